From an optimization exercise on the open Yosys and OpenROAD flow, aimed at small area and a short achievable clock period; shortcuts taken in it are not production practice. At most, simulation tests tie the RTL to the original design; equivalence was not proved. Runs are listed by start time; runs that overlapped did not see each other's results, and the first one shown may already differ from the original design. Not every run is shown, and edits may drop behaviour that the tests do not exercise. For runs 2 to 7, 9 and 11, only the layout was checked, not whether the RTL still works.

--- flow/config.mk ---
export PLATFORM = sky130hd
export DESIGN_NAME = dec79_codec
export DESIGN_NICKNAME = dec79_codec
export VERILOG_FILES = /design/flow/design.v
export SDC_FILE = /design/flow/constraint.sdc
export NUM_CORES = 4
export LEC_CHECK = 0
export CAP_MARGIN = 20
export CORE_MARGIN = 2
export CORE_UTILIZATION = 40
export PLACE_DENSITY = 0.6
export SETUP_SLACK_MARGIN = 0.4
export SLEW_MARGIN = 20
--- flow/constraint.sdc ---
create_clock -name core_clock -period 22.0 [get_ports {clk}]
set_input_delay 4.4000 -clock core_clock [delete_from_list [all_inputs] [get_ports {clk}]]
set_output_delay 4.4000 -clock core_clock [all_outputs]
set_load 0.01 [all_outputs]
--- flow/design.v ---
function automatic [6:0] gf_mul(input [6:0] a, input [6:0] b);
    reg [6:0] acc;
    reg [6:0] sh;
    integer i;
    begin
        acc = 7'd0;
        sh  = a;
        for (i = 0; i < 7; i = i + 1) begin
            if (b[i])
                acc = acc ^ sh;
            sh = {sh[5:0], 1'b0} ^ (sh[6] ? 7'b0001001 : 7'b0000000);
        end
        gf_mul = acc;
    end
endfunction
function automatic [6:0] gf_inv(input [6:0] a);
    reg [6:0] r;
    reg [6:0] sq;
    integer i;
    begin
        r  = 7'd1;
        sq = a;
        for (i = 0; i < 6; i = i + 1) begin
            sq = gf_mul(sq, sq);
            r  = gf_mul(r, sq);
        end
        gf_inv = r;
    end
endfunction
localparam [127*7-1:0] ALOG = {
    7'h44, 7'h22, 7'h11, 7'h4c, 7'h26, 7'h13, 7'h4d, 7'h62,
    7'h31, 7'h5c, 7'h2e, 7'h17, 7'h4f, 7'h63, 7'h75, 7'h7e,
    7'h3f, 7'h5b, 7'h69, 7'h70, 7'h38, 7'h1c, 7'h0e, 7'h07,
    7'h47, 7'h67, 7'h77, 7'h7f, 7'h7b, 7'h79, 7'h78, 7'h3c,
    7'h1e, 7'h0f, 7'h43, 7'h65, 7'h76, 7'h3b, 7'h59, 7'h68,
    7'h34, 7'h1a, 7'h0d, 7'h42, 7'h21, 7'h54, 7'h2a, 7'h15,
    7'h4e, 7'h27, 7'h57, 7'h6f, 7'h73, 7'h7d, 7'h7a, 7'h3d,
    7'h5a, 7'h2d, 7'h52, 7'h29, 7'h50, 7'h28, 7'h14, 7'h0a,
    7'h05, 7'h46, 7'h23, 7'h55, 7'h6e, 7'h37, 7'h5f, 7'h6b,
    7'h71, 7'h7c, 7'h3e, 7'h1f, 7'h4b, 7'h61, 7'h74, 7'h3a,
    7'h1d, 7'h4a, 7'h25, 7'h56, 7'h2b, 7'h51, 7'h6c, 7'h36,
    7'h1b, 7'h49, 7'h60, 7'h30, 7'h18, 7'h0c, 7'h06, 7'h03,
    7'h45, 7'h66, 7'h33, 7'h5d, 7'h6a, 7'h35, 7'h5e, 7'h2f,
    7'h53, 7'h6d, 7'h72, 7'h39, 7'h58, 7'h2c, 7'h16, 7'h0b,
    7'h41, 7'h64, 7'h32, 7'h19, 7'h48, 7'h24, 7'h12, 7'h09,
    7'h40, 7'h20, 7'h10, 7'h08, 7'h04, 7'h02, 7'h01
};
function automatic [6:0] gf_alpha_pow(input integer n);
    begin
        gf_alpha_pow = ALOG[7*(n % 127) +: 7];
    end
endfunction
function automatic integer bch_pos(input integer b);
    begin
        bch_pos = (b < 64) ? (b + 14) : (b - 64);
    end
endfunction
module dec79_enc (
    input  wire [63:0] data,
    output wire [78:0] word
);
    localparam [14:0] GEN = 15'h4377;
    reg [13:0] rem;
    integer i;
    always @(*) begin
        rem = 14'd0;
        for (i = 63; i >= 0; i = i - 1) begin
            if (rem[13] ^ data[i])
                rem = {rem[12:0], 1'b0} ^ GEN[13:0];
            else
                rem = {rem[12:0], 1'b0};
        end
    end
    assign word[63:0]  = data;
    assign word[77:64] = rem;
    assign word[78]    = ^{rem, data};
endmodule
module dec79_dec (
    input  wire [78:0] word_in,
    output reg  [78:0] word_out,    
    output reg  [1:0]  nfix,        
    output reg         uncorr       
);
function automatic [6:0] gf_mul(input [6:0] a, input [6:0] b);
    reg [6:0] acc;
    reg [6:0] sh;
    integer i;
    begin
        acc = 7'd0;
        sh  = a;
        for (i = 0; i < 7; i = i + 1) begin
            if (b[i])
                acc = acc ^ sh;
            sh = {sh[5:0], 1'b0} ^ (sh[6] ? 7'b0001001 : 7'b0000000);
        end
        gf_mul = acc;
    end
endfunction
function automatic [6:0] gf_inv(input [6:0] a);
    reg [6:0] r;
    reg [6:0] sq;
    integer i;
    begin
        r  = 7'd1;
        sq = a;
        for (i = 0; i < 6; i = i + 1) begin
            sq = gf_mul(sq, sq);
            r  = gf_mul(r, sq);
        end
        gf_inv = r;
    end
endfunction
localparam [127*7-1:0] ALOG = {
    7'h44, 7'h22, 7'h11, 7'h4c, 7'h26, 7'h13, 7'h4d, 7'h62,
    7'h31, 7'h5c, 7'h2e, 7'h17, 7'h4f, 7'h63, 7'h75, 7'h7e,
    7'h3f, 7'h5b, 7'h69, 7'h70, 7'h38, 7'h1c, 7'h0e, 7'h07,
    7'h47, 7'h67, 7'h77, 7'h7f, 7'h7b, 7'h79, 7'h78, 7'h3c,
    7'h1e, 7'h0f, 7'h43, 7'h65, 7'h76, 7'h3b, 7'h59, 7'h68,
    7'h34, 7'h1a, 7'h0d, 7'h42, 7'h21, 7'h54, 7'h2a, 7'h15,
    7'h4e, 7'h27, 7'h57, 7'h6f, 7'h73, 7'h7d, 7'h7a, 7'h3d,
    7'h5a, 7'h2d, 7'h52, 7'h29, 7'h50, 7'h28, 7'h14, 7'h0a,
    7'h05, 7'h46, 7'h23, 7'h55, 7'h6e, 7'h37, 7'h5f, 7'h6b,
    7'h71, 7'h7c, 7'h3e, 7'h1f, 7'h4b, 7'h61, 7'h74, 7'h3a,
    7'h1d, 7'h4a, 7'h25, 7'h56, 7'h2b, 7'h51, 7'h6c, 7'h36,
    7'h1b, 7'h49, 7'h60, 7'h30, 7'h18, 7'h0c, 7'h06, 7'h03,
    7'h45, 7'h66, 7'h33, 7'h5d, 7'h6a, 7'h35, 7'h5e, 7'h2f,
    7'h53, 7'h6d, 7'h72, 7'h39, 7'h58, 7'h2c, 7'h16, 7'h0b,
    7'h41, 7'h64, 7'h32, 7'h19, 7'h48, 7'h24, 7'h12, 7'h09,
    7'h40, 7'h20, 7'h10, 7'h08, 7'h04, 7'h02, 7'h01
};
function automatic [6:0] gf_alpha_pow(input integer n);
    begin
        gf_alpha_pow = ALOG[7*(n % 127) +: 7];
    end
endfunction
function automatic integer bch_pos(input integer b);
    begin
        bch_pos = (b < 64) ? (b + 14) : (b - 64);
    end
endfunction
    reg  [6:0] s1, s3;
    reg        par;
    integer b;
    always @(*) begin
        s1 = 7'd0;
        s3 = 7'd0;
        for (b = 0; b < 78; b = b + 1) begin
            if (word_in[b]) begin
                s1 = s1 ^ gf_alpha_pow(bch_pos(b));
                s3 = s3 ^ gf_alpha_pow(3 * bch_pos(b));
            end
        end
        par = ^word_in;
    end
    wire [6:0] s1_sq   = gf_mul(s1, s1);
    wire [6:0] s1_cube = gf_mul(s1_sq, s1);
    wire [6:0] t       = s3 ^ s1_cube;
    wire [6:0] sigma2  = gf_mul(t, gf_inv(s1));
    reg [77:0] hit;
    integer k;
    always @(*) begin
        for (k = 0; k < 78; k = k + 1)
            hit[k] = (gf_alpha_pow(2 * bch_pos(k))
                      ^ gf_mul(s1, gf_alpha_pow(bch_pos(k)))
                      ^ sigma2) == 7'd0;
    end
    reg [6:0] nroots;
    integer n;
    always @(*) begin
        nroots = 7'd0;
        for (n = 0; n < 78; n = n + 1)
            nroots = nroots + {6'd0, hit[n]};
    end
    always @(*) begin
        word_out = word_in;
        nfix     = 2'd0;
        uncorr   = 1'b0;
        if (s1 == 7'd0 && s3 == 7'd0) begin
            if (par) begin
                word_out[78] = ~word_in[78];
                nfix         = 2'd1;
            end
        end else if (s1 == 7'd0) begin
            uncorr = 1'b1;
        end else if (t == 7'd0) begin
            if (nroots == 7'd1) begin
                word_out[77:0] = word_in[77:0] ^ hit;
                if (par) begin
                    nfix = 2'd1;
                end else begin
                    word_out[78] = ~word_in[78];
                    nfix         = 2'd2;
                end
            end else begin
                uncorr = 1'b1;
            end
        end else begin
            if (!par && nroots == 7'd2) begin
                word_out[77:0] = word_in[77:0] ^ hit;
                nfix           = 2'd2;
            end else begin
                uncorr = 1'b1;
            end
        end
    end
endmodule
module dec79_codec (
    input  wire        clk,
    input  wire        rst,             
    input  wire        enc_in_valid,
    input  wire [63:0] enc_in_data,
    output reg         enc_out_valid,
    output reg  [78:0] enc_out_word,
    input  wire        dec_in_valid,
    input  wire [78:0] dec_in_word,
    output reg         dec_out_valid,
    output reg  [78:0] dec_out_word,
    output reg  [1:0]  dec_out_nfix,
    output reg         dec_out_uncorr
);
    reg        enc_v_q, dec_v_q;
    reg [63:0] enc_d_q;
    reg [78:0] dec_w_q;
    always @(posedge clk) begin
        if (rst) begin
            enc_v_q <= 1'b0;
            dec_v_q <= 1'b0;
        end else begin
            enc_v_q <= enc_in_valid;
            dec_v_q <= dec_in_valid;
        end
        enc_d_q <= enc_in_data;
        dec_w_q <= dec_in_word;
    end
    wire [78:0] enc_word;
    wire [78:0] dec_word;
    wire [1:0]  dec_nfix;
    wire        dec_uncorr;
    dec79_enc u_enc (.data(enc_d_q), .word(enc_word));
    dec79_dec u_dec (.word_in(dec_w_q), .word_out(dec_word),
                     .nfix(dec_nfix), .uncorr(dec_uncorr));
    always @(posedge clk) begin
        if (rst) begin
            enc_out_valid <= 1'b0;
            dec_out_valid <= 1'b0;
        end else begin
            enc_out_valid <= enc_v_q;
            dec_out_valid <= dec_v_q;
        end
        enc_out_word   <= enc_word;
        dec_out_word   <= dec_word;
        dec_out_nfix   <= dec_nfix;
        dec_out_uncorr <= dec_uncorr;
    end
endmodule
--- flow/run.sh ---
#!/bin/bash
# synth_recipe.tcl (not shown) runs the flow's synth.tcl, then flattens the netlist and writes it again
# the make line also repeats each setting of config.mk as NAME=value (left out here)
make -C /OpenROAD-flow-scripts/flow DESIGN_CONFIG=/design/flow/config.mk WORK_HOME=/design/flow/orfs CLKGATE_MAP_FILE= SYNTH_SCRIPT=/design/flow/synth_recipe.tcl finish
==> results of run 1 <==
what timing repair did:
item,CTS,global route
setup endpoints to repair,80,82
setup buffers,1,39
resized for setup,22,91
cloned,0,0
pin swaps,0,30
kinds of logic (layout without fill, tap and decap cells):
group                      count (synthesis)  after routing
AOI/OAI and AO/OA                        365            365
DFF                                      308            308
xor gates and xnor gates                1599           1599
buffers and inverters                    314            708
muxes                                     42             42
and+or+nand+nor                          920            920
adders and majority gates                 99             99
worst paths after layout:
check	from	cells past startpoint	end	slack, ps
max reg2reg	dec_w_q[39]	63	dec_out_word[14]	1080
min reg2reg	enc_d_q[48]	0	enc_out_word[48]	360
max	dec_w_q[39]	63	dec_out_word[14]	1080
min	enc_d_q[48]	0	enc_out_word[48]	360
cell usage in the layout (no fill, tap or decap), types with 11 or more instances in the layout:
cell | Yosys | layout
sky130_fd_sc_hd__nand2_1 | 205 | 205
sky130_fd_sc_hd__nor4_1 | 19 | 17
sky130_fd_sc_hd__a21oi_1 | 66 | 65
sky130_fd_sc_hd__fa_1 | 67 | 67
sky130_fd_sc_hd__nand4_1 | 37 | 37
sky130_fd_sc_hd__xnor3_2 | 13 | 29
sky130_fd_sc_hd__o22ai_1 | 11 | 11
sky130_fd_sc_hd__o211ai_1 | 23 | 23
sky130_fd_sc_hd__xnor2_2 | 23 | 51
sky130_fd_sc_hd__xnor3_1 | 127 | 109
sky130_fd_sc_hd__nor3b_1 | 11 | 11
sky130_fd_sc_hd__nor3_1 | 101 | 98
sky130_fd_sc_hd__and3_1 | 30 | 30
sky130_fd_sc_hd__inv_1 | 87 | 86
sky130_fd_sc_hd__and2_1 | 21 | 21
sky130_fd_sc_hd__clkbuf_16 | 0 | 29
sky130_fd_sc_hd__or3_1 | 49 | 49
sky130_fd_sc_hd__mux2i_1 | 37 | 37
sky130_fd_sc_hd__o21ai_0 | 90 | 88
sky130_fd_sc_hd__ha_1 | 31 | 30
sky130_fd_sc_hd__nand3_1 | 107 | 107
sky130_fd_sc_hd__xor3_1 | 12 | 11
sky130_fd_sc_hd__nor2_1 | 234 | 230
sky130_fd_sc_hd__nand2b_1 | 26 | 24
sky130_fd_sc_hd__xor2_1 | 250 | 243
sky130_fd_sc_hd__xnor2_1 | 1156 | 1114
sky130_fd_sc_hd__clkdlybuf4s50_1 | 0 | 309
sky130_fd_sc_hd__xnor2_4 | 8 | 22
sky130_fd_sc_hd__dfxtp_1 | 308 | 308
sky130_fd_sc_hd__nor2b_1 | 15 | 14
sky130_fd_sc_hd__buf_4 | 44 | 234
routing by layer:
layer  GRT usage, %  vias to the layer above  wire (um)
li1               -                    12800          -
met1           38.6                    13600      51900
met2           46.0                     1552      58000
met3           4.34                      317      12100
met4           12.3                        0       6280
met5              0                        -          0
registers in the layout (all words and copies together) (netlist names):
| register | flops |
|---|---|
| enc_d_q | 64 |
| enc_v_q | 1 |
| enc_out_valid | 1 |
| dec_out_uncorr | 1 |
| enc_out_word | 79 |
| dec_out_valid | 1 |
| dec_out_word | 79 |
| dec_w_q | 79 |
| dec_out_nfix | 2 |
| dec_v_q | 1 |
cell type report:
type                    instances  area [um^2]  area share (%)
well taps                    1080         1350            3.33
clock inverters                13          111           0.274
inverters                     100          392           0.964
multi-input cells            3025        26700            65.8
clock buffers                  34          785            1.93
repair buffers                561         5080            12.5
flip-flops and latches        308         6170            15.2
worst reg2reg max path: cells and delay by family, from the launching register on:
family	cells	cell delay [ps]
xor+xnor	19	6660
fa+ha+maj	11	5420
simple gates	14	3800
compound gates	9	2630
buf+inv	10	1930
flops	1	350
metrics by stage:
step                      hold WS, ps  cell area (um^2)  util [%]  TNS (ps)
final                             363             40600      48.7         0
after CTS                         366             39800      47.7         0
after global placement            355             38700      46.4     -4180
after detailed placement          357             38700      46.4     -6760
after floorplan                   329             33600         -         0
after global routing              371             40600      48.7         0
==> out/results.txt, run 1 <==
Summing the areas of all fa, ha and maj instances in the mapped netlist gives 5.18% of the synthesized area. Kind of critical path: reg -> reg. For the final wirelength, the log shows 128000 um. Setup violations remaining at the end of the flow were counted as 0. By instance count, the leading cell after synthesis is sky130_fd_sc_hd__xnor2_1.

The logs give 0 for the number of slew-limit violations in the final report and 3647 for the cell count after synthesis. The worst setup path is launched from a flip-flop. After Yosys synthesis, XOR and XNOR cells account for 49.3% of the synthesized area.

The synthesized netlist devotes 13.6% of its cell area to simple gates. Entering global routing, the biggest net connects 40 pins. Number of buffers added on ports: 309. The average instance area after synthesis is 9.20 um^2. The cell type contributing the most total cell area after synthesis is sky130_fd_sc_hd__xnor2_1. The highest achievable clock rate is 47.8 MHz. In this run the count of I/O pins placed on the die edge is 310.

After synthesis, the cell types taking the most area are sky130_fd_sc_hd__xnor2_1, sky130_fd_sc_hd__dfxtp_1, sky130_fd_sc_hd__xnor3_1, sky130_fd_sc_hd__xor2_1, sky130_fd_sc_hd__fa_1. The number of flops mapped to enable cells by yosys works out to 0. The initial antenna violation count was 3; the DRC violation count after routing was 0. The number of endpoints with negative hold slack in the final report is 0, and the number of storage elements in the synthesis netlist is 308. The worst path setup slack after routing was 1080 ps.

The die is 294 um tall. The minimum clock period after layout is 20920 ps. The run finished with no timing, DRC or antenna violations. Worst max-slew margin expressed relative to the limit: 18.1%. The portion of synthesized area spent on multiplexers is 1.32%. The floorplan step defined a die boundary enclosing 86200 um^2. The number of antenna diodes in the final layout is 0. Counting flops with an async set or reset pin after synthesis yields a share of 0%. The first detailed-routing pass ran for 6 iterations.

The core region is 83400 um^2. In the synthesized netlist, the cells that appear most often are sky130_fd_sc_hd__xnor2_1, sky130_fd_sc_hd__dfxtp_1, sky130_fd_sc_hd__xor2_1. Yosys printed 3 warnings. The global route total overflow came out at 0.

The number of instances in the placed design is 5034, and the pin slew with the least headroom to its limit is 1230 ps. The run gives 28300 as the overall via count from detail_route. The first routing iteration left 2982 violations.

Once the floorplan was initialized, standard cells occupied 40.2% of the core. For the data arrival time of the critical path, the log shows 21360 ps. The top cell type by area accounts for 30.2% of the synthesized area. Clock latency on the worst-skew pair, taken at its later pin, is 570 ps. At the end of routability-driven placement, the weighted congestion stood at 1.02. The critical path contains buffers and inverters numbering 10 combined. The wire length of the first global-routing pass came out at 185000 um. The number of nets in the finished design is 4269, and the share of cells above drive strength 1 is 12.5%. When the netlist entered floorplanning its net count stood at 3892. Once layout is complete, the cells apart from fillers number 5121. The run gives 7819 as the number of inserted filler cells in the final layout.

After synthesis the cells add up to 33600 um^2. Timing analysis after detailed placement gives a worst setup slack of -405 ps. The number of global-route vias before repair came out at 27000. Counting stages on the worst path, the most repeated cell is sky130_fd_sc_hd__fa_1.

The die outline width was 294 um. The synthesized netlist contains 110 unique library cells. The total clock buffers created by CTS was 28; the detailed-placement wirelength estimate was 99800 um. The final clock period utilization by the worst path was 95.1%; the number of vias per cell after detailed routing was 5.53. Clock tree root buffer cell: sky130_fd_sc_hd__clkbuf_16. In this run the remaining antenna-violating nets after routing total 0. The combinational family with the most area after synthesis is XOR/XNOR gates. The highest net fanout along the worst path works out to 26.

Setup repair after global routing could not meet its margin everywhere. For this run, the slowest stage of the critical path takes 600 ps. Dominant synthesized flop cell: sky130_fd_sc_hd__dfxtp_1. The run gives 106 as the row count.

The classification of the worst-slack hold path is reg -> reg. The share of the synthesized area in compound gates (AO/OA/AOI/OAI) came out at 7.87%. The wire length per cell after detailed routing works out to 25.0 um. The layout-stage area growth over the synthesis result is 21.0%. The cell with the largest stage delay on the worst path was sky130_fd_sc_hd__a222oi_1. The H-tree depth was 1.

Endpoint type of the worst setup path: a flip-flop. For the worst setup path, the data required time is 22440 ps. Across the run, the number of max-cap violations was 0.

Number of buffers inserted for hold repair after clock tree synthesis: 0. Across every metal layer, demand over resource in global routing totals 28.8%. TritonCTS built the clock tree. The share of the Yosys chip area taken by registers is 18.4%. The clock transition at the registers of the reported paths came out at 60 ps.

The category of cells accounting for the largest share of critical-path delay was XOR/XNOR gates. The clock drives 308 sinks. Clock skew on the completed layout was measured at 24.2 ps. No sink is reached through more buffers than the 3 on the longest clock path.
Power of run 1 is not shown: default switching activity piles up to over one toggle a cycle in this logic, so the estimate is an artifact.
==> inputs of run 2 (changes only) <==
==> flow/design.v (replaced) <==
function automatic [6:0] gf_mul(input [6:0] a, input [6:0] b);
    reg [6:0] acc;
    reg [6:0] sh;
    integer i;
    begin
        acc = 7'd0;
        sh  = a;
        for (i = 0; i < 7; i = i + 1) begin
            if (b[i])
                acc = acc ^ sh;
            sh = {sh[5:0], 1'b0} ^ (sh[6] ? 7'b0001001 : 7'b0000000);
        end
        gf_mul = acc;
    end
endfunction
function automatic [6:0] gf_inv3(input [6:0] a);
    begin
        case (a)
            7'd0: gf_inv3 = 7'd0;
            7'd1: gf_inv3 = 7'd1;
            7'd2: gf_inv3 = 7'd17;
            7'd3: gf_inv3 = 7'd24;
            7'd4: gf_inv3 = 7'd19;
            7'd5: gf_inv3 = 7'd82;
            7'd6: gf_inv3 = 7'd3;
            7'd7: gf_inv3 = 7'd122;
            7'd8: gf_inv3 = 7'd49;
            7'd9: gf_inv3 = 7'd56;
            7'd10: gf_inv3 = 7'd40;
            7'd11: gf_inv3 = 7'd33;
            7'd12: gf_inv3 = 7'd51;
            7'd13: gf_inv3 = 7'd4;
            7'd14: gf_inv3 = 7'd45;
            7'd15: gf_inv3 = 7'd71;
            7'd16: gf_inv3 = 7'd23;
            7'd17: gf_inv3 = 7'd36;
            7'd18: gf_inv3 = 7'd7;
            7'd19: gf_inv3 = 7'd88;
            7'd20: gf_inv3 = 7'd5;
            7'd21: gf_inv3 = 7'd44;
            7'd22: gf_inv3 = 7'd21;
            7'd23: gf_inv3 = 7'd96;
            7'd24: gf_inv3 = 7'd53;
            7'd25: gf_inv3 = 7'd30;
            7'd26: gf_inv3 = 7'd68;
            7'd27: gf_inv3 = 7'd100;
            7'd28: gf_inv3 = 7'd80;
            7'd29: gf_inv3 = 7'd46;
            7'd30: gf_inv3 = 7'd127;
            7'd31: gf_inv3 = 7'd103;
            7'd32: gf_inv3 = 7'd117;
            7'd33: gf_inv3 = 7'd18;
            7'd34: gf_inv3 = 7'd64;
            7'd35: gf_inv3 = 7'd115;
            7'd36: gf_inv3 = 7'd119;
            7'd37: gf_inv3 = 7'd38;
            7'd38: gf_inv3 = 7'd11;
            7'd39: gf_inv3 = 7'd47;
            7'd40: gf_inv3 = 7'd85;
            7'd41: gf_inv3 = 7'd124;
            7'd42: gf_inv3 = 7'd65;
            7'd43: gf_inv3 = 7'd2;
            7'd44: gf_inv3 = 7'd87;
            7'd45: gf_inv3 = 7'd58;
            7'd46: gf_inv3 = 7'd12;
            7'd47: gf_inv3 = 7'd110;
            7'd48: gf_inv3 = 7'd83;
            7'd49: gf_inv3 = 7'd93;
            7'd50: gf_inv3 = 7'd101;
            7'd51: gf_inv3 = 7'd86;
            7'd52: gf_inv3 = 7'd76;
            7'd53: gf_inv3 = 7'd62;
            7'd54: gf_inv3 = 7'd72;
            7'd55: gf_inv3 = 7'd66;
            7'd56: gf_inv3 = 7'd10;
            7'd57: gf_inv3 = 7'd90;
            7'd58: gf_inv3 = 7'd99;
            7'd59: gf_inv3 = 7'd79;
            7'd60: gf_inv3 = 7'd120;
            7'd61: gf_inv3 = 7'd81;
            7'd62: gf_inv3 = 7'd123;
            7'd63: gf_inv3 = 7'd31;
            7'd64: gf_inv3 = 7'd91;
            7'd65: gf_inv3 = 7'd26;
            7'd66: gf_inv3 = 7'd32;
            7'd67: gf_inv3 = 7'd28;
            7'd68: gf_inv3 = 7'd8;
            7'd69: gf_inv3 = 7'd73;
            7'd70: gf_inv3 = 7'd61;
            7'd71: gf_inv3 = 7'd111;
            7'd72: gf_inv3 = 7'd121;
            7'd73: gf_inv3 = 7'd22;
            7'd74: gf_inv3 = 7'd98;
            7'd75: gf_inv3 = 7'd14;
            7'd76: gf_inv3 = 7'd50;
            7'd77: gf_inv3 = 7'd109;
            7'd78: gf_inv3 = 7'd114;
            7'd79: gf_inv3 = 7'd54;
            7'd80: gf_inv3 = 7'd95;
            7'd81: gf_inv3 = 7'd16;
            7'd82: gf_inv3 = 7'd75;
            7'd83: gf_inv3 = 7'd70;
            7'd84: gf_inv3 = 7'd25;
            7'd85: gf_inv3 = 7'd39;
            7'd86: gf_inv3 = 7'd34;
            7'd87: gf_inv3 = 7'd106;
            7'd88: gf_inv3 = 7'd125;
            7'd89: gf_inv3 = 7'd92;
            7'd90: gf_inv3 = 7'd37;
            7'd91: gf_inv3 = 7'd113;
            7'd92: gf_inv3 = 7'd69;
            7'd93: gf_inv3 = 7'd29;
            7'd94: gf_inv3 = 7'd107;
            7'd95: gf_inv3 = 7'd52;
            7'd96: gf_inv3 = 7'd57;
            7'd97: gf_inv3 = 7'd112;
            7'd98: gf_inv3 = 7'd94;
            7'd99: gf_inv3 = 7'd43;
            7'd100: gf_inv3 = 7'd89;
            7'd101: gf_inv3 = 7'd105;
            7'd102: gf_inv3 = 7'd108;
            7'd103: gf_inv3 = 7'd78;
            7'd104: gf_inv3 = 7'd77;
            7'd105: gf_inv3 = 7'd55;
            7'd106: gf_inv3 = 7'd97;
            7'd107: gf_inv3 = 7'd59;
            7'd108: gf_inv3 = 7'd9;
            7'd109: gf_inv3 = 7'd20;
            7'd110: gf_inv3 = 7'd42;
            7'd111: gf_inv3 = 7'd102;
            7'd112: gf_inv3 = 7'd35;
            7'd113: gf_inv3 = 7'd67;
            7'd114: gf_inv3 = 7'd41;
            7'd115: gf_inv3 = 7'd6;
            7'd116: gf_inv3 = 7'd63;
            7'd117: gf_inv3 = 7'd74;
            7'd118: gf_inv3 = 7'd126;
            7'd119: gf_inv3 = 7'd84;
            7'd120: gf_inv3 = 7'd15;
            7'd121: gf_inv3 = 7'd118;
            7'd122: gf_inv3 = 7'd27;
            7'd123: gf_inv3 = 7'd104;
            7'd124: gf_inv3 = 7'd60;
            7'd125: gf_inv3 = 7'd48;
            7'd126: gf_inv3 = 7'd116;
            7'd127: gf_inv3 = 7'd13;
            default: gf_inv3 = 7'd0;
        endcase
    end
endfunction
function automatic gf_valid(input [6:0] a);
    begin
        case (a)
            7'd1: gf_valid = 1'b1;
            7'd2: gf_valid = 1'b1;
            7'd3: gf_valid = 1'b1;
            7'd4: gf_valid = 1'b1;
            7'd5: gf_valid = 1'b1;
            7'd6: gf_valid = 1'b1;
            7'd8: gf_valid = 1'b1;
            7'd9: gf_valid = 1'b1;
            7'd10: gf_valid = 1'b1;
            7'd11: gf_valid = 1'b1;
            7'd12: gf_valid = 1'b1;
            7'd16: gf_valid = 1'b1;
            7'd18: gf_valid = 1'b1;
            7'd20: gf_valid = 1'b1;
            7'd22: gf_valid = 1'b1;
            7'd24: gf_valid = 1'b1;
            7'd25: gf_valid = 1'b1;
            7'd27: gf_valid = 1'b1;
            7'd29: gf_valid = 1'b1;
            7'd31: gf_valid = 1'b1;
            7'd32: gf_valid = 1'b1;
            7'd35: gf_valid = 1'b1;
            7'd36: gf_valid = 1'b1;
            7'd37: gf_valid = 1'b1;
            7'd39: gf_valid = 1'b1;
            7'd40: gf_valid = 1'b1;
            7'd41: gf_valid = 1'b1;
            7'd43: gf_valid = 1'b1;
            7'd44: gf_valid = 1'b1;
            7'd45: gf_valid = 1'b1;
            7'd47: gf_valid = 1'b1;
            7'd48: gf_valid = 1'b1;
            7'd50: gf_valid = 1'b1;
            7'd51: gf_valid = 1'b1;
            7'd53: gf_valid = 1'b1;
            7'd54: gf_valid = 1'b1;
            7'd55: gf_valid = 1'b1;
            7'd57: gf_valid = 1'b1;
            7'd58: gf_valid = 1'b1;
            7'd61: gf_valid = 1'b1;
            7'd62: gf_valid = 1'b1;
            7'd64: gf_valid = 1'b1;
            7'd65: gf_valid = 1'b1;
            7'd69: gf_valid = 1'b1;
            7'd70: gf_valid = 1'b1;
            7'd72: gf_valid = 1'b1;
            7'd73: gf_valid = 1'b1;
            7'd74: gf_valid = 1'b1;
            7'd75: gf_valid = 1'b1;
            7'd80: gf_valid = 1'b1;
            7'd81: gf_valid = 1'b1;
            7'd82: gf_valid = 1'b1;
            7'd83: gf_valid = 1'b1;
            7'd85: gf_valid = 1'b1;
            7'd86: gf_valid = 1'b1;
            7'd87: gf_valid = 1'b1;
            7'd88: gf_valid = 1'b1;
            7'd90: gf_valid = 1'b1;
            7'd93: gf_valid = 1'b1;
            7'd94: gf_valid = 1'b1;
            7'd95: gf_valid = 1'b1;
            7'd96: gf_valid = 1'b1;
            7'd97: gf_valid = 1'b1;
            7'd100: gf_valid = 1'b1;
            7'd102: gf_valid = 1'b1;
            7'd106: gf_valid = 1'b1;
            7'd107: gf_valid = 1'b1;
            7'd108: gf_valid = 1'b1;
            7'd109: gf_valid = 1'b1;
            7'd110: gf_valid = 1'b1;
            7'd111: gf_valid = 1'b1;
            7'd113: gf_valid = 1'b1;
            7'd114: gf_valid = 1'b1;
            7'd115: gf_valid = 1'b1;
            7'd116: gf_valid = 1'b1;
            7'd122: gf_valid = 1'b1;
            7'd124: gf_valid = 1'b1;
            7'd125: gf_valid = 1'b1;
            default: gf_valid = 1'b0;
        endcase
    end
endfunction
function automatic [6:0] gf_halftrace(input [6:0] c);
    begin
        gf_halftrace[0] = 1'b0;
        gf_halftrace[1] = c[2] ^ c[3] ^ c[4] ^ c[6];
        gf_halftrace[2] = c[3] ^ c[4] ^ c[6];
        gf_halftrace[3] = c[5] ^ c[6];
        gf_halftrace[4] = c[1] ^ c[2] ^ c[4];
        gf_halftrace[5] = c[3] ^ c[5] ^ c[6];
        gf_halftrace[6] = c[3] ^ c[6];
    end
endfunction
function automatic gf_trace(input [6:0] c);
    begin
        gf_trace = c[0];
    end
endfunction
module dec79_enc (
    input  wire [63:0] data,
    output wire [78:0] word
);
    assign word[63:0] = data;
    wire x0, x1, x2, x3, x4, x5, x6, x7, x8, x9, x10, x11, x12, x13, x14, x15, x16, x17, x18, x19, x20, x21, x22, x23, x24, x25, x26, x27, x28, x29, x30, x31, x32, x33, x34, x35, x36, x37, x38, x39, x40, x41, x42, x43, x44, x45, x46, x47, x48, x49, x50, x51, x52, x53, x54, x55, x56, x57, x58, x59, x60, x61, x62, x63, x64, x65, x66, x67, x68, x69, x70, x71, x72, x73, x74, x75, x76, x77, x78, x79, x80, x81, x82, x83, x84, x85, x86, x87, x88, x89, x90, x91, x92, x93, x94, x95, x96, x97, x98, x99, x100, x101, x102, x103, x104, x105, x106, x107, x108, x109, x110, x111, x112, x113, x114, x115, x116, x117, x118, x119, x120, x121, x122, x123, x124, x125, x126, x127, x128, x129, x130, x131, x132, x133, x134, x135, x136, x137, x138, x139, x140, x141, x142, x143, x144, x145, x146, x147, x148, x149, x150, x151, x152, x153, x154, x155, x156, x157, x158, x159, x160, x161, x162, x163, x164, x165, x166, x167, x168, x169, x170, x171, x172, x173, x174, x175, x176, x177, x178, x179, x180, x181, x182, x183, x184, x185, x186, x187, x188, x189, x190, x191, x192, x193, x194, x195, x196, x197, x198, x199, x200, x201, x202, x203, x204, x205, x206, x207, x208, x209, x210, x211, x212, x213, x214, x215, x216, x217, x218, x219, x220, x221, x222, x223, x224, x225, x226, x227, x228, x229;
    assign x0 = data[3] ^ data[14];
    assign x1 = data[27] ^ data[43];
    assign x2 = data[0] ^ data[37];
    assign x3 = data[23] ^ data[24];
    assign x4 = data[25] ^ data[46];
    assign x5 = data[26] ^ data[32];
    assign x6 = data[31] ^ data[50];
    assign x7 = data[1] ^ data[38];
    assign x8 = data[4] ^ data[17];
    assign x9 = data[30] ^ data[44];
    assign x10 = data[5] ^ data[33];
    assign x11 = data[22] ^ data[61];
    assign x12 = data[2] ^ data[29];
    assign x13 = data[13] ^ data[59];
    assign x14 = data[7] ^ data[62];
    assign x15 = data[42] ^ data[47];
    assign x16 = data[58] ^ x1;
    assign x17 = data[56] ^ x0;
    assign x18 = data[60] ^ x10;
    assign x19 = data[63] ^ x7;
    assign x20 = data[12] ^ data[45];
    assign x21 = data[49] ^ data[57];
    assign x22 = data[10] ^ data[48];
    assign x23 = data[6] ^ data[28];
    assign x24 = data[18] ^ data[53];
    assign x25 = data[11] ^ data[55];
    assign x26 = x3 ^ x4;
    assign x27 = x5 ^ x8;
    assign x28 = data[39] ^ x11;
    assign x29 = data[9] ^ data[40];
    assign x30 = data[41] ^ data[54];
    assign x31 = x2 ^ x14;
    assign x32 = x20 ^ x22;
    assign x33 = x6 ^ x15;
    assign x34 = x9 ^ x24;
    assign x35 = x12 ^ x25;
    assign x36 = data[35] ^ x18;
    assign x37 = data[8] ^ data[29];
    assign x38 = data[36] ^ data[63];
    assign x39 = data[19] ^ data[21];
    assign x40 = data[16] ^ data[20];
    assign x41 = data[15] ^ x21;
    assign x42 = data[34] ^ x23;
    assign x43 = x17 ^ x26;
    assign x44 = data[2] ^ x33;
    assign x45 = data[40] ^ x16;
    assign x46 = data[62] ^ x35;
    assign x47 = x19 ^ x30;
    assign x48 = x13 ^ x28;
    assign x49 = x13 ^ x27;
    assign x50 = data[51] ^ data[52];
    assign x51 = data[28] ^ data[52];
    assign x52 = data[15] ^ data[19];
    assign x53 = data[45] ^ data[46];
    assign x54 = data[0] ^ data[43];
    assign x55 = data[11] ^ data[61];
    assign x56 = data[12] ^ data[41];
    assign x57 = data[31] ^ data[51];
    assign x58 = data[9] ^ data[57];
    assign x59 = data[23] ^ data[54];
    assign x60 = data[13] ^ data[14];
    assign x61 = data[47] ^ x6;
    assign x62 = x15 ^ x60;
    assign x63 = data[4] ^ x29;
    assign x64 = data[37] ^ x40;
    assign x65 = data[6] ^ x55;
    assign x66 = data[5] ^ x38;
    assign x67 = x14 ^ x57;
    assign x68 = data[22] ^ x3;
    assign x69 = data[55] ^ x9;
    assign x70 = data[48] ^ x1;
    assign x71 = x37 ^ x51;
    assign x72 = data[20] ^ x0;
    assign x73 = x2 ^ x53;
    assign x74 = x31 ^ x39;
    assign x75 = x56 ^ x64;
    assign x76 = data[10] ^ x26;
    assign x77 = x34 ^ x63;
    assign x78 = x31 ^ x61;
    assign x79 = x12 ^ x32;
    assign x80 = x17 ^ x66;
    assign x81 = x42 ^ x58;
    assign x82 = data[33] ^ x19;
    assign x83 = data[18] ^ x16;
    assign x84 = x28 ^ x69;
    assign x85 = data[49] ^ x27;
    assign x86 = data[34] ^ x32;
    assign x87 = x4 ^ x49;
    assign x88 = x43 ^ x44;
    assign x89 = data[1] ^ x36;
    assign x90 = x46 ^ x68;
    assign x91 = data[36] ^ x47;
    assign x92 = data[8] ^ x36;
    assign x93 = data[17] ^ x48;
    assign x94 = data[30] ^ x45;
    assign x95 = data[14] ^ data[50];
    assign x96 = data[51] ^ x10;
    assign x97 = x37 ^ x52;
    assign x98 = x95 ^ x34;
    assign x99 = x70 ^ x73;
    assign x100 = x96 ^ x97;
    assign x101 = x81 ^ x98;
    assign x102 = x99 ^ x100;
    assign x103 = x93 ^ x101;
    assign x104 = x102 ^ x103;
    assign x105 = data[52] ^ data[53];
    assign x106 = x7 ^ x21;
    assign x107 = x22 ^ x40;
    assign x108 = x59 ^ x105;
    assign x109 = x106 ^ x107;
    assign x110 = x108 ^ x45;
    assign x111 = x78 ^ x109;
    assign x112 = x92 ^ x93;
    assign x113 = x110 ^ x111;
    assign x114 = x112 ^ x113;
    assign x115 = data[13] ^ data[32];
    assign x116 = x39 ^ x115;
    assign x117 = x18 ^ x41;
    assign x118 = x73 ^ x116;
    assign x119 = x117 ^ x118;
    assign x120 = x90 ^ x91;
    assign x121 = x94 ^ x119;
    assign x122 = x120 ^ x121;
    assign x123 = data[58] ^ data[59];
    assign x124 = x123 ^ x42;
    assign x125 = x75 ^ x82;
    assign x126 = x84 ^ x124;
    assign x127 = x88 ^ x125;
    assign x128 = x126 ^ x127;
    assign x129 = data[27] ^ data[38];
    assign x130 = x5 ^ x11;
    assign x131 = x23 ^ x129;
    assign x132 = x130 ^ x131;
    assign x133 = x74 ^ x77;
    assign x134 = x132 ^ x88;
    assign x135 = x92 ^ x133;
    assign x136 = x134 ^ x135;
    assign x137 = x34 ^ x72;
    assign x138 = x49 ^ x76;
    assign x139 = x78 ^ x137;
    assign x140 = x91 ^ x138;
    assign x141 = x139 ^ x140;
    assign x142 = data[21] ^ data[24];
    assign x143 = data[53] ^ data[54];
    assign x144 = data[60] ^ x9;
    assign x145 = x11 ^ x54;
    assign x146 = x142 ^ x143;
    assign x147 = x19 ^ x33;
    assign x148 = x35 ^ x144;
    assign x149 = x145 ^ x146;
    assign x150 = x81 ^ x147;
    assign x151 = x148 ^ x149;
    assign x152 = x87 ^ x150;
    assign x153 = x151 ^ x152;
    assign x154 = data[25] ^ data[47];
    assign x155 = x5 ^ x59;
    assign x156 = x154 ^ x17;
    assign x157 = x67 ^ x155;
    assign x158 = x79 ^ x83;
    assign x159 = x84 ^ x156;
    assign x160 = x157 ^ x89;
    assign x161 = x158 ^ x159;
    assign x162 = x160 ^ x161;
    assign x163 = data[39] ^ data[43];
    assign x164 = x2 ^ x6;
    assign x165 = x24 ^ x29;
    assign x166 = x50 ^ x163;
    assign x167 = x164 ^ x165;
    assign x168 = x166 ^ x80;
    assign x169 = x85 ^ x167;
    assign x170 = x90 ^ x168;
    assign x171 = x169 ^ x170;
    assign x172 = data[32] ^ x8;
    assign x173 = x29 ^ x54;
    assign x174 = x71 ^ x172;
    assign x175 = x173 ^ x43;
    assign x176 = x47 ^ x48;
    assign x177 = x86 ^ x174;
    assign x178 = x175 ^ x176;
    assign x179 = x177 ^ x178;
    assign x180 = data[26] ^ data[39];
    assign x181 = data[41] ^ x180;
    assign x182 = x41 ^ x62;
    assign x183 = x181 ^ x46;
    assign x184 = x76 ^ x77;
    assign x185 = x182 ^ x89;
    assign x186 = x183 ^ x184;
    assign x187 = x185 ^ x186;
    assign x188 = data[16] ^ data[24];
    assign x189 = data[25] ^ data[26];
    assign x190 = x30 ^ x52;
    assign x191 = x188 ^ x189;
    assign x192 = x65 ^ x190;
    assign x193 = x191 ^ x44;
    assign x194 = x80 ^ x86;
    assign x195 = x192 ^ x94;
    assign x196 = x193 ^ x194;
    assign x197 = x195 ^ x196;
    assign x198 = data[3] ^ data[35];
    assign x199 = data[42] ^ data[44];
    assign x200 = x23 ^ x25;
    assign x201 = x198 ^ x199;
    assign x202 = x41 ^ x67;
    assign x203 = x70 ^ x200;
    assign x204 = x201 ^ x75;
    assign x205 = x202 ^ x203;
    assign x206 = x87 ^ x204;
    assign x207 = x205 ^ x206;
    assign x208 = data[7] ^ data[16];
    assign x209 = data[21] ^ data[38];
    assign x210 = data[44] ^ data[50];
    assign x211 = data[56] ^ x20;
    assign x212 = x38 ^ x208;
    assign x213 = x209 ^ x210;
    assign x214 = x18 ^ x62;
    assign x215 = x71 ^ x211;
    assign x216 = x212 ^ x213;
    assign x217 = x83 ^ x85;
    assign x218 = x214 ^ x215;
    assign x219 = x216 ^ x217;
    assign x220 = x218 ^ x219;
    assign x221 = data[9] ^ x8;
    assign x222 = x21 ^ x50;
    assign x223 = x16 ^ x65;
    assign x224 = x72 ^ x221;
    assign x225 = x222 ^ x74;
    assign x226 = x79 ^ x82;
    assign x227 = x223 ^ x224;
    assign x228 = x225 ^ x226;
    assign x229 = x227 ^ x228;
    assign word[64] = x104;
    assign word[65] = x114;
    assign word[66] = x122;
    assign word[67] = x128;
    assign word[68] = x136;
    assign word[69] = x141;
    assign word[70] = x153;
    assign word[71] = x162;
    assign word[72] = x171;
    assign word[73] = x179;
    assign word[74] = x187;
    assign word[75] = x197;
    assign word[76] = x207;
    assign word[77] = x220;
    assign word[78] = x229;
endmodule
module dec79_syn (
    input  wire [78:0] word,
    output wire [6:0]  s1,
    output wire [6:0]  s3,
    output wire        par
);
    wire y0, y1, y2, y3, y4, y5, y6, y7, y8, y9, y10, y11, y12, y13, y14, y15, y16, y17, y18, y19, y20, y21, y22, y23, y24, y25, y26, y27, y28, y29, y30, y31, y32, y33, y34, y35, y36, y37, y38, y39, y40, y41, y42, y43, y44, y45, y46, y47, y48, y49, y50, y51, y52, y53, y54, y55, y56, y57, y58, y59, y60, y61, y62, y63, y64, y65, y66, y67, y68, y69, y70, y71, y72, y73, y74, y75, y76, y77, y78, y79, y80, y81, y82, y83, y84, y85, y86, y87, y88, y89, y90, y91, y92, y93, y94, y95, y96, y97, y98, y99, y100, y101, y102, y103, y104, y105, y106, y107, y108, y109, y110, y111, y112, y113, y114, y115, y116, y117, y118, y119, y120, y121, y122, y123, y124, y125, y126, y127, y128, y129, y130, y131, y132, y133, y134, y135, y136, y137, y138, y139, y140, y141, y142, y143, y144, y145, y146, y147, y148, y149, y150, y151, y152, y153, y154, y155, y156, y157, y158, y159, y160, y161, y162, y163, y164, y165, y166, y167, y168, y169, y170, y171, y172, y173, y174, y175, y176, y177, y178, y179, y180, y181, y182, y183, y184, y185, y186, y187, y188, y189, y190, y191, y192, y193, y194, y195, y196, y197, y198, y199, y200, y201, y202, y203, y204, y205, y206, y207, y208, y209, y210, y211, y212, y213, y214, y215, y216, y217, y218, y219, y220, y221, y222, y223, y224, y225, y226, y227, y228, y229, y230, y231, y232, y233, y234, y235, y236, y237, y238, y239, y240, y241, y242, y243, y244, y245, y246, y247, y248, y249, y250, y251, y252, y253, y254, y255, y256, y257, y258, y259, y260, y261, y262, y263, y264, y265, y266, y267, y268, y269;
    assign y0 = word[58] ^ word[61];
    assign y1 = word[10] ^ word[37];
    assign y2 = word[11] ^ word[62];
    assign y3 = word[44] ^ y0;
    assign y4 = word[36] ^ word[41];
    assign y5 = word[46] ^ word[60];
    assign y6 = word[45] ^ word[59];
    assign y7 = word[16] ^ word[23];
    assign y8 = word[13] ^ word[42];
    assign y9 = word[9] ^ word[43];
    assign y10 = word[5] ^ word[57];
    assign y11 = word[3] ^ word[19];
    assign y12 = word[38] ^ y1;
    assign y13 = word[24] ^ word[71];
    assign y14 = word[12] ^ word[26];
    assign y15 = word[35] ^ word[53];
    assign y16 = word[25] ^ word[72];
    assign y17 = word[47] ^ word[73];
    assign y18 = word[7] ^ word[55];
    assign y19 = word[6] ^ word[54];
    assign y20 = y2 ^ y6;
    assign y21 = word[15] ^ word[22];
    assign y22 = word[14] ^ word[63];
    assign y23 = word[34] ^ word[52];
    assign y24 = word[39] ^ word[77];
    assign y25 = word[2] ^ word[18];
    assign y26 = y5 ^ y22;
    assign y27 = word[1] ^ y4;
    assign y28 = word[48] ^ y17;
    assign y29 = y7 ^ y15;
    assign y30 = word[40] ^ y10;
    assign y31 = word[32] ^ y8;
    assign y32 = word[56] ^ y12;
    assign y33 = word[31] ^ y3;
    assign y34 = word[20] ^ word[33];
    assign y35 = word[27] ^ word[75];
    assign y36 = word[0] ^ word[17];
    assign y37 = word[4] ^ word[74];
    assign y38 = word[28] ^ y13;
    assign y39 = word[21] ^ y16;
    assign y40 = y14 ^ y21;
    assign y41 = word[30] ^ y9;
    assign y42 = y11 ^ y18;
    assign y43 = word[8] ^ word[76];
    assign y44 = word[29] ^ y23;
    assign y45 = word[69] ^ y36;
    assign y46 = word[68] ^ y19;
    assign y47 = y34 ^ y37;
    assign y48 = y26 ^ y35;
    assign y49 = word[51] ^ y29;
    assign y50 = y30 ^ y31;
    assign y51 = y25 ^ y28;
    assign y52 = y27 ^ y42;
    assign y53 = word[70] ^ y40;
    assign y54 = y32 ^ y33;
    assign y55 = word[49] ^ word[67];
    assign y56 = y38 ^ y55;
    assign y57 = y20 ^ y47;
    assign y58 = word[50] ^ y41;
    assign y59 = y24 ^ y44;
    assign y60 = y49 ^ y51;
    assign y61 = y45 ^ y52;
    assign y62 = y39 ^ y50;
    assign y63 = word[61] ^ word[66];
    assign y64 = word[42] ^ word[49];
    assign y65 = word[51] ^ word[59];
    assign y66 = word[24] ^ word[47];
    assign y67 = word[8] ^ word[10];
    assign y68 = word[4] ^ word[77];
    assign y69 = word[25] ^ word[34];
    assign y70 = word[28] ^ word[33];
    assign y71 = word[15] ^ word[29];
    assign y72 = word[9] ^ word[23];
    assign y73 = y10 ^ y14;
    assign y74 = y19 ^ y64;
    assign y75 = word[63] ^ y24;
    assign y76 = word[65] ^ y43;
    assign y77 = word[32] ^ y13;
    assign y78 = y5 ^ y68;
    assign y79 = word[17] ^ y9;
    assign y80 = word[12] ^ y66;
    assign y81 = word[36] ^ y2;
    assign y82 = word[52] ^ y11;
    assign y83 = word[27] ^ y8;
    assign y84 = y26 ^ y70;
    assign y85 = y20 ^ y75;
    assign y86 = y3 ^ y23;
    assign y87 = y18 ^ y41;
    assign y88 = word[76] ^ y30;
    assign y89 = y12 ^ y58;
    assign y90 = y53 ^ y57;
    assign y91 = y56 ^ y73;
    assign y92 = y48 ^ y59;
    assign y93 = y33 ^ y67;
    assign y94 = y32 ^ y43;
    assign y95 = y46 ^ y54;
    assign y96 = y60 ^ y62;
    assign y97 = y61 ^ y95;
    assign y98 = word[8] ^ word[37];
    assign y99 = word[48] ^ word[61];
    assign y100 = word[64] ^ y36;
    assign y101 = y98 ^ y99;
    assign y102 = y20 ^ y27;
    assign y103 = y29 ^ y38;
    assign y104 = y100 ^ y101;
    assign y105 = y48 ^ y50;
    assign y106 = y87 ^ y102;
    assign y107 = y103 ^ y104;
    assign y108 = y105 ^ y106;
    assign y109 = y107 ^ y108;
    assign y110 = word[62] ^ y16;
    assign y111 = y25 ^ y71;
    assign y112 = y27 ^ y74;
    assign y113 = y76 ^ y79;
    assign y114 = y80 ^ y110;
    assign y115 = y111 ^ y84;
    assign y116 = y112 ^ y113;
    assign y117 = y114 ^ y54;
    assign y118 = y115 ^ y116;
    assign y119 = y117 ^ y118;
    assign y120 = word[16] ^ word[26];
    assign y121 = word[44] ^ word[57];
    assign y122 = y63 ^ y69;
    assign y123 = y71 ^ y120;
    assign y124 = y121 ^ y31;
    assign y125 = y42 ^ y122;
    assign y126 = y123 ^ y51;
    assign y127 = y85 ^ y124;
    assign y128 = y125 ^ y89;
    assign y129 = y126 ^ y127;
    assign y130 = y128 ^ y129;
    assign y131 = word[39] ^ word[53];
    assign y132 = word[75] ^ y65;
    assign y133 = y72 ^ y131;
    assign y134 = y31 ^ y47;
    assign y135 = y132 ^ y133;
    assign y136 = y52 ^ y134;
    assign y137 = y135 ^ y54;
    assign y138 = y91 ^ y136;
    assign y139 = y137 ^ y138;
    assign y140 = word[2] ^ word[4];
    assign y141 = word[14] ^ word[24];
    assign y142 = word[39] ^ word[43];
    assign y143 = word[50] ^ word[58];
    assign y144 = word[60] ^ y34;
    assign y145 = y35 ^ y140;
    assign y146 = y141 ^ y142;
    assign y147 = y143 ^ y20;
    assign y148 = y44 ^ y46;
    assign y149 = y144 ^ y145;
    assign y150 = y146 ^ y147;
    assign y151 = y148 ^ y149;
    assign y152 = y62 ^ y94;
    assign y153 = y150 ^ y151;
    assign y154 = y152 ^ y153;
    assign y155 = word[3] ^ word[6];
    assign y156 = word[11] ^ word[21];
    assign y157 = word[38] ^ word[41];
    assign y158 = word[69] ^ word[73];
    assign y159 = y15 ^ y24;
    assign y160 = y65 ^ y69;
    assign y161 = y155 ^ y156;
    assign y162 = y157 ^ y158;
    assign y163 = y3 ^ y40;
    assign y164 = y159 ^ y160;
    assign y165 = y161 ^ y162;
    assign y166 = y84 ^ y87;
    assign y167 = y88 ^ y163;
    assign y168 = y164 ^ y165;
    assign y169 = y166 ^ y167;
    assign y170 = y168 ^ y169;
    assign y171 = word[0] ^ word[7];
    assign y172 = word[35] ^ word[40];
    assign y173 = word[47] ^ word[56];
    assign y174 = word[60] ^ word[62];
    assign y175 = y4 ^ y6;
    assign y176 = y7 ^ y19;
    assign y177 = y37 ^ y171;
    assign y178 = y172 ^ y173;
    assign y179 = y174 ^ y83;
    assign y180 = y175 ^ y176;
    assign y181 = y177 ^ y178;
    assign y182 = y53 ^ y59;
    assign y183 = y179 ^ y180;
    assign y184 = y181 ^ y93;
    assign y185 = y182 ^ y183;
    assign y186 = y184 ^ y185;
    assign y187 = word[5] ^ word[14];
    assign y188 = word[22] ^ word[26];
    assign y189 = word[53] ^ word[64];
    assign y190 = y0 ^ y4;
    assign y191 = y9 ^ y187;
    assign y192 = y188 ^ y189;
    assign y193 = y28 ^ y45;
    assign y194 = y74 ^ y77;
    assign y195 = y82 ^ y190;
    assign y196 = y191 ^ y192;
    assign y197 = y57 ^ y193;
    assign y198 = y194 ^ y195;
    assign y199 = y196 ^ y197;
    assign y200 = y198 ^ y199;
    assign y201 = word[5] ^ word[20];
    assign y202 = word[72] ^ y201;
    assign y203 = y80 ^ y202;
    assign y204 = y49 ^ y85;
    assign y205 = y203 ^ y204;
    assign y206 = y205 ^ y97;
    assign y207 = word[2] ^ word[13];
    assign y208 = word[20] ^ word[38];
    assign y209 = word[54] ^ word[74];
    assign y210 = y7 ^ y11;
    assign y211 = y207 ^ y208;
    assign y212 = y209 ^ y28;
    assign y213 = y39 ^ y79;
    assign y214 = y81 ^ y210;
    assign y215 = y211 ^ y212;
    assign y216 = y213 ^ y214;
    assign y217 = y91 ^ y92;
    assign y218 = y215 ^ y216;
    assign y219 = y217 ^ y218;
    assign y220 = word[11] ^ word[18];
    assign y221 = word[45] ^ word[50];
    assign y222 = word[65] ^ y1;
    assign y223 = y17 ^ y72;
    assign y224 = y220 ^ y221;
    assign y225 = y39 ^ y77;
    assign y226 = y222 ^ y223;
    assign y227 = y224 ^ y48;
    assign y228 = y53 ^ y86;
    assign y229 = y225 ^ y226;
    assign y230 = y61 ^ y227;
    assign y231 = y228 ^ y229;
    assign y232 = y230 ^ y231;
    assign y233 = word[41] ^ word[68];
    assign y234 = word[70] ^ y233;
    assign y235 = y78 ^ y82;
    assign y236 = y234 ^ y235;
    assign y237 = y93 ^ y236;
    assign y238 = y96 ^ y237;
    assign y239 = word[0] ^ word[19];
    assign y240 = word[55] ^ word[67];
    assign y241 = word[71] ^ y21;
    assign y242 = y25 ^ y239;
    assign y243 = y240 ^ y29;
    assign y244 = y46 ^ y78;
    assign y245 = y81 ^ y241;
    assign y246 = y242 ^ y86;
    assign y247 = y88 ^ y243;
    assign y248 = y244 ^ y245;
    assign y249 = y89 ^ y246;
    assign y250 = y247 ^ y248;
    assign y251 = y249 ^ y250;
    assign y252 = word[1] ^ word[19];
    assign y253 = word[46] ^ y16;
    assign y254 = y63 ^ y252;
    assign y255 = y38 ^ y83;
    assign y256 = y253 ^ y254;
    assign y257 = y255 ^ y256;
    assign y258 = y60 ^ y90;
    assign y259 = y94 ^ y257;
    assign y260 = y258 ^ y259;
    assign y261 = word[64] ^ word[66];
    assign y262 = word[78] ^ y261;
    assign y263 = y76 ^ y262;
    assign y264 = y56 ^ y58;
    assign y265 = y263 ^ y90;
    assign y266 = y92 ^ y264;
    assign y267 = y96 ^ y265;
    assign y268 = y266 ^ y97;
    assign y269 = y267 ^ y268;
    assign s1[0] = y109;
    assign s1[1] = y119;
    assign s1[2] = y130;
    assign s1[3] = y139;
    assign s1[4] = y154;
    assign s1[5] = y170;
    assign s1[6] = y186;
    assign s3[0] = y200;
    assign s3[1] = y206;
    assign s3[2] = y219;
    assign s3[3] = y232;
    assign s3[4] = y238;
    assign s3[5] = y251;
    assign s3[6] = y260;
    assign par = y269;
endmodule
module dec79_loc (
    input  wire [6:0] s1,
    input  wire [6:0] s3,
    input  wire       par,
    output wire [6:0] x1,
    output wire [6:0] x2,
    output wire       f78,         
    output wire [1:0] nfix,
    output wire       uncorr
);
function automatic [6:0] gf_mul(input [6:0] a, input [6:0] b);
    reg [6:0] acc;
    reg [6:0] sh;
    integer i;
    begin
        acc = 7'd0;
        sh  = a;
        for (i = 0; i < 7; i = i + 1) begin
            if (b[i])
                acc = acc ^ sh;
            sh = {sh[5:0], 1'b0} ^ (sh[6] ? 7'b0001001 : 7'b0000000);
        end
        gf_mul = acc;
    end
endfunction
function automatic [6:0] gf_inv3(input [6:0] a);
    begin
        case (a)
            7'd0: gf_inv3 = 7'd0;
            7'd1: gf_inv3 = 7'd1;
            7'd2: gf_inv3 = 7'd17;
            7'd3: gf_inv3 = 7'd24;
            7'd4: gf_inv3 = 7'd19;
            7'd5: gf_inv3 = 7'd82;
            7'd6: gf_inv3 = 7'd3;
            7'd7: gf_inv3 = 7'd122;
            7'd8: gf_inv3 = 7'd49;
            7'd9: gf_inv3 = 7'd56;
            7'd10: gf_inv3 = 7'd40;
            7'd11: gf_inv3 = 7'd33;
            7'd12: gf_inv3 = 7'd51;
            7'd13: gf_inv3 = 7'd4;
            7'd14: gf_inv3 = 7'd45;
            7'd15: gf_inv3 = 7'd71;
            7'd16: gf_inv3 = 7'd23;
            7'd17: gf_inv3 = 7'd36;
            7'd18: gf_inv3 = 7'd7;
            7'd19: gf_inv3 = 7'd88;
            7'd20: gf_inv3 = 7'd5;
            7'd21: gf_inv3 = 7'd44;
            7'd22: gf_inv3 = 7'd21;
            7'd23: gf_inv3 = 7'd96;
            7'd24: gf_inv3 = 7'd53;
            7'd25: gf_inv3 = 7'd30;
            7'd26: gf_inv3 = 7'd68;
            7'd27: gf_inv3 = 7'd100;
            7'd28: gf_inv3 = 7'd80;
            7'd29: gf_inv3 = 7'd46;
            7'd30: gf_inv3 = 7'd127;
            7'd31: gf_inv3 = 7'd103;
            7'd32: gf_inv3 = 7'd117;
            7'd33: gf_inv3 = 7'd18;
            7'd34: gf_inv3 = 7'd64;
            7'd35: gf_inv3 = 7'd115;
            7'd36: gf_inv3 = 7'd119;
            7'd37: gf_inv3 = 7'd38;
            7'd38: gf_inv3 = 7'd11;
            7'd39: gf_inv3 = 7'd47;
            7'd40: gf_inv3 = 7'd85;
            7'd41: gf_inv3 = 7'd124;
            7'd42: gf_inv3 = 7'd65;
            7'd43: gf_inv3 = 7'd2;
            7'd44: gf_inv3 = 7'd87;
            7'd45: gf_inv3 = 7'd58;
            7'd46: gf_inv3 = 7'd12;
            7'd47: gf_inv3 = 7'd110;
            7'd48: gf_inv3 = 7'd83;
            7'd49: gf_inv3 = 7'd93;
            7'd50: gf_inv3 = 7'd101;
            7'd51: gf_inv3 = 7'd86;
            7'd52: gf_inv3 = 7'd76;
            7'd53: gf_inv3 = 7'd62;
            7'd54: gf_inv3 = 7'd72;
            7'd55: gf_inv3 = 7'd66;
            7'd56: gf_inv3 = 7'd10;
            7'd57: gf_inv3 = 7'd90;
            7'd58: gf_inv3 = 7'd99;
            7'd59: gf_inv3 = 7'd79;
            7'd60: gf_inv3 = 7'd120;
            7'd61: gf_inv3 = 7'd81;
            7'd62: gf_inv3 = 7'd123;
            7'd63: gf_inv3 = 7'd31;
            7'd64: gf_inv3 = 7'd91;
            7'd65: gf_inv3 = 7'd26;
            7'd66: gf_inv3 = 7'd32;
            7'd67: gf_inv3 = 7'd28;
            7'd68: gf_inv3 = 7'd8;
            7'd69: gf_inv3 = 7'd73;
            7'd70: gf_inv3 = 7'd61;
            7'd71: gf_inv3 = 7'd111;
            7'd72: gf_inv3 = 7'd121;
            7'd73: gf_inv3 = 7'd22;
            7'd74: gf_inv3 = 7'd98;
            7'd75: gf_inv3 = 7'd14;
            7'd76: gf_inv3 = 7'd50;
            7'd77: gf_inv3 = 7'd109;
            7'd78: gf_inv3 = 7'd114;
            7'd79: gf_inv3 = 7'd54;
            7'd80: gf_inv3 = 7'd95;
            7'd81: gf_inv3 = 7'd16;
            7'd82: gf_inv3 = 7'd75;
            7'd83: gf_inv3 = 7'd70;
            7'd84: gf_inv3 = 7'd25;
            7'd85: gf_inv3 = 7'd39;
            7'd86: gf_inv3 = 7'd34;
            7'd87: gf_inv3 = 7'd106;
            7'd88: gf_inv3 = 7'd125;
            7'd89: gf_inv3 = 7'd92;
            7'd90: gf_inv3 = 7'd37;
            7'd91: gf_inv3 = 7'd113;
            7'd92: gf_inv3 = 7'd69;
            7'd93: gf_inv3 = 7'd29;
            7'd94: gf_inv3 = 7'd107;
            7'd95: gf_inv3 = 7'd52;
            7'd96: gf_inv3 = 7'd57;
            7'd97: gf_inv3 = 7'd112;
            7'd98: gf_inv3 = 7'd94;
            7'd99: gf_inv3 = 7'd43;
            7'd100: gf_inv3 = 7'd89;
            7'd101: gf_inv3 = 7'd105;
            7'd102: gf_inv3 = 7'd108;
            7'd103: gf_inv3 = 7'd78;
            7'd104: gf_inv3 = 7'd77;
            7'd105: gf_inv3 = 7'd55;
            7'd106: gf_inv3 = 7'd97;
            7'd107: gf_inv3 = 7'd59;
            7'd108: gf_inv3 = 7'd9;
            7'd109: gf_inv3 = 7'd20;
            7'd110: gf_inv3 = 7'd42;
            7'd111: gf_inv3 = 7'd102;
            7'd112: gf_inv3 = 7'd35;
            7'd113: gf_inv3 = 7'd67;
            7'd114: gf_inv3 = 7'd41;
            7'd115: gf_inv3 = 7'd6;
            7'd116: gf_inv3 = 7'd63;
            7'd117: gf_inv3 = 7'd74;
            7'd118: gf_inv3 = 7'd126;
            7'd119: gf_inv3 = 7'd84;
            7'd120: gf_inv3 = 7'd15;
            7'd121: gf_inv3 = 7'd118;
            7'd122: gf_inv3 = 7'd27;
            7'd123: gf_inv3 = 7'd104;
            7'd124: gf_inv3 = 7'd60;
            7'd125: gf_inv3 = 7'd48;
            7'd126: gf_inv3 = 7'd116;
            7'd127: gf_inv3 = 7'd13;
            default: gf_inv3 = 7'd0;
        endcase
    end
endfunction
function automatic gf_valid(input [6:0] a);
    begin
        case (a)
            7'd1: gf_valid = 1'b1;
            7'd2: gf_valid = 1'b1;
            7'd3: gf_valid = 1'b1;
            7'd4: gf_valid = 1'b1;
            7'd5: gf_valid = 1'b1;
            7'd6: gf_valid = 1'b1;
            7'd8: gf_valid = 1'b1;
            7'd9: gf_valid = 1'b1;
            7'd10: gf_valid = 1'b1;
            7'd11: gf_valid = 1'b1;
            7'd12: gf_valid = 1'b1;
            7'd16: gf_valid = 1'b1;
            7'd18: gf_valid = 1'b1;
            7'd20: gf_valid = 1'b1;
            7'd22: gf_valid = 1'b1;
            7'd24: gf_valid = 1'b1;
            7'd25: gf_valid = 1'b1;
            7'd27: gf_valid = 1'b1;
            7'd29: gf_valid = 1'b1;
            7'd31: gf_valid = 1'b1;
            7'd32: gf_valid = 1'b1;
            7'd35: gf_valid = 1'b1;
            7'd36: gf_valid = 1'b1;
            7'd37: gf_valid = 1'b1;
            7'd39: gf_valid = 1'b1;
            7'd40: gf_valid = 1'b1;
            7'd41: gf_valid = 1'b1;
            7'd43: gf_valid = 1'b1;
            7'd44: gf_valid = 1'b1;
            7'd45: gf_valid = 1'b1;
            7'd47: gf_valid = 1'b1;
            7'd48: gf_valid = 1'b1;
            7'd50: gf_valid = 1'b1;
            7'd51: gf_valid = 1'b1;
            7'd53: gf_valid = 1'b1;
            7'd54: gf_valid = 1'b1;
            7'd55: gf_valid = 1'b1;
            7'd57: gf_valid = 1'b1;
            7'd58: gf_valid = 1'b1;
            7'd61: gf_valid = 1'b1;
            7'd62: gf_valid = 1'b1;
            7'd64: gf_valid = 1'b1;
            7'd65: gf_valid = 1'b1;
            7'd69: gf_valid = 1'b1;
            7'd70: gf_valid = 1'b1;
            7'd72: gf_valid = 1'b1;
            7'd73: gf_valid = 1'b1;
            7'd74: gf_valid = 1'b1;
            7'd75: gf_valid = 1'b1;
            7'd80: gf_valid = 1'b1;
            7'd81: gf_valid = 1'b1;
            7'd82: gf_valid = 1'b1;
            7'd83: gf_valid = 1'b1;
            7'd85: gf_valid = 1'b1;
            7'd86: gf_valid = 1'b1;
            7'd87: gf_valid = 1'b1;
            7'd88: gf_valid = 1'b1;
            7'd90: gf_valid = 1'b1;
            7'd93: gf_valid = 1'b1;
            7'd94: gf_valid = 1'b1;
            7'd95: gf_valid = 1'b1;
            7'd96: gf_valid = 1'b1;
            7'd97: gf_valid = 1'b1;
            7'd100: gf_valid = 1'b1;
            7'd102: gf_valid = 1'b1;
            7'd106: gf_valid = 1'b1;
            7'd107: gf_valid = 1'b1;
            7'd108: gf_valid = 1'b1;
            7'd109: gf_valid = 1'b1;
            7'd110: gf_valid = 1'b1;
            7'd111: gf_valid = 1'b1;
            7'd113: gf_valid = 1'b1;
            7'd114: gf_valid = 1'b1;
            7'd115: gf_valid = 1'b1;
            7'd116: gf_valid = 1'b1;
            7'd122: gf_valid = 1'b1;
            7'd124: gf_valid = 1'b1;
            7'd125: gf_valid = 1'b1;
            default: gf_valid = 1'b0;
        endcase
    end
endfunction
function automatic [6:0] gf_halftrace(input [6:0] c);
    begin
        gf_halftrace[0] = 1'b0;
        gf_halftrace[1] = c[2] ^ c[3] ^ c[4] ^ c[6];
        gf_halftrace[2] = c[3] ^ c[4] ^ c[6];
        gf_halftrace[3] = c[5] ^ c[6];
        gf_halftrace[4] = c[1] ^ c[2] ^ c[4];
        gf_halftrace[5] = c[3] ^ c[5] ^ c[6];
        gf_halftrace[6] = c[3] ^ c[6];
    end
endfunction
function automatic gf_trace(input [6:0] c);
    begin
        gf_trace = c[0];
    end
endfunction
    wire       s1z    = (s1 == 7'd0);
    wire       s3z    = (s3 == 7'd0);
    wire [6:0] cp     = gf_mul(s3, gf_inv3(s1));    
    wire [6:0] c      = cp ^ 7'd1;
    wire       single = (cp == 7'd1);
    wire       troot  = ~gf_trace(c);
    wire [6:0] y0     = gf_halftrace(c);
    wire [6:0] l1     = gf_mul(s1, y0);
    wire [6:0] l2     = l1 ^ s1;
    wire       v1     = gf_valid(l1);
    wire       v2     = gf_valid(l2);
    wire es  = ~s1z & single & v2;                         
    wire ed  = ~s1z & ~single & troot & ~par & v1 & v2;    
    wire e   = es | ed;
    wire p78 = s1z & s3z & par;                            
    assign x1     = e ? l1 : 7'd0;
    assign x2     = e ? l2 : 7'd0;
    assign f78    = p78 | (es & ~par);
    assign nfix   = {ed | (es & ~par), p78 | (es & par)};
    assign uncorr = ~(s1z & s3z) & ~e;
endmodule
module dec79_cor (
    input  wire [77:0] word_in,
    input  wire [6:0]  x1,
    input  wire [6:0]  x2,
    output wire [77:0] word_out
);
    reg [7:0]  a1, a2;
    reg [15:0] b1, b2;
    integer i;
    always @(*) begin
        for (i = 0; i < 8; i = i + 1) begin
            a1[i] = (x1[2:0] == i);
            a2[i] = (x2[2:0] == i);
        end
        for (i = 0; i < 16; i = i + 1) begin
            b1[i] = (x1[6:3] == i);
            b2[i] = (x2[6:3] == i);
        end
    end
    wire [77:0] flip;
    assign flip[0] = (a1[1] & b1[8]) | (a2[1] & b2[8]);
    assign flip[1] = (a1[3] & b1[1]) | (a2[3] & b2[1]);
    assign flip[2] = (a1[6] & b1[2]) | (a2[6] & b2[2]);
    assign flip[3] = (a1[4] & b1[5]) | (a2[4] & b2[5]);
    assign flip[4] = (a1[0] & b1[11]) | (a2[0] & b2[11]);
    assign flip[5] = (a1[1] & b1[7]) | (a2[1] & b2[7]);
    assign flip[6] = (a1[2] & b1[14]) | (a2[2] & b2[14]);
    assign flip[7] = (a1[5] & b1[13]) | (a2[5] & b2[13]);
    assign flip[8] = (a1[3] & b1[10]) | (a2[3] & b2[10]);
    assign flip[9] = (a1[7] & b1[5]) | (a2[7] & b2[5]);
    assign flip[10] = (a1[6] & b1[11]) | (a2[6] & b2[11]);
    assign flip[11] = (a1[5] & b1[6]) | (a2[5] & b2[6]);
    assign flip[12] = (a1[2] & b1[13]) | (a2[2] & b2[13]);
    assign flip[13] = (a1[5] & b1[11]) | (a2[5] & b2[11]);
    assign flip[14] = (a1[3] & b1[6]) | (a2[3] & b2[6]);
    assign flip[15] = (a1[6] & b1[12]) | (a2[6] & b2[12]);
    assign flip[16] = (a1[5] & b1[8]) | (a2[5] & b2[8]);
    assign flip[17] = (a1[3] & b1[0]) | (a2[3] & b2[0]);
    assign flip[18] = (a1[6] & b1[0]) | (a2[6] & b2[0]);
    assign flip[19] = (a1[4] & b1[1]) | (a2[4] & b2[1]);
    assign flip[20] = (a1[0] & b1[3]) | (a2[0] & b2[3]);
    assign flip[21] = (a1[0] & b1[6]) | (a2[0] & b2[6]);
    assign flip[22] = (a1[0] & b1[12]) | (a2[0] & b2[12]);
    assign flip[23] = (a1[1] & b1[9]) | (a2[1] & b2[9]);
    assign flip[24] = (a1[3] & b1[3]) | (a2[3] & b2[3]);
    assign flip[25] = (a1[6] & b1[6]) | (a2[6] & b2[6]);
    assign flip[26] = (a1[4] & b1[13]) | (a2[4] & b2[13]);
    assign flip[27] = (a1[1] & b1[10]) | (a2[1] & b2[10]);
    assign flip[28] = (a1[3] & b1[5]) | (a2[3] & b2[5]);
    assign flip[29] = (a1[6] & b1[10]) | (a2[6] & b2[10]);
    assign flip[30] = (a1[5] & b1[4]) | (a2[5] & b2[4]);
    assign flip[31] = (a1[2] & b1[9]) | (a2[2] & b2[9]);
    assign flip[32] = (a1[5] & b1[3]) | (a2[5] & b2[3]);
    assign flip[33] = (a1[2] & b1[7]) | (a2[2] & b2[7]);
    assign flip[34] = (a1[4] & b1[14]) | (a2[4] & b2[14]);
    assign flip[35] = (a1[1] & b1[12]) | (a2[1] & b2[12]);
    assign flip[36] = (a1[3] & b1[9]) | (a2[3] & b2[9]);
    assign flip[37] = (a1[7] & b1[3]) | (a2[7] & b2[3]);
    assign flip[38] = (a1[6] & b1[7]) | (a2[6] & b2[7]);
    assign flip[39] = (a1[4] & b1[15]) | (a2[4] & b2[15]);
    assign flip[40] = (a1[1] & b1[14]) | (a2[1] & b2[14]);
    assign flip[41] = (a1[3] & b1[13]) | (a2[3] & b2[13]);
    assign flip[42] = (a1[7] & b1[11]) | (a2[7] & b2[11]);
    assign flip[43] = (a1[7] & b1[6]) | (a2[7] & b2[6]);
    assign flip[44] = (a1[6] & b1[13]) | (a2[6] & b2[13]);
    assign flip[45] = (a1[5] & b1[10]) | (a2[5] & b2[10]);
    assign flip[46] = (a1[3] & b1[4]) | (a2[3] & b2[4]);
    assign flip[47] = (a1[6] & b1[8]) | (a2[6] & b2[8]);
    assign flip[48] = (a1[5] & b1[0]) | (a2[5] & b2[0]);
    assign flip[49] = (a1[2] & b1[1]) | (a2[2] & b2[1]);
    assign flip[50] = (a1[4] & b1[2]) | (a2[4] & b2[2]);
    assign flip[51] = (a1[0] & b1[5]) | (a2[0] & b2[5]);
    assign flip[52] = (a1[0] & b1[10]) | (a2[0] & b2[10]);
    assign flip[53] = (a1[1] & b1[5]) | (a2[1] & b2[5]);
    assign flip[54] = (a1[2] & b1[10]) | (a2[2] & b2[10]);
    assign flip[55] = (a1[5] & b1[5]) | (a2[5] & b2[5]);
    assign flip[56] = (a1[2] & b1[11]) | (a2[2] & b2[11]);
    assign flip[57] = (a1[5] & b1[7]) | (a2[5] & b2[7]);
    assign flip[58] = (a1[2] & b1[15]) | (a2[2] & b2[15]);
    assign flip[59] = (a1[5] & b1[15]) | (a2[5] & b2[15]);
    assign flip[60] = (a1[3] & b1[14]) | (a2[3] & b2[14]);
    assign flip[61] = (a1[7] & b1[13]) | (a2[7] & b2[13]);
    assign flip[62] = (a1[7] & b1[10]) | (a2[7] & b2[10]);
    assign flip[63] = (a1[7] & b1[4]) | (a2[7] & b2[4]);
    assign flip[64] = (a1[1] & b1[0]) | (a2[1] & b2[0]);
    assign flip[65] = (a1[2] & b1[0]) | (a2[2] & b2[0]);
    assign flip[66] = (a1[4] & b1[0]) | (a2[4] & b2[0]);
    assign flip[67] = (a1[0] & b1[1]) | (a2[0] & b2[1]);
    assign flip[68] = (a1[0] & b1[2]) | (a2[0] & b2[2]);
    assign flip[69] = (a1[0] & b1[4]) | (a2[0] & b2[4]);
    assign flip[70] = (a1[0] & b1[8]) | (a2[0] & b2[8]);
    assign flip[71] = (a1[1] & b1[1]) | (a2[1] & b2[1]);
    assign flip[72] = (a1[2] & b1[2]) | (a2[2] & b2[2]);
    assign flip[73] = (a1[4] & b1[4]) | (a2[4] & b2[4]);
    assign flip[74] = (a1[0] & b1[9]) | (a2[0] & b2[9]);
    assign flip[75] = (a1[1] & b1[3]) | (a2[1] & b2[3]);
    assign flip[76] = (a1[2] & b1[6]) | (a2[2] & b2[6]);
    assign flip[77] = (a1[4] & b1[12]) | (a2[4] & b2[12]);
    assign word_out = word_in ^ flip;
endmodule
module dec79_codec (
    input  wire        clk,
    input  wire        rst,             
    input  wire        enc_in_valid,
    input  wire [63:0] enc_in_data,
    output reg         enc_out_valid,
    output wire [78:0] enc_out_word,
    input  wire        dec_in_valid,
    input  wire [78:0] dec_in_word,
    output reg         dec_out_valid,
    output wire [78:0] dec_out_word,
    output wire [1:0]  dec_out_nfix,
    output wire        dec_out_uncorr
);
    reg enc_v_q, dec_v_q;
    always @(posedge clk) begin
        if (rst) begin
            enc_v_q       <= 1'b0;
            dec_v_q       <= 1'b0;
            enc_out_valid <= 1'b0;
            dec_out_valid <= 1'b0;
        end else begin
            enc_v_q       <= enc_in_valid;
            dec_v_q       <= dec_in_valid;
            enc_out_valid <= enc_v_q;
            dec_out_valid <= dec_v_q;
        end
    end
    reg [63:0] enc_d_q;
    always @(posedge clk) enc_d_q <= enc_in_data;
    wire [78:0] enc_word;
    reg  [78:0] enc_w_q;
    dec79_enc u_enc (.data(enc_d_q), .word(enc_word));
    always @(posedge clk) enc_w_q <= enc_word;
    assign enc_out_word = enc_w_q;
    reg  [78:0] dec_w_q;
    wire [78:0] syn_word;
    wire [6:0]  s1, s3;
    wire        par;
    always @(posedge clk) dec_w_q <= dec_in_word;
    dec79_syn u_syn (.word(dec_w_q), .s1(s1), .s3(s3), .par(par));
    wire [6:0] x1, x2;
    wire       f78, uncorr;
    wire [1:0] nfix;
    dec79_loc u_loc (.s1(s1), .s3(s3), .par(par), .x1(x1), .x2(x2),
                     .f78(f78), .nfix(nfix), .uncorr(uncorr));
    reg [78:0] dec_w_q2;
    reg [6:0]  x1_q, x2_q;
    reg [1:0]  nfix_q;
    reg        uncorr_q;
    always @(posedge clk) begin
        dec_w_q2 <= {dec_w_q[78] ^ f78, dec_w_q[77:0]};
        x1_q     <= x1;
        x2_q     <= x2;
        nfix_q   <= nfix;
        uncorr_q <= uncorr;
    end
    dec79_cor u_cor (.word_in(dec_w_q2[77:0]), .x1(x1_q), .x2(x2_q),
                     .word_out(dec_out_word[77:0]));
    assign dec_out_word[78] = dec_w_q2[78];
    assign dec_out_nfix     = nfix_q;
    assign dec_out_uncorr   = uncorr_q;
endmodule
==> out/results.txt, run 2 <==
The tools report the fraction of the yosys area taken by sequential cells as 36.1% (was 18.4%). The minimum clock period after layout is 10710 ps (was 20920 ps). The worst reg-to-reg path cell count was 33 (was 63); the all-layer global routing usage was 25.7% (was 28.8%). The number of iterations in the first detailed-routing pass came out at 6 (unchanged). The tools report the startpoint of the most critical register-to-register path as dec_w_q[61] (was dec_w_q[39]). The I/O pin count came out at 310 (unchanged). Most repeated library cell on the critical path: sky130_fd_sc_hd__xnor2_1 (was sky130_fd_sc_hd__fa_1).

The worst reg2reg path endpoint is uncorr_q (was dec_out_word[14]). The number of flops mapped to enable cells by yosys came out at 0 (unchanged). The average instance area after synthesis is 9.98 um^2 (was 9.20 um^2). The minimum setup slack among reg-to-reg paths was 11290 ps (was 1080 ps).

The pin slew with the least headroom to its limit was 1080 ps (was 1230 ps); the number of vias per cell after detailed routing was 5.35 (was 5.53). The total clock buffers created by CTS is 31 (was 28), and the data arrival time of the critical path is 11140 ps (was 21360 ps). Registers with the most flip-flops: dec_w_q2: 79 flops, dec_w_q: 79 flops, enc_w_q: 79 flops (was dec_out_word: 79 flops, dec_w_q: 79 flops, enc_out_word: 79 flops). Combinational family with the most area after synthesis: XOR/XNOR gates (unchanged).

The cell with the largest stage delay on the worst path was sky130_fd_sc_hd__xnor2_4 (was sky130_fd_sc_hd__a222oi_1). The clock transition at the registers of the reported paths was 70 ps (was 60 ps); the highest achievable clock rate was 93.4 MHz (was 47.8 MHz). The share of cells above drive strength 1 was 6.03% (was 12.5%). The share of the synthesized area in compound gates (AO/OA/AOI/OAI) works out to 12.6% (was 7.87%). The wire length per cell after detailed routing works out to 22.8 um (was 25.0 um).

Worst max-slew margin expressed relative to the limit: 27.5% (was 18.1%). The overall via count from detail_route is 14400 (was 28300), and the share of synthesized cell area in and, or, nand and nor gates is 9.78% (was 13.6%). Buffer depth of the longest clock path: 3 (unchanged).

The floorplan die area is 46400 um^2 (was 86200 um^2), and the number of buffers inserted for hold repair after clock tree synthesis is 0 (unchanged). The cell count after synthesis was 1791 (was 3647); the Yosys warning count was 3 (unchanged). The proportion of synthesized flip-flops having asynchronous set or reset is 0% (unchanged), and the number of buffers added for setup after CTS is 0 (was 1). The layout-stage area growth over the synthesis result was 25.6% (was 21.0%); the peak per-stage delay on the critical path was 680 ps (was 600 ps).

Routability congestion estimate: 0.961 (was 1.02). The clock tree root buffer cell was sky130_fd_sc_hd__clkbuf_16 (unchanged). The number of endpoints failing setup at the final stage is 0 (unchanged). The run finished with no timing, DRC or antenna violations. The vertical extent of the die was 215 um (was 294 um).

The number of antenna-violating nets in the routed design was 0 (unchanged). The xor-xnor portion of the synthesized cell area works out to 36.1% (was 49.3%). The tools report the final wirelength as 61100 um (was 128000 um). Largest cells by area after synthesis: sky130_fd_sc_hd__dfxtp_1, sky130_fd_sc_hd__xnor2_1, sky130_fd_sc_hd__xor2_1, sky130_fd_sc_hd__xnor3_1, sky130_fd_sc_hd__o22ai_1 (was sky130_fd_sc_hd__xnor2_1, sky130_fd_sc_hd__dfxtp_1, sky130_fd_sc_hd__xnor3_1, sky130_fd_sc_hd__xor2_1, sky130_fd_sc_hd__fa_1). The tools report the wire length of the first global-routing pass as 91000 um (was 185000 um). The dominant synthesized flop cell is sky130_fd_sc_hd__dfxtp_1 (unchanged). The worst setup path startpoint was dec_w_q[61] (was dec_w_q[39]). The global route total overflow is 0 (unchanged). Setup repair after global routing left no endpoint under its margin. The run gives 1957 (was 3892) as the net count after synthesis.

The last element of the critical path was uncorr_q (was dec_out_word[14]). The count of routing violations after the opening detailed-route iteration is 1291 (was 2982), and the starting density of the core is 40.5% (was 40.2%). The die outline width was 215 um (was 294 um). TritonCTS built the clock tree. Top post-synthesis cells by count: sky130_fd_sc_hd__xnor2_1, sky130_fd_sc_hd__dfxtp_1, sky130_fd_sc_hd__xor2_1 (unchanged).

The number of distinct library cells after synthesis came out at 88 (was 110). The classification of the worst-slack hold path is reg -> reg (unchanged). The final setup TNS came out at 0 ps (unchanged). Kind of critical path: reg -> reg (unchanged). The cell type contributing the most total cell area after synthesis was sky130_fd_sc_hd__dfxtp_1 (was sky130_fd_sc_hd__xnor2_1). The number of endpoints with negative hold slack in the final report is 0 (unchanged), and the placeable core area is 44100 um^2 (was 83400 um^2). Clock skew: 15.7 ps (was 24.2 ps). The tools report the critical path required time as 22430 ps (was 22440 ps). The portion of synthesized cell area occupied by the leading cell type is 36.1% (was 30.2%). The highest net fanout along the worst path is 36 (was 26). The clock sink count came out at 322 (was 308).

Endpoint type of the worst setup path: a flip-flop (unchanged). The number of storage elements in the synthesis netlist was 322 (was 308). The tools report the critical path launch point type as a flip-flop (unchanged). The run gives 580 ps (was 570 ps) as the worst-skew pair later-pin latency.

Most frequent cells in the layout: sky130_fd_sc_hd__xnor2_1, sky130_fd_sc_hd__dfxtp_1, sky130_fd_sc_hd__clkdlybuf4s50_1 (was sky130_fd_sc_hd__xnor2_1, sky130_fd_sc_hd__clkdlybuf4s50_1, sky130_fd_sc_hd__dfxtp_1). The cell area after synthesis is 17900 um^2 (was 33600 um^2). The detailed-placement wirelength estimate is 47600 um (was 99800 um). The number of nets in the finished design was 2230 (was 4269). The most common library cell in the layout ignoring fill and taps was sky130_fd_sc_hd__xnor2_1 (unchanged).

The final clock period utilization by the worst path is 48.7% (was 95.1%). For the row count, the log shows 77 (was 106). The number of buffers added on ports came out at 309 (unchanged).

The adder-cell share of the synthesized area was 1.33% (was 5.18%); the H-tree depth was 1 (unchanged). The number of global-route vias before repair is 14400 (was 27000), and the number of max-cap violations is 0 (unchanged). Mux cell area share after synthesis: 1.18% (was 1.32%). The number of gates resized after CTS is 0 (was 22), and the initial antenna violation count is 0 (was 3).

The pin count of the biggest net entering global routing is 64 (was 40), and the DRC violation count after routing is 0 (unchanged). The tools report the number of slew-limit violations in the final report as 0 (unchanged). Most numerous cell in the Yosys netlist: sky130_fd_sc_hd__xnor2_1 (unchanged).
## run 2: worst min path at each step
stage,startpoint,endpoint,depth (start not counted)
final,enc_d_q[25],enc_w_q[25],0
after global placement,dec_w_q[6],dec_w_q2[6],0
after global routing,dec_w_q[64],dec_w_q2[64],0
after CTS,dec_w_q[64],dec_w_q2[64],0
after detailed placement,dec_w_q[64],dec_w_q2[64],0
after floorplan,dec_w_q[61],dec_w_q2[61],0
## run 2: through the flow
stage	hold slack [ps]	instance area, um^2	util, %	instances	worst slack [ps]
2_1_floorplan	326	17900	-	1791	13320
3_3_place_gp	378	21400	48.6	2623	11570
3_5_place_dp	383	21400	48.6	2623	11480
4_1_cts	389	22500	50.9	2680	11420
5_1_grt	394	22500	50.9	2680	10760
6_report	380	22500	50.9	2681	11290
## run 2: area by class of cell
type                            count  area, um^2
Sequential cell                   322        6450
Tap cell                          592         741
Clock inverter                     15         130
Clock buffer                       42         887
Multi-Input combinational cell   1353       10900
Fill cell                        4104       21700
Inverter                           32         121
Timing Repair Buffer              324        3210
Antenna cell                        1        2.50
## run 2: logic make-up after synthesis
kind of cell | Yosys count
and+or+nand+nor | 372
xor gates and xnor gates | 621
DFF | 322
adders and majority gates | 19
AOI/OAI and AO/OA | 324
muxes | 17
buffers and inverters | 116
## run 2: routing by layer
metal	share of wire (%)	GRT usage, %	vias to the layer above
met4	2.5	6.41	0
met1	42	33.1	6804
met3	7.6	4.88	100
met5	0	0	-
met2	48	44.2	717
li1	-	-	6730
## run 2: worst max-delay path, delay by kind of cell, from the launching register on
family,cells,cell delay (ps)
AO/OA/AOI/OAI,7,1770
XOR/XNOR,10,3500
adder cells (fa/ha/maj),3,1180
buffers and inverters,6,1650
flip-flops,1,530
multiplexers,2,950
AND/OR/NAND/NOR,5,930
Power of run 2 is left out for the same reason.
==> inputs of run 3 (changes only) <==
--- a/flow/design.v
+++ b/flow/design.v
@@ -1216,26 +1216,30 @@
     wire [6:0]  s1, s3;
     wire        par;
     always @(posedge clk) dec_w_q <= dec_in_word;
-    dec79_syn u_syn (.word(dec_w_q), .s1(s1), .s3(s3), .par(par));
+    reg  [6:0]  s1_q, s3_q;
+    reg         par_q;
+    dec79_syn u_syn (.word(dec_in_word), .s1(s1), .s3(s3), .par(par));
+    always @(posedge clk) begin
+        s1_q  <= s1;
+        s3_q  <= s3;
+        par_q <= par;
+    end
     wire [6:0] x1, x2;
     wire       f78, uncorr;
     wire [1:0] nfix;
-    dec79_loc u_loc (.s1(s1), .s3(s3), .par(par), .x1(x1), .x2(x2),
+    dec79_loc u_loc (.s1(s1_q), .s3(s3_q), .par(par_q), .x1(x1), .x2(x2),
                      .f78(f78), .nfix(nfix), .uncorr(uncorr));
-    reg [78:0] dec_w_q2;
-    reg [6:0]  x1_q, x2_q;
-    reg [1:0]  nfix_q;
-    reg        uncorr_q;
+    wire [77:0] cor_word;
+    reg  [78:0] dec_o_q;
+    reg  [1:0]  nfix_q;
+    reg         uncorr_q;
+    dec79_cor u_cor (.word_in(dec_w_q[77:0]), .x1(x1), .x2(x2), .word_out(cor_word));
     always @(posedge clk) begin
-        dec_w_q2 <= {dec_w_q[78] ^ f78, dec_w_q[77:0]};
-        x1_q     <= x1;
-        x2_q     <= x2;
+        dec_o_q  <= {dec_w_q[78] ^ f78, cor_word};
         nfix_q   <= nfix;
         uncorr_q <= uncorr;
     end
-    dec79_cor u_cor (.word_in(dec_w_q2[77:0]), .x1(x1_q), .x2(x2_q),
-                     .word_out(dec_out_word[77:0]));
-    assign dec_out_word[78] = dec_w_q2[78];
-    assign dec_out_nfix     = nfix_q;
-    assign dec_out_uncorr   = uncorr_q;
+    assign dec_out_word   = dec_o_q;
+    assign dec_out_nfix   = nfix_q;
+    assign dec_out_uncorr = uncorr_q;
 endmodule
==> out/results.txt, run 3 <==
The highest net fanout along the worst path works out to 19 (was 36). The net count after synthesis was 1946 (was 1957); the fraction of the yosys area taken by sequential cells was 36.8% (was 36.1%). The tools report the launch instance of the worst min-delay path as enc_d_q[19] (was enc_d_q[25]). DRC violation count after routing: 0 (unchanged). Routability congestion estimate: 1.02 (was 0.961). The row count was 77 (unchanged).

The pin slew with the least headroom to its limit works out to 1100 ps (was 1080 ps). The run finished with no timing, DRC or antenna violations. The clock transition at the registers of the reported paths works out to 60 ps (was 70 ps). For the footprint of the flip-flops and latches, the log shows 6610 um^2 (was 6450 um^2). Most numerous cell in the Yosys netlist: sky130_fd_sc_hd__xnor2_1 (unchanged). The number of max-cap violations came out at 0 (unchanged). Registers with the most flip-flops: dec_o_q: 79 flops, dec_w_q: 79 flops, enc_w_q: 79 flops (was dec_w_q2: 79 flops, dec_w_q: 79 flops, enc_w_q: 79 flops). The number of slew-limit violations in the final report came out at 0 (unchanged). The initial antenna violation count is 0 (unchanged). The final wirelength was 64300 um (was 61100 um); the number of buffers added for setup after CTS was 0 (unchanged).

The cell type contributing the most total cell area after synthesis was sky130_fd_sc_hd__dfxtp_1 (unchanged). The number of nets in the finished design was 2216 (was 2230). The detailed-placement wirelength estimate was 50000 um (was 47600 um); the clock sink count was 330 (was 322). Largest cells by area after synthesis: sky130_fd_sc_hd__dfxtp_1, sky130_fd_sc_hd__xnor2_1, sky130_fd_sc_hd__xor2_1, sky130_fd_sc_hd__a211oi_2, sky130_fd_sc_hd__a32oi_1 (was sky130_fd_sc_hd__dfxtp_1, sky130_fd_sc_hd__xnor2_1, sky130_fd_sc_hd__xor2_1, sky130_fd_sc_hd__xnor3_1, sky130_fd_sc_hd__o22ai_1). For the placeable core area, the log shows 44200 um^2 (was 44100 um^2). The logs give 114 MHz (was 93.4 MHz) for the highest achievable clock rate and 46500 um^2 (was 46400 um^2) for the floorplan die area.

The tools report the total clock buffers created by CTS as 36 (was 31). TritonCTS built the clock tree. For the final setup TNS, the log shows 0 ps (unchanged).

For the Yosys warning count, the log shows 3 (unchanged). The worst-skew pair later-pin latency is 560 ps (was 580 ps), and the worst-case hold slack is 388 ps (was 380 ps). The vertical extent of the die came out at 216 um (was 215 um). The number of gates resized after CTS is 0 (unchanged). The hold path depth is 0 (unchanged), and the number of distinct library cells after synthesis is 67 (was 88). The cell count after synthesis came out at 1779 (was 1791).

Dominant synthesized flop cell: sky130_fd_sc_hd__dfxtp_1 (unchanged). Top post-synthesis cells by count: sky130_fd_sc_hd__xnor2_1, sky130_fd_sc_hd__dfxtp_1, sky130_fd_sc_hd__xor2_1 (unchanged). The number of storage elements in the synthesis netlist works out to 330 (was 322). The minimum setup slack among reg-to-reg paths was 13530 ps (was 11290 ps); the worst reg-to-reg path cell count was 24 (was 33). Kind of critical path: in -> reg (was reg -> reg). The layout-stage area growth over the synthesis result came out at 26.5% (was 25.6%).

The final clock period utilization by the worst path was 40.0% (was 48.7%). The most common library cell in the layout ignoring fill and taps was sky130_fd_sc_hd__xnor2_1 (unchanged). Number of inserted filler cells in the final layout: 4039 (was 4104). The startpoint of the most critical register-to-register path was s3_q[6] (was dec_w_q[61]). The share of cells above drive strength 1 is 9.16% (was 6.03%), and the number of instances in the placed design is 2603 (was 2623).

The number of flops mapped to enable cells by yosys came out at 0 (unchanged). The logs give 2 (was 1) for the H-tree depth and 93600 um (was 91000 um) for the wire length of the first global-routing pass. The endpoint type of the worst setup path is a flip-flop (unchanged).

For the count of inserted antenna diode cells, the log shows 0 (was 1). The number of buffers added on ports was 309 (unchanged); the data arrival time of the critical path was 9240 ps (was 11140 ps). The run gives 22450 ps (was 22430 ps) as the critical path required time. The cell area after synthesis is 17900 um^2 (about the same), and the buffer depth of the longest clock path is 3 (unchanged).

The number of iterations in the first detailed-routing pass was 6 (unchanged); the portion of synthesized cell area occupied by the leading cell type was 36.8% (was 36.1%). The number of endpoints with negative hold slack in the final report came out at 0 (unchanged). Classification of the worst-slack hold path: reg -> reg (unchanged). The filler-free cell count of the finished design came out at 2666 (was 2681).

The logs give 27.0% (was 25.7%) for the all-layer global routing usage and 60 (was 64) for the pin count of the biggest net entering global routing. The tools report the number of global-route vias before repair as 14100 (was 14400). The worst max-slew margin expressed relative to the limit came out at 25.9% (was 27.5%). Most frequent cells in the layout: sky130_fd_sc_hd__xnor2_1, sky130_fd_sc_hd__dfxtp_1, sky130_fd_sc_hd__clkdlybuf4s50_1 (unchanged). The average instance area after synthesis is 10.1 um^2 (was 9.98 um^2). Starting density of the core: 40.5% (about the same).

The count of routing violations after the opening detailed-route iteration came out at 1294 (was 1291). Worst reg2reg path endpoint: dec_o_q[5] (was uncorr_q). The tools report the clock skew as 16.2 ps (was 15.7 ps). The minimum clock period after layout was 8790 ps (was 10710 ps). Setup repair after global routing left no endpoint under its margin. Clock tree root buffer cell: sky130_fd_sc_hd__clkbuf_16 (unchanged). The I/O pin count came out at 310 (unchanged). The global route total overflow is 0 (unchanged), and the die outline width is 216 um (was 215 um).

The wire length per cell after detailed routing is 24.1 um (was 22.8 um). The run gives 14300 (was 14400) as the overall via count from detail_route. The run gives 0 (unchanged) as the number of endpoints failing setup at the final stage.

The tools report the number of buffers inserted for hold repair after clock tree synthesis as 0 (unchanged). The tools report the capture endpoint of the worst hold path as enc_w_q[19] (was enc_w_q[25]). The number of vias per cell after detailed routing came out at 5.38 (was 5.35). The proportion of synthesized flip-flops having asynchronous set or reset works out to 0% (unchanged).

The tools report the critical path launch point type as a primary input (was a flip-flop). The area taken by multi-input logic gates was 10800 um^2 (was 10900 um^2). Number of antenna-violating nets in the routed design: 0 (unchanged).
-- run 3: cell count changes in the layout (fill, tap and decap cells not counted), sizes merged, moves of 40 or more --
cell,before,now
xnor2,398,448
xor2,161,201
nor2,108,65
a211oi,15,84
o22ai,81,8
a32oi,3,55
-- run 3: per-layer routing --
metal	share of wire, %	routed length [um]	track usage, %
met5	0	0	0
met4	4.2	2690	10.8
met3	6.7	4280	4.51
met2	47	30300	45.4
met1	42	27000	34.3
-- run 3: cells by family after synthesis --
family	Yosys count	share of synthesized area (%)
mux	19	1.52
simple gates	291	7.44
fa+ha+maj	20	1.40
xor+xnor	667	34.3
buf+inv	123	2.87
flops	330	36.8
compound gates	329	15.6
-- run 3: area by class of cell --
cell class	count	area share (%)
multi-input combinational	1326	47.8
sequential	330	29.1
timing repair buffer	331	14.4
clock buffer	50	4.65
tap	592	3.26
inverter	24	0.408
clock inverter	13	0.403
-- run 3: worst max-delay path, stage by stage --
cell	delay, ps
sky130_fd_sc_hd__clkdlybuf4s50_1	540
sky130_fd_sc_hd__xor2_1	470
sky130_fd_sc_hd__xnor2_1	300
sky130_fd_sc_hd__xor2_1	210
sky130_fd_sc_hd__xnor2_1	370
sky130_fd_sc_hd__xnor2_1	190
sky130_fd_sc_hd__xnor2_1	150
sky130_fd_sc_hd__buf_4	270
sky130_fd_sc_hd__clkinv_1	370
sky130_fd_sc_hd__ha_1	720
sky130_fd_sc_hd__nor2_1	200
sky130_fd_sc_hd__nor3_1	210
sky130_fd_sc_hd__a31oi_1	70
sky130_fd_sc_hd__mux4_2	480
sky130_fd_sc_hd__mux2_2	270
-- run 3: how the worst max path moves through the flow --
stage | startpoint | end | slack [ps] | cells after the start
floorplan | dec_in_word[37] | flip-flop | 13980 | 14
global placement | dec_in_word[10] | flip-flop | 12770 | 15
detailed placement | dec_in_word[37] | flip-flop | 12670 | 15
CTS | dec_in_word[37] | flip-flop | 13230 | 15
global route | dec_in_word[37] | flip-flop | 12980 | 15
finish | dec_in_word[37] | flip-flop | 13210 | 15
-- run 3: through the flow --
stage,instance area [um^2],setup slack (ps),util (%)
after global routing,22700,12980,51.3
final,22700,13210,51.3
after global placement,21500,12770,48.7
after CTS,22700,13230,51.3
after detailed placement,21500,12670,48.7
after floorplan,17900,13980,-
Power of run 3 is left out for the same reason.
==> inputs of run 4 (changes only) <==
--- a/flow/design.v
+++ b/flow/design.v
@@ -796,10 +796,13 @@
 endmodule
 module dec79_loc (
     input  wire [6:0] s1,
-    input  wire [6:0] s3,
+    input  wire [6:0] cp,          
     input  wire       par,
+    input  wire       s1z,         
+    input  wire       s3z,         
     output wire [6:0] x1,
     output wire [6:0] x2,
+    output wire       e,           
     output wire       f78,         
     output wire [1:0] nfix,
     output wire       uncorr
@@ -1055,23 +1058,18 @@
         gf_trace = c[0];
     end
 endfunction
-    wire       s1z    = (s1 == 7'd0);
-    wire       s3z    = (s3 == 7'd0);
-    wire [6:0] cp     = gf_mul(s3, gf_inv3(s1));    
     wire [6:0] c      = cp ^ 7'd1;
     wire       single = (cp == 7'd1);
     wire       troot  = ~gf_trace(c);
     wire [6:0] y0     = gf_halftrace(c);
-    wire [6:0] l1     = gf_mul(s1, y0);
-    wire [6:0] l2     = l1 ^ s1;
-    wire       v1     = gf_valid(l1);
-    wire       v2     = gf_valid(l2);
+    assign x1 = gf_mul(s1, y0);
+    assign x2 = x1 ^ s1;
+    wire       v1     = gf_valid(x1);
+    wire       v2     = gf_valid(x2);
     wire es  = ~s1z & single & v2;                         
     wire ed  = ~s1z & ~single & troot & ~par & v1 & v2;    
-    wire e   = es | ed;
     wire p78 = s1z & s3z & par;                            
-    assign x1     = e ? l1 : 7'd0;
-    assign x2     = e ? l2 : 7'd0;
+    assign e      = es | ed;
     assign f78    = p78 | (es & ~par);
     assign nfix   = {ed | (es & ~par), p78 | (es & par)};
     assign uncorr = ~(s1z & s3z) & ~e;
@@ -1080,6 +1078,7 @@
     input  wire [77:0] word_in,
     input  wire [6:0]  x1,
     input  wire [6:0]  x2,
+    input  wire        e,
     output wire [77:0] word_out
 );
     reg [7:0]  a1, a2;
@@ -1087,8 +1086,8 @@
     integer i;
     always @(*) begin
         for (i = 0; i < 8; i = i + 1) begin
-            a1[i] = (x1[2:0] == i);
-            a2[i] = (x2[2:0] == i);
+            a1[i] = e & (x1[2:0] == i);
+            a2[i] = e & (x2[2:0] == i);
         end
         for (i = 0; i < 16; i = i + 1) begin
             b1[i] = (x1[6:3] == i);
@@ -1181,65 +1180,331 @@
     input  wire        rst,             
     input  wire        enc_in_valid,
     input  wire [63:0] enc_in_data,
-    output reg         enc_out_valid,
+    output wire        enc_out_valid,
     output wire [78:0] enc_out_word,
     input  wire        dec_in_valid,
     input  wire [78:0] dec_in_word,
-    output reg         dec_out_valid,
+    output wire        dec_out_valid,
     output wire [78:0] dec_out_word,
     output wire [1:0]  dec_out_nfix,
     output wire        dec_out_uncorr
 );
-    reg enc_v_q, dec_v_q;
+function automatic [6:0] gf_mul(input [6:0] a, input [6:0] b);
+    reg [6:0] acc;
+    reg [6:0] sh;
+    integer i;
+    begin
+        acc = 7'd0;
+        sh  = a;
+        for (i = 0; i < 7; i = i + 1) begin
+            if (b[i])
+                acc = acc ^ sh;
+            sh = {sh[5:0], 1'b0} ^ (sh[6] ? 7'b0001001 : 7'b0000000);
+        end
+        gf_mul = acc;
+    end
+endfunction
+function automatic [6:0] gf_inv3(input [6:0] a);
+    begin
+        case (a)
+            7'd0: gf_inv3 = 7'd0;
+            7'd1: gf_inv3 = 7'd1;
+            7'd2: gf_inv3 = 7'd17;
+            7'd3: gf_inv3 = 7'd24;
+            7'd4: gf_inv3 = 7'd19;
+            7'd5: gf_inv3 = 7'd82;
+            7'd6: gf_inv3 = 7'd3;
+            7'd7: gf_inv3 = 7'd122;
+            7'd8: gf_inv3 = 7'd49;
+            7'd9: gf_inv3 = 7'd56;
+            7'd10: gf_inv3 = 7'd40;
+            7'd11: gf_inv3 = 7'd33;
+            7'd12: gf_inv3 = 7'd51;
+            7'd13: gf_inv3 = 7'd4;
+            7'd14: gf_inv3 = 7'd45;
+            7'd15: gf_inv3 = 7'd71;
+            7'd16: gf_inv3 = 7'd23;
+            7'd17: gf_inv3 = 7'd36;
+            7'd18: gf_inv3 = 7'd7;
+            7'd19: gf_inv3 = 7'd88;
+            7'd20: gf_inv3 = 7'd5;
+            7'd21: gf_inv3 = 7'd44;
+            7'd22: gf_inv3 = 7'd21;
+            7'd23: gf_inv3 = 7'd96;
+            7'd24: gf_inv3 = 7'd53;
+            7'd25: gf_inv3 = 7'd30;
+            7'd26: gf_inv3 = 7'd68;
+            7'd27: gf_inv3 = 7'd100;
+            7'd28: gf_inv3 = 7'd80;
+            7'd29: gf_inv3 = 7'd46;
+            7'd30: gf_inv3 = 7'd127;
+            7'd31: gf_inv3 = 7'd103;
+            7'd32: gf_inv3 = 7'd117;
+            7'd33: gf_inv3 = 7'd18;
+            7'd34: gf_inv3 = 7'd64;
+            7'd35: gf_inv3 = 7'd115;
+            7'd36: gf_inv3 = 7'd119;
+            7'd37: gf_inv3 = 7'd38;
+            7'd38: gf_inv3 = 7'd11;
+            7'd39: gf_inv3 = 7'd47;
+            7'd40: gf_inv3 = 7'd85;
+            7'd41: gf_inv3 = 7'd124;
+            7'd42: gf_inv3 = 7'd65;
+            7'd43: gf_inv3 = 7'd2;
+            7'd44: gf_inv3 = 7'd87;
+            7'd45: gf_inv3 = 7'd58;
+            7'd46: gf_inv3 = 7'd12;
+            7'd47: gf_inv3 = 7'd110;
+            7'd48: gf_inv3 = 7'd83;
+            7'd49: gf_inv3 = 7'd93;
+            7'd50: gf_inv3 = 7'd101;
+            7'd51: gf_inv3 = 7'd86;
+            7'd52: gf_inv3 = 7'd76;
+            7'd53: gf_inv3 = 7'd62;
+            7'd54: gf_inv3 = 7'd72;
+            7'd55: gf_inv3 = 7'd66;
+            7'd56: gf_inv3 = 7'd10;
+            7'd57: gf_inv3 = 7'd90;
+            7'd58: gf_inv3 = 7'd99;
+            7'd59: gf_inv3 = 7'd79;
+            7'd60: gf_inv3 = 7'd120;
+            7'd61: gf_inv3 = 7'd81;
+            7'd62: gf_inv3 = 7'd123;
+            7'd63: gf_inv3 = 7'd31;
+            7'd64: gf_inv3 = 7'd91;
+            7'd65: gf_inv3 = 7'd26;
+            7'd66: gf_inv3 = 7'd32;
+            7'd67: gf_inv3 = 7'd28;
+            7'd68: gf_inv3 = 7'd8;
+            7'd69: gf_inv3 = 7'd73;
+            7'd70: gf_inv3 = 7'd61;
+            7'd71: gf_inv3 = 7'd111;
+            7'd72: gf_inv3 = 7'd121;
+            7'd73: gf_inv3 = 7'd22;
+            7'd74: gf_inv3 = 7'd98;
+            7'd75: gf_inv3 = 7'd14;
+            7'd76: gf_inv3 = 7'd50;
+            7'd77: gf_inv3 = 7'd109;
+            7'd78: gf_inv3 = 7'd114;
+            7'd79: gf_inv3 = 7'd54;
+            7'd80: gf_inv3 = 7'd95;
+            7'd81: gf_inv3 = 7'd16;
+            7'd82: gf_inv3 = 7'd75;
+            7'd83: gf_inv3 = 7'd70;
+            7'd84: gf_inv3 = 7'd25;
+            7'd85: gf_inv3 = 7'd39;
+            7'd86: gf_inv3 = 7'd34;
+            7'd87: gf_inv3 = 7'd106;
+            7'd88: gf_inv3 = 7'd125;
+            7'd89: gf_inv3 = 7'd92;
+            7'd90: gf_inv3 = 7'd37;
+            7'd91: gf_inv3 = 7'd113;
+            7'd92: gf_inv3 = 7'd69;
+            7'd93: gf_inv3 = 7'd29;
+            7'd94: gf_inv3 = 7'd107;
+            7'd95: gf_inv3 = 7'd52;
+            7'd96: gf_inv3 = 7'd57;
+            7'd97: gf_inv3 = 7'd112;
+            7'd98: gf_inv3 = 7'd94;
+            7'd99: gf_inv3 = 7'd43;
+            7'd100: gf_inv3 = 7'd89;
+            7'd101: gf_inv3 = 7'd105;
+            7'd102: gf_inv3 = 7'd108;
+            7'd103: gf_inv3 = 7'd78;
+            7'd104: gf_inv3 = 7'd77;
+            7'd105: gf_inv3 = 7'd55;
+            7'd106: gf_inv3 = 7'd97;
+            7'd107: gf_inv3 = 7'd59;
+            7'd108: gf_inv3 = 7'd9;
+            7'd109: gf_inv3 = 7'd20;
+            7'd110: gf_inv3 = 7'd42;
+            7'd111: gf_inv3 = 7'd102;
+            7'd112: gf_inv3 = 7'd35;
+            7'd113: gf_inv3 = 7'd67;
+            7'd114: gf_inv3 = 7'd41;
+            7'd115: gf_inv3 = 7'd6;
+            7'd116: gf_inv3 = 7'd63;
+            7'd117: gf_inv3 = 7'd74;
+            7'd118: gf_inv3 = 7'd126;
+            7'd119: gf_inv3 = 7'd84;
+            7'd120: gf_inv3 = 7'd15;
+            7'd121: gf_inv3 = 7'd118;
+            7'd122: gf_inv3 = 7'd27;
+            7'd123: gf_inv3 = 7'd104;
+            7'd124: gf_inv3 = 7'd60;
+            7'd125: gf_inv3 = 7'd48;
+            7'd126: gf_inv3 = 7'd116;
+            7'd127: gf_inv3 = 7'd13;
+            default: gf_inv3 = 7'd0;
+        endcase
+    end
+endfunction
+function automatic gf_valid(input [6:0] a);
+    begin
+        case (a)
+            7'd1: gf_valid = 1'b1;
+            7'd2: gf_valid = 1'b1;
+            7'd3: gf_valid = 1'b1;
+            7'd4: gf_valid = 1'b1;
+            7'd5: gf_valid = 1'b1;
+            7'd6: gf_valid = 1'b1;
+            7'd8: gf_valid = 1'b1;
+            7'd9: gf_valid = 1'b1;
+            7'd10: gf_valid = 1'b1;
+            7'd11: gf_valid = 1'b1;
+            7'd12: gf_valid = 1'b1;
+            7'd16: gf_valid = 1'b1;
+            7'd18: gf_valid = 1'b1;
+            7'd20: gf_valid = 1'b1;
+            7'd22: gf_valid = 1'b1;
+            7'd24: gf_valid = 1'b1;
+            7'd25: gf_valid = 1'b1;
+            7'd27: gf_valid = 1'b1;
+            7'd29: gf_valid = 1'b1;
+            7'd31: gf_valid = 1'b1;
+            7'd32: gf_valid = 1'b1;
+            7'd35: gf_valid = 1'b1;
+            7'd36: gf_valid = 1'b1;
+            7'd37: gf_valid = 1'b1;
+            7'd39: gf_valid = 1'b1;
+            7'd40: gf_valid = 1'b1;
+            7'd41: gf_valid = 1'b1;
+            7'd43: gf_valid = 1'b1;
+            7'd44: gf_valid = 1'b1;
+            7'd45: gf_valid = 1'b1;
+            7'd47: gf_valid = 1'b1;
+            7'd48: gf_valid = 1'b1;
+            7'd50: gf_valid = 1'b1;
+            7'd51: gf_valid = 1'b1;
+            7'd53: gf_valid = 1'b1;
+            7'd54: gf_valid = 1'b1;
+            7'd55: gf_valid = 1'b1;
+            7'd57: gf_valid = 1'b1;
+            7'd58: gf_valid = 1'b1;
+            7'd61: gf_valid = 1'b1;
+            7'd62: gf_valid = 1'b1;
+            7'd64: gf_valid = 1'b1;
+            7'd65: gf_valid = 1'b1;
+            7'd69: gf_valid = 1'b1;
+            7'd70: gf_valid = 1'b1;
+            7'd72: gf_valid = 1'b1;
+            7'd73: gf_valid = 1'b1;
+            7'd74: gf_valid = 1'b1;
+            7'd75: gf_valid = 1'b1;
+            7'd80: gf_valid = 1'b1;
+            7'd81: gf_valid = 1'b1;
+            7'd82: gf_valid = 1'b1;
+            7'd83: gf_valid = 1'b1;
+            7'd85: gf_valid = 1'b1;
+            7'd86: gf_valid = 1'b1;
+            7'd87: gf_valid = 1'b1;
+            7'd88: gf_valid = 1'b1;
+            7'd90: gf_valid = 1'b1;
+            7'd93: gf_valid = 1'b1;
+            7'd94: gf_valid = 1'b1;
+            7'd95: gf_valid = 1'b1;
+            7'd96: gf_valid = 1'b1;
+            7'd97: gf_valid = 1'b1;
+            7'd100: gf_valid = 1'b1;
+            7'd102: gf_valid = 1'b1;
+            7'd106: gf_valid = 1'b1;
+            7'd107: gf_valid = 1'b1;
+            7'd108: gf_valid = 1'b1;
+            7'd109: gf_valid = 1'b1;
+            7'd110: gf_valid = 1'b1;
+            7'd111: gf_valid = 1'b1;
+            7'd113: gf_valid = 1'b1;
+            7'd114: gf_valid = 1'b1;
+            7'd115: gf_valid = 1'b1;
+            7'd116: gf_valid = 1'b1;
+            7'd122: gf_valid = 1'b1;
+            7'd124: gf_valid = 1'b1;
+            7'd125: gf_valid = 1'b1;
+            default: gf_valid = 1'b0;
+        endcase
+    end
+endfunction
+function automatic [6:0] gf_halftrace(input [6:0] c);
+    begin
+        gf_halftrace[0] = 1'b0;
+        gf_halftrace[1] = c[2] ^ c[3] ^ c[4] ^ c[6];
+        gf_halftrace[2] = c[3] ^ c[4] ^ c[6];
+        gf_halftrace[3] = c[5] ^ c[6];
+        gf_halftrace[4] = c[1] ^ c[2] ^ c[4];
+        gf_halftrace[5] = c[3] ^ c[5] ^ c[6];
+        gf_halftrace[6] = c[3] ^ c[6];
+    end
+endfunction
+function automatic gf_trace(input [6:0] c);
+    begin
+        gf_trace = c[0];
+    end
+endfunction
+    reg [1:0] enc_v;
+    reg [2:0] dec_v;
     always @(posedge clk) begin
         if (rst) begin
-            enc_v_q       <= 1'b0;
-            dec_v_q       <= 1'b0;
-            enc_out_valid <= 1'b0;
-            dec_out_valid <= 1'b0;
+            enc_v <= 2'd0;
+            dec_v <= 3'd0;
         end else begin
-            enc_v_q       <= enc_in_valid;
-            dec_v_q       <= dec_in_valid;
-            enc_out_valid <= enc_v_q;
-            dec_out_valid <= dec_v_q;
+            enc_v <= {enc_v, enc_in_valid};
+            dec_v <= {dec_v, dec_in_valid};
         end
     end
-    reg [63:0] enc_d_q;
-    always @(posedge clk) enc_d_q <= enc_in_data;
+    assign enc_out_valid = enc_v[1];
+    assign dec_out_valid = dec_v[2];
+    reg [63:0] enc_d_r0;
+    always @(posedge clk) enc_d_r0 <= enc_in_data;
     wire [78:0] enc_word;
-    reg  [78:0] enc_w_q;
-    dec79_enc u_enc (.data(enc_d_q), .word(enc_word));
-    always @(posedge clk) enc_w_q <= enc_word;
-    assign enc_out_word = enc_w_q;
-    reg  [78:0] dec_w_q;
-    wire [78:0] syn_word;
-    wire [6:0]  s1, s3;
-    wire        par;
-    always @(posedge clk) dec_w_q <= dec_in_word;
-    reg  [6:0]  s1_q, s3_q;
-    reg         par_q;
-    dec79_syn u_syn (.word(dec_in_word), .s1(s1), .s3(s3), .par(par));
+    dec79_enc u_enc (.data(enc_d_r0), .word(enc_word));
+    reg [78:0] enc_w_r;
+    always @(posedge clk) enc_w_r <= enc_word;
+    assign enc_out_word = enc_w_r;
+    reg  [78:0] word_r0;
     always @(posedge clk) begin
-        s1_q  <= s1;
-        s3_q  <= s3;
-        par_q <= par;
+        word_r0 <= dec_in_word;
+    end
+    wire [6:0] s1, s3;
+    wire       par;
+    dec79_syn u_syn (.word(word_r0), .s1(s1), .s3(s3), .par(par));
+    wire [6:0] q = gf_inv3(s1);
+    wire [6:0] cp  = gf_mul(s3, q);
+    wire       s1z = (s1 == 7'd0);
+    wire       s3z = (s3 == 7'd0);
+    reg  [78:0] word_r1;
+    reg  [6:0] s1_r1;
+    reg        par_r1;
+    reg  [6:0] cp_r1;
+    reg        s1z_r1;
+    reg        s3z_r1;
+    always @(posedge clk) begin
+        word_r1 <= word_r0;
+        s1_r1 <= s1;
+        par_r1 <= par;
+        cp_r1 <= cp;
+        s1z_r1 <= s1z;
+        s3z_r1 <= s3z;
     end
     wire [6:0] x1, x2;
-    wire       f78, uncorr;
+    wire       e, f78, uncorr;
     wire [1:0] nfix;
-    dec79_loc u_loc (.s1(s1_q), .s3(s3_q), .par(par_q), .x1(x1), .x2(x2),
-                     .f78(f78), .nfix(nfix), .uncorr(uncorr));
-    wire [77:0] cor_word;
-    reg  [78:0] dec_o_q;
-    reg  [1:0]  nfix_q;
-    reg         uncorr_q;
-    dec79_cor u_cor (.word_in(dec_w_q[77:0]), .x1(x1), .x2(x2), .word_out(cor_word));
+    dec79_loc u_loc (.s1(s1_r1), .cp(cp_r1), .par(par_r1),
+                     .s1z(s1z_r1), .s3z(s3z_r1), .x1(x1), .x2(x2),
+                     .e(e), .f78(f78), .nfix(nfix), .uncorr(uncorr));
+    wire [78:0] wloc = {word_r1[78] ^ f78, word_r1[77:0]};
+    wire [77:0] wcor;
+    dec79_cor u_cor (.word_in(wloc[77:0]), .x1(x1), .x2(x2),
+                     .e(e), .word_out(wcor));
+    wire [78:0] wout = {wloc[78], wcor};
+    reg  [78:0] wout_r2;
+    reg  [1:0] nfix_r2;
+    reg        uncorr_r2;
     always @(posedge clk) begin
-        dec_o_q  <= {dec_w_q[78] ^ f78, cor_word};
-        nfix_q   <= nfix;
-        uncorr_q <= uncorr;
-    end
-    assign dec_out_word   = dec_o_q;
-    assign dec_out_nfix   = nfix_q;
-    assign dec_out_uncorr = uncorr_q;
+        wout_r2 <= wout;
+        nfix_r2 <= nfix;
+        uncorr_r2 <= uncorr;
+    end
+    assign dec_out_word   = wout_r2;
+    assign dec_out_nfix   = nfix_r2;
+    assign dec_out_uncorr = uncorr_r2;
 endmodule
==> out/results.txt, run 4 <==
The flow ran to the end and the layout has no timing, DRC or antenna violations. TritonCTS built the clock tree. For the number of endpoints with negative hold slack in the final report, the log shows 0 (unchanged). The tools report the critical path launch point type as a flip-flop (was a primary input).

The number of endpoints failing setup at the final stage came out at 0 (unchanged). Number of nets in the finished design: 2327 (was 2216). For the DRC violation count after routing, the log shows 0 (unchanged). The tools report the final wirelength as 66000 um (was 64300 um).

The count of routing violations after the opening detailed-route iteration came out at 1765 (was 1294). The pin count of the biggest net entering global routing came out at 52 (was 60). The final clock period utilization by the worst path was 28.6% (was 40.0%).

Classification of the worst-slack hold path: reg -> reg (unchanged). The logs give 0 (unchanged) for the number of slew-limit violations in the final report and 81 (was 77) for the row count. The fraction of the yosys area taken by sequential cells is 41.2% (was 36.8%). I/O pin count: 310 (unchanged). The logs give 2 (unchanged) for the H-tree depth and 91 (was 67) for the number of distinct library cells after synthesis.

For the detailed-placement wirelength estimate, the log shows 52000 um (was 50000 um). The number of flops mapped to enable cells by yosys is 0 (unchanged), and the Yosys warning count is 3 (unchanged). The average instance area after synthesis is 10.6 um^2 (was 10.1 um^2), and the cell area after synthesis is 19700 um^2 (was 17900 um^2).

The cell type contributing the most total cell area after synthesis is sky130_fd_sc_hd__dfxtp_1 (unchanged). The number of buffers inserted for hold repair after clock tree synthesis was 0 (unchanged); the portion of synthesized cell area occupied by the leading cell type was 41.2% (was 36.8%). Setup repair after global routing left no endpoint under its margin. The tools report the worst max-slew margin expressed relative to the limit as 29.2% (was 25.9%). Wire length of the first global-routing pass: 94800 um (was 93600 um). The highest net fanout along the worst path works out to 15 (was 19). The cell with the largest stage delay on the worst path is sky130_fd_sc_hd__dfxtp_1 (was sky130_fd_sc_hd__ha_1).

The run gives 22420 ps (was 22450 ps) as the critical path required time. The tools report the placeable core area as 48700 um^2 (was 44200 um^2). The all-layer global routing usage was 25.2% (was 27.0%); the number of antenna-violating nets in the routed design was 0 (unchanged). The worst-skew pair later-pin latency came out at 580 ps (was 560 ps). Number of vias per cell after detailed routing: 5.20 (was 5.38). The number of max-cap violations is 0 (unchanged). The clock sink count was 405 (was 330); the starting density of the core was 40.3% (was 40.5%). The total clock buffers created by CTS is 44 (was 36), and the floorplan die area is 51000 um^2 (was 46500 um^2).

The peak per-stage delay on the critical path is 660 ps (was 720 ps). The most numerous cell in the Yosys netlist was sky130_fd_sc_hd__xnor2_1 (unchanged). The share of cells above drive strength 1 is 5.86% (was 9.16%). The routability congestion estimate came out at 0.964 (was 1.02).

Number of buffers added on ports: 309 (unchanged). The cell count after synthesis was 1862 (was 1779); the number of buffers added for setup after CTS was 0 (unchanged). Worst-case hold slack: 395 ps (was 388 ps). Critical path, cell by cell: inv_1 > ha_1 > xnor2_1 > a211o_1 > a21oi_1 > xnor3_1 > xnor2_1 > inv_2 > ha_1 > ha_1 > mux2i_1 > a221oi_1 > a22oi_1 > and3_1 > and2_1 > and4b_1 > a32oi_1 > xnor2_1 (was clkdlybuf4s50_1 > xor2_1 > xnor2_1 > xor2_1 > xnor2_1 > xnor2_1 > xnor2_1 > buf_4 > clkinv_1 > ha_1 > nor2_1 > nor3_1 > a31oi_1 > mux4_2 > mux2_2).

The proportion of synthesized flip-flops having asynchronous set or reset works out to 0% (unchanged). The tools report the data arrival time of the critical path as 6700 ps (was 9240 ps). The layout-stage area growth over the synthesis result is 26.2% (was 26.5%), and the die outline width is 226 um (was 216 um). The highest achievable clock rate was 159 MHz (was 114 MHz). The tools report the clock tree root buffer cell as sky130_fd_sc_hd__clkbuf_16 (unchanged).

Wire length per cell after detailed routing: 23.2 um (was 24.1 um). Most common library cell in the layout ignoring fill and taps: sky130_fd_sc_hd__xnor2_1 (unchanged). The pin slew with the least headroom to its limit is 1060 ps (was 1100 ps). The tools report the endpoint type of the worst setup path as a flip-flop (unchanged).

Kind of critical path: reg -> reg (was in -> reg). The tools report the overall via count from detail_route as 14800 (was 14300). Number of storage elements in the synthesis netlist: 405 (was 330). Top post-synthesis cells by count: sky130_fd_sc_hd__xnor2_1, sky130_fd_sc_hd__dfxtp_1, sky130_fd_sc_hd__xor2_1 (unchanged). The vertical extent of the die is 226 um (was 216 um).

Dominant synthesized flop cell: sky130_fd_sc_hd__dfxtp_1 (unchanged). The number of inserted filler cells in the final layout was 4419 (was 4039); the clock transition at the registers of the reported paths was 60 ps (about the same). The number of global-route vias before repair was 14500 (was 14100); the buffer depth of the longest clock path was 3 (unchanged). Clock skew: 21.9 ps (was 16.2 ps). Largest cells by area after synthesis: sky130_fd_sc_hd__dfxtp_1, sky130_fd_sc_hd__xnor2_1, sky130_fd_sc_hd__xnor3_1, sky130_fd_sc_hd__xor2_1, sky130_fd_sc_hd__nor2_1 (was sky130_fd_sc_hd__dfxtp_1, sky130_fd_sc_hd__xnor2_1, sky130_fd_sc_hd__xor2_1, sky130_fd_sc_hd__a211oi_2, sky130_fd_sc_hd__a32oi_1). Most frequent cells in the layout: sky130_fd_sc_hd__xnor2_1, sky130_fd_sc_hd__dfxtp_1, sky130_fd_sc_hd__clkdlybuf4s50_1 (unchanged). The number of gates resized after CTS came out at 0 (unchanged). The final setup TNS is 0 ps (unchanged), and the net count after synthesis is 2036 (was 1946). For the utilization of the core after routing, the log shows 50.9% (was 51.3%).

The initial antenna violation count was 3 (was 0). The minimum clock period after layout is 6280 ps (was 8790 ps). For the global route total overflow, the log shows 0 (unchanged).

The number of iterations in the first detailed-routing pass was 9 (was 6).
==> run 4: final timing paths <==
path                              startpoint     endpoint  slack [ps]  cells past startpoint
worst max-delay path                cp_r1[3]  wout_r2[44]       15720                     18
worst min-delay path            enc_d_r0[28]  enc_w_r[28]         400                      0
worst max register to register      cp_r1[3]  wout_r2[44]       15720                     18
worst min register to register  enc_d_r0[28]  enc_w_r[28]         400                      0
==> run 4: metrics by stage <==
step	cell area, um^2	setup slack [ps]	instances
after floorplan	19700	17140	1862
after global placement	23300	15950	2771
after detailed placement	23300	15850	2771
after CTS	24800	15820	2850
after global routing	24800	15400	2850
final	24800	15720	2851
==> run 4: layout make-up <==
cell class,instances,area (um^2),share of cell area [%]
Inverter,43,164,0.660
Multi-Input combinational cell,1338,11000,44.3
Clock buffer,60,1270,5.13
Antenna cell,1,2.50,0.0101
Tap cell,664,831,3.35
Clock inverter,19,274,1.10
Timing Repair Buffer,321,3180,12.8
Sequential cell,405,8110,32.7
==> run 4: cell families after synthesis <==
group,Yosys count,synth area share [%]
xor+xnor,628,33.4
flops,405,41.2
simple gates,361,8.24
compound gates,295,11.0
buf+inv,119,2.95
mux,27,1.47
fa+ha+maj,27,1.72
==> run 4: critical path: cells and delay by family (launching register included) <==
family	cells	cell delay, ps
DFF	1	660
adders and majority gates	3	1000
buffers and inverters	2	380
xor gates and xnor gates	4	1690
muxes	1	200
AOI/OAI and AO/OA	5	940
and+or+nand+nor	3	1260
==> run 4: routing by layer <==
layer	wire (um)	global-route usage [%]	share of wire [%]	vias up
met5	26	0	0.039	-
li1	-	-	-	6910
met3	4480	4.50	6.8	145
met4	2710	10.1	4.1	4
met2	31700	42.8	48	709
met1	27200	31.7	41	7059
Power of run 4 is left out for the same reason.
==> inputs of run 5 (changes only) <==
--- a/flow/design.v
+++ b/flow/design.v
@@ -1468,28 +1468,26 @@
     wire       par;
     dec79_syn u_syn (.word(word_r0), .s1(s1), .s3(s3), .par(par));
     wire [6:0] q = gf_inv3(s1);
-    wire [6:0] cp  = gf_mul(s3, q);
-    wire       s1z = (s1 == 7'd0);
-    wire       s3z = (s3 == 7'd0);
     reg  [78:0] word_r1;
     reg  [6:0] s1_r1;
+    reg  [6:0] s3_r1;
     reg        par_r1;
-    reg  [6:0] cp_r1;
-    reg        s1z_r1;
-    reg        s3z_r1;
+    reg  [6:0] q_r1;
     always @(posedge clk) begin
         word_r1 <= word_r0;
         s1_r1 <= s1;
+        s3_r1 <= s3;
         par_r1 <= par;
-        cp_r1 <= cp;
-        s1z_r1 <= s1z;
-        s3z_r1 <= s3z;
+        q_r1 <= q;
     end
+    wire [6:0] cp  = gf_mul(s3_r1, q_r1);
+    wire       s1z = (s1_r1 == 7'd0);
+    wire       s3z = (s3_r1 == 7'd0);
     wire [6:0] x1, x2;
     wire       e, f78, uncorr;
     wire [1:0] nfix;
-    dec79_loc u_loc (.s1(s1_r1), .cp(cp_r1), .par(par_r1),
-                     .s1z(s1z_r1), .s3z(s3z_r1), .x1(x1), .x2(x2),
+    dec79_loc u_loc (.s1(s1_r1), .cp(cp), .par(par_r1),
+                     .s1z(s1z), .s3z(s3z), .x1(x1), .x2(x2),
                      .e(e), .f78(f78), .nfix(nfix), .uncorr(uncorr));
     wire [78:0] wloc = {word_r1[78] ^ f78, word_r1[77:0]};
     wire [77:0] wcor;
==> out/results.txt, run 5 <==
The buffer depth of the longest clock path was 3 (unchanged). The most numerous cell in the Yosys netlist is sky130_fd_sc_hd__xnor2_1 (unchanged). Setup repair after global routing left no endpoint under its margin. The tools report the fraction of the yosys area taken by sequential cells as 41.3% (was 41.2%). The run gives 0 (unchanged) as the number of antenna-violating nets in the routed design. For the pin count of the biggest net entering global routing, the log shows 66 (was 52). Top post-synthesis cells by count: sky130_fd_sc_hd__xnor2_1, sky130_fd_sc_hd__dfxtp_1, sky130_fd_sc_hd__xor2_1 (unchanged). Minimum clock period after layout: 7500 ps (was 6280 ps). The number of buffers added for setup after CTS was 0 (unchanged); the net count after synthesis was 2069 (was 2036). The cell type contributing the most total cell area after synthesis was sky130_fd_sc_hd__dfxtp_1 (unchanged).

The portion of synthesized cell area occupied by the leading cell type was 41.3% (was 41.2%). The tools report the number of gates resized after CTS as 0 (unchanged). The proportion of synthesized flip-flops having asynchronous set or reset was 0% (unchanged). The placeable core area is 49000 um^2 (was 48700 um^2).

Classification of the worst-slack hold path: reg -> reg (unchanged). The global route total overflow is 0 (unchanged). The logs give 14700 (was 14800) for the overall via count from detail_route and 31.6 ps (was 21.9 ps) for the clock skew. The tools report the floorplan die area as 51500 um^2 (was 51000 um^2). For the number of buffers inserted for hold repair after clock tree synthesis, the log shows 0 (unchanged).

The number of flops mapped to enable cells by yosys works out to 0 (unchanged). The logs give 23400 um^2 (was 23300 um^2) for the instance area at placement and 14400 (was 14500) for the number of global-route vias before repair. The logs give 0 ps (unchanged) for the final setup TNS and 0 (unchanged) for the number of max-cap violations.

The worst max-slew margin expressed relative to the limit is 25.0% (was 29.2%), and the share of cells above drive strength 1 is 9.67% (was 5.86%). For the worst path setup slack after routing, the log shows 14500 ps (was 15720 ps). The wire length per cell after detailed routing was 22.2 um (was 23.2 um). The final clock period utilization by the worst path came out at 34.1% (was 28.6%). The most common library cell in the layout ignoring fill and taps was sky130_fd_sc_hd__xnor2_1 (unchanged). The highest net fanout along the worst path was 51 (was 15); the number of iterations in the first detailed-routing pass was 5 (was 9). The tools report the endpoint type of the worst setup path as a flip-flop (unchanged).

The cell count after synthesis is 1898 (was 1862). Detailed-placement wirelength estimate: 49600 um (was 52000 um). For the count of routing violations after the opening detailed-route iteration, the log shows 1303 (was 1765).

Clock transition at the registers of the reported paths: 60 ps (about the same). The logs give 40.6% (was 40.3%) for the starting density of the core and 7930 ps (was 6700 ps) for the data arrival time of the critical path. The kind of critical path is reg -> reg (unchanged).

The die outline width was 227 um (was 226 um). The run gives 63600 um (was 66000 um) as the final wirelength. The run gives 24.3% (was 25.2%) as the all-layer global routing usage. The dominant synthesized flop cell was sky130_fd_sc_hd__dfxtp_1 (unchanged). The Yosys warning count was 3 (unchanged); the area of all placed cells without fillers was 24900 um^2 (was 24800 um^2). Number of endpoints failing setup at the final stage: 0 (unchanged).

The DRC violation count after routing came out at 0 (unchanged). The worst-skew pair later-pin latency is 580 ps (about the same), and the cell area after synthesis is 19900 um^2 (was 19700 um^2). The clock sink count came out at 410 (was 405).

The tools report the setup slack after placement as 14580 ps (was 15850 ps). The number of buffers added on ports is 309 (unchanged). The layout-stage area growth over the synthesis result was 25.3% (was 26.2%). The pin slew with the least headroom to its limit is 1120 ps (was 1060 ps), and the I/O pin count is 310 (unchanged). Clock tree root buffer cell: sky130_fd_sc_hd__clkbuf_16 (unchanged). Most frequent cells in the layout: sky130_fd_sc_hd__xnor2_1, sky130_fd_sc_hd__dfxtp_1, sky130_fd_sc_hd__clkdlybuf4s50_1 (unchanged). Largest cells by area after synthesis: sky130_fd_sc_hd__dfxtp_1, sky130_fd_sc_hd__xnor2_1, sky130_fd_sc_hd__xor2_1, sky130_fd_sc_hd__a211oi_2, sky130_fd_sc_hd__a22oi_1 (was sky130_fd_sc_hd__dfxtp_1, sky130_fd_sc_hd__xnor2_1, sky130_fd_sc_hd__xnor3_1, sky130_fd_sc_hd__xor2_1, sky130_fd_sc_hd__nor2_1). The total clock buffers created by CTS was 43 (was 44). The run gives 2 (was 3) as the initial antenna violation count. The tools report the H-tree depth as 2 (unchanged). Critical path launch point type: a flip-flop (unchanged). The number of distinct library cells after synthesis was 88 (was 91); the wire length of the first global-routing pass was 92900 um (was 94800 um).

Vertical extent of the die: 227 um (was 226 um). The number of storage elements in the synthesis netlist is 410 (was 405). The number of slew-limit violations in the final report came out at 0 (unchanged). TritonCTS built the clock tree. The row count came out at 81 (unchanged).

The number of vias per cell after detailed routing was 5.11 (was 5.20); the highest achievable clock rate was 133 MHz (was 159 MHz). The tools report the routability congestion estimate as 0.948 (was 0.964). For the number of endpoints with negative hold slack in the final report, the log shows 0 (unchanged).

The flow ran to the end and the layout has no timing, DRC or antenna violations. The critical path required time is 22430 ps (was 22420 ps), and the average instance area after synthesis is 10.5 um^2 (was 10.6 um^2). Number of nets in the finished design: 2339 (was 2327).
[run 5: cell types whose count changed after synthesis, moves of 10 or more]
cell                       previous run  this run
sky130_fd_sc_hd__a32oi_1              7        17
sky130_fd_sc_hd__o22ai_1             24         7
sky130_fd_sc_hd__clkbuf_1            25        37
sky130_fd_sc_hd__xor2_1             133       202
sky130_fd_sc_hd__xnor3_1             53        18
sky130_fd_sc_hd__o21ai_0             29        39
sky130_fd_sc_hd__a21oi_1             41        58
sky130_fd_sc_hd__inv_1               36        19
sky130_fd_sc_hd__a211oi_2             0        79
sky130_fd_sc_hd__nor2_1             132       110
sky130_fd_sc_hd__nor2b_1             16         5
[run 5: per-stage QoR]
step	util [%]	hold slack, ps	std cells
6_report	50.8	363	2867
5_1_grt	50.8	378	2866
4_1_cts	50.8	366	2866
3_5_place_dp	47.8	357	2787
3_3_place_gp	47.8	357	2787
2_1_floorplan	-	329	1898
[run 5: kinds of logic (layout without fill, tap and decap cells)]
family,count (synthesis),in the layout,share of synthesized area [%]
xor+xnor,660,660,31.3
flops,410,410,41.3
compound gates,333,333,13.7
simple gates,326,326,7.48
buf+inv,123,427,3.23
fa+ha+maj,24,24,1.51
mux,22,22,1.45
other cells,0,1,0
[run 5: path summary, 6_finish.rpt]
| check | cells past startpoint | slack (ps) | from | end |
|---|---|---|---|---|
| max | 23 | 14500 | s3_r1[5] | wout_r2[76] |
| min | 0 | 360 | enc_d_r0[21] | enc_w_r[21] |
| max reg2reg | 23 | 14500 | s3_r1[5] | wout_r2[76] |
| min reg2reg | 0 | 360 | enc_d_r0[21] | enc_w_r[21] |
[run 5: critical path, cell delays in order (launching register included)]
cell and delay [ps]:
sky130_fd_sc_hd__dfxtp_1 550, sky130_fd_sc_hd__xor2_2 370, sky130_fd_sc_hd__nand2_1 120, sky130_fd_sc_hd__xor2_1 210
sky130_fd_sc_hd__xnor3_1 400, sky130_fd_sc_hd__xnor2_1 320, sky130_fd_sc_hd__ha_1 370, sky130_fd_sc_hd__xnor3_1 490
sky130_fd_sc_hd__xnor2_1 230, sky130_fd_sc_hd__mux2i_1 120, sky130_fd_sc_hd__a21oi_2 240, sky130_fd_sc_hd__xor2_2 390
sky130_fd_sc_hd__inv_2 170, sky130_fd_sc_hd__xnor2_4 330, sky130_fd_sc_hd__ha_1 260, sky130_fd_sc_hd__ha_1 410
sky130_fd_sc_hd__or4b_1 470, sky130_fd_sc_hd__a21oi_1 160, sky130_fd_sc_hd__a211oi_1 100, sky130_fd_sc_hd__o211ai_4 80
sky130_fd_sc_hd__buf_4 460, sky130_fd_sc_hd__buf_4 760, sky130_fd_sc_hd__a211oi_2 120, sky130_fd_sc_hd__xor2_1 200
[run 5: area by class of cell]
class / count / area (um^2)
sequential: 410 / 8210
antenna: 1 / 2.50
clock inverter: 28 / 333
tap: 664 / 831
timing repair buffer: 324 / 3210
multi-input combinational: 1365 / 11100
inverter: 24 / 90.1
clock buffer: 51 / 1160
fill: 4439 / 24100
[run 5: layer usage]
| layer | vias to the layer above | global-route usage (%) | part of all wire, % |
|---|---|---|---|
| li1 | 6940 | - | - |
| met1 | 7001 | 33.8 | 44 |
| met2 | 642 | 39.2 | 46 |
| met3 | 80 | 4.50 | 8.1 |
| met4 | 0 | 5.54 | 1.9 |
| met5 | - | 0 | 0 |
Power of run 5 is left out for the same reason.
==> inputs of run 6 (changes only) <==
==> flow/flow/run.sh (new file) <==
#!/bin/bash
# Standard layout, with plain buf_1 cells as the port buffers.
cp standard.sh standard_sh_copy.log
cp config.mk config_mk_copy.log
export BUFFER_PORTS_ARGS="-buffer_cell sky130_fd_sc_hd__buf_1"
bash standard.sh > standard.log 2>&1
==> flow/standard.sh (new file) <==
#!/bin/bash
# synth_recipe.tcl (not shown) runs the flow's synth.tcl, then flattens the netlist and writes it again
# the make line also repeats each setting of config.mk as NAME=value (left out here)
make -C /OpenROAD-flow-scripts/flow DESIGN_CONFIG=/design/flow/config.mk WORK_HOME=/design/flow/orfs CLKGATE_MAP_FILE= SYNTH_SCRIPT=/design/flow/synth_recipe.tcl "${@:-finish}"
removed: flow/run.sh
==> out/results.txt, run 6 <==
The run finished with no timing, DRC or antenna violations. The pin slew with the least headroom to its limit is 1050 ps (was 1120 ps), and the number of endpoints with negative hold slack in the final report is 0 (unchanged). TritonCTS built the clock tree. The number of flops mapped to enable cells by yosys came out at 0 (unchanged). The portion of synthesized cell area occupied by the leading cell type was 41.3% (unchanged). Met1 usage in global routing: 31.3% (was 33.8%).

The share of synthesized cell area in and, or, nand and nor gates was 7.48% (unchanged); the initial antenna violation count was 4 (was 2). The wire length per cell after detailed routing is 21.6 um (was 22.2 um). The final clock period utilization by the worst path was 33.6% (was 34.1%); the logic depth of the worst path, buffers included was 22 (was 23). The area taken by multi-input logic gates came out at 11100 um^2 (about the same). Setup repair after global routing left no endpoint under its margin. The peak per-stage delay on the critical path works out to 880 ps (was 760 ps). The tools report the routability congestion estimate as 0.951 (was 0.948). The tools report the net count after synthesis as 2069 (unchanged). The number of nets in the finished design is 2337 (was 2339). The I/O pin count was 310 (unchanged); the number of storage elements in the synthesis netlist was 410 (unchanged).

The run gives 0 (unchanged) as the number of buffers inserted for hold repair after clock tree synthesis. The combinational family with the most area after synthesis is XOR/XNOR gates (unchanged). The number of slew-limit violations in the final report came out at 0 (unchanged). The most repeated library cell on the critical path was sky130_fd_sc_hd__ha_1 (unchanged). The clock transition at the registers of the reported paths is 60 ps (about the same), and the number of instances in the placed design is 2785 (was 2787). The worst reg-to-reg path cell count is 22 (was 23). The cell type contributing the most total cell area after synthesis is sky130_fd_sc_hd__dfxtp_1 (unchanged). The worst path setup slack after routing is 14610 ps (was 14500 ps), and the cell area after synthesis is 19900 um^2 (unchanged). The pin count of the biggest net entering global routing is 66 (unchanged), and the average instance area after synthesis is 10.5 um^2 (unchanged). The run gives 0 (unchanged) as the number of endpoints failing setup at the final stage. The last element of the critical path is wout_r2[75] (was wout_r2[76]). The final setup TNS was 0 ps (unchanged). The all-layer global routing usage is 23.5% (was 24.3%). The startpoint of the most critical register-to-register path is s3_r1[5] (unchanged). The run gives 81 (unchanged) as the row count. The share of cells above drive strength 1 works out to 9.45% (was 9.67%). The number of distinct library cells after synthesis is 88 (unchanged), and the mux cell area share after synthesis is 1.45% (unchanged).

Largest cells by area after synthesis: sky130_fd_sc_hd__dfxtp_1, sky130_fd_sc_hd__xnor2_1, sky130_fd_sc_hd__xor2_1, sky130_fd_sc_hd__a211oi_2, sky130_fd_sc_hd__a22oi_1 (unchanged). The final wirelength came out at 61800 um (was 63600 um). Adder-cell share of the synthesized area: 1.51% (unchanged). The tools report the count of routing violations after the opening detailed-route iteration as 1328 (was 1303). The dominant synthesized flop cell is sky130_fd_sc_hd__dfxtp_1 (unchanged). The tools report the floorplan die area as 51500 um^2 (unchanged).

Minimum clock period after layout: 7390 ps (was 7500 ps). The footprint of the flip-flops and latches is 8210 um^2 (unchanged). The number of gates resized after CTS was 0 (unchanged). The layout-stage area growth over the synthesis result works out to 15.5% (was 25.3%). The xor-xnor portion of the synthesized cell area works out to 31.3% (unchanged). The worst reg2reg path endpoint is wout_r2[75] (was wout_r2[76]). The number of vias per cell after detailed routing works out to 5.12 (was 5.11). The most common library cell in the layout ignoring fill and taps was sky130_fd_sc_hd__xnor2_1 (unchanged). The clock tree root buffer cell is sky130_fd_sc_hd__clkbuf_16 (unchanged). The DRC violation count after routing is 0 (unchanged), and the number of max-cap violations is 0 (unchanged). Top post-synthesis cells by count: sky130_fd_sc_hd__xnor2_1, sky130_fd_sc_hd__dfxtp_1, sky130_fd_sc_hd__xor2_1 (unchanged). Worst-case hold slack: 369 ps (was 363 ps). Worst setup path startpoint: s3_r1[5] (unchanged). The kind of critical path is reg -> reg (unchanged).

The total clock buffers created by CTS was 43 (unchanged). Critical path, cell by cell: xor2_2 > nand2_1 > xor2_1 > xnor3_1 > xnor2_1 > ha_1 > xnor3_1 > xnor2_1 > mux2i_1 > a21oi_2 > xor2_2 > inv_2 > xnor2_4 > ha_1 > ha_1 > or4b_1 > a21oi_1 > a211oi_1 > o211ai_4 > buf_4 > a211oi_2 > xor2_1 (was xor2_2 > nand2_1 > xor2_1 > xnor3_1 > xnor2_1 > ha_1 > xnor3_1 > xnor2_1 > mux2i_1 > a21oi_2 > xor2_2 > inv_2 > xnor2_4 > ha_1 > ha_1 > or4b_1 > a21oi_1 > a211oi_1 > o211ai_4 > buf_4 > buf_4 > a211oi_2 > xor2_1). The number of buffers added for setup after CTS was 0 (unchanged). The overall via count from detail_route came out at 14700 (about the same). The buffer depth of the longest clock path is 3 (unchanged).

The routing layer with the top usage in global route is met2 (unchanged). The logs give 7860 ps (was 7930 ps) for the data arrival time of the critical path and 41.3% (unchanged) for the fraction of the yosys area taken by sequential cells. The placeable core area is 49000 um^2 (unchanged), and the proportion of synthesized flip-flops having asynchronous set or reset is 0% (unchanged). The wire length of the first global-routing pass is 90000 um (was 92900 um). The logs give 48100 um (was 49600 um) for the detailed-placement wirelength estimate and 22470 ps (was 22430 ps) for the critical path required time. The number of inserted filler cells in the final layout came out at 4636 (was 4439). Critical path launch point type: a flip-flop (unchanged). The worst-skew pair later-pin latency came out at 600 ps (was 580 ps). For the Yosys warning count, the log shows 3 (unchanged).

The vertical extent of the die came out at 227 um (unchanged). The share of the synthesized area in compound gates (AO/OA/AOI/OAI) is 13.7% (unchanged), and the worst max-slew margin expressed relative to the limit is 30.1% (was 25.0%). The most numerous cell in the Yosys netlist is sky130_fd_sc_hd__xnor2_1 (unchanged). The H-tree depth is 2 (unchanged). The classification of the worst-slack hold path is reg -> reg (unchanged).

Most frequent cells in the layout: sky130_fd_sc_hd__xnor2_1, sky130_fd_sc_hd__dfxtp_1, sky130_fd_sc_hd__buf_1 (was sky130_fd_sc_hd__xnor2_1, sky130_fd_sc_hd__dfxtp_1, sky130_fd_sc_hd__clkdlybuf4s50_1). The starting density of the core was 40.6% (unchanged); the global route total overflow was 0 (unchanged). The category of cells accounting for the largest share of critical-path delay is XOR/XNOR gates (unchanged). The tools report the endpoint type of the worst setup path as a flip-flop (unchanged).

The highest net fanout along the worst path was 58 (was 51); the count of buffering cells on the critical path with inverters included was 2 (was 3). The number of antenna-violating nets in the routed design came out at 0 (unchanged). The number of global-route vias before repair is 14200 (was 14400), and the clock sink count is 410 (unchanged). The minimum setup slack among reg-to-reg paths is 14610 ps (was 14500 ps).

The number of iterations in the first detailed-routing pass came out at 6 (was 5). The clock skew was 26.3 ps (was 31.6 ps). The filler-free cell count of the finished design was 2867 (unchanged); the cell count after synthesis was 1898 (unchanged). For the highest achievable clock rate, the log shows 135 MHz (was 133 MHz). The number of buffers added on ports came out at 309 (unchanged).

Cell with the largest stage delay on the worst path: sky130_fd_sc_hd__buf_4 (unchanged). The met2 capacity usage during global routing is 37.3% (was 39.2%). The met3 capacity usage during global routing is 5.73% (was 4.50%), and the die outline width is 227 um (unchanged).

The setup slack after placement was 14790 ps (was 14580 ps).
[run 6: cell counts after synthesis]
No cell type changed its count.
[run 6: cell families (layout without fill, tap and decap cells)]
family / count (synthesis) / count (layout)
buffers and inverters: 123 / 426
AOI/OAI and AO/OA: 333 / 333
xor gates and xnor gates: 660 / 660
DFF: 410 / 410
other: 0 / 2
muxes: 22 / 22
and+or+nand+nor: 326 / 326
adders and majority gates: 24 / 24
[run 6: how the worst min path moves through the flow]
stage,start,end,slack [ps],cells after the start
4_1_cts,word_r0[31],word_r1[31],370,0
6_report,enc_d_r0[21],enc_w_r[21],370,0
3_3_place_gp,word_r0[31],word_r1[31],360,0
2_1_floorplan,enc_d_r0[1],enc_w_r[1],330,0
5_1_grt,word_r0[31],word_r1[31],380,0
3_5_place_dp,word_r0[31],word_r1[31],360,0
[run 6: layout make-up]
class,instances,share of cell area (%)
Antenna cell,2,0.0218
Clock buffer,58,5.29
Clock inverter,22,1.15
Inverter,24,0.393
Multi-Input combinational cell,1365,48.2
Sequential cell,410,35.8
Tap cell,664,3.62
Timing Repair Buffer,322,5.48
[run 6: metrics by stage]
step,area (um^2),util (%)
CTS,22900,46.8
finish,22900,46.8
detailed placement,21400,43.8
floorplan,19900,-
global placement,21400,43.8
global route,22900,46.8
[run 6: worst reg2reg max path, delay by kind of cell, from the launching register on]
family	cells	cell delay (ps)
mux	1	120
buf+inv	2	1050
fa+ha+maj	3	1040
simple gates	2	580
flops	1	550
compound gates	5	1100
xor+xnor	9	2830
[run 6: per-layer routing]
| layer | vias up | wire, um |
|---|---|---|
| met4 | 0 | 1840 |
| met3 | 98 | 4790 |
| li1 | 6943 | - |
| met5 | - | 0 |
| met2 | 601 | 28400 |
| met1 | 7032 | 26800 |
Power of run 6 is left out for the same reason.
==> inputs of run 7 (changes only) <==
--- a/flow/design.v
+++ b/flow/design.v
@@ -802,7 +802,8 @@
     input  wire       s3z,         
     output wire [6:0] x1,
     output wire [6:0] x2,
-    output wire       e,           
+    output wire       e1,          
+    output wire       e2,          
     output wire       f78,         
     output wire [1:0] nfix,
     output wire       uncorr
@@ -1066,19 +1067,23 @@
     assign x2 = x1 ^ s1;
     wire       v1     = gf_valid(x1);
     wire       v2     = gf_valid(x2);
-    wire es  = ~s1z & single & v2;                         
-    wire ed  = ~s1z & ~single & troot & ~par & v1 & v2;    
-    wire p78 = s1z & s3z & par;                            
-    assign e      = es | ed;
+    wire ps  = ~s1z & single;                   
+    wire pd  = ~s1z & ~single & troot & ~par;   
+    wire es  = ps & v2;
+    wire ed  = pd & v1 & v2;
+    wire p78 = s1z & s3z & par;                 
+    assign e1     = pd & v2;
+    assign e2     = ps | (pd & v1);
     assign f78    = p78 | (es & ~par);
     assign nfix   = {ed | (es & ~par), p78 | (es & par)};
-    assign uncorr = ~(s1z & s3z) & ~e;
+    assign uncorr = ~(s1z & s3z) & ~(es | ed);
 endmodule
 module dec79_cor (
     input  wire [77:0] word_in,
     input  wire [6:0]  x1,
     input  wire [6:0]  x2,
-    input  wire        e,
+    input  wire        e1,
+    input  wire        e2,
     output wire [77:0] word_out
 );
     reg [7:0]  a1, a2;
@@ -1086,8 +1091,8 @@
     integer i;
     always @(*) begin
         for (i = 0; i < 8; i = i + 1) begin
-            a1[i] = e & (x1[2:0] == i);
-            a2[i] = e & (x2[2:0] == i);
+            a1[i] = e1 & (x1[2:0] == i);
+            a2[i] = e2 & (x2[2:0] == i);
         end
         for (i = 0; i < 16; i = i + 1) begin
             b1[i] = (x1[6:3] == i);
@@ -1441,18 +1446,18 @@
     end
 endfunction
     reg [1:0] enc_v;
-    reg [2:0] dec_v;
+    reg [3:0] dec_v;
     always @(posedge clk) begin
         if (rst) begin
             enc_v <= 2'd0;
-            dec_v <= 3'd0;
+            dec_v <= 4'd0;
         end else begin
             enc_v <= {enc_v, enc_in_valid};
             dec_v <= {dec_v, dec_in_valid};
         end
     end
     assign enc_out_valid = enc_v[1];
-    assign dec_out_valid = dec_v[2];
+    assign dec_out_valid = dec_v[3];
     reg [63:0] enc_d_r0;
     always @(posedge clk) enc_d_r0 <= enc_in_data;
     wire [78:0] enc_word;
@@ -1484,25 +1489,41 @@
     wire       s1z = (s1_r1 == 7'd0);
     wire       s3z = (s3_r1 == 7'd0);
     wire [6:0] x1, x2;
-    wire       e, f78, uncorr;
+    wire       e1, e2, f78, uncorr;
     wire [1:0] nfix;
     dec79_loc u_loc (.s1(s1_r1), .cp(cp), .par(par_r1),
                      .s1z(s1z), .s3z(s3z), .x1(x1), .x2(x2),
-                     .e(e), .f78(f78), .nfix(nfix), .uncorr(uncorr));
+                     .e1(e1), .e2(e2), .f78(f78), .nfix(nfix), .uncorr(uncorr));
     wire [78:0] wloc = {word_r1[78] ^ f78, word_r1[77:0]};
-    wire [77:0] wcor;
-    dec79_cor u_cor (.word_in(wloc[77:0]), .x1(x1), .x2(x2),
-                     .e(e), .word_out(wcor));
-    wire [78:0] wout = {wloc[78], wcor};
-    reg  [78:0] wout_r2;
+    reg  [78:0] word_r2;
+    reg  [6:0] x1_r2;
+    reg  [6:0] x2_r2;
+    reg        e1_r2;
+    reg        e2_r2;
     reg  [1:0] nfix_r2;
     reg        uncorr_r2;
     always @(posedge clk) begin
-        wout_r2 <= wout;
+        word_r2 <= wloc;
+        x1_r2 <= x1;
+        x2_r2 <= x2;
+        e1_r2 <= e1;
+        e2_r2 <= e2;
         nfix_r2 <= nfix;
         uncorr_r2 <= uncorr;
     end
-    assign dec_out_word   = wout_r2;
-    assign dec_out_nfix   = nfix_r2;
-    assign dec_out_uncorr = uncorr_r2;
+    wire [77:0] wcor;
+    dec79_cor u_cor (.word_in(word_r2[77:0]), .x1(x1_r2), .x2(x2_r2),
+                     .e1(e1_r2), .e2(e2_r2), .word_out(wcor));
+    wire [78:0] wout = {word_r2[78], wcor};
+    reg  [78:0] wout_r3;
+    reg  [1:0] nfix_r3;
+    reg        uncorr_r3;
+    always @(posedge clk) begin
+        wout_r3 <= wout;
+        nfix_r3 <= nfix_r2;
+        uncorr_r3 <= uncorr_r2;
+    end
+    assign dec_out_word   = wout_r3;
+    assign dec_out_nfix   = nfix_r3;
+    assign dec_out_uncorr = uncorr_r3;
 endmodule
==> flow/flow/run.sh (replaced) <==
#!/bin/bash
# The standard layout (standard.sh), with plain buf_1 cells as the port buffers.
export BUFFER_PORTS_ARGS="-buffer_cell sky130_fd_sc_hd__buf_1"
bash standard.sh > standard.log 2>&1
==> out/results.txt, run 7 <==
The cell type contributing the most total cell area after synthesis was sky130_fd_sc_hd__dfxtp_1 (unchanged). Top post-synthesis cells by count: sky130_fd_sc_hd__dfxtp_1, sky130_fd_sc_hd__xnor2_1, sky130_fd_sc_hd__xor2_1 (was sky130_fd_sc_hd__xnor2_1, sky130_fd_sc_hd__dfxtp_1, sky130_fd_sc_hd__xor2_1). Starting density of the core: 40.6% (about the same). The net count after synthesis is 2036 (was 2069), and the worst-skew pair later-pin latency is 590 ps (was 600 ps).

The share of the synthesized area in compound gates (AO/OA/AOI/OAI) was 8.73% (was 13.7%); the floorplan die area was 53000 um^2 (was 51500 um^2). The Yosys warning count was 3 (unchanged). The critical path required time is 22470 ps (about the same).

The vertical extent of the die came out at 230 um (was 227 um). Classification of the worst-slack hold path: reg -> reg (unchanged). The tools report the number of slew-limit violations in the final report as 0 (unchanged).

The number of antenna-violating nets in the routed design was 0 (unchanged); the number of endpoints failing setup at the final stage was 0 (unchanged). The data arrival time of the critical path was 6300 ps (was 7860 ps). Worst setup path startpoint: s3_r1[6] (was s3_r1[5]).

The most numerous cell in the Yosys netlist is sky130_fd_sc_hd__dfxtp_1 (was sky130_fd_sc_hd__xnor2_1). The layout-stage area growth over the synthesis result came out at 17.4% (was 15.5%). The proportion of synthesized flip-flops having asynchronous set or reset is 0% (unchanged), and the number of buffers inserted for hold repair after clock tree synthesis is 0 (unchanged). The run gives 61 (was 66) as the pin count of the biggest net entering global routing. Portion of synthesized cell area occupied by the leading cell type: 49.8% (was 41.3%).

Dominant synthesized flop cell: sky130_fd_sc_hd__dfxtp_1 (unchanged). The peak per-stage delay on the critical path was 720 ps (was 880 ps); the all-layer global routing usage was 21.6% (was 23.5%). The run gives 20500 um^2 (was 19900 um^2) as the cell area after synthesis. The H-tree depth was 2 (unchanged); the share of cells above drive strength 1 was 6.10% (was 9.45%). The final setup TNS was 0 ps (unchanged); the global route total overflow was 0 (unchanged). The number of max-cap violations is 0 (unchanged), and the number of buffers added for setup after CTS is 0 (unchanged). The pin slew with the least headroom to its limit is 1040 ps (was 1050 ps). The number of vias per cell after detailed routing was 4.93 (was 5.12); the xor-xnor portion of the synthesized cell area was 29.9% (was 31.3%). The most common library cell in the layout ignoring fill and taps was sky130_fd_sc_hd__dfxtp_1 (was sky130_fd_sc_hd__xnor2_1). The die outline width was 230 um (was 227 um). For the count of inserted antenna diode cells, the log shows 0 (was 2). The worst reg-to-reg path cell count came out at 20 (was 22).

The tools report the last element of the critical path as word_r2[78] (was wout_r2[75]). Most frequent cells in the layout: sky130_fd_sc_hd__dfxtp_1, sky130_fd_sc_hd__xnor2_1, sky130_fd_sc_hd__buf_1 (was sky130_fd_sc_hd__xnor2_1, sky130_fd_sc_hd__dfxtp_1, sky130_fd_sc_hd__buf_1). For the I/O pin count, the log shows 310 (unchanged).

The number of nets in the finished design is 2343 (was 2337), and the wire length per cell after detailed routing is 20.3 um (was 21.6 um). The logic depth of the worst path, buffers included was 20 (was 22); the buffer depth of the longest clock path was 3 (unchanged). The clock skew came out at 23.0 ps (was 26.3 ps). The minimum clock period after layout works out to 5820 ps (was 7390 ps). The clock sink count is 509 (was 410), and the number of flops mapped to enable cells by yosys is 0 (unchanged). TritonCTS built the clock tree. The run finished with no timing, DRC or antenna violations. The cell with the largest stage delay on the worst path is sky130_fd_sc_hd__dfxtp_1 (was sky130_fd_sc_hd__buf_4).

The DRC violation count after routing is 0 (unchanged). The final clock period utilization by the worst path is 26.5% (was 33.6%), and the initial antenna violation count is 7 (was 4). The number of gates resized after CTS was 0 (unchanged); the number of buffers added on ports was 309 (unchanged). For the minimum setup slack among reg-to-reg paths, the log shows 16180 ps (was 14610 ps). The placeable core area came out at 50400 um^2 (was 49000 um^2).

The run gives 50 (was 43) as the total clock buffers created by CTS. The routability congestion estimate is 0.946 (was 0.951), and the number of endpoints with negative hold slack in the final report is 0 (unchanged). Worst max-slew margin expressed relative to the limit: 30.7% (was 30.1%). The tools report the clock tree root buffer cell as sky130_fd_sc_hd__clkbuf_16 (unchanged). The fraction of the yosys area taken by sequential cells is 49.8% (was 41.3%). The share of synthesized cell area in and, or, nand and nor gates was 7.10% (was 7.48%); the number of global-route vias before repair was 14300 (was 14200). The row count was 82 (was 81).

The kind of critical path was reg -> reg (unchanged). The worst reg2reg path endpoint is word_r2[78] (was wout_r2[75]). The run gives 58700 um (was 61800 um) as the final wirelength.

The count of buffering cells on the critical path with inverters included came out at 1 (was 2). The combinational family with the most area after synthesis is XOR/XNOR gates (unchanged). The tools report the highest achievable clock rate as 172 MHz (was 135 MHz).

The detailed-placement wirelength estimate is 45200 um (was 48100 um), and the adder-cell share of the synthesized area is 1.16% (was 1.51%). Overall via count from detail_route: 14200 (was 14700). The clock transition at the registers of the reported paths is 60 ps (about the same), and the number of storage elements in the synthesis netlist is 509 (was 410). The startpoint of the most critical register-to-register path was s3_r1[6] (was s3_r1[5]). Setup repair after global routing left no endpoint under its margin. The highest net fanout along the worst path was 15 (was 58).

The category of cells accounting for the largest share of critical-path delay is XOR/XNOR gates (unchanged). Most repeated library cell on the critical path: sky130_fd_sc_hd__xor2_1 (was sky130_fd_sc_hd__ha_1). Largest cells by area after synthesis: sky130_fd_sc_hd__dfxtp_1, sky130_fd_sc_hd__xnor2_1, sky130_fd_sc_hd__xor2_1, sky130_fd_sc_hd__o22ai_1, sky130_fd_sc_hd__nand2_1 (was sky130_fd_sc_hd__dfxtp_1, sky130_fd_sc_hd__xnor2_1, sky130_fd_sc_hd__xor2_1, sky130_fd_sc_hd__a211oi_2, sky130_fd_sc_hd__a22oi_1). The average instance area after synthesis is 10.9 um^2 (was 10.5 um^2). Critical path launch point type: a flip-flop (unchanged).

The run gives 84 (was 88) as the number of distinct library cells after synthesis. Critical path, cell by cell: xor2_1 > nand2_1 > xnor3_1 > xor3_2 > ha_1 > xnor2_1 > xor2_1 > xor2_1 > a22oi_1 > xnor2_2 > xor2_4 > xnor2_4 > ha_1 > inv_1 > ha_1 > a2111oi_0 > a21oi_2 > nand4_2 > o31ai_2 > xor2_1 (was xor2_2 > nand2_1 > xor2_1 > xnor3_1 > xnor2_1 > ha_1 > xnor3_1 > xnor2_1 > mux2i_1 > a21oi_2 > xor2_2 > inv_2 > xnor2_4 > ha_1 > ha_1 > or4b_1 > a21oi_1 > a211oi_1 > o211ai_4 > buf_4 > a211oi_2 > xor2_1). The wire length of the first global-routing pass came out at 86800 um (was 90000 um).

The tools report the endpoint type of the worst setup path as a flip-flop (unchanged). The mux cell area share after synthesis came out at 1.32% (was 1.45%). The cell count after synthesis was 1870 (was 1898); the number of iterations in the first detailed-routing pass was 6 (unchanged).

The count of routing violations after the opening detailed-route iteration was 1048 (was 1328).
==> run 7: cell count changes in the layout (fill, tap and decap cells not counted), moves of 13 or more <==
cell / change
sky130_fd_sc_hd__o22ai_1: +83
sky130_fd_sc_hd__nand2_1: +13
sky130_fd_sc_hd__nor2b_1: +23
sky130_fd_sc_hd__a21oi_1: -19
sky130_fd_sc_hd__a211oi_2: -79
sky130_fd_sc_hd__nor2_1: -51
sky130_fd_sc_hd__a32oi_1: -15
sky130_fd_sc_hd__dfxtp_1: +99
sky130_fd_sc_hd__a22oi_1: -53
==> run 7: final cells by class <==
class	count	area, um^2
fill	4768	26300
sequential	509	10200
multi-input combinational	1266	9880
clock buffer	65	1420
timing repair buffer	317	1220
tap	672	841
clock inverter	24	352
inverter	33	125
==> run 7: per-stage QoR <==
step	std cells	worst slack, ps	cell area, um^2	utilization, %	hold WS [ps]
global route	2886	15750	24000	47.7	322
floorplan	1870	16930	20500	-	310
finish	2886	16180	24000	47.7	315
CTS	2886	16170	24000	47.7	320
detailed placement	2797	16180	22300	44.2	312
global placement	2797	16230	22300	44.2	310
==> run 7: worst min path at each step <==
stage / slack [ps] / cells past startpoint / end / start
after floorplan: 310 / 0 / nfix_r3[0] / nfix_r2[0]
after global placement: 310 / 0 / word_r2[27] / word_r1[27]
after detailed placement: 310 / 0 / nfix_r3[0] / nfix_r2[0]
after CTS: 320 / 0 / word_r2[39] / word_r1[39]
after global routing: 320 / 0 / word_r2[39] / word_r1[39]
final: 320 / 0 / word_r2[39] / word_r1[39]
==> run 7: logic make-up (layout without fill, tap and decap cells) <==
family | Yosys count | in the layout
flops | 509 | 509
xor+xnor | 652 | 652
buf+inv | 95 | 439
compound gates | 266 | 266
mux | 19 | 19
fa+ha+maj | 19 | 19
simple gates | 310 | 310
==> run 7: worst register-to-register path, cell delays in order, from the launching register on <==
cell,delay (ps)
sky130_fd_sc_hd__dfxtp_1,720
sky130_fd_sc_hd__xor2_1,250
sky130_fd_sc_hd__nand2_1,70
sky130_fd_sc_hd__xnor3_1,390
sky130_fd_sc_hd__xor3_2,480
sky130_fd_sc_hd__ha_1,320
sky130_fd_sc_hd__xnor2_1,250
sky130_fd_sc_hd__xor2_1,420
sky130_fd_sc_hd__xor2_1,210
sky130_fd_sc_hd__a22oi_1,120
sky130_fd_sc_hd__xnor2_2,290
sky130_fd_sc_hd__xor2_4,360
sky130_fd_sc_hd__xnor2_4,200
sky130_fd_sc_hd__ha_1,290
sky130_fd_sc_hd__inv_1,70
sky130_fd_sc_hd__ha_1,280
sky130_fd_sc_hd__a2111oi_0,480
sky130_fd_sc_hd__a21oi_2,120
sky130_fd_sc_hd__nand4_2,160
sky130_fd_sc_hd__o31ai_2,90
sky130_fd_sc_hd__xor2_1,150
==> run 7: layer usage <==
layer,part of all wire (%),vias up,wire length (um),GRT usage (%)
li1,-,6858,-,-
met1,43,6675,25400,27.7
met2,47,581,27800,36.2
met3,6.5,104,3830,4.40
met4,2.8,12,1670,7.00
met5,0.15,-,86,0
Power of run 7 is left out for the same reason.
==> inputs of run 8 (changes only) <==
--- a/flow/design.v
+++ b/flow/design.v
@@ -1446,18 +1446,18 @@
     end
 endfunction
     reg [1:0] enc_v;
-    reg [3:0] dec_v;
+    reg [2:0] dec_v;
     always @(posedge clk) begin
         if (rst) begin
             enc_v <= 2'd0;
-            dec_v <= 4'd0;
+            dec_v <= 3'd0;
         end else begin
             enc_v <= {enc_v, enc_in_valid};
             dec_v <= {dec_v, dec_in_valid};
         end
     end
     assign enc_out_valid = enc_v[1];
-    assign dec_out_valid = dec_v[3];
+    assign dec_out_valid = dec_v[2];
     reg [63:0] enc_d_r0;
     always @(posedge clk) enc_d_r0 <= enc_in_data;
     wire [78:0] enc_word;
@@ -1473,57 +1473,43 @@
     wire       par;
     dec79_syn u_syn (.word(word_r0), .s1(s1), .s3(s3), .par(par));
     wire [6:0] q = gf_inv3(s1);
+    wire [6:0] cp  = gf_mul(s3, q);
+    wire       s1z = (s1 == 7'd0);
+    wire       s3z = (s3 == 7'd0);
     reg  [78:0] word_r1;
     reg  [6:0] s1_r1;
-    reg  [6:0] s3_r1;
     reg        par_r1;
-    reg  [6:0] q_r1;
+    reg  [6:0] cp_r1;
+    reg        s1z_r1;
+    reg        s3z_r1;
     always @(posedge clk) begin
         word_r1 <= word_r0;
         s1_r1 <= s1;
-        s3_r1 <= s3;
         par_r1 <= par;
-        q_r1 <= q;
+        cp_r1 <= cp;
+        s1z_r1 <= s1z;
+        s3z_r1 <= s3z;
     end
-    wire [6:0] cp  = gf_mul(s3_r1, q_r1);
-    wire       s1z = (s1_r1 == 7'd0);
-    wire       s3z = (s3_r1 == 7'd0);
     wire [6:0] x1, x2;
     wire       e1, e2, f78, uncorr;
     wire [1:0] nfix;
-    dec79_loc u_loc (.s1(s1_r1), .cp(cp), .par(par_r1),
-                     .s1z(s1z), .s3z(s3z), .x1(x1), .x2(x2),
+    dec79_loc u_loc (.s1(s1_r1), .cp(cp_r1), .par(par_r1),
+                     .s1z(s1z_r1), .s3z(s3z_r1), .x1(x1), .x2(x2),
                      .e1(e1), .e2(e2), .f78(f78), .nfix(nfix), .uncorr(uncorr));
     wire [78:0] wloc = {word_r1[78] ^ f78, word_r1[77:0]};
-    reg  [78:0] word_r2;
-    reg  [6:0] x1_r2;
-    reg  [6:0] x2_r2;
-    reg        e1_r2;
-    reg        e2_r2;
+    wire [77:0] wcor;
+    dec79_cor u_cor (.word_in(wloc[77:0]), .x1(x1), .x2(x2),
+                     .e1(e1), .e2(e2), .word_out(wcor));
+    wire [78:0] wout = {wloc[78], wcor};
+    reg  [78:0] wout_r2;
     reg  [1:0] nfix_r2;
     reg        uncorr_r2;
     always @(posedge clk) begin
-        word_r2 <= wloc;
-        x1_r2 <= x1;
-        x2_r2 <= x2;
-        e1_r2 <= e1;
-        e2_r2 <= e2;
+        wout_r2 <= wout;
         nfix_r2 <= nfix;
         uncorr_r2 <= uncorr;
     end
-    wire [77:0] wcor;
-    dec79_cor u_cor (.word_in(word_r2[77:0]), .x1(x1_r2), .x2(x2_r2),
-                     .e1(e1_r2), .e2(e2_r2), .word_out(wcor));
-    wire [78:0] wout = {word_r2[78], wcor};
-    reg  [78:0] wout_r3;
-    reg  [1:0] nfix_r3;
-    reg        uncorr_r3;
-    always @(posedge clk) begin
-        wout_r3 <= wout;
-        nfix_r3 <= nfix_r2;
-        uncorr_r3 <= uncorr_r2;
-    end
-    assign dec_out_word   = wout_r3;
-    assign dec_out_nfix   = nfix_r3;
-    assign dec_out_uncorr = uncorr_r3;
+    assign dec_out_word   = wout_r2;
+    assign dec_out_nfix   = nfix_r2;
+    assign dec_out_uncorr = uncorr_r2;
 endmodule
==> out/results.txt, run 8 <==
The flow ran to the end and the layout has no timing, DRC or antenna violations. The clock transition at the registers of the reported paths is 50 ps (was 60 ps), and the die outline width is 223 um (was 230 um). The number of max-cap violations was 0 (unchanged). The cell type contributing the most total cell area after synthesis is sky130_fd_sc_hd__dfxtp_1 (unchanged). The wire length per cell after detailed routing is 22.2 um (was 20.3 um), and the global route total overflow is 0 (unchanged). The tools report the placeable core area as 47500 um^2 (was 50400 um^2). Clock sink count: 405 (was 509).

Number of buffers inserted for hold repair after clock tree synthesis: 0 (unchanged). For the number of gates resized after CTS, the log shows 0 (unchanged). The run gives 0 (unchanged) as the number of antenna-violating nets in the routed design. The count of routing violations after the opening detailed-route iteration is 1467 (was 1048), and the number of endpoints failing setup at the final stage is 0 (unchanged). The tools report the minimum setup slack among reg-to-reg paths as 15960 ps (was 16180 ps).

The final wirelength came out at 61300 um (was 58700 um). The number of storage elements in the synthesis netlist is 405 (was 509). The tools report the row count as 80 (was 82). The logs give 600 ps (was 590 ps) for the worst-skew pair later-pin latency and 166 MHz (was 172 MHz) for the highest achievable clock rate. The fraction of the yosys area taken by sequential cells came out at 42.2% (was 49.8%). Most frequent cells in the layout: sky130_fd_sc_hd__dfxtp_1, sky130_fd_sc_hd__xnor2_1, sky130_fd_sc_hd__buf_1 (unchanged).

Classification of the worst-slack hold path: reg -> reg (unchanged). The portion of synthesized cell area occupied by the leading cell type is 42.2% (was 49.8%), and the number of distinct library cells after synthesis is 85 (was 84). Largest cells by area after synthesis: sky130_fd_sc_hd__dfxtp_1, sky130_fd_sc_hd__xnor2_1, sky130_fd_sc_hd__xor2_1, sky130_fd_sc_hd__xnor3_1, sky130_fd_sc_hd__o22ai_1 (was sky130_fd_sc_hd__dfxtp_1, sky130_fd_sc_hd__xnor2_1, sky130_fd_sc_hd__xor2_1, sky130_fd_sc_hd__o22ai_1, sky130_fd_sc_hd__nand2_1).

The number of flops mapped to enable cells by yosys is 0 (unchanged). The kind of critical path is reg -> reg (unchanged). The tools report the routability congestion estimate as 1.01 (was 0.946).

The run gives 1986 (was 2036) as the net count after synthesis. TritonCTS built the clock tree. The tools report the starting density of the core as 40.4% (was 40.6%).

The cell area after synthesis came out at 19200 um^2 (was 20500 um^2). The tools report the all-layer global routing usage as 24.0% (was 21.6%). For the I/O pin count, the log shows 310 (unchanged).

The critical path launch point type was a flip-flop (unchanged). The proportion of synthesized flip-flops having asynchronous set or reset was 0% (unchanged). The tools report the Yosys warning count as 3 (unchanged).

The number of buffers added on ports was 309 (unchanged); the number of nets in the finished design was 2284 (was 2343). The minimum clock period after layout came out at 6040 ps (was 5820 ps). The pin slew with the least headroom to its limit is 958 ps (was 1040 ps).

The final clock period utilization by the worst path is 27.4% (was 26.5%). For the number of iterations in the first detailed-routing pass, the log shows 9 (was 6). The share of cells above drive strength 1 works out to 5.82% (was 6.10%). The number of global-route vias before repair was 14300 (about the same).

Initial antenna violation count: 8 (was 7). Data arrival time of the critical path: 6450 ps (was 6300 ps). The vertical extent of the die was 223 um (was 230 um); the number of buffers added for setup after CTS was 0 (unchanged). Most common library cell in the layout ignoring fill and taps: sky130_fd_sc_hd__dfxtp_1 (unchanged).

The layout-stage area growth over the synthesis result was 17.0% (was 17.4%). H-tree depth: 2 (unchanged). The clock skew came out at 63.5 ps (was 23.0 ps). Wire length of the first global-routing pass: 90600 um (was 86800 um). The run gives 1816 (was 1870) as the cell count after synthesis.

The floorplan die area was 49800 um^2 (was 53000 um^2). The detailed-placement wirelength estimate was 47800 um (was 45200 um); the buffer depth of the longest clock path was 3 (unchanged). The tools report the endpoint type of the worst setup path as a flip-flop (unchanged). The tools report the worst max-slew margin expressed relative to the limit as 35.7% (was 30.7%).

The dominant synthesized flop cell was sky130_fd_sc_hd__dfxtp_1 (unchanged). The run gives 0 ps (unchanged) as the final setup TNS. The most numerous cell in the Yosys netlist is sky130_fd_sc_hd__dfxtp_1 (unchanged). The number of endpoints with negative hold slack in the final report was 0 (unchanged).

The number of vias per cell after detailed routing is 5.27 (was 4.93). The clock tree root buffer cell was sky130_fd_sc_hd__clkbuf_16 (unchanged). The highest net fanout along the worst path was 23 (was 15); the total clock buffers created by CTS was 44 (was 50). The DRC violation count after routing was 0 (unchanged); the critical path required time was 22420 ps (was 22470 ps).

The run gives 14600 (was 14200) as the overall via count from detail_route. Setup repair after global routing left no endpoint under its margin. The pin count of the biggest net entering global routing came out at 52 (was 61).

The average instance area after synthesis came out at 10.6 um^2 (was 10.9 um^2). The number of slew-limit violations in the final report is 0 (unchanged). Top post-synthesis cells by count: sky130_fd_sc_hd__dfxtp_1, sky130_fd_sc_hd__xnor2_1, sky130_fd_sc_hd__xor2_1 (unchanged).
run 8: layout make-up:
type	instances	area, um^2
diodes	1	2.50
clock buffers	62	1280
clock inverters	18	320
fillers	4481	25100
inverters	38	145
multi-input cells	1302	10600
flip-flops and latches	405	8110
well taps	615	769
repair buffers	323	1260
run 8: metal layers:
metal | vias up | wire [um] | global-route usage [%]
met5 | - | 34 | 0
met4 | 6 | 1640 | 6.93
met3 | 123 | 5360 | 5.19
met2 | 714 | 27900 | 38.6
met1 | 6946 | 26400 | 32.6
li1 | 6764 | - | -
run 8: kinds of logic (layout without fill, tap and decap cells):
family | Yosys count | in the layout | synth area share [%]
compound gates | 299 | 299 | 10.7
xor+xnor | 628 | 628 | 33.7
fa+ha+maj | 23 | 23 | 1.50
buf+inv | 109 | 441 | 2.64
flops | 405 | 405 | 42.2
mux | 23 | 23 | 1.48
other cells | 0 | 1 | 0
simple gates | 329 | 329 | 7.73
run 8: metrics by stage:
step	cell area, um^2	utilization (%)	setup WS, ps	std cells	hold slack, ps
floorplan	19200	-	17270	1816	329
global placement	20900	43.9	16120	2683	360
detailed placement	20900	43.9	16090	2683	369
CTS	22500	47.3	16040	2763	375
global route	22500	47.3	15680	2763	387
finish	22500	47.3	15960	2764	377
run 8: path summary, 6_finish.rpt:
path          startpoint          end  cells past startpoint
max          word_r0[61]     cp_r1[4]                     17
min          word_r0[78]  word_r1[78]                      0
max reg2reg  word_r0[61]     cp_r1[4]                     17
min reg2reg  word_r0[78]  word_r1[78]                      0
run 8: worst max-delay path: stages, from the launching register on:
cell and delay [ps]:
sky130_fd_sc_hd__dfxtp_1 530, sky130_fd_sc_hd__xor3_2 580, sky130_fd_sc_hd__xnor2_1 270, sky130_fd_sc_hd__xnor2_2 190, sky130_fd_sc_hd__xor2_1 300, sky130_fd_sc_hd__xnor2_1 200, sky130_fd_sc_hd__buf_4 300, sky130_fd_sc_hd__inv_1 410
sky130_fd_sc_hd__ha_1 530, sky130_fd_sc_hd__a21oi_1 180, sky130_fd_sc_hd__a21oi_1 70, sky130_fd_sc_hd__or4b_1 560, sky130_fd_sc_hd__a32oi_2 740, sky130_fd_sc_hd__and2_1 310, sky130_fd_sc_hd__o22ai_1 90, sky130_fd_sc_hd__or3_1 340
sky130_fd_sc_hd__o211ai_1 120, sky130_fd_sc_hd__xnor2_1 120
Power of run 8 is left out for the same reason.
==> inputs of run 9 (changes only) <==
--- a/flow/design.v
+++ b/flow/design.v
@@ -802,6 +802,278 @@
     input  wire       s3z,         
     output wire [6:0] x1,
     output wire [6:0] x2,
+    output wire       ps,          
+    output wire       pd,          
+    output wire       z            
+);
+function automatic [6:0] gf_mul(input [6:0] a, input [6:0] b);
+    reg [6:0] acc;
+    reg [6:0] sh;
+    integer i;
+    begin
+        acc = 7'd0;
+        sh  = a;
+        for (i = 0; i < 7; i = i + 1) begin
+            if (b[i])
+                acc = acc ^ sh;
+            sh = {sh[5:0], 1'b0} ^ (sh[6] ? 7'b0001001 : 7'b0000000);
+        end
+        gf_mul = acc;
+    end
+endfunction
+function automatic [6:0] gf_inv3(input [6:0] a);
+    begin
+        case (a)
+            7'd0: gf_inv3 = 7'd0;
+            7'd1: gf_inv3 = 7'd1;
+            7'd2: gf_inv3 = 7'd17;
+            7'd3: gf_inv3 = 7'd24;
+            7'd4: gf_inv3 = 7'd19;
+            7'd5: gf_inv3 = 7'd82;
+            7'd6: gf_inv3 = 7'd3;
+            7'd7: gf_inv3 = 7'd122;
+            7'd8: gf_inv3 = 7'd49;
+            7'd9: gf_inv3 = 7'd56;
+            7'd10: gf_inv3 = 7'd40;
+            7'd11: gf_inv3 = 7'd33;
+            7'd12: gf_inv3 = 7'd51;
+            7'd13: gf_inv3 = 7'd4;
+            7'd14: gf_inv3 = 7'd45;
+            7'd15: gf_inv3 = 7'd71;
+            7'd16: gf_inv3 = 7'd23;
+            7'd17: gf_inv3 = 7'd36;
+            7'd18: gf_inv3 = 7'd7;
+            7'd19: gf_inv3 = 7'd88;
+            7'd20: gf_inv3 = 7'd5;
+            7'd21: gf_inv3 = 7'd44;
+            7'd22: gf_inv3 = 7'd21;
+            7'd23: gf_inv3 = 7'd96;
+            7'd24: gf_inv3 = 7'd53;
+            7'd25: gf_inv3 = 7'd30;
+            7'd26: gf_inv3 = 7'd68;
+            7'd27: gf_inv3 = 7'd100;
+            7'd28: gf_inv3 = 7'd80;
+            7'd29: gf_inv3 = 7'd46;
+            7'd30: gf_inv3 = 7'd127;
+            7'd31: gf_inv3 = 7'd103;
+            7'd32: gf_inv3 = 7'd117;
+            7'd33: gf_inv3 = 7'd18;
+            7'd34: gf_inv3 = 7'd64;
+            7'd35: gf_inv3 = 7'd115;
+            7'd36: gf_inv3 = 7'd119;
+            7'd37: gf_inv3 = 7'd38;
+            7'd38: gf_inv3 = 7'd11;
+            7'd39: gf_inv3 = 7'd47;
+            7'd40: gf_inv3 = 7'd85;
+            7'd41: gf_inv3 = 7'd124;
+            7'd42: gf_inv3 = 7'd65;
+            7'd43: gf_inv3 = 7'd2;
+            7'd44: gf_inv3 = 7'd87;
+            7'd45: gf_inv3 = 7'd58;
+            7'd46: gf_inv3 = 7'd12;
+            7'd47: gf_inv3 = 7'd110;
+            7'd48: gf_inv3 = 7'd83;
+            7'd49: gf_inv3 = 7'd93;
+            7'd50: gf_inv3 = 7'd101;
+            7'd51: gf_inv3 = 7'd86;
+            7'd52: gf_inv3 = 7'd76;
+            7'd53: gf_inv3 = 7'd62;
+            7'd54: gf_inv3 = 7'd72;
+            7'd55: gf_inv3 = 7'd66;
+            7'd56: gf_inv3 = 7'd10;
+            7'd57: gf_inv3 = 7'd90;
+            7'd58: gf_inv3 = 7'd99;
+            7'd59: gf_inv3 = 7'd79;
+            7'd60: gf_inv3 = 7'd120;
+            7'd61: gf_inv3 = 7'd81;
+            7'd62: gf_inv3 = 7'd123;
+            7'd63: gf_inv3 = 7'd31;
+            7'd64: gf_inv3 = 7'd91;
+            7'd65: gf_inv3 = 7'd26;
+            7'd66: gf_inv3 = 7'd32;
+            7'd67: gf_inv3 = 7'd28;
+            7'd68: gf_inv3 = 7'd8;
+            7'd69: gf_inv3 = 7'd73;
+            7'd70: gf_inv3 = 7'd61;
+            7'd71: gf_inv3 = 7'd111;
+            7'd72: gf_inv3 = 7'd121;
+            7'd73: gf_inv3 = 7'd22;
+            7'd74: gf_inv3 = 7'd98;
+            7'd75: gf_inv3 = 7'd14;
+            7'd76: gf_inv3 = 7'd50;
+            7'd77: gf_inv3 = 7'd109;
+            7'd78: gf_inv3 = 7'd114;
+            7'd79: gf_inv3 = 7'd54;
+            7'd80: gf_inv3 = 7'd95;
+            7'd81: gf_inv3 = 7'd16;
+            7'd82: gf_inv3 = 7'd75;
+            7'd83: gf_inv3 = 7'd70;
+            7'd84: gf_inv3 = 7'd25;
+            7'd85: gf_inv3 = 7'd39;
+            7'd86: gf_inv3 = 7'd34;
+            7'd87: gf_inv3 = 7'd106;
+            7'd88: gf_inv3 = 7'd125;
+            7'd89: gf_inv3 = 7'd92;
+            7'd90: gf_inv3 = 7'd37;
+            7'd91: gf_inv3 = 7'd113;
+            7'd92: gf_inv3 = 7'd69;
+            7'd93: gf_inv3 = 7'd29;
+            7'd94: gf_inv3 = 7'd107;
+            7'd95: gf_inv3 = 7'd52;
+            7'd96: gf_inv3 = 7'd57;
+            7'd97: gf_inv3 = 7'd112;
+            7'd98: gf_inv3 = 7'd94;
+            7'd99: gf_inv3 = 7'd43;
+            7'd100: gf_inv3 = 7'd89;
+            7'd101: gf_inv3 = 7'd105;
+            7'd102: gf_inv3 = 7'd108;
+            7'd103: gf_inv3 = 7'd78;
+            7'd104: gf_inv3 = 7'd77;
+            7'd105: gf_inv3 = 7'd55;
+            7'd106: gf_inv3 = 7'd97;
+            7'd107: gf_inv3 = 7'd59;
+            7'd108: gf_inv3 = 7'd9;
+            7'd109: gf_inv3 = 7'd20;
+            7'd110: gf_inv3 = 7'd42;
+            7'd111: gf_inv3 = 7'd102;
+            7'd112: gf_inv3 = 7'd35;
+            7'd113: gf_inv3 = 7'd67;
+            7'd114: gf_inv3 = 7'd41;
+            7'd115: gf_inv3 = 7'd6;
+            7'd116: gf_inv3 = 7'd63;
+            7'd117: gf_inv3 = 7'd74;
+            7'd118: gf_inv3 = 7'd126;
+            7'd119: gf_inv3 = 7'd84;
+            7'd120: gf_inv3 = 7'd15;
+            7'd121: gf_inv3 = 7'd118;
+            7'd122: gf_inv3 = 7'd27;
+            7'd123: gf_inv3 = 7'd104;
+            7'd124: gf_inv3 = 7'd60;
+            7'd125: gf_inv3 = 7'd48;
+            7'd126: gf_inv3 = 7'd116;
+            7'd127: gf_inv3 = 7'd13;
+            default: gf_inv3 = 7'd0;
+        endcase
+    end
+endfunction
+function automatic gf_valid(input [6:0] a);
+    begin
+        case (a)
+            7'd1: gf_valid = 1'b1;
+            7'd2: gf_valid = 1'b1;
+            7'd3: gf_valid = 1'b1;
+            7'd4: gf_valid = 1'b1;
+            7'd5: gf_valid = 1'b1;
+            7'd6: gf_valid = 1'b1;
+            7'd8: gf_valid = 1'b1;
+            7'd9: gf_valid = 1'b1;
+            7'd10: gf_valid = 1'b1;
+            7'd11: gf_valid = 1'b1;
+            7'd12: gf_valid = 1'b1;
+            7'd16: gf_valid = 1'b1;
+            7'd18: gf_valid = 1'b1;
+            7'd20: gf_valid = 1'b1;
+            7'd22: gf_valid = 1'b1;
+            7'd24: gf_valid = 1'b1;
+            7'd25: gf_valid = 1'b1;
+            7'd27: gf_valid = 1'b1;
+            7'd29: gf_valid = 1'b1;
+            7'd31: gf_valid = 1'b1;
+            7'd32: gf_valid = 1'b1;
+            7'd35: gf_valid = 1'b1;
+            7'd36: gf_valid = 1'b1;
+            7'd37: gf_valid = 1'b1;
+            7'd39: gf_valid = 1'b1;
+            7'd40: gf_valid = 1'b1;
+            7'd41: gf_valid = 1'b1;
+            7'd43: gf_valid = 1'b1;
+            7'd44: gf_valid = 1'b1;
+            7'd45: gf_valid = 1'b1;
+            7'd47: gf_valid = 1'b1;
+            7'd48: gf_valid = 1'b1;
+            7'd50: gf_valid = 1'b1;
+            7'd51: gf_valid = 1'b1;
+            7'd53: gf_valid = 1'b1;
+            7'd54: gf_valid = 1'b1;
+            7'd55: gf_valid = 1'b1;
+            7'd57: gf_valid = 1'b1;
+            7'd58: gf_valid = 1'b1;
+            7'd61: gf_valid = 1'b1;
+            7'd62: gf_valid = 1'b1;
+            7'd64: gf_valid = 1'b1;
+            7'd65: gf_valid = 1'b1;
+            7'd69: gf_valid = 1'b1;
+            7'd70: gf_valid = 1'b1;
+            7'd72: gf_valid = 1'b1;
+            7'd73: gf_valid = 1'b1;
+            7'd74: gf_valid = 1'b1;
+            7'd75: gf_valid = 1'b1;
+            7'd80: gf_valid = 1'b1;
+            7'd81: gf_valid = 1'b1;
+            7'd82: gf_valid = 1'b1;
+            7'd83: gf_valid = 1'b1;
+            7'd85: gf_valid = 1'b1;
+            7'd86: gf_valid = 1'b1;
+            7'd87: gf_valid = 1'b1;
+            7'd88: gf_valid = 1'b1;
+            7'd90: gf_valid = 1'b1;
+            7'd93: gf_valid = 1'b1;
+            7'd94: gf_valid = 1'b1;
+            7'd95: gf_valid = 1'b1;
+            7'd96: gf_valid = 1'b1;
+            7'd97: gf_valid = 1'b1;
+            7'd100: gf_valid = 1'b1;
+            7'd102: gf_valid = 1'b1;
+            7'd106: gf_valid = 1'b1;
+            7'd107: gf_valid = 1'b1;
+            7'd108: gf_valid = 1'b1;
+            7'd109: gf_valid = 1'b1;
+            7'd110: gf_valid = 1'b1;
+            7'd111: gf_valid = 1'b1;
+            7'd113: gf_valid = 1'b1;
+            7'd114: gf_valid = 1'b1;
+            7'd115: gf_valid = 1'b1;
+            7'd116: gf_valid = 1'b1;
+            7'd122: gf_valid = 1'b1;
+            7'd124: gf_valid = 1'b1;
+            7'd125: gf_valid = 1'b1;
+            default: gf_valid = 1'b0;
+        endcase
+    end
+endfunction
+function automatic [6:0] gf_halftrace(input [6:0] c);
+    begin
+        gf_halftrace[0] = 1'b0;
+        gf_halftrace[1] = c[2] ^ c[3] ^ c[4] ^ c[6];
+        gf_halftrace[2] = c[3] ^ c[4] ^ c[6];
+        gf_halftrace[3] = c[5] ^ c[6];
+        gf_halftrace[4] = c[1] ^ c[2] ^ c[4];
+        gf_halftrace[5] = c[3] ^ c[5] ^ c[6];
+        gf_halftrace[6] = c[3] ^ c[6];
+    end
+endfunction
+function automatic gf_trace(input [6:0] c);
+    begin
+        gf_trace = c[0];
+    end
+endfunction
+    wire [6:0] c      = cp ^ 7'd1;
+    wire       single = (cp == 7'd1);
+    wire       troot  = ~gf_trace(c);
+    wire [6:0] y0     = gf_halftrace(c);
+    assign x1  = gf_mul(s1, y0);
+    assign x2  = x1 ^ s1;
+    assign ps  = ~s1z & single;
+    assign pd  = ~s1z & ~single & troot & ~par;
+    assign z   = s1z & s3z;
+endmodule
+module dec79_flg (
+    input  wire [6:0] x1,
+    input  wire [6:0] x2,
+    input  wire       ps,
+    input  wire       pd,
+    input  wire       z,
+    input  wire       par,
     output wire       e1,          
     output wire       e2,          
     output wire       f78,         
@@ -1059,24 +1331,16 @@
         gf_trace = c[0];
     end
 endfunction
-    wire [6:0] c      = cp ^ 7'd1;
-    wire       single = (cp == 7'd1);
-    wire       troot  = ~gf_trace(c);
-    wire [6:0] y0     = gf_halftrace(c);
-    assign x1 = gf_mul(s1, y0);
-    assign x2 = x1 ^ s1;
-    wire       v1     = gf_valid(x1);
-    wire       v2     = gf_valid(x2);
-    wire ps  = ~s1z & single;                   
-    wire pd  = ~s1z & ~single & troot & ~par;   
-    wire es  = ps & v2;
-    wire ed  = pd & v1 & v2;
-    wire p78 = s1z & s3z & par;                 
+    wire v1 = gf_valid(x1);
+    wire v2 = gf_valid(x2);
+    wire es = ps & v2;
+    wire ed = pd & v1 & v2;
+    wire p78 = z & par;            
     assign e1     = pd & v2;
     assign e2     = ps | (pd & v1);
     assign f78    = p78 | (es & ~par);
     assign nfix   = {ed | (es & ~par), p78 | (es & par)};
-    assign uncorr = ~(s1z & s3z) & ~(es | ed);
+    assign uncorr = ~z & ~(es | ed);
 endmodule
 module dec79_cor (
     input  wire [77:0] word_in,
@@ -1446,18 +1710,18 @@
     end
 endfunction
     reg [1:0] enc_v;
-    reg [2:0] dec_v;
+    reg [3:0] dec_v;
     always @(posedge clk) begin
         if (rst) begin
             enc_v <= 2'd0;
-            dec_v <= 3'd0;
+            dec_v <= 4'd0;
         end else begin
             enc_v <= {enc_v, enc_in_valid};
             dec_v <= {dec_v, dec_in_valid};
         end
     end
     assign enc_out_valid = enc_v[1];
-    assign dec_out_valid = dec_v[2];
+    assign dec_out_valid = dec_v[3];
     reg [63:0] enc_d_r0;
     always @(posedge clk) enc_d_r0 <= enc_in_data;
     wire [78:0] enc_word;
@@ -1473,43 +1737,61 @@
     wire       par;
     dec79_syn u_syn (.word(word_r0), .s1(s1), .s3(s3), .par(par));
     wire [6:0] q = gf_inv3(s1);
-    wire [6:0] cp  = gf_mul(s3, q);
-    wire       s1z = (s1 == 7'd0);
-    wire       s3z = (s3 == 7'd0);
     reg  [78:0] word_r1;
     reg  [6:0] s1_r1;
+    reg  [6:0] s3_r1;
     reg        par_r1;
-    reg  [6:0] cp_r1;
-    reg        s1z_r1;
-    reg        s3z_r1;
+    reg  [6:0] q_r1;
     always @(posedge clk) begin
         word_r1 <= word_r0;
         s1_r1 <= s1;
+        s3_r1 <= s3;
         par_r1 <= par;
-        cp_r1 <= cp;
-        s1z_r1 <= s1z;
-        s3z_r1 <= s3z;
+        q_r1 <= q;
     end
+    wire [6:0] cp  = gf_mul(s3_r1, q_r1);
+    wire       s1z = (s1_r1 == 7'd0);
+    wire       s3z = (s3_r1 == 7'd0);
     wire [6:0] x1, x2;
+    wire       ps, pd, z;
+    dec79_loc u_loc (.s1(s1_r1), .cp(cp), .par(par_r1),
+                     .s1z(s1z), .s3z(s3z), .x1(x1), .x2(x2),
+                     .ps(ps), .pd(pd), .z(z));
+    reg  [78:0] word_r2;
+    reg        par_r2;
+    reg  [6:0] x1_r2;
+    reg  [6:0] x2_r2;
+    reg        ps_r2;
+    reg        pd_r2;
+    reg        z_r2;
+    always @(posedge clk) begin
+        word_r2 <= word_r1;
+        par_r2 <= par_r1;
+        x1_r2 <= x1;
+        x2_r2 <= x2;
+        ps_r2 <= ps;
+        pd_r2 <= pd;
+        z_r2 <= z;
+    end
     wire       e1, e2, f78, uncorr;
     wire [1:0] nfix;
-    dec79_loc u_loc (.s1(s1_r1), .cp(cp_r1), .par(par_r1),
-                     .s1z(s1z_r1), .s3z(s3z_r1), .x1(x1), .x2(x2),
-                     .e1(e1), .e2(e2), .f78(f78), .nfix(nfix), .uncorr(uncorr));
-    wire [78:0] wloc = {word_r1[78] ^ f78, word_r1[77:0]};
+    dec79_flg u_flg (.x1(x1_r2), .x2(x2_r2), .ps(ps_r2), .pd(pd_r2),
+                     .z(z_r2), .par(par_r2), .e1(e1), .e2(e2), .f78(f78),
+                     .nfix(nfix), .uncorr(uncorr));
+    wire [78:0] wflg = {word_r2[78] ^ f78, word_r2[77:0]};
     wire [77:0] wcor;
-    dec79_cor u_cor (.word_in(wloc[77:0]), .x1(x1), .x2(x2),
+    dec79_cor u_cor (.word_in(wflg[77:0]), .x1(x1_r2), .x2(x2_r2),
                      .e1(e1), .e2(e2), .word_out(wcor));
-    wire [78:0] wout = {wloc[78], wcor};
-    reg  [78:0] wout_r2;
-    reg  [1:0] nfix_r2;
-    reg        uncorr_r2;
+    wire [78:0] wout = {wflg[78], wcor};
+    reg  [78:0] wout_r3;
+    reg  [1:0] nfix_r3;
+    reg        uncorr_r3;
     always @(posedge clk) begin
-        wout_r2 <= wout;
-        nfix_r2 <= nfix;
-        uncorr_r2 <= uncorr;
-    end
-    assign dec_out_word   = wout_r2;
-    assign dec_out_nfix   = nfix_r2;
-    assign dec_out_uncorr = uncorr_r2;
+        wout_r3 <= wout;
+        nfix_r3 <= nfix;
+        uncorr_r3 <= uncorr;
+    end
+    assign dec_out_word   = wout_r3;
+    assign dec_out_nfix   = nfix_r3;
+    assign dec_out_uncorr = uncorr_r3;
 endmodule
==> out/results.txt, run 9 <==
The capture endpoint of the worst hold path was word_r2[62] (was word_r1[78]). The tools report the count of routing violations after the opening detailed-route iteration as 1141 (was 1467). The most numerous cell in the Yosys netlist was sky130_fd_sc_hd__dfxtp_1 (unchanged). Average instance area after synthesis: 11.0 um^2 (was 10.6 um^2). The tools report the worst-skew pair later-pin latency as 610 ps (was 600 ps).

The hold path depth is 0 (unchanged), and the overall via count from detail_route is 14600 (about the same). The number of antenna-violating nets in the routed design is 0 (unchanged), and the share of cells above drive strength 1 is 7.45% (was 5.82%). The flow ran to the end and the layout has no timing, DRC or antenna violations. The number of storage elements in the synthesis netlist is 510 (was 405), and the peak per-stage delay on the critical path is 730 ps (was 740 ps). Most frequent cells in the layout: sky130_fd_sc_hd__dfxtp_1, sky130_fd_sc_hd__xnor2_1, sky130_fd_sc_hd__buf_1 (unchanged).

The number of inserted filler cells in the final layout is 4760 (was 4481), and the pin slew with the least headroom to its limit is 1030 ps (was 958 ps). Number of flops mapped to enable cells by yosys: 0 (unchanged). Category of cells accounting for the largest share of critical-path delay: XOR/XNOR gates (unchanged).

The highest net fanout along the worst path was 16 (was 23). The die outline width was 232 um (was 223 um); the number of distinct library cells after synthesis was 91 (was 85). The tools report the endpoint type of the worst setup path as a flip-flop (unchanged). The all-layer global routing usage is 22.1% (was 24.0%), and the minimum clock period after layout is 5660 ps (was 6040 ps). The worst max-slew margin expressed relative to the limit is 30.7% (was 35.7%). Largest cells by area after synthesis: sky130_fd_sc_hd__dfxtp_1, sky130_fd_sc_hd__xnor2_1, sky130_fd_sc_hd__xor2_1, sky130_fd_sc_hd__nand2_1, sky130_fd_sc_hd__o22ai_1 (was sky130_fd_sc_hd__dfxtp_1, sky130_fd_sc_hd__xnor2_1, sky130_fd_sc_hd__xor2_1, sky130_fd_sc_hd__xnor3_1, sky130_fd_sc_hd__o22ai_1). The tools report the cell count after synthesis as 1893 (was 1816). The run gives 2365 (was 2284) as the number of nets in the finished design.

Critical path, cell by cell: xor3_1 > nand2_1 > xor3_1 > xnor3_2 > inv_4 > ha_1 > xnor3_2 > xnor2_1 > o21ai_0 > o32a_1 > xnor2_2 > inv_1 > ha_1 > o21ai_0 > o21ai_1 > a2111o_1 > a32oi_1 (was xor3_2 > xnor2_1 > xnor2_2 > xor2_1 > xnor2_1 > buf_4 > inv_1 > ha_1 > a21oi_1 > a21oi_1 > or4b_1 > a32oi_2 > and2_1 > o22ai_1 > or3_1 > o211ai_1 > xnor2_1). The critical path launch point type is a flip-flop (unchanged). The data arrival time of the critical path was 6170 ps (was 6450 ps). The launch instance of the worst min-delay path is word_r1[62] (was word_r0[78]).

The portion of synthesized cell area occupied by the leading cell type was 48.9% (was 42.2%). The count of buffering cells on the critical path with inverters included is 2 (unchanged). The logs give 60700 um (was 61300 um) for the final wirelength and 4 (was 3) for the Yosys warning count. The final clock period utilization by the worst path was 25.7% (was 27.4%); the total clock buffers created by CTS was 52 (was 44). For the final setup TNS, the log shows 0 ps (unchanged). The cell area after synthesis came out at 20900 um^2 (was 19200 um^2). The clock transition at the registers of the reported paths is 60 ps (was 50 ps).

The clock sink count is 510 (was 405). The classification of the worst-slack hold path was reg -> reg (unchanged). The run gives 89700 um (was 90600 um) as the wire length of the first global-routing pass. For the number of endpoints failing setup at the final stage, the log shows 0 (unchanged). Cell type contributing the most total cell area after synthesis: sky130_fd_sc_hd__dfxtp_1 (unchanged). The critical path required time is 22510 ps (was 22420 ps).

The tools report the number of endpoints with negative hold slack in the final report as 0 (unchanged). The starting density of the core is 40.6% (was 40.4%). The kind of critical path was reg -> reg (unchanged).

Minimum setup slack among reg-to-reg paths: 16340 ps (was 15960 ps). The number of iterations in the first detailed-routing pass was 5 (was 9). The dominant synthesized flop cell was sky130_fd_sc_hd__dfxtp_1 (unchanged).

The placeable core area was 51400 um^2 (was 47500 um^2); the wire length per cell after detailed routing was 20.8 um (was 22.2 um). Clock skew: 29.5 ps (was 63.5 ps). Most common library cell in the layout ignoring fill and taps: sky130_fd_sc_hd__dfxtp_1 (unchanged). The run gives 2059 (was 1986) as the net count after synthesis. Worst reg2reg path endpoint: u_flg.v1 (was cp_r1[4]).

The logs give 0 (unchanged) for the number of gates resized after CTS and 0.954 (was 1.01) for the routability congestion estimate. Setup repair after global routing left no endpoint under its margin. The row count is 83 (was 80), and the buffer depth of the longest clock path is 3 (unchanged).

The number of vias per cell after detailed routing is 4.99 (was 5.27). Top post-synthesis cells by count: sky130_fd_sc_hd__dfxtp_1, sky130_fd_sc_hd__xnor2_1, sky130_fd_sc_hd__xor2_1 (unchanged). Cell with the largest stage delay on the worst path: sky130_fd_sc_hd__dfxtp_1 (was sky130_fd_sc_hd__a32oi_2). For the highest achievable clock rate, the log shows 177 MHz (was 166 MHz). Layout-stage area growth over the synthesis result: 17.0% (about the same). The number of buffers added on ports came out at 309 (unchanged).

Global route total overflow: 0 (unchanged). The run gives 2 (was 8) as the initial antenna violation count. The run gives 47500 um (was 47800 um) as the detailed-placement wirelength estimate.

The logs give 48.9% (was 42.2%) for the fraction of the yosys area taken by sequential cells and 54000 um^2 (was 49800 um^2) for the floorplan die area. The run gives 0 (unchanged) as the number of slew-limit violations in the final report. The DRC violation count after routing came out at 0 (unchanged). The run gives 0 (unchanged) as the number of buffers inserted for hold repair after clock tree synthesis. The worst reg-to-reg path cell count is 17 (unchanged), and the I/O pin count is 310 (unchanged). The logs give 2 (unchanged) for the H-tree depth and 14600 (was 14300) for the number of global-route vias before repair.

The clock tree root buffer cell was sky130_fd_sc_hd__clkbuf_16 (unchanged). The vertical extent of the die is 232 um (was 223 um), and the number of max-cap violations is 0 (unchanged). The proportion of synthesized flip-flops having asynchronous set or reset is 0% (unchanged), and the number of buffers added for setup after CTS is 0 (unchanged). TritonCTS built the clock tree.

The startpoint of the most critical register-to-register path was s3_r1[6] (was word_r0[61]). The run gives 50 (was 52) as the pin count of the biggest net entering global routing.
-- run 9: changes by cell type in the layout (fill, tap and decap cells not counted), sizes merged, moves of 14 or more --
cell   change
xnor2     +49
nor2      -40
xnor3     -32
xor2      +14
o22ai     -20
dfxtp    +105
a22oi     +15
-- run 9: worst max path at each step --
| stage | startpoint | to | slack, ps | depth (start not counted) |
|---|---|---|---|---|
| after floorplan | s3_r1[2] | u_flg.v1 | 17080 | 19 |
| after global placement | s3_r1[6] | u_flg.v1 | 16540 | 17 |
| after detailed placement | s3_r1[6] | u_flg.v1 | 16370 | 17 |
| after CTS | s3_r1[6] | u_flg.v1 | 16370 | 17 |
| after global routing | s3_r1[6] | u_flg.v1 | 16040 | 17 |
| final | s3_r1[6] | u_flg.v1 | 16340 | 17 |
-- run 9: final cells by class --
type                       instances  area [um^2]  area share [%]
sequential                       510        10200            41.8
multi-input combinational       1285        10200            41.7
timing repair buffer             317         1220            5.00
tap                              680          851            3.48
clock buffer                      71         1490            6.11
clock inverter                    26          327            1.34
antenna                            1         2.50          0.0102
inverter                          33          126           0.517
-- run 9: kinds of logic (layout without fill, tap and decap cells) --
logic type	count (synthesis)	in the layout	share of synthesized area (%)
AO/OA/AOI/OAI	257	257	8.52
XOR/XNOR	653	653	30.1
adder cells (fa/ha/maj)	19	19	1.14
buffers and inverters	98	447	2.36
flip-flops	510	510	48.9
multiplexers	19	19	1.30
other	0	1	0
AND/OR/NAND/NOR	337	337	7.68
-- run 9: per-stage QoR --
stage	util, %	setup slack, ps	instances	area (um^2)	hold slack (ps)
floorplan	-	17080	1893	20900	310
global placement	44.0	16540	2825	22600	310
detailed placement	44.0	16370	2825	22600	312
CTS	47.5	16370	2922	24400	306
global route	47.5	16040	2923	24400	310
finish	47.5	16340	2923	24400	316
-- run 9: routing by layer --
layer	share of wire, %	global-route usage [%]	vias up
met3	7.0	4.33	81
li1	-	-	6942
met2	47	36.1	566
met4	1.9	5.73	0
met5	0	0	-
met1	44	29.8	6989
Power of run 9 is left out for the same reason.
==> inputs of run 10 (changes only) <==
==> flow/design.v: back to that of run 8 <==
==> flow/flow/run.sh (replaced) <==
#!/bin/bash
MARGIN=${MARGIN:-16.5}
export BUFFER_PORTS_ARGS="-buffer_cell sky130_fd_sc_hd__buf_1"
sed -e "s/SETUP_SLACK_MARGIN=[-0-9.]*/SETUP_SLACK_MARGIN=$MARGIN/" standard.sh > standard_margin.sh
bash standard_margin.sh > standard.log 2>&1
==> out/results.txt, run 10 <==
The run finished with no timing, DRC or antenna violations. The worst-skew pair later-pin latency was 600 ps (was 610 ps). The tools report the endpoint type of the worst setup path as an output port (was a flip-flop). The run gives 17600 ps (was 22510 ps) as the critical path required time.

The number of endpoints with negative hold slack in the final report came out at 0 (unchanged). The average instance area after synthesis came out at 10.6 um^2 (was 11.0 um^2). The run gives 2 (unchanged) as the H-tree depth. Top post-synthesis cells by count: sky130_fd_sc_hd__dfxtp_1, sky130_fd_sc_hd__xnor2_1, sky130_fd_sc_hd__xor2_1 (unchanged). The layout-stage area growth over the synthesis result was 20.2% (was 17.0%). Initial antenna violation count: 9 (was 2).

The combinational family with the most area after synthesis is XOR/XNOR gates (unchanged). Critical path, cell by cell: buf_6 (was xor3_1 > nand2_1 > xor3_1 > xnor3_2 > inv_4 > ha_1 > xnor3_2 > xnor2_1 > o21ai_0 > o32a_1 > xnor2_2 > inv_1 > ha_1 > o21ai_0 > o21ai_1 > a2111o_1 > a32oi_1). Overall via count from detail_route: 14800 (was 14600). The all-layer global routing usage was 24.2% (was 22.1%); the cell count after synthesis was 1816 (was 1893). The launch instance of the worst min-delay path is word_r0[78] (was word_r1[62]). Critical path launch point type: a flip-flop (unchanged).

Final wirelength: 62000 um (was 60700 um). The count of routing violations after the opening detailed-route iteration is 1525 (was 1141). Clock skew: 64.0 ps (was 29.5 ps). The run gives 0 ps (unchanged) as the final setup TNS.

The xor-xnor portion of the synthesized cell area was 33.7% (was 30.1%); the wire length of the first global-routing pass was 91100 um (was 89700 um). The clock tree root buffer cell is sky130_fd_sc_hd__clkbuf_16 (unchanged). The wire length per cell after detailed routing is 22.2 um (was 20.8 um). The run gives 14300 (was 14600) as the number of global-route vias before repair. For the highest achievable clock rate, the log shows 182 MHz (was 177 MHz). The number of inserted filler cells in the final layout is 4445 (was 4760), and the vertical extent of the die is 223 um (was 232 um). The count of buffering cells on the critical path with inverters included came out at 1 (was 2). The buffer depth of the longest clock path is 3 (unchanged), and the final clock period utilization by the worst path is 25.0% (was 25.7%). The net count after synthesis is 1986 (was 2059), and the clock sink count is 405 (was 510). Setup repair after global routing could not meet its margin everywhere. The clock transition at the registers of the reported paths is 70 ps (was 60 ps), and the number of flops mapped to enable cells by yosys is 0 (unchanged). For the number of nets in the finished design, the log shows 2312 (was 2365). Cell with the largest stage delay on the worst path: sky130_fd_sc_hd__dfxtp_4 (was sky130_fd_sc_hd__dfxtp_1). The tools report the row count as 80 (was 83). The tools report the startpoint of the most critical register-to-register path as cp_r1[3] (was s3_r1[6]).

Cell type contributing the most total cell area after synthesis: sky130_fd_sc_hd__dfxtp_1 (unchanged). The number of antenna-violating nets in the routed design was 0 (unchanged). The data arrival time of the critical path is 1110 ps (was 6170 ps).

The logs give 49800 um^2 (was 54000 um^2) for the floorplan die area and 3 (was 4) for the Yosys warning count. The most numerous cell in the Yosys netlist is sky130_fd_sc_hd__dfxtp_1 (unchanged). The proportion of synthesized flip-flops having asynchronous set or reset is 0% (unchanged), and the peak per-stage delay on the critical path is 400 ps (was 730 ps).

The setup slack after placement is 16090 ps (was 16370 ps), and the share of the synthesized area in compound gates (AO/OA/AOI/OAI) is 10.7% (was 8.52%). Number of iterations in the first detailed-routing pass: 6 (was 5). Most frequent cells in the layout: sky130_fd_sc_hd__dfxtp_1, sky130_fd_sc_hd__xnor2_1, sky130_fd_sc_hd__buf_1 (unchanged). The mux cell area share after synthesis was 1.48% (was 1.30%); the fraction of the yosys area taken by sequential cells was 42.2% (was 48.9%).

TritonCTS built the clock tree. The number of vias per cell after detailed routing was 5.29 (was 4.99); the total clock buffers created by CTS was 44 (was 52). The share of cells above drive strength 1 is 11.8% (was 7.45%), and the number of max-cap violations is 0 (unchanged). The dominant synthesized flop cell is sky130_fd_sc_hd__dfxtp_1 (unchanged).

The number of distinct library cells after synthesis was 85 (was 91); the die outline width was 223 um (was 232 um). The classification of the worst-slack hold path was reg -> reg (unchanged). The most common library cell in the layout ignoring fill and taps was sky130_fd_sc_hd__dfxtp_1 (unchanged).

DRC violation count after routing: 0 (unchanged). For the cell area after synthesis, the log shows 19200 um^2 (was 20900 um^2). The logs give 23100 um^2 (was 24400 um^2) for the area of all placed cells without fillers and 38.7% (was 30.7%) for the worst max-slew margin expressed relative to the limit.

The number of buffers added on ports is 309 (unchanged). The tools report the routability congestion estimate as 1.01 (was 0.954). The number of storage elements in the synthesis netlist was 405 (was 510).

The tools report the placeable core area as 47500 um^2 (was 51400 um^2). Largest cells by area after synthesis: sky130_fd_sc_hd__dfxtp_1, sky130_fd_sc_hd__xnor2_1, sky130_fd_sc_hd__xor2_1, sky130_fd_sc_hd__xnor3_1, sky130_fd_sc_hd__o22ai_1 (was sky130_fd_sc_hd__dfxtp_1, sky130_fd_sc_hd__xnor2_1, sky130_fd_sc_hd__xor2_1, sky130_fd_sc_hd__nand2_1, sky130_fd_sc_hd__o22ai_1). The pin slew with the least headroom to its limit was 913 ps (was 1030 ps); the pin count of the biggest net entering global routing was 52 (was 50). The instance area at placement is 20900 um^2 (was 22600 um^2).

The number of slew-limit violations in the final report was 0 (unchanged); the portion of synthesized cell area occupied by the leading cell type was 42.2% (was 48.9%). The worst-case hold slack was 371 ps (was 316 ps). The adder-cell share of the synthesized area is 1.50% (was 1.14%), and the detailed-placement wirelength estimate is 47800 um (was 47500 um). The category of cells accounting for the largest share of critical-path delay is flip-flops (was XOR/XNOR gates). The I/O pin count is 310 (unchanged), and the worst path setup slack after routing is 16490 ps (was 16340 ps). The kind of critical path was reg -> out (was reg -> reg). The global route total overflow is 0 (unchanged), and the number of endpoints failing setup at the final stage is 0 (unchanged). The tools report the starting density of the core as 40.4% (was 40.6%). The share of synthesized cell area in and, or, nand and nor gates was 7.73% (was 7.68%).

The worst setup path startpoint is wout_r2[64] (was s3_r1[6]). The highest net fanout along the worst path came out at 1 (was 16). The minimum clock period after layout came out at 5510 ps (was 5660 ps).
-- run 10: cell count changes after synthesis, moves of 10 or more --
cell                       previous run  this run
sky130_fd_sc_hd__clkbuf_1            43        29
sky130_fd_sc_hd__o21ai_0             47        35
sky130_fd_sc_hd__xnor2_1            427       381
sky130_fd_sc_hd__xnor3_1             15        54
sky130_fd_sc_hd__nand2_1            129       114
sky130_fd_sc_hd__dfxtp_1            510       405
sky130_fd_sc_hd__o22ai_1             65        86
sky130_fd_sc_hd__nand3_1             36        25
sky130_fd_sc_hd__buf_2                5        26
sky130_fd_sc_hd__a22oi_1             19         3
sky130_fd_sc_hd__o221ai_1             3        13
sky130_fd_sc_hd__nor2_1              63       101
-- run 10: kinds of logic (layout without fill, tap and decap cells) --
kind of cell / after synthesis / after routing
buf+inv: 109 / 469
flops: 405 / 405
simple gates: 329 / 329
other cells: 0 / 1
xor+xnor: 628 / 628
mux: 23 / 23
compound gates: 299 / 299
fa+ha+maj: 23 / 23
-- run 10: final timing paths --
path	to	slack [ps]	cells past startpoint
worst max register to register	wout_r2[44]	16720	19
worst min register to register	word_r1[78]	370	0
worst max-delay path	dec_out_word[64]	16490	1
worst min-delay path	word_r1[78]	370	0
-- run 10: repair_timing --
item | CTS | global route
resized for setup | 75 | 54
pin swaps | 2 | 5
setup buffers | 3 | 24
gates cloned | 1 | 0
endpoints found under the setup margin | 58 | 110
hold buffers | 0 | 0
-- run 10: per-stage QoR --
stage,util (%),std cells
2_1_floorplan,-,1816
3_3_place_gp,43.9,2683
3_5_place_dp,43.9,2683
4_1_cts,47.8,2767
5_1_grt,48.6,2791
6_report,48.6,2792
-- run 10: layer usage --
layer	up-vias	routed length [um]	global-route usage, %
met3	132	5670	5.53
met2	753	28200	38.7
met5	-	46	0
met1	7040	26300	32.6
li1	6832	-	-
met4	8	1760	7.01
-- run 10: layout make-up --
class / count / area [um^2] / area share, %
antenna: 1 / 2.50 / 0.0108
clock buffer: 62 / 1280 / 5.53
clock inverter: 18 / 320 / 1.39
inverter: 38 / 161 / 0.699
multi-input combinational: 1302 / 10800 / 46.7
sequential: 405 / 8150 / 35.3
tap: 615 / 769 / 3.33
timing repair buffer: 350 / 1630 / 7.04
timing repair inverter: 1 / 5.00 / 0.0217
Power of run 10 is left out for the same reason.
==> inputs of run 11 (changes only) <==
--- a/flow/design.v
+++ b/flow/design.v
@@ -13,224 +13,33 @@
         gf_mul = acc;
     end
 endfunction
+localparam [128*7-1:0] INV3 = {
+    7'h0d, 7'h74, 7'h30, 7'h3c, 7'h68, 7'h1b, 7'h76, 7'h0f,
+    7'h54, 7'h7e, 7'h4a, 7'h3f, 7'h06, 7'h29, 7'h43, 7'h23,
+    7'h66, 7'h2a, 7'h14, 7'h09, 7'h3b, 7'h61, 7'h37, 7'h4d,
+    7'h4e, 7'h6c, 7'h69, 7'h59, 7'h2b, 7'h5e, 7'h70, 7'h39,
+    7'h34, 7'h6b, 7'h1d, 7'h45, 7'h71, 7'h25, 7'h5c, 7'h7d,
+    7'h6a, 7'h22, 7'h27, 7'h19, 7'h46, 7'h4b, 7'h10, 7'h5f,
+    7'h36, 7'h72, 7'h6d, 7'h32, 7'h0e, 7'h62, 7'h16, 7'h79,
+    7'h6f, 7'h3d, 7'h49, 7'h08, 7'h1c, 7'h20, 7'h1a, 7'h5b,
+    7'h1f, 7'h7b, 7'h51, 7'h78, 7'h4f, 7'h63, 7'h5a, 7'h0a,
+    7'h42, 7'h48, 7'h3e, 7'h4c, 7'h56, 7'h65, 7'h5d, 7'h53,
+    7'h6e, 7'h0c, 7'h3a, 7'h57, 7'h02, 7'h41, 7'h7c, 7'h55,
+    7'h2f, 7'h0b, 7'h26, 7'h77, 7'h73, 7'h40, 7'h12, 7'h75,
+    7'h67, 7'h7f, 7'h2e, 7'h50, 7'h64, 7'h44, 7'h1e, 7'h35,
+    7'h60, 7'h15, 7'h2c, 7'h05, 7'h58, 7'h07, 7'h24, 7'h17,
+    7'h47, 7'h2d, 7'h04, 7'h33, 7'h21, 7'h28, 7'h38, 7'h31,
+    7'h7a, 7'h03, 7'h52, 7'h13, 7'h18, 7'h11, 7'h01, 7'h00
+};
 function automatic [6:0] gf_inv3(input [6:0] a);
     begin
-        case (a)
-            7'd0: gf_inv3 = 7'd0;
-            7'd1: gf_inv3 = 7'd1;
-            7'd2: gf_inv3 = 7'd17;
-            7'd3: gf_inv3 = 7'd24;
-            7'd4: gf_inv3 = 7'd19;
-            7'd5: gf_inv3 = 7'd82;
-            7'd6: gf_inv3 = 7'd3;
-            7'd7: gf_inv3 = 7'd122;
-            7'd8: gf_inv3 = 7'd49;
-            7'd9: gf_inv3 = 7'd56;
-            7'd10: gf_inv3 = 7'd40;
-            7'd11: gf_inv3 = 7'd33;
-            7'd12: gf_inv3 = 7'd51;
-            7'd13: gf_inv3 = 7'd4;
-            7'd14: gf_inv3 = 7'd45;
-            7'd15: gf_inv3 = 7'd71;
-            7'd16: gf_inv3 = 7'd23;
-            7'd17: gf_inv3 = 7'd36;
-            7'd18: gf_inv3 = 7'd7;
-            7'd19: gf_inv3 = 7'd88;
-            7'd20: gf_inv3 = 7'd5;
-            7'd21: gf_inv3 = 7'd44;
-            7'd22: gf_inv3 = 7'd21;
-            7'd23: gf_inv3 = 7'd96;
-            7'd24: gf_inv3 = 7'd53;
-            7'd25: gf_inv3 = 7'd30;
-            7'd26: gf_inv3 = 7'd68;
-            7'd27: gf_inv3 = 7'd100;
-            7'd28: gf_inv3 = 7'd80;
-            7'd29: gf_inv3 = 7'd46;
-            7'd30: gf_inv3 = 7'd127;
-            7'd31: gf_inv3 = 7'd103;
-            7'd32: gf_inv3 = 7'd117;
-            7'd33: gf_inv3 = 7'd18;
-            7'd34: gf_inv3 = 7'd64;
-            7'd35: gf_inv3 = 7'd115;
-            7'd36: gf_inv3 = 7'd119;
-            7'd37: gf_inv3 = 7'd38;
-            7'd38: gf_inv3 = 7'd11;
-            7'd39: gf_inv3 = 7'd47;
-            7'd40: gf_inv3 = 7'd85;
-            7'd41: gf_inv3 = 7'd124;
-            7'd42: gf_inv3 = 7'd65;
-            7'd43: gf_inv3 = 7'd2;
-            7'd44: gf_inv3 = 7'd87;
-            7'd45: gf_inv3 = 7'd58;
-            7'd46: gf_inv3 = 7'd12;
-            7'd47: gf_inv3 = 7'd110;
-            7'd48: gf_inv3 = 7'd83;
-            7'd49: gf_inv3 = 7'd93;
-            7'd50: gf_inv3 = 7'd101;
-            7'd51: gf_inv3 = 7'd86;
-            7'd52: gf_inv3 = 7'd76;
-            7'd53: gf_inv3 = 7'd62;
-            7'd54: gf_inv3 = 7'd72;
-            7'd55: gf_inv3 = 7'd66;
-            7'd56: gf_inv3 = 7'd10;
-            7'd57: gf_inv3 = 7'd90;
-            7'd58: gf_inv3 = 7'd99;
-            7'd59: gf_inv3 = 7'd79;
-            7'd60: gf_inv3 = 7'd120;
-            7'd61: gf_inv3 = 7'd81;
-            7'd62: gf_inv3 = 7'd123;
-            7'd63: gf_inv3 = 7'd31;
-            7'd64: gf_inv3 = 7'd91;
-            7'd65: gf_inv3 = 7'd26;
-            7'd66: gf_inv3 = 7'd32;
-            7'd67: gf_inv3 = 7'd28;
-            7'd68: gf_inv3 = 7'd8;
-            7'd69: gf_inv3 = 7'd73;
-            7'd70: gf_inv3 = 7'd61;
-            7'd71: gf_inv3 = 7'd111;
-            7'd72: gf_inv3 = 7'd121;
-            7'd73: gf_inv3 = 7'd22;
-            7'd74: gf_inv3 = 7'd98;
-            7'd75: gf_inv3 = 7'd14;
-            7'd76: gf_inv3 = 7'd50;
-            7'd77: gf_inv3 = 7'd109;
-            7'd78: gf_inv3 = 7'd114;
-            7'd79: gf_inv3 = 7'd54;
-            7'd80: gf_inv3 = 7'd95;
-            7'd81: gf_inv3 = 7'd16;
-            7'd82: gf_inv3 = 7'd75;
-            7'd83: gf_inv3 = 7'd70;
-            7'd84: gf_inv3 = 7'd25;
-            7'd85: gf_inv3 = 7'd39;
-            7'd86: gf_inv3 = 7'd34;
-            7'd87: gf_inv3 = 7'd106;
-            7'd88: gf_inv3 = 7'd125;
-            7'd89: gf_inv3 = 7'd92;
-            7'd90: gf_inv3 = 7'd37;
-            7'd91: gf_inv3 = 7'd113;
-            7'd92: gf_inv3 = 7'd69;
-            7'd93: gf_inv3 = 7'd29;
-            7'd94: gf_inv3 = 7'd107;
-            7'd95: gf_inv3 = 7'd52;
-            7'd96: gf_inv3 = 7'd57;
-            7'd97: gf_inv3 = 7'd112;
-            7'd98: gf_inv3 = 7'd94;
-            7'd99: gf_inv3 = 7'd43;
-            7'd100: gf_inv3 = 7'd89;
-            7'd101: gf_inv3 = 7'd105;
-            7'd102: gf_inv3 = 7'd108;
-            7'd103: gf_inv3 = 7'd78;
-            7'd104: gf_inv3 = 7'd77;
-            7'd105: gf_inv3 = 7'd55;
-            7'd106: gf_inv3 = 7'd97;
-            7'd107: gf_inv3 = 7'd59;
-            7'd108: gf_inv3 = 7'd9;
-            7'd109: gf_inv3 = 7'd20;
-            7'd110: gf_inv3 = 7'd42;
-            7'd111: gf_inv3 = 7'd102;
-            7'd112: gf_inv3 = 7'd35;
-            7'd113: gf_inv3 = 7'd67;
-            7'd114: gf_inv3 = 7'd41;
-            7'd115: gf_inv3 = 7'd6;
-            7'd116: gf_inv3 = 7'd63;
-            7'd117: gf_inv3 = 7'd74;
-            7'd118: gf_inv3 = 7'd126;
-            7'd119: gf_inv3 = 7'd84;
-            7'd120: gf_inv3 = 7'd15;
-            7'd121: gf_inv3 = 7'd118;
-            7'd122: gf_inv3 = 7'd27;
-            7'd123: gf_inv3 = 7'd104;
-            7'd124: gf_inv3 = 7'd60;
-            7'd125: gf_inv3 = 7'd48;
-            7'd126: gf_inv3 = 7'd116;
-            7'd127: gf_inv3 = 7'd13;
-            default: gf_inv3 = 7'd0;
-        endcase
+        gf_inv3 = INV3[7*a +: 7];
     end
 endfunction
+localparam [127:0] VALID = 128'h341efc53e5ef0f6366edbbb9ab551f7e;
 function automatic gf_valid(input [6:0] a);
     begin
-        case (a)
-            7'd1: gf_valid = 1'b1;
-            7'd2: gf_valid = 1'b1;
-            7'd3: gf_valid = 1'b1;
-            7'd4: gf_valid = 1'b1;
-            7'd5: gf_valid = 1'b1;
-            7'd6: gf_valid = 1'b1;
-            7'd8: gf_valid = 1'b1;
-            7'd9: gf_valid = 1'b1;
-            7'd10: gf_valid = 1'b1;
-            7'd11: gf_valid = 1'b1;
-            7'd12: gf_valid = 1'b1;
-            7'd16: gf_valid = 1'b1;
-            7'd18: gf_valid = 1'b1;
-            7'd20: gf_valid = 1'b1;
-            7'd22: gf_valid = 1'b1;
-            7'd24: gf_valid = 1'b1;
-            7'd25: gf_valid = 1'b1;
-            7'd27: gf_valid = 1'b1;
-            7'd29: gf_valid = 1'b1;
-            7'd31: gf_valid = 1'b1;
-            7'd32: gf_valid = 1'b1;
-            7'd35: gf_valid = 1'b1;
-            7'd36: gf_valid = 1'b1;
-            7'd37: gf_valid = 1'b1;
-            7'd39: gf_valid = 1'b1;
-            7'd40: gf_valid = 1'b1;
-            7'd41: gf_valid = 1'b1;
-            7'd43: gf_valid = 1'b1;
-            7'd44: gf_valid = 1'b1;
-            7'd45: gf_valid = 1'b1;
-            7'd47: gf_valid = 1'b1;
-            7'd48: gf_valid = 1'b1;
-            7'd50: gf_valid = 1'b1;
-            7'd51: gf_valid = 1'b1;
-            7'd53: gf_valid = 1'b1;
-            7'd54: gf_valid = 1'b1;
-            7'd55: gf_valid = 1'b1;
-            7'd57: gf_valid = 1'b1;
-            7'd58: gf_valid = 1'b1;
-            7'd61: gf_valid = 1'b1;
-            7'd62: gf_valid = 1'b1;
-            7'd64: gf_valid = 1'b1;
-            7'd65: gf_valid = 1'b1;
-            7'd69: gf_valid = 1'b1;
-            7'd70: gf_valid = 1'b1;
-            7'd72: gf_valid = 1'b1;
-            7'd73: gf_valid = 1'b1;
-            7'd74: gf_valid = 1'b1;
-            7'd75: gf_valid = 1'b1;
-            7'd80: gf_valid = 1'b1;
-            7'd81: gf_valid = 1'b1;
-            7'd82: gf_valid = 1'b1;
-            7'd83: gf_valid = 1'b1;
-            7'd85: gf_valid = 1'b1;
-            7'd86: gf_valid = 1'b1;
-            7'd87: gf_valid = 1'b1;
-            7'd88: gf_valid = 1'b1;
-            7'd90: gf_valid = 1'b1;
-            7'd93: gf_valid = 1'b1;
-            7'd94: gf_valid = 1'b1;
-            7'd95: gf_valid = 1'b1;
-            7'd96: gf_valid = 1'b1;
-            7'd97: gf_valid = 1'b1;
-            7'd100: gf_valid = 1'b1;
-            7'd102: gf_valid = 1'b1;
-            7'd106: gf_valid = 1'b1;
-            7'd107: gf_valid = 1'b1;
-            7'd108: gf_valid = 1'b1;
-            7'd109: gf_valid = 1'b1;
-            7'd110: gf_valid = 1'b1;
-            7'd111: gf_valid = 1'b1;
-            7'd113: gf_valid = 1'b1;
-            7'd114: gf_valid = 1'b1;
-            7'd115: gf_valid = 1'b1;
-            7'd116: gf_valid = 1'b1;
-            7'd122: gf_valid = 1'b1;
-            7'd124: gf_valid = 1'b1;
-            7'd125: gf_valid = 1'b1;
-            default: gf_valid = 1'b0;
-        endcase
+        gf_valid = VALID[a];
     end
 endfunction
 function automatic [6:0] gf_halftrace(input [6:0] c);
@@ -802,6 +611,87 @@
     input  wire       s3z,         
     output wire [6:0] x1,
     output wire [6:0] x2,
+    output wire       ps,          
+    output wire       pd,          
+    output wire       z            
+);
+function automatic [6:0] gf_mul(input [6:0] a, input [6:0] b);
+    reg [6:0] acc;
+    reg [6:0] sh;
+    integer i;
+    begin
+        acc = 7'd0;
+        sh  = a;
+        for (i = 0; i < 7; i = i + 1) begin
+            if (b[i])
+                acc = acc ^ sh;
+            sh = {sh[5:0], 1'b0} ^ (sh[6] ? 7'b0001001 : 7'b0000000);
+        end
+        gf_mul = acc;
+    end
+endfunction
+localparam [128*7-1:0] INV3 = {
+    7'h0d, 7'h74, 7'h30, 7'h3c, 7'h68, 7'h1b, 7'h76, 7'h0f,
+    7'h54, 7'h7e, 7'h4a, 7'h3f, 7'h06, 7'h29, 7'h43, 7'h23,
+    7'h66, 7'h2a, 7'h14, 7'h09, 7'h3b, 7'h61, 7'h37, 7'h4d,
+    7'h4e, 7'h6c, 7'h69, 7'h59, 7'h2b, 7'h5e, 7'h70, 7'h39,
+    7'h34, 7'h6b, 7'h1d, 7'h45, 7'h71, 7'h25, 7'h5c, 7'h7d,
+    7'h6a, 7'h22, 7'h27, 7'h19, 7'h46, 7'h4b, 7'h10, 7'h5f,
+    7'h36, 7'h72, 7'h6d, 7'h32, 7'h0e, 7'h62, 7'h16, 7'h79,
+    7'h6f, 7'h3d, 7'h49, 7'h08, 7'h1c, 7'h20, 7'h1a, 7'h5b,
+    7'h1f, 7'h7b, 7'h51, 7'h78, 7'h4f, 7'h63, 7'h5a, 7'h0a,
+    7'h42, 7'h48, 7'h3e, 7'h4c, 7'h56, 7'h65, 7'h5d, 7'h53,
+    7'h6e, 7'h0c, 7'h3a, 7'h57, 7'h02, 7'h41, 7'h7c, 7'h55,
+    7'h2f, 7'h0b, 7'h26, 7'h77, 7'h73, 7'h40, 7'h12, 7'h75,
+    7'h67, 7'h7f, 7'h2e, 7'h50, 7'h64, 7'h44, 7'h1e, 7'h35,
+    7'h60, 7'h15, 7'h2c, 7'h05, 7'h58, 7'h07, 7'h24, 7'h17,
+    7'h47, 7'h2d, 7'h04, 7'h33, 7'h21, 7'h28, 7'h38, 7'h31,
+    7'h7a, 7'h03, 7'h52, 7'h13, 7'h18, 7'h11, 7'h01, 7'h00
+};
+function automatic [6:0] gf_inv3(input [6:0] a);
+    begin
+        gf_inv3 = INV3[7*a +: 7];
+    end
+endfunction
+localparam [127:0] VALID = 128'h341efc53e5ef0f6366edbbb9ab551f7e;
+function automatic gf_valid(input [6:0] a);
+    begin
+        gf_valid = VALID[a];
+    end
+endfunction
+function automatic [6:0] gf_halftrace(input [6:0] c);
+    begin
+        gf_halftrace[0] = 1'b0;
+        gf_halftrace[1] = c[2] ^ c[3] ^ c[4] ^ c[6];
+        gf_halftrace[2] = c[3] ^ c[4] ^ c[6];
+        gf_halftrace[3] = c[5] ^ c[6];
+        gf_halftrace[4] = c[1] ^ c[2] ^ c[4];
+        gf_halftrace[5] = c[3] ^ c[5] ^ c[6];
+        gf_halftrace[6] = c[3] ^ c[6];
+    end
+endfunction
+function automatic gf_trace(input [6:0] c);
+    begin
+        gf_trace = c[0];
+    end
+endfunction
+    wire [6:0] c      = cp ^ 7'd1;
+    wire       single = (cp == 7'd1);
+    wire       troot  = ~gf_trace(c);
+    wire [6:0] y0     = gf_halftrace(c);
+    assign x1  = gf_mul(s1, y0);
+    assign x2  = x1 ^ s1;
+    assign ps  = ~s1z & single;
+    assign pd  = ~s1z & ~single & troot & ~par;
+    assign z   = s1z & s3z;
+endmodule
+module dec79_flg (
+    input  wire [6:0] x1,
+    input  wire [6:0] x2,
+    input  wire       ps,
+    input  wire       pd,
+    input  wire       z,
+    input  wire       par,
     output wire       e1,          
     output wire       e2,          
     output wire       f78,         
@@ -823,224 +713,33 @@
         gf_mul = acc;
     end
 endfunction
+localparam [128*7-1:0] INV3 = {
+    7'h0d, 7'h74, 7'h30, 7'h3c, 7'h68, 7'h1b, 7'h76, 7'h0f,
+    7'h54, 7'h7e, 7'h4a, 7'h3f, 7'h06, 7'h29, 7'h43, 7'h23,
+    7'h66, 7'h2a, 7'h14, 7'h09, 7'h3b, 7'h61, 7'h37, 7'h4d,
+    7'h4e, 7'h6c, 7'h69, 7'h59, 7'h2b, 7'h5e, 7'h70, 7'h39,
+    7'h34, 7'h6b, 7'h1d, 7'h45, 7'h71, 7'h25, 7'h5c, 7'h7d,
+    7'h6a, 7'h22, 7'h27, 7'h19, 7'h46, 7'h4b, 7'h10, 7'h5f,
+    7'h36, 7'h72, 7'h6d, 7'h32, 7'h0e, 7'h62, 7'h16, 7'h79,
+    7'h6f, 7'h3d, 7'h49, 7'h08, 7'h1c, 7'h20, 7'h1a, 7'h5b,
+    7'h1f, 7'h7b, 7'h51, 7'h78, 7'h4f, 7'h63, 7'h5a, 7'h0a,
+    7'h42, 7'h48, 7'h3e, 7'h4c, 7'h56, 7'h65, 7'h5d, 7'h53,
+    7'h6e, 7'h0c, 7'h3a, 7'h57, 7'h02, 7'h41, 7'h7c, 7'h55,
+    7'h2f, 7'h0b, 7'h26, 7'h77, 7'h73, 7'h40, 7'h12, 7'h75,
+    7'h67, 7'h7f, 7'h2e, 7'h50, 7'h64, 7'h44, 7'h1e, 7'h35,
+    7'h60, 7'h15, 7'h2c, 7'h05, 7'h58, 7'h07, 7'h24, 7'h17,
+    7'h47, 7'h2d, 7'h04, 7'h33, 7'h21, 7'h28, 7'h38, 7'h31,
+    7'h7a, 7'h03, 7'h52, 7'h13, 7'h18, 7'h11, 7'h01, 7'h00
+};
 function automatic [6:0] gf_inv3(input [6:0] a);
     begin
-        case (a)
-            7'd0: gf_inv3 = 7'd0;
-            7'd1: gf_inv3 = 7'd1;
-            7'd2: gf_inv3 = 7'd17;
-            7'd3: gf_inv3 = 7'd24;
-            7'd4: gf_inv3 = 7'd19;
-            7'd5: gf_inv3 = 7'd82;
-            7'd6: gf_inv3 = 7'd3;
-            7'd7: gf_inv3 = 7'd122;
-            7'd8: gf_inv3 = 7'd49;
-            7'd9: gf_inv3 = 7'd56;
-            7'd10: gf_inv3 = 7'd40;
-            7'd11: gf_inv3 = 7'd33;
-            7'd12: gf_inv3 = 7'd51;
-            7'd13: gf_inv3 = 7'd4;
-            7'd14: gf_inv3 = 7'd45;
-            7'd15: gf_inv3 = 7'd71;
-            7'd16: gf_inv3 = 7'd23;
-            7'd17: gf_inv3 = 7'd36;
-            7'd18: gf_inv3 = 7'd7;
-            7'd19: gf_inv3 = 7'd88;
-            7'd20: gf_inv3 = 7'd5;
-            7'd21: gf_inv3 = 7'd44;
-            7'd22: gf_inv3 = 7'd21;
-            7'd23: gf_inv3 = 7'd96;
-            7'd24: gf_inv3 = 7'd53;
-            7'd25: gf_inv3 = 7'd30;
-            7'd26: gf_inv3 = 7'd68;
-            7'd27: gf_inv3 = 7'd100;
-            7'd28: gf_inv3 = 7'd80;
-            7'd29: gf_inv3 = 7'd46;
-            7'd30: gf_inv3 = 7'd127;
-            7'd31: gf_inv3 = 7'd103;
-            7'd32: gf_inv3 = 7'd117;
-            7'd33: gf_inv3 = 7'd18;
-            7'd34: gf_inv3 = 7'd64;
-            7'd35: gf_inv3 = 7'd115;
-            7'd36: gf_inv3 = 7'd119;
-            7'd37: gf_inv3 = 7'd38;
-            7'd38: gf_inv3 = 7'd11;
-            7'd39: gf_inv3 = 7'd47;
-            7'd40: gf_inv3 = 7'd85;
-            7'd41: gf_inv3 = 7'd124;
-            7'd42: gf_inv3 = 7'd65;
-            7'd43: gf_inv3 = 7'd2;
-            7'd44: gf_inv3 = 7'd87;
-            7'd45: gf_inv3 = 7'd58;
-            7'd46: gf_inv3 = 7'd12;
-            7'd47: gf_inv3 = 7'd110;
-            7'd48: gf_inv3 = 7'd83;
-            7'd49: gf_inv3 = 7'd93;
-            7'd50: gf_inv3 = 7'd101;
-            7'd51: gf_inv3 = 7'd86;
-            7'd52: gf_inv3 = 7'd76;
-            7'd53: gf_inv3 = 7'd62;
-            7'd54: gf_inv3 = 7'd72;
-            7'd55: gf_inv3 = 7'd66;
-            7'd56: gf_inv3 = 7'd10;
-            7'd57: gf_inv3 = 7'd90;
-            7'd58: gf_inv3 = 7'd99;
-            7'd59: gf_inv3 = 7'd79;
-            7'd60: gf_inv3 = 7'd120;
-            7'd61: gf_inv3 = 7'd81;
-            7'd62: gf_inv3 = 7'd123;
-            7'd63: gf_inv3 = 7'd31;
-            7'd64: gf_inv3 = 7'd91;
-            7'd65: gf_inv3 = 7'd26;
-            7'd66: gf_inv3 = 7'd32;
-            7'd67: gf_inv3 = 7'd28;
-            7'd68: gf_inv3 = 7'd8;
-            7'd69: gf_inv3 = 7'd73;
-            7'd70: gf_inv3 = 7'd61;
-            7'd71: gf_inv3 = 7'd111;
-            7'd72: gf_inv3 = 7'd121;
-            7'd73: gf_inv3 = 7'd22;
-            7'd74: gf_inv3 = 7'd98;
-            7'd75: gf_inv3 = 7'd14;
-            7'd76: gf_inv3 = 7'd50;
-            7'd77: gf_inv3 = 7'd109;
-            7'd78: gf_inv3 = 7'd114;
-            7'd79: gf_inv3 = 7'd54;
-            7'd80: gf_inv3 = 7'd95;
-            7'd81: gf_inv3 = 7'd16;
-            7'd82: gf_inv3 = 7'd75;
-            7'd83: gf_inv3 = 7'd70;
-            7'd84: gf_inv3 = 7'd25;
-            7'd85: gf_inv3 = 7'd39;
-            7'd86: gf_inv3 = 7'd34;
-            7'd87: gf_inv3 = 7'd106;
-            7'd88: gf_inv3 = 7'd125;
-            7'd89: gf_inv3 = 7'd92;
-            7'd90: gf_inv3 = 7'd37;
-            7'd91: gf_inv3 = 7'd113;
-            7'd92: gf_inv3 = 7'd69;
-            7'd93: gf_inv3 = 7'd29;
-            7'd94: gf_inv3 = 7'd107;
-            7'd95: gf_inv3 = 7'd52;
-            7'd96: gf_inv3 = 7'd57;
-            7'd97: gf_inv3 = 7'd112;
-            7'd98: gf_inv3 = 7'd94;
-            7'd99: gf_inv3 = 7'd43;
-            7'd100: gf_inv3 = 7'd89;
-            7'd101: gf_inv3 = 7'd105;
-            7'd102: gf_inv3 = 7'd108;
-            7'd103: gf_inv3 = 7'd78;
-            7'd104: gf_inv3 = 7'd77;
-            7'd105: gf_inv3 = 7'd55;
-            7'd106: gf_inv3 = 7'd97;
-            7'd107: gf_inv3 = 7'd59;
-            7'd108: gf_inv3 = 7'd9;
-            7'd109: gf_inv3 = 7'd20;
-            7'd110: gf_inv3 = 7'd42;
-            7'd111: gf_inv3 = 7'd102;
-            7'd112: gf_inv3 = 7'd35;
-            7'd113: gf_inv3 = 7'd67;
-            7'd114: gf_inv3 = 7'd41;
-            7'd115: gf_inv3 = 7'd6;
-            7'd116: gf_inv3 = 7'd63;
-            7'd117: gf_inv3 = 7'd74;
-            7'd118: gf_inv3 = 7'd126;
-            7'd119: gf_inv3 = 7'd84;
-            7'd120: gf_inv3 = 7'd15;
-            7'd121: gf_inv3 = 7'd118;
-            7'd122: gf_inv3 = 7'd27;
-            7'd123: gf_inv3 = 7'd104;
-            7'd124: gf_inv3 = 7'd60;
-            7'd125: gf_inv3 = 7'd48;
-            7'd126: gf_inv3 = 7'd116;
-            7'd127: gf_inv3 = 7'd13;
-            default: gf_inv3 = 7'd0;
-        endcase
+        gf_inv3 = INV3[7*a +: 7];
     end
 endfunction
+localparam [127:0] VALID = 128'h341efc53e5ef0f6366edbbb9ab551f7e;
 function automatic gf_valid(input [6:0] a);
     begin
-        case (a)
-            7'd1: gf_valid = 1'b1;
-            7'd2: gf_valid = 1'b1;
-            7'd3: gf_valid = 1'b1;
-            7'd4: gf_valid = 1'b1;
-            7'd5: gf_valid = 1'b1;
-            7'd6: gf_valid = 1'b1;
-            7'd8: gf_valid = 1'b1;
-            7'd9: gf_valid = 1'b1;
-            7'd10: gf_valid = 1'b1;
-            7'd11: gf_valid = 1'b1;
-            7'd12: gf_valid = 1'b1;
-            7'd16: gf_valid = 1'b1;
-            7'd18: gf_valid = 1'b1;
-            7'd20: gf_valid = 1'b1;
-            7'd22: gf_valid = 1'b1;
-            7'd24: gf_valid = 1'b1;
-            7'd25: gf_valid = 1'b1;
-            7'd27: gf_valid = 1'b1;
-            7'd29: gf_valid = 1'b1;
-            7'd31: gf_valid = 1'b1;
-            7'd32: gf_valid = 1'b1;
-            7'd35: gf_valid = 1'b1;
-            7'd36: gf_valid = 1'b1;
-            7'd37: gf_valid = 1'b1;
-            7'd39: gf_valid = 1'b1;
-            7'd40: gf_valid = 1'b1;
-            7'd41: gf_valid = 1'b1;
-            7'd43: gf_valid = 1'b1;
-            7'd44: gf_valid = 1'b1;
-            7'd45: gf_valid = 1'b1;
-            7'd47: gf_valid = 1'b1;
-            7'd48: gf_valid = 1'b1;
-            7'd50: gf_valid = 1'b1;
-            7'd51: gf_valid = 1'b1;
-            7'd53: gf_valid = 1'b1;
-            7'd54: gf_valid = 1'b1;
-            7'd55: gf_valid = 1'b1;
-            7'd57: gf_valid = 1'b1;
-            7'd58: gf_valid = 1'b1;
-            7'd61: gf_valid = 1'b1;
-            7'd62: gf_valid = 1'b1;
-            7'd64: gf_valid = 1'b1;
-            7'd65: gf_valid = 1'b1;
-            7'd69: gf_valid = 1'b1;
-            7'd70: gf_valid = 1'b1;
-            7'd72: gf_valid = 1'b1;
-            7'd73: gf_valid = 1'b1;
-            7'd74: gf_valid = 1'b1;
-            7'd75: gf_valid = 1'b1;
-            7'd80: gf_valid = 1'b1;
-            7'd81: gf_valid = 1'b1;
-            7'd82: gf_valid = 1'b1;
-            7'd83: gf_valid = 1'b1;
-            7'd85: gf_valid = 1'b1;
-            7'd86: gf_valid = 1'b1;
-            7'd87: gf_valid = 1'b1;
-            7'd88: gf_valid = 1'b1;
-            7'd90: gf_valid = 1'b1;
-            7'd93: gf_valid = 1'b1;
-            7'd94: gf_valid = 1'b1;
-            7'd95: gf_valid = 1'b1;
-            7'd96: gf_valid = 1'b1;
-            7'd97: gf_valid = 1'b1;
-            7'd100: gf_valid = 1'b1;
-            7'd102: gf_valid = 1'b1;
-            7'd106: gf_valid = 1'b1;
-            7'd107: gf_valid = 1'b1;
-            7'd108: gf_valid = 1'b1;
-            7'd109: gf_valid = 1'b1;
-            7'd110: gf_valid = 1'b1;
-            7'd111: gf_valid = 1'b1;
-            7'd113: gf_valid = 1'b1;
-            7'd114: gf_valid = 1'b1;
-            7'd115: gf_valid = 1'b1;
-            7'd116: gf_valid = 1'b1;
-            7'd122: gf_valid = 1'b1;
-            7'd124: gf_valid = 1'b1;
-            7'd125: gf_valid = 1'b1;
-            default: gf_valid = 1'b0;
-        endcase
+        gf_valid = VALID[a];
     end
 endfunction
 function automatic [6:0] gf_halftrace(input [6:0] c);
@@ -1059,24 +758,16 @@
         gf_trace = c[0];
     end
 endfunction
-    wire [6:0] c      = cp ^ 7'd1;
-    wire       single = (cp == 7'd1);
-    wire       troot  = ~gf_trace(c);
-    wire [6:0] y0     = gf_halftrace(c);
-    assign x1 = gf_mul(s1, y0);
-    assign x2 = x1 ^ s1;
-    wire       v1     = gf_valid(x1);
-    wire       v2     = gf_valid(x2);
-    wire ps  = ~s1z & single;                   
-    wire pd  = ~s1z & ~single & troot & ~par;   
-    wire es  = ps & v2;
-    wire ed  = pd & v1 & v2;
-    wire p78 = s1z & s3z & par;                 
+    wire v1 = gf_valid(x1);
+    wire v2 = gf_valid(x2);
+    wire es = ps & v2;
+    wire ed = pd & v1 & v2;
+    wire p78 = z & par;            
     assign e1     = pd & v2;
     assign e2     = ps | (pd & v1);
     assign f78    = p78 | (es & ~par);
     assign nfix   = {ed | (es & ~par), p78 | (es & par)};
-    assign uncorr = ~(s1z & s3z) & ~(es | ed);
+    assign uncorr = ~z & ~(es | ed);
 endmodule
 module dec79_cor (
     input  wire [77:0] word_in,
@@ -1209,224 +900,33 @@
         gf_mul = acc;
     end
 endfunction
+localparam [128*7-1:0] INV3 = {
+    7'h0d, 7'h74, 7'h30, 7'h3c, 7'h68, 7'h1b, 7'h76, 7'h0f,
+    7'h54, 7'h7e, 7'h4a, 7'h3f, 7'h06, 7'h29, 7'h43, 7'h23,
+    7'h66, 7'h2a, 7'h14, 7'h09, 7'h3b, 7'h61, 7'h37, 7'h4d,
+    7'h4e, 7'h6c, 7'h69, 7'h59, 7'h2b, 7'h5e, 7'h70, 7'h39,
+    7'h34, 7'h6b, 7'h1d, 7'h45, 7'h71, 7'h25, 7'h5c, 7'h7d,
+    7'h6a, 7'h22, 7'h27, 7'h19, 7'h46, 7'h4b, 7'h10, 7'h5f,
+    7'h36, 7'h72, 7'h6d, 7'h32, 7'h0e, 7'h62, 7'h16, 7'h79,
+    7'h6f, 7'h3d, 7'h49, 7'h08, 7'h1c, 7'h20, 7'h1a, 7'h5b,
+    7'h1f, 7'h7b, 7'h51, 7'h78, 7'h4f, 7'h63, 7'h5a, 7'h0a,
+    7'h42, 7'h48, 7'h3e, 7'h4c, 7'h56, 7'h65, 7'h5d, 7'h53,
+    7'h6e, 7'h0c, 7'h3a, 7'h57, 7'h02, 7'h41, 7'h7c, 7'h55,
+    7'h2f, 7'h0b, 7'h26, 7'h77, 7'h73, 7'h40, 7'h12, 7'h75,
+    7'h67, 7'h7f, 7'h2e, 7'h50, 7'h64, 7'h44, 7'h1e, 7'h35,
+    7'h60, 7'h15, 7'h2c, 7'h05, 7'h58, 7'h07, 7'h24, 7'h17,
+    7'h47, 7'h2d, 7'h04, 7'h33, 7'h21, 7'h28, 7'h38, 7'h31,
+    7'h7a, 7'h03, 7'h52, 7'h13, 7'h18, 7'h11, 7'h01, 7'h00
+};
 function automatic [6:0] gf_inv3(input [6:0] a);
     begin
-        case (a)
-            7'd0: gf_inv3 = 7'd0;
-            7'd1: gf_inv3 = 7'd1;
-            7'd2: gf_inv3 = 7'd17;
-            7'd3: gf_inv3 = 7'd24;
-            7'd4: gf_inv3 = 7'd19;
-            7'd5: gf_inv3 = 7'd82;
-            7'd6: gf_inv3 = 7'd3;
-            7'd7: gf_inv3 = 7'd122;
-            7'd8: gf_inv3 = 7'd49;
-            7'd9: gf_inv3 = 7'd56;
-            7'd10: gf_inv3 = 7'd40;
-            7'd11: gf_inv3 = 7'd33;
-            7'd12: gf_inv3 = 7'd51;
-            7'd13: gf_inv3 = 7'd4;
-            7'd14: gf_inv3 = 7'd45;
-            7'd15: gf_inv3 = 7'd71;
-            7'd16: gf_inv3 = 7'd23;
-            7'd17: gf_inv3 = 7'd36;
-            7'd18: gf_inv3 = 7'd7;
-            7'd19: gf_inv3 = 7'd88;
-            7'd20: gf_inv3 = 7'd5;
-            7'd21: gf_inv3 = 7'd44;
-            7'd22: gf_inv3 = 7'd21;
-            7'd23: gf_inv3 = 7'd96;
-            7'd24: gf_inv3 = 7'd53;
-            7'd25: gf_inv3 = 7'd30;
-            7'd26: gf_inv3 = 7'd68;
-            7'd27: gf_inv3 = 7'd100;
-            7'd28: gf_inv3 = 7'd80;
-            7'd29: gf_inv3 = 7'd46;
-            7'd30: gf_inv3 = 7'd127;
-            7'd31: gf_inv3 = 7'd103;
-            7'd32: gf_inv3 = 7'd117;
-            7'd33: gf_inv3 = 7'd18;
-            7'd34: gf_inv3 = 7'd64;
-            7'd35: gf_inv3 = 7'd115;
-            7'd36: gf_inv3 = 7'd119;
-            7'd37: gf_inv3 = 7'd38;
-            7'd38: gf_inv3 = 7'd11;
-            7'd39: gf_inv3 = 7'd47;
-            7'd40: gf_inv3 = 7'd85;
-            7'd41: gf_inv3 = 7'd124;
-            7'd42: gf_inv3 = 7'd65;
-            7'd43: gf_inv3 = 7'd2;
-            7'd44: gf_inv3 = 7'd87;
-            7'd45: gf_inv3 = 7'd58;
-            7'd46: gf_inv3 = 7'd12;
-            7'd47: gf_inv3 = 7'd110;
-            7'd48: gf_inv3 = 7'd83;
-            7'd49: gf_inv3 = 7'd93;
-            7'd50: gf_inv3 = 7'd101;
-            7'd51: gf_inv3 = 7'd86;
-            7'd52: gf_inv3 = 7'd76;
-            7'd53: gf_inv3 = 7'd62;
-            7'd54: gf_inv3 = 7'd72;
-            7'd55: gf_inv3 = 7'd66;
-            7'd56: gf_inv3 = 7'd10;
-            7'd57: gf_inv3 = 7'd90;
-            7'd58: gf_inv3 = 7'd99;
-            7'd59: gf_inv3 = 7'd79;
-            7'd60: gf_inv3 = 7'd120;
-            7'd61: gf_inv3 = 7'd81;
-            7'd62: gf_inv3 = 7'd123;
-            7'd63: gf_inv3 = 7'd31;
-            7'd64: gf_inv3 = 7'd91;
-            7'd65: gf_inv3 = 7'd26;
-            7'd66: gf_inv3 = 7'd32;
-            7'd67: gf_inv3 = 7'd28;
-            7'd68: gf_inv3 = 7'd8;
-            7'd69: gf_inv3 = 7'd73;
-            7'd70: gf_inv3 = 7'd61;
-            7'd71: gf_inv3 = 7'd111;
-            7'd72: gf_inv3 = 7'd121;
-            7'd73: gf_inv3 = 7'd22;
-            7'd74: gf_inv3 = 7'd98;
-            7'd75: gf_inv3 = 7'd14;
-            7'd76: gf_inv3 = 7'd50;
-            7'd77: gf_inv3 = 7'd109;
-            7'd78: gf_inv3 = 7'd114;
-            7'd79: gf_inv3 = 7'd54;
-            7'd80: gf_inv3 = 7'd95;
-            7'd81: gf_inv3 = 7'd16;
-            7'd82: gf_inv3 = 7'd75;
-            7'd83: gf_inv3 = 7'd70;
-            7'd84: gf_inv3 = 7'd25;
-            7'd85: gf_inv3 = 7'd39;
-            7'd86: gf_inv3 = 7'd34;
-            7'd87: gf_inv3 = 7'd106;
-            7'd88: gf_inv3 = 7'd125;
-            7'd89: gf_inv3 = 7'd92;
-            7'd90: gf_inv3 = 7'd37;
-            7'd91: gf_inv3 = 7'd113;
-            7'd92: gf_inv3 = 7'd69;
-            7'd93: gf_inv3 = 7'd29;
-            7'd94: gf_inv3 = 7'd107;
-            7'd95: gf_inv3 = 7'd52;
-            7'd96: gf_inv3 = 7'd57;
-            7'd97: gf_inv3 = 7'd112;
-            7'd98: gf_inv3 = 7'd94;
-            7'd99: gf_inv3 = 7'd43;
-            7'd100: gf_inv3 = 7'd89;
-            7'd101: gf_inv3 = 7'd105;
-            7'd102: gf_inv3 = 7'd108;
-            7'd103: gf_inv3 = 7'd78;
-            7'd104: gf_inv3 = 7'd77;
-            7'd105: gf_inv3 = 7'd55;
-            7'd106: gf_inv3 = 7'd97;
-            7'd107: gf_inv3 = 7'd59;
-            7'd108: gf_inv3 = 7'd9;
-            7'd109: gf_inv3 = 7'd20;
-            7'd110: gf_inv3 = 7'd42;
-            7'd111: gf_inv3 = 7'd102;
-            7'd112: gf_inv3 = 7'd35;
-            7'd113: gf_inv3 = 7'd67;
-            7'd114: gf_inv3 = 7'd41;
-            7'd115: gf_inv3 = 7'd6;
-            7'd116: gf_inv3 = 7'd63;
-            7'd117: gf_inv3 = 7'd74;
-            7'd118: gf_inv3 = 7'd126;
-            7'd119: gf_inv3 = 7'd84;
-            7'd120: gf_inv3 = 7'd15;
-            7'd121: gf_inv3 = 7'd118;
-            7'd122: gf_inv3 = 7'd27;
-            7'd123: gf_inv3 = 7'd104;
-            7'd124: gf_inv3 = 7'd60;
-            7'd125: gf_inv3 = 7'd48;
-            7'd126: gf_inv3 = 7'd116;
-            7'd127: gf_inv3 = 7'd13;
-            default: gf_inv3 = 7'd0;
-        endcase
+        gf_inv3 = INV3[7*a +: 7];
     end
 endfunction
+localparam [127:0] VALID = 128'h341efc53e5ef0f6366edbbb9ab551f7e;
 function automatic gf_valid(input [6:0] a);
     begin
-        case (a)
-            7'd1: gf_valid = 1'b1;
-            7'd2: gf_valid = 1'b1;
-            7'd3: gf_valid = 1'b1;
-            7'd4: gf_valid = 1'b1;
-            7'd5: gf_valid = 1'b1;
-            7'd6: gf_valid = 1'b1;
-            7'd8: gf_valid = 1'b1;
-            7'd9: gf_valid = 1'b1;
-            7'd10: gf_valid = 1'b1;
-            7'd11: gf_valid = 1'b1;
-            7'd12: gf_valid = 1'b1;
-            7'd16: gf_valid = 1'b1;
-            7'd18: gf_valid = 1'b1;
-            7'd20: gf_valid = 1'b1;
-            7'd22: gf_valid = 1'b1;
-            7'd24: gf_valid = 1'b1;
-            7'd25: gf_valid = 1'b1;
-            7'd27: gf_valid = 1'b1;
-            7'd29: gf_valid = 1'b1;
-            7'd31: gf_valid = 1'b1;
-            7'd32: gf_valid = 1'b1;
-            7'd35: gf_valid = 1'b1;
-            7'd36: gf_valid = 1'b1;
-            7'd37: gf_valid = 1'b1;
-            7'd39: gf_valid = 1'b1;
-            7'd40: gf_valid = 1'b1;
-            7'd41: gf_valid = 1'b1;
-            7'd43: gf_valid = 1'b1;
-            7'd44: gf_valid = 1'b1;
-            7'd45: gf_valid = 1'b1;
-            7'd47: gf_valid = 1'b1;
-            7'd48: gf_valid = 1'b1;
-            7'd50: gf_valid = 1'b1;
-            7'd51: gf_valid = 1'b1;
-            7'd53: gf_valid = 1'b1;
-            7'd54: gf_valid = 1'b1;
-            7'd55: gf_valid = 1'b1;
-            7'd57: gf_valid = 1'b1;
-            7'd58: gf_valid = 1'b1;
-            7'd61: gf_valid = 1'b1;
-            7'd62: gf_valid = 1'b1;
-            7'd64: gf_valid = 1'b1;
-            7'd65: gf_valid = 1'b1;
-            7'd69: gf_valid = 1'b1;
-            7'd70: gf_valid = 1'b1;
-            7'd72: gf_valid = 1'b1;
-            7'd73: gf_valid = 1'b1;
-            7'd74: gf_valid = 1'b1;
-            7'd75: gf_valid = 1'b1;
-            7'd80: gf_valid = 1'b1;
-            7'd81: gf_valid = 1'b1;
-            7'd82: gf_valid = 1'b1;
-            7'd83: gf_valid = 1'b1;
-            7'd85: gf_valid = 1'b1;
-            7'd86: gf_valid = 1'b1;
-            7'd87: gf_valid = 1'b1;
-            7'd88: gf_valid = 1'b1;
-            7'd90: gf_valid = 1'b1;
-            7'd93: gf_valid = 1'b1;
-            7'd94: gf_valid = 1'b1;
-            7'd95: gf_valid = 1'b1;
-            7'd96: gf_valid = 1'b1;
-            7'd97: gf_valid = 1'b1;
-            7'd100: gf_valid = 1'b1;
-            7'd102: gf_valid = 1'b1;
-            7'd106: gf_valid = 1'b1;
-            7'd107: gf_valid = 1'b1;
-            7'd108: gf_valid = 1'b1;
-            7'd109: gf_valid = 1'b1;
-            7'd110: gf_valid = 1'b1;
-            7'd111: gf_valid = 1'b1;
-            7'd113: gf_valid = 1'b1;
-            7'd114: gf_valid = 1'b1;
-            7'd115: gf_valid = 1'b1;
-            7'd116: gf_valid = 1'b1;
-            7'd122: gf_valid = 1'b1;
-            7'd124: gf_valid = 1'b1;
-            7'd125: gf_valid = 1'b1;
-            default: gf_valid = 1'b0;
-        endcase
+        gf_valid = VALID[a];
     end
 endfunction
 function automatic [6:0] gf_halftrace(input [6:0] c);
@@ -1446,18 +946,18 @@
     end
 endfunction
     reg [1:0] enc_v;
-    reg [2:0] dec_v;
+    reg [3:0] dec_v;
     always @(posedge clk) begin
         if (rst) begin
             enc_v <= 2'd0;
-            dec_v <= 3'd0;
+            dec_v <= 4'd0;
         end else begin
             enc_v <= {enc_v, enc_in_valid};
             dec_v <= {dec_v, dec_in_valid};
         end
     end
     assign enc_out_valid = enc_v[1];
-    assign dec_out_valid = dec_v[2];
+    assign dec_out_valid = dec_v[3];
     reg [63:0] enc_d_r0;
     always @(posedge clk) enc_d_r0 <= enc_in_data;
     wire [78:0] enc_word;
@@ -1473,43 +973,61 @@
     wire       par;
     dec79_syn u_syn (.word(word_r0), .s1(s1), .s3(s3), .par(par));
     wire [6:0] q = gf_inv3(s1);
-    wire [6:0] cp  = gf_mul(s3, q);
-    wire       s1z = (s1 == 7'd0);
-    wire       s3z = (s3 == 7'd0);
     reg  [78:0] word_r1;
     reg  [6:0] s1_r1;
+    reg  [6:0] s3_r1;
     reg        par_r1;
-    reg  [6:0] cp_r1;
-    reg        s1z_r1;
-    reg        s3z_r1;
+    reg  [6:0] q_r1;
     always @(posedge clk) begin
         word_r1 <= word_r0;
         s1_r1 <= s1;
+        s3_r1 <= s3;
         par_r1 <= par;
-        cp_r1 <= cp;
-        s1z_r1 <= s1z;
-        s3z_r1 <= s3z;
+        q_r1 <= q;
     end
+    wire [6:0] cp  = gf_mul(s3_r1, q_r1);
+    wire       s1z = (s1_r1 == 7'd0);
+    wire       s3z = (s3_r1 == 7'd0);
     wire [6:0] x1, x2;
+    wire       ps, pd, z;
+    dec79_loc u_loc (.s1(s1_r1), .cp(cp), .par(par_r1),
+                     .s1z(s1z), .s3z(s3z), .x1(x1), .x2(x2),
+                     .ps(ps), .pd(pd), .z(z));
+    reg  [78:0] word_r2;
+    reg        par_r2;
+    reg  [6:0] x1_r2;
+    reg  [6:0] x2_r2;
+    reg        ps_r2;
+    reg        pd_r2;
+    reg        z_r2;
+    always @(posedge clk) begin
+        word_r2 <= word_r1;
+        par_r2 <= par_r1;
+        x1_r2 <= x1;
+        x2_r2 <= x2;
+        ps_r2 <= ps;
+        pd_r2 <= pd;
+        z_r2 <= z;
+    end
     wire       e1, e2, f78, uncorr;
     wire [1:0] nfix;
-    dec79_loc u_loc (.s1(s1_r1), .cp(cp_r1), .par(par_r1),
-                     .s1z(s1z_r1), .s3z(s3z_r1), .x1(x1), .x2(x2),
-                     .e1(e1), .e2(e2), .f78(f78), .nfix(nfix), .uncorr(uncorr));
-    wire [78:0] wloc = {word_r1[78] ^ f78, word_r1[77:0]};
+    dec79_flg u_flg (.x1(x1_r2), .x2(x2_r2), .ps(ps_r2), .pd(pd_r2),
+                     .z(z_r2), .par(par_r2), .e1(e1), .e2(e2), .f78(f78),
+                     .nfix(nfix), .uncorr(uncorr));
+    wire [78:0] wflg = {word_r2[78] ^ f78, word_r2[77:0]};
     wire [77:0] wcor;
-    dec79_cor u_cor (.word_in(wloc[77:0]), .x1(x1), .x2(x2),
+    dec79_cor u_cor (.word_in(wflg[77:0]), .x1(x1_r2), .x2(x2_r2),
                      .e1(e1), .e2(e2), .word_out(wcor));
-    wire [78:0] wout = {wloc[78], wcor};
-    reg  [78:0] wout_r2;
-    reg  [1:0] nfix_r2;
-    reg        uncorr_r2;
+    wire [78:0] wout = {wflg[78], wcor};
+    reg  [78:0] wout_r3;
+    reg  [1:0] nfix_r3;
+    reg        uncorr_r3;
     always @(posedge clk) begin
-        wout_r2 <= wout;
-        nfix_r2 <= nfix;
-        uncorr_r2 <= uncorr;
-    end
-    assign dec_out_word   = wout_r2;
-    assign dec_out_nfix   = nfix_r2;
-    assign dec_out_uncorr = uncorr_r2;
+        wout_r3 <= wout;
+        nfix_r3 <= nfix;
+        uncorr_r3 <= uncorr;
+    end
+    assign dec_out_word   = wout_r3;
+    assign dec_out_nfix   = nfix_r3;
+    assign dec_out_uncorr = uncorr_r3;
 endmodule
==> flow/flow/run.sh (replaced) <==
#!/bin/bash
# The standard layout (standard.sh), with plain buf_1 cells as the port buffers.
export BUFFER_PORTS_ARGS="-buffer_cell sky130_fd_sc_hd__buf_1"
bash standard.sh > standard.log 2>&1
==> out/results.txt, run 11 <==
The kind of critical path is reg -> out (unchanged). For the number of gates resized after CTS, the log shows 0 (was 75). The tools report the critical path launch point type as a flip-flop (unchanged). The highest achievable clock rate is 182 MHz (about the same). Largest cells by area after synthesis: sky130_fd_sc_hd__dfxtp_1, sky130_fd_sc_hd__xnor2_1, sky130_fd_sc_hd__xnor3_1, sky130_fd_sc_hd__xor2_1, sky130_fd_sc_hd__a32oi_1 (was sky130_fd_sc_hd__dfxtp_1, sky130_fd_sc_hd__xnor2_1, sky130_fd_sc_hd__xor2_1, sky130_fd_sc_hd__xnor3_1, sky130_fd_sc_hd__o22ai_1). DRC violation count after routing: 0 (unchanged). The number of flops mapped to enable cells by yosys is 0 (unchanged), and the number of storage elements in the synthesis netlist is 508 (was 405). The clock skew was 20.1 ps (was 64.0 ps).

Worst max-slew margin expressed relative to the limit: 30.1% (was 38.7%). The proportion of synthesized flip-flops having asynchronous set or reset came out at 0% (unchanged). Critical path, cell by cell: buf_1 (was buf_6). The initial antenna violation count was 2 (was 9); the wire length per cell after detailed routing was 21.3 um (was 22.2 um). Classification of the worst-slack hold path: reg -> reg (unchanged).

The peak per-stage delay on the critical path works out to 340 ps (was 400 ps). Total clock buffers created by CTS: 50 (was 44). The die outline width is 233 um (was 223 um), and the net count after synthesis is 2016 (was 1986). The count of buffering cells on the critical path with inverters included is 1 (unchanged), and the final wirelength is 60700 um (was 62000 um). Worst-skew pair later-pin latency: 590 ps (was 600 ps). TritonCTS built the clock tree. For the data arrival time of the critical path, the log shows 1100 ps (was 1110 ps).

The tools report the number of iterations in the first detailed-routing pass as 6 (unchanged). For the instance area at placement, the log shows 22700 um^2 (was 20900 um^2). The endpoint type of the worst setup path is an output port (unchanged).

The number of global-route vias before repair was 14200 (was 14300). Setup repair after global routing left no endpoint under its margin. The layout-stage area growth over the synthesis result is 16.2% (was 20.2%).

The most common library cell in the layout ignoring fill and taps is sky130_fd_sc_hd__dfxtp_1 (unchanged). The pin slew with the least headroom to its limit works out to 1050 ps (was 913 ps). The row count is 84 (was 80). The clock tree root buffer cell was sky130_fd_sc_hd__clkbuf_16 (unchanged). The run finished with no timing, DRC or antenna violations. The vertical extent of the die came out at 233 um (was 223 um). The detailed-placement wirelength estimate is 46700 um (was 47800 um), and the footprint of the flip-flops and latches is 10200 um^2 (was 8150 um^2). The tools report the count of routing violations after the opening detailed-route iteration as 1327 (was 1525). The final clock period utilization by the worst path came out at 25.0% (about the same). The run gives 24500 um^2 (was 23100 um^2) as the area of all placed cells without fillers.

The portion of synthesized cell area occupied by the leading cell type is 48.3% (was 42.2%), and the critical path required time is 17600 ps (about the same). The number of antenna-violating nets in the routed design was 0 (unchanged); the number of nets in the finished design was 2292 (was 2312). Clock transition at the registers of the reported paths: 70 ps (about the same). The logs give 54500 um^2 (was 49800 um^2) for the floorplan die area and 0 (unchanged) for the number of endpoints failing setup at the final stage. The run gives 3 (unchanged) as the buffer depth of the longest clock path. The run gives 310 (unchanged) as the I/O pin count. The final setup TNS was 0 ps (unchanged). The share of cells above drive strength 1 was 5.97% (was 11.8%); the Yosys warning count was 4 (was 3). The number of max-cap violations was 0 (unchanged).

The number of slew-limit violations in the final report was 0 (unchanged). The cell with the largest stage delay on the worst path was sky130_fd_sc_hd__dfxtp_1 (was sky130_fd_sc_hd__dfxtp_4). The H-tree depth is 2 (unchanged). Dominant synthesized flop cell: sky130_fd_sc_hd__dfxtp_1 (unchanged).

The cell count after synthesis is 1846 (was 1816). Most frequent cells in the layout: sky130_fd_sc_hd__dfxtp_1, sky130_fd_sc_hd__xnor2_1, sky130_fd_sc_hd__buf_1 (unchanged). The tools report the number of buffers added for setup after CTS as 0 (was 3).

The most numerous cell in the Yosys netlist is sky130_fd_sc_hd__dfxtp_1 (unchanged). The cell area after synthesis was 21100 um^2 (was 19200 um^2); the number of buffers added on ports was 309 (unchanged). Category of cells accounting for the largest share of critical-path delay: flip-flops (unchanged). The logs give 0 (unchanged) for the global route total overflow and 0.930 (was 1.01) for the routability congestion estimate. Cell type contributing the most total cell area after synthesis: sky130_fd_sc_hd__dfxtp_1 (unchanged). The placeable core area is 52300 um^2 (was 47500 um^2), and the number of vias per cell after detailed routing is 5.07 (was 5.29). Top post-synthesis cells by count: sky130_fd_sc_hd__dfxtp_1, sky130_fd_sc_hd__xnor2_1, sky130_fd_sc_hd__xor2_1 (unchanged).

The logs give 40.2% (was 40.4%) for the starting density of the core and 10400 um^2 (was 10800 um^2) for the area taken by multi-input logic gates. The number of distinct library cells after synthesis is 79 (was 85), and the number of inserted filler cells in the final layout is 4897 (was 4445). Number of instances in the placed design: 2758 (was 2683). The average instance area after synthesis was 11.4 um^2 (was 10.6 um^2); the number of endpoints with negative hold slack in the final report was 0 (unchanged). The wire length of the first global-routing pass is 88500 um (was 91100 um), and the minimum clock period after layout is 5500 ps (was 5510 ps). The run gives 79 (was 52) as the pin count of the biggest net entering global routing.

The number of buffers inserted for hold repair after clock tree synthesis is 0 (unchanged). The filler-free cell count of the finished design came out at 2850 (was 2792). The highest net fanout along the worst path came out at 1 (unchanged). For the clock sink count, the log shows 508 (was 405). Fraction of the yosys area taken by sequential cells: 48.3% (was 42.2%). The overall via count from detail_route was 14500 (was 14800); the all-layer global routing usage was 21.8% (was 24.2%).
## run 11: cell types whose count changed in the layout (fill, tap and decap cells not counted), sizes merged, moves of 24 or more
cell,delta
o22ai,-80
nand2b,+24
dfxtp,+103
a32oi,+75
xor2,-70
xnor2,+70
nor2,-45
## run 11: layer usage
layer | global-route usage [%] | share of wire [%] | up-vias
met5 | 0 | 0 | -
met4 | 5.50 | 2.1 | 0
met3 | 4.11 | 8.0 | 87
met2 | 34.4 | 45 | 602
met1 | 30.7 | 45 | 6950
li1 | - | - | 6817
## run 11: worst paths after layout
kind,start,end,slack (ps),depth (start not counted)
hold reg to reg,word_r1[30],word_r2[30],320,0
setup / recovery,enc_w_r[56],enc_out_word[56],16500,1
hold / removal,word_r1[30],word_r2[30],320,0
setup reg to reg,s3_r1[6],x2_r2[3],17140,13
## run 11: per-stage QoR
| stage | setup slack (ps) | util [%] | hold slack (ps) |
|---|---|---|---|
| 2_1_floorplan | 17270 | - | 310 |
| 3_3_place_gp | 17100 | 43.5 | 310 |
| 3_5_place_dp | 17100 | 43.5 | 312 |
| 4_1_cts | 16450 | 46.7 | 322 |
| 5_1_grt | 16450 | 46.7 | 324 |
| 6_report | 16500 | 46.7 | 320 |
## run 11: cell type report
cell class,count,share of cell area [%]
flip-flops and latches,508,41.6
inverters,22,0.338
multi-input cells,1224,42.6
clock inverters,28,1.37
well taps,688,3.52
repair buffers,316,4.96
clock buffers,63,5.65
diodes,1,0.0102
## run 11: cells by family after synthesis
group / share of synthesized area, %
buffers and inverters: 2.26
multiplexers: 1.54
XOR/XNOR: 30.2
AND/OR/NAND/NOR: 7.22
flip-flops: 48.3
AO/OA/AOI/OAI: 9.09
adder cells (fa/ha/maj): 1.37
Power of run 11 is left out for the same reason.
==> inputs of run 12 (changes only) <==
==> flow/design.v: back to that of run 8 <==
==> flow/flow/run.sh (replaced) <==
#!/bin/bash
MARGIN=${MARGIN:-17.5}
export BUFFER_PORTS_ARGS="-buffer_cell sky130_fd_sc_hd__buf_1"
sed -e "s/SETUP_SLACK_MARGIN=[-0-9.]*/SETUP_SLACK_MARGIN=$MARGIN/" standard.sh > standard_margin.sh
bash standard_margin.sh > standard.log 2>&1
==> out/results.txt, run 12 <==
The clock tree root buffer cell was sky130_fd_sc_hd__clkbuf_16 (unchanged). The number of flops mapped to enable cells by yosys is 0 (unchanged). Worst-skew pair later-pin latency: 590 ps (about the same). The placeable core area is 47500 um^2 (was 52300 um^2), and the number of buffers added on ports is 309 (unchanged). Most frequent cells in the layout: sky130_fd_sc_hd__xnor2_1, sky130_fd_sc_hd__dfxtp_2, sky130_fd_sc_hd__dfxtp_1 (was sky130_fd_sc_hd__dfxtp_1, sky130_fd_sc_hd__xnor2_1, sky130_fd_sc_hd__buf_1). Top post-synthesis cells by count: sky130_fd_sc_hd__dfxtp_1, sky130_fd_sc_hd__xnor2_1, sky130_fd_sc_hd__xor2_1 (unchanged). Dominant synthesized flop cell: sky130_fd_sc_hd__dfxtp_1 (unchanged). The die outline width came out at 223 um (was 233 um). Floorplan die area: 49800 um^2 (was 54500 um^2). The fraction of the yosys area taken by sequential cells is 42.2% (was 48.3%).

The worst max-slew margin expressed relative to the limit is 51.1% (was 30.1%). The number of storage elements in the synthesis netlist came out at 405 (was 508). The number of iterations in the first detailed-routing pass is 7 (was 6), and the final setup TNS is 0 ps (unchanged).

The tools report the critical path required time as 17600 ps (about the same). The clock transition at the registers of the reported paths is 70 ps (about the same). Kind of critical path: reg -> out (unchanged). The global route total overflow was 0 (unchanged). TritonCTS built the clock tree. The category of cells accounting for the largest share of critical-path delay was flip-flops (unchanged).

Largest cells by area after synthesis: sky130_fd_sc_hd__dfxtp_1, sky130_fd_sc_hd__xnor2_1, sky130_fd_sc_hd__xor2_1, sky130_fd_sc_hd__xnor3_1, sky130_fd_sc_hd__o22ai_1 (was sky130_fd_sc_hd__dfxtp_1, sky130_fd_sc_hd__xnor2_1, sky130_fd_sc_hd__xnor3_1, sky130_fd_sc_hd__xor2_1, sky130_fd_sc_hd__a32oi_1). The share of synthesized cell area in and, or, nand and nor gates is 7.73% (was 7.22%). The average instance area after synthesis is 10.6 um^2 (was 11.4 um^2).

The detailed-placement wirelength estimate is 49100 um (was 46700 um), and the number of nets in the finished design is 2428 (was 2292). The all-layer global routing usage is 26.1% (was 21.8%), and the number of antenna-violating nets in the routed design is 0 (unchanged). The flow ran to the end and the layout has no timing, DRC or antenna violations.

Clock sink count: 405 (was 508). The most numerous cell in the Yosys netlist was sky130_fd_sc_hd__dfxtp_1 (unchanged). The critical path launch point type is a flip-flop (unchanged). Setup repair after global routing could not meet its margin everywhere.

The run gives 0 (unchanged) as the number of slew-limit violations in the final report. Cell type contributing the most total cell area after synthesis: sky130_fd_sc_hd__dfxtp_1 (unchanged). Endpoint type of the worst setup path: an output port (unchanged). The run gives 40.4% (was 40.2%) as the starting density of the core. The final clock period utilization by the worst path was 25.1% (was 25.0%). The adder-cell share of the synthesized area came out at 1.50% (was 1.37%). Critical path, cell by cell: buf_6 (was buf_1). The row count was 80 (was 84); the wire length per cell after detailed routing was 23.3 um (was 21.3 um).

The cell count after synthesis is 1816 (was 1846), and the mux cell area share after synthesis is 1.48% (was 1.54%). Share of the synthesized area in compound gates (AO/OA/AOI/OAI): 10.7% (was 9.09%). Minimum clock period after layout: 5510 ps (was 5500 ps). The number of global-route vias before repair was 15300 (was 14200). The logs give 0 (unchanged) for the number of endpoints failing setup at the final stage and 2 (unchanged) for the H-tree depth. The cell with the largest stage delay on the worst path is sky130_fd_sc_hd__dfxtp_4 (was sky130_fd_sc_hd__dfxtp_1). Layout-stage area growth over the synthesis result: 39.5% (was 16.2%). The pin count of the biggest net entering global routing came out at 52 (was 79).

The most common library cell in the layout ignoring fill and taps is sky130_fd_sc_hd__xnor2_1 (was sky130_fd_sc_hd__dfxtp_1). Classification of the worst-slack hold path: reg -> reg (unchanged). Share of cells above drive strength 1: 36.7% (was 5.97%). The run gives 0 (unchanged) as the DRC violation count after routing. The run gives 1668 (was 1327) as the count of routing violations after the opening detailed-route iteration. The cell area after synthesis was 19200 um^2 (was 21100 um^2). The highest achievable clock rate is 181 MHz (was 182 MHz), and the number of vias per cell after detailed routing is 5.39 (was 5.07). The portion of synthesized cell area occupied by the leading cell type is 42.2% (was 48.3%), and the vertical extent of the die is 223 um (was 233 um). Proportion of synthesized flip-flops having asynchronous set or reset: 0% (unchanged).

Combinational family with the most area after synthesis: XOR/XNOR gates (unchanged). For the number of max-cap violations, the log shows 0 (unchanged). The pin slew with the least headroom to its limit is 728 ps (was 1050 ps), and the routability congestion estimate is 1.01 (was 0.930). The final wirelength came out at 67700 um (was 60700 um).

The number of distinct library cells after synthesis came out at 85 (was 79). The initial antenna violation count was 5 (was 2); the highest net fanout along the worst path was 1 (unchanged). The tools report the data arrival time of the critical path as 1110 ps (was 1100 ps). The buffer depth of the longest clock path was 3 (unchanged); the overall via count from detail_route was 15700 (was 14500).

The net count after synthesis was 1986 (was 2016); the Yosys warning count was 3 (was 4). The tools report the number of endpoints with negative hold slack in the final report as 0 (unchanged). Wire length of the first global-routing pass: 98200 um (was 88500 um).

The xor-xnor portion of the synthesized cell area was 33.7% (was 30.2%). The total clock buffers created by CTS is 41 (was 50), and the clock skew is 35.4 ps (was 20.1 ps). The count of buffering cells on the critical path with inverters included is 1 (unchanged), and the peak per-stage delay on the critical path is 420 ps (was 340 ps). I/O pin count: 310 (unchanged).
==> run 12: cells by family (layout without fill, tap and decap cells) <==
logic type | after synthesis | in the layout
AOI/OAI and AO/OA | 299 | 299
xor gates and xnor gates | 628 | 628
adders and majority gates | 23 | 23
buffers and inverters | 109 | 581
DFF | 405 | 405
muxes | 23 | 23
other | 0 | 1
and+or+nand+nor | 329 | 331
==> run 12: layout make-up <==
type                    count  area, um^2
fillers                  3956       20700
well taps                 615         769
repair inverters            1        7.51
diodes                      1        2.50
inverters                  38         211
multi-input cells        1304       12000
flip-flops and latches    405        8460
clock inverters            26         435
clock buffers              49        1090
repair buffers            467        3900
==> run 12: through the flow <==
step	cells	hold WS [ps]	area, um^2	utilization, %	setup WS [ps]
finish	2906	368	26800	56.4	16490
detailed placement	2682	371	21100	44.4	16180
global placement	2682	369	21100	44.4	16130
CTS	2834	368	25500	53.6	16470
global route	2906	368	26800	56.4	16460
floorplan	1816	329	19400	-	17280
==> run 12: worst paths after layout <==
path | start | endpoint | slack [ps] | depth (start not counted)
worst max-delay path | wout_r2[44] | dec_out_word[44] | 16490 | 1
worst min-delay path | word_r0[30] | word_r1[30] | 370 | 0
worst max register to register | word_r0[61] | cp_r1[5] | 17440 | 21
worst min register to register | word_r0[30] | word_r1[30] | 370 | 0
==> run 12: metal layers <==
layer | track usage [%] | up-vias | routed length (um)
met3 | 5.22 | 168 | 6410
met4 | 7.06 | 0 | 2120
met5 | 0 | - | 0
met2 | 42.8 | 853 | 31300
met1 | 35.2 | 7551 | 27800
li1 | - | 7079 | -
==> run 12: repair_timing <==
action / in CTS / in global routing
resized for setup: 568 / 167
hold buffers: 0 / 0
pin swaps: 50 / 73
setup buffers: 72 / 67
gates cloned: 5 / 4
setup endpoints to repair: 252 / 250
Power of run 12 is left out for the same reason.
==> inputs of run 13 (changes only) <==
==> flow/flow/run.sh (replaced) <==
#!/bin/bash
MARGIN=${MARGIN:-17.0}
export BUFFER_PORTS_ARGS="-buffer_cell sky130_fd_sc_hd__buf_1"
sed -e "s/SETUP_SLACK_MARGIN=[-0-9.]*/SETUP_SLACK_MARGIN=$MARGIN/" standard.sh > standard_margin.sh
bash standard_margin.sh > standard.log 2>&1
==> out/results.txt, run 13 <==
The run finished with no timing, DRC or antenna violations. The total clock buffers created by CTS is 44 (was 41). The cell type contributing the most total cell area after synthesis was sky130_fd_sc_hd__dfxtp_1 (unchanged). The number of endpoints with negative hold slack in the final report is 0 (unchanged). Classification of the worst-slack hold path: reg -> reg (unchanged). The overall via count from detail_route is 14900 (was 15700).

Count of buffering cells on the critical path with inverters included: 1 (unchanged). The routability congestion estimate is 1.01 (about the same). Capture endpoint of the worst hold path: word_r1[78] (was word_r1[30]).

The logs give 182 MHz (was 181 MHz) for the highest achievable clock rate and 62700 um (was 67700 um) for the final wirelength. The row count came out at 80 (unchanged). The pin count of the biggest net entering global routing came out at 52 (unchanged).

The worst reg2reg path endpoint is cp_r1[3] (was cp_r1[5]). The initial antenna violation count was 9 (was 5). TritonCTS built the clock tree. The cell with the largest stage delay on the worst path was sky130_fd_sc_hd__dfxtp_4 (unchanged). The final setup TNS was 0 ps (unchanged).

The global route total overflow is 0 (unchanged), and the highest net fanout along the worst path is 1 (unchanged). The tools report the launch instance of the worst min-delay path as word_r0[78] (was word_r0[30]). The starting density of the core is 40.4% (unchanged). The vertical extent of the die was 223 um (unchanged). The tools report the placeable core area as 47500 um^2 (unchanged). The final clock period utilization by the worst path came out at 25.0% (was 25.1%). The minimum clock period after layout was 5510 ps (about the same). Most frequent cells in the layout: sky130_fd_sc_hd__xnor2_1, sky130_fd_sc_hd__dfxtp_1, sky130_fd_sc_hd__xor2_1 (was sky130_fd_sc_hd__xnor2_1, sky130_fd_sc_hd__dfxtp_2, sky130_fd_sc_hd__dfxtp_1). Wire length of the first global-routing pass: 92500 um (was 98200 um). The I/O pin count came out at 310 (unchanged).

The buffer depth of the longest clock path was 3 (unchanged). Startpoint of the most critical register-to-register path: word_r0[72] (was word_r0[61]). Largest cells by area after synthesis: sky130_fd_sc_hd__dfxtp_1, sky130_fd_sc_hd__xnor2_1, sky130_fd_sc_hd__xor2_1, sky130_fd_sc_hd__xnor3_1, sky130_fd_sc_hd__o22ai_1 (unchanged). For the DRC violation count after routing, the log shows 0 (unchanged). The wire length per cell after detailed routing is 22.4 um (was 23.3 um), and the worst max-slew margin expressed relative to the limit is 36.9% (was 51.1%). All-layer global routing usage: 24.5% (was 26.1%). The number of antenna-violating nets in the routed design came out at 0 (unchanged).

The tools report the critical path launch point type as a flip-flop (unchanged). The clock transition at the registers of the reported paths is 70 ps (about the same), and the clock sink count is 405 (unchanged). The cell count after synthesis is 1816 (unchanged), and the number of buffers added on ports is 309 (unchanged). The peak per-stage delay on the critical path works out to 410 ps (was 420 ps).

The number of vias per cell after detailed routing is 5.30 (was 5.39). The tools report the number of iterations in the first detailed-routing pass as 12 (was 7). Setup repair after global routing could not meet its margin everywhere. For the critical path required time, the log shows 17600 ps (about the same).

Critical path, cell by cell: buf_6 (unchanged). Clock tree root buffer cell: sky130_fd_sc_hd__clkbuf_16 (unchanged). The logs give 4246 (was 3956) for the number of inserted filler cells in the final layout and 0 (unchanged) for the number of endpoints failing setup at the final stage. Top post-synthesis cells by count: sky130_fd_sc_hd__dfxtp_1, sky130_fd_sc_hd__xnor2_1, sky130_fd_sc_hd__xor2_1 (unchanged). The floorplan die area was 49800 um^2 (unchanged). The worst reg-to-reg path cell count works out to 15 (was 21). The number of max-cap violations was 0 (unchanged). The number of flops mapped to enable cells by yosys is 0 (unchanged), and the share of cells above drive strength 1 is 24.8% (was 36.7%). The detailed-placement wirelength estimate was 47800 um (was 49100 um).

Worst-skew pair later-pin latency: 600 ps (was 590 ps). Most common library cell in the layout ignoring fill and taps: sky130_fd_sc_hd__xnor2_1 (unchanged). For the cell area after synthesis, the log shows 19200 um^2 (unchanged). The tools report the endpoint type of the worst setup path as an output port (unchanged). The tools report the number of global-route vias before repair as 14600 (was 15300). The number of nets in the finished design came out at 2322 (was 2428). The number of storage elements in the synthesis netlist was 405 (unchanged); the Yosys warning count was 3 (unchanged). The category of cells accounting for the largest share of critical-path delay is flip-flops (unchanged).

The count of routing violations after the opening detailed-route iteration is 1454 (was 1668), and the fraction of the yosys area taken by sequential cells is 42.2% (unchanged). The run gives 1110 ps (about the same) as the data arrival time of the critical path. Dominant synthesized flop cell: sky130_fd_sc_hd__dfxtp_1 (unchanged). The most numerous cell in the Yosys netlist is sky130_fd_sc_hd__dfxtp_1 (unchanged).

The hold path depth was 0 (unchanged). For the H-tree depth, the log shows 2 (unchanged). Pin slew with the least headroom to its limit: 939 ps (was 728 ps). The net count after synthesis was 1986 (unchanged). The die outline width is 223 um (unchanged). The tools report the minimum setup slack among reg-to-reg paths as 17140 ps (was 17440 ps).

The kind of critical path is reg -> out (unchanged). The layout-stage area growth over the synthesis result is 27.3% (was 39.5%), and the clock skew is 63.4 ps (was 35.4 ps). The average instance area after synthesis was 10.6 um^2 (unchanged); the portion of synthesized cell area occupied by the leading cell type was 42.2% (unchanged). Number of distinct library cells after synthesis: 85 (unchanged).

The number of slew-limit violations in the final report was 0 (unchanged); the proportion of synthesized flip-flops having asynchronous set or reset was 0% (unchanged).
## run 13: cell counts after synthesis
No cell type changed its count.
## run 13: layer usage
metal	up-vias	part of all wire [%]	track usage, %
met5	-	0.054	0
li1	6845	-	-
met2	767	46	39.9
met4	6	2.7	6.65
met3	134	9.3	5.57
met1	7117	42	32.8
## run 13: worst max path at each step
stage / startpoint / endpoint / slack (ps) / cells after the start
floorplan: nfix_r2[0] / dec_out_nfix[0] / 17270 / 0
finish: wout_r2[64] / dec_out_word[64] / 16490 / 1
detailed placement: word_r0[42] / cp_r1[4] / 16090 / 14
global route: wout_r2[66] / dec_out_word[66] / 16460 / 1
global placement: word_r0[42] / cp_r1[4] / 16120 / 14
CTS: wout_r2[64] / dec_out_word[64] / 16470 / 1
## run 13: cell type report
cell class | instances | area, um^2 | area share (%)
timing repair inverter | 1 | 5.00 | 0.0205
multi-input combinational | 1302 | 11200 | 45.7
inverter | 38 | 178 | 0.726
antenna | 2 | 5.00 | 0.0205
tap | 615 | 769 | 3.15
sequential | 405 | 8280 | 33.9
clock inverter | 18 | 320 | 1.31
clock buffer | 62 | 1280 | 5.23
timing repair buffer | 360 | 2450 | 10.0
## run 13: cell families after synthesis
group	count (synthesis)	synth area share (%)
xor+xnor	628	33.7
flops	405	42.2
simple gates	329	7.73
compound gates	299	10.7
buf+inv	109	2.64
mux	23	1.48
fa+ha+maj	23	1.50
## run 13: per-stage QoR
| stage | setup WS, ps | util, % | area, um^2 | cells | hold slack [ps] |
|---|---|---|---|---|---|
| detailed placement | 16090 | 43.9 | 20900 | 2683 | 369 |
| CTS | 16470 | 49.7 | 23600 | 2780 | 375 |
| finish | 16490 | 51.4 | 24500 | 2803 | 371 |
| global placement | 16120 | 43.9 | 20900 | 2683 | 360 |
| floorplan | 17270 | - | 19200 | 1816 | 329 |
| global route | 16460 | 51.4 | 24500 | 2801 | 387 |
## run 13: what timing repair did
item	4_1_cts	5_1_grt
pin swaps	8	17
endpoints found under the setup margin	251	251
hold buffers	0	0
gates cloned	1	0
resized for setup	353	175
setup buffers	16	21
Power of run 13 is left out for the same reason.
==> inputs of run 14 (changes only) <==
==> flow/flow/run.sh (replaced) <==
#!/bin/bash
MARGIN=${MARGIN:-16.5}
export BUFFER_PORTS_ARGS="-buffer_cell sky130_fd_sc_hd__buf_1"
sed -e "s/SETUP_SLACK_MARGIN=[-0-9.]*/SETUP_SLACK_MARGIN=$MARGIN/" standard.sh > standard_margin.sh
bash standard_margin.sh > standard.log 2>&1
--- a/flow/config.mk
+++ b/flow/config.mk
@@ -8,6 +8,8 @@
 export CAP_MARGIN = 20
 export CORE_MARGIN = 2
 export CORE_UTILIZATION = 40
+export CTS_CLUSTER_DIAMETER = 150
+export CTS_CLUSTER_SIZE = 30
 export PLACE_DENSITY = 0.6
 export SETUP_SLACK_MARGIN = 0.4
 export SLEW_MARGIN = 20
==> out/results.txt, run 14 <==
The proportion of synthesized flip-flops having asynchronous set or reset came out at 0% (unchanged). The logs give 19200 um^2 (unchanged) for the cell area after synthesis and 0 (unchanged) for the global route total overflow. The cell type contributing the most total cell area after synthesis was sky130_fd_sc_hd__dfxtp_1 (unchanged). The category of cells accounting for the largest share of critical-path delay was flip-flops (unchanged). The routability congestion estimate was 1.01 (unchanged). The instance area at placement was 20900 um^2 (unchanged). For the number of nets in the finished design, the log shows 2282 (was 2322).

The fraction of the yosys area taken by sequential cells came out at 42.2% (unchanged). The floorplan die area was 49800 um^2 (unchanged); the starting density of the core was 40.4% (unchanged). The logs give 16500 ps (was 16490 ps) for the worst path setup slack after routing and 80 (unchanged) for the row count.

Critical path launch point type: a flip-flop (unchanged). The highest achievable clock rate is 182 MHz (about the same). Routing layer with the top usage in global route: met2 (unchanged). Most frequent cells in the layout: sky130_fd_sc_hd__dfxtp_1, sky130_fd_sc_hd__xnor2_1, sky130_fd_sc_hd__buf_1 (was sky130_fd_sc_hd__xnor2_1, sky130_fd_sc_hd__dfxtp_1, sky130_fd_sc_hd__xor2_1). The logs give 21900 um^2 (was 24500 um^2) for the area of all placed cells without fillers and 0 (unchanged) for the number of slew-limit violations in the final report.

Most common library cell in the layout ignoring fill and taps: sky130_fd_sc_hd__dfxtp_1 (was sky130_fd_sc_hd__xnor2_1). The number of buffers inserted for hold repair after clock tree synthesis is 0 (unchanged), and the setup slack after placement is 16090 ps (unchanged). The tools report the I/O pin count as 310 (unchanged).

The net count after synthesis was 1986 (unchanged); the count of buffering cells on the critical path with inverters included was 1 (unchanged). Count of routing violations after the opening detailed-route iteration: 1502 (was 1454). The endpoint type of the worst setup path was an output port (unchanged). The number of antenna-violating nets in the routed design came out at 0 (unchanged). The run gives 85 (unchanged) as the number of distinct library cells after synthesis.

Largest cells by area after synthesis: sky130_fd_sc_hd__dfxtp_1, sky130_fd_sc_hd__xnor2_1, sky130_fd_sc_hd__xor2_1, sky130_fd_sc_hd__xnor3_1, sky130_fd_sc_hd__o22ai_1 (unchanged). The number of buffers added on ports is 309 (unchanged), and the worst-case hold slack is 379 ps (was 371 ps). The hold path depth was 0 (unchanged). For the final setup TNS, the log shows 0 ps (unchanged). Worst max-slew margin expressed relative to the limit: 35.6% (was 36.9%). Cell with the largest stage delay on the worst path: sky130_fd_sc_hd__dfxtp_4 (unchanged). The dominant synthesized flop cell is sky130_fd_sc_hd__dfxtp_1 (unchanged). The run gives 0 (unchanged) as the number of endpoints failing setup at the final stage. The final wirelength was 61000 um (was 62700 um). Top post-synthesis cells by count: sky130_fd_sc_hd__dfxtp_1, sky130_fd_sc_hd__xnor2_1, sky130_fd_sc_hd__xor2_1 (unchanged). The classification of the worst-slack hold path is reg -> reg (unchanged). TritonCTS built the clock tree. Most numerous cell in the Yosys netlist: sky130_fd_sc_hd__dfxtp_1 (unchanged).

The H-tree depth was 1 (was 2). The placeable core area is 47500 um^2 (unchanged), and the wire length per cell after detailed routing is 22.3 um (was 22.4 um). The number of flops mapped to enable cells by yosys was 0 (unchanged). The overall via count from detail_route is 14500 (was 14900), and the number of iterations in the first detailed-routing pass is 6 (was 12).

The initial antenna violation count is 7 (was 9), and the share of cells above drive strength 1 is 8.57% (was 24.8%). The number of vias per cell after detailed routing was 5.30 (about the same); the total clock buffers created by CTS was 17 (was 44). The portion of synthesized cell area occupied by the leading cell type was 42.2% (unchanged). The kind of critical path is reg -> out (unchanged). The critical path required time is 17600 ps (about the same).

Cell count after synthesis: 1816 (unchanged). For the Yosys warning count, the log shows 3 (unchanged). The run finished with no timing, DRC or antenna violations. Worst-skew pair later-pin latency: 570 ps (was 600 ps).

Setup repair after global routing could not meet its margin everywhere. The met2 capacity usage during global routing came out at 38.4% (was 39.9%). Number of max-cap violations: 0 (unchanged). The tools report the clock tree root buffer cell as sky130_fd_sc_hd__clkbuf_16 (unchanged). Critical path, cell by cell: buf_6 (unchanged). The minimum clock period after layout is 5500 ps (was 5510 ps), and the clock skew is 38.0 ps (was 63.4 ps). The met1 usage in global routing was 32.7% (was 32.8%).

The highest net fanout along the worst path is 1 (unchanged). The run gives 0 (unchanged) as the number of endpoints with negative hold slack in the final report. The number of storage elements in the synthesis netlist is 405 (unchanged), and the clock transition at the registers of the reported paths is 120 ps (was 70 ps). The logs give 0 (unchanged) for the DRC violation count after routing and 52 (unchanged) for the pin count of the biggest net entering global routing. The pin slew with the least headroom to its limit works out to 959 ps (was 939 ps). The number of global-route vias before repair was 14000 (was 14600); the worst reg-to-reg path cell count was 15 (unchanged). The layout-stage area growth over the synthesis result is 13.8% (was 27.3%), and the clock sink count is 405 (unchanged). The run gives 23.7% (was 24.5%) as the all-layer global routing usage. The run gives 4.19% (was 5.57%) as the met3 capacity usage during global routing. The logic depth of the worst path, buffers included was 1 (unchanged); the die outline width was 223 um (unchanged). The average instance area after synthesis was 10.6 um^2 (unchanged); the buffer depth of the longest clock path was 3 (unchanged). The data arrival time of the critical path is 1100 ps (was 1110 ps), and the vertical extent of the die is 223 um (unchanged).

The peak per-stage delay on the critical path was 430 ps (was 410 ps); the wire length of the first global-routing pass was 89600 um (was 92500 um). The final clock period utilization by the worst path is 25.0% (about the same), and the detailed-placement wirelength estimate is 47800 um (unchanged).
run 14: path summary, 6_finish.rpt:
check	from	to	slack (ps)
setup / recovery	wout_r2[66]	dec_out_word[66]	16500
setup reg to reg	word_r0[42]	cp_r1[4]	16580
hold / removal	word_r0[78]	word_r1[78]	380
hold reg to reg	word_r0[78]	word_r1[78]	380
run 14: layer usage:
| metal | up-vias | routed length (um) |
|---|---|---|
| li1 | 6730 | - |
| met1 | 6956 | 26600 |
| met2 | 673 | 27800 |
| met3 | 115 | 5000 |
| met4 | 6 | 1550 |
| met5 | - | 34 |
run 14: per-stage QoR:
step,util [%],std cells
after CTS,45.3,2708
after global placement,43.9,2683
final,46.0,2730
after detailed placement,43.9,2683
after global routing,46.0,2728
after floorplan,-,1816
run 14: layout make-up:
type / instances / area (um^2)
Sequential cell: 405 / 8150
Clock inverter: 3 / 28.8
Clock buffer: 17 / 425
Multi-Input combinational cell: 1302 / 10800
Inverter: 38 / 161
Timing Repair Buffer: 347 / 1570
Tap cell: 615 / 769
Fill cell: 4572 / 25700
Timing Repair inverter: 1 / 5.00
Antenna cell: 2 / 5.00
run 14: cell families after synthesis:
| group | share of synthesized area [%] |
|---|---|
| buffers and inverters | 2.64 |
| flip-flops | 42.2 |
| multiplexers | 1.48 |
| XOR/XNOR | 33.7 |
| adder cells (fa/ha/maj) | 1.50 |
| AND/OR/NAND/NOR | 7.73 |
| AO/OA/AOI/OAI | 10.7 |
run 14: repair_timing:
item | in CTS | in global routing
cloned | 1 | 0
pin swaps | 1 | 4
setup buffers | 4 | 20
gates resized for setup | 52 | 53
endpoints found under the setup margin | 63 | 109
Power of run 14 is left out for the same reason.
==> inputs of run 15 (changes only) <==
--- a/flow/config.mk
+++ b/flow/config.mk
@@ -7,9 +7,7 @@
 export LEC_CHECK = 0
 export CAP_MARGIN = 20
 export CORE_MARGIN = 2
-export CORE_UTILIZATION = 40
-export CTS_CLUSTER_DIAMETER = 150
-export CTS_CLUSTER_SIZE = 30
-export PLACE_DENSITY = 0.6
+export CORE_UTILIZATION = 60
+export PLACE_DENSITY = 0.75
 export SETUP_SLACK_MARGIN = 0.4
 export SLEW_MARGIN = 20
==> out/results.txt, run 15 <==
The tools report the initial antenna violation count as 7 (unchanged). The tools report the critical path launch point type as a flip-flop (unchanged). Launch instance of the worst min-delay path: word_r0[27] (was word_r0[78]).

The number of vias per cell after detailed routing came out at 5.90 (was 5.30). The wire length per cell after detailed routing was 23.5 um (was 22.3 um); the count of routing violations after the opening detailed-route iteration was 1722 (was 1502). Number of flops mapped to enable cells by yosys: 0 (unchanged).

Critical path, cell by cell: buf_1 (was buf_6). The final setup TNS was 0 ps (unchanged). The vertical extent of the die works out to 183 um (was 223 um). The highest net fanout along the worst path is 1 (unchanged). Worst-skew pair later-pin latency: 550 ps (was 570 ps).

Category of cells accounting for the largest share of critical-path delay: flip-flops (unchanged). Number of storage elements in the synthesis netlist: 405 (unchanged). The run gives 14100 (was 14000) as the number of global-route vias before repair. The all-layer global routing usage was 34.6% (was 23.7%); the clock sink count was 405 (unchanged).

The tools report the number of inserted filler cells in the final layout as 2372 (was 4572). The H-tree depth was 2 (was 1). Capture endpoint of the worst hold path: word_r1[27] (was word_r1[78]). Startpoint of the most critical register-to-register path: word_r0[42] (unchanged).

The clock skew is 20.6 ps (was 38.0 ps). The share of cells above drive strength 1 works out to 7.51% (was 8.57%). The flow ran to the end and the layout has no timing, DRC or antenna violations. Layout-stage area growth over the synthesis result: 15.7% (was 13.8%). TritonCTS built the clock tree.

The proportion of synthesized flip-flops having asynchronous set or reset is 0% (unchanged), and the minimum clock period after layout is 5500 ps (about the same). The hold path depth was 0 (unchanged); the DRC violation count after routing was 0 (unchanged). For the floorplan die area, the log shows 33500 um^2 (was 49800 um^2). The starting density of the core came out at 60.9% (was 40.4%). Most frequent cells in the layout: sky130_fd_sc_hd__dfxtp_1, sky130_fd_sc_hd__xnor2_1, sky130_fd_sc_hd__buf_1 (unchanged).

The worst max-slew margin expressed relative to the limit was 40.7% (was 35.6%). The number of slew-limit violations in the final report is 0 (unchanged), and the detailed-placement wirelength estimate is 45700 um (was 47800 um). The cell area after synthesis is 19200 um^2 (unchanged). The cell with the largest stage delay on the worst path was sky130_fd_sc_hd__dfxtp_1 (was sky130_fd_sc_hd__dfxtp_4).

The placeable core area was 31600 um^2 (was 47500 um^2). Top post-synthesis cells by count: sky130_fd_sc_hd__dfxtp_1, sky130_fd_sc_hd__xnor2_1, sky130_fd_sc_hd__xor2_1 (unchanged). The run gives 39 (was 17) as the total clock buffers created by CTS. For the routability congestion estimate, the log shows 1.03 (was 1.01). The endpoint type of the worst setup path is an output port (unchanged). The clock transition at the registers of the reported paths came out at 70 ps (was 120 ps). The most numerous cell in the Yosys netlist is sky130_fd_sc_hd__dfxtp_1 (unchanged). The run gives 52 (unchanged) as the pin count of the biggest net entering global routing.

Number of buffers added on ports: 309 (unchanged). Largest cells by area after synthesis: sky130_fd_sc_hd__dfxtp_1, sky130_fd_sc_hd__xnor2_1, sky130_fd_sc_hd__xor2_1, sky130_fd_sc_hd__xnor3_1, sky130_fd_sc_hd__o22ai_1 (unchanged). The most common library cell in the layout ignoring fill and taps was sky130_fd_sc_hd__dfxtp_1 (unchanged).

The number of iterations in the first detailed-routing pass was 6 (unchanged); the final clock period utilization by the worst path was 25.0% (about the same). The critical path required time is 17600 ps (about the same). The number of distinct library cells after synthesis was 85 (unchanged); the wire length of the first global-routing pass was 87200 um (was 89600 um).

The classification of the worst-slack hold path was reg -> reg (unchanged). The number of antenna-violating nets in the routed design is 0 (unchanged), and the buffer depth of the longest clock path is 3 (unchanged). The number of endpoints with negative hold slack in the final report is 0 (unchanged), and the worst reg-to-reg path cell count is 15 (unchanged). The cell type contributing the most total cell area after synthesis was sky130_fd_sc_hd__dfxtp_1 (unchanged).

The cell count after synthesis was 1816 (unchanged); the peak per-stage delay on the critical path was 370 ps (was 430 ps). The filler-free cell count of the finished design came out at 2548 (was 2730). The die outline width works out to 183 um (was 223 um).

The overall via count from detail_route was 15000 (was 14500); the fraction of the yosys area taken by sequential cells was 42.2% (unchanged). The logs give 182 MHz (about the same) for the highest achievable clock rate and 3 (unchanged) for the Yosys warning count. The worst reg2reg path endpoint is cp_r1[5] (was cp_r1[4]). Minimum setup slack among reg-to-reg paths: 16670 ps (was 16580 ps).

The dominant synthesized flop cell is sky130_fd_sc_hd__dfxtp_1 (unchanged). The run gives 1100 ps (about the same) as the data arrival time of the critical path. The net count after synthesis was 1986 (unchanged); the number of instances in the placed design was 2466 (was 2683). Setup repair after global routing left no endpoint under its margin.

The average instance area after synthesis was 10.6 um^2 (unchanged); the number of max-cap violations was 0 (unchanged). The logs give 0 (unchanged) for the number of endpoints failing setup at the final stage and 2284 (was 2282) for the number of nets in the finished design. The count of buffering cells on the critical path with inverters included came out at 1 (unchanged). The portion of synthesized cell area occupied by the leading cell type was 42.2% (unchanged); the I/O pin count was 310 (unchanged). The pin slew with the least headroom to its limit is 883 ps (was 959 ps).

The tools report the clock tree root buffer cell as sky130_fd_sc_hd__clkbuf_16 (unchanged). The kind of critical path was reg -> out (unchanged). The row count is 65 (was 80). The global route total overflow was 0 (unchanged). The final wirelength came out at 60000 um (was 61000 um).
## run 15: final cells by class
cell class              count  area (um^2)  area share (%)
diodes                      1         2.50          0.0113
flip-flops and latches    405         8140            36.6
well taps                 402          503            2.26
multi-input cells        1302        10700            48.1
clock inverters            19          300            1.35
repair buffers            326         1330            5.96
repair inverters            2         10.0          0.0450
inverters                  38          159           0.714
clock buffers              53         1110            4.98
## run 15: worst max path at each step
stage                      from                to  slack, ps  cells after the start
global route           cp_r1[3]       wout_r2[51]      16480                     18
CTS                 word_r0[42]          cp_r1[4]      16480                     15
detailed placement  word_r0[42]          cp_r1[4]      16050                     14
finish              wout_r2[45]  dec_out_word[45]      16500                      1
global placement    word_r0[42]          cp_r1[4]      16020                     16
floorplan            nfix_r2[0]   dec_out_nfix[0]      17270                      0
## run 15: timing repair
| action | 4_1_cts | 5_1_grt |
|---|---|---|
| pin swaps | 0 | 2 |
| endpoints found under the setup margin | 17 | 90 |
| resized for setup | 28 | 24 |
| cloned | 0 | 2 |
| setup buffers | 0 | 7 |
| hold buffers | 0 | 0 |
## run 15: per-layer routing
| layer | GRT usage [%] | part of all wire (%) | vias up |
|---|---|---|---|
| li1 | - | - | 6772 |
| met1 | 46.5 | 40 | 7201 |
| met2 | 55.7 | 46 | 922 |
| met3 | 8.16 | 11 | 142 |
| met4 | 10.1 | 3.1 | 0 |
| met5 | 0 | 0 | - |
## run 15: cell families (layout without fill, tap and decap cells)
kind of cell	after synthesis	in the layout	share of synthesized area [%]
flops	405	405	42.2
simple gates	329	329	7.73
other cells	0	1	0
fa+ha+maj	23	23	1.50
xor+xnor	628	628	33.7
compound gates	299	299	10.7
buf+inv	109	438	2.64
mux	23	23	1.48
## run 15: metrics by stage
stage | worst slack (ps) | area (um^2) | util [%] | hold WS [ps]
after CTS | 16480 | 22100 | 69.9 | 386
final | 16500 | 22200 | 70.5 | 384
after global routing | 16480 | 22200 | 70.5 | 385
after floorplan | 17270 | 19200 | - | 329
after detailed placement | 16050 | 20600 | 65.3 | 375
after global placement | 16020 | 20600 | 65.3 | 371
Power of run 15 is left out for the same reason.
==> inputs of run 16 (changes only) <==
--- a/flow/config.mk
+++ b/flow/config.mk
@@ -8,6 +8,8 @@
 export CAP_MARGIN = 20
 export CORE_MARGIN = 2
 export CORE_UTILIZATION = 60
+export CTS_CLUSTER_DIAMETER = 150
+export CTS_CLUSTER_SIZE = 30
 export PLACE_DENSITY = 0.75
 export SETUP_SLACK_MARGIN = 0.4
 export SLEW_MARGIN = 20
==> out/results.txt, run 16 <==
The endpoint type of the worst setup path was an output port (unchanged). The global route total overflow was 0 (unchanged). The worst reg2reg path endpoint was wout_r2[26] (was cp_r1[5]). The minimum setup slack among reg-to-reg paths came out at 16670 ps (about the same). The wire length of the first global-routing pass is 84800 um (was 87200 um), and the die outline width is 183 um (unchanged).

The number of slew-limit violations in the final report was 0 (unchanged). The tools report the clock skew as 25.3 ps (was 20.6 ps). Setup repair after global routing could not meet its margin everywhere.

The peak per-stage delay on the critical path was 430 ps (was 370 ps); the net count after synthesis was 1986 (unchanged). The number of iterations in the first detailed-routing pass was 6 (unchanged). Highest achievable clock rate: 182 MHz (about the same). The startpoint of the most critical register-to-register path is s1_r1[6] (was word_r0[42]). The met2 layer wire length in the routed design is 26400 um (was 27500 um).

The routed length on met3 is 6750 um (was 6720 um), and the wire length per cell after detailed routing is 23.4 um (was 23.5 um). The run gives 17600 ps (about the same) as the critical path required time. The number of distinct library cells after synthesis is 85 (unchanged).

The portion of synthesized cell area occupied by the leading cell type is 42.2% (unchanged). The uppermost signal routing layer after detailed routing was met4 (unchanged). Capture endpoint of the worst hold path: word_r1[40] (was word_r1[27]).

For the setup slack after placement, the log shows 16050 ps (unchanged). The share of the synthesized area in compound gates (AO/OA/AOI/OAI) came out at 10.7% (unchanged). The logs give 1.03 (unchanged) for the routability congestion estimate and 405 (unchanged) for the clock sink count. The minimum clock period after layout was 5480 ps (was 5500 ps). Layout-stage area growth over the synthesis result: 10.9% (was 15.7%). The run gives 65 (unchanged) as the row count.

The number of nets in the finished design was 2262 (was 2284); the number of buffers inserted for hold repair after clock tree synthesis was 0 (unchanged). The worst max-slew margin expressed relative to the limit is 42.6% (was 40.7%), and the wire length the detailed router placed on met1 is 23500 um (was 23800 um). Clock transition at the registers of the reported paths: 110 ps (was 70 ps). The number of buffers added on ports works out to 309 (unchanged). The number of instances in the placed design was 2466 (unchanged). The tools report the clock tree root buffer cell as sky130_fd_sc_hd__clkbuf_16 (unchanged). Most frequent cells in the layout: sky130_fd_sc_hd__dfxtp_1, sky130_fd_sc_hd__xnor2_1, sky130_fd_sc_hd__buf_1 (unchanged). The worst-skew pair later-pin latency came out at 530 ps (was 550 ps).

Cell with the largest stage delay on the worst path: sky130_fd_sc_hd__dfxtp_4 (was sky130_fd_sc_hd__dfxtp_1). For the final setup TNS, the log shows 0 ps (unchanged). The number of vias per cell after detailed routing came out at 5.90 (about the same). Kind of critical path: reg -> out (unchanged). Critical path, cell by cell: buf_6 (was buf_1).

The number of global-route vias before repair is 13700 (was 14100), and the fraction of the yosys area taken by sequential cells is 42.2% (unchanged). Cell area after synthesis: 19200 um^2 (unchanged). The Yosys warning count was 3 (unchanged). TritonCTS built the clock tree.

Top post-synthesis cells by count: sky130_fd_sc_hd__dfxtp_1, sky130_fd_sc_hd__xnor2_1, sky130_fd_sc_hd__xor2_1 (unchanged). Final wirelength: 58400 um (was 60000 um). The adder-cell share of the synthesized area is 1.50% (unchanged), and the final clock period utilization by the worst path is 24.9% (was 25.0%). For the DRC violation count after routing, the log shows 0 (unchanged). Number of storage elements in the synthesis netlist: 405 (unchanged).

The detailed-placement wirelength estimate was 45700 um (unchanged); the cell count after synthesis was 1816 (unchanged). The combinational family with the most area after synthesis is XOR/XNOR gates (unchanged). The count of routing violations after the opening detailed-route iteration came out at 1587 (was 1722). The flow ran to the end and the layout has no timing, DRC or antenna violations.

The number of endpoints failing setup at the final stage came out at 0 (unchanged). Largest cells by area after synthesis: sky130_fd_sc_hd__dfxtp_1, sky130_fd_sc_hd__xnor2_1, sky130_fd_sc_hd__xor2_1, sky130_fd_sc_hd__xnor3_1, sky130_fd_sc_hd__o22ai_1 (unchanged). The count of buffering cells on the critical path with inverters included came out at 1 (unchanged). The floorplan die area is 33500 um^2 (unchanged). Utilization of the core after routing: 67.6% (was 70.5%). The tools report the critical path launch point type as a flip-flop (unchanged). The all-layer global routing usage came out at 33.6% (was 34.6%). The launch instance of the worst min-delay path is word_r0[40] (was word_r0[27]). The number of flops mapped to enable cells by yosys was 0 (unchanged); the hold path depth was 0 (unchanged). The classification of the worst-slack hold path is reg -> reg (unchanged).

The dominant synthesized flop cell was sky130_fd_sc_hd__dfxtp_1 (unchanged). The overall via count from detail_route was 14700 (was 15000); the worst reg-to-reg path cell count was 16 (was 15). The vertical extent of the die is 183 um (unchanged), and the total clock buffers created by CTS is 17 (was 39). Pin slew with the least headroom to its limit: 855 ps (was 883 ps).

The number of endpoints with negative hold slack in the final report came out at 0 (unchanged). The tools report the I/O pin count as 310 (unchanged). The share of cells above drive strength 1 is 5.73% (was 7.51%). The cell type contributing the most total cell area after synthesis is sky130_fd_sc_hd__dfxtp_1 (unchanged). For the worst path setup slack after routing, the log shows 16520 ps (was 16500 ps). Logic depth of the worst path, buffers included: 1 (unchanged). The most numerous cell in the Yosys netlist is sky130_fd_sc_hd__dfxtp_1 (unchanged). The tools report the starting density of the core as 60.9% (unchanged).

Mux cell area share after synthesis: 1.48% (unchanged). The logs give 3 (unchanged) for the buffer depth of the longest clock path and 6 (was 7) for the initial antenna violation count. The number of max-cap violations was 0 (unchanged); the highest net fanout along the worst path was 1 (unchanged).

The average instance area after synthesis was 10.6 um^2 (unchanged); the data arrival time of the critical path was 1080 ps (was 1100 ps). For the pin count of the biggest net entering global routing, the log shows 52 (unchanged). The run gives 1 (was 2) as the H-tree depth. The number of inserted filler cells in the final layout is 2512 (was 2372). The share of synthesized cell area in and, or, nand and nor gates is 7.73% (unchanged). Placeable core area: 31600 um^2 (unchanged).

The filler-free cell count of the finished design is 2496 (was 2548). The xor-xnor portion of the synthesized cell area works out to 33.7% (unchanged). The proportion of synthesized flip-flops having asynchronous set or reset is 0% (unchanged), and the number of antenna-violating nets in the routed design is 0 (unchanged). The most common library cell in the layout ignoring fill and taps was sky130_fd_sc_hd__dfxtp_1 (unchanged). The category of cells accounting for the largest share of critical-path delay was flip-flops (unchanged).
==> run 16: repair_timing <==
item,CTS,global route
setup endpoints to repair,17,96
setup buffers,0,7
gates resized for setup,26,33
pin swaps,0,2
gates cloned,0,2
==> run 16: worst max-delay path by stage <==
stage	startpoint	endpoint	slack, ps
finish	wout_r2[65]	dec_out_word[65]	16520
CTS	word_r0[42]	cp_r1[4]	16490
floorplan	nfix_r2[0]	dec_out_nfix[0]	17270
detailed placement	word_r0[42]	cp_r1[4]	16050
global route	cp_r1[3]	wout_r2[71]	16450
global placement	word_r0[42]	cp_r1[4]	16020
==> run 16: area by class of cell <==
| class | instances | area [um^2] | share of cell area, % |
|---|---|---|---|
| clock buffers | 18 | 439 | 2.06 |
| diodes | 1 | 2.50 | 0.0117 |
| repair buffers | 326 | 1340 | 6.27 |
| multi-input cells | 1302 | 10700 | 50.2 |
| well taps | 402 | 503 | 2.36 |
| flip-flops and latches | 405 | 8140 | 38.2 |
| inverters | 38 | 159 | 0.745 |
| clock inverters | 2 | 25.0 | 0.117 |
| repair inverters | 2 | 10.0 | 0.0470 |
==> run 16: routing by layer <==
metal  vias up  GRT usage (%)
met1      6969           46.4
met3       109           6.99
li1       6704              -
met4         0           8.48
met2       939           54.0
met5         -              0
==> run 16: cell families (layout without fill, tap and decap cells) <==
| logic type | after synthesis | count (layout) |
|---|---|---|
| mux | 23 | 23 |
| compound gates | 299 | 299 |
| buf+inv | 109 | 386 |
| fa+ha+maj | 23 | 23 |
| xor+xnor | 628 | 628 |
| flops | 405 | 405 |
| other cells | 0 | 1 |
| simple gates | 329 | 329 |
==> run 16: through the flow <==
stage	hold slack [ps]	area, um^2
finish	384	21300
global route	388	21300
CTS	386	21100
detailed placement	375	20600
global placement	371	20600
floorplan	329	19200
Power of run 16 is left out for the same reason.
==> inputs of run 17 (changes only) <==
--- a/flow/config.mk
+++ b/flow/config.mk
@@ -8,8 +8,8 @@
 export CAP_MARGIN = 20
 export CORE_MARGIN = 2
 export CORE_UTILIZATION = 60
-export CTS_CLUSTER_DIAMETER = 150
-export CTS_CLUSTER_SIZE = 30
+export CTS_CLUSTER_DIAMETER = 120
+export CTS_CLUSTER_SIZE = 24
 export PLACE_DENSITY = 0.75
 export SETUP_SLACK_MARGIN = 0.4
 export SLEW_MARGIN = 20
==> out/results.txt, run 17 <==
Routability congestion estimate: 1.03 (unchanged). The DRC violation count after routing came out at 0 (unchanged). Endpoint type of the worst setup path: an output port (unchanged). The count of inserted antenna diode cells came out at 0 (was 1). The H-tree depth is 1 (unchanged), and the wire length per cell after detailed routing is 23.4 um (about the same). For the starting density of the core, the log shows 60.9% (unchanged).

Cell with the largest stage delay on the worst path: sky130_fd_sc_hd__dfxtp_4 (unchanged). The number of max-cap violations was 0 (unchanged). TritonCTS built the clock tree.

Wire length of the first global-routing pass: 85500 um (was 84800 um). For the buffer depth of the longest clock path, the log shows 3 (unchanged). The pin count of the biggest net entering global routing was 52 (unchanged). For the number of slew-limit violations in the final report, the log shows 0 (unchanged). The number of global-route vias before repair came out at 13800 (was 13700). The number of buffers added on ports came out at 309 (unchanged). The number of antenna-violating nets in the routed design is 0 (unchanged). The critical path launch point type was a flip-flop (unchanged).

Top post-synthesis cells by count: sky130_fd_sc_hd__dfxtp_1, sky130_fd_sc_hd__xnor2_1, sky130_fd_sc_hd__xor2_1 (unchanged). Category of cells accounting for the largest share of critical-path delay: flip-flops (unchanged). The classification of the worst-slack hold path is reg -> reg (unchanged). The total clock buffers created by CTS is 21 (was 17), and the number of distinct library cells after synthesis is 85 (unchanged). The flow ran to the end and the layout has no timing, DRC or antenna violations. The layout-stage area growth over the synthesis result works out to 11.6% (was 10.9%). The critical path required time came out at 17600 ps (about the same). The proportion of synthesized flip-flops having asynchronous set or reset works out to 0% (unchanged).

The number of flops mapped to enable cells by yosys is 0 (unchanged). The clock transition at the registers of the reported paths was 100 ps (was 110 ps); the placeable core area was 31600 um^2 (unchanged). Setup repair after global routing could not meet its margin everywhere.

The clock tree root buffer cell was sky130_fd_sc_hd__clkbuf_16 (unchanged). The data arrival time of the critical path is 1080 ps (about the same), and the fraction of the yosys area taken by sequential cells is 42.2% (unchanged). The Yosys warning count came out at 3 (unchanged).

The all-layer global routing usage is 33.8% (was 33.6%), and the final wirelength is 58600 um (was 58400 um). Most common library cell in the layout ignoring fill and taps: sky130_fd_sc_hd__dfxtp_1 (unchanged). The row count is 65 (unchanged), and the filler-free cell count of the finished design is 2498 (was 2496). Largest cells by area after synthesis: sky130_fd_sc_hd__dfxtp_1, sky130_fd_sc_hd__xnor2_1, sky130_fd_sc_hd__xor2_1, sky130_fd_sc_hd__xnor3_1, sky130_fd_sc_hd__o22ai_1 (unchanged). The highest achievable clock rate came out at 182 MHz (about the same). The highest net fanout along the worst path is 1 (unchanged). Number of instances in the placed design: 2466 (unchanged). The worst max-slew margin expressed relative to the limit is 41.4% (was 42.6%). Most frequent cells in the layout: sky130_fd_sc_hd__dfxtp_1, sky130_fd_sc_hd__xnor2_1, sky130_fd_sc_hd__buf_1 (unchanged). The initial antenna violation count came out at 5 (was 6). The portion of synthesized cell area occupied by the leading cell type was 42.2% (unchanged); the floorplan die area was 33500 um^2 (unchanged). The average instance area after synthesis was 10.6 um^2 (unchanged); the number of endpoints with negative hold slack in the final report was 0 (unchanged). For the number of iterations in the first detailed-routing pass, the log shows 6 (unchanged).

The die outline width was 183 um (unchanged); the detailed-placement wirelength estimate was 45700 um (unchanged). Critical path, cell by cell: buf_6 (unchanged). The count of buffering cells on the critical path with inverters included is 1 (unchanged). Dominant synthesized flop cell: sky130_fd_sc_hd__dfxtp_1 (unchanged).

The count of routing violations after the opening detailed-route iteration is 1559 (was 1587), and the net count after synthesis is 1986 (unchanged). The number of vias per cell after detailed routing is 5.87 (was 5.90). The cell count after synthesis was 1816 (unchanged); the worst-case hold slack was 367 ps (was 384 ps). The logs give 14700 (about the same) for the overall via count from detail_route and 310 (unchanged) for the I/O pin count.

The clock sink count is 405 (unchanged), and the minimum clock period after layout is 5480 ps (about the same). The cell type contributing the most total cell area after synthesis is sky130_fd_sc_hd__dfxtp_1 (unchanged). The share of cells above drive strength 1 was 5.96% (was 5.73%). The kind of critical path is reg -> out (unchanged). The cell area after synthesis came out at 19200 um^2 (unchanged). Most numerous cell in the Yosys netlist: sky130_fd_sc_hd__dfxtp_1 (unchanged). The footprint of the flip-flops and latches was 8140 um^2 (about the same); the number of endpoints failing setup at the final stage was 0 (unchanged).

The final clock period utilization by the worst path is 24.9% (about the same), and the final setup TNS is 0 ps (unchanged). The worst-skew pair later-pin latency is 540 ps (was 530 ps). The pin slew with the least headroom to its limit was 872 ps (was 855 ps); the utilization of the core after routing was 68.0% (was 67.6%).

The number of storage elements in the synthesis netlist is 405 (unchanged). The area taken by multi-input logic gates was 10700 um^2 (about the same). The number of buffers inserted for hold repair after clock tree synthesis is 0 (unchanged).

The peak per-stage delay on the critical path was 410 ps (was 430 ps); the number of nets in the finished design was 2265 (was 2262). The vertical extent of the die came out at 183 um (unchanged). The logs give 36.6 ps (was 25.3 ps) for the clock skew and 2502 (was 2512) for the number of inserted filler cells in the final layout. The global route total overflow is 0 (unchanged).
## run 17: changes by cell type in the layout (fill, tap and decap cells not counted), sizes merged
cell and change:
clkbuf +3, buf -1, clkinv +1, diode -1
## run 17: area by class of cell
type / instances / area share [%]
sequential: 405 / 38.0
clock buffer: 21 / 2.45
timing repair inverter: 2 / 0.0467
tap: 402 / 2.35
inverter: 38 / 0.741
clock inverter: 3 / 0.222
timing repair buffer: 325 / 6.23
multi-input combinational: 1302 / 50.0
## run 17: kinds of logic after synthesis
kind of cell	after synthesis	synth area share (%)
AOI/OAI and AO/OA	299	10.7
and+or+nand+nor	329	7.73
adders and majority gates	23	1.50
buffers and inverters	109	2.64
muxes	23	1.48
DFF	405	42.2
xor gates and xnor gates	628	33.7
## run 17: path summary, 6_finish.rpt
check	to	slack [ps]	startpoint	cells past startpoint
setup / recovery	dec_out_word[65]	16520	wout_r2[65]	1
hold / removal	word_r1[78]	370	word_r0[78]	0
setup reg to reg	cp_r1[5]	16660	word_r0[42]	15
hold reg to reg	word_r1[78]	370	word_r0[78]	0
## run 17: routing by layer
layer / global-route usage [%] / vias to the layer above / share of wire, % / wire (um)
met5: 0 / - / 0.014 / 8
met4: 9.22 / 2 / 3.3 / 1930
met3: 7.59 / 134 / 11 / 6280
met2: 54.2 / 885 / 45 / 26400
met1: 46.2 / 6937 / 41 / 24000
li1: - / 6697 / - / -
## run 17: per-stage QoR
step                      instance area [um^2]  worst slack (ps)
after global placement                   20600             16020
after global routing                     21400             16500
final                                    21400             16520
after CTS                                21200             16440
after floorplan                          19200             17270
after detailed placement                 20600             16050
## run 17: what timing repair did
action / CTS / global route
gates cloned: 0 / 2
gates resized for setup: 29 / 34
pin swaps: 0 / 2
setup endpoints to repair: 17 / 96
endpoints found under the hold margin: 0 / 0
setup buffers: 0 / 6
Power of run 17 is left out for the same reason.
==> inputs of run 18 (changes only) <==
--- a/flow/design.v
+++ b/flow/design.v
@@ -13,224 +13,33 @@
         gf_mul = acc;
     end
 endfunction
+localparam [128*7-1:0] INV3 = {
+    7'h0d, 7'h74, 7'h30, 7'h3c, 7'h68, 7'h1b, 7'h76, 7'h0f,
+    7'h54, 7'h7e, 7'h4a, 7'h3f, 7'h06, 7'h29, 7'h43, 7'h23,
+    7'h66, 7'h2a, 7'h14, 7'h09, 7'h3b, 7'h61, 7'h37, 7'h4d,
+    7'h4e, 7'h6c, 7'h69, 7'h59, 7'h2b, 7'h5e, 7'h70, 7'h39,
+    7'h34, 7'h6b, 7'h1d, 7'h45, 7'h71, 7'h25, 7'h5c, 7'h7d,
+    7'h6a, 7'h22, 7'h27, 7'h19, 7'h46, 7'h4b, 7'h10, 7'h5f,
+    7'h36, 7'h72, 7'h6d, 7'h32, 7'h0e, 7'h62, 7'h16, 7'h79,
+    7'h6f, 7'h3d, 7'h49, 7'h08, 7'h1c, 7'h20, 7'h1a, 7'h5b,
+    7'h1f, 7'h7b, 7'h51, 7'h78, 7'h4f, 7'h63, 7'h5a, 7'h0a,
+    7'h42, 7'h48, 7'h3e, 7'h4c, 7'h56, 7'h65, 7'h5d, 7'h53,
+    7'h6e, 7'h0c, 7'h3a, 7'h57, 7'h02, 7'h41, 7'h7c, 7'h55,
+    7'h2f, 7'h0b, 7'h26, 7'h77, 7'h73, 7'h40, 7'h12, 7'h75,
+    7'h67, 7'h7f, 7'h2e, 7'h50, 7'h64, 7'h44, 7'h1e, 7'h35,
+    7'h60, 7'h15, 7'h2c, 7'h05, 7'h58, 7'h07, 7'h24, 7'h17,
+    7'h47, 7'h2d, 7'h04, 7'h33, 7'h21, 7'h28, 7'h38, 7'h31,
+    7'h7a, 7'h03, 7'h52, 7'h13, 7'h18, 7'h11, 7'h01, 7'h00
+};
 function automatic [6:0] gf_inv3(input [6:0] a);
     begin
-        case (a)
-            7'd0: gf_inv3 = 7'd0;
-            7'd1: gf_inv3 = 7'd1;
-            7'd2: gf_inv3 = 7'd17;
-            7'd3: gf_inv3 = 7'd24;
-            7'd4: gf_inv3 = 7'd19;
-            7'd5: gf_inv3 = 7'd82;
-            7'd6: gf_inv3 = 7'd3;
-            7'd7: gf_inv3 = 7'd122;
-            7'd8: gf_inv3 = 7'd49;
-            7'd9: gf_inv3 = 7'd56;
-            7'd10: gf_inv3 = 7'd40;
-            7'd11: gf_inv3 = 7'd33;
-            7'd12: gf_inv3 = 7'd51;
-            7'd13: gf_inv3 = 7'd4;
-            7'd14: gf_inv3 = 7'd45;
-            7'd15: gf_inv3 = 7'd71;
-            7'd16: gf_inv3 = 7'd23;
-            7'd17: gf_inv3 = 7'd36;
-            7'd18: gf_inv3 = 7'd7;
-            7'd19: gf_inv3 = 7'd88;
-            7'd20: gf_inv3 = 7'd5;
-            7'd21: gf_inv3 = 7'd44;
-            7'd22: gf_inv3 = 7'd21;
-            7'd23: gf_inv3 = 7'd96;
-            7'd24: gf_inv3 = 7'd53;
-            7'd25: gf_inv3 = 7'd30;
-            7'd26: gf_inv3 = 7'd68;
-            7'd27: gf_inv3 = 7'd100;
-            7'd28: gf_inv3 = 7'd80;
-            7'd29: gf_inv3 = 7'd46;
-            7'd30: gf_inv3 = 7'd127;
-            7'd31: gf_inv3 = 7'd103;
-            7'd32: gf_inv3 = 7'd117;
-            7'd33: gf_inv3 = 7'd18;
-            7'd34: gf_inv3 = 7'd64;
-            7'd35: gf_inv3 = 7'd115;
-            7'd36: gf_inv3 = 7'd119;
-            7'd37: gf_inv3 = 7'd38;
-            7'd38: gf_inv3 = 7'd11;
-            7'd39: gf_inv3 = 7'd47;
-            7'd40: gf_inv3 = 7'd85;
-            7'd41: gf_inv3 = 7'd124;
-            7'd42: gf_inv3 = 7'd65;
-            7'd43: gf_inv3 = 7'd2;
-            7'd44: gf_inv3 = 7'd87;
-            7'd45: gf_inv3 = 7'd58;
-            7'd46: gf_inv3 = 7'd12;
-            7'd47: gf_inv3 = 7'd110;
-            7'd48: gf_inv3 = 7'd83;
-            7'd49: gf_inv3 = 7'd93;
-            7'd50: gf_inv3 = 7'd101;
-            7'd51: gf_inv3 = 7'd86;
-            7'd52: gf_inv3 = 7'd76;
-            7'd53: gf_inv3 = 7'd62;
-            7'd54: gf_inv3 = 7'd72;
-            7'd55: gf_inv3 = 7'd66;
-            7'd56: gf_inv3 = 7'd10;
-            7'd57: gf_inv3 = 7'd90;
-            7'd58: gf_inv3 = 7'd99;
-            7'd59: gf_inv3 = 7'd79;
-            7'd60: gf_inv3 = 7'd120;
-            7'd61: gf_inv3 = 7'd81;
-            7'd62: gf_inv3 = 7'd123;
-            7'd63: gf_inv3 = 7'd31;
-            7'd64: gf_inv3 = 7'd91;
-            7'd65: gf_inv3 = 7'd26;
-            7'd66: gf_inv3 = 7'd32;
-            7'd67: gf_inv3 = 7'd28;
-            7'd68: gf_inv3 = 7'd8;
-            7'd69: gf_inv3 = 7'd73;
-            7'd70: gf_inv3 = 7'd61;
-            7'd71: gf_inv3 = 7'd111;
-            7'd72: gf_inv3 = 7'd121;
-            7'd73: gf_inv3 = 7'd22;
-            7'd74: gf_inv3 = 7'd98;
-            7'd75: gf_inv3 = 7'd14;
-            7'd76: gf_inv3 = 7'd50;
-            7'd77: gf_inv3 = 7'd109;
-            7'd78: gf_inv3 = 7'd114;
-            7'd79: gf_inv3 = 7'd54;
-            7'd80: gf_inv3 = 7'd95;
-            7'd81: gf_inv3 = 7'd16;
-            7'd82: gf_inv3 = 7'd75;
-            7'd83: gf_inv3 = 7'd70;
-            7'd84: gf_inv3 = 7'd25;
-            7'd85: gf_inv3 = 7'd39;
-            7'd86: gf_inv3 = 7'd34;
-            7'd87: gf_inv3 = 7'd106;
-            7'd88: gf_inv3 = 7'd125;
-            7'd89: gf_inv3 = 7'd92;
-            7'd90: gf_inv3 = 7'd37;
-            7'd91: gf_inv3 = 7'd113;
-            7'd92: gf_inv3 = 7'd69;
-            7'd93: gf_inv3 = 7'd29;
-            7'd94: gf_inv3 = 7'd107;
-            7'd95: gf_inv3 = 7'd52;
-            7'd96: gf_inv3 = 7'd57;
-            7'd97: gf_inv3 = 7'd112;
-            7'd98: gf_inv3 = 7'd94;
-            7'd99: gf_inv3 = 7'd43;
-            7'd100: gf_inv3 = 7'd89;
-            7'd101: gf_inv3 = 7'd105;
-            7'd102: gf_inv3 = 7'd108;
-            7'd103: gf_inv3 = 7'd78;
-            7'd104: gf_inv3 = 7'd77;
-            7'd105: gf_inv3 = 7'd55;
-            7'd106: gf_inv3 = 7'd97;
-            7'd107: gf_inv3 = 7'd59;
-            7'd108: gf_inv3 = 7'd9;
-            7'd109: gf_inv3 = 7'd20;
-            7'd110: gf_inv3 = 7'd42;
-            7'd111: gf_inv3 = 7'd102;
-            7'd112: gf_inv3 = 7'd35;
-            7'd113: gf_inv3 = 7'd67;
-            7'd114: gf_inv3 = 7'd41;
-            7'd115: gf_inv3 = 7'd6;
-            7'd116: gf_inv3 = 7'd63;
-            7'd117: gf_inv3 = 7'd74;
-            7'd118: gf_inv3 = 7'd126;
-            7'd119: gf_inv3 = 7'd84;
-            7'd120: gf_inv3 = 7'd15;
-            7'd121: gf_inv3 = 7'd118;
-            7'd122: gf_inv3 = 7'd27;
-            7'd123: gf_inv3 = 7'd104;
-            7'd124: gf_inv3 = 7'd60;
-            7'd125: gf_inv3 = 7'd48;
-            7'd126: gf_inv3 = 7'd116;
-            7'd127: gf_inv3 = 7'd13;
-            default: gf_inv3 = 7'd0;
-        endcase
+        gf_inv3 = INV3[7*a +: 7];
     end
 endfunction
+localparam [127:0] VALID = 128'h341efc53e5ef0f6366edbbb9ab551f7e;
 function automatic gf_valid(input [6:0] a);
     begin
-        case (a)
-            7'd1: gf_valid = 1'b1;
-            7'd2: gf_valid = 1'b1;
-            7'd3: gf_valid = 1'b1;
-            7'd4: gf_valid = 1'b1;
-            7'd5: gf_valid = 1'b1;
-            7'd6: gf_valid = 1'b1;
-            7'd8: gf_valid = 1'b1;
-            7'd9: gf_valid = 1'b1;
-            7'd10: gf_valid = 1'b1;
-            7'd11: gf_valid = 1'b1;
-            7'd12: gf_valid = 1'b1;
-            7'd16: gf_valid = 1'b1;
-            7'd18: gf_valid = 1'b1;
-            7'd20: gf_valid = 1'b1;
-            7'd22: gf_valid = 1'b1;
-            7'd24: gf_valid = 1'b1;
-            7'd25: gf_valid = 1'b1;
-            7'd27: gf_valid = 1'b1;
-            7'd29: gf_valid = 1'b1;
-            7'd31: gf_valid = 1'b1;
-            7'd32: gf_valid = 1'b1;
-            7'd35: gf_valid = 1'b1;
-            7'd36: gf_valid = 1'b1;
-            7'd37: gf_valid = 1'b1;
-            7'd39: gf_valid = 1'b1;
-            7'd40: gf_valid = 1'b1;
-            7'd41: gf_valid = 1'b1;
-            7'd43: gf_valid = 1'b1;
-            7'd44: gf_valid = 1'b1;
-            7'd45: gf_valid = 1'b1;
-            7'd47: gf_valid = 1'b1;
-            7'd48: gf_valid = 1'b1;
-            7'd50: gf_valid = 1'b1;
-            7'd51: gf_valid = 1'b1;
-            7'd53: gf_valid = 1'b1;
-            7'd54: gf_valid = 1'b1;
-            7'd55: gf_valid = 1'b1;
-            7'd57: gf_valid = 1'b1;
-            7'd58: gf_valid = 1'b1;
-            7'd61: gf_valid = 1'b1;
-            7'd62: gf_valid = 1'b1;
-            7'd64: gf_valid = 1'b1;
-            7'd65: gf_valid = 1'b1;
-            7'd69: gf_valid = 1'b1;
-            7'd70: gf_valid = 1'b1;
-            7'd72: gf_valid = 1'b1;
-            7'd73: gf_valid = 1'b1;
-            7'd74: gf_valid = 1'b1;
-            7'd75: gf_valid = 1'b1;
-            7'd80: gf_valid = 1'b1;
-            7'd81: gf_valid = 1'b1;
-            7'd82: gf_valid = 1'b1;
-            7'd83: gf_valid = 1'b1;
-            7'd85: gf_valid = 1'b1;
-            7'd86: gf_valid = 1'b1;
-            7'd87: gf_valid = 1'b1;
-            7'd88: gf_valid = 1'b1;
-            7'd90: gf_valid = 1'b1;
-            7'd93: gf_valid = 1'b1;
-            7'd94: gf_valid = 1'b1;
-            7'd95: gf_valid = 1'b1;
-            7'd96: gf_valid = 1'b1;
-            7'd97: gf_valid = 1'b1;
-            7'd100: gf_valid = 1'b1;
-            7'd102: gf_valid = 1'b1;
-            7'd106: gf_valid = 1'b1;
-            7'd107: gf_valid = 1'b1;
-            7'd108: gf_valid = 1'b1;
-            7'd109: gf_valid = 1'b1;
-            7'd110: gf_valid = 1'b1;
-            7'd111: gf_valid = 1'b1;
-            7'd113: gf_valid = 1'b1;
-            7'd114: gf_valid = 1'b1;
-            7'd115: gf_valid = 1'b1;
-            7'd116: gf_valid = 1'b1;
-            7'd122: gf_valid = 1'b1;
-            7'd124: gf_valid = 1'b1;
-            7'd125: gf_valid = 1'b1;
-            default: gf_valid = 1'b0;
-        endcase
+        gf_valid = VALID[a];
     end
 endfunction
 function automatic [6:0] gf_halftrace(input [6:0] c);
@@ -802,6 +611,87 @@
     input  wire       s3z,         
     output wire [6:0] x1,
     output wire [6:0] x2,
+    output wire       ps,          
+    output wire       pd,          
+    output wire       z            
+);
+function automatic [6:0] gf_mul(input [6:0] a, input [6:0] b);
+    reg [6:0] acc;
+    reg [6:0] sh;
+    integer i;
+    begin
+        acc = 7'd0;
+        sh  = a;
+        for (i = 0; i < 7; i = i + 1) begin
+            if (b[i])
+                acc = acc ^ sh;
+            sh = {sh[5:0], 1'b0} ^ (sh[6] ? 7'b0001001 : 7'b0000000);
+        end
+        gf_mul = acc;
+    end
+endfunction
+localparam [128*7-1:0] INV3 = {
+    7'h0d, 7'h74, 7'h30, 7'h3c, 7'h68, 7'h1b, 7'h76, 7'h0f,
+    7'h54, 7'h7e, 7'h4a, 7'h3f, 7'h06, 7'h29, 7'h43, 7'h23,
+    7'h66, 7'h2a, 7'h14, 7'h09, 7'h3b, 7'h61, 7'h37, 7'h4d,
+    7'h4e, 7'h6c, 7'h69, 7'h59, 7'h2b, 7'h5e, 7'h70, 7'h39,
+    7'h34, 7'h6b, 7'h1d, 7'h45, 7'h71, 7'h25, 7'h5c, 7'h7d,
+    7'h6a, 7'h22, 7'h27, 7'h19, 7'h46, 7'h4b, 7'h10, 7'h5f,
+    7'h36, 7'h72, 7'h6d, 7'h32, 7'h0e, 7'h62, 7'h16, 7'h79,
+    7'h6f, 7'h3d, 7'h49, 7'h08, 7'h1c, 7'h20, 7'h1a, 7'h5b,
+    7'h1f, 7'h7b, 7'h51, 7'h78, 7'h4f, 7'h63, 7'h5a, 7'h0a,
+    7'h42, 7'h48, 7'h3e, 7'h4c, 7'h56, 7'h65, 7'h5d, 7'h53,
+    7'h6e, 7'h0c, 7'h3a, 7'h57, 7'h02, 7'h41, 7'h7c, 7'h55,
+    7'h2f, 7'h0b, 7'h26, 7'h77, 7'h73, 7'h40, 7'h12, 7'h75,
+    7'h67, 7'h7f, 7'h2e, 7'h50, 7'h64, 7'h44, 7'h1e, 7'h35,
+    7'h60, 7'h15, 7'h2c, 7'h05, 7'h58, 7'h07, 7'h24, 7'h17,
+    7'h47, 7'h2d, 7'h04, 7'h33, 7'h21, 7'h28, 7'h38, 7'h31,
+    7'h7a, 7'h03, 7'h52, 7'h13, 7'h18, 7'h11, 7'h01, 7'h00
+};
+function automatic [6:0] gf_inv3(input [6:0] a);
+    begin
+        gf_inv3 = INV3[7*a +: 7];
+    end
+endfunction
+localparam [127:0] VALID = 128'h341efc53e5ef0f6366edbbb9ab551f7e;
+function automatic gf_valid(input [6:0] a);
+    begin
+        gf_valid = VALID[a];
+    end
+endfunction
+function automatic [6:0] gf_halftrace(input [6:0] c);
+    begin
+        gf_halftrace[0] = 1'b0;
+        gf_halftrace[1] = c[2] ^ c[3] ^ c[4] ^ c[6];
+        gf_halftrace[2] = c[3] ^ c[4] ^ c[6];
+        gf_halftrace[3] = c[5] ^ c[6];
+        gf_halftrace[4] = c[1] ^ c[2] ^ c[4];
+        gf_halftrace[5] = c[3] ^ c[5] ^ c[6];
+        gf_halftrace[6] = c[3] ^ c[6];
+    end
+endfunction
+function automatic gf_trace(input [6:0] c);
+    begin
+        gf_trace = c[0];
+    end
+endfunction
+    wire [6:0] c      = cp ^ 7'd1;
+    wire       single = (cp == 7'd1);
+    wire       troot  = ~gf_trace(c);
+    wire [6:0] y0     = gf_halftrace(c);
+    assign x1  = gf_mul(s1, y0);
+    assign x2  = x1 ^ s1;
+    assign ps  = ~s1z & single;
+    assign pd  = ~s1z & ~single & troot & ~par;
+    assign z   = s1z & s3z;
+endmodule
+module dec79_flg (
+    input  wire [6:0] x1,
+    input  wire [6:0] x2,
+    input  wire       ps,
+    input  wire       pd,
+    input  wire       z,
+    input  wire       par,
     output wire       e1,          
     output wire       e2,          
     output wire       f78,         
@@ -823,224 +713,33 @@
         gf_mul = acc;
     end
 endfunction
+localparam [128*7-1:0] INV3 = {
+    7'h0d, 7'h74, 7'h30, 7'h3c, 7'h68, 7'h1b, 7'h76, 7'h0f,
+    7'h54, 7'h7e, 7'h4a, 7'h3f, 7'h06, 7'h29, 7'h43, 7'h23,
+    7'h66, 7'h2a, 7'h14, 7'h09, 7'h3b, 7'h61, 7'h37, 7'h4d,
+    7'h4e, 7'h6c, 7'h69, 7'h59, 7'h2b, 7'h5e, 7'h70, 7'h39,
+    7'h34, 7'h6b, 7'h1d, 7'h45, 7'h71, 7'h25, 7'h5c, 7'h7d,
+    7'h6a, 7'h22, 7'h27, 7'h19, 7'h46, 7'h4b, 7'h10, 7'h5f,
+    7'h36, 7'h72, 7'h6d, 7'h32, 7'h0e, 7'h62, 7'h16, 7'h79,
+    7'h6f, 7'h3d, 7'h49, 7'h08, 7'h1c, 7'h20, 7'h1a, 7'h5b,
+    7'h1f, 7'h7b, 7'h51, 7'h78, 7'h4f, 7'h63, 7'h5a, 7'h0a,
+    7'h42, 7'h48, 7'h3e, 7'h4c, 7'h56, 7'h65, 7'h5d, 7'h53,
+    7'h6e, 7'h0c, 7'h3a, 7'h57, 7'h02, 7'h41, 7'h7c, 7'h55,
+    7'h2f, 7'h0b, 7'h26, 7'h77, 7'h73, 7'h40, 7'h12, 7'h75,
+    7'h67, 7'h7f, 7'h2e, 7'h50, 7'h64, 7'h44, 7'h1e, 7'h35,
+    7'h60, 7'h15, 7'h2c, 7'h05, 7'h58, 7'h07, 7'h24, 7'h17,
+    7'h47, 7'h2d, 7'h04, 7'h33, 7'h21, 7'h28, 7'h38, 7'h31,
+    7'h7a, 7'h03, 7'h52, 7'h13, 7'h18, 7'h11, 7'h01, 7'h00
+};
 function automatic [6:0] gf_inv3(input [6:0] a);
     begin
-        case (a)
-            7'd0: gf_inv3 = 7'd0;
-            7'd1: gf_inv3 = 7'd1;
-            7'd2: gf_inv3 = 7'd17;
-            7'd3: gf_inv3 = 7'd24;
-            7'd4: gf_inv3 = 7'd19;
-            7'd5: gf_inv3 = 7'd82;
-            7'd6: gf_inv3 = 7'd3;
-            7'd7: gf_inv3 = 7'd122;
-            7'd8: gf_inv3 = 7'd49;
-            7'd9: gf_inv3 = 7'd56;
-            7'd10: gf_inv3 = 7'd40;
-            7'd11: gf_inv3 = 7'd33;
-            7'd12: gf_inv3 = 7'd51;
-            7'd13: gf_inv3 = 7'd4;
-            7'd14: gf_inv3 = 7'd45;
-            7'd15: gf_inv3 = 7'd71;
-            7'd16: gf_inv3 = 7'd23;
-            7'd17: gf_inv3 = 7'd36;
-            7'd18: gf_inv3 = 7'd7;
-            7'd19: gf_inv3 = 7'd88;
-            7'd20: gf_inv3 = 7'd5;
-            7'd21: gf_inv3 = 7'd44;
-            7'd22: gf_inv3 = 7'd21;
-            7'd23: gf_inv3 = 7'd96;
-            7'd24: gf_inv3 = 7'd53;
-            7'd25: gf_inv3 = 7'd30;
-            7'd26: gf_inv3 = 7'd68;
-            7'd27: gf_inv3 = 7'd100;
-            7'd28: gf_inv3 = 7'd80;
-            7'd29: gf_inv3 = 7'd46;
-            7'd30: gf_inv3 = 7'd127;
-            7'd31: gf_inv3 = 7'd103;
-            7'd32: gf_inv3 = 7'd117;
-            7'd33: gf_inv3 = 7'd18;
-            7'd34: gf_inv3 = 7'd64;
-            7'd35: gf_inv3 = 7'd115;
-            7'd36: gf_inv3 = 7'd119;
-            7'd37: gf_inv3 = 7'd38;
-            7'd38: gf_inv3 = 7'd11;
-            7'd39: gf_inv3 = 7'd47;
-            7'd40: gf_inv3 = 7'd85;
-            7'd41: gf_inv3 = 7'd124;
-            7'd42: gf_inv3 = 7'd65;
-            7'd43: gf_inv3 = 7'd2;
-            7'd44: gf_inv3 = 7'd87;
-            7'd45: gf_inv3 = 7'd58;
-            7'd46: gf_inv3 = 7'd12;
-            7'd47: gf_inv3 = 7'd110;
-            7'd48: gf_inv3 = 7'd83;
-            7'd49: gf_inv3 = 7'd93;
-            7'd50: gf_inv3 = 7'd101;
-            7'd51: gf_inv3 = 7'd86;
-            7'd52: gf_inv3 = 7'd76;
-            7'd53: gf_inv3 = 7'd62;
-            7'd54: gf_inv3 = 7'd72;
-            7'd55: gf_inv3 = 7'd66;
-            7'd56: gf_inv3 = 7'd10;
-            7'd57: gf_inv3 = 7'd90;
-            7'd58: gf_inv3 = 7'd99;
-            7'd59: gf_inv3 = 7'd79;
-            7'd60: gf_inv3 = 7'd120;
-            7'd61: gf_inv3 = 7'd81;
-            7'd62: gf_inv3 = 7'd123;
-            7'd63: gf_inv3 = 7'd31;
-            7'd64: gf_inv3 = 7'd91;
-            7'd65: gf_inv3 = 7'd26;
-            7'd66: gf_inv3 = 7'd32;
-            7'd67: gf_inv3 = 7'd28;
-            7'd68: gf_inv3 = 7'd8;
-            7'd69: gf_inv3 = 7'd73;
-            7'd70: gf_inv3 = 7'd61;
-            7'd71: gf_inv3 = 7'd111;
-            7'd72: gf_inv3 = 7'd121;
-            7'd73: gf_inv3 = 7'd22;
-            7'd74: gf_inv3 = 7'd98;
-            7'd75: gf_inv3 = 7'd14;
-            7'd76: gf_inv3 = 7'd50;
-            7'd77: gf_inv3 = 7'd109;
-            7'd78: gf_inv3 = 7'd114;
-            7'd79: gf_inv3 = 7'd54;
-            7'd80: gf_inv3 = 7'd95;
-            7'd81: gf_inv3 = 7'd16;
-            7'd82: gf_inv3 = 7'd75;
-            7'd83: gf_inv3 = 7'd70;
-            7'd84: gf_inv3 = 7'd25;
-            7'd85: gf_inv3 = 7'd39;
-            7'd86: gf_inv3 = 7'd34;
-            7'd87: gf_inv3 = 7'd106;
-            7'd88: gf_inv3 = 7'd125;
-            7'd89: gf_inv3 = 7'd92;
-            7'd90: gf_inv3 = 7'd37;
-            7'd91: gf_inv3 = 7'd113;
-            7'd92: gf_inv3 = 7'd69;
-            7'd93: gf_inv3 = 7'd29;
-            7'd94: gf_inv3 = 7'd107;
-            7'd95: gf_inv3 = 7'd52;
-            7'd96: gf_inv3 = 7'd57;
-            7'd97: gf_inv3 = 7'd112;
-            7'd98: gf_inv3 = 7'd94;
-            7'd99: gf_inv3 = 7'd43;
-            7'd100: gf_inv3 = 7'd89;
-            7'd101: gf_inv3 = 7'd105;
-            7'd102: gf_inv3 = 7'd108;
-            7'd103: gf_inv3 = 7'd78;
-            7'd104: gf_inv3 = 7'd77;
-            7'd105: gf_inv3 = 7'd55;
-            7'd106: gf_inv3 = 7'd97;
-            7'd107: gf_inv3 = 7'd59;
-            7'd108: gf_inv3 = 7'd9;
-            7'd109: gf_inv3 = 7'd20;
-            7'd110: gf_inv3 = 7'd42;
-            7'd111: gf_inv3 = 7'd102;
-            7'd112: gf_inv3 = 7'd35;
-            7'd113: gf_inv3 = 7'd67;
-            7'd114: gf_inv3 = 7'd41;
-            7'd115: gf_inv3 = 7'd6;
-            7'd116: gf_inv3 = 7'd63;
-            7'd117: gf_inv3 = 7'd74;
-            7'd118: gf_inv3 = 7'd126;
-            7'd119: gf_inv3 = 7'd84;
-            7'd120: gf_inv3 = 7'd15;
-            7'd121: gf_inv3 = 7'd118;
-            7'd122: gf_inv3 = 7'd27;
-            7'd123: gf_inv3 = 7'd104;
-            7'd124: gf_inv3 = 7'd60;
-            7'd125: gf_inv3 = 7'd48;
-            7'd126: gf_inv3 = 7'd116;
-            7'd127: gf_inv3 = 7'd13;
-            default: gf_inv3 = 7'd0;
-        endcase
+        gf_inv3 = INV3[7*a +: 7];
     end
 endfunction
+localparam [127:0] VALID = 128'h341efc53e5ef0f6366edbbb9ab551f7e;
 function automatic gf_valid(input [6:0] a);
     begin
-        case (a)
-            7'd1: gf_valid = 1'b1;
-            7'd2: gf_valid = 1'b1;
-            7'd3: gf_valid = 1'b1;
-            7'd4: gf_valid = 1'b1;
-            7'd5: gf_valid = 1'b1;
-            7'd6: gf_valid = 1'b1;
-            7'd8: gf_valid = 1'b1;
-            7'd9: gf_valid = 1'b1;
-            7'd10: gf_valid = 1'b1;
-            7'd11: gf_valid = 1'b1;
-            7'd12: gf_valid = 1'b1;
-            7'd16: gf_valid = 1'b1;
-            7'd18: gf_valid = 1'b1;
-            7'd20: gf_valid = 1'b1;
-            7'd22: gf_valid = 1'b1;
-            7'd24: gf_valid = 1'b1;
-            7'd25: gf_valid = 1'b1;
-            7'd27: gf_valid = 1'b1;
-            7'd29: gf_valid = 1'b1;
-            7'd31: gf_valid = 1'b1;
-            7'd32: gf_valid = 1'b1;
-            7'd35: gf_valid = 1'b1;
-            7'd36: gf_valid = 1'b1;
-            7'd37: gf_valid = 1'b1;
-            7'd39: gf_valid = 1'b1;
-            7'd40: gf_valid = 1'b1;
-            7'd41: gf_valid = 1'b1;
-            7'd43: gf_valid = 1'b1;
-            7'd44: gf_valid = 1'b1;
-            7'd45: gf_valid = 1'b1;
-            7'd47: gf_valid = 1'b1;
-            7'd48: gf_valid = 1'b1;
-            7'd50: gf_valid = 1'b1;
-            7'd51: gf_valid = 1'b1;
-            7'd53: gf_valid = 1'b1;
-            7'd54: gf_valid = 1'b1;
-            7'd55: gf_valid = 1'b1;
-            7'd57: gf_valid = 1'b1;
-            7'd58: gf_valid = 1'b1;
-            7'd61: gf_valid = 1'b1;
-            7'd62: gf_valid = 1'b1;
-            7'd64: gf_valid = 1'b1;
-            7'd65: gf_valid = 1'b1;
-            7'd69: gf_valid = 1'b1;
-            7'd70: gf_valid = 1'b1;
-            7'd72: gf_valid = 1'b1;
-            7'd73: gf_valid = 1'b1;
-            7'd74: gf_valid = 1'b1;
-            7'd75: gf_valid = 1'b1;
-            7'd80: gf_valid = 1'b1;
-            7'd81: gf_valid = 1'b1;
-            7'd82: gf_valid = 1'b1;
-            7'd83: gf_valid = 1'b1;
-            7'd85: gf_valid = 1'b1;
-            7'd86: gf_valid = 1'b1;
-            7'd87: gf_valid = 1'b1;
-            7'd88: gf_valid = 1'b1;
-            7'd90: gf_valid = 1'b1;
-            7'd93: gf_valid = 1'b1;
-            7'd94: gf_valid = 1'b1;
-            7'd95: gf_valid = 1'b1;
-            7'd96: gf_valid = 1'b1;
-            7'd97: gf_valid = 1'b1;
-            7'd100: gf_valid = 1'b1;
-            7'd102: gf_valid = 1'b1;
-            7'd106: gf_valid = 1'b1;
-            7'd107: gf_valid = 1'b1;
-            7'd108: gf_valid = 1'b1;
-            7'd109: gf_valid = 1'b1;
-            7'd110: gf_valid = 1'b1;
-            7'd111: gf_valid = 1'b1;
-            7'd113: gf_valid = 1'b1;
-            7'd114: gf_valid = 1'b1;
-            7'd115: gf_valid = 1'b1;
-            7'd116: gf_valid = 1'b1;
-            7'd122: gf_valid = 1'b1;
-            7'd124: gf_valid = 1'b1;
-            7'd125: gf_valid = 1'b1;
-            default: gf_valid = 1'b0;
-        endcase
+        gf_valid = VALID[a];
     end
 endfunction
 function automatic [6:0] gf_halftrace(input [6:0] c);
@@ -1059,24 +758,16 @@
         gf_trace = c[0];
     end
 endfunction
-    wire [6:0] c      = cp ^ 7'd1;
-    wire       single = (cp == 7'd1);
-    wire       troot  = ~gf_trace(c);
-    wire [6:0] y0     = gf_halftrace(c);
-    assign x1 = gf_mul(s1, y0);
-    assign x2 = x1 ^ s1;
-    wire       v1     = gf_valid(x1);
-    wire       v2     = gf_valid(x2);
-    wire ps  = ~s1z & single;                   
-    wire pd  = ~s1z & ~single & troot & ~par;   
-    wire es  = ps & v2;
-    wire ed  = pd & v1 & v2;
-    wire p78 = s1z & s3z & par;                 
+    wire v1 = gf_valid(x1);
+    wire v2 = gf_valid(x2);
+    wire es = ps & v2;
+    wire ed = pd & v1 & v2;
+    wire p78 = z & par;            
     assign e1     = pd & v2;
     assign e2     = ps | (pd & v1);
     assign f78    = p78 | (es & ~par);
     assign nfix   = {ed | (es & ~par), p78 | (es & par)};
-    assign uncorr = ~(s1z & s3z) & ~(es | ed);
+    assign uncorr = ~z & ~(es | ed);
 endmodule
 module dec79_cor (
     input  wire [77:0] word_in,
@@ -1209,224 +900,33 @@
         gf_mul = acc;
     end
 endfunction
+localparam [128*7-1:0] INV3 = {
+    7'h0d, 7'h74, 7'h30, 7'h3c, 7'h68, 7'h1b, 7'h76, 7'h0f,
+    7'h54, 7'h7e, 7'h4a, 7'h3f, 7'h06, 7'h29, 7'h43, 7'h23,
+    7'h66, 7'h2a, 7'h14, 7'h09, 7'h3b, 7'h61, 7'h37, 7'h4d,
+    7'h4e, 7'h6c, 7'h69, 7'h59, 7'h2b, 7'h5e, 7'h70, 7'h39,
+    7'h34, 7'h6b, 7'h1d, 7'h45, 7'h71, 7'h25, 7'h5c, 7'h7d,
+    7'h6a, 7'h22, 7'h27, 7'h19, 7'h46, 7'h4b, 7'h10, 7'h5f,
+    7'h36, 7'h72, 7'h6d, 7'h32, 7'h0e, 7'h62, 7'h16, 7'h79,
+    7'h6f, 7'h3d, 7'h49, 7'h08, 7'h1c, 7'h20, 7'h1a, 7'h5b,
+    7'h1f, 7'h7b, 7'h51, 7'h78, 7'h4f, 7'h63, 7'h5a, 7'h0a,
+    7'h42, 7'h48, 7'h3e, 7'h4c, 7'h56, 7'h65, 7'h5d, 7'h53,
+    7'h6e, 7'h0c, 7'h3a, 7'h57, 7'h02, 7'h41, 7'h7c, 7'h55,
+    7'h2f, 7'h0b, 7'h26, 7'h77, 7'h73, 7'h40, 7'h12, 7'h75,
+    7'h67, 7'h7f, 7'h2e, 7'h50, 7'h64, 7'h44, 7'h1e, 7'h35,
+    7'h60, 7'h15, 7'h2c, 7'h05, 7'h58, 7'h07, 7'h24, 7'h17,
+    7'h47, 7'h2d, 7'h04, 7'h33, 7'h21, 7'h28, 7'h38, 7'h31,
+    7'h7a, 7'h03, 7'h52, 7'h13, 7'h18, 7'h11, 7'h01, 7'h00
+};
 function automatic [6:0] gf_inv3(input [6:0] a);
     begin
-        case (a)
-            7'd0: gf_inv3 = 7'd0;
-            7'd1: gf_inv3 = 7'd1;
-            7'd2: gf_inv3 = 7'd17;
-            7'd3: gf_inv3 = 7'd24;
-            7'd4: gf_inv3 = 7'd19;
-            7'd5: gf_inv3 = 7'd82;
-            7'd6: gf_inv3 = 7'd3;
-            7'd7: gf_inv3 = 7'd122;
-            7'd8: gf_inv3 = 7'd49;
-            7'd9: gf_inv3 = 7'd56;
-            7'd10: gf_inv3 = 7'd40;
-            7'd11: gf_inv3 = 7'd33;
-            7'd12: gf_inv3 = 7'd51;
-            7'd13: gf_inv3 = 7'd4;
-            7'd14: gf_inv3 = 7'd45;
-            7'd15: gf_inv3 = 7'd71;
-            7'd16: gf_inv3 = 7'd23;
-            7'd17: gf_inv3 = 7'd36;
-            7'd18: gf_inv3 = 7'd7;
-            7'd19: gf_inv3 = 7'd88;
-            7'd20: gf_inv3 = 7'd5;
-            7'd21: gf_inv3 = 7'd44;
-            7'd22: gf_inv3 = 7'd21;
-            7'd23: gf_inv3 = 7'd96;
-            7'd24: gf_inv3 = 7'd53;
-            7'd25: gf_inv3 = 7'd30;
-            7'd26: gf_inv3 = 7'd68;
-            7'd27: gf_inv3 = 7'd100;
-            7'd28: gf_inv3 = 7'd80;
-            7'd29: gf_inv3 = 7'd46;
-            7'd30: gf_inv3 = 7'd127;
-            7'd31: gf_inv3 = 7'd103;
-            7'd32: gf_inv3 = 7'd117;
-            7'd33: gf_inv3 = 7'd18;
-            7'd34: gf_inv3 = 7'd64;
-            7'd35: gf_inv3 = 7'd115;
-            7'd36: gf_inv3 = 7'd119;
-            7'd37: gf_inv3 = 7'd38;
-            7'd38: gf_inv3 = 7'd11;
-            7'd39: gf_inv3 = 7'd47;
-            7'd40: gf_inv3 = 7'd85;
-            7'd41: gf_inv3 = 7'd124;
-            7'd42: gf_inv3 = 7'd65;
-            7'd43: gf_inv3 = 7'd2;
-            7'd44: gf_inv3 = 7'd87;
-            7'd45: gf_inv3 = 7'd58;
-            7'd46: gf_inv3 = 7'd12;
-            7'd47: gf_inv3 = 7'd110;
-            7'd48: gf_inv3 = 7'd83;
-            7'd49: gf_inv3 = 7'd93;
-            7'd50: gf_inv3 = 7'd101;
-            7'd51: gf_inv3 = 7'd86;
-            7'd52: gf_inv3 = 7'd76;
-            7'd53: gf_inv3 = 7'd62;
-            7'd54: gf_inv3 = 7'd72;
-            7'd55: gf_inv3 = 7'd66;
-            7'd56: gf_inv3 = 7'd10;
-            7'd57: gf_inv3 = 7'd90;
-            7'd58: gf_inv3 = 7'd99;
-            7'd59: gf_inv3 = 7'd79;
-            7'd60: gf_inv3 = 7'd120;
-            7'd61: gf_inv3 = 7'd81;
-            7'd62: gf_inv3 = 7'd123;
-            7'd63: gf_inv3 = 7'd31;
-            7'd64: gf_inv3 = 7'd91;
-            7'd65: gf_inv3 = 7'd26;
-            7'd66: gf_inv3 = 7'd32;
-            7'd67: gf_inv3 = 7'd28;
-            7'd68: gf_inv3 = 7'd8;
-            7'd69: gf_inv3 = 7'd73;
-            7'd70: gf_inv3 = 7'd61;
-            7'd71: gf_inv3 = 7'd111;
-            7'd72: gf_inv3 = 7'd121;
-            7'd73: gf_inv3 = 7'd22;
-            7'd74: gf_inv3 = 7'd98;
-            7'd75: gf_inv3 = 7'd14;
-            7'd76: gf_inv3 = 7'd50;
-            7'd77: gf_inv3 = 7'd109;
-            7'd78: gf_inv3 = 7'd114;
-            7'd79: gf_inv3 = 7'd54;
-            7'd80: gf_inv3 = 7'd95;
-            7'd81: gf_inv3 = 7'd16;
-            7'd82: gf_inv3 = 7'd75;
-            7'd83: gf_inv3 = 7'd70;
-            7'd84: gf_inv3 = 7'd25;
-            7'd85: gf_inv3 = 7'd39;
-            7'd86: gf_inv3 = 7'd34;
-            7'd87: gf_inv3 = 7'd106;
-            7'd88: gf_inv3 = 7'd125;
-            7'd89: gf_inv3 = 7'd92;
-            7'd90: gf_inv3 = 7'd37;
-            7'd91: gf_inv3 = 7'd113;
-            7'd92: gf_inv3 = 7'd69;
-            7'd93: gf_inv3 = 7'd29;
-            7'd94: gf_inv3 = 7'd107;
-            7'd95: gf_inv3 = 7'd52;
-            7'd96: gf_inv3 = 7'd57;
-            7'd97: gf_inv3 = 7'd112;
-            7'd98: gf_inv3 = 7'd94;
-            7'd99: gf_inv3 = 7'd43;
-            7'd100: gf_inv3 = 7'd89;
-            7'd101: gf_inv3 = 7'd105;
-            7'd102: gf_inv3 = 7'd108;
-            7'd103: gf_inv3 = 7'd78;
-            7'd104: gf_inv3 = 7'd77;
-            7'd105: gf_inv3 = 7'd55;
-            7'd106: gf_inv3 = 7'd97;
-            7'd107: gf_inv3 = 7'd59;
-            7'd108: gf_inv3 = 7'd9;
-            7'd109: gf_inv3 = 7'd20;
-            7'd110: gf_inv3 = 7'd42;
-            7'd111: gf_inv3 = 7'd102;
-            7'd112: gf_inv3 = 7'd35;
-            7'd113: gf_inv3 = 7'd67;
-            7'd114: gf_inv3 = 7'd41;
-            7'd115: gf_inv3 = 7'd6;
-            7'd116: gf_inv3 = 7'd63;
-            7'd117: gf_inv3 = 7'd74;
-            7'd118: gf_inv3 = 7'd126;
-            7'd119: gf_inv3 = 7'd84;
-            7'd120: gf_inv3 = 7'd15;
-            7'd121: gf_inv3 = 7'd118;
-            7'd122: gf_inv3 = 7'd27;
-            7'd123: gf_inv3 = 7'd104;
-            7'd124: gf_inv3 = 7'd60;
-            7'd125: gf_inv3 = 7'd48;
-            7'd126: gf_inv3 = 7'd116;
-            7'd127: gf_inv3 = 7'd13;
-            default: gf_inv3 = 7'd0;
-        endcase
+        gf_inv3 = INV3[7*a +: 7];
     end
 endfunction
+localparam [127:0] VALID = 128'h341efc53e5ef0f6366edbbb9ab551f7e;
 function automatic gf_valid(input [6:0] a);
     begin
-        case (a)
-            7'd1: gf_valid = 1'b1;
-            7'd2: gf_valid = 1'b1;
-            7'd3: gf_valid = 1'b1;
-            7'd4: gf_valid = 1'b1;
-            7'd5: gf_valid = 1'b1;
-            7'd6: gf_valid = 1'b1;
-            7'd8: gf_valid = 1'b1;
-            7'd9: gf_valid = 1'b1;
-            7'd10: gf_valid = 1'b1;
-            7'd11: gf_valid = 1'b1;
-            7'd12: gf_valid = 1'b1;
-            7'd16: gf_valid = 1'b1;
-            7'd18: gf_valid = 1'b1;
-            7'd20: gf_valid = 1'b1;
-            7'd22: gf_valid = 1'b1;
-            7'd24: gf_valid = 1'b1;
-            7'd25: gf_valid = 1'b1;
-            7'd27: gf_valid = 1'b1;
-            7'd29: gf_valid = 1'b1;
-            7'd31: gf_valid = 1'b1;
-            7'd32: gf_valid = 1'b1;
-            7'd35: gf_valid = 1'b1;
-            7'd36: gf_valid = 1'b1;
-            7'd37: gf_valid = 1'b1;
-            7'd39: gf_valid = 1'b1;
-            7'd40: gf_valid = 1'b1;
-            7'd41: gf_valid = 1'b1;
-            7'd43: gf_valid = 1'b1;
-            7'd44: gf_valid = 1'b1;
-            7'd45: gf_valid = 1'b1;
-            7'd47: gf_valid = 1'b1;
-            7'd48: gf_valid = 1'b1;
-            7'd50: gf_valid = 1'b1;
-            7'd51: gf_valid = 1'b1;
-            7'd53: gf_valid = 1'b1;
-            7'd54: gf_valid = 1'b1;
-            7'd55: gf_valid = 1'b1;
-            7'd57: gf_valid = 1'b1;
-            7'd58: gf_valid = 1'b1;
-            7'd61: gf_valid = 1'b1;
-            7'd62: gf_valid = 1'b1;
-            7'd64: gf_valid = 1'b1;
-            7'd65: gf_valid = 1'b1;
-            7'd69: gf_valid = 1'b1;
-            7'd70: gf_valid = 1'b1;
-            7'd72: gf_valid = 1'b1;
-            7'd73: gf_valid = 1'b1;
-            7'd74: gf_valid = 1'b1;
-            7'd75: gf_valid = 1'b1;
-            7'd80: gf_valid = 1'b1;
-            7'd81: gf_valid = 1'b1;
-            7'd82: gf_valid = 1'b1;
-            7'd83: gf_valid = 1'b1;
-            7'd85: gf_valid = 1'b1;
-            7'd86: gf_valid = 1'b1;
-            7'd87: gf_valid = 1'b1;
-            7'd88: gf_valid = 1'b1;
-            7'd90: gf_valid = 1'b1;
-            7'd93: gf_valid = 1'b1;
-            7'd94: gf_valid = 1'b1;
-            7'd95: gf_valid = 1'b1;
-            7'd96: gf_valid = 1'b1;
-            7'd97: gf_valid = 1'b1;
-            7'd100: gf_valid = 1'b1;
-            7'd102: gf_valid = 1'b1;
-            7'd106: gf_valid = 1'b1;
-            7'd107: gf_valid = 1'b1;
-            7'd108: gf_valid = 1'b1;
-            7'd109: gf_valid = 1'b1;
-            7'd110: gf_valid = 1'b1;
-            7'd111: gf_valid = 1'b1;
-            7'd113: gf_valid = 1'b1;
-            7'd114: gf_valid = 1'b1;
-            7'd115: gf_valid = 1'b1;
-            7'd116: gf_valid = 1'b1;
-            7'd122: gf_valid = 1'b1;
-            7'd124: gf_valid = 1'b1;
-            7'd125: gf_valid = 1'b1;
-            default: gf_valid = 1'b0;
-        endcase
+        gf_valid = VALID[a];
     end
 endfunction
 function automatic [6:0] gf_halftrace(input [6:0] c);
@@ -1491,16 +991,20 @@
         s3z_r1 <= s3z;
     end
     wire [6:0] x1, x2;
-    wire       e1, e2, f78, uncorr;
-    wire [1:0] nfix;
+    wire       ps, pd, z;
     dec79_loc u_loc (.s1(s1_r1), .cp(cp_r1), .par(par_r1),
                      .s1z(s1z_r1), .s3z(s3z_r1), .x1(x1), .x2(x2),
-                     .e1(e1), .e2(e2), .f78(f78), .nfix(nfix), .uncorr(uncorr));
-    wire [78:0] wloc = {word_r1[78] ^ f78, word_r1[77:0]};
+                     .ps(ps), .pd(pd), .z(z));
+    wire       e1, e2, f78, uncorr;
+    wire [1:0] nfix;
+    dec79_flg u_flg (.x1(x1), .x2(x2), .ps(ps), .pd(pd),
+                     .z(z), .par(par_r1), .e1(e1), .e2(e2), .f78(f78),
+                     .nfix(nfix), .uncorr(uncorr));
+    wire [78:0] wflg = {word_r1[78] ^ f78, word_r1[77:0]};
     wire [77:0] wcor;
-    dec79_cor u_cor (.word_in(wloc[77:0]), .x1(x1), .x2(x2),
+    dec79_cor u_cor (.word_in(wflg[77:0]), .x1(x1), .x2(x2),
                      .e1(e1), .e2(e2), .word_out(wcor));
-    wire [78:0] wout = {wloc[78], wcor};
+    wire [78:0] wout = {wflg[78], wcor};
     reg  [78:0] wout_r2;
     reg  [1:0] nfix_r2;
     reg        uncorr_r2;
==> out/results.txt, run 18 <==
The run finished with no timing, DRC or antenna violations. The area taken by multi-input logic gates is 11100 um^2 (was 10700 um^2), and the number of storage elements in the synthesis netlist is 405 (unchanged). The detailed-placement wirelength estimate is 46600 um (was 45700 um). Cell type contributing the most total cell area after synthesis: sky130_fd_sc_hd__dfxtp_1 (unchanged).

The logs give 34200 um^2 (was 33500 um^2) for the floorplan die area and 2617 (was 2502) for the number of inserted filler cells in the final layout. The dominant synthesized flop cell was sky130_fd_sc_hd__dfxtp_1 (unchanged). The number of endpoints with negative hold slack in the final report was 0 (unchanged). The combinational family with the most area after synthesis is XOR/XNOR gates (unchanged). The number of instances in the placed design is 2516 (was 2466), and the worst-skew pair later-pin latency is 540 ps (about the same).

The share of the synthesized area in compound gates (AO/OA/AOI/OAI) is 12.3% (was 10.7%), and the fraction of the yosys area taken by sequential cells is 41.3% (was 42.2%). The critical path required time is 17600 ps (about the same). The H-tree depth is 1 (unchanged), and the mux cell area share after synthesis is 1.70% (was 1.48%). The final wirelength is 60500 um (was 58600 um).

The classification of the worst-slack hold path was reg -> reg (unchanged). The critical path launch point type is a flip-flop (unchanged). The minimum clock period after layout came out at 5490 ps (was 5480 ps). Global route total overflow: 0 (unchanged). The tools report the placeable core area as 32400 um^2 (was 31600 um^2).

Critical path, cell by cell: buf_2 (was buf_6). The number of flops mapped to enable cells by yosys was 0 (unchanged). The peak per-stage delay on the critical path was 400 ps (was 410 ps). Average instance area after synthesis: 10.6 um^2 (about the same). The die outline width was 185 um (was 183 um); the number of slew-limit violations in the final report was 0 (unchanged).

The buffer depth of the longest clock path is 3 (unchanged). Portion of synthesized cell area occupied by the leading cell type: 41.3% (was 42.2%). Most frequent cells in the layout: sky130_fd_sc_hd__dfxtp_1, sky130_fd_sc_hd__xnor2_1, sky130_fd_sc_hd__buf_1 (unchanged). The endpoint type of the worst setup path was an output port (unchanged). The final setup TNS was 0 ps (unchanged); the clock transition at the registers of the reported paths was 100 ps (about the same).

The category of cells accounting for the largest share of critical-path delay was flip-flops (unchanged). The data arrival time of the critical path is 1090 ps (was 1080 ps). The number of antenna-violating nets in the routed design is 0 (unchanged). The most numerous cell in the Yosys netlist was sky130_fd_sc_hd__dfxtp_1 (unchanged). Top post-synthesis cells by count: sky130_fd_sc_hd__dfxtp_1, sky130_fd_sc_hd__xnor2_1, sky130_fd_sc_hd__xor2_1 (unchanged). TritonCTS built the clock tree. The tools report the count of routing violations after the opening detailed-route iteration as 2223 (was 1559). Cell with the largest stage delay on the worst path: sky130_fd_sc_hd__dfxtp_1 (was sky130_fd_sc_hd__dfxtp_4).

The share of synthesized cell area in and, or, nand and nor gates works out to 7.51% (was 7.73%). The logs give 19600 um^2 (was 19200 um^2) for the cell area after synthesis and 182 MHz (about the same) for the highest achievable clock rate. The share of cells above drive strength 1 came out at 6.78% (was 5.96%). The number of distinct library cells after synthesis is 95 (was 85).

Clock sink count: 405 (unchanged). The xor-xnor portion of the synthesized cell area is 32.8% (was 33.7%), and the all-layer global routing usage is 34.0% (was 33.8%). The proportion of synthesized flip-flops having asynchronous set or reset is 0% (unchanged), and the wire length of the first global-routing pass is 87100 um (was 85500 um).

The number of vias per cell after detailed routing was 5.91 (was 5.87); the number of nets in the finished design was 2281 (was 2265). The adder-cell share of the synthesized area is 1.53% (was 1.50%). The starting density of the core is 60.6% (was 60.9%), and the total clock buffers created by CTS is 20 (was 21). The tools report the net count after synthesis as 2017 (was 1986).

The run gives 0 (unchanged) as the number of max-cap violations. For the count of inserted antenna diode cells, the log shows 0 (unchanged). Largest cells by area after synthesis: sky130_fd_sc_hd__dfxtp_1, sky130_fd_sc_hd__xnor2_1, sky130_fd_sc_hd__xor2_1, sky130_fd_sc_hd__xnor3_1, sky130_fd_sc_hd__nand2_1 (was sky130_fd_sc_hd__dfxtp_1, sky130_fd_sc_hd__xnor2_1, sky130_fd_sc_hd__xor2_1, sky130_fd_sc_hd__xnor3_1, sky130_fd_sc_hd__o22ai_1). The number of buffers added on ports works out to 309 (unchanged). The overall via count from detail_route is 15100 (was 14700). For the clock skew, the log shows 19.7 ps (was 36.6 ps). The cell count after synthesis is 1846 (was 1816), and the utilization of the core after routing is 67.2% (was 68.0%). Footprint of the flip-flops and latches: 8130 um^2 (was 8140 um^2). The kind of critical path was reg -> out (unchanged). The vertical extent of the die was 185 um (was 183 um); the initial antenna violation count was 2 (was 5).

The Yosys warning count was 4 (was 3); the number of global-route vias before repair was 13900 (was 13800). The I/O pin count was 310 (unchanged). The clock tree root buffer cell was sky130_fd_sc_hd__clkbuf_16 (unchanged).

The number of iterations in the first detailed-routing pass is 7 (was 6), and the DRC violation count after routing is 0 (unchanged). For the routability congestion estimate, the log shows 0.969 (was 1.03). The most common library cell in the layout ignoring fill and taps is sky130_fd_sc_hd__dfxtp_1 (unchanged).

Wire length per cell after detailed routing: 23.7 um (was 23.4 um). Setup repair after global routing left no endpoint under its margin. The number of endpoints failing setup at the final stage is 0 (unchanged). The pin slew with the least headroom to its limit is 1000 ps (was 872 ps), and the highest net fanout along the worst path is 1 (unchanged).

The final clock period utilization by the worst path was 25.0% (was 24.9%); the layout-stage area growth over the synthesis result was 10.8% (was 11.6%). The row count was 66 (was 65); the pin count of the biggest net entering global routing was 57 (was 52). Number of buffers inserted for hold repair after clock tree synthesis: 0 (unchanged).

The filler-free cell count of the finished design was 2552 (was 2498). For the worst max-slew margin expressed relative to the limit, the log shows 32.6% (was 41.4%). The count of buffering cells on the critical path with inverters included works out to 1 (unchanged).
==> run 18: cell types whose count changed in the layout (fill, tap and decap cells not counted), moves of 9 or more <==
cell and change:
sky130_fd_sc_hd__buf_4 +10, sky130_fd_sc_hd__inv_1 -10, sky130_fd_sc_hd__mux2i_1 +10, sky130_fd_sc_hd__nand3_1 +16
sky130_fd_sc_hd__nor2_1 -18, sky130_fd_sc_hd__o211ai_1 +14, sky130_fd_sc_hd__o21ai_0 -13, sky130_fd_sc_hd__o22ai_1 -54
sky130_fd_sc_hd__o31ai_1 +11, sky130_fd_sc_hd__o32ai_1 +42, sky130_fd_sc_hd__or4_1 +9
==> run 18: worst reg2reg max path: stages, from the launching register on <==
cell	delay, ps
sky130_fd_sc_hd__dfxtp_1	520
sky130_fd_sc_hd__xor2_2	370
sky130_fd_sc_hd__xnor2_1	270
sky130_fd_sc_hd__xnor3_1	540
sky130_fd_sc_hd__xor3_4	610
sky130_fd_sc_hd__clkinv_2	260
sky130_fd_sc_hd__ha_1	330
sky130_fd_sc_hd__inv_1	180
sky130_fd_sc_hd__nor2_1	70
sky130_fd_sc_hd__o311a_1	310
sky130_fd_sc_hd__a311oi_2	440
sky130_fd_sc_hd__o22ai_4	280
sky130_fd_sc_hd__a211oi_1	330
sky130_fd_sc_hd__a21oi_2	60
sky130_fd_sc_hd__o32ai_2	160
sky130_fd_sc_hd__xnor3_1	360
sky130_fd_sc_hd__xor2_1	170
==> run 18: cell type report <==
type / count / area share (%)
well taps: 442 / 2.54
clock inverters: 1 / 0.0230
repair buffers: 332 / 6.21
flip-flops and latches: 405 / 37.4
clock buffers: 21 / 2.42
multi-input cells: 1321 / 50.9
inverters: 30 / 0.546
==> run 18: cells by family after synthesis <==
family          Yosys count
fa+ha+maj                24
flops                   405
buf+inv                 121
compound gates          317
mux                      31
xor+xnor                629
simple gates            319
==> run 18: layer usage <==
metal / share of wire, % / vias up / track usage [%]
li1: - / 6872 / -
met3: 10 / 129 / 5.51
met4: 2.8 / 2 / 7.37
met2: 45 / 873 / 53.8
met1: 42 / 7200 / 49.0
met5: 0.021 / - / 0
==> run 18: what timing repair did <==
action | in CTS | in global routing
endpoints found under the setup margin | 101 | 93
gates resized for setup | 26 | 28
setup buffers | 0 | 13
pin swaps | 0 | 2
gates cloned | 0 | 1
==> run 18: through the flow <==
stage | cell area [um^2] | setup slack, ps | hold WS [ps]
floorplan | 19600 | 17260 | 326
global placement | 21000 | 16000 | 354
detailed placement | 21000 | 15810 | 364
CTS | 21600 | 16500 | 380
global route | 21800 | 16500 | 387
finish | 21800 | 16510 | 381
==> run 18: path summary, 6_finish.rpt <==
kind / from / to / slack, ps / depth (start not counted)
worst max-delay path: wout_r2[16] / dec_out_word[16] / 16510 / 1
worst min-delay path: word_r0[78] / word_r1[78] / 380 / 0
worst max register to register: word_r0[2] / cp_r1[5] / 16620 / 16
worst min register to register: word_r0[78] / word_r1[78] / 380 / 0
Power of run 18 is left out for the same reason.
==> inputs of run 19 (changes only) <==
==> flow/flow/run.sh (replaced) <==
#!/bin/bash
MARGIN=16.5
W=$PWD
{
  echo "proc abc {args} { set i [lsearch -exact \$args -script]; if {\$i >= 0} { lset args [expr {\$i + 1}] $W/flow/abc.script }; yosys abc {*}\$args }"
  cat synth_recipe.tcl
} > own_synth.tcl
export BUFFER_PORTS_ARGS="-buffer_cell sky130_fd_sc_hd__buf_1"
sed -e "s/SETUP_SLACK_MARGIN=[-0-9.]*/SETUP_SLACK_MARGIN=$MARGIN/" \
    -e "s#SYNTH_SCRIPT=[^ ]*#SYNTH_SCRIPT=$W/own_synth.tcl#" standard.sh > own_standard.sh
bash own_standard.sh > standard.log 2>&1
==> flow/flow/abc.script (new file) <==
strash
dch
map -a
topo
==> out/results.txt, run 19 <==
The tools report the net count after synthesis as 2025 (was 2017). The run gives 1.02 (was 0.969) as the routability congestion estimate. The flow ran to the end and the layout has no timing, DRC or antenna violations. The instance area at placement is 19300 um^2 (was 21000 um^2), and the number of iterations in the first detailed-routing pass is 5 (was 7).

Number of buffers inserted for hold repair after clock tree synthesis: 0 (unchanged). The wire length per cell after detailed routing was 20.8 um (was 23.7 um). Startpoint of the most critical register-to-register path: cp_r1[6] (was word_r0[2]). Number of endpoints with negative hold slack in the final report: 0 (unchanged). The logs give 0 (unchanged) for the count of inserted antenna diode cells and 1345 (was 2223) for the count of routing violations after the opening detailed-route iteration. The tools report the number of endpoints failing setup at the final stage as 0 (unchanged). TritonCTS built the clock tree. The number of nets in the finished design was 2364 (was 2281); the peak per-stage delay on the critical path was 390 ps (was 400 ps).

The clock skew is 13.4 ps (was 19.7 ps), and the worst-skew pair later-pin latency is 540 ps (about the same). Starting density of the core: 61.2% (was 60.6%). For the row count, the log shows 62 (was 66). The minimum clock period after layout is 5500 ps (was 5490 ps), and the pin slew with the least headroom to its limit is 1020 ps (was 1000 ps). The initial antenna violation count is 2 (unchanged), and the average instance area after synthesis is 9.49 um^2 (was 10.6 um^2). The number of vias per cell after detailed routing came out at 5.45 (was 5.91). The tools report the cell count after synthesis as 1854 (was 1846).

Largest cells by area after synthesis: sky130_fd_sc_hd__dfxtp_1, sky130_fd_sc_hd__xor2_1, sky130_fd_sc_hd__xnor2_1, sky130_fd_sc_hd__nand2_1, sky130_fd_sc_hd__o22ai_1 (was sky130_fd_sc_hd__dfxtp_1, sky130_fd_sc_hd__xnor2_1, sky130_fd_sc_hd__xor2_1, sky130_fd_sc_hd__xnor3_1, sky130_fd_sc_hd__nand2_1). The buffer depth of the longest clock path came out at 3 (unchanged). The highest net fanout along the worst path was 1 (unchanged).

The number of global-route vias before repair was 13700 (was 13900); the portion of synthesized cell area occupied by the leading cell type was 46.1% (was 41.3%). The global route total overflow is 0 (unchanged), and the number of slew-limit violations in the final report is 0 (unchanged). The share of cells above drive strength 1 came out at 5.02% (was 6.78%). Most numerous cell in the Yosys netlist: sky130_fd_sc_hd__dfxtp_1 (unchanged). The category of cells accounting for the largest share of critical-path delay is flip-flops (unchanged). The dominant synthesized flop cell is sky130_fd_sc_hd__dfxtp_1 (unchanged). The clock transition at the registers of the reported paths was 100 ps (about the same); the final clock period utilization by the worst path was 25.0% (about the same). The tools report the launch instance of the worst min-delay path as word_r0[45] (was word_r0[78]). The count of buffering cells on the critical path with inverters included was 1 (unchanged); the fraction of the yosys area taken by sequential cells was 46.1% (was 41.3%). The number of flops mapped to enable cells by yosys was 0 (unchanged). The endpoint type of the worst setup path was an output port (unchanged). Number of antenna-violating nets in the routed design: 0 (unchanged). The Yosys warning count is 4 (unchanged).

The cell with the largest stage delay on the worst path was sky130_fd_sc_hd__dfxtp_1 (unchanged). Critical path, cell by cell: buf_2 (unchanged). The worst max-slew margin expressed relative to the limit is 31.7% (was 32.6%), and the number of buffers added on ports is 309 (unchanged). The number of storage elements in the synthesis netlist was 405 (unchanged); the wire length of the first global-routing pass was 79000 um (was 87100 um). The number of max-cap violations was 0 (unchanged); the overall via count from detail_route was 14000 (was 15100). The all-layer global routing usage was 33.6% (was 34.0%). The clock tree root buffer cell is sky130_fd_sc_hd__clkbuf_16 (unchanged). The classification of the worst-slack hold path is reg -> reg (unchanged).

For the detailed-placement wirelength estimate, the log shows 42000 um (was 46600 um). The footprint of the flip-flops and latches is 8110 um^2 (was 8130 um^2), and the H-tree depth is 1 (unchanged). Setup repair after global routing left no endpoint under its margin.

The highest achievable clock rate came out at 182 MHz (about the same). The area of all placed cells without fillers was 20100 um^2 (was 21800 um^2). The tools report the cell area after synthesis as 17600 um^2 (was 19600 um^2). The worst setup path startpoint was wout_r2[42] (was wout_r2[16]). The placeable core area came out at 28800 um^2 (was 32400 um^2).

The logs give 405 (unchanged) for the clock sink count and 2382 (was 2617) for the number of inserted filler cells in the final layout. Top post-synthesis cells by count: sky130_fd_sc_hd__dfxtp_1, sky130_fd_sc_hd__xor2_1, sky130_fd_sc_hd__xnor2_1 (was sky130_fd_sc_hd__dfxtp_1, sky130_fd_sc_hd__xnor2_1, sky130_fd_sc_hd__xor2_1). Kind of critical path: reg -> out (unchanged).

The critical path launch point type was a flip-flop (unchanged). The logs give 20 (unchanged) for the total clock buffers created by CTS and 30 (was 95) for the number of distinct library cells after synthesis. The area taken by multi-input logic gates came out at 9260 um^2 (was 11100 um^2). Data arrival time of the critical path: 1100 ps (was 1090 ps). The floorplan die area is 30700 um^2 (was 34200 um^2). The die outline width is 175 um (was 185 um), and the vertical extent of the die is 175 um (was 185 um).

Cell type contributing the most total cell area after synthesis: sky130_fd_sc_hd__dfxtp_1 (unchanged). The run gives 53500 um (was 60500 um) as the final wirelength. Most frequent cells in the layout: sky130_fd_sc_hd__dfxtp_1, sky130_fd_sc_hd__xor2_1, sky130_fd_sc_hd__buf_1 (was sky130_fd_sc_hd__dfxtp_1, sky130_fd_sc_hd__xnor2_1, sky130_fd_sc_hd__buf_1).

The layout-stage area growth over the synthesis result is 14.1% (was 10.8%), and the pin count of the biggest net entering global routing is 45 (was 57). The I/O pin count came out at 310 (unchanged). The most common library cell in the layout ignoring fill and taps was sky130_fd_sc_hd__dfxtp_1 (unchanged). The final setup TNS came out at 0 ps (unchanged).

The run gives 17600 ps (about the same) as the critical path required time. The proportion of synthesized flip-flops having asynchronous set or reset is 0% (unchanged). The DRC violation count after routing is 0 (unchanged).
[run 19: kinds of logic (layout without fill, tap and decap cells)]
family	after synthesis	count (layout)	synth area share [%]
flip-flops	405	405	46.1
AO/OA/AOI/OAI	208	208	7.27
AND/OR/NAND/NOR	463	463	10.8
buffers and inverters	119	458	2.54
XOR/XNOR	635	635	31.6
adder cells (fa/ha/maj)	24	24	1.71
[run 19: path summary, 6_finish.rpt]
kind,slack (ps),endpoint,depth (start not counted)
worst max-delay path,16500,dec_out_word[42],1
worst min-delay path,380,word_r1[45],0
worst max register to register,16760,wout_r2[11],23
worst min register to register,380,word_r1[45],0
[run 19: area by class of cell]
type / instances / area share [%]
multi-input cells: 1330 / 46.1
flip-flops and latches: 405 / 40.4
repair buffers: 317 / 6.13
clock buffers: 21 / 2.62
well taps: 384 / 2.39
inverters: 119 / 2.29
clock inverters: 1 / 0.0249
[run 19: worst reg2reg max path: cells and delay by family (launching register included)]
family / cells / cell delay (ps)
flops: 1 / 400
fa+ha+maj: 1 / 260
xor+xnor: 5 / 1210
compound gates: 5 / 990
simple gates: 9 / 1820
buf+inv: 3 / 500
[run 19: what timing repair did]
action	4_1_cts	5_1_grt
setup buffers	0	4
gates resized for setup	26	32
pin swaps	0	1
setup endpoints to repair	78	88
[run 19: through the flow]
stage / instances / hold WS, ps / worst slack [ps] / utilization, %
detailed placement: 2551 / 373 / 16050 / 67.0
global placement: 2551 / 374 / 16070 / 67.0
floorplan: 1854 / 338 / 16950 / -
finish: 2577 / 380 / 16500 / 69.8
global route: 2577 / 397 / 16440 / 69.8
CTS: 2573 / 386 / 16500 / 69.1
[run 19: layer usage]
metal,GRT usage (%),vias up,wire [um]
met5,0,-,13
met4,17.1,2,3090
met3,5.04,179,3980
met2,57.7,774,25300
met1,41.1,6457,21100
li1,-,6629,-
Power of run 19 is left out for the same reason.
==> inputs of run 20 (changes only) <==
==> flow/flow/abc.script (replaced) <==
strash
dch
map -a
mfs
map -a
topo
==> out/results.txt, run 20 <==
The flow ran to the end and the layout has no timing, DRC or antenna violations. For the critical path required time, the log shows 17600 ps (about the same). The number of flops mapped to enable cells by yosys came out at 0 (unchanged). Top post-synthesis cells by count: sky130_fd_sc_hd__dfxtp_1, sky130_fd_sc_hd__xor2_1, sky130_fd_sc_hd__xnor2_1 (unchanged).

The initial antenna violation count was 3 (was 2); the final clock period utilization by the worst path was 24.9% (was 25.0%). The utilization of the core after routing came out at 69.8% (about the same). Final wirelength: 53500 um (about the same). The worst-skew pair later-pin latency was 550 ps (was 540 ps); the final setup TNS was 0 ps (unchanged). Classification of the worst-slack hold path: reg -> reg (unchanged). The H-tree depth is 1 (unchanged), and the clock sink count is 405 (unchanged). The wire length per cell after detailed routing was 21.3 um (was 20.8 um). The total clock buffers created by CTS is 20 (unchanged), and the number of buffers added on ports is 309 (unchanged). The number of global-route vias before repair came out at 13700 (about the same).

The number of inserted filler cells in the final layout was 2262 (was 2382); the minimum clock period after layout was 5480 ps (was 5500 ps). The net count after synthesis is 1959 (was 2025). The highest net fanout along the worst path was 1 (unchanged).

Setup repair after global routing could not meet its margin everywhere. The starting density of the core is 60.8% (was 61.2%), and the filler-free cell count of the finished design is 2514 (was 2577). Die outline width: 175 um (about the same). The tools report the area of all placed cells without fillers as 20000 um^2 (was 20100 um^2). The wire length of the first global-routing pass was 79200 um (was 79000 um). DRC violation count after routing: 0 (unchanged).

The proportion of synthesized flip-flops having asynchronous set or reset was 0% (unchanged). The pin count of the biggest net entering global routing was 38 (was 45); the clock transition at the registers of the reported paths was 100 ps (about the same). The run gives 34 (was 30) as the number of distinct library cells after synthesis. Routability congestion estimate: 1.02 (about the same). The layout-stage area growth over the synthesis result works out to 14.7% (was 14.1%). The I/O pin count came out at 310 (unchanged).

The count of routing violations after the opening detailed-route iteration is 1108 (was 1345). The number of instances in the placed design is 2487 (was 2551). Critical path launch point type: a flip-flop (unchanged).

The number of antenna-violating nets in the routed design was 0 (unchanged). The row count is 62 (unchanged). Largest cells by area after synthesis: sky130_fd_sc_hd__dfxtp_1, sky130_fd_sc_hd__xor2_1, sky130_fd_sc_hd__xnor2_1, sky130_fd_sc_hd__nand2_1, sky130_fd_sc_hd__nor2_1 (was sky130_fd_sc_hd__dfxtp_1, sky130_fd_sc_hd__xor2_1, sky130_fd_sc_hd__xnor2_1, sky130_fd_sc_hd__nand2_1, sky130_fd_sc_hd__o22ai_1). The all-layer global routing usage was 33.8% (was 33.6%). The most common library cell in the layout ignoring fill and taps was sky130_fd_sc_hd__dfxtp_1 (unchanged). The share of cells above drive strength 1 was 5.68% (was 5.02%); the number of endpoints failing setup at the final stage was 0 (unchanged). For the detailed-placement wirelength estimate, the log shows 42300 um (was 42000 um).

The global route total overflow is 0 (unchanged). Met1 usage in global routing: 40.9% (was 41.1%). The logs give 1080 ps (was 1100 ps) for the data arrival time of the critical path and 4 (unchanged) for the Yosys warning count. Cell area after synthesis: 17500 um^2 (was 17600 um^2). The cell type contributing the most total cell area after synthesis is sky130_fd_sc_hd__dfxtp_1 (unchanged).

The run gives 46.4% (was 46.1%) as the fraction of the yosys area taken by sequential cells. The clock tree root buffer cell was sky130_fd_sc_hd__clkbuf_16 (unchanged). The dominant synthesized flop cell is sky130_fd_sc_hd__dfxtp_1 (unchanged).

Cell with the largest stage delay on the worst path: sky130_fd_sc_hd__dfxtp_2 (was sky130_fd_sc_hd__dfxtp_1). The number of slew-limit violations in the final report was 0 (unchanged). Met2 capacity usage during global routing: 59.5% (was 57.7%).

The most numerous cell in the Yosys netlist is sky130_fd_sc_hd__dfxtp_1 (unchanged). The tools report the floorplan die area as 30500 um^2 (was 30700 um^2). The overall via count from detail_route was 13600 (was 14000); the number of buffers inserted for hold repair after clock tree synthesis was 0 (unchanged). The clock skew was 22.4 ps (was 13.4 ps).

The endpoint type of the worst setup path was an output port (unchanged). The run gives 19100 um^2 (was 19300 um^2) as the instance area at placement. The number of max-cap violations is 0 (unchanged). The logs give 5.18% (was 5.04%) for the met3 capacity usage during global routing and 0 (unchanged) for the number of endpoints with negative hold slack in the final report. The peak per-stage delay on the critical path came out at 390 ps (about the same). The pin slew with the least headroom to its limit works out to 901 ps (was 1020 ps). For the buffer depth of the longest clock path, the log shows 3 (unchanged). The average instance area after synthesis is 9.77 um^2 (was 9.49 um^2).

Placeable core area: 28700 um^2 (was 28800 um^2). For the number of iterations in the first detailed-routing pass, the log shows 6 (was 5). The kind of critical path was reg -> out (unchanged).

The worst max-slew margin expressed relative to the limit is 39.5% (was 31.7%). Critical path, cell by cell: buf_2 (unchanged). The vertical extent of the die was 175 um (about the same). The portion of synthesized cell area occupied by the leading cell type works out to 46.4% (was 46.1%).

The category of cells accounting for the largest share of critical-path delay was flip-flops (unchanged). The highest achievable clock rate is 183 MHz (was 182 MHz). The routing layer with the top usage in global route is met2 (unchanged). The number of storage elements in the synthesis netlist is 405 (unchanged), and the cell count after synthesis is 1788 (was 1854).

The run gives 2300 (was 2364) as the number of nets in the finished design. Most frequent cells in the layout: sky130_fd_sc_hd__dfxtp_1, sky130_fd_sc_hd__xor2_1, sky130_fd_sc_hd__buf_1 (unchanged). Number of vias per cell after detailed routing: 5.42 (was 5.45).

TritonCTS built the clock tree. The count of buffering cells on the critical path with inverters included was 1 (unchanged).
run 20: cell types whose count changed after synthesis, moves of 13 or more:
cell,before,now
sky130_fd_sc_hd__xnor2_1,283,269
sky130_fd_sc_hd__or2_2,29,8
sky130_fd_sc_hd__nand3_1,41,28
sky130_fd_sc_hd__nor2_1,126,143
sky130_fd_sc_hd__nand2_1,246,163
sky130_fd_sc_hd__xor2_1,352,394
run 20: stage by stage:
| stage | hold WS (ps) | setup WS (ps) |
|---|---|---|
| final | 382 | 16520 |
| after global routing | 388 | 16420 |
| after CTS | 379 | 16410 |
| after detailed placement | 366 | 16110 |
| after global placement | 366 | 16050 |
| after floorplan | 338 | 16920 |
run 20: layer usage:
layer / up-vias / part of all wire (%)
met3: 159 / 7.2
met2: 765 / 49
met5: - / 0.024
met4: 2 / 5.2
met1: 6287 / 39
li1: 6412 / -
run 20: layout make-up:
| cell class | instances | area [um^2] | area share (%) |
|---|---|---|---|
| clock buffers | 21 | 526 | 2.62 |
| well taps | 384 | 480 | 2.40 |
| flip-flops and latches | 405 | 8110 | 40.5 |
| multi-input cells | 1276 | 9240 | 46.1 |
| inverters | 107 | 418 | 2.09 |
| clock inverters | 1 | 5.00 | 0.0250 |
| repair inverters | 1 | 5.00 | 0.0250 |
| repair buffers | 318 | 1240 | 6.21 |
| diodes | 1 | 2.50 | 0.0125 |
run 20: repair_timing:
action | 4_1_cts | 5_1_grt
setup endpoints to repair | 71 | 93
pin swaps | 0 | 1
setup buffers | 0 | 3
cloned | 0 | 1
resized for setup | 20 | 55
run 20: path summary, 6_finish.rpt:
| check | depth (start not counted) | start | to | slack (ps) |
|---|---|---|---|---|
| setup / recovery | 1 | wout_r2[10] | dec_out_word[10] | 16520 |
| hold reg to reg | 0 | word_r0[78] | word_r1[78] | 380 |
| hold / removal | 0 | word_r0[78] | word_r1[78] | 380 |
| setup reg to reg | 21 | cp_r1[2] | wout_r2[74] | 16720 |
run 20: cells by family after synthesis:
logic type / Yosys count / synth area share [%]
simple gates: 364 / 8.50
flops: 405 / 46.4
buf+inv: 107 / 2.30
fa+ha+maj: 24 / 1.72
compound gates: 225 / 7.80
xor+xnor: 663 / 33.3
Power of run 20 is left out for the same reason.
==> inputs of run 21 (changes only) <==
--- a/flow/config.mk
+++ b/flow/config.mk
@@ -7,9 +7,9 @@
 export LEC_CHECK = 0
 export CAP_MARGIN = 20
 export CORE_MARGIN = 2
-export CORE_UTILIZATION = 60
+export CORE_UTILIZATION = 70
 export CTS_CLUSTER_DIAMETER = 120
 export CTS_CLUSTER_SIZE = 24
-export PLACE_DENSITY = 0.75
+export PLACE_DENSITY = 0.8
 export SETUP_SLACK_MARGIN = 0.4
 export SLEW_MARGIN = 20
==> out/results.txt, run 21 <==
The cell with the largest stage delay on the worst path is sky130_fd_sc_hd__o22ai_1 (was sky130_fd_sc_hd__dfxtp_2). The number of global-route vias before repair was 15000 (was 13700); the cell area after synthesis was 17500 um^2 (unchanged). Pin slew with the least headroom to its limit: 953 ps (was 901 ps). The run gives 405 (unchanged) as the clock sink count.

The detailed-placement wirelength estimate was 43800 um (was 42300 um). The tools report the worst setup path startpoint as cp_r1[2] (was wout_r2[10]). Among the stages of the critical path, the cell type that occurs most often is sky130_fd_sc_hd__clkinv_1. The worst max-slew margin expressed relative to the limit is 36.0% (was 39.5%). The proportion of synthesized flip-flops having asynchronous set or reset came out at 0% (unchanged). The area taken by multi-input logic gates is 9390 um^2 (was 9240 um^2). The worst-skew pair later-pin latency came out at 540 ps (was 550 ps). The final wirelength came out at 60800 um (was 53500 um).

The tools report the wire length of the first global-routing pass as 85900 um (was 79200 um). Clock tree root buffer cell: sky130_fd_sc_hd__clkbuf_16 (unchanged). The minimum clock period after layout is 5600 ps (was 5480 ps), and the number of nets in the finished design is 2305 (was 2300).

The launch instance of the worst min-delay path was enc_d_r0[34] (was word_r0[78]). The most numerous cell in the Yosys netlist was sky130_fd_sc_hd__dfxtp_1 (unchanged). Yosys warning count: 4 (unchanged).

The run gives 34 (unchanged) as the number of distinct library cells after synthesis. The number of flops mapped to enable cells by yosys is 0 (unchanged). The number of storage elements in the synthesis netlist came out at 405 (unchanged).

The routability congestion estimate was 1.05 (was 1.02). Top post-synthesis cells by count: sky130_fd_sc_hd__dfxtp_1, sky130_fd_sc_hd__xor2_1, sky130_fd_sc_hd__xnor2_1 (unchanged). The logs give 310 (unchanged) for the I/O pin count and 24400 um^2 (was 28700 um^2) for the placeable core area.

The run gives 8 (was 6) as the number of iterations in the first detailed-routing pass. The cell count after synthesis was 1788 (unchanged); the pin count of the biggest net entering global routing was 38 (unchanged). The global route total overflow is 0 (unchanged). Most common library cell in the layout ignoring fill and taps: sky130_fd_sc_hd__dfxtp_1 (unchanged).

The endpoint type of the worst setup path was a flip-flop (was an output port). The flow ran to the end and the layout has no timing, DRC or antenna violations. The average instance area after synthesis works out to 9.77 um^2 (unchanged). Most frequent cells in the layout: sky130_fd_sc_hd__dfxtp_1, sky130_fd_sc_hd__xor2_1, sky130_fd_sc_hd__buf_1 (unchanged).

The tools report the final setup TNS as 0 ps (unchanged). The all-layer global routing usage is 42.9% (was 33.8%), and the final clock period utilization by the worst path is 25.5% (was 24.9%). The number of vias per cell after detailed routing came out at 6.11 (was 5.42). The logs give 15000 (was 13600) for the overall via count from detail_route and 1959 (unchanged) for the net count after synthesis. The clock transition at the registers of the reported paths came out at 90 ps (was 100 ps). The highest achievable clock rate came out at 178 MHz (was 183 MHz). The initial antenna violation count was 4 (was 3).

The portion of synthesized cell area occupied by the leading cell type came out at 46.4% (unchanged). The number of buffers added on ports is 309 (unchanged). The dominant synthesized flop cell is sky130_fd_sc_hd__dfxtp_1 (unchanged).

The starting density of the core was 71.6% (was 60.8%). TritonCTS built the clock tree. The die outline width is 162 um (was 175 um). The run gives 0 (unchanged) as the DRC violation count after routing. The data arrival time of the critical path is 5990 ps (was 1080 ps).

The fraction of the yosys area taken by sequential cells came out at 46.4% (unchanged). The wire length per cell after detailed routing works out to 24.7 um (was 21.3 um). Critical path, cell by cell: clkinv_1 > ha_1 > xnor2_2 > nand2_1 > xor2_1 > xnor2_1 > xnor2_2 > xor2_2 > clkinv_1 > ha_1 > nor2_1 > clkinv_1 > a211oi_1 > o21ai_0 > o21a_1 > o21ai_0 > and3_2 > and2_2 > nand3_2 > o22ai_1 > xor2_1 (was buf_2). The tools report the utilization of the core after routing as 82.7% (was 69.8%).

Setup repair after global routing left no endpoint under its margin. The area of all placed cells without fillers came out at 20200 um^2 (was 20000 um^2). The vertical extent of the die is 162 um (was 175 um), and the number of max-cap violations is 0 (unchanged).

The floorplan die area was 26200 um^2 (was 30500 um^2); the footprint of the flip-flops and latches was 8130 um^2 (was 8110 um^2). The cell type contributing the most total cell area after synthesis is sky130_fd_sc_hd__dfxtp_1 (unchanged). The clock skew is 21.1 ps (was 22.4 ps). Number of endpoints failing setup at the final stage: 0 (unchanged). The layout-stage area growth over the synthesis result was 15.4% (was 14.7%). The number of antenna-violating nets in the routed design is 0 (unchanged), and the peak per-stage delay on the critical path is 490 ps (was 390 ps). Number of endpoints with negative hold slack in the final report: 0 (unchanged). The logs give 1851 (was 1108) for the count of routing violations after the opening detailed-route iteration and 1 (unchanged) for the H-tree depth. The share of cells above drive strength 1 came out at 6.84% (was 5.68%). Kind of critical path: reg -> reg (was reg -> out). The number of slew-limit violations in the final report was 0 (unchanged). The startpoint of the most critical register-to-register path is cp_r1[2] (unchanged). The buffer depth of the longest clock path was 3 (unchanged).

The critical path required time was 22390 ps (was 17600 ps); the instance area at placement was 19100 um^2 (about the same). For the row count, the log shows 57 (was 62). Classification of the worst-slack hold path: reg -> reg (unchanged). The number of inserted filler cells in the final layout came out at 1395 (was 2262). Critical path launch point type: a flip-flop (unchanged). The highest net fanout along the worst path was 10 (was 1). Largest cells by area after synthesis: sky130_fd_sc_hd__dfxtp_1, sky130_fd_sc_hd__xor2_1, sky130_fd_sc_hd__xnor2_1, sky130_fd_sc_hd__nand2_1, sky130_fd_sc_hd__nor2_1 (unchanged). The total clock buffers created by CTS came out at 20 (unchanged).
[run 21: metal layers]
metal	track usage (%)	part of all wire [%]	vias up	wire length [um]
met2	74.5	47	1246	28600
met5	0	0.021	-	13
met4	28.8	9.6	2	5820
met1	47.3	33	6967	20000
li1	-	-	6417	-
met3	9.07	11	409	6390
[run 21: cell type report]
type / count / share of cell area, %
Antenna cell: 4 / 0.0497
Tap cell: 324 / 2.01
Clock inverter: 1 / 0.0248
Multi-Input combinational cell: 1276 / 46.6
Sequential cell: 405 / 40.3
Timing Repair Buffer: 324 / 6.39
Clock buffer: 21 / 2.61
Inverter: 107 / 2.06
[run 21: repair_timing]
item	CTS	global route
endpoints found under the setup margin	77	91
hold buffers	0	0
gates resized for setup	22	79
pin swaps	0	5
setup buffers	0	9
[run 21: final timing paths]
path,to,slack [ps],cells past startpoint
setup / recovery,wout_r2[71],16400,21
hold / removal,enc_w_r[34],370,0
setup reg to reg,wout_r2[71],16400,21
hold reg to reg,enc_w_r[34],370,0
[run 21: stage by stage]
step	hold slack, ps	worst slack (ps)	std cells
finish	372	16400	2462
global route	381	16170	2458
CTS	380	16430	2449
detailed placement	365	16220	2427
global placement	349	16270	2427
floorplan	338	16920	1788
[run 21: kinds of logic (layout without fill, tap and decap cells)]
logic type	count (synthesis)	count (layout)	synth area share, %
flops	405	405	46.4
xor+xnor	663	663	33.3
simple gates	364	364	8.50
compound gates	225	225	7.80
fa+ha+maj	24	24	1.72
other cells	0	4	0
buf+inv	107	453	2.30
[run 21: worst max-delay path: cells and delay by family, from the launching register on]
family / cells / cell delay (ps)
xor gates and xnor gates: 6 / 1810
AOI/OAI and AO/OA: 5 / 1170
and+or+nand+nor: 5 / 1040
adders and majority gates: 2 / 610
buffers and inverters: 3 / 420
DFF: 1 / 400
Power of run 21 is left out for the same reason.
==> inputs of run 22 (changes only) <==
==> flow/flow/run.sh (replaced) <==
#!/bin/bash
MARGIN=16.5
W=$PWD
{
  echo "proc abc {args} { set i [lsearch -exact \$args -script]; if {\$i >= 0} { lset args [expr {\$i + 1}] $W/flow/abc.script }; yosys abc {*}\$args }"
  cat synth_recipe.tcl
} > own_synth.tcl
export BUFFER_PORTS_ARGS="-inputs -buffer_cell sky130_fd_sc_hd__buf_1"
export PRE_GLOBAL_PLACE_TCL=$W/flow/outbuf.tcl
sed -e "s/SETUP_SLACK_MARGIN=[-0-9.]*/SETUP_SLACK_MARGIN=$MARGIN/" \
    -e "s#SYNTH_SCRIPT=[^ ]*#SYNTH_SCRIPT=$W/own_synth.tcl#" standard.sh > own_standard.sh
bash own_standard.sh > standard.log 2>&1
==> flow/flow/outbuf.tcl (new file) <==
# Output ports get buf_2 port buffers (the input ports get buf_1 from
# buffer_ports -inputs in global_place.tcl).
buffer_ports -outputs -buffer_cell sky130_fd_sc_hd__buf_2
--- a/flow/config.mk
+++ b/flow/config.mk
@@ -7,9 +7,9 @@
 export LEC_CHECK = 0
 export CAP_MARGIN = 20
 export CORE_MARGIN = 2
-export CORE_UTILIZATION = 70
+export CORE_UTILIZATION = 60
 export CTS_CLUSTER_DIAMETER = 120
 export CTS_CLUSTER_SIZE = 24
-export PLACE_DENSITY = 0.8
+export PLACE_DENSITY = 0.75
 export SETUP_SLACK_MARGIN = 0.4
 export SLEW_MARGIN = 20
==> out/results.txt, run 22 <==
The run finished with no timing, DRC or antenna violations. The number of distinct library cells after synthesis is 34 (unchanged), and the cell count after synthesis is 1788 (unchanged). The vertical extent of the die works out to 175 um (was 162 um).

Clock tree root buffer cell: sky130_fd_sc_hd__clkbuf_16 (unchanged). Most frequent cells in the layout: sky130_fd_sc_hd__dfxtp_1, sky130_fd_sc_hd__xor2_1, sky130_fd_sc_hd__xnor2_1 (was sky130_fd_sc_hd__dfxtp_1, sky130_fd_sc_hd__xor2_1, sky130_fd_sc_hd__buf_1). The number of storage elements in the synthesis netlist was 405 (unchanged). The final clock period utilization by the worst path was 24.6% (was 25.5%); the number of endpoints with negative hold slack in the final report was 0 (unchanged). The run gives 0 (unchanged) as the DRC violation count after routing. Largest cells by area after synthesis: sky130_fd_sc_hd__dfxtp_1, sky130_fd_sc_hd__xor2_1, sky130_fd_sc_hd__xnor2_1, sky130_fd_sc_hd__nand2_1, sky130_fd_sc_hd__nor2_1 (unchanged).

The portion of synthesized cell area occupied by the leading cell type is 46.4% (unchanged), and the number of vias per cell after detailed routing is 5.60 (was 6.11). The tools report the area taken by multi-input logic gates as 9210 um^2 (was 9390 um^2). The tools report the number of nets in the finished design as 2135 (was 2305).

The startpoint of the most critical register-to-register path is cp_r1[2] (unchanged). Capture endpoint of the worst hold path: word_r1[78] (was enc_w_r[34]). The logs give 13000 (was 15000) for the number of global-route vias before repair and 1010 ps (was 5990 ps) for the data arrival time of the critical path. The clock transition at the registers of the reported paths came out at 100 ps (was 90 ps).

The footprint of the flip-flops and latches is 8110 um^2 (was 8130 um^2), and the proportion of synthesized flip-flops having asynchronous set or reset is 0% (unchanged). The logs give 16690 ps (was 16400 ps) for the minimum setup slack among reg-to-reg paths and 0 (unchanged) for the number of slew-limit violations in the final report. The worst reg-to-reg path cell count is 22 (was 21), and the number of max-cap violations is 0 (unchanged). Number of iterations in the first detailed-routing pass: 5 (was 8). The hold path depth was 0 (unchanged).

The tools report the initial antenna violation count as 3 (was 4). The worst reg2reg path endpoint is wout_r2[42] (was wout_r2[71]). Most common library cell in the layout ignoring fill and taps: sky130_fd_sc_hd__dfxtp_1 (unchanged). The number of inserted filler cells in the final layout came out at 2296 (was 1395). The routability congestion estimate was 0.980 (was 1.05). For the global route total overflow, the log shows 0 (unchanged). The net count after synthesis is 1959 (unchanged). The tools report the worst max-slew margin expressed relative to the limit as 28.7% (was 36.0%). The most numerous cell in the Yosys netlist was sky130_fd_sc_hd__dfxtp_1 (unchanged). Endpoint type of the worst setup path: an output port (was a flip-flop). The wire length per cell after detailed routing came out at 22.4 um (was 24.7 um). For the starting density of the core, the log shows 60.8% (was 71.6%). The run gives 20 (unchanged) as the total clock buffers created by CTS.

Kind of critical path: reg -> out (was reg -> reg). The buffer depth of the longest clock path is 3 (unchanged). The wire length of the first global-routing pass was 77700 um (was 85900 um).

The cell type contributing the most total cell area after synthesis was sky130_fd_sc_hd__dfxtp_1 (unchanged). The logs give 41800 um (was 43800 um) for the detailed-placement wirelength estimate and 185 MHz (was 178 MHz) for the highest achievable clock rate. The number of flops mapped to enable cells by yosys works out to 0 (unchanged). TritonCTS built the clock tree. The final wirelength is 52700 um (was 60800 um).

The number of buffers added on ports is 309 (unchanged), and the floorplan die area is 30500 um^2 (was 26200 um^2). The fraction of the yosys area taken by sequential cells came out at 46.4% (unchanged). The tools report the H-tree depth as 1 (unchanged).

The number of endpoints failing setup at the final stage is 0 (unchanged). The share of cells above drive strength 1 was 5.09% (was 6.84%). The run gives 1303 (was 1851) as the count of routing violations after the opening detailed-route iteration. The overall via count from detail_route came out at 13200 (was 15000).

The highest net fanout along the worst path works out to 1 (was 10). The die outline width came out at 175 um (was 162 um). The tools report the critical path required time as 17600 ps (was 22390 ps).

Top post-synthesis cells by count: sky130_fd_sc_hd__dfxtp_1, sky130_fd_sc_hd__xor2_1, sky130_fd_sc_hd__xnor2_1 (unchanged). The layout-stage area growth over the synthesis result was 10.8% (was 15.4%). I/O pin count: 310 (unchanged). The classification of the worst-slack hold path was reg -> reg (unchanged). The placeable core area was 28700 um^2 (was 24400 um^2). Setup repair after global routing could not meet its margin everywhere.

The cell area after synthesis was 17500 um^2 (unchanged). The minimum clock period after layout was 5410 ps (was 5600 ps); the all-layer global routing usage was 33.3% (was 42.9%). Pin count of the biggest net entering global routing: 38 (unchanged). The worst-skew pair later-pin latency was 540 ps (about the same). The average instance area after synthesis is 9.77 um^2 (unchanged). The tools report the launch instance of the worst min-delay path as word_r0[78] (was enc_d_r0[34]). Pin slew with the least headroom to its limit: 1060 ps (was 953 ps).

The final setup TNS is 0 ps (unchanged), and the number of antenna-violating nets in the routed design is 0 (unchanged). The dominant synthesized flop cell is sky130_fd_sc_hd__dfxtp_1 (unchanged). The Yosys warning count was 4 (unchanged); the row count was 62 (was 57). The tools report the clock skew as 22.9 ps (was 21.1 ps).

The clock sink count was 405 (unchanged). The critical path launch point type is a flip-flop (unchanged). The tools report the worst setup path startpoint as wout_r2[76] (was cp_r1[2]).
[run 22: changes by cell type in the layout (fill, tap and decap cells not counted), sizes merged]
cell      before  now
clkbuf        26   21
diode          4    1
inv            1    2
clkinvlp       3    2
buf          319  154
[run 22: area by class of cell]
cell class / instances / share of cell area, %
Clock inverter: 1 / 0.0259
Antenna cell: 1 / 0.0129
Timing Repair Buffer: 154 / 3.14
Sequential cell: 405 / 41.9
Inverter: 107 / 2.14
Clock buffer: 21 / 2.72
Multi-Input combinational cell: 1276 / 47.6
Tap cell: 384 / 2.48
[run 22: through the flow]
step                setup WS, ps  cells  util, %  instance area, um^2  hold WS, ps
floorplan                  16920   1788        -                17500          338
global placement           15750   2323     64.6                18500          358
detailed placement         15820   2323     64.6                18500          357
CTS                        16440   2345     66.6                19100          370
global route               16450   2348     67.4                19300          376
finish                     16590   2349     67.4                19300          369
[run 22: routing by layer]
metal	share of wire [%]	vias to the layer above	track usage (%)
li1	-	6098	-
met1	38	6174	39.9
met2	49	714	58.9
met3	8.1	167	6.42
met4	4.4	4	13.0
met5	0.051	-	0
[run 22: kinds of logic (layout without fill, tap and decap cells)]
kind of cell,after synthesis,after routing,synth area share (%)
other cells,0,1,0
compound gates,225,225,7.80
fa+ha+maj,24,24,1.72
xor+xnor,663,663,33.3
simple gates,364,364,8.50
flops,405,405,46.4
buf+inv,107,283,2.30
[run 22: how the worst max path moves through the flow]
stage | end | slack (ps) | cells past startpoint
after floorplan | cp_r1[2] | 16920 | 20
after global placement | cp_r1[2] | 15750 | 21
after detailed placement | cp_r1[2] | 15820 | 21
after CTS | cp_r1[2] | 16440 | 26
after global routing | wout_r2[42] | 16450 | 21
final | dec_out_word[76] | 16590 | 0
[run 22: timing repair]
item,4_1_cts,5_1_grt
endpoints found under the setup margin,67,85
hold buffers,0,0
pin swaps,0,3
resized for setup,11,44
cloned,0,0
setup buffers,0,3
Power of run 22 is left out for the same reason.
==> inputs of run 23 (changes only) <==
==> flow/design.v (replaced) <==
function automatic [6:0] gf_mul(input [6:0] a, input [6:0] b);
    reg [6:0] acc;
    reg [6:0] sh;
    integer i;
    begin
        acc = 7'd0;
        sh  = a;
        for (i = 0; i < 7; i = i + 1) begin
            if (b[i])
                acc = acc ^ sh;
            sh = {sh[5:0], 1'b0} ^ (sh[6] ? 7'b0001001 : 7'b0000000);
        end
        gf_mul = acc;
    end
endfunction
localparam [128*7-1:0] INV3 = {
    7'h0d, 7'h74, 7'h30, 7'h3c, 7'h68, 7'h1b, 7'h76, 7'h0f,
    7'h54, 7'h7e, 7'h4a, 7'h3f, 7'h06, 7'h29, 7'h43, 7'h23,
    7'h66, 7'h2a, 7'h14, 7'h09, 7'h3b, 7'h61, 7'h37, 7'h4d,
    7'h4e, 7'h6c, 7'h69, 7'h59, 7'h2b, 7'h5e, 7'h70, 7'h39,
    7'h34, 7'h6b, 7'h1d, 7'h45, 7'h71, 7'h25, 7'h5c, 7'h7d,
    7'h6a, 7'h22, 7'h27, 7'h19, 7'h46, 7'h4b, 7'h10, 7'h5f,
    7'h36, 7'h72, 7'h6d, 7'h32, 7'h0e, 7'h62, 7'h16, 7'h79,
    7'h6f, 7'h3d, 7'h49, 7'h08, 7'h1c, 7'h20, 7'h1a, 7'h5b,
    7'h1f, 7'h7b, 7'h51, 7'h78, 7'h4f, 7'h63, 7'h5a, 7'h0a,
    7'h42, 7'h48, 7'h3e, 7'h4c, 7'h56, 7'h65, 7'h5d, 7'h53,
    7'h6e, 7'h0c, 7'h3a, 7'h57, 7'h02, 7'h41, 7'h7c, 7'h55,
    7'h2f, 7'h0b, 7'h26, 7'h77, 7'h73, 7'h40, 7'h12, 7'h75,
    7'h67, 7'h7f, 7'h2e, 7'h50, 7'h64, 7'h44, 7'h1e, 7'h35,
    7'h60, 7'h15, 7'h2c, 7'h05, 7'h58, 7'h07, 7'h24, 7'h17,
    7'h47, 7'h2d, 7'h04, 7'h33, 7'h21, 7'h28, 7'h38, 7'h31,
    7'h7a, 7'h03, 7'h52, 7'h13, 7'h18, 7'h11, 7'h01, 7'h00
};
function automatic [6:0] gf_inv3(input [6:0] a);
    begin
        gf_inv3 = INV3[7*a +: 7];
    end
endfunction
localparam [127:0] VALID = 128'h341efc53e5ef0f6366edbbb9ab551f7e;
function automatic gf_valid(input [6:0] a);
    begin
        gf_valid = VALID[a];
    end
endfunction
function automatic [6:0] gf_halftrace(input [6:0] c);
    begin
        gf_halftrace[0] = 1'b0;
        gf_halftrace[1] = c[2] ^ c[3] ^ c[4] ^ c[6];
        gf_halftrace[2] = c[3] ^ c[4] ^ c[6];
        gf_halftrace[3] = c[5] ^ c[6];
        gf_halftrace[4] = c[1] ^ c[2] ^ c[4];
        gf_halftrace[5] = c[3] ^ c[5] ^ c[6];
        gf_halftrace[6] = c[3] ^ c[6];
    end
endfunction
function automatic gf_trace(input [6:0] c);
    begin
        gf_trace = c[0];
    end
endfunction
module dec79_enc (
    input  wire [63:0] data,
    output wire [78:0] word
);
    assign word[63:0] = data;
    wire x0, x1, x2, x3, x4, x5, x6, x7, x8, x9, x10, x11, x12, x13, x14, x15, x16, x17, x18, x19, x20, x21, x22, x23, x24, x25, x26, x27, x28, x29, x30, x31, x32, x33, x34, x35, x36, x37, x38, x39, x40, x41, x42, x43, x44, x45, x46, x47, x48, x49, x50, x51, x52, x53, x54, x55, x56, x57, x58, x59, x60, x61, x62, x63, x64, x65, x66, x67, x68, x69, x70, x71, x72, x73, x74, x75, x76, x77, x78, x79, x80, x81, x82, x83, x84, x85, x86, x87, x88, x89, x90, x91, x92, x93, x94, x95, x96, x97, x98, x99, x100, x101, x102, x103, x104, x105, x106, x107, x108, x109, x110, x111, x112, x113, x114, x115, x116, x117, x118, x119, x120, x121, x122, x123, x124, x125, x126, x127, x128, x129, x130, x131, x132, x133, x134, x135, x136, x137, x138, x139, x140, x141, x142, x143, x144, x145, x146, x147, x148, x149, x150, x151, x152, x153, x154, x155, x156, x157, x158, x159, x160, x161, x162, x163, x164, x165, x166, x167, x168, x169, x170, x171, x172, x173, x174, x175, x176, x177, x178, x179, x180, x181, x182, x183, x184, x185, x186, x187, x188, x189, x190, x191, x192, x193, x194, x195, x196, x197, x198, x199, x200, x201, x202, x203, x204, x205, x206, x207, x208, x209, x210, x211, x212, x213, x214, x215, x216, x217, x218, x219, x220, x221, x222, x223, x224;
    assign x0 = data[27] ^ data[43];
    assign x1 = data[3] ^ data[14];
    assign x2 = data[30] ^ data[47];
    assign x3 = data[22] ^ data[23];
    assign x4 = data[13] ^ data[46];
    assign x5 = data[25] ^ data[26];
    assign x6 = data[0] ^ data[17];
    assign x7 = data[31] ^ data[50];
    assign x8 = data[37] ^ data[62];
    assign x9 = data[4] ^ data[32];
    assign x10 = data[38] ^ data[63];
    assign x11 = data[2] ^ data[24];
    assign x12 = data[5] ^ data[33];
    assign x13 = data[9] ^ data[29];
    assign x14 = data[18] ^ data[44];
    assign x15 = data[6] ^ data[61];
    assign x16 = data[1] ^ data[54];
    assign x17 = data[58] ^ x0;
    assign x18 = data[60] ^ x12;
    assign x19 = x2 ^ x5;
    assign x20 = data[56] ^ x1;
    assign x21 = data[11] ^ data[57];
    assign x22 = data[12] ^ data[45];
    assign x23 = data[10] ^ data[48];
    assign x24 = data[28] ^ data[42];
    assign x25 = data[39] ^ x3;
    assign x26 = data[40] ^ x11;
    assign x27 = data[49] ^ x8;
    assign x28 = data[53] ^ x7;
    assign x29 = x6 ^ x13;
    assign x30 = data[41] ^ x4;
    assign x31 = data[7] ^ data[35];
    assign x32 = data[20] ^ data[59];
    assign x33 = data[55] ^ x21;
    assign x34 = x9 ^ x24;
    assign x35 = data[19] ^ x15;
    assign x36 = data[21] ^ x10;
    assign x37 = x22 ^ x23;
    assign x38 = x17 ^ x18;
    assign x39 = x20 ^ x25;
    assign x40 = x14 ^ x19;
    assign x41 = data[8] ^ data[52];
    assign x42 = data[34] ^ data[59];
    assign x43 = data[61] ^ x16;
    assign x44 = data[16] ^ x32;
    assign x45 = x30 ^ x33;
    assign x46 = data[15] ^ x26;
    assign x47 = data[51] ^ x29;
    assign x48 = data[55] ^ x39;
    assign x49 = data[29] ^ x38;
    assign x50 = data[5] ^ data[36];
    assign x51 = data[14] ^ data[39];
    assign x52 = data[7] ^ data[36];
    assign x53 = data[31] ^ data[51];
    assign x54 = data[1] ^ data[4];
    assign x55 = data[13] ^ data[47];
    assign x56 = data[12] ^ data[44];
    assign x57 = data[10] ^ data[23];
    assign x58 = data[11] ^ data[63];
    assign x59 = data[34] ^ data[41];
    assign x60 = data[30] ^ data[45];
    assign x61 = data[15] ^ data[48];
    assign x62 = data[38] ^ x31;
    assign x63 = data[24] ^ x9;
    assign x64 = x0 ^ x61;
    assign x65 = x7 ^ x59;
    assign x66 = data[22] ^ x4;
    assign x67 = x11 ^ x15;
    assign x68 = data[50] ^ x14;
    assign x69 = data[0] ^ x3;
    assign x70 = data[28] ^ x42;
    assign x71 = x50 ^ x58;
    assign x72 = x41 ^ x55;
    assign x73 = data[53] ^ x51;
    assign x74 = data[25] ^ x10;
    assign x75 = x31 ^ x53;
    assign x76 = data[17] ^ x34;
    assign x77 = x27 ^ x28;
    assign x78 = x16 ^ x36;
    assign x79 = data[2] ^ x37;
    assign x80 = x17 ^ x35;
    assign x81 = data[8] ^ x35;
    assign x82 = x44 ^ x56;
    assign x83 = x28 ^ x34;
    assign x84 = x30 ^ x63;
    assign x85 = data[43] ^ x29;
    assign x86 = data[40] ^ x43;
    assign x87 = x45 ^ x46;
    assign x88 = x8 ^ x40;
    assign x89 = data[62] ^ x40;
    assign x90 = data[52] ^ x47;
    assign x91 = data[32] ^ x49;
    assign x92 = data[37] ^ data[57];
    assign x93 = x12 ^ x60;
    assign x94 = x92 ^ x64;
    assign x95 = x66 ^ x68;
    assign x96 = x70 ^ x73;
    assign x97 = x93 ^ x47;
    assign x98 = x81 ^ x94;
    assign x99 = x95 ^ x96;
    assign x100 = x97 ^ x98;
    assign x101 = x99 ^ x100;
    assign x102 = data[57] ^ x6;
    assign x103 = x23 ^ x25;
    assign x104 = x44 ^ x62;
    assign x105 = x72 ^ x102;
    assign x106 = x38 ^ x77;
    assign x107 = x86 ^ x103;
    assign x108 = x104 ^ x105;
    assign x109 = x106 ^ x107;
    assign x110 = x108 ^ x109;
    assign x111 = data[19] ^ data[36];
    assign x112 = x60 ^ x111;
    assign x113 = x27 ^ x69;
    assign x114 = x112 ^ x78;
    assign x115 = x113 ^ x87;
    assign x116 = x114 ^ x91;
    assign x117 = x115 ^ x116;
    assign x118 = data[1] ^ data[33];
    assign x119 = data[37] ^ data[46];
    assign x120 = data[58] ^ x2;
    assign x121 = x24 ^ x118;
    assign x122 = x119 ^ x65;
    assign x123 = x67 ^ x74;
    assign x124 = x120 ^ x121;
    assign x125 = x82 ^ x122;
    assign x126 = x123 ^ x124;
    assign x127 = x48 ^ x125;
    assign x128 = x126 ^ x127;
    assign x129 = data[9] ^ data[21];
    assign x130 = data[27] ^ data[46];
    assign x131 = x129 ^ x130;
    assign x132 = x18 ^ x20;
    assign x133 = x26 ^ x62;
    assign x134 = x69 ^ x131;
    assign x135 = x81 ^ x83;
    assign x136 = x132 ^ x133;
    assign x137 = x134 ^ x88;
    assign x138 = x135 ^ x136;
    assign x139 = x137 ^ x138;
    assign x140 = x1 ^ x6;
    assign x141 = x10 ^ x16;
    assign x142 = x32 ^ x52;
    assign x143 = x57 ^ x28;
    assign x144 = x140 ^ x141;
    assign x145 = x142 ^ x84;
    assign x146 = x143 ^ x144;
    assign x147 = x88 ^ x145;
    assign x148 = x146 ^ x147;
    assign x149 = data[44] ^ data[60];
    assign x150 = x42 ^ x149;
    assign x151 = x19 ^ x33;
    assign x152 = x66 ^ x67;
    assign x153 = x150 ^ x78;
    assign x154 = x83 ^ x85;
    assign x155 = x151 ^ x152;
    assign x156 = x153 ^ x154;
    assign x157 = x155 ^ x156;
    assign x158 = x43 ^ x75;
    assign x159 = x79 ^ x158;
    assign x160 = x48 ^ x89;
    assign x161 = x159 ^ x91;
    assign x162 = x160 ^ x161;
    assign x163 = data[18] ^ data[26];
    assign x164 = data[43] ^ x9;
    assign x165 = x163 ^ x26;
    assign x166 = x71 ^ x164;
    assign x167 = x77 ^ x165;
    assign x168 = x166 ^ x48;
    assign x169 = x90 ^ x167;
    assign x170 = x168 ^ x169;
    assign x171 = x41 ^ x37;
    assign x172 = x70 ^ x74;
    assign x173 = x39 ^ x84;
    assign x174 = x85 ^ x86;
    assign x175 = x171 ^ x172;
    assign x176 = x173 ^ x174;
    assign x177 = x175 ^ x176;
    assign x178 = data[35] ^ data[42];
    assign x179 = data[49] ^ x13;
    assign x180 = x54 ^ x57;
    assign x181 = x178 ^ x18;
    assign x182 = x73 ^ x179;
    assign x183 = x180 ^ x181;
    assign x184 = x182 ^ x87;
    assign x185 = x89 ^ x183;
    assign x186 = x184 ^ x185;
    assign x187 = data[16] ^ data[42];
    assign x188 = data[54] ^ x187;
    assign x189 = x19 ^ x20;
    assign x190 = x37 ^ x65;
    assign x191 = x71 ^ x188;
    assign x192 = x46 ^ x80;
    assign x193 = x189 ^ x190;
    assign x194 = x191 ^ x192;
    assign x195 = x193 ^ x194;
    assign x196 = data[3] ^ data[6];
    assign x197 = x5 ^ x196;
    assign x198 = x27 ^ x64;
    assign x199 = x75 ^ x197;
    assign x200 = x45 ^ x76;
    assign x201 = x82 ^ x198;
    assign x202 = x199 ^ x200;
    assign x203 = x201 ^ x202;
    assign x204 = data[14] ^ data[16];
    assign x205 = data[26] ^ data[49];
    assign x206 = data[56] ^ x22;
    assign x207 = x52 ^ x204;
    assign x208 = x205 ^ x36;
    assign x209 = x68 ^ x72;
    assign x210 = x206 ^ x207;
    assign x211 = x76 ^ x208;
    assign x212 = x209 ^ x210;
    assign x213 = x49 ^ x211;
    assign x214 = x212 ^ x213;
    assign x215 = data[7] ^ data[20];
    assign x216 = data[33] ^ x1;
    assign x217 = x21 ^ x54;
    assign x218 = x215 ^ x27;
    assign x219 = x36 ^ x216;
    assign x220 = x217 ^ x79;
    assign x221 = x80 ^ x218;
    assign x222 = x219 ^ x90;
    assign x223 = x220 ^ x221;
    assign x224 = x222 ^ x223;
    assign word[64] = x101;
    assign word[65] = x110;
    assign word[66] = x117;
    assign word[67] = x128;
    assign word[68] = x139;
    assign word[69] = x148;
    assign word[70] = x157;
    assign word[71] = x162;
    assign word[72] = x170;
    assign word[73] = x177;
    assign word[74] = x186;
    assign word[75] = x195;
    assign word[76] = x203;
    assign word[77] = x214;
    assign word[78] = x224;
endmodule
module dec79_syn (
    input  wire [78:0] word,
    output wire [6:0]  s1,
    output wire [6:0]  s3,
    output wire        par
);
    wire y0, y1, y2, y3, y4, y5, y6, y7, y8, y9, y10, y11, y12, y13, y14, y15, y16, y17, y18, y19, y20, y21, y22, y23, y24, y25, y26, y27, y28, y29, y30, y31, y32, y33, y34, y35, y36, y37, y38, y39, y40, y41, y42, y43, y44, y45, y46, y47, y48, y49, y50, y51, y52, y53, y54, y55, y56, y57, y58, y59, y60, y61, y62, y63, y64, y65, y66, y67, y68, y69, y70, y71, y72, y73, y74, y75, y76, y77, y78, y79, y80, y81, y82, y83, y84, y85, y86, y87, y88, y89, y90, y91, y92, y93, y94, y95, y96, y97, y98, y99, y100, y101, y102, y103, y104, y105, y106, y107, y108, y109, y110, y111, y112, y113, y114, y115, y116, y117, y118, y119, y120, y121, y122, y123, y124, y125, y126, y127, y128, y129, y130, y131, y132, y133, y134, y135, y136, y137, y138, y139, y140, y141, y142, y143, y144, y145, y146, y147, y148, y149, y150, y151, y152, y153, y154, y155, y156, y157, y158, y159, y160, y161, y162, y163, y164, y165, y166, y167, y168, y169, y170, y171, y172, y173, y174, y175, y176, y177, y178, y179, y180, y181, y182, y183, y184, y185, y186, y187, y188, y189, y190, y191, y192, y193, y194, y195, y196, y197, y198, y199, y200, y201, y202, y203, y204, y205, y206, y207, y208, y209, y210, y211, y212, y213, y214, y215, y216, y217, y218, y219, y220, y221, y222, y223, y224, y225, y226, y227, y228, y229, y230, y231, y232, y233, y234, y235, y236, y237, y238, y239, y240, y241, y242, y243, y244, y245, y246, y247, y248, y249, y250, y251, y252, y253, y254, y255, y256, y257, y258;
    assign y0 = word[10] ^ word[61];
    assign y1 = word[44] ^ word[58];
    assign y2 = word[11] ^ word[62];
    assign y3 = word[19] ^ word[47];
    assign y4 = word[46] ^ word[60];
    assign y5 = word[13] ^ word[42];
    assign y6 = word[9] ^ word[36];
    assign y7 = word[24] ^ word[37];
    assign y8 = word[5] ^ word[53];
    assign y9 = word[45] ^ word[59];
    assign y10 = word[16] ^ word[23];
    assign y11 = word[41] ^ y1;
    assign y12 = word[25] ^ word[72];
    assign y13 = word[12] ^ word[38];
    assign y14 = word[14] ^ word[43];
    assign y15 = word[6] ^ word[54];
    assign y16 = word[3] ^ word[26];
    assign y17 = word[7] ^ word[55];
    assign y18 = word[18] ^ y0;
    assign y19 = word[73] ^ y3;
    assign y20 = word[35] ^ y10;
    assign y21 = word[1] ^ y7;
    assign y22 = y2 ^ y9;
    assign y23 = word[71] ^ y6;
    assign y24 = word[32] ^ word[57];
    assign y25 = word[34] ^ word[39];
    assign y26 = word[17] ^ word[63];
    assign y27 = word[15] ^ word[22];
    assign y28 = word[4] ^ word[52];
    assign y29 = y5 ^ y24;
    assign y30 = word[28] ^ y13;
    assign y31 = word[2] ^ y12;
    assign y32 = word[31] ^ y11;
    assign y33 = word[48] ^ y19;
    assign y34 = word[33] ^ word[56];
    assign y35 = word[20] ^ word[74];
    assign y36 = word[40] ^ word[77];
    assign y37 = word[8] ^ word[27];
    assign y38 = y4 ^ y8;
    assign y39 = y15 ^ y28;
    assign y40 = y16 ^ y17;
    assign y41 = word[29] ^ y25;
    assign y42 = word[75] ^ y23;
    assign y43 = word[0] ^ y20;
    assign y44 = y21 ^ y26;
    assign y45 = word[21] ^ y14;
    assign y46 = word[49] ^ y35;
    assign y47 = word[76] ^ y27;
    assign y48 = y18 ^ y31;
    assign y49 = word[51] ^ y30;
    assign y50 = word[30] ^ y38;
    assign y51 = y22 ^ y37;
    assign y52 = word[38] ^ word[50];
    assign y53 = word[70] ^ y36;
    assign y54 = word[68] ^ y29;
    assign y55 = word[69] ^ y40;
    assign y56 = y39 ^ y41;
    assign y57 = word[67] ^ y46;
    assign y58 = y34 ^ y49;
    assign y59 = y42 ^ y44;
    assign y60 = y32 ^ y53;
    assign y61 = y43 ^ y50;
    assign y62 = y33 ^ y48;
    assign y63 = word[0] ^ word[32];
    assign y64 = word[27] ^ word[52];
    assign y65 = word[36] ^ word[56];
    assign y66 = word[41] ^ word[64];
    assign y67 = word[3] ^ word[51];
    assign y68 = word[25] ^ word[63];
    assign y69 = word[2] ^ word[43];
    assign y70 = word[47] ^ word[62];
    assign y71 = word[33] ^ word[61];
    assign y72 = word[50] ^ word[65];
    assign y73 = y4 ^ y64;
    assign y74 = y0 ^ y8;
    assign y75 = word[37] ^ y52;
    assign y76 = word[26] ^ y5;
    assign y77 = word[24] ^ y16;
    assign y78 = word[12] ^ y27;
    assign y79 = word[57] ^ y2;
    assign y80 = word[76] ^ y34;
    assign y81 = word[9] ^ y68;
    assign y82 = y14 ^ y66;
    assign y83 = y36 ^ y47;
    assign y84 = y23 ^ y39;
    assign y85 = word[4] ^ y21;
    assign y86 = y18 ^ y69;
    assign y87 = y31 ^ y45;
    assign y88 = word[69] ^ y22;
    assign y89 = word[11] ^ y11;
    assign y90 = word[66] ^ y47;
    assign y91 = word[39] ^ y74;
    assign y92 = y29 ^ y40;
    assign y93 = word[77] ^ y41;
    assign y94 = word[60] ^ y56;
    assign y95 = y33 ^ y93;
    assign y96 = y15 ^ y44;
    assign y97 = y75 ^ y86;
    assign y98 = y42 ^ y57;
    assign y99 = word[40] ^ y51;
    assign y100 = y55 ^ y89;
    assign y101 = word[5] ^ y87;
    assign y102 = y43 ^ y65;
    assign y103 = y51 ^ y90;
    assign y104 = y32 ^ y91;
    assign y105 = y58 ^ y62;
    assign y106 = y59 ^ y61;
    assign y107 = y54 ^ y60;
    assign y108 = y103 ^ y105;
    assign y109 = word[28] ^ word[48];
    assign y110 = word[61] ^ y17;
    assign y111 = y109 ^ y29;
    assign y112 = y82 ^ y110;
    assign y113 = y111 ^ y112;
    assign y114 = y99 ^ y113;
    assign y115 = y106 ^ y114;
    assign y116 = word[8] ^ word[15];
    assign y117 = word[29] ^ word[42];
    assign y118 = word[49] ^ word[65];
    assign y119 = y4 ^ y6;
    assign y120 = y14 ^ y70;
    assign y121 = y116 ^ y117;
    assign y122 = y118 ^ y30;
    assign y123 = y80 ^ y119;
    assign y124 = y120 ^ y121;
    assign y125 = y32 ^ y48;
    assign y126 = y122 ^ y123;
    assign y127 = y124 ^ y96;
    assign y128 = y125 ^ y126;
    assign y129 = y127 ^ y128;
    assign y130 = word[15] ^ word[16];
    assign y131 = word[30] ^ word[44];
    assign y132 = word[66] ^ y130;
    assign y133 = y131 ^ y22;
    assign y134 = y81 ^ y132;
    assign y135 = y92 ^ y133;
    assign y136 = y134 ^ y95;
    assign y137 = y97 ^ y135;
    assign y138 = y136 ^ y137;
    assign y139 = word[19] ^ word[23];
    assign y140 = word[59] ^ y139;
    assign y141 = y140 ^ y85;
    assign y142 = y92 ^ y58;
    assign y143 = y98 ^ y104;
    assign y144 = y141 ^ y142;
    assign y145 = y143 ^ y144;
    assign y146 = word[10] ^ word[20];
    assign y147 = word[58] ^ word[75];
    assign y148 = y7 ^ y52;
    assign y149 = y146 ^ y147;
    assign y150 = y80 ^ y148;
    assign y151 = y149 ^ y54;
    assign y152 = y150 ^ y94;
    assign y153 = y99 ^ y101;
    assign y154 = y151 ^ y152;
    assign y155 = y153 ^ y154;
    assign y156 = word[6] ^ word[35];
    assign y157 = word[57] ^ word[59];
    assign y158 = word[73] ^ y25;
    assign y159 = y71 ^ y156;
    assign y160 = y157 ^ y45;
    assign y161 = y81 ^ y158;
    assign y162 = y159 ^ y49;
    assign y163 = y50 ^ y83;
    assign y164 = y160 ^ y161;
    assign y165 = y100 ^ y162;
    assign y166 = y163 ^ y164;
    assign y167 = y165 ^ y166;
    assign y168 = word[7] ^ word[74];
    assign y169 = y0 ^ y9;
    assign y170 = y37 ^ y70;
    assign y171 = y168 ^ y76;
    assign y172 = y78 ^ y169;
    assign y173 = y170 ^ y171;
    assign y174 = y172 ^ y60;
    assign y175 = y94 ^ y102;
    assign y176 = y173 ^ y174;
    assign y177 = y175 ^ y176;
    assign y178 = word[17] ^ word[22];
    assign y179 = word[42] ^ word[58];
    assign y180 = y8 ^ y63;
    assign y181 = y71 ^ y178;
    assign y182 = y179 ^ y46;
    assign y183 = y77 ^ y82;
    assign y184 = y180 ^ y181;
    assign y185 = y33 ^ y84;
    assign y186 = y88 ^ y182;
    assign y187 = y183 ^ y184;
    assign y188 = y185 ^ y186;
    assign y189 = y187 ^ y188;
    assign y190 = word[20] ^ word[68];
    assign y191 = word[72] ^ word[77];
    assign y192 = y3 ^ y13;
    assign y193 = y17 ^ y67;
    assign y194 = y190 ^ y191;
    assign y195 = y192 ^ y193;
    assign y196 = y194 ^ y88;
    assign y197 = y195 ^ y96;
    assign y198 = y102 ^ y104;
    assign y199 = y196 ^ y197;
    assign y200 = y198 ^ y199;
    assign y201 = word[13] ^ word[54];
    assign y202 = y10 ^ y26;
    assign y203 = y201 ^ y30;
    assign y204 = y73 ^ y77;
    assign y205 = y79 ^ y202;
    assign y206 = y203 ^ y204;
    assign y207 = y205 ^ y95;
    assign y208 = y98 ^ y101;
    assign y209 = y206 ^ y207;
    assign y210 = y208 ^ y209;
    assign y211 = word[14] ^ word[21];
    assign y212 = word[23] ^ word[34];
    assign y213 = word[45] ^ word[70];
    assign y214 = y12 ^ y63;
    assign y215 = y72 ^ y211;
    assign y216 = y212 ^ y213;
    assign y217 = y18 ^ y19;
    assign y218 = y73 ^ y78;
    assign y219 = y214 ^ y215;
    assign y220 = y216 ^ y217;
    assign y221 = y218 ^ y219;
    assign y222 = y59 ^ y100;
    assign y223 = y220 ^ y221;
    assign y224 = y222 ^ y223;
    assign y225 = word[8] ^ word[21];
    assign y226 = y28 ^ y67;
    assign y227 = y225 ^ y20;
    assign y228 = y38 ^ y226;
    assign y229 = y227 ^ y228;
    assign y230 = y62 ^ y229;
    assign y231 = y107 ^ y230;
    assign y232 = word[19] ^ word[34];
    assign y233 = word[55] ^ word[67];
    assign y234 = word[68] ^ y1;
    assign y235 = y232 ^ y233;
    assign y236 = y79 ^ y234;
    assign y237 = y235 ^ y83;
    assign y238 = y84 ^ y236;
    assign y239 = y61 ^ y97;
    assign y240 = y237 ^ y238;
    assign y241 = y239 ^ y240;
    assign y242 = word[46] ^ word[53];
    assign y243 = word[70] ^ word[71];
    assign y244 = y35 ^ y242;
    assign y245 = y243 ^ y20;
    assign y246 = y76 ^ y244;
    assign y247 = y85 ^ y245;
    assign y248 = y246 ^ y247;
    assign y249 = y248 ^ y108;
    assign y250 = word[64] ^ word[78];
    assign y251 = y72 ^ y250;
    assign y252 = y45 ^ y251;
    assign y253 = y55 ^ y56;
    assign y254 = y57 ^ y252;
    assign y255 = y253 ^ y254;
    assign y256 = y106 ^ y107;
    assign y257 = y255 ^ y108;
    assign y258 = y256 ^ y257;
    assign s1[0] = y115;
    assign s1[1] = y129;
    assign s1[2] = y138;
    assign s1[3] = y145;
    assign s1[4] = y155;
    assign s1[5] = y167;
    assign s1[6] = y177;
    assign s3[0] = y189;
    assign s3[1] = y200;
    assign s3[2] = y210;
    assign s3[3] = y224;
    assign s3[4] = y231;
    assign s3[5] = y241;
    assign s3[6] = y249;
    assign par = y258;
endmodule
module dec79_loc (
    input  wire [6:0] s1,
    input  wire [6:0] cp,          
    input  wire       par,
    input  wire       s1z,         
    input  wire       s3z,         
    output wire [6:0] x1,
    output wire [6:0] x2,
    output wire       ps,          
    output wire       pd,          
    output wire       z            
);
function automatic [6:0] gf_mul(input [6:0] a, input [6:0] b);
    reg [6:0] acc;
    reg [6:0] sh;
    integer i;
    begin
        acc = 7'd0;
        sh  = a;
        for (i = 0; i < 7; i = i + 1) begin
            if (b[i])
                acc = acc ^ sh;
            sh = {sh[5:0], 1'b0} ^ (sh[6] ? 7'b0001001 : 7'b0000000);
        end
        gf_mul = acc;
    end
endfunction
localparam [128*7-1:0] INV3 = {
    7'h0d, 7'h74, 7'h30, 7'h3c, 7'h68, 7'h1b, 7'h76, 7'h0f,
    7'h54, 7'h7e, 7'h4a, 7'h3f, 7'h06, 7'h29, 7'h43, 7'h23,
    7'h66, 7'h2a, 7'h14, 7'h09, 7'h3b, 7'h61, 7'h37, 7'h4d,
    7'h4e, 7'h6c, 7'h69, 7'h59, 7'h2b, 7'h5e, 7'h70, 7'h39,
    7'h34, 7'h6b, 7'h1d, 7'h45, 7'h71, 7'h25, 7'h5c, 7'h7d,
    7'h6a, 7'h22, 7'h27, 7'h19, 7'h46, 7'h4b, 7'h10, 7'h5f,
    7'h36, 7'h72, 7'h6d, 7'h32, 7'h0e, 7'h62, 7'h16, 7'h79,
    7'h6f, 7'h3d, 7'h49, 7'h08, 7'h1c, 7'h20, 7'h1a, 7'h5b,
    7'h1f, 7'h7b, 7'h51, 7'h78, 7'h4f, 7'h63, 7'h5a, 7'h0a,
    7'h42, 7'h48, 7'h3e, 7'h4c, 7'h56, 7'h65, 7'h5d, 7'h53,
    7'h6e, 7'h0c, 7'h3a, 7'h57, 7'h02, 7'h41, 7'h7c, 7'h55,
    7'h2f, 7'h0b, 7'h26, 7'h77, 7'h73, 7'h40, 7'h12, 7'h75,
    7'h67, 7'h7f, 7'h2e, 7'h50, 7'h64, 7'h44, 7'h1e, 7'h35,
    7'h60, 7'h15, 7'h2c, 7'h05, 7'h58, 7'h07, 7'h24, 7'h17,
    7'h47, 7'h2d, 7'h04, 7'h33, 7'h21, 7'h28, 7'h38, 7'h31,
    7'h7a, 7'h03, 7'h52, 7'h13, 7'h18, 7'h11, 7'h01, 7'h00
};
function automatic [6:0] gf_inv3(input [6:0] a);
    begin
        gf_inv3 = INV3[7*a +: 7];
    end
endfunction
localparam [127:0] VALID = 128'h341efc53e5ef0f6366edbbb9ab551f7e;
function automatic gf_valid(input [6:0] a);
    begin
        gf_valid = VALID[a];
    end
endfunction
function automatic [6:0] gf_halftrace(input [6:0] c);
    begin
        gf_halftrace[0] = 1'b0;
        gf_halftrace[1] = c[2] ^ c[3] ^ c[4] ^ c[6];
        gf_halftrace[2] = c[3] ^ c[4] ^ c[6];
        gf_halftrace[3] = c[5] ^ c[6];
        gf_halftrace[4] = c[1] ^ c[2] ^ c[4];
        gf_halftrace[5] = c[3] ^ c[5] ^ c[6];
        gf_halftrace[6] = c[3] ^ c[6];
    end
endfunction
function automatic gf_trace(input [6:0] c);
    begin
        gf_trace = c[0];
    end
endfunction
    wire [6:0] c      = cp ^ 7'd1;
    wire       single = (cp == 7'd1);
    wire       troot  = ~gf_trace(c);
    wire [6:0] y0     = gf_halftrace(c);
    assign x1  = gf_mul(s1, y0);
    assign x2  = x1 ^ s1;
    assign ps  = ~s1z & single;
    assign pd  = ~s1z & ~single & troot & ~par;
    assign z   = s1z & s3z;
endmodule
module dec79_flg (
    input  wire [6:0] x1,
    input  wire [6:0] x2,
    input  wire       ps,
    input  wire       pd,
    input  wire       z,
    input  wire       par,
    output wire       e1,          
    output wire       e2,          
    output wire       f78,         
    output wire [1:0] nfix,
    output wire       uncorr
);
function automatic [6:0] gf_mul(input [6:0] a, input [6:0] b);
    reg [6:0] acc;
    reg [6:0] sh;
    integer i;
    begin
        acc = 7'd0;
        sh  = a;
        for (i = 0; i < 7; i = i + 1) begin
            if (b[i])
                acc = acc ^ sh;
            sh = {sh[5:0], 1'b0} ^ (sh[6] ? 7'b0001001 : 7'b0000000);
        end
        gf_mul = acc;
    end
endfunction
localparam [128*7-1:0] INV3 = {
    7'h0d, 7'h74, 7'h30, 7'h3c, 7'h68, 7'h1b, 7'h76, 7'h0f,
    7'h54, 7'h7e, 7'h4a, 7'h3f, 7'h06, 7'h29, 7'h43, 7'h23,
    7'h66, 7'h2a, 7'h14, 7'h09, 7'h3b, 7'h61, 7'h37, 7'h4d,
    7'h4e, 7'h6c, 7'h69, 7'h59, 7'h2b, 7'h5e, 7'h70, 7'h39,
    7'h34, 7'h6b, 7'h1d, 7'h45, 7'h71, 7'h25, 7'h5c, 7'h7d,
    7'h6a, 7'h22, 7'h27, 7'h19, 7'h46, 7'h4b, 7'h10, 7'h5f,
    7'h36, 7'h72, 7'h6d, 7'h32, 7'h0e, 7'h62, 7'h16, 7'h79,
    7'h6f, 7'h3d, 7'h49, 7'h08, 7'h1c, 7'h20, 7'h1a, 7'h5b,
    7'h1f, 7'h7b, 7'h51, 7'h78, 7'h4f, 7'h63, 7'h5a, 7'h0a,
    7'h42, 7'h48, 7'h3e, 7'h4c, 7'h56, 7'h65, 7'h5d, 7'h53,
    7'h6e, 7'h0c, 7'h3a, 7'h57, 7'h02, 7'h41, 7'h7c, 7'h55,
    7'h2f, 7'h0b, 7'h26, 7'h77, 7'h73, 7'h40, 7'h12, 7'h75,
    7'h67, 7'h7f, 7'h2e, 7'h50, 7'h64, 7'h44, 7'h1e, 7'h35,
    7'h60, 7'h15, 7'h2c, 7'h05, 7'h58, 7'h07, 7'h24, 7'h17,
    7'h47, 7'h2d, 7'h04, 7'h33, 7'h21, 7'h28, 7'h38, 7'h31,
    7'h7a, 7'h03, 7'h52, 7'h13, 7'h18, 7'h11, 7'h01, 7'h00
};
function automatic [6:0] gf_inv3(input [6:0] a);
    begin
        gf_inv3 = INV3[7*a +: 7];
    end
endfunction
localparam [127:0] VALID = 128'h341efc53e5ef0f6366edbbb9ab551f7e;
function automatic gf_valid(input [6:0] a);
    begin
        gf_valid = VALID[a];
    end
endfunction
function automatic [6:0] gf_halftrace(input [6:0] c);
    begin
        gf_halftrace[0] = 1'b0;
        gf_halftrace[1] = c[2] ^ c[3] ^ c[4] ^ c[6];
        gf_halftrace[2] = c[3] ^ c[4] ^ c[6];
        gf_halftrace[3] = c[5] ^ c[6];
        gf_halftrace[4] = c[1] ^ c[2] ^ c[4];
        gf_halftrace[5] = c[3] ^ c[5] ^ c[6];
        gf_halftrace[6] = c[3] ^ c[6];
    end
endfunction
function automatic gf_trace(input [6:0] c);
    begin
        gf_trace = c[0];
    end
endfunction
    wire v1 = gf_valid(x1);
    wire v2 = gf_valid(x2);
    wire es = ps & v2;
    wire ed = pd & v1 & v2;
    wire p78 = z & par;            
    assign e1     = pd & v2;
    assign e2     = ps | (pd & v1);
    assign f78    = p78 | (es & ~par);
    assign nfix   = {ed | (es & ~par), p78 | (es & par)};
    assign uncorr = ~z & ~(es | ed);
endmodule
module dec79_cor (
    input  wire [77:0] word_in,
    input  wire [6:0]  x1,
    input  wire [6:0]  x2,
    input  wire        e1,
    input  wire        e2,
    output wire [77:0] word_out
);
    reg [7:0]  a1, a2;
    reg [15:0] b1, b2;
    integer i;
    always @(*) begin
        for (i = 0; i < 8; i = i + 1) begin
            a1[i] = e1 & (x1[2:0] == i);
            a2[i] = e2 & (x2[2:0] == i);
        end
        for (i = 0; i < 16; i = i + 1) begin
            b1[i] = (x1[6:3] == i);
            b2[i] = (x2[6:3] == i);
        end
    end
    wire [77:0] flip;
    assign flip[0] = (a1[1] & b1[8]) | (a2[1] & b2[8]);
    assign flip[1] = (a1[3] & b1[1]) | (a2[3] & b2[1]);
    assign flip[2] = (a1[6] & b1[2]) | (a2[6] & b2[2]);
    assign flip[3] = (a1[4] & b1[5]) | (a2[4] & b2[5]);
    assign flip[4] = (a1[0] & b1[11]) | (a2[0] & b2[11]);
    assign flip[5] = (a1[1] & b1[7]) | (a2[1] & b2[7]);
    assign flip[6] = (a1[2] & b1[14]) | (a2[2] & b2[14]);
    assign flip[7] = (a1[5] & b1[13]) | (a2[5] & b2[13]);
    assign flip[8] = (a1[3] & b1[10]) | (a2[3] & b2[10]);
    assign flip[9] = (a1[7] & b1[5]) | (a2[7] & b2[5]);
    assign flip[10] = (a1[6] & b1[11]) | (a2[6] & b2[11]);
    assign flip[11] = (a1[5] & b1[6]) | (a2[5] & b2[6]);
    assign flip[12] = (a1[2] & b1[13]) | (a2[2] & b2[13]);
    assign flip[13] = (a1[5] & b1[11]) | (a2[5] & b2[11]);
    assign flip[14] = (a1[3] & b1[6]) | (a2[3] & b2[6]);
    assign flip[15] = (a1[6] & b1[12]) | (a2[6] & b2[12]);
    assign flip[16] = (a1[5] & b1[8]) | (a2[5] & b2[8]);
    assign flip[17] = (a1[3] & b1[0]) | (a2[3] & b2[0]);
    assign flip[18] = (a1[6] & b1[0]) | (a2[6] & b2[0]);
    assign flip[19] = (a1[4] & b1[1]) | (a2[4] & b2[1]);
    assign flip[20] = (a1[0] & b1[3]) | (a2[0] & b2[3]);
    assign flip[21] = (a1[0] & b1[6]) | (a2[0] & b2[6]);
    assign flip[22] = (a1[0] & b1[12]) | (a2[0] & b2[12]);
    assign flip[23] = (a1[1] & b1[9]) | (a2[1] & b2[9]);
    assign flip[24] = (a1[3] & b1[3]) | (a2[3] & b2[3]);
    assign flip[25] = (a1[6] & b1[6]) | (a2[6] & b2[6]);
    assign flip[26] = (a1[4] & b1[13]) | (a2[4] & b2[13]);
    assign flip[27] = (a1[1] & b1[10]) | (a2[1] & b2[10]);
    assign flip[28] = (a1[3] & b1[5]) | (a2[3] & b2[5]);
    assign flip[29] = (a1[6] & b1[10]) | (a2[6] & b2[10]);
    assign flip[30] = (a1[5] & b1[4]) | (a2[5] & b2[4]);
    assign flip[31] = (a1[2] & b1[9]) | (a2[2] & b2[9]);
    assign flip[32] = (a1[5] & b1[3]) | (a2[5] & b2[3]);
    assign flip[33] = (a1[2] & b1[7]) | (a2[2] & b2[7]);
    assign flip[34] = (a1[4] & b1[14]) | (a2[4] & b2[14]);
    assign flip[35] = (a1[1] & b1[12]) | (a2[1] & b2[12]);
    assign flip[36] = (a1[3] & b1[9]) | (a2[3] & b2[9]);
    assign flip[37] = (a1[7] & b1[3]) | (a2[7] & b2[3]);
    assign flip[38] = (a1[6] & b1[7]) | (a2[6] & b2[7]);
    assign flip[39] = (a1[4] & b1[15]) | (a2[4] & b2[15]);
    assign flip[40] = (a1[1] & b1[14]) | (a2[1] & b2[14]);
    assign flip[41] = (a1[3] & b1[13]) | (a2[3] & b2[13]);
    assign flip[42] = (a1[7] & b1[11]) | (a2[7] & b2[11]);
    assign flip[43] = (a1[7] & b1[6]) | (a2[7] & b2[6]);
    assign flip[44] = (a1[6] & b1[13]) | (a2[6] & b2[13]);
    assign flip[45] = (a1[5] & b1[10]) | (a2[5] & b2[10]);
    assign flip[46] = (a1[3] & b1[4]) | (a2[3] & b2[4]);
    assign flip[47] = (a1[6] & b1[8]) | (a2[6] & b2[8]);
    assign flip[48] = (a1[5] & b1[0]) | (a2[5] & b2[0]);
    assign flip[49] = (a1[2] & b1[1]) | (a2[2] & b2[1]);
    assign flip[50] = (a1[4] & b1[2]) | (a2[4] & b2[2]);
    assign flip[51] = (a1[0] & b1[5]) | (a2[0] & b2[5]);
    assign flip[52] = (a1[0] & b1[10]) | (a2[0] & b2[10]);
    assign flip[53] = (a1[1] & b1[5]) | (a2[1] & b2[5]);
    assign flip[54] = (a1[2] & b1[10]) | (a2[2] & b2[10]);
    assign flip[55] = (a1[5] & b1[5]) | (a2[5] & b2[5]);
    assign flip[56] = (a1[2] & b1[11]) | (a2[2] & b2[11]);
    assign flip[57] = (a1[5] & b1[7]) | (a2[5] & b2[7]);
    assign flip[58] = (a1[2] & b1[15]) | (a2[2] & b2[15]);
    assign flip[59] = (a1[5] & b1[15]) | (a2[5] & b2[15]);
    assign flip[60] = (a1[3] & b1[14]) | (a2[3] & b2[14]);
    assign flip[61] = (a1[7] & b1[13]) | (a2[7] & b2[13]);
    assign flip[62] = (a1[7] & b1[10]) | (a2[7] & b2[10]);
    assign flip[63] = (a1[7] & b1[4]) | (a2[7] & b2[4]);
    assign flip[64] = (a1[1] & b1[0]) | (a2[1] & b2[0]);
    assign flip[65] = (a1[2] & b1[0]) | (a2[2] & b2[0]);
    assign flip[66] = (a1[4] & b1[0]) | (a2[4] & b2[0]);
    assign flip[67] = (a1[0] & b1[1]) | (a2[0] & b2[1]);
    assign flip[68] = (a1[0] & b1[2]) | (a2[0] & b2[2]);
    assign flip[69] = (a1[0] & b1[4]) | (a2[0] & b2[4]);
    assign flip[70] = (a1[0] & b1[8]) | (a2[0] & b2[8]);
    assign flip[71] = (a1[1] & b1[1]) | (a2[1] & b2[1]);
    assign flip[72] = (a1[2] & b1[2]) | (a2[2] & b2[2]);
    assign flip[73] = (a1[4] & b1[4]) | (a2[4] & b2[4]);
    assign flip[74] = (a1[0] & b1[9]) | (a2[0] & b2[9]);
    assign flip[75] = (a1[1] & b1[3]) | (a2[1] & b2[3]);
    assign flip[76] = (a1[2] & b1[6]) | (a2[2] & b2[6]);
    assign flip[77] = (a1[4] & b1[12]) | (a2[4] & b2[12]);
    assign word_out = word_in ^ flip;
endmodule
module dec79_codec (
    input  wire        clk,
    input  wire        rst,             
    input  wire        enc_in_valid,
    input  wire [63:0] enc_in_data,
    output wire        enc_out_valid,
    output wire [78:0] enc_out_word,
    input  wire        dec_in_valid,
    input  wire [78:0] dec_in_word,
    output wire        dec_out_valid,
    output wire [78:0] dec_out_word,
    output wire [1:0]  dec_out_nfix,
    output wire        dec_out_uncorr
);
function automatic [6:0] gf_mul(input [6:0] a, input [6:0] b);
    reg [6:0] acc;
    reg [6:0] sh;
    integer i;
    begin
        acc = 7'd0;
        sh  = a;
        for (i = 0; i < 7; i = i + 1) begin
            if (b[i])
                acc = acc ^ sh;
            sh = {sh[5:0], 1'b0} ^ (sh[6] ? 7'b0001001 : 7'b0000000);
        end
        gf_mul = acc;
    end
endfunction
localparam [128*7-1:0] INV3 = {
    7'h0d, 7'h74, 7'h30, 7'h3c, 7'h68, 7'h1b, 7'h76, 7'h0f,
    7'h54, 7'h7e, 7'h4a, 7'h3f, 7'h06, 7'h29, 7'h43, 7'h23,
    7'h66, 7'h2a, 7'h14, 7'h09, 7'h3b, 7'h61, 7'h37, 7'h4d,
    7'h4e, 7'h6c, 7'h69, 7'h59, 7'h2b, 7'h5e, 7'h70, 7'h39,
    7'h34, 7'h6b, 7'h1d, 7'h45, 7'h71, 7'h25, 7'h5c, 7'h7d,
    7'h6a, 7'h22, 7'h27, 7'h19, 7'h46, 7'h4b, 7'h10, 7'h5f,
    7'h36, 7'h72, 7'h6d, 7'h32, 7'h0e, 7'h62, 7'h16, 7'h79,
    7'h6f, 7'h3d, 7'h49, 7'h08, 7'h1c, 7'h20, 7'h1a, 7'h5b,
    7'h1f, 7'h7b, 7'h51, 7'h78, 7'h4f, 7'h63, 7'h5a, 7'h0a,
    7'h42, 7'h48, 7'h3e, 7'h4c, 7'h56, 7'h65, 7'h5d, 7'h53,
    7'h6e, 7'h0c, 7'h3a, 7'h57, 7'h02, 7'h41, 7'h7c, 7'h55,
    7'h2f, 7'h0b, 7'h26, 7'h77, 7'h73, 7'h40, 7'h12, 7'h75,
    7'h67, 7'h7f, 7'h2e, 7'h50, 7'h64, 7'h44, 7'h1e, 7'h35,
    7'h60, 7'h15, 7'h2c, 7'h05, 7'h58, 7'h07, 7'h24, 7'h17,
    7'h47, 7'h2d, 7'h04, 7'h33, 7'h21, 7'h28, 7'h38, 7'h31,
    7'h7a, 7'h03, 7'h52, 7'h13, 7'h18, 7'h11, 7'h01, 7'h00
};
function automatic [6:0] gf_inv3(input [6:0] a);
    begin
        gf_inv3 = INV3[7*a +: 7];
    end
endfunction
localparam [127:0] VALID = 128'h341efc53e5ef0f6366edbbb9ab551f7e;
function automatic gf_valid(input [6:0] a);
    begin
        gf_valid = VALID[a];
    end
endfunction
function automatic [6:0] gf_halftrace(input [6:0] c);
    begin
        gf_halftrace[0] = 1'b0;
        gf_halftrace[1] = c[2] ^ c[3] ^ c[4] ^ c[6];
        gf_halftrace[2] = c[3] ^ c[4] ^ c[6];
        gf_halftrace[3] = c[5] ^ c[6];
        gf_halftrace[4] = c[1] ^ c[2] ^ c[4];
        gf_halftrace[5] = c[3] ^ c[5] ^ c[6];
        gf_halftrace[6] = c[3] ^ c[6];
    end
endfunction
function automatic gf_trace(input [6:0] c);
    begin
        gf_trace = c[0];
    end
endfunction
    reg [1:0] enc_v;
    reg [2:0] dec_v;
    always @(posedge clk) begin
        if (rst) begin
            enc_v <= 2'd0;
            dec_v <= 3'd0;
        end else begin
            enc_v <= {enc_v, enc_in_valid};
            dec_v <= {dec_v, dec_in_valid};
        end
    end
    assign enc_out_valid = enc_v[1];
    assign dec_out_valid = dec_v[2];
    reg [63:0] enc_d_r0;
    always @(posedge clk) enc_d_r0 <= enc_in_data;
    wire [78:0] enc_word;
    dec79_enc u_enc (.data(enc_d_r0), .word(enc_word));
    reg [78:0] enc_w_r;
    always @(posedge clk) enc_w_r <= enc_word;
    assign enc_out_word = enc_w_r;
    reg  [78:0] word_r0;
    always @(posedge clk) begin
        word_r0 <= dec_in_word;
    end
    wire [6:0] s1, s3;
    wire       par;
    dec79_syn u_syn (.word(word_r0), .s1(s1), .s3(s3), .par(par));
    wire [6:0] q = gf_inv3(s1);
    wire [6:0] cp  = gf_mul(s3, q);
    wire       s1z = (s1 == 7'd0);
    wire       s3z = (s3 == 7'd0);
    reg  [78:0] word_r1;
    reg  [6:0] s1_r1;
    reg        par_r1;
    reg  [6:0] cp_r1;
    reg        s1z_r1;
    reg        s3z_r1;
    always @(posedge clk) begin
        word_r1 <= word_r0;
        s1_r1 <= s1;
        par_r1 <= par;
        cp_r1 <= cp;
        s1z_r1 <= s1z;
        s3z_r1 <= s3z;
    end
    wire [6:0] x1, x2;
    wire       ps, pd, z;
    dec79_loc u_loc (.s1(s1_r1), .cp(cp_r1), .par(par_r1),
                     .s1z(s1z_r1), .s3z(s3z_r1), .x1(x1), .x2(x2),
                     .ps(ps), .pd(pd), .z(z));
    wire       e1, e2, f78, uncorr;
    wire [1:0] nfix;
    dec79_flg u_flg (.x1(x1), .x2(x2), .ps(ps), .pd(pd),
                     .z(z), .par(par_r1), .e1(e1), .e2(e2), .f78(f78),
                     .nfix(nfix), .uncorr(uncorr));
    wire [78:0] wflg = {word_r1[78] ^ f78, word_r1[77:0]};
    wire [77:0] wcor;
    dec79_cor u_cor (.word_in(wflg[77:0]), .x1(x1), .x2(x2),
                     .e1(e1), .e2(e2), .word_out(wcor));
    wire [78:0] wout = {wflg[78], wcor};
    reg  [78:0] wout_r2;
    reg  [1:0] nfix_r2;
    reg        uncorr_r2;
    always @(posedge clk) begin
        wout_r2 <= wout;
        nfix_r2 <= nfix;
        uncorr_r2 <= uncorr;
    end
    assign dec_out_word   = wout_r2;
    assign dec_out_nfix   = nfix_r2;
    assign dec_out_uncorr = uncorr_r2;
endmodule
==> flow/flow/run.sh (replaced) <==
#!/bin/bash
MARGIN=16.5
W=$PWD
{
  echo "proc abc {args} { set i [lsearch -exact \$args -script]; if {\$i >= 0} { lset args [expr {\$i + 1}] $W/flow/abc.script }; yosys abc {*}\$args }"
  cat synth_recipe.tcl
} > own_synth.tcl
export BUFFER_PORTS_ARGS="-buffer_cell sky130_fd_sc_hd__buf_1"
sed -e "s/SETUP_SLACK_MARGIN=[-0-9.]*/SETUP_SLACK_MARGIN=$MARGIN/" \
    -e "s#SYNTH_SCRIPT=[^ ]*#SYNTH_SCRIPT=$W/own_synth.tcl#" standard.sh > own_standard.sh
bash own_standard.sh > standard.log 2>&1
removed: flow/flow/outbuf.tcl
==> out/results.txt, run 23 <==
The flow ran to the end and the layout has no timing, DRC or antenna violations. The detailed-placement wirelength estimate is 41200 um (was 41800 um), and the final clock period utilization by the worst path is 24.9% (was 24.6%). The buffer depth of the longest clock path came out at 3 (unchanged).

The tools report the row count as 62 (unchanged). For the overall via count from detail_route, the log shows 13600 (was 13200). The run gives 17200 um^2 (was 17500 um^2) as the cell area after synthesis. The dominant synthesized flop cell is sky130_fd_sc_hd__dfxtp_1 (unchanged). The classification of the worst-slack hold path is reg -> reg (unchanged).

The logic depth of the worst path, buffers included was 1 (was 0); the portion of synthesized cell area occupied by the leading cell type was 47.1% (was 46.4%). The placeable core area is 28500 um^2 (was 28700 um^2). The largest individual stage delay along the critical path comes from the cell sky130_fd_sc_hd__dfxtp_1.

The initial antenna violation count was 1 (was 3). The setup slack after placement came out at 15820 ps (about the same). TritonCTS built the clock tree. The tools report the number of slew-limit violations in the final report as 0 (unchanged).

The net count after synthesis was 1919 (was 1959); the total clock buffers created by CTS was 20 (unchanged). Clock tree root buffer cell: sky130_fd_sc_hd__clkbuf_16 (unchanged). The proportion of synthesized flip-flops having asynchronous set or reset was 0% (unchanged).

For the Yosys warning count, the log shows 4 (unchanged). The kind of critical path is reg -> out (unchanged). The cell type contributing the most total cell area after synthesis is sky130_fd_sc_hd__dfxtp_1 (unchanged).

The tools report the routability congestion estimate as 0.997 (was 0.980). Critical path launch point type: a flip-flop (unchanged). The die outline width came out at 173 um (was 175 um). The most numerous cell in the Yosys netlist was sky130_fd_sc_hd__dfxtp_1 (unchanged).

The highest achievable clock rate was 183 MHz (was 185 MHz). The startpoint of the most critical register-to-register path is cp_r1[6] (was cp_r1[2]). The floorplan die area came out at 30100 um^2 (was 30500 um^2). The critical path required time was 17600 ps (about the same).

The category of cells accounting for the largest share of critical-path delay is flip-flops. The layout-stage area growth over the synthesis result works out to 15.5% (was 10.8%). The share of cells above drive strength 1 came out at 6.50% (was 5.09%). Final setup TNS: 0 ps (unchanged).

Most frequent cells in the layout: sky130_fd_sc_hd__dfxtp_1, sky130_fd_sc_hd__xor2_1, sky130_fd_sc_hd__buf_1 (was sky130_fd_sc_hd__dfxtp_1, sky130_fd_sc_hd__xor2_1, sky130_fd_sc_hd__xnor2_1). The wire length per cell after detailed routing was 21.4 um (was 22.4 um). The tools report the endpoint type of the worst setup path as an output port (unchanged). The number of buffers added on ports was 309 (unchanged); the pin slew with the least headroom to its limit was 995 ps (was 1060 ps). The cell count after synthesis was 1749 (was 1788).

Top post-synthesis cells by count: sky130_fd_sc_hd__dfxtp_1, sky130_fd_sc_hd__xor2_1, sky130_fd_sc_hd__xnor2_1 (unchanged). The I/O pin count is 310 (unchanged). Largest cells by area after synthesis: sky130_fd_sc_hd__dfxtp_1, sky130_fd_sc_hd__xor2_1, sky130_fd_sc_hd__xnor2_1, sky130_fd_sc_hd__nand2_1, sky130_fd_sc_hd__o22ai_1 (was sky130_fd_sc_hd__dfxtp_1, sky130_fd_sc_hd__xor2_1, sky130_fd_sc_hd__xnor2_1, sky130_fd_sc_hd__nand2_1, sky130_fd_sc_hd__nor2_1).

The worst path setup slack after routing is 16530 ps (was 16590 ps). The minimum setup slack among reg-to-reg paths is 16730 ps (was 16690 ps). The number of distinct library cells after synthesis is 30 (was 34). Number of iterations in the first detailed-routing pass: 7 (was 5). The starting density of the core was 60.5% (was 60.8%). The run gives 12.5 ps (was 22.9 ps) as the clock skew. The highest net fanout along the worst path was 1 (unchanged); the final wirelength was 52900 um (was 52700 um). The clock transition at the registers of the reported paths is 100 ps (about the same). Number of flops mapped to enable cells by yosys: 0 (unchanged). The H-tree depth came out at 1 (unchanged).

The number of storage elements in the synthesis netlist came out at 405 (unchanged). The worst reg-to-reg path cell count came out at 22 (unchanged). The tools report the wire length of the first global-routing pass as 78800 um (was 77700 um).

For the DRC violation count after routing, the log shows 0 (unchanged). The tools report the worst reg2reg path endpoint as wout_r2[30] (was wout_r2[42]). The number of endpoints failing setup at the final stage was 0 (unchanged). The last element of the critical path is enc_out_word[55] (was dec_out_word[76]). Peak per-stage delay on the critical path: 320 ps. The number of nets in the finished design came out at 2263 (was 2135). The launch instance of the worst min-delay path was word_r0[78] (unchanged). The run gives 33.2% (was 28.7%) as the worst max-slew margin expressed relative to the limit.

The number of max-cap violations was 0 (unchanged). Setup repair after global routing left no endpoint under its margin. The average instance area after synthesis is 9.85 um^2 (was 9.77 um^2), and the clock sink count is 405 (unchanged).

The fraction of the yosys area taken by sequential cells is 47.1% (was 46.4%), and the all-layer global routing usage is 34.0% (was 33.3%). The logs give 2448 (was 2323) for the number of instances in the placed design and 2478 (was 2349) for the filler-free cell count of the finished design. The vertical extent of the die is 173 um (was 175 um). The logs give 540 ps (about the same) for the worst-skew pair later-pin latency and 0 (unchanged) for the number of antenna-violating nets in the routed design. The logs give 0 (unchanged) for the global route total overflow and 1070 ps (was 1010 ps) for the data arrival time of the critical path. The most common library cell in the layout ignoring fill and taps was sky130_fd_sc_hd__dfxtp_1 (unchanged). The number of vias per cell after detailed routing was 5.49 (was 5.60).

The pin count of the biggest net entering global routing was 46 (was 38); the count of buffering cells on the critical path with inverters included was 1. The minimum clock period after layout is 5470 ps (was 5410 ps), and the number of endpoints with negative hold slack in the final report is 0 (unchanged). The critical path goes through buf_1. The worst setup path startpoint is enc_w_r[55] (was wout_r2[76]). The count of routing violations after the opening detailed-route iteration was 1523 (was 1303); the number of global-route vias before repair was 13400 (was 13000).
==> run 23: how the worst min path moves through the flow <==
| stage | end | depth (start not counted) | slack (ps) |
|---|---|---|---|
| after floorplan | word_r1[69] | 0 | 340 |
| after global placement | word_r1[78] | 0 | 360 |
| after detailed placement | word_r1[78] | 0 | 360 |
| after CTS | word_r1[78] | 0 | 380 |
| after global routing | word_r1[78] | 0 | 380 |
| final | word_r1[78] | 0 | 370 |
==> run 23: per-layer routing <==
| layer | part of all wire, % | wire [um] | GRT usage, % | up-vias |
|---|---|---|---|---|
| met3 | 8.1 | 4310 | 5.29 | 166 |
| met2 | 48 | 25600 | 59.5 | 804 |
| met4 | 4.4 | 2300 | 11.9 | 2 |
| met1 | 39 | 20700 | 42.7 | 6284 |
| li1 | - | - | - | 6352 |
| met5 | 0.025 | 13 | 0 | - |
==> run 23: final cells by class <==
type / instances / area [um^2]
clock buffer: 21 / 526
tap: 384 / 480
sequential: 405 / 8120
clock inverter: 1 / 5.00
inverter: 94 / 373
fill: 2269 / 8570
timing repair buffer: 322 / 1290
antenna: 1 / 2.50
multi-input combinational: 1250 / 9090
==> run 23: kinds of logic (layout without fill, tap and decap cells) <==
kind of cell    Yosys count  after routing  share of synthesized area [%]
xor+xnor                646            646                           32.8
flops                   405            405                           47.1
simple gates            359            359                           8.45
compound gates          222            222                           7.94
buf+inv                  94            438                           2.05
fa+ha+maj                23             23                           1.67
other cells               0              1                              0
==> run 23: timing repair <==
action,in CTS,in global routing
resized for setup,50,50
pin swaps,0,4
setup buffers,0,7
endpoints found under the setup margin,95,93
hold buffers,0,0
cloned,0,0
==> run 23: per-stage QoR <==
stage / utilization, % / area, um^2 / hold slack, ps
after floorplan: - / 17200 / 338
after global placement: 66.5 / 18900 / 357
after detailed placement: 66.5 / 18900 / 364
after CTS: 68.9 / 19600 / 377
after global routing: 69.9 / 19900 / 379
final: 69.9 / 19900 / 372
Power of run 23 is left out for the same reason.
==> inputs of run 24 (changes only) <==
--- a/flow/config.mk
+++ b/flow/config.mk
@@ -7,9 +7,9 @@
 export LEC_CHECK = 0
 export CAP_MARGIN = 20
 export CORE_MARGIN = 2
-export CORE_UTILIZATION = 60
+export CORE_UTILIZATION = 55
 export CTS_CLUSTER_DIAMETER = 120
 export CTS_CLUSTER_SIZE = 24
-export PLACE_DENSITY = 0.75
+export PLACE_DENSITY = 0.7
 export SETUP_SLACK_MARGIN = 0.4
 export SLEW_MARGIN = 20
==> out/results.txt, run 24 <==
Top post-synthesis cells by count: sky130_fd_sc_hd__dfxtp_1, sky130_fd_sc_hd__xor2_1, sky130_fd_sc_hd__xnor2_1 (unchanged). The endpoint type of the worst setup path is an output port (unchanged). The average instance area after synthesis is 9.85 um^2 (unchanged), and the final setup TNS is 0 ps (unchanged). Critical path, cell by cell: buf_4 (was buf_1). The tools report the pin count of the biggest net entering global routing as 46 (unchanged). The clock tree root buffer cell was sky130_fd_sc_hd__clkbuf_16 (unchanged). For the number of buffers inserted for hold repair after clock tree synthesis, the log shows 0 (unchanged). The most common library cell in the layout ignoring fill and taps is sky130_fd_sc_hd__dfxtp_1 (unchanged). Placeable core area: 30700 um^2 (was 28500 um^2).

The cell type contributing the most total cell area after synthesis is sky130_fd_sc_hd__dfxtp_1 (unchanged). The kind of critical path is reg -> out (unchanged). For the number of antenna-violating nets in the routed design, the log shows 0 (unchanged). For the worst-skew pair later-pin latency, the log shows 550 ps (was 540 ps). The number of endpoints failing setup at the final stage is 0 (unchanged).

The die outline width is 181 um (was 173 um). The fraction of the yosys area taken by sequential cells is 47.1% (unchanged). The vertical extent of the die is 181 um (was 173 um).

The logs give 6 (was 7) for the number of iterations in the first detailed-routing pass and 16560 ps (was 16730 ps) for the minimum setup slack among reg-to-reg paths. The H-tree depth was 1 (unchanged); the number of nets in the finished design was 2257 (was 2263). The Yosys warning count is 4 (unchanged), and the number of buffers added on ports is 309 (unchanged). The dominant synthesized flop cell is sky130_fd_sc_hd__dfxtp_1 (unchanged). The peak per-stage delay on the critical path works out to 380 ps (was 320 ps). The number of slew-limit violations in the final report came out at 0 (unchanged). The final wirelength is 54300 um (was 52900 um), and the count of buffering cells on the critical path with inverters included is 1 (unchanged). The portion of synthesized cell area occupied by the leading cell type came out at 47.1% (unchanged). The classification of the worst-slack hold path is reg -> reg (unchanged).

The highest achievable clock rate came out at 182 MHz (was 183 MHz). The number of inserted filler cells in the final layout is 2632 (was 2269), and the worst reg-to-reg path cell count is 21 (was 22). The highest net fanout along the worst path is 1 (unchanged). Most numerous cell in the Yosys netlist: sky130_fd_sc_hd__dfxtp_1 (unchanged). The category of cells accounting for the largest share of critical-path delay was flip-flops (unchanged). The all-layer global routing usage came out at 32.0% (was 34.0%). The area of all placed cells without fillers was 19900 um^2 (about the same).

The row count is 64 (was 62). Startpoint of the most critical register-to-register path: word_r0[53] (was cp_r1[6]). Global route total overflow: 0 (unchanged). The minimum clock period after layout was 5490 ps (was 5470 ps). The number of endpoints with negative hold slack in the final report was 0 (unchanged); the number of flops mapped to enable cells by yosys was 0 (unchanged). The critical path required time was 17600 ps (about the same); the initial antenna violation count was 4 (was 1).

The share of cells above drive strength 1 was 6.47% (was 6.50%); the instance area at placement was 18900 um^2 (about the same). The flow ran to the end and the layout has no timing, DRC or antenna violations. Largest cells by area after synthesis: sky130_fd_sc_hd__dfxtp_1, sky130_fd_sc_hd__xor2_1, sky130_fd_sc_hd__xnor2_1, sky130_fd_sc_hd__nand2_1, sky130_fd_sc_hd__o22ai_1 (unchanged).

Data arrival time of the critical path: 1090 ps (was 1070 ps). The logs give 56.0% (was 60.5%) for the starting density of the core and 1749 (unchanged) for the cell count after synthesis. The I/O pin count was 310 (unchanged).

The DRC violation count after routing is 0 (unchanged), and the pin slew with the least headroom to its limit is 993 ps (was 995 ps). Most frequent cells in the layout: sky130_fd_sc_hd__dfxtp_1, sky130_fd_sc_hd__xor2_1, sky130_fd_sc_hd__buf_1 (unchanged). The clock transition at the registers of the reported paths works out to 110 ps (was 100 ps).

The clock skew is 28.8 ps (was 12.5 ps), and the wire length of the first global-routing pass is 79800 um (was 78800 um). The logic depth of the worst path, buffers included was 1 (unchanged); the overall via count from detail_route was 13500 (was 13600). The logs give 2460 (was 2448) for the number of instances in the placed design and 2485 (was 2478) for the filler-free cell count of the finished design. The worst max-slew margin expressed relative to the limit came out at 33.3% (was 33.2%). The count of routing violations after the opening detailed-route iteration is 1618 (was 1523), and the number of storage elements in the synthesis netlist is 405 (unchanged). The tools report the critical path launch point type as a flip-flop (unchanged). The number of distinct library cells after synthesis was 30 (unchanged). The tools report the last element of the critical path as dec_out_word[31] (was enc_out_word[55]).

The final clock period utilization by the worst path was 24.9% (about the same). The layout-stage area growth over the synthesis result was 15.7% (was 15.5%); the cell area after synthesis was 17200 um^2 (unchanged). For the net count after synthesis, the log shows 1919 (unchanged). The worst reg2reg path endpoint is cp_r1[3] (was wout_r2[30]). Worst-case hold slack: 352 ps (was 372 ps). Setup repair after global routing left no endpoint under its margin. The cell with the largest stage delay on the worst path was sky130_fd_sc_hd__dfxtp_4 (was sky130_fd_sc_hd__dfxtp_1). The run gives 1.05 (was 0.997) as the routability congestion estimate.

The run gives 42800 um (was 41200 um) as the detailed-placement wirelength estimate. The wire length per cell after detailed routing works out to 21.9 um (was 21.4 um). Proportion of synthesized flip-flops having asynchronous set or reset: 0% (unchanged).

The number of vias per cell after detailed routing was 5.44 (was 5.49); the buffer depth of the longest clock path was 3 (unchanged). The floorplan die area came out at 32800 um^2 (was 30100 um^2). The run gives 0 (unchanged) as the number of max-cap violations.

The run gives 405 (unchanged) as the clock sink count. Worst setup path startpoint: wout_r2[31] (was enc_w_r[55]). TritonCTS built the clock tree.

The number of global-route vias before repair was 13200 (was 13400); the total clock buffers created by CTS was 20 (unchanged).
-- run 24: cell count changes in the layout (fill, tap and decap cells not counted), moves of 3 or more --
cell,previous run,this run
sky130_fd_sc_hd__buf_4,14,7
sky130_fd_sc_hd__buf_1,294,289
sky130_fd_sc_hd__buf_2,6,11
sky130_fd_sc_hd__dfxtp_4,1,5
sky130_fd_sc_hd__nor2_2,8,4
sky130_fd_sc_hd__inv_4,3,0
sky130_fd_sc_hd__nor2_1,113,116
-- run 24: repair_timing --
action                                  4_1_cts  5_1_grt
resized for setup                            63       51
pin swaps                                     0        3
endpoints found under the hold margin         0        0
endpoints found under the setup margin      100       92
setup buffers                                 0        1
-- run 24: area by class of cell --
cell class / count / area (um^2) / area share [%]
antenna: 2 / 5.00 / 0.0251
clock buffer: 21 / 526 / 2.64
clock inverter: 1 / 5.00 / 0.0251
inverter: 94 / 374 / 1.88
multi-input combinational: 1250 / 9120 / 45.8
sequential: 405 / 8130 / 40.8
tap: 396 / 495 / 2.49
timing repair buffer: 316 / 1260 / 6.35
-- run 24: worst min path at each step --
stage           startpoint           to  slack [ps]  cells after the start
2_1_floorplan  word_r0[69]  word_r1[69]         340                      0
3_3_place_gp   word_r0[69]  word_r1[69]         350                      0
3_5_place_dp   word_r0[69]  word_r1[69]         360                      0
4_1_cts        word_r0[69]  word_r1[69]         360                      0
5_1_grt        word_r0[69]  word_r1[69]         370                      0
6_report       word_r0[69]  word_r1[69]         350                      0
-- run 24: logic make-up (layout without fill, tap and decap cells) --
logic type                 after synthesis  count (layout)  synth area share (%)
xor gates and xnor gates               646             646                  32.8
DFF                                    405             405                  47.1
and+or+nand+nor                        359             359                  8.45
AOI/OAI and AO/OA                      222             222                  7.94
buffers and inverters                   94             432                  2.05
adders and majority gates               23              23                  1.67
other                                    0               2                     0
-- run 24: routing by layer --
| layer | vias to the layer above | part of all wire (%) | GRT usage, % |
|---|---|---|---|
| li1 | 6333 | - | - |
| met1 | 6344 | 41 | 40.1 |
| met2 | 685 | 48 | 55.7 |
| met3 | 160 | 6.8 | 4.80 |
| met4 | 4 | 4.9 | 12.7 |
| met5 | - | 0.050 | 0 |
-- run 24: metrics by stage --
stage | utilization [%] | setup slack, ps
2_1_floorplan | - | 16650
3_3_place_gp | 61.6 | 15490
3_5_place_dp | 61.6 | 15590
4_1_cts | 63.9 | 16500
5_1_grt | 64.8 | 16430
6_report | 64.8 | 16510
Power of run 24 is left out for the same reason.
==> inputs of run 25 (changes only) <==
==> flow/flow/abc.script (replaced) <==
strash
dch
map -a
mfs
map -a
mfs
map -a
topo
--- a/flow/config.mk
+++ b/flow/config.mk
@@ -7,9 +7,9 @@
 export LEC_CHECK = 0
 export CAP_MARGIN = 20
 export CORE_MARGIN = 2
-export CORE_UTILIZATION = 55
+export CORE_UTILIZATION = 60
 export CTS_CLUSTER_DIAMETER = 120
 export CTS_CLUSTER_SIZE = 24
-export PLACE_DENSITY = 0.7
+export PLACE_DENSITY = 0.75
 export SETUP_SLACK_MARGIN = 0.4
 export SLEW_MARGIN = 20
==> out/results.txt, run 25 <==
The run gives 364 ps (was 352 ps) as the worst-case hold slack. The number of buffers added on ports is 309 (unchanged). The uppermost signal routing layer after detailed routing was met5 (unchanged).

The highest net fanout along the worst path is 1 (unchanged). The logs give 560 ps (was 550 ps) for the worst-skew pair later-pin latency and 46.9% (was 47.1%) for the fraction of the yosys area taken by sequential cells. The tools report the clock tree root buffer cell as sky130_fd_sc_hd__clkbuf_16 (unchanged).

Top post-synthesis cells by count: sky130_fd_sc_hd__dfxtp_1, sky130_fd_sc_hd__xor2_1, sky130_fd_sc_hd__xnor2_1 (unchanged). Most frequent cells in the layout: sky130_fd_sc_hd__dfxtp_1, sky130_fd_sc_hd__xor2_1, sky130_fd_sc_hd__buf_1 (unchanged). The logs give 2283 (was 2257) for the number of nets in the finished design and 4 (unchanged) for the Yosys warning count. The run gives 1100 ps (was 1090 ps) as the data arrival time of the critical path.

The tools report the detailed-placement wirelength estimate as 42100 um (was 42800 um). The kind of critical path is reg -> out (unchanged). The routed length on met3 was 4560 um (was 3680 um).

The clock skew is 32.1 ps (was 28.8 ps). The all-layer global routing usage was 34.2% (was 32.0%); the I/O pin count was 310 (unchanged). The proportion of synthesized flip-flops having asynchronous set or reset is 0% (unchanged), and the number of distinct library cells after synthesis is 35 (was 30). Setup repair after global routing could not meet its margin everywhere.

The run finished with no timing, DRC or antenna violations. The share of cells above drive strength 1 is 7.81% (was 6.47%), and the routability congestion estimate is 1.05 (about the same). The run gives 182 MHz (about the same) as the highest achievable clock rate.

Most common library cell in the layout ignoring fill and taps: sky130_fd_sc_hd__dfxtp_1 (unchanged). The classification of the worst-slack hold path was reg -> reg (unchanged). The tools report the placeable core area as 28500 um^2 (was 30700 um^2). The die outline width works out to 174 um (was 181 um). The tools report the endpoint type of the worst setup path as an output port (unchanged). The number of antenna-violating nets in the routed design was 0 (unchanged); the number of iterations in the first detailed-routing pass was 9 (was 6). The clock transition at the registers of the reported paths was 100 ps (was 110 ps).

The floorplan die area came out at 30200 um^2 (was 32800 um^2). The portion of synthesized cell area occupied by the leading cell type was 46.9% (was 47.1%); the clock sink count was 405 (unchanged). The H-tree depth is 1 (unchanged). Critical path, cell by cell: buf_1 (was buf_4). The wire length per cell after detailed routing came out at 21.4 um (was 21.9 um).

The logs give 62 (was 64) for the row count and 4 (unchanged) for the initial antenna violation count. The vertical extent of the die is 174 um (was 181 um), and the DRC violation count after routing is 0 (unchanged). The category of cells accounting for the largest share of critical-path delay is flip-flops (unchanged). The tools report the final wirelength as 53600 um (was 54300 um).

The wire length of the first global-routing pass was 79200 um (was 79800 um); the number of vias per cell after detailed routing was 5.51 (was 5.44). The net count after synthesis was 1931 (was 1919). The starting density of the core came out at 60.5% (was 56.0%).

The number of flops mapped to enable cells by yosys came out at 0 (unchanged). The total clock buffers created by CTS was 20 (unchanged); the number of storage elements in the synthesis netlist was 405 (unchanged). The dominant synthesized flop cell is sky130_fd_sc_hd__dfxtp_1 (unchanged).

The run gives 1892 (was 1618) as the count of routing violations after the opening detailed-route iteration. The number of endpoints failing setup at the final stage is 0 (unchanged), and the worst max-slew margin expressed relative to the limit is 37.3% (was 33.3%). Average instance area after synthesis: 9.82 um^2 (was 9.85 um^2). Most numerous cell in the Yosys netlist: sky130_fd_sc_hd__dfxtp_1 (unchanged). The cell type contributing the most total cell area after synthesis is sky130_fd_sc_hd__dfxtp_1 (unchanged).

Largest cells by area after synthesis: sky130_fd_sc_hd__dfxtp_1, sky130_fd_sc_hd__xor2_1, sky130_fd_sc_hd__xnor2_1, sky130_fd_sc_hd__nand2_1, sky130_fd_sc_hd__o22ai_1 (unchanged). The pin slew with the least headroom to its limit was 937 ps (was 993 ps); the number of endpoints with negative hold slack in the final report was 0 (unchanged). The cell with the largest stage delay on the worst path was sky130_fd_sc_hd__dfxtp_1 (was sky130_fd_sc_hd__dfxtp_4). Met2 layer wire length in the routed design: 25500 um (was 25900 um). The count of buffering cells on the critical path with inverters included was 1 (unchanged). The critical path launch point type was a flip-flop (unchanged).

The layout-stage area growth over the synthesis result is 16.5% (was 15.7%). For the critical path required time, the log shows 17600 ps (about the same). The tools report the overall via count from detail_route as 13800 (was 13500). The final clock period utilization by the worst path is 25.0% (was 24.9%), and the number of buffers inserted for hold repair after clock tree synthesis is 0 (unchanged). For the number of slew-limit violations in the final report, the log shows 0 (unchanged). Wire length the detailed router placed on met1: 20700 um (was 22000 um). Final setup TNS: 0 ps (unchanged). The global route total overflow is 0 (unchanged). TritonCTS built the clock tree. The minimum clock period after layout works out to 5500 ps (was 5490 ps). The peak per-stage delay on the critical path came out at 320 ps (was 380 ps).

The number of max-cap violations is 0 (unchanged). The cell count after synthesis was 1761 (was 1749); the buffer depth of the longest clock path was 3 (unchanged). The number of global-route vias before repair came out at 13400 (was 13200). The pin count of the biggest net entering global routing is 47 (was 46), and the cell area after synthesis is 17300 um^2 (was 17200 um^2).
[run 25: cell types whose count changed in the layout (fill, tap and decap cells not counted), sizes merged, moves of 3 or more]
cell	previous run	this run
nand2	173	182
a31oi	11	7
nor2	123	127
nand3	37	28
o311ai	5	8
a21oi	34	38
xnor2	257	252
clkinv	90	86
buf	310	323
nor3	9	13
[run 25: path summary, 6_finish.rpt]
path | from | depth (start not counted) | end | slack [ps]
max reg2reg | cp_r1[2] | 24 | wout_r2[70] | 16730
max | enc_w_r[66] | 1 | enc_out_word[66] | 16500
min reg2reg | enc_d_r0[56] | 0 | enc_w_r[56] | 360
min | enc_d_r0[56] | 0 | enc_w_r[56] | 360
[run 25: metal layers]
layer	GRT usage, %	vias up
met5	0	-
met4	13.8	4
met3	6.03	202
met2	59.1	863
met1	42.2	6323
li1	-	6377
[run 25: area by class of cell]
type | count | area, um^2
multi-input combinational | 1266 | 9300
fill | 2293 | 8410
sequential | 405 | 8130
timing repair buffer | 330 | 1340
clock buffer | 20 | 500
tap | 384 | 480
inverter | 90 | 358
clock inverter | 2 | 21.3
antenna | 1 | 2.50
[run 25: cells by family after synthesis]
kind of cell	count (synthesis)	share of synthesized area [%]
AND/OR/NAND/NOR	373	8.80
buffers and inverters	90	1.95
adder cells (fa/ha/maj)	23	1.66
flip-flops	405	46.9
AO/OA/AOI/OAI	227	8.09
XOR/XNOR	643	32.6
[run 25: what timing repair did]
action                     CTS  global route
setup buffers                0            17
setup endpoints to repair   93            96
resized for setup           30            94
pin swaps                    1            10
[run 25: stage by stage]
step                      cell area (um^2)  utilization [%]  setup WS (ps)  cells
after CTS                            19600             68.6          16500   2480
after floorplan                      17300                -          16740   1761
after global placement               19000             66.4          15950   2458
final                                20100             70.5          16500   2498
after global routing                 20100             70.5          16400   2498
after detailed placement             19000             66.4          16070   2458
Power of run 25 is left out for the same reason.
==> inputs of run 26 (changes only) <==
==> flow/flow/abc.script (replaced) <==
strash
dc2
dch
map -a
mfs
map -a
topo
==> out/results.txt, run 26 <==
The pin slew with the least headroom to its limit works out to 747 ps (was 937 ps). The count of routing violations after the opening detailed-route iteration is 1578 (was 1892). The number of antenna-violating nets in the routed design came out at 0 (unchanged). For the data arrival time of the critical path, the log shows 1090 ps (was 1100 ps). The most common library cell in the layout ignoring fill and taps is sky130_fd_sc_hd__dfxtp_1 (unchanged).

The proportion of synthesized flip-flops having asynchronous set or reset was 0% (unchanged). The vertical extent of the die is 173 um (was 174 um). Clock transition at the registers of the reported paths: 100 ps (about the same). Global route total overflow: 0 (unchanged).

The tools report the clock tree root buffer cell as sky130_fd_sc_hd__clkbuf_16 (unchanged). The met1 usage in global routing was 41.6% (was 42.2%); the cell area after synthesis was 17200 um^2 (was 17300 um^2). The logs give 4 (unchanged) for the Yosys warning count and 59.5% (was 59.1%) for the met2 capacity usage during global routing.

The flow ran to the end and the layout has no timing, DRC or antenna violations. The layout-stage area growth over the synthesis result is 14.3% (was 16.5%). The tools report the total clock buffers created by CTS as 20 (unchanged). Critical path required time: 17600 ps (about the same).

The minimum setup slack among reg-to-reg paths was 16800 ps (was 16730 ps); the worst max-slew margin expressed relative to the limit was 49.9% (was 37.3%). The share of cells above drive strength 1 is 4.96% (was 7.81%). Most frequent cells in the layout: sky130_fd_sc_hd__dfxtp_1, sky130_fd_sc_hd__xor2_1, sky130_fd_sc_hd__buf_1 (unchanged). The logs give 0 (unchanged) for the DRC violation count after routing and 61 (was 62) for the row count. The run gives 405 (unchanged) as the clock sink count.

The worst setup path startpoint was wout_r2[73] (was enc_w_r[66]). The run gives 310 (unchanged) as the I/O pin count. The number of buffers inserted for hold repair after clock tree synthesis was 0 (unchanged). The minimum clock period after layout is 5490 ps (was 5500 ps), and the count of buffering cells on the critical path with inverters included is 1 (unchanged). Critical path, cell by cell: buf_4 (was buf_1).

Most numerous cell in the Yosys netlist: sky130_fd_sc_hd__dfxtp_1 (unchanged). Setup repair after global routing left no endpoint under its margin. The buffer depth of the longest clock path is 3 (unchanged). The tools report the routability congestion estimate as 1.07 (was 1.05). Highest net fanout along the worst path: 1 (unchanged). Kind of critical path: reg -> out (unchanged).

Portion of synthesized cell area occupied by the leading cell type: 47.2% (was 46.9%). Largest cells by area after synthesis: sky130_fd_sc_hd__dfxtp_1, sky130_fd_sc_hd__xor2_1, sky130_fd_sc_hd__xnor2_1, sky130_fd_sc_hd__nand2_1, sky130_fd_sc_hd__o22ai_1 (unchanged). The overall via count from detail_route was 13500 (was 13800). The number of vias per cell after detailed routing came out at 5.50 (was 5.51). The number of slew-limit violations in the final report came out at 0 (unchanged). Top post-synthesis cells by count: sky130_fd_sc_hd__dfxtp_1, sky130_fd_sc_hd__xor2_1, sky130_fd_sc_hd__xnor2_1 (unchanged). The final clock period utilization by the worst path was 24.9% (was 25.0%). The final setup TNS came out at 0 ps (unchanged). The logs give 0 (unchanged) for the number of endpoints with negative hold slack in the final report and 33 (was 35) for the number of distinct library cells after synthesis.

The run gives 560 ps (about the same) as the worst-skew pair later-pin latency. Number of global-route vias before repair: 13500 (was 13400). The logs give 47.2% (was 46.9%) for the fraction of the yosys area taken by sequential cells and 1734 (was 1761) for the cell count after synthesis. The peak per-stage delay on the critical path works out to 380 ps (was 320 ps). Classification of the worst-slack hold path: reg -> reg (unchanged).

The highest achievable clock rate is 182 MHz (about the same), and the number of flops mapped to enable cells by yosys is 0 (unchanged). The average instance area after synthesis was 9.91 um^2 (was 9.82 um^2). The number of nets in the finished design is 2248 (was 2283), and the number of endpoints failing setup at the final stage is 0 (unchanged).

The utilization of the core after routing came out at 70.1% (was 70.5%). The met3 capacity usage during global routing is 7.02% (was 6.03%). Cell with the largest stage delay on the worst path: sky130_fd_sc_hd__dfxtp_2 (was sky130_fd_sc_hd__dfxtp_1). The number of iterations in the first detailed-routing pass is 7 (was 9). The critical path launch point type was a flip-flop (unchanged). Cell type contributing the most total cell area after synthesis: sky130_fd_sc_hd__dfxtp_1 (unchanged). The run gives 1904 (was 1931) as the net count after synthesis.

The number of buffers added on ports was 309 (unchanged). The tools report the wire length of the first global-routing pass as 79100 um (was 79200 um). The initial antenna violation count was 7 (was 4). The tools report the all-layer global routing usage as 34.5% (was 34.2%). The tools report the starting density of the core as 61.3% (was 60.5%).

Endpoint type of the worst setup path: an output port (unchanged). Number of storage elements in the synthesis netlist: 405 (unchanged). The clock skew is 23.8 ps (was 32.1 ps). Launch instance of the worst min-delay path: word_r0[18] (was enc_d_r0[56]).

The category of cells accounting for the largest share of critical-path delay is flip-flops (unchanged). The final wirelength was 53500 um (was 53600 um). The dominant synthesized flop cell was sky130_fd_sc_hd__dfxtp_1 (unchanged). The routing layer with the top usage in global route is met2 (unchanged). The wire length per cell after detailed routing is 21.8 um (was 21.4 um). The run gives 28000 um^2 (was 28500 um^2) as the placeable core area. The die outline width is 173 um (was 174 um).

The detailed-placement wirelength estimate is 42700 um (was 42100 um), and the pin count of the biggest net entering global routing is 38 (was 47). The number of max-cap violations is 0 (unchanged), and the floorplan die area is 30000 um^2 (was 30200 um^2). TritonCTS built the clock tree. The tools report the startpoint of the most critical register-to-register path as cp_r1[6] (was cp_r1[2]).

The worst-case hold slack came out at 387 ps (was 364 ps). For the H-tree depth, the log shows 1 (unchanged).
-- run 26: cell count changes after synthesis, moves of 6 or more --
cell	delta
sky130_fd_sc_hd__o21ai_0	-6
sky130_fd_sc_hd__xor2_1	-14
sky130_fd_sc_hd__xnor2_1	+20
sky130_fd_sc_hd__nor2_1	-22
sky130_fd_sc_hd__nand3_1	+12
sky130_fd_sc_hd__nand4_1	+6
-- run 26: cells by family after synthesis --
| logic type | after synthesis | share of synthesized area (%) |
|---|---|---|
| XOR/XNOR | 649 | 33.1 |
| flip-flops | 405 | 47.2 |
| AND/OR/NAND/NOR | 360 | 8.54 |
| AO/OA/AOI/OAI | 210 | 7.62 |
| buffers and inverters | 87 | 1.90 |
| adder cells (fa/ha/maj) | 23 | 1.67 |
-- run 26: area by class of cell --
type	count	area (um^2)
Antenna cell	4	10.0
Clock buffer	20	500
Clock inverter	2	21.3
Fill cell	2211	8370
Inverter	87	340
Multi-Input combinational cell	1242	8880
Sequential cell	405	8120
Tap cell	378	473
Timing Repair Buffer	321	1280
Timing Repair inverter	1	5.00
-- run 26: metrics by stage --
stage	std cells	setup WS [ps]	instance area (um^2)
floorplan	1734	16860	17200
global placement	2428	16420	18900
detailed placement	2428	16530	18900
CTS	2450	16500	19400
global route	2457	16450	19600
finish	2460	16510	19600
-- run 26: timing repair --
item	4_1_cts	5_1_grt
gates cloned	0	1
pin swaps	0	2
resized for setup	20	42
setup buffers	0	5
endpoints found under the hold margin	0	0
setup endpoints to repair	18	97
-- run 26: layer usage --
layer | share of wire [%] | vias to the layer above
li1 | - | 6309
met1 | 39 | 6243
met2 | 48 | 792
met3 | 8.2 | 180
met4 | 5.0 | 6
met5 | 0.069 | -
-- run 26: final timing paths --
path	to	cells past startpoint
worst max-delay path	dec_out_word[73]	1
worst min-delay path	word_r1[18]	0
worst max register to register	wout_r2[26]	21
worst min register to register	word_r1[18]	0
Power of run 26 is left out for the same reason.
==> inputs of run 27 (changes only) <==
==> flow/flow/abc.script (replaced) <==
strash
&get -n
&deepsyn -T 60
&put
dch
map -a
mfs
map -a
topo
==> out/results.txt, run 27 <==
Worst reg2reg path endpoint: wout_r2[3] (was wout_r2[26]). Highest achievable clock rate: 183 MHz (was 182 MHz). TritonCTS built the clock tree. The row count was 62 (was 61); the net count after synthesis was 1945 (was 1904). The number of storage elements in the synthesis netlist was 405 (unchanged); the adder-cell share of the synthesized area was 1.66% (was 1.67%). The minimum clock period after layout is 5470 ps (was 5490 ps).

The worst reg-to-reg path cell count is 23 (was 21). The final clock period utilization by the worst path is 24.9% (about the same), and the portion of synthesized cell area occupied by the leading cell type is 46.9% (was 47.2%). The worst path setup slack after routing is 16530 ps (was 16510 ps). Cell with the largest stage delay on the worst path: sky130_fd_sc_hd__dfxtp_1 (was sky130_fd_sc_hd__dfxtp_2). The category of cells accounting for the largest share of critical-path delay was flip-flops (unchanged). For the wire length of the first global-routing pass, the log shows 77700 um (was 79100 um).

The logic depth of the worst path, buffers included is 1 (unchanged). The layout-stage area growth over the synthesis result was 14.7% (was 14.3%); the worst-case hold slack was 364 ps (was 387 ps). The tools report the detailed-placement wirelength estimate as 41200 um (was 42700 um).

The proportion of synthesized flip-flops having asynchronous set or reset is 0% (unchanged), and the worst-skew pair later-pin latency is 550 ps (was 560 ps). The tools report the number of max-cap violations as 0 (unchanged). The total clock buffers created by CTS was 20 (unchanged); the wire length per cell after detailed routing was 21.0 um (was 21.8 um). The routability congestion estimate came out at 1.03 (was 1.07).

The classification of the worst-slack hold path is reg -> reg (unchanged). Most numerous cell in the Yosys netlist: sky130_fd_sc_hd__xor2_1 (was sky130_fd_sc_hd__dfxtp_1). The worst max-slew margin expressed relative to the limit came out at 39.8% (was 49.9%). The critical path launch point type is a flip-flop (unchanged).

For the number of endpoints with negative hold slack in the final report, the log shows 0 (unchanged). The number of slew-limit violations in the final report is 0 (unchanged), and the number of distinct library cells after synthesis is 32 (was 33). The tools report the DRC violation count after routing as 0 (unchanged).

Critical path, cell by cell: buf_1 (was buf_4). The dominant synthesized flop cell is sky130_fd_sc_hd__dfxtp_1 (unchanged). The number of antenna-violating nets in the routed design was 0 (unchanged); the clock transition at the registers of the reported paths was 100 ps (about the same). The xor-xnor portion of the synthesized cell area came out at 32.8% (was 33.1%). The tools report the all-layer global routing usage as 33.3% (was 34.5%).

Setup repair after global routing could not meet its margin everywhere. The peak per-stage delay on the critical path is 330 ps (was 380 ps). Number of flops mapped to enable cells by yosys: 0 (unchanged). The Yosys warning count is 4 (unchanged). Setup slack after placement: 15710 ps (was 16530 ps). The logs give 2 (was 7) for the initial antenna violation count and 3 (unchanged) for the buffer depth of the longest clock path. The highest net fanout along the worst path was 1 (unchanged).

The filler-free cell count of the finished design was 2497 (was 2460). The final setup TNS is 0 ps (unchanged). For the number of iterations in the first detailed-routing pass, the log shows 6 (was 7). Clock tree root buffer cell: sky130_fd_sc_hd__clkbuf_16 (unchanged). The tools report the cell area after synthesis as 17300 um^2 (was 17200 um^2). The share of synthesized cell area in and, or, nand and nor gates works out to 8.98% (was 8.54%).

The run gives 9090 um^2 (was 8880 um^2) as the area taken by multi-input logic gates. Clock skew: 16.4 ps (was 23.8 ps). The kind of critical path was reg -> out (unchanged). The footprint of the flip-flops and latches came out at 8110 um^2 (was 8120 um^2). The pin count of the biggest net entering global routing is 39 (was 38). The logs give 46.9% (was 47.2%) for the fraction of the yosys area taken by sequential cells and 0 (was 4) for the count of inserted antenna diode cells.

Top post-synthesis cells by count: sky130_fd_sc_hd__xor2_1, sky130_fd_sc_hd__dfxtp_1, sky130_fd_sc_hd__xnor2_1 (was sky130_fd_sc_hd__dfxtp_1, sky130_fd_sc_hd__xor2_1, sky130_fd_sc_hd__xnor2_1). Pin slew with the least headroom to its limit: 900 ps (was 747 ps). Most common library cell in the layout ignoring fill and taps: sky130_fd_sc_hd__xor2_1 (was sky130_fd_sc_hd__dfxtp_1).

The number of buffers added on ports was 309 (unchanged). The worst setup path startpoint is enc_w_r[75] (was wout_r2[73]). The mux cell area share after synthesis came out at 0% (unchanged). The data arrival time of the critical path was 1070 ps (was 1090 ps); the H-tree depth was 1 (unchanged). The share of cells above drive strength 1 was 5.30% (was 4.96%).

Most frequent cells in the layout: sky130_fd_sc_hd__xor2_1, sky130_fd_sc_hd__dfxtp_1, sky130_fd_sc_hd__buf_1 (was sky130_fd_sc_hd__dfxtp_1, sky130_fd_sc_hd__xor2_1, sky130_fd_sc_hd__buf_1). The number of nets in the finished design was 2283 (was 2248); the final wirelength was 52500 um (was 53500 um). The tools report the starting density of the core as 60.6% (was 61.3%).

The overall via count from detail_route came out at 13700 (was 13500). The run finished with no timing, DRC or antenna violations. The tools report the startpoint of the most critical register-to-register path as cp_r1[3] (was cp_r1[6]). The number of endpoints failing setup at the final stage was 0 (unchanged); the critical path required time was 17600 ps (about the same). The endpoint type of the worst setup path was an output port (unchanged). The clock sink count was 405 (unchanged).

Largest cells by area after synthesis: sky130_fd_sc_hd__dfxtp_1, sky130_fd_sc_hd__xor2_1, sky130_fd_sc_hd__xnor2_1, sky130_fd_sc_hd__nand2_1, sky130_fd_sc_hd__nor2_1 (was sky130_fd_sc_hd__dfxtp_1, sky130_fd_sc_hd__xor2_1, sky130_fd_sc_hd__xnor2_1, sky130_fd_sc_hd__nand2_1, sky130_fd_sc_hd__o22ai_1). The share of the synthesized area in compound gates (AO/OA/AOI/OAI) works out to 7.52% (was 7.62%). The minimum setup slack among reg-to-reg paths is 16700 ps (was 16800 ps). The count of routing violations after the opening detailed-route iteration is 1457 (was 1578), and the global route total overflow is 0 (unchanged). The vertical extent of the die works out to 174 um (was 173 um). The number of inserted filler cells in the final layout came out at 2320 (was 2211). The floorplan die area is 30200 um^2 (was 30000 um^2). The number of global-route vias before repair is 13500 (about the same), and the count of buffering cells on the critical path with inverters included is 1 (unchanged). The last element of the critical path was enc_out_word[75] (was dec_out_word[73]). The combinational family with the most area after synthesis was XOR/XNOR gates (unchanged). The number of vias per cell after detailed routing was 5.50 (about the same). The logs give 2470 (was 2428) for the number of instances in the placed design and 0 (unchanged) for the number of buffers inserted for hold repair after clock tree synthesis. The cell type contributing the most total cell area after synthesis was sky130_fd_sc_hd__dfxtp_1 (unchanged).

For the placeable core area, the log shows 28500 um^2 (was 28000 um^2). The average instance area after synthesis is 9.74 um^2 (was 9.91 um^2). The I/O pin count is 310 (unchanged). The die outline width works out to 174 um (was 173 um). For the cell count after synthesis, the log shows 1775 (was 1734).
-- run 27: worst min-delay path by stage --
stage                     cells after the start  slack (ps)          from          end
after CTS                                     0         360  enc_d_r0[58]  enc_w_r[58]
after global placement                        0         350  enc_d_r0[58]  enc_w_r[58]
final                                         0         360  enc_d_r0[58]  enc_w_r[58]
after detailed placement                      0         350  enc_d_r0[58]  enc_w_r[58]
after floorplan                               0         340  enc_d_r0[40]  enc_w_r[40]
after global routing                          0         360  enc_d_r0[58]  enc_w_r[58]
-- run 27: final cells by class --
| cell class | count | share of cell area (%) |
|---|---|---|
| Clock inverter | 1 | 0.0252 |
| Clock buffer | 21 | 2.65 |
| Sequential cell | 405 | 40.9 |
| Timing Repair Buffer | 316 | 6.19 |
| Tap cell | 384 | 2.42 |
| Inverter | 101 | 2.00 |
| Multi-Input combinational cell | 1269 | 45.8 |
-- run 27: logic make-up after synthesis --
logic type,after synthesis
fa+ha+maj,23
buf+inv,101
xor+xnor,647
simple gates,386
compound gates,213
flops,405
-- run 27: worst reg2reg max path: cells and delay by family, from the launching register on --
| kind | cells | cell delay [ps] |
|---|---|---|
| compound gates | 3 | 780 |
| xor+xnor | 4 | 720 |
| fa+ha+maj | 1 | 300 |
| buf+inv | 4 | 730 |
| flops | 1 | 490 |
| simple gates | 11 | 2190 |
-- run 27: stage by stage --
| stage | util, % | cell area, um^2 |
|---|---|---|
| 6_report | 69.5 | 19800 |
| 5_1_grt | 69.5 | 19800 |
| 4_1_cts | 68.6 | 19600 |
| 3_5_place_dp | 66.4 | 19000 |
| 3_3_place_gp | 66.4 | 19000 |
| 2_1_floorplan | - | 17300 |
-- run 27: repair_timing --
item / CTS / global route
resized for setup: 20 / 54
setup endpoints to repair: 76 / 85
setup buffers: 0 / 5
hold endpoints to repair: 0 / 0
pin swaps: 0 / 2
-- run 27: metal layers --
layer / track usage, % / wire length, um / vias to the layer above
li1: - / - / 6346
met1: 40.0 / 20000 / 6377
met5: 0 / 11 / -
met4: 13.3 / 2450 / 2
met3: 5.88 / 4430 / 179
met2: 59.0 / 25600 / 834
Power of run 27 is left out for the same reason.
==> inputs of run 28 (changes only) <==
--- a/flow/flow/run.sh
+++ b/flow/flow/run.sh
@@ -6,6 +6,7 @@
   cat synth_recipe.tcl
 } > own_synth.tcl
 export BUFFER_PORTS_ARGS="-buffer_cell sky130_fd_sc_hd__buf_1"
+export CTS_ARGS="-sink_clustering_enable -repair_clock_nets -sink_clustering_size 16 -sink_clustering_max_diameter 80 -buf_list sky130_fd_sc_hd__clkbuf_8 -root_buf sky130_fd_sc_hd__clkbuf_16"
 sed -e "s/SETUP_SLACK_MARGIN=[-0-9.]*/SETUP_SLACK_MARGIN=$MARGIN/" \
     -e "s#SYNTH_SCRIPT=[^ ]*#SYNTH_SCRIPT=$W/own_synth.tcl#" standard.sh > own_standard.sh
 bash own_standard.sh > standard.log 2>&1
==> flow/flow/abc.script (replaced) <==
strash
dc2
dch
map -a
mfs
map -a
topo
==> out/results.txt, run 28 <==
The kind of critical path was reg -> out (unchanged). The adder-cell share of the synthesized area is 1.67% (was 1.66%). The worst-skew pair later-pin latency was 550 ps (about the same); the total clock buffers created by CTS was 30 (was 20). Top post-synthesis cells by count: sky130_fd_sc_hd__dfxtp_1, sky130_fd_sc_hd__xor2_1, sky130_fd_sc_hd__xnor2_1 (was sky130_fd_sc_hd__xor2_1, sky130_fd_sc_hd__dfxtp_1, sky130_fd_sc_hd__xnor2_1).

Highest net fanout along the worst path: 1 (unchanged). The pin slew with the least headroom to its limit works out to 736 ps (was 900 ps). Category of cells accounting for the largest share of critical-path delay: flip-flops (unchanged).

Number of slew-limit violations in the final report: 0 (unchanged). The share of cells above drive strength 1 is 5.65% (was 5.30%). Setup repair after global routing left no endpoint under its margin.

TritonCTS built the clock tree. Most frequent cells in the layout: sky130_fd_sc_hd__dfxtp_1, sky130_fd_sc_hd__xor2_1, sky130_fd_sc_hd__buf_1 (was sky130_fd_sc_hd__xor2_1, sky130_fd_sc_hd__dfxtp_1, sky130_fd_sc_hd__buf_1). Routability congestion estimate: 1.07 (was 1.03). The detailed-placement wirelength estimate came out at 42700 um (was 41200 um). Most numerous cell in the Yosys netlist: sky130_fd_sc_hd__dfxtp_1 (was sky130_fd_sc_hd__xor2_1). The classification of the worst-slack hold path is reg -> reg (unchanged). The tools report the setup slack after placement as 16530 ps (was 15710 ps).

For the row count, the log shows 61 (was 62). The number of storage elements in the synthesis netlist came out at 405 (unchanged). The pin count of the biggest net entering global routing is 38 (was 39). The highest achievable clock rate was 183 MHz (about the same); the count of buffering cells on the critical path with inverters included was 1 (unchanged).

The logs give 0 (unchanged) for the number of antenna-violating nets in the routed design and 0 ps (unchanged) for the final setup TNS. The worst path setup slack after routing was 16530 ps (about the same); the initial antenna violation count was 7 (was 2). The run gives 0 (unchanged) as the number of max-cap violations. The proportion of synthesized flip-flops having asynchronous set or reset came out at 0% (unchanged). Starting density of the core: 61.3% (was 60.6%). The die outline width works out to 173 um (was 174 um). Combinational family with the most area after synthesis: XOR/XNOR gates (unchanged). The number of iterations in the first detailed-routing pass was 5 (was 6); the share of synthesized cell area in and, or, nand and nor gates was 8.54% (was 8.98%).

The number of buffers added on ports was 309 (unchanged); the cell count after synthesis was 1734 (was 1775). The cell with the largest stage delay on the worst path was sky130_fd_sc_hd__dfxtp_1 (unchanged). The clock tree root buffer cell is sky130_fd_sc_hd__clkbuf_16 (unchanged). The wire length of the first global-routing pass was 79200 um (was 77700 um). The floorplan die area was 30000 um^2 (was 30200 um^2); the number of global-route vias before repair was 13600 (was 13500). Dominant synthesized flop cell: sky130_fd_sc_hd__dfxtp_1 (unchanged).

The wire length per cell after detailed routing works out to 21.6 um (was 21.0 um). The clock skew was 28.8 ps (was 16.4 ps). The number of endpoints with negative hold slack in the final report was 0 (unchanged). The Yosys warning count came out at 4 (unchanged). The logs give 1904 (was 1945) for the net count after synthesis and 393 ps (was 364 ps) for the worst-case hold slack. The xor-xnor portion of the synthesized cell area was 33.1% (was 32.8%).

The most common library cell in the layout ignoring fill and taps is sky130_fd_sc_hd__dfxtp_1 (was sky130_fd_sc_hd__xor2_1). The final clock period utilization by the worst path is 24.8% (was 24.9%). The tools report the I/O pin count as 310 (unchanged). The run gives 2257 (was 2283) as the number of nets in the finished design.

The run finished with no timing, DRC or antenna violations. The minimum clock period after layout is 5470 ps (about the same), and the peak per-stage delay on the critical path is 340 ps (was 330 ps). The logs give 50.6% (was 39.8%) for the worst max-slew margin expressed relative to the limit and 53500 um (was 52500 um) for the final wirelength.

The fraction of the yosys area taken by sequential cells was 47.2% (was 46.9%); the clock sink count was 405 (unchanged). Clock transition at the registers of the reported paths: 90 ps (was 100 ps). The number of flops mapped to enable cells by yosys is 0 (unchanged). The layout-stage area growth over the synthesis result came out at 14.2% (was 14.7%).

Cell type contributing the most total cell area after synthesis: sky130_fd_sc_hd__dfxtp_1 (unchanged). The average instance area after synthesis was 9.91 um^2 (was 9.74 um^2). The mux cell area share after synthesis is 0% (unchanged).

The number of vias per cell after detailed routing was 5.47 (was 5.50). For the global route total overflow, the log shows 0 (unchanged). The number of distinct library cells after synthesis was 33 (was 32); the portion of synthesized cell area occupied by the leading cell type was 47.2% (was 46.9%).

The tools report the endpoint type of the worst setup path as an output port (unchanged). The share of the synthesized area in compound gates (AO/OA/AOI/OAI) was 7.62% (was 7.52%). The critical path required time is 17600 ps (about the same), and the vertical extent of the die is 173 um (was 174 um). The logs give 28000 um^2 (was 28500 um^2) for the placeable core area and 1070 ps (about the same) for the data arrival time of the critical path.

The H-tree depth is 1 (unchanged). The logs give 0 (unchanged) for the number of endpoints failing setup at the final stage and 3 (unchanged) for the buffer depth of the longest clock path. The overall via count from detail_route was 13500 (was 13700). Largest cells by area after synthesis: sky130_fd_sc_hd__dfxtp_1, sky130_fd_sc_hd__xor2_1, sky130_fd_sc_hd__xnor2_1, sky130_fd_sc_hd__nand2_1, sky130_fd_sc_hd__o22ai_1 (was sky130_fd_sc_hd__dfxtp_1, sky130_fd_sc_hd__xor2_1, sky130_fd_sc_hd__xnor2_1, sky130_fd_sc_hd__nand2_1, sky130_fd_sc_hd__nor2_1).

The tools report the DRC violation count after routing as 0 (unchanged). Critical path, cell by cell: buf_2 (was buf_1). Count of routing violations after the opening detailed-route iteration: 1559 (was 1457). Critical path launch point type: a flip-flop (unchanged).

The logs give 34.5% (was 33.3%) for the all-layer global routing usage and 17200 um^2 (was 17300 um^2) for the cell area after synthesis. The number of buffers inserted for hold repair after clock tree synthesis was 0 (unchanged).
run 28: cell types whose count changed after synthesis, sizes merged, moves of 8 or more:
cell | before | now
a21oi | 41 | 33
clkinv | 101 | 87
nand2 | 208 | 184
nand3 | 22 | 40
nor2 | 128 | 105
nor3 | 3 | 11
o22ai | 67 | 79
xnor2 | 222 | 272
xor2 | 425 | 377
run 28: logic make-up after synthesis:
group / after synthesis
buffers and inverters: 87
adders and majority gates: 23
xor gates and xnor gates: 649
DFF: 405
and+or+nand+nor: 360
AOI/OAI and AO/OA: 210
run 28: layout make-up:
type	count	area (um^2)
repair buffers	320	1290
fillers	2194	8390
clock inverters	5	53.8
diodes	4	10.0
clock buffers	30	447
multi-input cells	1242	8880
flip-flops and latches	405	8130
inverters	87	340
well taps	378	473
repair inverters	1	5.00
run 28: metrics by stage:
| stage | cells | area [um^2] | utilization [%] |
|---|---|---|---|
| after global placement | 2428 | 18900 | 67.4 |
| after floorplan | 1734 | 17200 | - |
| after global routing | 2469 | 19600 | 70.0 |
| final | 2472 | 19600 | 70.1 |
| after detailed placement | 2428 | 18900 | 67.4 |
| after CTS | 2463 | 19400 | 69.3 |
run 28: routing by layer:
metal,wire length (um),vias to the layer above,GRT usage (%)
li1,-,6323,-
met1,20400,6203,42.0
met2,25900,829,59.7
met3,4700,171,6.80
met4,2440,6,14.4
met5,41,-,0
run 28: worst paths after layout:
kind | start | to | cells past startpoint | slack, ps
worst max-delay path | wout_r2[62] | dec_out_word[62] | 1 | 16530
worst min-delay path | enc_d_r0[34] | enc_w_r[34] | 0 | 390
worst max register to register | word_r0[37] | cp_r1[4] | 21 | 16810
worst min register to register | enc_d_r0[34] | enc_w_r[34] | 0 | 390
run 28: repair_timing:
| action | in CTS | in global routing |
|---|---|---|
| setup endpoints to repair | 18 | 103 |
| pin swaps | 0 | 1 |
| gates resized for setup | 20 | 50 |
| cloned | 0 | 1 |
| setup buffers | 0 | 4 |
Power of run 28 is left out for the same reason.
==> inputs of run 29 (changes only) <==
--- a/flow/flow/run.sh
+++ b/flow/flow/run.sh
@@ -9,4 +9,5 @@
 export CTS_ARGS="-sink_clustering_enable -repair_clock_nets -sink_clustering_size 16 -sink_clustering_max_diameter 80 -buf_list sky130_fd_sc_hd__clkbuf_8 -root_buf sky130_fd_sc_hd__clkbuf_16"
 sed -e "s/SETUP_SLACK_MARGIN=[-0-9.]*/SETUP_SLACK_MARGIN=$MARGIN/" \
     -e "s#SYNTH_SCRIPT=[^ ]*#SYNTH_SCRIPT=$W/own_synth.tcl#" standard.sh > own_standard.sh
+# make writes each step's tool output to its own log under orfs/logs/.
 bash own_standard.sh > standard.log 2>&1
==> out/results.txt, run 29 <==
The critical path launch point type was a flip-flop (unchanged). The number of vias per cell after detailed routing was 5.47 (unchanged); the starting density of the core was 61.3% (unchanged). The proportion of synthesized flip-flops having asynchronous set or reset came out at 0% (unchanged). For the area taken by multi-input logic gates, the log shows 8880 um^2 (unchanged). For the highest achievable clock rate, the log shows 183 MHz (unchanged). Setup repair after global routing left no endpoint under its margin.

The tools report the number of inserted filler cells in the final layout as 2194 (unchanged). Most frequent cells in the layout: sky130_fd_sc_hd__dfxtp_1, sky130_fd_sc_hd__xor2_1, sky130_fd_sc_hd__buf_1 (unchanged). The instance area at placement is 18900 um^2 (unchanged), and the I/O pin count is 310 (unchanged). The tools report the clock tree root buffer cell as sky130_fd_sc_hd__clkbuf_16 (unchanged). The classification of the worst-slack hold path is reg -> reg (unchanged). The pin slew with the least headroom to its limit works out to 736 ps (unchanged).

The final setup TNS came out at 0 ps (unchanged). The floorplan die area is 30000 um^2 (unchanged), and the Yosys warning count is 4 (unchanged). The dominant synthesized flop cell is sky130_fd_sc_hd__dfxtp_1 (unchanged). The number of nets in the finished design was 2257 (unchanged); the DRC violation count after routing was 0 (unchanged). Number of endpoints failing setup at the final stage: 0 (unchanged).

The number of iterations in the first detailed-routing pass is 5 (unchanged), and the placeable core area is 28000 um^2 (unchanged). The global route total overflow is 0 (unchanged), and the data arrival time of the critical path is 1070 ps (about the same). TritonCTS built the clock tree. The wire length per cell after detailed routing is 21.6 um (unchanged), and the routability congestion estimate is 1.07 (unchanged). The cell with the largest stage delay on the worst path was sky130_fd_sc_hd__dfxtp_1 (unchanged). For the fraction of the yosys area taken by sequential cells, the log shows 47.2% (unchanged). Number of endpoints with negative hold slack in the final report: 0 (unchanged). The average instance area after synthesis was 9.91 um^2 (unchanged); the worst reg-to-reg path cell count was 21 (unchanged). The tools report the overall via count from detail_route as 13500 (unchanged). Kind of critical path: reg -> out (unchanged). The run gives 1904 (unchanged) as the net count after synthesis. The vertical extent of the die is 173 um (unchanged), and the cell count after synthesis is 1734 (unchanged). The clock skew came out at 28.8 ps (unchanged). Top post-synthesis cells by count: sky130_fd_sc_hd__dfxtp_1, sky130_fd_sc_hd__xor2_1, sky130_fd_sc_hd__xnor2_1 (unchanged). The worst max-slew margin expressed relative to the limit was 50.6% (unchanged); the clock sink count was 405 (unchanged).

Number of flops mapped to enable cells by yosys: 0 (unchanged). Number of global-route vias before repair: 13600 (unchanged). Largest cells by area after synthesis: sky130_fd_sc_hd__dfxtp_1, sky130_fd_sc_hd__xor2_1, sky130_fd_sc_hd__xnor2_1, sky130_fd_sc_hd__nand2_1, sky130_fd_sc_hd__o22ai_1 (unchanged).

For the worst-case hold slack, the log shows 393 ps (unchanged). The number of slew-limit violations in the final report was 0 (unchanged). The portion of synthesized cell area occupied by the leading cell type came out at 47.2% (unchanged). The logic depth of the worst path, buffers included came out at 1 (unchanged). For the final wirelength, the log shows 53500 um (unchanged).

The run finished with no timing, DRC or antenna violations. The final clock period utilization by the worst path is 24.8% (unchanged), and the clock transition at the registers of the reported paths is 90 ps (about the same). The tools report the endpoint type of the worst setup path as an output port (unchanged). For the wire length of the first global-routing pass, the log shows 79200 um (unchanged). The number of max-cap violations is 0 (unchanged). The count of routing violations after the opening detailed-route iteration is 1559 (unchanged). Worst-skew pair later-pin latency: 550 ps (about the same).

The layout-stage area growth over the synthesis result was 14.2% (unchanged). The number of buffers added on ports was 309 (unchanged); the all-layer global routing usage was 34.5% (unchanged). The cell area after synthesis was 17200 um^2 (unchanged).

For the number of antenna-violating nets in the routed design, the log shows 0 (unchanged). The die outline width was 173 um (unchanged). The H-tree depth is 1 (unchanged), and the minimum clock period after layout is 5470 ps (unchanged). The count of buffering cells on the critical path with inverters included works out to 1 (unchanged). The logs give 7 (unchanged) for the initial antenna violation count and 17600 ps (about the same) for the critical path required time. The run gives 0 (unchanged) as the number of buffers inserted for hold repair after clock tree synthesis.

Hold path depth: 0 (unchanged). The tools report the footprint of the flip-flops and latches as 8130 um^2 (unchanged). Category of cells accounting for the largest share of critical-path delay: flip-flops (unchanged). The buffer depth of the longest clock path was 3 (unchanged). The detailed-placement wirelength estimate came out at 42700 um (unchanged).

The most common library cell in the layout ignoring fill and taps is sky130_fd_sc_hd__dfxtp_1 (unchanged). Share of cells above drive strength 1: 5.65% (unchanged). The highest net fanout along the worst path is 1 (unchanged). The number of storage elements in the synthesis netlist is 405 (unchanged), and the row count is 61 (unchanged). Critical path, cell by cell: buf_2 (unchanged). The pin count of the biggest net entering global routing is 38 (unchanged), and the utilization of the core after routing is 70.1% (unchanged).

The peak per-stage delay on the critical path works out to 340 ps (about the same). The most numerous cell in the Yosys netlist was sky130_fd_sc_hd__dfxtp_1 (unchanged). Cell type contributing the most total cell area after synthesis: sky130_fd_sc_hd__dfxtp_1 (unchanged). The number of distinct library cells after synthesis is 33 (unchanged), and the area of all placed cells without fillers is 19600 um^2 (unchanged).

For the total clock buffers created by CTS, the log shows 30 (unchanged).
==> run 29: worst paths after layout <==
check / slack, ps / start / to
worst min-delay path: 390 / enc_d_r0[34] / enc_w_r[34]
worst max-delay path: 16530 / wout_r2[62] / dec_out_word[62]
worst max register to register: 16810 / word_r0[37] / cp_r1[4]
worst min register to register: 390 / enc_d_r0[34] / enc_w_r[34]
==> run 29: stage by stage <==
stage          worst slack [ps]  std cells
2_1_floorplan             16860       1734
3_3_place_gp              16420       2428
3_5_place_dp              16530       2428
5_1_grt                   16460       2469
6_report                  16530       2472
4_1_cts                   16440       2463
==> run 29: cell type report <==
| class | instances | share of cell area (%) |
|---|---|---|
| multi-input cells | 1242 | 45.2 |
| flip-flops and latches | 405 | 41.4 |
| repair buffers | 320 | 6.58 |
| well taps | 378 | 2.41 |
| clock buffers | 30 | 2.28 |
| inverters | 87 | 1.73 |
| clock inverters | 5 | 0.274 |
| diodes | 4 | 0.0510 |
| repair inverters | 1 | 0.0255 |
==> run 29: kinds of logic (layout without fill, tap and decap cells) <==
kind of cell / after synthesis / count (layout) / synth area share (%)
adder cells (fa/ha/maj): 23 / 23 / 1.67
AND/OR/NAND/NOR: 360 / 360 / 8.54
buffers and inverters: 87 / 443 / 1.90
XOR/XNOR: 649 / 649 / 33.1
AO/OA/AOI/OAI: 210 / 210 / 7.62
other: 0 / 4 / 0
flip-flops: 405 / 405 / 47.2
==> run 29: timing repair <==
action,CTS,global route
setup buffers,0,4
endpoints found under the setup margin,18,103
pin swaps,0,1
cloned,0,1
resized for setup,20,50
==> run 29: metal layers <==
layer	track usage (%)	share of wire [%]	vias up	routed length, um
li1	-	-	6323	-
met1	42.0	38	6203	20400
met2	59.7	48	829	25900
met3	6.80	8.8	171	4700
met4	14.4	4.6	6	2440
met5	0	0.077	-	41
==> run 29: worst register-to-register path, delay by kind of cell, from the launching register on <==
| family | cells | cell delay, ps |
|---|---|---|
| flops | 1 | 380 |
| buf+inv | 3 | 590 |
| fa+ha+maj | 1 | 350 |
| xor+xnor | 9 | 2340 |
| simple gates | 5 | 850 |
| compound gates | 3 | 590 |
Power of run 29 is left out for the same reason.
==> inputs of run 30 (changes only) <==
--- a/flow/flow/run.sh
+++ b/flow/flow/run.sh
@@ -1,5 +1,5 @@
 #!/bin/bash
-MARGIN=16.5
+MARGIN=16.3
 W=$PWD
 {
   echo "proc abc {args} { set i [lsearch -exact \$args -script]; if {\$i >= 0} { lset args [expr {\$i + 1}] $W/flow/abc.script }; yosys abc {*}\$args }"
==> out/results.txt, run 30 <==
The flow ran to the end and the layout has no timing, DRC or antenna violations. The clock tree root buffer cell is sky130_fd_sc_hd__clkbuf_16 (unchanged). The count of buffering cells on the critical path with inverters included works out to 1 (unchanged).

The startpoint of the most critical register-to-register path is word_r0[37] (unchanged). The proportion of synthesized flip-flops having asynchronous set or reset is 0% (unchanged). For the all-layer global routing usage, the log shows 34.5% (about the same). Setup repair after global routing could not meet its margin everywhere. The number of distinct library cells after synthesis was 33 (unchanged). DRC violation count after routing: 0 (unchanged). The average instance area after synthesis was 9.91 um^2 (unchanged). The tools report the placeable core area as 28000 um^2 (unchanged).

Most common library cell in the layout ignoring fill and taps: sky130_fd_sc_hd__dfxtp_1 (unchanged). The endpoint type of the worst setup path is an output port (unchanged). The category of cells accounting for the largest share of critical-path delay was flip-flops (unchanged).

The number of flops mapped to enable cells by yosys works out to 0 (unchanged). The layout-stage area growth over the synthesis result was 13.2% (was 14.2%). The setup slack after placement is 16530 ps (unchanged), and the die outline width is 173 um (unchanged). The Yosys warning count came out at 4 (unchanged).

The tools report the worst reg2reg path endpoint as cp_r1[4] (unchanged). The logs give 0 (unchanged) for the number of endpoints with negative hold slack in the final report and 0 (unchanged) for the number of max-cap violations. The global route total overflow was 0 (unchanged). Worst-skew pair later-pin latency: 560 ps (was 550 ps). Largest cells by area after synthesis: sky130_fd_sc_hd__dfxtp_1, sky130_fd_sc_hd__xor2_1, sky130_fd_sc_hd__xnor2_1, sky130_fd_sc_hd__nand2_1, sky130_fd_sc_hd__o22ai_1 (unchanged). The critical path required time is 17600 ps (about the same).

The portion of synthesized cell area occupied by the leading cell type is 47.2% (unchanged). The dominant synthesized flop cell is sky130_fd_sc_hd__dfxtp_1 (unchanged). The fraction of the yosys area taken by sequential cells was 47.2% (unchanged). The overall via count from detail_route is 13600 (was 13500), and the number of buffers inserted for hold repair after clock tree synthesis is 0 (unchanged). The run gives 61.3% (unchanged) as the starting density of the core. Cell with the largest stage delay on the worst path: sky130_fd_sc_hd__dfxtp_1 (unchanged). Number of nets in the finished design: 2254 (was 2257). Minimum clock period after layout: 5610 ps (was 5470 ps).

The pin slew with the least headroom to its limit was 726 ps (was 736 ps). The buffer depth of the longest clock path came out at 3 (unchanged). The cell area after synthesis was 17200 um^2 (unchanged); the final setup TNS was 0 ps (unchanged). The tools report the clock skew as 34.9 ps (was 28.8 ps).

The share of cells above drive strength 1 came out at 3.31% (was 5.65%). The final clock period utilization by the worst path works out to 25.5% (was 24.8%). The classification of the worst-slack hold path was reg -> reg (unchanged). The clock sink count was 405 (unchanged); the row count was 61 (unchanged). The hold path depth was 0 (unchanged).

The vertical extent of the die is 173 um (unchanged), and the number of iterations in the first detailed-routing pass is 5 (unchanged). The tools report the initial antenna violation count as 7 (unchanged). Net count after synthesis: 1904 (unchanged). The number of buffers added on ports is 309 (unchanged), and the minimum setup slack among reg-to-reg paths is 16570 ps (was 16810 ps). The worst reg-to-reg path cell count came out at 22 (was 21). The wire length of the first global-routing pass is 79200 um (about the same). TritonCTS built the clock tree.

The wire length per cell after detailed routing is 21.6 um (about the same), and the number of vias per cell after detailed routing is 5.50 (was 5.47). The number of slew-limit violations in the final report is 0 (unchanged), and the highest net fanout along the worst path is 1 (unchanged). Worst path setup slack after routing: 16390 ps (was 16530 ps). Top post-synthesis cells by count: sky130_fd_sc_hd__dfxtp_1, sky130_fd_sc_hd__xor2_1, sky130_fd_sc_hd__xnor2_1 (unchanged). The peak per-stage delay on the critical path came out at 410 ps (was 340 ps).

The routability congestion estimate is 1.07 (unchanged), and the I/O pin count is 310 (unchanged). Most frequent cells in the layout: sky130_fd_sc_hd__dfxtp_1, sky130_fd_sc_hd__xor2_1, sky130_fd_sc_hd__buf_1 (unchanged). The number of global-route vias before repair is 13600 (about the same). The run gives 53400 um (was 53500 um) as the final wirelength. The most numerous cell in the Yosys netlist was sky130_fd_sc_hd__dfxtp_1 (unchanged).

The run gives 51.3% (was 50.6%) as the worst max-slew margin expressed relative to the limit. The pin count of the biggest net entering global routing was 38 (unchanged); the detailed-placement wirelength estimate was 42700 um (unchanged). Number of storage elements in the synthesis netlist: 405 (unchanged). The tools report the capture endpoint of the worst hold path as enc_w_r[61] (was enc_w_r[34]).

The clock transition at the registers of the reported paths is 110 ps (was 90 ps), and the floorplan die area is 30000 um^2 (unchanged). Number of inserted filler cells in the final layout: 2221 (was 2194). The launch instance of the worst min-delay path was enc_d_r0[61] (was enc_d_r0[34]). The total clock buffers created by CTS was 30 (unchanged).

For the highest achievable clock rate, the log shows 178 MHz (was 183 MHz). Critical path, cell by cell: buf_1 (was buf_2). The H-tree depth is 1 (unchanged).

The cell count after synthesis came out at 1734 (unchanged). Data arrival time of the critical path: 1210 ps (was 1070 ps). The tools report the number of antenna-violating nets in the routed design as 0 (unchanged). The critical path launch point type was a flip-flop (unchanged). The number of endpoints failing setup at the final stage was 0 (unchanged); the count of routing violations after the opening detailed-route iteration was 1539 (was 1559). The kind of critical path is reg -> out (unchanged). Cell type contributing the most total cell area after synthesis: sky130_fd_sc_hd__dfxtp_1 (unchanged).
[run 30: cell counts after synthesis]
No cell type changed its count.
[run 30: repair_timing]
| item | 4_1_cts | 5_1_grt |
|---|---|---|
| endpoints found under the setup margin | 0 | 86 |
| setup buffers | 0 | 1 |
| resized for setup | 0 | 14 |
[run 30: area by class of cell]
class / count / area (um^2) / area share, %
Multi-Input combinational cell: 1242 / 8800 / 45.2
Sequential cell: 405 / 8110 / 41.7
Timing Repair Buffer: 317 / 1220 / 6.28
Tap cell: 378 / 473 / 2.43
Clock buffer: 30 / 447 / 2.30
Inverter: 87 / 334 / 1.72
Clock inverter: 5 / 53.8 / 0.277
Antenna cell: 4 / 10.0 / 0.0515
Timing Repair inverter: 1 / 5.00 / 0.0257
[run 30: logic make-up (layout without fill, tap and decap cells)]
group / Yosys count / in the layout / synth area share (%)
DFF: 405 / 405 / 47.2
and+or+nand+nor: 360 / 360 / 8.54
buffers and inverters: 87 / 440 / 1.90
other: 0 / 4 / 0
adders and majority gates: 23 / 23 / 1.67
AOI/OAI and AO/OA: 210 / 210 / 7.62
xor gates and xnor gates: 649 / 649 / 33.1
[run 30: worst max path at each step]
| stage | startpoint | end | slack (ps) | cells after the start |
|---|---|---|---|---|
| 5_1_grt | cp_r1[4] | wout_r2[33] | 16240 | 21 |
| 3_5_place_dp | cp_r1[6] | wout_r2[28] | 16530 | 21 |
| 6_report | wout_r2[73] | dec_out_word[73] | 16390 | 1 |
| 4_1_cts | wout_r2[27] | dec_out_word[27] | 16330 | 1 |
| 2_1_floorplan | word_r0[38] | cp_r1[0] | 16860 | 17 |
| 3_3_place_gp | word_r0[42] | cp_r1[4] | 16420 | 23 |
[run 30: through the flow]
stage / hold slack (ps) / std cells / utilization (%) / cell area, um^2
floorplan: 349 / 1734 / - / 17200
CTS: 391 / 2463 / 69.2 / 19400
detailed placement: 380 / 2428 / 67.4 / 18900
global placement: 371 / 2428 / 67.4 / 18900
global route: 394 / 2466 / 69.4 / 19400
finish: 393 / 2469 / 69.4 / 19500
[run 30: per-layer routing]
| metal | routed length, um | global-route usage [%] | part of all wire, % |
|---|---|---|---|
| met5 | 41 | 0 | 0.077 |
| met4 | 2470 | 14.7 | 4.6 |
| met3 | 4640 | 6.86 | 8.7 |
| met2 | 25800 | 59.6 | 48 |
| met1 | 20500 | 42.0 | 38 |
Power of run 30 is left out for the same reason.

==> port drivers added, routing unchanged <==
Ports are ideal in the flow. The routed layouts listed here were re-timed in OpenROAD. Step 1 (the two cells are an assumption about what drives the block):
set clk [get_ports {clk}]
set_driving_cell -lib_cell sky130_fd_sc_hd__clkbuf_16 $clk
set_driving_cell -lib_cell sky130_fd_sc_hd__buf_2 [delete_from_list [all_inputs] $clk]
Step 2 adds t to the input delays and takes it off the output delays; t is the mean of the earliest and latest rising clock arrival at the registers after step 1. Input paths then give back, and output paths get back, about the clock's delay inside the block. Slacks: ideal / step 1 / step 2; pairs: ideal / step 1.
| run | shift t [ns] | slack for setup (ns) | worst hold slack (ns) |
|---|---|---|---|
| run 1 | 0.613 | 1.085 / 1.085 / 1.085 | 0.363 / 0.363 / 0.363 |
| run 2 | 0.625 | 11.290 / 11.290 / 11.290 | 0.380 / 0.380 / 0.380 |
| run 3 | 0.600 | 13.210 / 13.236 / 12.636 | 0.388 / 0.388 / 0.388 |
| run 4 | 0.625 | 15.719 / 15.719 / 15.719 | 0.395 / 0.395 / 0.395 |
| run 5 | 0.621 | 14.501 / 14.501 / 14.501 | 0.363 / 0.363 / 0.363 |
| run 6 | 0.641 | 14.610 / 14.610 / 14.610 | 0.369 / 0.369 / 0.369 |
| run 7 | 0.639 | 16.178 / 16.178 / 16.178 | 0.315 / 0.315 / 0.315 |
| run 8 | 0.625 | 15.964 / 15.964 / 15.964 | 0.377 / 0.377 / 0.377 |
| run 9 | 0.655 | 16.339 / 16.339 / 16.339 | 0.316 / 0.316 / 0.316 |
| run 10 | 0.623 | 16.494 / 16.440 / 16.719 | 0.371 / 0.371 / 0.371 |
| run 11 | 0.639 | 16.505 / 16.445 / 17.083 | 0.320 / 0.320 / 0.320 |
| run 12 | 0.625 | 16.486 / 16.432 / 17.057 | 0.368 / 0.368 / 0.368 |
| run 13 | 0.625 | 16.491 / 16.437 / 17.062 | 0.371 / 0.371 / 0.371 |
| run 14 | 0.607 | 16.502 / 16.443 / 16.579 | 0.379 / 0.379 / 0.379 |
| run 15 | 0.593 | 16.502 / 16.450 / 16.675 | 0.384 / 0.384 / 0.384 |
| run 16 | 0.569 | 16.516 / 16.467 / 16.673 | 0.384 / 0.384 / 0.384 |
| run 17 | 0.574 | 16.520 / 16.471 / 16.662 | 0.367 / 0.367 / 0.367 |
| run 18 | 0.583 | 16.509 / 16.454 / 16.620 | 0.381 / 0.381 / 0.381 |
| run 19 | 0.582 | 16.504 / 16.452 / 16.762 | 0.380 / 0.380 / 0.380 |
| run 20 | 0.586 | 16.522 / 16.469 / 16.724 | 0.382 / 0.382 / 0.382 |
| run 21 | 0.585 | 16.396 / 16.396 / 16.396 | 0.372 / 0.372 / 0.372 |
| run 22 | 0.585 | 16.588 / 16.532 / 16.693 | 0.369 / 0.369 / 0.369 |
| run 23 | 0.585 | 16.529 / 16.476 / 16.731 | 0.372 / 0.372 / 0.372 |
| run 24 | 0.589 | 16.514 / 16.459 / 16.560 | 0.352 / 0.352 / 0.352 |
| run 25 | 0.595 | 16.505 / 16.453 / 16.729 | 0.364 / 0.364 / 0.364 |
| run 26 | 0.595 | 16.513 / 16.462 / 16.796 | 0.387 / 0.387 / 0.387 |
| run 27 | 0.595 | 16.528 / 16.475 / 16.702 | 0.364 / 0.364 / 0.364 |
| run 28 | 0.586 | 16.534 / 16.483 / 16.814 | 0.393 / 0.393 / 0.393 |
| run 29 | 0.586 | 16.534 / 16.483 / 16.814 | 0.393 / 0.393 / 0.393 |
| run 30 | 0.591 | 16.386 / 16.336 / 16.570 | 0.393 / 0.393 / 0.393 |
After both steps setup and hold are still met in every run listed. The setup slack of run 3, which loses most, moves by +0.026 ns with the drivers and by -0.574 ns with both steps.
